Source: an optimization exercise on an open RTL-to-GDS flow (aim: small area, a short achievable clock period and few clock cycles per item). Production flows keep margins and buffers that such runs may drop. Where RTL was checked, it was by simulation tests only, not by an equivalence proof against the original. Order is by start time. A run may have started before the one above it ended, and the first run may already hold edits. Some runs may be left out. An edit can pass the tests and still lose a function that they never use. Only the layout flow was run in runs 2 to 6; the RTL was not checked for function there.

--- flow/design.v ---
module skim_pixel (
    input  wire        clk,
    input  wire        rst,           
    input  wire        in_valid,
    output wire        in_ready,
    input  wire [13:0] in_code,       
    input  wire        in_ovr,        
    input  wire [15:0] in_tapm_ofs,   
    input  wire [15:0] in_tapm_gain,  
    input  wire [15:0] in_dark,       
    input  wire [15:0] in_gain,       
    input  wire        in_dead,       
    input  wire        in_bypass,     
    input  wire        in_last,       
    output reg         out_valid,
    input  wire        out_ready,
    output reg  [15:0] out_pix,
    output reg         out_sat,       
    output reg         out_dead,      
    output reg         out_nsat,      
    output reg         out_last
);
    wire signed [17:0] tm_diff = $signed({2'b00, in_code, 2'b00}) - $signed({2'b00, in_tapm_ofs});
    wire signed [34:0] tm_prod = tm_diff * $signed({1'b0, in_tapm_gain});
    wire signed [34:0] tm_rnd  = (tm_prod + 35'sd8192) >>> 14;
    wire               tm_lo   = tm_rnd < 0;
    wire               tm_hi   = tm_rnd > 35'sd65535;
    wire        [15:0] tm_m    = tm_lo ? 16'd0 : tm_hi ? 16'hFFFF : tm_rnd[15:0];
    reg        s1_valid;
    reg [15:0] s1_m;
    reg        s1_sat;
    reg [15:0] s1_dark;
    reg [15:0] s1_gain;
    reg        s1_dead;
    reg        s1_bypass;
    reg        s1_last;
    wire s2_ready;
    wire s2_load;
    wire s1_load = !s1_valid || s2_load;
    assign in_ready = s1_load;
    always @(posedge clk) begin
        if (rst) begin
            s1_valid <= 1'b0;
        end else if (s1_load) begin
            s1_valid  <= in_valid;
            s1_m      <= tm_m;
            s1_sat    <= in_ovr | tm_lo | tm_hi;
            s1_dark   <= in_dark;
            s1_gain   <= in_gain;
            s1_dead   <= in_dead;
            s1_bypass <= in_bypass;
            s1_last   <= in_last;
        end
    end
    wire signed [16:0] sk_diff = $signed({1'b0, s1_m}) - $signed({1'b0, s1_dark});
    wire signed [33:0] sk_prod = sk_diff * $signed({1'b0, s1_gain});
    wire signed [33:0] sk_rnd  = (sk_prod + 34'sd8192) >>> 14;
    wire               sk_lo   = sk_rnd < 0;
    wire               sk_hi   = sk_rnd > 34'sd65535;
    wire        [15:0] sk_v    = sk_lo ? 16'd0 : sk_hi ? 16'hFFFF : sk_rnd[15:0];
    reg        s2_valid;
    reg [15:0] s2_v;
    reg        s2_sat;
    reg        s2_dead;
    reg        s2_last;
    assign s2_load = !s2_valid || s2_ready;
    always @(posedge clk) begin
        if (rst) begin
            s2_valid <= 1'b0;
        end else if (s2_load) begin
            s2_valid <= s1_valid;
            if (s1_bypass) begin
                s2_v    <= s1_m;
                s2_sat  <= s1_sat;
                s2_dead <= 1'b0;
            end else begin
                s2_v    <= sk_v;
                s2_sat  <= s1_sat | sk_hi;
                s2_dead <= s1_dead || (s1_gain == 16'd0);
            end
            s2_last <= s1_last;
        end
    end
    localparam ST_ACC  = 2'd0;   
    localparam ST_RUN  = 2'd1;   
    localparam ST_GOOD = 2'd2;   
    reg  [1:0]  st;
    reg         have_l;           
    reg  [15:0] l_v;
    reg         l_sat;
    reg  [4:0]  run_n;            
    reg  [4:0]  run_i;            
    reg         have_r;           
    reg  [15:0] r_v;
    reg         r_sat;
    reg         r_last;
    wire o_load = !out_valid || out_ready;
    assign s2_ready = (st == ST_ACC) && (s2_dead || run_n != 5'd0 || o_load);
    wire [5:0]  run_d   = {1'b0, run_n} + 6'd1;
    wire [5:0]  w_r    = {1'b0, run_i};
    wire [5:0]  w_l    = run_d - w_r;
    wire [22:0] mix    = l_v * w_l + r_v * w_r;
    wire [23:0] num    = {mix, 1'b0} + {18'd0, run_d};
    wire [6:0]  den    = {run_d, 1'b0};
    wire [23:0] quo    = num / den;
    reg  [15:0] rep_v;
    reg         rep_nsat;
    always @(*) begin
        if (have_l && have_r) begin
            rep_v    = quo[15:0];
            rep_nsat = l_sat | r_sat;
        end else if (have_l) begin
            rep_v    = l_v;
            rep_nsat = l_sat;
        end else if (have_r) begin
            rep_v    = r_v;
            rep_nsat = r_sat;
        end else begin
            rep_v    = 16'd0;
            rep_nsat = 1'b0;
        end
    end
    always @(posedge clk) begin
        if (rst) begin
            st        <= ST_ACC;
            have_l    <= 1'b0;
            run_n     <= 5'd0;
            run_i     <= 5'd1;
            out_valid <= 1'b0;
        end else begin
            if (o_load)
                out_valid <= 1'b0;
            case (st)
            ST_ACC: begin
                if (s2_valid && s2_ready) begin
                    if (s2_dead) begin
                        run_n <= run_n + 5'd1;
                        if (s2_last) begin
                            have_r <= 1'b0;
                            run_i  <= 5'd1;
                            st     <= ST_RUN;
                        end
                    end else if (run_n != 5'd0) begin
                        have_r <= 1'b1;
                        r_v    <= s2_v;
                        r_sat  <= s2_sat;
                        r_last <= s2_last;
                        run_i  <= 5'd1;
                        st     <= ST_RUN;
                    end else begin
                        out_valid <= 1'b1;
                        out_pix   <= s2_v;
                        out_sat   <= s2_sat;
                        out_dead  <= 1'b0;
                        out_nsat  <= 1'b0;
                        out_last  <= s2_last;
                        have_l    <= !s2_last;
                        l_v       <= s2_v;
                        l_sat     <= s2_sat;
                    end
                end
            end
            ST_RUN: begin
                if (o_load) begin
                    out_valid <= 1'b1;
                    out_pix   <= rep_v;
                    out_sat   <= 1'b0;
                    out_dead  <= 1'b1;
                    out_nsat  <= rep_nsat;
                    out_last  <= !have_r && (run_i == run_n);
                    run_i     <= run_i + 5'd1;
                    if (run_i == run_n) begin
                        if (have_r) begin
                            st <= ST_GOOD;
                        end else begin
                            st     <= ST_ACC;
                            run_n  <= 5'd0;
                            have_l <= 1'b0;
                        end
                    end
                end
            end
            default: begin  
                if (o_load) begin
                    out_valid <= 1'b1;
                    out_pix   <= r_v;
                    out_sat   <= r_sat;
                    out_dead  <= 1'b0;
                    out_nsat  <= 1'b0;
                    out_last  <= r_last;
                    have_l    <= !r_last;
                    l_v       <= r_v;
                    l_sat     <= r_sat;
                    run_n     <= 5'd0;
                    st        <= ST_ACC;
                end
            end
            endcase
        end
    end
endmodule
--- flow/run.sh ---
#!/bin/bash
# synth_recipe.tcl (not shown) runs the flow's synth.tcl, then flattens the netlist and writes it again
# the make line also repeats each setting of config.mk as NAME=value (left out here)
make -C /OpenROAD-flow-scripts/flow DESIGN_CONFIG=/design/flow/config.mk WORK_HOME=/design/flow/orfs CLKGATE_MAP_FILE= SYNTH_SCRIPT=/design/flow/synth_recipe.tcl finish
--- flow/config.mk ---
export PLATFORM = sky130hd
export DESIGN_NAME = skim_pixel
export DESIGN_NICKNAME = skim_pixel
export VERILOG_FILES = /design/flow/design.v
export SDC_FILE = /design/flow/constraint.sdc
export NUM_CORES = 4
export LEC_CHECK = 0
export CAP_MARGIN = 20
export CORE_MARGIN = 2
export CORE_UTILIZATION = 40
export SLEW_MARGIN = 20
--- flow/constraint.sdc ---
create_clock -name core_clock -period 60.0 [get_ports {clk}]
set_input_delay 12.0000 -clock core_clock [delete_from_list [all_inputs] [get_ports {clk}]]
set_output_delay 12.0000 -clock core_clock [all_outputs]
set_load 0.01 [all_outputs]
==> qor.yml, run 1 <==
status:
  status: "timing/DRC/antenna clean"
synthesis:
  ys.flop_type: "edfxtp_1"
  ys_types: 122
  netlist_top_cells_area: "fa_1 33%, ha_1 12%, edfxtp_1 8.9%"
  synthTopCellsByCount: "846 x inv_1, 697 x fa_1, 610 x nand2_1, 411 x ha_1, 320 x and2_1"
  synth_edf_count: 127
  synthArstFlopShare: 0
  syn_area_sq_um: 42800
  postSynthAreaPerCell_sq_um: 8.72
  ys_seq_area_frac: 0.0965
  yosysWarnings: 1
  yosysMostFrequentCell: "inv_1"
  syn_inst: 4911
  synth_nets: 6105
  yosysTopAreaCell: "fa_1"
  synth.top_cell.area_share: 0.326
  ys_ff_latch: 143
clocking:
  cts-root-buf: "clkbuf_16"
  clkSlewWorstSetupHoldPaths_ns: 0.06
  insertion_delay_ns: 0.45
  cts-hold-fix-buffers: 0
  numCtsBuffers: 17
  cts-htree-levels: 4
  clockBufferDepth: 2
  cts_tree: "built"
  clock_sinks: 143
grt:
  antenna_found_initial: 4
  grt_busiest_layer: "met2"
  grt_use_met3: 0.0204
  grt_pass1_wl_um: 182000
  grt_use_met2: 0.360
  grt_overflow: 0
  grt_pass1_vias: 34800
  grt_max_degree: 53
  grt_util_met1: 0.278
  grt_use_total: 0.205
timing:
  slew-limit-headroom: 0.298
  setup_viol_count_final: 0
  fin_crit_ns: 55.71
  fin_crit_sh: 0.928
  drv_slew: 0
  fin_skew_ns: 0.00974
  hold_viol: 0
  setup_ws_ns: 4.29
  worstMarginPinSlew_ns: 1.05
  fmax_mhz: 18.0
floorplan:
  coreArea_sq_um: 107000
  rows: 120
  die_y_um: 331
  initial_core_util: 0.402
  io_pins: 108
  dieArea_sq_um: 110000
  dieWidth_um: 331
finish:
  drive_gt1_frac: 0.0660
  area_growth_pct: 9.18
  fin_util: 0.439
  nNetsFinal: 6154
critical_path:
  cp_max_fo: 16
  start_kind: "register"
  critPathTopFamily: "compound AO/OA/AOI/OAI gates"
  crit_top_cell: "o21a_1"
  critical-path-max-stage-delay_ns: 0.64
  worstPathArrival_ns: 55.91
  worstSetupEndpointType: "register"
  crit_required_ns: 60.20
  path_buf_inv: 17
  crit_slowest_cell: "or4_4"
  critPathKind: "register to register"
place:
  gp_congestion: 0.886
  dp_slack_ns: 0.329
  dp_hpwl_um: 89200
  portBuffers: 107
drt:
  vias: 33700
  routed_wl_um: 109000
  via_per_inst: 5.28
  drtAntennaViolNets: 0
  wl_per_cell_um: 17.0
  drc: 0
  drtIter0Drc: 1829
  drtPass1Iterations: 6
worst_hold_path:
  worstHoldPathType: "register to register"
job:
  maxCapViolations: 0
-- cells by family (layout without fill, tap and decap cells) --
| family | after synthesis | after routing | share of synthesized area |
|---|---|---|---|
| adder cells (fa/ha/maj) | 1112 | 1112 | 0.447 |
| multiplexers | 57 | 57 | 0.0151 |
| AO/OA/AOI/OAI | 777 | 777 | 0.129 |
| flip-flops | 143 | 143 | 0.0965 |
| other | 0 | 1 | 0 |
| AND/OR/NAND/NOR | 1646 | 1646 | 0.191 |
| buffers and inverters | 1024 | 1086 | 0.0905 |
| XOR/XNOR | 152 | 152 | 0.0311 |
-- flip-flops by register name, summed over array words and instances, names as in the netlist, 2 cells and up --
name and flops:
l_v 16, st 2, s1_dark 16, out_pix 16, s1_gain 16, s2_v 16
s1_m 16, run_n 5, r_v 16, run_i 5
-- worst paths after layout --
check	start	end	slack (ns)	depth (start not counted)
worst min-delay path	s1_last	s2_last	0.44	0
worst max register to register	run_n[1]	out_pix[0]	4.29	267
worst min register to register	s1_last	s2_last	0.44	0
worst max-delay path	run_n[1]	out_pix[0]	4.29	267
-- placed cells by master (no fill, tap or decap), types with 42 or more instances in the layout --
| cell | synthesis | layout |
|---|---|---|
| a21oi_1 | 157 | 150 |
| nor3_1 | 158 | 154 |
| nor2b_1 | 49 | 47 |
| o21a_1 | 141 | 141 |
| xor2_1 | 48 | 42 |
| ha_1 | 411 | 408 |
| o31ai_1 | 70 | 69 |
| and2_1 | 320 | 319 |
| xnor2_1 | 104 | 99 |
| inv_1 | 846 | 846 |
| edfxtp_1 | 127 | 127 |
| nand2_1 | 610 | 607 |
| o21ai_0 | 93 | 89 |
| buf_4 | 4 | 95 |
| clkdlybuf4s50_1 | 0 | 107 |
| fa_1 | 697 | 697 |
| nor2_1 | 233 | 229 |
-- area by class of cell --
class,count,area (sq um)
clock buffer,17,425
multi-input combinational,3744,35200
sequential,143,4140
clock inverter,15,205
antenna,1,2.50
timing repair buffer,206,1840
inverter,848,3180
fill,10700,59800
tap,1403,1760
-- stage by stage --
step / setup TNS, ns / cells / hold slack [ns] / cell area (sq um)
floorplan: 0 / 4911 / 0.400 / 42800
global placement: 0 / 6318 / 0.446 / 45600
detailed placement: 0 / 6318 / 0.433 / 45600
CTS: 0 / 6350 / 0.448 / 46200
global route: -0.160 / 6376 / 0.446 / 46800
finish: 0 / 6377 / 0.439 / 46800
-- layer usage --
layer	vias up	wire length, um
met5	-	34
met2	693	53800
met1	16700	48800
met4	4	1530
met3	112	4490
li1	16100	-
-- timing repair --
item / in CTS / in global routing
endpoints found under the setup margin: 0 / 3
setup buffers: 0 / 24
gates resized for setup: 0 / 73
Testbench counts, summed over its fixed seeds: cycles 32,129, items 30,720.
Power of run 1 is not shown: default switching activity piles up to over one toggle a cycle in this logic, so the estimate is an artifact.
## Run 2: large edit since run 1, in outline
flow/design.v: 201 -> 1739 lines; modules unchanged: 0
  skim_pixel: edited, 201 -> 1729 lines, shown in part
  fa: new, 10 lines
==> module skim_pixel, changes in run 2, first 54 of 1852 lines <==
@@ -20,181 +20,1709 @@
     output reg         out_nsat,      
     output reg         out_last
 );
-    wire signed [17:0] tm_diff = $signed({2'b00, in_code, 2'b00}) - $signed({2'b00, in_tapm_ofs});
-    wire signed [34:0] tm_prod = tm_diff * $signed({1'b0, in_tapm_gain});
-    wire signed [34:0] tm_rnd  = (tm_prod + 35'sd8192) >>> 14;
-    wire               tm_lo   = tm_rnd < 0;
-    wire               tm_hi   = tm_rnd > 35'sd65535;
-    wire        [15:0] tm_m    = tm_lo ? 16'd0 : tm_hi ? 16'hFFFF : tm_rnd[15:0];
-    reg        s1_valid;
-    reg [15:0] s1_m;
-    reg        s1_sat;
-    reg [15:0] s1_dark;
-    reg [15:0] s1_gain;
-    reg        s1_dead;
-    reg        s1_bypass;
-    reg        s1_last;
-    wire s2_ready;
-    wire s2_load;
-    wire s1_load = !s1_valid || s2_load;
-    assign in_ready = s1_load;
+    reg        p0_v;
+    reg [13:0] p0_code;
+    reg        p0_ovr;
+    reg [15:0] p0_ofs;
+    reg [15:0] p0_tg;
+    reg [15:0] p0_dark;
+    reg [15:0] p0_gain;
+    reg        p0_dead;
+    reg        p0_byp;
+    reg        p0_last;
+    wire adv1;                        
+    wire adv0 = !p0_v || adv1;        
+    assign in_ready = adv0;
     always @(posedge clk) begin
-        if (rst) begin
-            s1_valid <= 1'b0;
-        end else if (s1_load) begin
-            s1_valid  <= in_valid;
-            s1_m      <= tm_m;
-            s1_sat    <= in_ovr | tm_lo | tm_hi;
-            s1_dark   <= in_dark;
-            s1_gain   <= in_gain;
-            s1_dead   <= in_dead;
-            s1_bypass <= in_bypass;
-            s1_last   <= in_last;
+        if (rst)
+            p0_v <= 1'b0;
+        else if (adv0)
+            p0_v <= in_valid;
+        if (adv0) begin
+            p0_code <= in_code;
+            p0_ovr  <= in_ovr;
==> module fa as of run 2 <==
module fa (
    input  wire a,
    input  wire b,
    input  wire c,
    output wire s,
    output wire co
);
    assign s  = a ^ b ^ c;
    assign co = (a & b) | (a & c) | (b & c);
endmodule
--- a/flow/config.mk
+++ b/flow/config.mk
@@ -9,3 +9,4 @@
 export CORE_MARGIN = 2
 export CORE_UTILIZATION = 40
 export SLEW_MARGIN = 20
+export SYNTH_HIERARCHICAL = 1
==> run 2 against run 1 <==
  * Final area down 36%
  * Sequential share of layout area up 13 points
  * Flip-flop and latch count up 73
  * Die area down 37%
  * Non-clock buffer count down 51
  * Critical path depth down 261
  * Synthesized cell count down 45%
  * Routed wire length down 33%
  * Area after synthesis down 37%
==> qor.yml, run 2 <==
critical_path:
  startpoint: "st[0]"
  ff2ff_path_depth: 48  # -82%
  r2r-start: "p1_m[0]"
  r2r_setup_slack_ns: 45.99  # +41.70 ns
  r2r_end: "out_pix[12]"
  crit_required_ns: 48.00  # -12.20 ns
  worstPathArrival_ns: 3.43  # -52.48 ns
  critPathKind: "register to output port"
  crit_top_cell: "inv_1"
  path_cells: "inv_1 -> ha_1 -> inv_1 -> or4b_2 -> nand3_4 -> clkdlybuf4s50_1"
  start_kind: "register"
  worstSetupEndpointType: "output port"
  critPathCapture: "in_ready"
  crit_slowest_cell: "or4b_2"
  critical-path-max-stage-delay_ns: 0.86  # +0.22 ns
  cp_max_fo: 14  # -2
timing:
  fin_skew_ns: 0.0255  # +0.0157 ns
  fin_crit_sh: 0.257  # -0.671
  fmax_mhz: 64.8  # +260%
  fin_setup_tns_ns: 0  # unchanged
  setup_viol_count_final: 0  # unchanged
  fin_crit_ns: 15.43  # -40.28 ns
  worstMarginPinSlew_ns: 0.974  # -0.0710 ns
  rsz0062_at_grt: "no"
  drv_slew: 0  # unchanged
  setup_ws_ns: 44.57  # +40.28 ns
  slew-limit-headroom: 0.347  # +0.0488
  hold_viol: 0  # unchanged
drt:
  drtPass1Iterations: 6  # unchanged
  vias: 20200  # -40%
  drtAntennaViolNets: 0  # unchanged
  via_per_inst: 5.58  # +5.7%
  wl_per_cell_um: 20.0  # +18%
  drtIter0Drc: 1755  # -4.0%
  drc: 0  # unchanged
  routed_wl_um: 72700  # -33%
floorplan:
  coreArea_sq_um: 66900  # -37%
  rows: 95  # -21%
  io_pins: 108  # unchanged
  initial_core_util: 0.403  # +0.00148
  dieWidth_um: 264  # -20%
  die_y_um: 264  # -20%
  dieArea_sq_um: 69500  # -37%
synthesis:
  ys.flop_type: "edfxtp_1"
  yosysTopAreaCell: "fa_1"
  syn_area_sq_um: 27000  # -37%
  ys_ff_latch: 216  # +51%
  ys_seq_area_frac: 0.236  # +0.139
  synthArstFlopShare: 0  # unchanged
  yosysWarnings: 7  # +6
  synth_nets: 3373  # -45%
  synth_edf_count: 204  # +61%
  yosysMostFrequentCell: "nand2_1"
  ys_types: 81  # -34%
  synthTopCellsByCount: "584 x nand2_1, 452 x fa_1, 212 x inv_1, 204 x edfxtp_1, 155 x ha_1"
  netlist_top_cells_area: "fa_1 34%, edfxtp_1 23%, nand2_1 8.1%"
  postSynthAreaPerCell_sq_um: 10.1  # +15%
  syn_inst: 2680  # -45%
  synth.top_cell.area_share: 0.335  # +0.00953
status:
  status: "timing/DRC/antenna clean"
finish:
  multi_input_area_sq_um: 19400  # -45%
  nNetsFinal: 3425  # -44%
  drive_gt1_frac: 0.0462  # -0.0198
  n_fill_cell: 6241  # -41%
  area_growth_pct: 10.5
  register_area_sq_um: 6370  # +54%
  final_common_cell: "nand2_1"
  final_cell_mix: "583 x nand2_1, 452 x fa_1, 212 x inv_1, 204 x edfxtp_1, 155 x ha_1"
clocking:
  insertion_delay_ns: 0.55  # +0.10 ns
  cts_tree: "built"
  cts-htree-levels: 1  # -3
  post_cts_buffers: 0  # unchanged
  cts-root-buf: "clkbuf_16"
  cts-hold-fix-buffers: 0  # unchanged
  clkSlewWorstSetupHoldPaths_ns: 0.06  # about the same
  clockBufferDepth: 3  # +1
  numCtsBuffers: 25  # +8
  clock_sinks: 216  # +51%
  cts_resized: 0  # unchanged
grt:
  antenna_found_initial: 1  # -3
  grt_max_degree: 73  # +38%
  grt_pass1_wl_um: 117000  # -36%
  grt_overflow: 0  # unchanged
  grt_use_total: 0.210  # +0.00532
  grt_pass1_vias: 21700  # -38%
place:
  dp_slack_ns: 44.81  # +44.48 ns
  portBuffers: 107  # unchanged
  gp_congestion: 0.917  # +3.5%
  dp_hpwl_um: 55400  # -38%
worst_hold_path:
  worstHoldPathType: "register to register"
job:
  maxCapViolations: 0  # unchanged
==> run 2: cell count changes after synthesis, moves of 64 or more <==
cell,delta
ha_1,-256
o21a_1,-113
o31ai_1,-64
and2_1,-260
nor3_1,-131
nor2_1,-134
inv_1,-634
fa_1,-245
edfxtp_1,+77
==> run 2: worst max-delay path, delay by kind of cell (launching register included) <==
kind	cells	cell delay, ns
DFF	1	0.34
buffers and inverters	3	0.96
and+or+nand+nor	2	1.15
adders and majority gates	1	0.44
==> run 2: logic make-up (layout without fill, tap and decap cells) <==
group / after synthesis / count (layout) / synth area share
mux: 42 / 42 / 0.0166
xor+xnor: 106 / 106 / 0.0344
simple gates: 945 / 945 / 0.155
other cells: 0 / 1 / 0
buf+inv: 342 / 412 / 0.0488
flops: 216 / 216 / 0.236
fa+ha+maj: 607 / 607 / 0.407
compound gates: 422 / 422 / 0.102
==> run 2: per-stage QoR <==
step / cells / instance area (sq um) / hold WS [ns] / util
2_1_floorplan: 2680 / 27000 / 0.400 / -
4_1_cts: 3623 / 29800 / 0.417 / 0.445
6_report: 3624 / 29800 / 0.417 / 0.446
3_5_place_dp: 3578 / 29000 / 0.414 / 0.434
3_3_place_gp: 3578 / 29000 / 0.403 / 0.434
5_1_grt: 3624 / 29800 / 0.425 / 0.446
==> run 2: how the worst min path moves through the flow <==
stage / from / to / slack, ns / cells past startpoint
2_1_floorplan: p0_last / p1_last / 0.40 / 0
3_3_place_gp: p0_last / p1_last / 0.40 / 0
3_5_place_dp: p0_last / p1_last / 0.41 / 0
4_1_cts: p0_last / p1_last / 0.42 / 0
5_1_grt: p0_last / p1_last / 0.43 / 0
6_report: p0_last / p1_last / 0.42 / 0
==> run 2: routing by layer <==
layer	track usage	vias to the layer above	share of wire
met3	0.0213	170	0.062
met4	0.0687	0	0.033
li1	-	8993	-
met5	0	-	0
met2	0.360	787	0.49
met1	0.280	10300	0.42
==> run 2: cell type report <==
| cell class | instances | share of cell area |
|---|---|---|
| Tap cell | 873 | 0.0366 |
| Clock buffer | 33 | 0.0223 |
| Multi-Input combinational cell | 2122 | 0.649 |
| Timing Repair Buffer | 155 | 0.0480 |
| Clock inverter | 12 | 0.00332 |
| Antenna cell | 1 | 0.0000839 |
| Sequential cell | 216 | 0.214 |
| Inverter | 212 | 0.0267 |
==> run 2: per-module statistics from Yosys (local to each module, per instance) <==
module	area (sq um)	cells inside	copies in the design	flip-flops and latches
fa	20.0	1	438	0
skim_pixel	18200	2242	1	216
Power of run 2 is left out for the same reason.
==> run 3: changes to the inputs <==
--- a/flow/design.v
+++ b/flow/design.v
@@ -2,7 +2,7 @@
     input  wire        clk,
     input  wire        rst,           
     input  wire        in_valid,
-    output wire        in_ready,
+    output reg         in_ready,
     input  wire [13:0] in_code,       
     input  wire        in_ovr,        
     input  wire [15:0] in_tapm_ofs,   
@@ -22,17 +22,15 @@
 );
     reg        p0_v;
     reg [13:0] p0_code;
-    reg        p0_ovr;
     reg [15:0] p0_ofs;
+    reg        p0_ovr;
     reg [15:0] p0_tg;
     reg [15:0] p0_dark;
     reg [15:0] p0_gain;
     reg        p0_dead;
-    reg        p0_byp;
     reg        p0_last;
     wire adv1;                        
     wire adv0 = !p0_v || adv1;        
-    assign in_ready = adv0;
     always @(posedge clk) begin
         if (rst)
             p0_v <= 1'b0;
@@ -40,13 +38,12 @@
             p0_v <= in_valid;
         if (adv0) begin
             p0_code <= in_code;
-            p0_ovr  <= in_ovr;
             p0_ofs  <= in_tapm_ofs;
+            p0_ovr  <= in_ovr;
             p0_tg   <= in_tapm_gain;
-            p0_dark <= in_dark;
-            p0_gain <= in_gain;
-            p0_dead <= in_dead;
-            p0_byp  <= in_bypass;
+            p0_dark <= in_bypass ? 16'd0 : in_dark;
+            p0_gain <= in_bypass ? 16'h4000 : in_gain;
+            p0_dead <= !in_bypass && (in_dead || in_gain == 16'd0);
             p0_last <= in_last;
         end
     end
@@ -791,35 +788,146 @@
     fa u_t_463 (.a(t_402), .b(t_403), .c(t_462), .s(t_463), .co(t_464));
     wire t_465, t_466;
     fa u_t_465 (.a(t_404), .b(t_405), .c(t_464), .s(t_465), .co(t_466));
-    wire t_467, t_468;
-    fa u_t_467 (.a(t_406), .b(t_407), .c(t_466), .s(t_467), .co(t_468));
-    wire t_469, t_470;
-    fa u_t_469 (.a(t_408), .b(t_409), .c(t_468), .s(t_469), .co(t_470));
-    wire t_471, t_472;
-    fa u_t_471 (.a(t_410), .b(t_411), .c(t_470), .s(t_471), .co(t_472));
-    wire t_473, t_474;
-    fa u_t_473 (.a(t_412), .b(t_413), .c(t_472), .s(t_473), .co(t_474));
-    wire t_475, t_476;
-    fa u_t_475 (.a(t_414), .b(t_415), .c(t_474), .s(t_475), .co(t_476));
-    wire t_477, t_478;
-    fa u_t_477 (.a(t_416), .b(t_417), .c(t_476), .s(t_477), .co(t_478));
-    wire t_479, t_480;
-    fa u_t_479 (.a(t_418), .b(t_419), .c(t_478), .s(t_479), .co(t_480));
-    wire t_481, t_482;
-    fa u_t_481 (.a(t_420), .b(t_421), .c(t_480), .s(t_481), .co(t_482));
-    wire t_483, t_484;
-    fa u_t_483 (.a(t_422), .b(t_423), .c(t_482), .s(t_483), .co(t_484));
-    wire t_485, t_486;
-    fa u_t_485 (.a(t_424), .b(t_425), .c(t_484), .s(t_485), .co(t_486));
-    wire [13:0] t_ph = {1'b0, ~t_450, ~t_448, ~t_446, ~t_444, ~t_442, ~t_440, ~t_438, ~t_436, ~t_434, ~t_432, ~t_430, ~t_428, ~t_426} + {1'b0, ~t_pp15_15, ~t_449, ~t_447, ~t_445, ~t_443, ~t_441, ~t_439, ~t_437, ~t_435, ~t_433, ~t_431, ~t_429, ~t_427} + {~t_486};
-    wire [31:0] t_p = {t_ph, {~t_485, ~t_483, ~t_481, ~t_479, ~t_477, ~t_475, ~t_473, ~t_471, ~t_469, ~t_467, ~t_465, ~t_463, ~t_461, ~t_459, ~t_457, ~t_455, ~t_453, ~t_451}};
+    wire t_467 = ~t_406 & ~t_407;
+    wire t_468 = ~t_406 ^ ~t_407;
+    wire t_469 = ~t_408 & ~t_409;
+    wire t_470 = ~t_408 ^ ~t_409;
+    wire t_471 = ~t_410 & ~t_411;
+    wire t_472 = ~t_410 ^ ~t_411;
+    wire t_473 = ~t_412 & ~t_413;
+    wire t_474 = ~t_412 ^ ~t_413;
+    wire t_475 = ~t_414 & ~t_415;
+    wire t_476 = ~t_414 ^ ~t_415;
+    wire t_477 = ~t_416 & ~t_417;
+    wire t_478 = ~t_416 ^ ~t_417;
+    wire t_479 = ~t_418 & ~t_419;
+    wire t_480 = ~t_418 ^ ~t_419;
+    wire t_481 = ~t_420 & ~t_421;
+    wire t_482 = ~t_420 ^ ~t_421;
+    wire t_483 = ~t_422 & ~t_423;
+    wire t_484 = ~t_422 ^ ~t_423;
+    wire t_485 = ~t_424 & ~t_425;
+    wire t_486 = ~t_424 ^ ~t_425;
+    wire t_487 = ~t_426 & ~t_427;
+    wire t_488 = ~t_426 ^ ~t_427;
+    wire t_489 = ~t_428 & ~t_429;
+    wire t_490 = ~t_428 ^ ~t_429;
+    wire t_491 = ~t_430 & ~t_431;
+    wire t_492 = ~t_430 ^ ~t_431;
+    wire t_493 = ~t_432 & ~t_433;
+    wire t_494 = ~t_432 ^ ~t_433;
+    wire t_495 = ~t_434 & ~t_435;
+    wire t_496 = ~t_434 ^ ~t_435;
+    wire t_497 = ~t_436 & ~t_437;
+    wire t_498 = ~t_436 ^ ~t_437;
+    wire t_499 = ~t_438 & ~t_439;
+    wire t_500 = ~t_438 ^ ~t_439;
+    wire t_501 = ~t_440 & ~t_441;
+    wire t_502 = ~t_440 ^ ~t_441;
+    wire t_503 = ~t_442 & ~t_443;
+    wire t_504 = ~t_442 ^ ~t_443;
+    wire t_505 = ~t_444 & ~t_445;
+    wire t_506 = ~t_444 ^ ~t_445;
+    wire t_507 = ~t_446 & ~t_447;
+    wire t_508 = ~t_446 ^ ~t_447;
+    wire t_509 = ~t_448 & ~t_449;
+    wire t_510 = ~t_448 ^ ~t_449;
+    wire t_511 = ~t_450 & ~t_pp15_15;
+    wire t_512 = ~t_450 ^ ~t_pp15_15;
+    wire t_513 = 1'b0 & 1'b0;
+    wire t_514 = 1'b0 ^ 1'b0;
+    wire t_515 = t_467 | (t_468 & ~t_466);
+    wire t_516 = t_469 | (t_470 & t_515);
+    wire t_517 = t_473 | (t_474 & t_471);
+    wire t_518 = t_474 & t_472;
+    wire t_519 = t_477 | (t_478 & t_475);
+    wire t_520 = t_478 & t_476;
+    wire t_521 = t_481 | (t_482 & t_479);
+    wire t_522 = t_482 & t_480;
+    wire t_523 = t_485 | (t_486 & t_483);
+    wire t_524 = t_486 & t_484;
+    wire t_525 = t_489 | (t_490 & t_487);
+    wire t_526 = t_490 & t_488;
+    wire t_527 = t_493 | (t_494 & t_491);
+    wire t_528 = t_494 & t_492;
+    wire t_529 = t_497 | (t_498 & t_495);
+    wire t_530 = t_498 & t_496;
+    wire t_531 = t_501 | (t_502 & t_499);
+    wire t_532 = t_502 & t_500;
+    wire t_533 = t_505 | (t_506 & t_503);
+    wire t_534 = t_506 & t_504;
+    wire t_535 = t_509 | (t_510 & t_507);
+    wire t_536 = t_510 & t_508;
+    wire t_537 = t_513 | (t_514 & t_511);
+    wire t_538 = t_514 & t_512;
+    wire t_539 = t_517 | (t_518 & t_516);
+    wire t_540 = t_521 | (t_522 & t_519);
+    wire t_541 = t_522 & t_520;
+    wire t_542 = t_525 | (t_526 & t_523);
+    wire t_543 = t_526 & t_524;
+    wire t_544 = t_529 | (t_530 & t_527);
+    wire t_545 = t_530 & t_528;
+    wire t_546 = t_533 | (t_534 & t_531);
+    wire t_547 = t_534 & t_532;
+    wire t_548 = t_537 | (t_538 & t_535);
+    wire t_549 = t_538 & t_536;
+    wire t_550 = t_540 | (t_541 & t_539);
+    wire t_551 = t_544 | (t_545 & t_542);
+    wire t_552 = t_545 & t_543;
+    wire t_553 = t_548 | (t_549 & t_546);
+    wire t_554 = t_549 & t_547;
+    wire t_555 = t_551 | (t_552 & t_550);
+    wire t_556 = t_553 | (t_554 & t_555);
+    wire t_557 = t_542 | (t_543 & t_550);
+    wire t_558 = t_546 | (t_547 & t_555);
+    wire t_559 = t_519 | (t_520 & t_539);
+    wire t_560 = t_523 | (t_524 & t_550);
+    wire t_561 = t_527 | (t_528 & t_557);
+    wire t_562 = t_531 | (t_532 & t_555);
+    wire t_563 = t_535 | (t_536 & t_558);
+    wire t_564 = t_471 | (t_472 & t_516);
+    wire t_565 = t_475 | (t_476 & t_539);
+    wire t_566 = t_479 | (t_480 & t_559);
+    wire t_567 = t_483 | (t_484 & t_550);
+    wire t_568 = t_487 | (t_488 & t_560);
+    wire t_569 = t_491 | (t_492 & t_557);
+    wire t_570 = t_495 | (t_496 & t_561);
+    wire t_571 = t_499 | (t_500 & t_555);
+    wire t_572 = t_503 | (t_504 & t_562);
+    wire t_573 = t_507 | (t_508 & t_558);
+    wire t_574 = t_511 | (t_512 & t_563);
+    wire t_575 = t_468 ^ ~t_466;
+    wire t_576 = t_470 ^ t_515;
+    wire t_577 = t_472 ^ t_516;
+    wire t_578 = t_474 ^ t_564;
+    wire t_579 = t_476 ^ t_539;
+    wire t_580 = t_478 ^ t_565;
+    wire t_581 = t_480 ^ t_559;
+    wire t_582 = t_482 ^ t_566;
+    wire t_583 = t_484 ^ t_550;
+    wire t_584 = t_486 ^ t_567;
+    wire t_585 = t_488 ^ t_560;
+    wire t_586 = t_490 ^ t_568;
+    wire t_587 = t_492 ^ t_557;
+    wire t_588 = t_494 ^ t_569;
+    wire t_589 = t_496 ^ t_561;
+    wire t_590 = t_498 ^ t_570;
+    wire t_591 = t_500 ^ t_555;
+    wire t_592 = t_502 ^ t_571;
+    wire t_593 = t_504 ^ t_562;
+    wire t_594 = t_506 ^ t_572;
+    wire t_595 = t_508 ^ t_558;
+    wire t_596 = t_510 ^ t_573;
+    wire t_597 = t_512 ^ t_563;
+    wire t_598 = t_514 ^ t_574;
+    wire [31:0] t_p = {t_598, t_597, t_596, t_595, t_594, t_593, t_592, t_591, t_590, t_589, t_588, t_587, t_586, t_585, t_584, t_583, t_582, t_581, t_580, t_579, t_578, t_577, t_576, t_575, {~t_465, ~t_463, ~t_461, ~t_459, ~t_457, ~t_455, ~t_453, ~t_451}};
     wire        t_hi  = !t_neg && (t_p[31:30] != 2'b00);
     wire        t_lo  = t_neg && ((t_p[31:15] != 17'd0) || (t_p[14] && (t_p[13:0] != 14'd0)));
     wire [15:0] t_m   = t_neg ? 16'd0 : t_hi ? 16'hFFFF : t_p[29:14];
+    wire [16:0] t_x   = {1'b0, t_m} - {1'b0, p0_dark};
     reg        p1_v;
-    reg [15:0] p1_m;
+    reg [15:0] p1_x;
     reg        p1_sat;
-    reg [15:0] p1_dark;
     reg [15:0] p1_gain;
     reg        p1_dead;
     reg        p1_last;
@@ -829,273 +937,269 @@
         else if (adv1)
             p1_v <= p0_v;
         if (adv1) begin
-            p1_m    <= t_m;
+            p1_x    <= t_x[16] ? 16'd0 : t_x[15:0];
             p1_sat  <= p0_ovr | t_hi | t_lo;
-            p1_dark <= p0_byp ? 16'd0 : p0_dark;
-            p1_gain <= p0_byp ? 16'h4000 : p0_gain;
-            p1_dead <= !p0_byp && (p0_dead || p0_gain == 16'd0);
+            p1_gain <= p0_gain;
+            p1_dead <= p0_dead;
             p1_last <= p0_last;
         end
     end
-    wire [16:0] k_x   = {1'b0, p1_m} - {1'b0, p1_dark};
-    wire        k_neg = k_x[16];
-    wire [15:0] k_a   = k_x[15:0];
-    wire k_pp0_0 = ~(k_a[0] & p1_gain[0]);
-    wire k_pp0_1 = ~(k_a[0] & p1_gain[1]);
-    wire k_pp0_2 = ~(k_a[0] & p1_gain[2]);
-    wire k_pp0_3 = ~(k_a[0] & p1_gain[3]);
-    wire k_pp0_4 = ~(k_a[0] & p1_gain[4]);
-    wire k_pp0_5 = ~(k_a[0] & p1_gain[5]);
-    wire k_pp0_6 = ~(k_a[0] & p1_gain[6]);
-    wire k_pp0_7 = ~(k_a[0] & p1_gain[7]);
-    wire k_pp0_8 = ~(k_a[0] & p1_gain[8]);
-    wire k_pp0_9 = ~(k_a[0] & p1_gain[9]);
-    wire k_pp0_10 = ~(k_a[0] & p1_gain[10]);
-    wire k_pp0_11 = ~(k_a[0] & p1_gain[11]);
-    wire k_pp0_12 = ~(k_a[0] & p1_gain[12]);
-    wire k_pp0_13 = ~(k_a[0] & p1_gain[13]);
-    wire k_pp0_14 = ~(k_a[0] & p1_gain[14]);
-    wire k_pp0_15 = ~(k_a[0] & p1_gain[15]);
-    wire k_pp1_0 = ~(k_a[1] & p1_gain[0]);
-    wire k_pp1_1 = ~(k_a[1] & p1_gain[1]);
-    wire k_pp1_2 = ~(k_a[1] & p1_gain[2]);
-    wire k_pp1_3 = ~(k_a[1] & p1_gain[3]);
-    wire k_pp1_4 = ~(k_a[1] & p1_gain[4]);
-    wire k_pp1_5 = ~(k_a[1] & p1_gain[5]);
-    wire k_pp1_6 = ~(k_a[1] & p1_gain[6]);
-    wire k_pp1_7 = ~(k_a[1] & p1_gain[7]);
-    wire k_pp1_8 = ~(k_a[1] & p1_gain[8]);
-    wire k_pp1_9 = ~(k_a[1] & p1_gain[9]);
-    wire k_pp1_10 = ~(k_a[1] & p1_gain[10]);
-    wire k_pp1_11 = ~(k_a[1] & p1_gain[11]);
-    wire k_pp1_12 = ~(k_a[1] & p1_gain[12]);
-    wire k_pp1_13 = ~(k_a[1] & p1_gain[13]);
-    wire k_pp1_14 = ~(k_a[1] & p1_gain[14]);
-    wire k_pp1_15 = ~(k_a[1] & p1_gain[15]);
-    wire k_pp2_0 = ~(k_a[2] & p1_gain[0]);
-    wire k_pp2_1 = ~(k_a[2] & p1_gain[1]);
-    wire k_pp2_2 = ~(k_a[2] & p1_gain[2]);
-    wire k_pp2_3 = ~(k_a[2] & p1_gain[3]);
-    wire k_pp2_4 = ~(k_a[2] & p1_gain[4]);
-    wire k_pp2_5 = ~(k_a[2] & p1_gain[5]);
-    wire k_pp2_6 = ~(k_a[2] & p1_gain[6]);
-    wire k_pp2_7 = ~(k_a[2] & p1_gain[7]);
-    wire k_pp2_8 = ~(k_a[2] & p1_gain[8]);
-    wire k_pp2_9 = ~(k_a[2] & p1_gain[9]);
-    wire k_pp2_10 = ~(k_a[2] & p1_gain[10]);
-    wire k_pp2_11 = ~(k_a[2] & p1_gain[11]);
-    wire k_pp2_12 = ~(k_a[2] & p1_gain[12]);
-    wire k_pp2_13 = ~(k_a[2] & p1_gain[13]);
-    wire k_pp2_14 = ~(k_a[2] & p1_gain[14]);
-    wire k_pp2_15 = ~(k_a[2] & p1_gain[15]);
-    wire k_pp3_0 = ~(k_a[3] & p1_gain[0]);
-    wire k_pp3_1 = ~(k_a[3] & p1_gain[1]);
-    wire k_pp3_2 = ~(k_a[3] & p1_gain[2]);
-    wire k_pp3_3 = ~(k_a[3] & p1_gain[3]);
-    wire k_pp3_4 = ~(k_a[3] & p1_gain[4]);
-    wire k_pp3_5 = ~(k_a[3] & p1_gain[5]);
-    wire k_pp3_6 = ~(k_a[3] & p1_gain[6]);
-    wire k_pp3_7 = ~(k_a[3] & p1_gain[7]);
-    wire k_pp3_8 = ~(k_a[3] & p1_gain[8]);
-    wire k_pp3_9 = ~(k_a[3] & p1_gain[9]);
-    wire k_pp3_10 = ~(k_a[3] & p1_gain[10]);
-    wire k_pp3_11 = ~(k_a[3] & p1_gain[11]);
-    wire k_pp3_12 = ~(k_a[3] & p1_gain[12]);
-    wire k_pp3_13 = ~(k_a[3] & p1_gain[13]);
-    wire k_pp3_14 = ~(k_a[3] & p1_gain[14]);
-    wire k_pp3_15 = ~(k_a[3] & p1_gain[15]);
-    wire k_pp4_0 = ~(k_a[4] & p1_gain[0]);
-    wire k_pp4_1 = ~(k_a[4] & p1_gain[1]);
-    wire k_pp4_2 = ~(k_a[4] & p1_gain[2]);
-    wire k_pp4_3 = ~(k_a[4] & p1_gain[3]);
-    wire k_pp4_4 = ~(k_a[4] & p1_gain[4]);
-    wire k_pp4_5 = ~(k_a[4] & p1_gain[5]);
-    wire k_pp4_6 = ~(k_a[4] & p1_gain[6]);
-    wire k_pp4_7 = ~(k_a[4] & p1_gain[7]);
-    wire k_pp4_8 = ~(k_a[4] & p1_gain[8]);
-    wire k_pp4_9 = ~(k_a[4] & p1_gain[9]);
-    wire k_pp4_10 = ~(k_a[4] & p1_gain[10]);
-    wire k_pp4_11 = ~(k_a[4] & p1_gain[11]);
-    wire k_pp4_12 = ~(k_a[4] & p1_gain[12]);
-    wire k_pp4_13 = ~(k_a[4] & p1_gain[13]);
-    wire k_pp4_14 = ~(k_a[4] & p1_gain[14]);
-    wire k_pp4_15 = ~(k_a[4] & p1_gain[15]);
-    wire k_pp5_0 = ~(k_a[5] & p1_gain[0]);
-    wire k_pp5_1 = ~(k_a[5] & p1_gain[1]);
-    wire k_pp5_2 = ~(k_a[5] & p1_gain[2]);
-    wire k_pp5_3 = ~(k_a[5] & p1_gain[3]);
-    wire k_pp5_4 = ~(k_a[5] & p1_gain[4]);
-    wire k_pp5_5 = ~(k_a[5] & p1_gain[5]);
-    wire k_pp5_6 = ~(k_a[5] & p1_gain[6]);
-    wire k_pp5_7 = ~(k_a[5] & p1_gain[7]);
-    wire k_pp5_8 = ~(k_a[5] & p1_gain[8]);
-    wire k_pp5_9 = ~(k_a[5] & p1_gain[9]);
-    wire k_pp5_10 = ~(k_a[5] & p1_gain[10]);
-    wire k_pp5_11 = ~(k_a[5] & p1_gain[11]);
-    wire k_pp5_12 = ~(k_a[5] & p1_gain[12]);
-    wire k_pp5_13 = ~(k_a[5] & p1_gain[13]);
-    wire k_pp5_14 = ~(k_a[5] & p1_gain[14]);
-    wire k_pp5_15 = ~(k_a[5] & p1_gain[15]);
-    wire k_pp6_0 = ~(k_a[6] & p1_gain[0]);
-    wire k_pp6_1 = ~(k_a[6] & p1_gain[1]);
-    wire k_pp6_2 = ~(k_a[6] & p1_gain[2]);
-    wire k_pp6_3 = ~(k_a[6] & p1_gain[3]);
-    wire k_pp6_4 = ~(k_a[6] & p1_gain[4]);
-    wire k_pp6_5 = ~(k_a[6] & p1_gain[5]);
-    wire k_pp6_6 = ~(k_a[6] & p1_gain[6]);
-    wire k_pp6_7 = ~(k_a[6] & p1_gain[7]);
-    wire k_pp6_8 = ~(k_a[6] & p1_gain[8]);
-    wire k_pp6_9 = ~(k_a[6] & p1_gain[9]);
-    wire k_pp6_10 = ~(k_a[6] & p1_gain[10]);
-    wire k_pp6_11 = ~(k_a[6] & p1_gain[11]);
-    wire k_pp6_12 = ~(k_a[6] & p1_gain[12]);
-    wire k_pp6_13 = ~(k_a[6] & p1_gain[13]);
-    wire k_pp6_14 = ~(k_a[6] & p1_gain[14]);
-    wire k_pp6_15 = ~(k_a[6] & p1_gain[15]);
-    wire k_pp7_0 = ~(k_a[7] & p1_gain[0]);
-    wire k_pp7_1 = ~(k_a[7] & p1_gain[1]);
-    wire k_pp7_2 = ~(k_a[7] & p1_gain[2]);
-    wire k_pp7_3 = ~(k_a[7] & p1_gain[3]);
-    wire k_pp7_4 = ~(k_a[7] & p1_gain[4]);
-    wire k_pp7_5 = ~(k_a[7] & p1_gain[5]);
-    wire k_pp7_6 = ~(k_a[7] & p1_gain[6]);
-    wire k_pp7_7 = ~(k_a[7] & p1_gain[7]);
-    wire k_pp7_8 = ~(k_a[7] & p1_gain[8]);
-    wire k_pp7_9 = ~(k_a[7] & p1_gain[9]);
-    wire k_pp7_10 = ~(k_a[7] & p1_gain[10]);
-    wire k_pp7_11 = ~(k_a[7] & p1_gain[11]);
-    wire k_pp7_12 = ~(k_a[7] & p1_gain[12]);
-    wire k_pp7_13 = ~(k_a[7] & p1_gain[13]);
-    wire k_pp7_14 = ~(k_a[7] & p1_gain[14]);
-    wire k_pp7_15 = ~(k_a[7] & p1_gain[15]);
-    wire k_pp8_0 = ~(k_a[8] & p1_gain[0]);
-    wire k_pp8_1 = ~(k_a[8] & p1_gain[1]);
-    wire k_pp8_2 = ~(k_a[8] & p1_gain[2]);
-    wire k_pp8_3 = ~(k_a[8] & p1_gain[3]);
-    wire k_pp8_4 = ~(k_a[8] & p1_gain[4]);
-    wire k_pp8_5 = ~(k_a[8] & p1_gain[5]);
-    wire k_pp8_6 = ~(k_a[8] & p1_gain[6]);
-    wire k_pp8_7 = ~(k_a[8] & p1_gain[7]);
-    wire k_pp8_8 = ~(k_a[8] & p1_gain[8]);
-    wire k_pp8_9 = ~(k_a[8] & p1_gain[9]);
-    wire k_pp8_10 = ~(k_a[8] & p1_gain[10]);
-    wire k_pp8_11 = ~(k_a[8] & p1_gain[11]);
-    wire k_pp8_12 = ~(k_a[8] & p1_gain[12]);
-    wire k_pp8_13 = ~(k_a[8] & p1_gain[13]);
-    wire k_pp8_14 = ~(k_a[8] & p1_gain[14]);
-    wire k_pp8_15 = ~(k_a[8] & p1_gain[15]);
-    wire k_pp9_0 = ~(k_a[9] & p1_gain[0]);
-    wire k_pp9_1 = ~(k_a[9] & p1_gain[1]);
-    wire k_pp9_2 = ~(k_a[9] & p1_gain[2]);
-    wire k_pp9_3 = ~(k_a[9] & p1_gain[3]);
-    wire k_pp9_4 = ~(k_a[9] & p1_gain[4]);
-    wire k_pp9_5 = ~(k_a[9] & p1_gain[5]);
-    wire k_pp9_6 = ~(k_a[9] & p1_gain[6]);
-    wire k_pp9_7 = ~(k_a[9] & p1_gain[7]);
-    wire k_pp9_8 = ~(k_a[9] & p1_gain[8]);
-    wire k_pp9_9 = ~(k_a[9] & p1_gain[9]);
-    wire k_pp9_10 = ~(k_a[9] & p1_gain[10]);
-    wire k_pp9_11 = ~(k_a[9] & p1_gain[11]);
-    wire k_pp9_12 = ~(k_a[9] & p1_gain[12]);
-    wire k_pp9_13 = ~(k_a[9] & p1_gain[13]);
-    wire k_pp9_14 = ~(k_a[9] & p1_gain[14]);
-    wire k_pp9_15 = ~(k_a[9] & p1_gain[15]);
-    wire k_pp10_0 = ~(k_a[10] & p1_gain[0]);
-    wire k_pp10_1 = ~(k_a[10] & p1_gain[1]);
-    wire k_pp10_2 = ~(k_a[10] & p1_gain[2]);
-    wire k_pp10_3 = ~(k_a[10] & p1_gain[3]);
-    wire k_pp10_4 = ~(k_a[10] & p1_gain[4]);
-    wire k_pp10_5 = ~(k_a[10] & p1_gain[5]);
-    wire k_pp10_6 = ~(k_a[10] & p1_gain[6]);
-    wire k_pp10_7 = ~(k_a[10] & p1_gain[7]);
-    wire k_pp10_8 = ~(k_a[10] & p1_gain[8]);
-    wire k_pp10_9 = ~(k_a[10] & p1_gain[9]);
-    wire k_pp10_10 = ~(k_a[10] & p1_gain[10]);
-    wire k_pp10_11 = ~(k_a[10] & p1_gain[11]);
-    wire k_pp10_12 = ~(k_a[10] & p1_gain[12]);
-    wire k_pp10_13 = ~(k_a[10] & p1_gain[13]);
-    wire k_pp10_14 = ~(k_a[10] & p1_gain[14]);
-    wire k_pp10_15 = ~(k_a[10] & p1_gain[15]);
-    wire k_pp11_0 = ~(k_a[11] & p1_gain[0]);
-    wire k_pp11_1 = ~(k_a[11] & p1_gain[1]);
-    wire k_pp11_2 = ~(k_a[11] & p1_gain[2]);
-    wire k_pp11_3 = ~(k_a[11] & p1_gain[3]);
-    wire k_pp11_4 = ~(k_a[11] & p1_gain[4]);
-    wire k_pp11_5 = ~(k_a[11] & p1_gain[5]);
-    wire k_pp11_6 = ~(k_a[11] & p1_gain[6]);
-    wire k_pp11_7 = ~(k_a[11] & p1_gain[7]);
-    wire k_pp11_8 = ~(k_a[11] & p1_gain[8]);
-    wire k_pp11_9 = ~(k_a[11] & p1_gain[9]);
-    wire k_pp11_10 = ~(k_a[11] & p1_gain[10]);
-    wire k_pp11_11 = ~(k_a[11] & p1_gain[11]);
-    wire k_pp11_12 = ~(k_a[11] & p1_gain[12]);
-    wire k_pp11_13 = ~(k_a[11] & p1_gain[13]);
-    wire k_pp11_14 = ~(k_a[11] & p1_gain[14]);
-    wire k_pp11_15 = ~(k_a[11] & p1_gain[15]);
-    wire k_pp12_0 = ~(k_a[12] & p1_gain[0]);
-    wire k_pp12_1 = ~(k_a[12] & p1_gain[1]);
-    wire k_pp12_2 = ~(k_a[12] & p1_gain[2]);
-    wire k_pp12_3 = ~(k_a[12] & p1_gain[3]);
-    wire k_pp12_4 = ~(k_a[12] & p1_gain[4]);
-    wire k_pp12_5 = ~(k_a[12] & p1_gain[5]);
-    wire k_pp12_6 = ~(k_a[12] & p1_gain[6]);
-    wire k_pp12_7 = ~(k_a[12] & p1_gain[7]);
-    wire k_pp12_8 = ~(k_a[12] & p1_gain[8]);
-    wire k_pp12_9 = ~(k_a[12] & p1_gain[9]);
-    wire k_pp12_10 = ~(k_a[12] & p1_gain[10]);
-    wire k_pp12_11 = ~(k_a[12] & p1_gain[11]);
-    wire k_pp12_12 = ~(k_a[12] & p1_gain[12]);
-    wire k_pp12_13 = ~(k_a[12] & p1_gain[13]);
-    wire k_pp12_14 = ~(k_a[12] & p1_gain[14]);
-    wire k_pp12_15 = ~(k_a[12] & p1_gain[15]);
-    wire k_pp13_0 = ~(k_a[13] & p1_gain[0]);
-    wire k_pp13_1 = ~(k_a[13] & p1_gain[1]);
-    wire k_pp13_2 = ~(k_a[13] & p1_gain[2]);
-    wire k_pp13_3 = ~(k_a[13] & p1_gain[3]);
-    wire k_pp13_4 = ~(k_a[13] & p1_gain[4]);
-    wire k_pp13_5 = ~(k_a[13] & p1_gain[5]);
-    wire k_pp13_6 = ~(k_a[13] & p1_gain[6]);
-    wire k_pp13_7 = ~(k_a[13] & p1_gain[7]);
-    wire k_pp13_8 = ~(k_a[13] & p1_gain[8]);
-    wire k_pp13_9 = ~(k_a[13] & p1_gain[9]);
-    wire k_pp13_10 = ~(k_a[13] & p1_gain[10]);
-    wire k_pp13_11 = ~(k_a[13] & p1_gain[11]);
-    wire k_pp13_12 = ~(k_a[13] & p1_gain[12]);
-    wire k_pp13_13 = ~(k_a[13] & p1_gain[13]);
-    wire k_pp13_14 = ~(k_a[13] & p1_gain[14]);
-    wire k_pp13_15 = ~(k_a[13] & p1_gain[15]);
-    wire k_pp14_0 = ~(k_a[14] & p1_gain[0]);
-    wire k_pp14_1 = ~(k_a[14] & p1_gain[1]);
-    wire k_pp14_2 = ~(k_a[14] & p1_gain[2]);
-    wire k_pp14_3 = ~(k_a[14] & p1_gain[3]);
-    wire k_pp14_4 = ~(k_a[14] & p1_gain[4]);
-    wire k_pp14_5 = ~(k_a[14] & p1_gain[5]);
-    wire k_pp14_6 = ~(k_a[14] & p1_gain[6]);
-    wire k_pp14_7 = ~(k_a[14] & p1_gain[7]);
-    wire k_pp14_8 = ~(k_a[14] & p1_gain[8]);
-    wire k_pp14_9 = ~(k_a[14] & p1_gain[9]);
-    wire k_pp14_10 = ~(k_a[14] & p1_gain[10]);
-    wire k_pp14_11 = ~(k_a[14] & p1_gain[11]);
-    wire k_pp14_12 = ~(k_a[14] & p1_gain[12]);
-    wire k_pp14_13 = ~(k_a[14] & p1_gain[13]);
-    wire k_pp14_14 = ~(k_a[14] & p1_gain[14]);
-    wire k_pp14_15 = ~(k_a[14] & p1_gain[15]);
-    wire k_pp15_0 = ~(k_a[15] & p1_gain[0]);
-    wire k_pp15_1 = ~(k_a[15] & p1_gain[1]);
-    wire k_pp15_2 = ~(k_a[15] & p1_gain[2]);
-    wire k_pp15_3 = ~(k_a[15] & p1_gain[3]);
-    wire k_pp15_4 = ~(k_a[15] & p1_gain[4]);
-    wire k_pp15_5 = ~(k_a[15] & p1_gain[5]);
-    wire k_pp15_6 = ~(k_a[15] & p1_gain[6]);
-    wire k_pp15_7 = ~(k_a[15] & p1_gain[7]);
-    wire k_pp15_8 = ~(k_a[15] & p1_gain[8]);
-    wire k_pp15_9 = ~(k_a[15] & p1_gain[9]);
-    wire k_pp15_10 = ~(k_a[15] & p1_gain[10]);
-    wire k_pp15_11 = ~(k_a[15] & p1_gain[11]);
-    wire k_pp15_12 = ~(k_a[15] & p1_gain[12]);
-    wire k_pp15_13 = ~(k_a[15] & p1_gain[13]);
-    wire k_pp15_14 = ~(k_a[15] & p1_gain[14]);
-    wire k_pp15_15 = ~(k_a[15] & p1_gain[15]);
+    wire k_pp0_0 = ~(p1_x[0] & p1_gain[0]);
+    wire k_pp0_1 = ~(p1_x[0] & p1_gain[1]);
+    wire k_pp0_2 = ~(p1_x[0] & p1_gain[2]);
+    wire k_pp0_3 = ~(p1_x[0] & p1_gain[3]);
+    wire k_pp0_4 = ~(p1_x[0] & p1_gain[4]);
+    wire k_pp0_5 = ~(p1_x[0] & p1_gain[5]);
+    wire k_pp0_6 = ~(p1_x[0] & p1_gain[6]);
+    wire k_pp0_7 = ~(p1_x[0] & p1_gain[7]);
+    wire k_pp0_8 = ~(p1_x[0] & p1_gain[8]);
+    wire k_pp0_9 = ~(p1_x[0] & p1_gain[9]);
+    wire k_pp0_10 = ~(p1_x[0] & p1_gain[10]);
+    wire k_pp0_11 = ~(p1_x[0] & p1_gain[11]);
+    wire k_pp0_12 = ~(p1_x[0] & p1_gain[12]);
+    wire k_pp0_13 = ~(p1_x[0] & p1_gain[13]);
+    wire k_pp0_14 = ~(p1_x[0] & p1_gain[14]);
+    wire k_pp0_15 = ~(p1_x[0] & p1_gain[15]);
+    wire k_pp1_0 = ~(p1_x[1] & p1_gain[0]);
+    wire k_pp1_1 = ~(p1_x[1] & p1_gain[1]);
+    wire k_pp1_2 = ~(p1_x[1] & p1_gain[2]);
+    wire k_pp1_3 = ~(p1_x[1] & p1_gain[3]);
+    wire k_pp1_4 = ~(p1_x[1] & p1_gain[4]);
+    wire k_pp1_5 = ~(p1_x[1] & p1_gain[5]);
+    wire k_pp1_6 = ~(p1_x[1] & p1_gain[6]);
+    wire k_pp1_7 = ~(p1_x[1] & p1_gain[7]);
+    wire k_pp1_8 = ~(p1_x[1] & p1_gain[8]);
+    wire k_pp1_9 = ~(p1_x[1] & p1_gain[9]);
+    wire k_pp1_10 = ~(p1_x[1] & p1_gain[10]);
+    wire k_pp1_11 = ~(p1_x[1] & p1_gain[11]);
+    wire k_pp1_12 = ~(p1_x[1] & p1_gain[12]);
+    wire k_pp1_13 = ~(p1_x[1] & p1_gain[13]);
+    wire k_pp1_14 = ~(p1_x[1] & p1_gain[14]);
+    wire k_pp1_15 = ~(p1_x[1] & p1_gain[15]);
+    wire k_pp2_0 = ~(p1_x[2] & p1_gain[0]);
+    wire k_pp2_1 = ~(p1_x[2] & p1_gain[1]);
+    wire k_pp2_2 = ~(p1_x[2] & p1_gain[2]);
+    wire k_pp2_3 = ~(p1_x[2] & p1_gain[3]);
+    wire k_pp2_4 = ~(p1_x[2] & p1_gain[4]);
+    wire k_pp2_5 = ~(p1_x[2] & p1_gain[5]);
+    wire k_pp2_6 = ~(p1_x[2] & p1_gain[6]);
+    wire k_pp2_7 = ~(p1_x[2] & p1_gain[7]);
+    wire k_pp2_8 = ~(p1_x[2] & p1_gain[8]);
+    wire k_pp2_9 = ~(p1_x[2] & p1_gain[9]);
+    wire k_pp2_10 = ~(p1_x[2] & p1_gain[10]);
+    wire k_pp2_11 = ~(p1_x[2] & p1_gain[11]);
+    wire k_pp2_12 = ~(p1_x[2] & p1_gain[12]);
+    wire k_pp2_13 = ~(p1_x[2] & p1_gain[13]);
+    wire k_pp2_14 = ~(p1_x[2] & p1_gain[14]);
+    wire k_pp2_15 = ~(p1_x[2] & p1_gain[15]);
+    wire k_pp3_0 = ~(p1_x[3] & p1_gain[0]);
+    wire k_pp3_1 = ~(p1_x[3] & p1_gain[1]);
+    wire k_pp3_2 = ~(p1_x[3] & p1_gain[2]);
+    wire k_pp3_3 = ~(p1_x[3] & p1_gain[3]);
+    wire k_pp3_4 = ~(p1_x[3] & p1_gain[4]);
+    wire k_pp3_5 = ~(p1_x[3] & p1_gain[5]);
+    wire k_pp3_6 = ~(p1_x[3] & p1_gain[6]);
+    wire k_pp3_7 = ~(p1_x[3] & p1_gain[7]);
+    wire k_pp3_8 = ~(p1_x[3] & p1_gain[8]);
+    wire k_pp3_9 = ~(p1_x[3] & p1_gain[9]);
+    wire k_pp3_10 = ~(p1_x[3] & p1_gain[10]);
+    wire k_pp3_11 = ~(p1_x[3] & p1_gain[11]);
+    wire k_pp3_12 = ~(p1_x[3] & p1_gain[12]);
+    wire k_pp3_13 = ~(p1_x[3] & p1_gain[13]);
+    wire k_pp3_14 = ~(p1_x[3] & p1_gain[14]);
+    wire k_pp3_15 = ~(p1_x[3] & p1_gain[15]);
+    wire k_pp4_0 = ~(p1_x[4] & p1_gain[0]);
+    wire k_pp4_1 = ~(p1_x[4] & p1_gain[1]);
+    wire k_pp4_2 = ~(p1_x[4] & p1_gain[2]);
+    wire k_pp4_3 = ~(p1_x[4] & p1_gain[3]);
+    wire k_pp4_4 = ~(p1_x[4] & p1_gain[4]);
+    wire k_pp4_5 = ~(p1_x[4] & p1_gain[5]);
+    wire k_pp4_6 = ~(p1_x[4] & p1_gain[6]);
+    wire k_pp4_7 = ~(p1_x[4] & p1_gain[7]);
+    wire k_pp4_8 = ~(p1_x[4] & p1_gain[8]);
+    wire k_pp4_9 = ~(p1_x[4] & p1_gain[9]);
+    wire k_pp4_10 = ~(p1_x[4] & p1_gain[10]);
+    wire k_pp4_11 = ~(p1_x[4] & p1_gain[11]);
+    wire k_pp4_12 = ~(p1_x[4] & p1_gain[12]);
+    wire k_pp4_13 = ~(p1_x[4] & p1_gain[13]);
+    wire k_pp4_14 = ~(p1_x[4] & p1_gain[14]);
+    wire k_pp4_15 = ~(p1_x[4] & p1_gain[15]);
+    wire k_pp5_0 = ~(p1_x[5] & p1_gain[0]);
+    wire k_pp5_1 = ~(p1_x[5] & p1_gain[1]);
+    wire k_pp5_2 = ~(p1_x[5] & p1_gain[2]);
+    wire k_pp5_3 = ~(p1_x[5] & p1_gain[3]);
+    wire k_pp5_4 = ~(p1_x[5] & p1_gain[4]);
+    wire k_pp5_5 = ~(p1_x[5] & p1_gain[5]);
+    wire k_pp5_6 = ~(p1_x[5] & p1_gain[6]);
+    wire k_pp5_7 = ~(p1_x[5] & p1_gain[7]);
+    wire k_pp5_8 = ~(p1_x[5] & p1_gain[8]);
+    wire k_pp5_9 = ~(p1_x[5] & p1_gain[9]);
+    wire k_pp5_10 = ~(p1_x[5] & p1_gain[10]);
+    wire k_pp5_11 = ~(p1_x[5] & p1_gain[11]);
+    wire k_pp5_12 = ~(p1_x[5] & p1_gain[12]);
+    wire k_pp5_13 = ~(p1_x[5] & p1_gain[13]);
+    wire k_pp5_14 = ~(p1_x[5] & p1_gain[14]);
+    wire k_pp5_15 = ~(p1_x[5] & p1_gain[15]);
+    wire k_pp6_0 = ~(p1_x[6] & p1_gain[0]);
+    wire k_pp6_1 = ~(p1_x[6] & p1_gain[1]);
+    wire k_pp6_2 = ~(p1_x[6] & p1_gain[2]);
+    wire k_pp6_3 = ~(p1_x[6] & p1_gain[3]);
+    wire k_pp6_4 = ~(p1_x[6] & p1_gain[4]);
+    wire k_pp6_5 = ~(p1_x[6] & p1_gain[5]);
+    wire k_pp6_6 = ~(p1_x[6] & p1_gain[6]);
+    wire k_pp6_7 = ~(p1_x[6] & p1_gain[7]);
+    wire k_pp6_8 = ~(p1_x[6] & p1_gain[8]);
+    wire k_pp6_9 = ~(p1_x[6] & p1_gain[9]);
+    wire k_pp6_10 = ~(p1_x[6] & p1_gain[10]);
+    wire k_pp6_11 = ~(p1_x[6] & p1_gain[11]);
+    wire k_pp6_12 = ~(p1_x[6] & p1_gain[12]);
+    wire k_pp6_13 = ~(p1_x[6] & p1_gain[13]);
+    wire k_pp6_14 = ~(p1_x[6] & p1_gain[14]);
+    wire k_pp6_15 = ~(p1_x[6] & p1_gain[15]);
+    wire k_pp7_0 = ~(p1_x[7] & p1_gain[0]);
+    wire k_pp7_1 = ~(p1_x[7] & p1_gain[1]);
+    wire k_pp7_2 = ~(p1_x[7] & p1_gain[2]);
+    wire k_pp7_3 = ~(p1_x[7] & p1_gain[3]);
+    wire k_pp7_4 = ~(p1_x[7] & p1_gain[4]);
+    wire k_pp7_5 = ~(p1_x[7] & p1_gain[5]);
+    wire k_pp7_6 = ~(p1_x[7] & p1_gain[6]);
+    wire k_pp7_7 = ~(p1_x[7] & p1_gain[7]);
+    wire k_pp7_8 = ~(p1_x[7] & p1_gain[8]);
+    wire k_pp7_9 = ~(p1_x[7] & p1_gain[9]);
+    wire k_pp7_10 = ~(p1_x[7] & p1_gain[10]);
+    wire k_pp7_11 = ~(p1_x[7] & p1_gain[11]);
+    wire k_pp7_12 = ~(p1_x[7] & p1_gain[12]);
+    wire k_pp7_13 = ~(p1_x[7] & p1_gain[13]);
+    wire k_pp7_14 = ~(p1_x[7] & p1_gain[14]);
+    wire k_pp7_15 = ~(p1_x[7] & p1_gain[15]);
+    wire k_pp8_0 = ~(p1_x[8] & p1_gain[0]);
+    wire k_pp8_1 = ~(p1_x[8] & p1_gain[1]);
+    wire k_pp8_2 = ~(p1_x[8] & p1_gain[2]);
+    wire k_pp8_3 = ~(p1_x[8] & p1_gain[3]);
+    wire k_pp8_4 = ~(p1_x[8] & p1_gain[4]);
+    wire k_pp8_5 = ~(p1_x[8] & p1_gain[5]);
+    wire k_pp8_6 = ~(p1_x[8] & p1_gain[6]);
+    wire k_pp8_7 = ~(p1_x[8] & p1_gain[7]);
+    wire k_pp8_8 = ~(p1_x[8] & p1_gain[8]);
+    wire k_pp8_9 = ~(p1_x[8] & p1_gain[9]);
+    wire k_pp8_10 = ~(p1_x[8] & p1_gain[10]);
+    wire k_pp8_11 = ~(p1_x[8] & p1_gain[11]);
+    wire k_pp8_12 = ~(p1_x[8] & p1_gain[12]);
+    wire k_pp8_13 = ~(p1_x[8] & p1_gain[13]);
+    wire k_pp8_14 = ~(p1_x[8] & p1_gain[14]);
+    wire k_pp8_15 = ~(p1_x[8] & p1_gain[15]);
+    wire k_pp9_0 = ~(p1_x[9] & p1_gain[0]);
+    wire k_pp9_1 = ~(p1_x[9] & p1_gain[1]);
+    wire k_pp9_2 = ~(p1_x[9] & p1_gain[2]);
+    wire k_pp9_3 = ~(p1_x[9] & p1_gain[3]);
+    wire k_pp9_4 = ~(p1_x[9] & p1_gain[4]);
+    wire k_pp9_5 = ~(p1_x[9] & p1_gain[5]);
+    wire k_pp9_6 = ~(p1_x[9] & p1_gain[6]);
+    wire k_pp9_7 = ~(p1_x[9] & p1_gain[7]);
+    wire k_pp9_8 = ~(p1_x[9] & p1_gain[8]);
+    wire k_pp9_9 = ~(p1_x[9] & p1_gain[9]);
+    wire k_pp9_10 = ~(p1_x[9] & p1_gain[10]);
+    wire k_pp9_11 = ~(p1_x[9] & p1_gain[11]);
+    wire k_pp9_12 = ~(p1_x[9] & p1_gain[12]);
+    wire k_pp9_13 = ~(p1_x[9] & p1_gain[13]);
+    wire k_pp9_14 = ~(p1_x[9] & p1_gain[14]);
+    wire k_pp9_15 = ~(p1_x[9] & p1_gain[15]);
+    wire k_pp10_0 = ~(p1_x[10] & p1_gain[0]);
+    wire k_pp10_1 = ~(p1_x[10] & p1_gain[1]);
+    wire k_pp10_2 = ~(p1_x[10] & p1_gain[2]);
+    wire k_pp10_3 = ~(p1_x[10] & p1_gain[3]);
+    wire k_pp10_4 = ~(p1_x[10] & p1_gain[4]);
+    wire k_pp10_5 = ~(p1_x[10] & p1_gain[5]);
+    wire k_pp10_6 = ~(p1_x[10] & p1_gain[6]);
+    wire k_pp10_7 = ~(p1_x[10] & p1_gain[7]);
+    wire k_pp10_8 = ~(p1_x[10] & p1_gain[8]);
+    wire k_pp10_9 = ~(p1_x[10] & p1_gain[9]);
+    wire k_pp10_10 = ~(p1_x[10] & p1_gain[10]);
+    wire k_pp10_11 = ~(p1_x[10] & p1_gain[11]);
+    wire k_pp10_12 = ~(p1_x[10] & p1_gain[12]);
+    wire k_pp10_13 = ~(p1_x[10] & p1_gain[13]);
+    wire k_pp10_14 = ~(p1_x[10] & p1_gain[14]);
+    wire k_pp10_15 = ~(p1_x[10] & p1_gain[15]);
+    wire k_pp11_0 = ~(p1_x[11] & p1_gain[0]);
+    wire k_pp11_1 = ~(p1_x[11] & p1_gain[1]);
+    wire k_pp11_2 = ~(p1_x[11] & p1_gain[2]);
+    wire k_pp11_3 = ~(p1_x[11] & p1_gain[3]);
+    wire k_pp11_4 = ~(p1_x[11] & p1_gain[4]);
+    wire k_pp11_5 = ~(p1_x[11] & p1_gain[5]);
+    wire k_pp11_6 = ~(p1_x[11] & p1_gain[6]);
+    wire k_pp11_7 = ~(p1_x[11] & p1_gain[7]);
+    wire k_pp11_8 = ~(p1_x[11] & p1_gain[8]);
+    wire k_pp11_9 = ~(p1_x[11] & p1_gain[9]);
+    wire k_pp11_10 = ~(p1_x[11] & p1_gain[10]);
+    wire k_pp11_11 = ~(p1_x[11] & p1_gain[11]);
+    wire k_pp11_12 = ~(p1_x[11] & p1_gain[12]);
+    wire k_pp11_13 = ~(p1_x[11] & p1_gain[13]);
+    wire k_pp11_14 = ~(p1_x[11] & p1_gain[14]);
+    wire k_pp11_15 = ~(p1_x[11] & p1_gain[15]);
+    wire k_pp12_0 = ~(p1_x[12] & p1_gain[0]);
+    wire k_pp12_1 = ~(p1_x[12] & p1_gain[1]);
+    wire k_pp12_2 = ~(p1_x[12] & p1_gain[2]);
+    wire k_pp12_3 = ~(p1_x[12] & p1_gain[3]);
+    wire k_pp12_4 = ~(p1_x[12] & p1_gain[4]);
+    wire k_pp12_5 = ~(p1_x[12] & p1_gain[5]);
+    wire k_pp12_6 = ~(p1_x[12] & p1_gain[6]);
+    wire k_pp12_7 = ~(p1_x[12] & p1_gain[7]);
+    wire k_pp12_8 = ~(p1_x[12] & p1_gain[8]);
+    wire k_pp12_9 = ~(p1_x[12] & p1_gain[9]);
+    wire k_pp12_10 = ~(p1_x[12] & p1_gain[10]);
+    wire k_pp12_11 = ~(p1_x[12] & p1_gain[11]);
+    wire k_pp12_12 = ~(p1_x[12] & p1_gain[12]);
+    wire k_pp12_13 = ~(p1_x[12] & p1_gain[13]);
+    wire k_pp12_14 = ~(p1_x[12] & p1_gain[14]);
+    wire k_pp12_15 = ~(p1_x[12] & p1_gain[15]);
+    wire k_pp13_0 = ~(p1_x[13] & p1_gain[0]);
+    wire k_pp13_1 = ~(p1_x[13] & p1_gain[1]);
+    wire k_pp13_2 = ~(p1_x[13] & p1_gain[2]);
+    wire k_pp13_3 = ~(p1_x[13] & p1_gain[3]);
+    wire k_pp13_4 = ~(p1_x[13] & p1_gain[4]);
+    wire k_pp13_5 = ~(p1_x[13] & p1_gain[5]);
+    wire k_pp13_6 = ~(p1_x[13] & p1_gain[6]);
+    wire k_pp13_7 = ~(p1_x[13] & p1_gain[7]);
+    wire k_pp13_8 = ~(p1_x[13] & p1_gain[8]);
+    wire k_pp13_9 = ~(p1_x[13] & p1_gain[9]);
+    wire k_pp13_10 = ~(p1_x[13] & p1_gain[10]);
+    wire k_pp13_11 = ~(p1_x[13] & p1_gain[11]);
+    wire k_pp13_12 = ~(p1_x[13] & p1_gain[12]);
+    wire k_pp13_13 = ~(p1_x[13] & p1_gain[13]);
+    wire k_pp13_14 = ~(p1_x[13] & p1_gain[14]);
+    wire k_pp13_15 = ~(p1_x[13] & p1_gain[15]);
+    wire k_pp14_0 = ~(p1_x[14] & p1_gain[0]);
+    wire k_pp14_1 = ~(p1_x[14] & p1_gain[1]);
+    wire k_pp14_2 = ~(p1_x[14] & p1_gain[2]);
+    wire k_pp14_3 = ~(p1_x[14] & p1_gain[3]);
+    wire k_pp14_4 = ~(p1_x[14] & p1_gain[4]);
+    wire k_pp14_5 = ~(p1_x[14] & p1_gain[5]);
+    wire k_pp14_6 = ~(p1_x[14] & p1_gain[6]);
+    wire k_pp14_7 = ~(p1_x[14] & p1_gain[7]);
+    wire k_pp14_8 = ~(p1_x[14] & p1_gain[8]);
+    wire k_pp14_9 = ~(p1_x[14] & p1_gain[9]);
+    wire k_pp14_10 = ~(p1_x[14] & p1_gain[10]);
+    wire k_pp14_11 = ~(p1_x[14] & p1_gain[11]);
+    wire k_pp14_12 = ~(p1_x[14] & p1_gain[12]);
+    wire k_pp14_13 = ~(p1_x[14] & p1_gain[13]);
+    wire k_pp14_14 = ~(p1_x[14] & p1_gain[14]);
+    wire k_pp14_15 = ~(p1_x[14] & p1_gain[15]);
+    wire k_pp15_0 = ~(p1_x[15] & p1_gain[0]);
+    wire k_pp15_1 = ~(p1_x[15] & p1_gain[1]);
+    wire k_pp15_2 = ~(p1_x[15] & p1_gain[2]);
+    wire k_pp15_3 = ~(p1_x[15] & p1_gain[3]);
+    wire k_pp15_4 = ~(p1_x[15] & p1_gain[4]);
+    wire k_pp15_5 = ~(p1_x[15] & p1_gain[5]);
+    wire k_pp15_6 = ~(p1_x[15] & p1_gain[6]);
+    wire k_pp15_7 = ~(p1_x[15] & p1_gain[7]);
+    wire k_pp15_8 = ~(p1_x[15] & p1_gain[8]);
+    wire k_pp15_9 = ~(p1_x[15] & p1_gain[9]);
+    wire k_pp15_10 = ~(p1_x[15] & p1_gain[10]);
+    wire k_pp15_11 = ~(p1_x[15] & p1_gain[11]);
+    wire k_pp15_12 = ~(p1_x[15] & p1_gain[12]);
+    wire k_pp15_13 = ~(p1_x[15] & p1_gain[13]);
+    wire k_pp15_14 = ~(p1_x[15] & p1_gain[14]);
+    wire k_pp15_15 = ~(p1_x[15] & p1_gain[15]);
     wire k_1, k_2;
     fa u_k_1 (.a(k_pp0_13), .b(k_pp1_12), .c(k_pp2_11), .s(k_1), .co(k_2));
     wire k_3, k_4;
@@ -1530,30 +1634,141 @@
     fa u_k_431 (.a(k_372), .b(k_373), .c(k_430), .s(k_431), .co(k_432));
     wire k_433, k_434;
     fa u_k_433 (.a(k_374), .b(k_375), .c(k_432), .s(k_433), .co(k_434));
-    wire k_435, k_436;
-    fa u_k_435 (.a(k_376), .b(k_377), .c(k_434), .s(k_435), .co(k_436));
-    wire k_437, k_438;
-    fa u_k_437 (.a(k_378), .b(k_379), .c(k_436), .s(k_437), .co(k_438));
-    wire k_439, k_440;
-    fa u_k_439 (.a(k_380), .b(k_381), .c(k_438), .s(k_439), .co(k_440));
-    wire k_441, k_442;
-    fa u_k_441 (.a(k_382), .b(k_383), .c(k_440), .s(k_441), .co(k_442));
-    wire k_443, k_444;
-    fa u_k_443 (.a(k_384), .b(k_385), .c(k_442), .s(k_443), .co(k_444));
-    wire k_445, k_446;
-    fa u_k_445 (.a(k_386), .b(k_387), .c(k_444), .s(k_445), .co(k_446));
-    wire k_447, k_448;
-    fa u_k_447 (.a(k_388), .b(k_389), .c(k_446), .s(k_447), .co(k_448));
-    wire k_449, k_450;
-    fa u_k_449 (.a(k_390), .b(k_391), .c(k_448), .s(k_449), .co(k_450));
-    wire k_451, k_452;
-    fa u_k_451 (.a(k_392), .b(k_393), .c(k_450), .s(k_451), .co(k_452));
-    wire k_453, k_454;
-    fa u_k_453 (.a(k_394), .b(k_395), .c(k_452), .s(k_453), .co(k_454));
-    wire [13:0] k_ph = {1'b0, ~k_420, ~k_418, ~k_416, ~k_414, ~k_412, ~k_410, ~k_408, ~k_406, ~k_404, ~k_402, ~k_400, ~k_398, ~k_396} + {1'b0, ~k_pp15_15, ~k_419, ~k_417, ~k_415, ~k_413, ~k_411, ~k_409, ~k_407, ~k_405, ~k_403, ~k_401, ~k_399, ~k_397} + {~k_454};
-    wire [31:0] k_p = {k_ph, {~k_453, ~k_451, ~k_449, ~k_447, ~k_445, ~k_443, ~k_441, ~k_439, ~k_437, ~k_435, ~k_433, ~k_431, ~k_429, ~k_427, ~k_425, ~k_423, ~k_421, ~k_pp0_0}};
-    wire        k_hi  = !k_neg && (k_p[31:30] != 2'b00);
-    wire [15:0] k_v   = k_neg ? 16'd0 : k_hi ? 16'hFFFF : k_p[29:14];
+    wire k_435 = ~k_376 & ~k_377;
+    wire k_436 = ~k_376 ^ ~k_377;
+    wire k_437 = ~k_378 & ~k_379;
+    wire k_438 = ~k_378 ^ ~k_379;
+    wire k_439 = ~k_380 & ~k_381;
+    wire k_440 = ~k_380 ^ ~k_381;
+    wire k_441 = ~k_382 & ~k_383;
+    wire k_442 = ~k_382 ^ ~k_383;
+    wire k_443 = ~k_384 & ~k_385;
+    wire k_444 = ~k_384 ^ ~k_385;
+    wire k_445 = ~k_386 & ~k_387;
+    wire k_446 = ~k_386 ^ ~k_387;
+    wire k_447 = ~k_388 & ~k_389;
+    wire k_448 = ~k_388 ^ ~k_389;
+    wire k_449 = ~k_390 & ~k_391;
+    wire k_450 = ~k_390 ^ ~k_391;
+    wire k_451 = ~k_392 & ~k_393;
+    wire k_452 = ~k_392 ^ ~k_393;
+    wire k_453 = ~k_394 & ~k_395;
+    wire k_454 = ~k_394 ^ ~k_395;
+    wire k_455 = ~k_396 & ~k_397;
+    wire k_456 = ~k_396 ^ ~k_397;
+    wire k_457 = ~k_398 & ~k_399;
+    wire k_458 = ~k_398 ^ ~k_399;
+    wire k_459 = ~k_400 & ~k_401;
+    wire k_460 = ~k_400 ^ ~k_401;
+    wire k_461 = ~k_402 & ~k_403;
+    wire k_462 = ~k_402 ^ ~k_403;
+    wire k_463 = ~k_404 & ~k_405;
+    wire k_464 = ~k_404 ^ ~k_405;
+    wire k_465 = ~k_406 & ~k_407;
+    wire k_466 = ~k_406 ^ ~k_407;
+    wire k_467 = ~k_408 & ~k_409;
+    wire k_468 = ~k_408 ^ ~k_409;
+    wire k_469 = ~k_410 & ~k_411;
+    wire k_470 = ~k_410 ^ ~k_411;
+    wire k_471 = ~k_412 & ~k_413;
+    wire k_472 = ~k_412 ^ ~k_413;
+    wire k_473 = ~k_414 & ~k_415;
+    wire k_474 = ~k_414 ^ ~k_415;
+    wire k_475 = ~k_416 & ~k_417;
+    wire k_476 = ~k_416 ^ ~k_417;
+    wire k_477 = ~k_418 & ~k_419;
+    wire k_478 = ~k_418 ^ ~k_419;
+    wire k_479 = ~k_420 & ~k_pp15_15;
+    wire k_480 = ~k_420 ^ ~k_pp15_15;
+    wire k_481 = 1'b0 & 1'b0;
+    wire k_482 = 1'b0 ^ 1'b0;
+    wire k_483 = k_435 | (k_436 & ~k_434);
+    wire k_484 = k_437 | (k_438 & k_483);
+    wire k_485 = k_441 | (k_442 & k_439);
+    wire k_486 = k_442 & k_440;
+    wire k_487 = k_445 | (k_446 & k_443);
+    wire k_488 = k_446 & k_444;
+    wire k_489 = k_449 | (k_450 & k_447);
+    wire k_490 = k_450 & k_448;
+    wire k_491 = k_453 | (k_454 & k_451);
+    wire k_492 = k_454 & k_452;
+    wire k_493 = k_457 | (k_458 & k_455);
+    wire k_494 = k_458 & k_456;
+    wire k_495 = k_461 | (k_462 & k_459);
+    wire k_496 = k_462 & k_460;
+    wire k_497 = k_465 | (k_466 & k_463);
+    wire k_498 = k_466 & k_464;
+    wire k_499 = k_469 | (k_470 & k_467);
+    wire k_500 = k_470 & k_468;
+    wire k_501 = k_473 | (k_474 & k_471);
+    wire k_502 = k_474 & k_472;
+    wire k_503 = k_477 | (k_478 & k_475);
+    wire k_504 = k_478 & k_476;
+    wire k_505 = k_481 | (k_482 & k_479);
+    wire k_506 = k_482 & k_480;
+    wire k_507 = k_485 | (k_486 & k_484);
+    wire k_508 = k_489 | (k_490 & k_487);
+    wire k_509 = k_490 & k_488;
+    wire k_510 = k_493 | (k_494 & k_491);
+    wire k_511 = k_494 & k_492;
+    wire k_512 = k_497 | (k_498 & k_495);
+    wire k_513 = k_498 & k_496;
+    wire k_514 = k_501 | (k_502 & k_499);
+    wire k_515 = k_502 & k_500;
+    wire k_516 = k_505 | (k_506 & k_503);
+    wire k_517 = k_506 & k_504;
+    wire k_518 = k_508 | (k_509 & k_507);
+    wire k_519 = k_512 | (k_513 & k_510);
+    wire k_520 = k_513 & k_511;
+    wire k_521 = k_516 | (k_517 & k_514);
+    wire k_522 = k_517 & k_515;
+    wire k_523 = k_519 | (k_520 & k_518);
+    wire k_524 = k_521 | (k_522 & k_523);
+    wire k_525 = k_510 | (k_511 & k_518);
+    wire k_526 = k_514 | (k_515 & k_523);
+    wire k_527 = k_487 | (k_488 & k_507);
+    wire k_528 = k_491 | (k_492 & k_518);
+    wire k_529 = k_495 | (k_496 & k_525);
+    wire k_530 = k_499 | (k_500 & k_523);
+    wire k_531 = k_503 | (k_504 & k_526);
+    wire k_532 = k_439 | (k_440 & k_484);
+    wire k_533 = k_443 | (k_444 & k_507);
+    wire k_534 = k_447 | (k_448 & k_527);
+    wire k_535 = k_451 | (k_452 & k_518);
+    wire k_536 = k_455 | (k_456 & k_528);
+    wire k_537 = k_459 | (k_460 & k_525);
+    wire k_538 = k_463 | (k_464 & k_529);
+    wire k_539 = k_467 | (k_468 & k_523);
+    wire k_540 = k_471 | (k_472 & k_530);
+    wire k_541 = k_475 | (k_476 & k_526);
+    wire k_542 = k_479 | (k_480 & k_531);
+    wire k_543 = k_436 ^ ~k_434;
+    wire k_544 = k_438 ^ k_483;
+    wire k_545 = k_440 ^ k_484;
+    wire k_546 = k_442 ^ k_532;
+    wire k_547 = k_444 ^ k_507;
+    wire k_548 = k_446 ^ k_533;
+    wire k_549 = k_448 ^ k_527;
+    wire k_550 = k_450 ^ k_534;
+    wire k_551 = k_452 ^ k_518;
+    wire k_552 = k_454 ^ k_535;
+    wire k_553 = k_456 ^ k_528;
+    wire k_554 = k_458 ^ k_536;
+    wire k_555 = k_460 ^ k_525;
+    wire k_556 = k_462 ^ k_537;
+    wire k_557 = k_464 ^ k_529;
+    wire k_558 = k_466 ^ k_538;
+    wire k_559 = k_468 ^ k_523;
+    wire k_560 = k_470 ^ k_539;
+    wire k_561 = k_472 ^ k_530;
+    wire k_562 = k_474 ^ k_540;
+    wire k_563 = k_476 ^ k_526;
+    wire k_564 = k_478 ^ k_541;
+    wire k_565 = k_480 ^ k_531;
+    wire k_566 = k_482 ^ k_542;
+    wire [31:0] k_p = {k_566, k_565, k_564, k_563, k_562, k_561, k_560, k_559, k_558, k_557, k_556, k_555, k_554, k_553, k_552, k_551, k_550, k_549, k_548, k_547, k_546, k_545, k_544, k_543, {~k_433, ~k_431, ~k_429, ~k_427, ~k_425, ~k_423, ~k_421, ~k_pp0_0}};
+    wire        k_hi  = k_p[31:30] != 2'b00;
+    wire [15:0] k_v   = k_hi ? 16'hFFFF : k_p[29:14];
     wire        k_sat = p1_sat | k_hi;
     localparam DIV_STAGES = 4;
     localparam DIV_ITERS  = 16 / DIV_STAGES;
@@ -1570,13 +1785,15 @@
     reg  [15:0] dq;               
     reg  [4:0]  dr;               
     reg  [4:0]  de;               
+    reg         f_sat;            
+    reg         f_last;           
     reg         pend;             
-    reg  [15:0] sk_pix;
-    reg         sk_sat;
-    reg         sk_last;
     wire o_free = !out_valid || out_ready;
-    wire take  = p1_v && (st == ST_ACC) && !pend && (p1_dead || run_n == 5'd0);
-    wire det_r = p1_v && (st == ST_ACC) && !pend && !p1_dead && (run_n != 5'd0);
+    wire acc      = (st == ST_ACC) && !pend;
+    wire take     = p1_v && acc && (p1_dead || run_n == 5'd0);
+    wire take_g   = take && !p1_dead;
+    wire take_end = take && p1_dead && p1_last;         
+    wire det_r    = p1_v && acc && !p1_dead && (run_n != 5'd0);
     assign adv1 = !p1_v || take;
     wire [4:0]  d     = run_n + 5'd1;                  
     wire        pow2  = (run_n == 5'd1) || (run_n == 5'd3) || (run_n == 5'd7) || (run_n == 5'd15);
@@ -1585,7 +1802,7 @@
     reg  [4:0]  sh_r;
     always @(*) begin
         case (run_n)
-            5'd1:    begin sh_q = delta[16:1];                sh_r = {4'd0, delta[0]};   end
+            5'd1:    begin sh_q = delta[16:1];                   sh_r = {4'd0, delta[0]};   end
             5'd3:    begin sh_q = {{1{delta[16]}}, delta[16:2]}; sh_r = {3'd0, delta[1:0]}; end
             5'd7:    begin sh_q = {{2{delta[16]}}, delta[16:3]}; sh_r = {2'd0, delta[2:0]}; end
             default: begin sh_q = {{3{delta[16]}}, delta[16:4]}; sh_r = {1'b0, delta[3:0]}; end
@@ -1611,13 +1828,53 @@
             end
         end
     end
-    wire [5:0]  e_sum  = {1'b0, de} + {1'b0, dr};
-    wire        e_c    = e_sum >= {1'b0, d};
-    wire [5:0]  e_nxt  = e_c ? e_sum - {1'b0, d} : e_sum;
-    wire [15:0] em_base = (first && !have_l) ? (norr ? 16'd0 : k_v) : out_pix;
-    wire [15:0] em_pix  = em_base + dq + {15'd0, e_c};
-    wire        em_nsat = first ? ((have_l && out_sat) || (!norr && k_sat)) : out_nsat;
+    wire [5:0]  e_sum   = {1'b0, de} + {1'b0, dr};
+    wire        e_c     = e_sum >= {1'b0, d};
+    wire [5:0]  e_nxt   = e_c ? e_sum - {1'b0, d} : e_sum;
+    wire [15:0] em_pix  = have_l ? out_pix + dq + {15'd0, e_c} : dq;
+    wire        em_nsat = first ? ((have_l && out_sat) || f_sat) : out_nsat;
     wire        em_done = (cnt == run_n);
+    wire        emit    = (st == ST_EMIT);
+    reg  [1:0]  st_nx;
+    reg  [4:0]  run_n_nx;
+    reg         pend_nx;
+    always @(*) begin
+        st_nx    = st;
+        run_n_nx = run_n;
+        pend_nx  = pend;
+        if (pend && o_free)
+            pend_nx = 1'b0;
+        case (st)
+        ST_ACC: begin
+            if (take) begin
+                if (p1_dead) begin
+                    run_n_nx = run_n + 5'd1;
+                    if (p1_last)
+                        st_nx = ST_EMIT;
+                end else if (!o_free) begin
+                    pend_nx = 1'b1;
+                end
+            end else if (det_r) begin
+                st_nx = have_l ? ST_CAP : ST_EMIT;
+            end
+        end
+        ST_CAP:
+            st_nx = (pow2 || DIV_ITERS == 1) ? ST_EMIT : ST_DIV;
+        ST_DIV:
+            if (cnt == DIV_ITERS)
+                st_nx = ST_EMIT;
+        default:
+            if (o_free && em_done) begin
+                run_n_nx = 5'd0;
+                st_nx    = ST_ACC;
+            end
+        endcase
+    end
+    wire p0_v_nx   = adv0 ? in_valid : p0_v;
+    wire p1_v_nx   = adv1 ? p0_v : p1_v;
+    wire p1_dead_nx = adv1 ? p0_dead : p1_dead;
+    wire rdy_nx    = !p0_v_nx || !p1_v_nx ||
+                     (st_nx == ST_ACC && !pend_nx && (p1_dead_nx || run_n_nx == 5'd0));
     always @(posedge clk) begin
         if (rst) begin
             st        <= ST_ACC;
@@ -1625,105 +1882,81 @@
             have_l    <= 1'b0;
             pend      <= 1'b0;
             out_valid <= 1'b0;
+            in_ready  <= 1'b1;
         end else begin
+            st       <= st_nx;
+            run_n    <= run_n_nx;
+            pend     <= pend_nx;
+            in_ready <= rdy_nx;
             if (o_free)
-                out_valid <= 1'b0;
-            if (pend && o_free) begin
-                out_valid <= 1'b1;
-                out_pix   <= sk_pix;
-                out_sat   <= sk_sat;
-                out_dead  <= 1'b0;
-                out_nsat  <= 1'b0;
-                out_last  <= sk_last;
-                pend      <= 1'b0;
-            end
-            case (st)
-            ST_ACC: begin
-                if (take) begin
-                    if (p1_dead) begin
-                        run_n <= run_n + 5'd1;
-                        if (p1_last) begin
-                            norr  <= 1'b1;
-                            first <= 1'b1;
-                            cnt   <= 5'd1;
-                            dq    <= 16'd0;
-                            dr    <= 5'd0;
-                            de    <= 5'd0;
-                            st    <= ST_EMIT;
-                        end
-                    end else begin
-                        have_l <= !p1_last;
-                        if (o_free) begin
-                            out_valid <= 1'b1;
-                            out_pix   <= k_v;
-                            out_sat   <= k_sat;
-                            out_dead  <= 1'b0;
-                            out_nsat  <= 1'b0;
-                            out_last  <= p1_last;
-                        end else begin
-                            pend    <= 1'b1;
-                            sk_pix  <= k_v;
-                            sk_sat  <= k_sat;
-                            sk_last <= p1_last;
-                        end
-                    end
-                end else if (det_r) begin
-                    norr  <= 1'b0;
-                    first <= 1'b1;
-                    cnt   <= 5'd1;
-                    if (have_l) begin
-                        dq <= k_v;
-                        st <= ST_CAP;
-                    end else begin
-                        dq <= 16'd0;
-                        dr <= 5'd0;
-                        de <= 5'd0;
-                        st <= ST_EMIT;
-                    end
-                end
-            end
-            ST_CAP: begin
-                de <= {1'b0, d[4:1]};
-                if (pow2) begin
-                    dq <= sh_q;
-                    dr <= sh_r;
-                    st <= ST_EMIT;
-                end else begin
-                    dq  <= dv_q;
-                    dr  <= dv_r;
-                    cnt <= 5'd2;
-                    st  <= (DIV_ITERS == 1) ? ST_EMIT : ST_DIV;
-                end
+                out_valid <= pend || take_g || emit;
+            if (take_g)
+                have_l <= !p1_last;
+            if (emit && o_free && em_done && norr)
+                have_l <= 1'b0;
+        end
+        if (o_free && (pend || take_g || emit)) begin
+            if (pend) begin
+                out_pix  <= dq;
+                out_sat  <= f_sat;
+                out_dead <= 1'b0;
+                out_nsat <= 1'b0;
+                out_last <= f_last;
+            end else if (emit) begin
+                out_pix  <= em_pix;
+                out_sat  <= 1'b0;
+                out_dead <= 1'b1;
+                out_nsat <= em_nsat;
+                out_last <= norr && em_done;
+            end else begin
+                out_pix  <= k_v;
+                out_sat  <= k_sat;
+                out_dead <= 1'b0;
+                out_nsat <= 1'b0;
+                out_last <= p1_last;
             end
-            ST_DIV: begin
+        end
+        if (take_g || det_r) begin
+            dq    <= k_v;
+            f_sat <= k_sat;
+        end
+        if (take_g)
+            f_last <= p1_last;
+        if (take_end) begin
+            dq    <= 16'd0;
+            dr    <= 5'd0;
+            de    <= 5'd0;
+            f_sat <= 1'b0;
+        end
+        if (take_end || det_r) begin
+            norr  <= take_end;
+            first <= 1'b1;
+            cnt   <= 5'd1;
+        end
+        if (det_r && !have_l) begin
+            dr <= 5'd0;
+            de <= 5'd0;
+        end
+        if (st == ST_CAP) begin
+            de <= {1'b0, d[4:1]};
+            if (pow2) begin
+                dq <= sh_q;
+                dr <= sh_r;
+            end else begin
                 dq  <= dv_q;
                 dr  <= dv_r;
-                cnt <= cnt + 5'd1;
-                if (cnt == DIV_ITERS) begin
-                    cnt <= 5'd1;
-                    st  <= ST_EMIT;
-                end
+                cnt <= 5'd2;
             end
-            default: begin  
-                if (o_free) begin
-                    out_valid <= 1'b1;
-                    out_pix   <= em_pix;
-                    out_sat   <= 1'b0;
-                    out_dead  <= 1'b1;
-                    out_nsat  <= em_nsat;
-                    out_last  <= norr && em_done;
-                    de        <= e_nxt[4:0];
-                    first     <= 1'b0;
-                    cnt       <= cnt + 5'd1;
-                    if (em_done) begin
-                        run_n <= 5'd0;
-                        st    <= ST_ACC;
-                        if (norr)
-                            have_l <= 1'b0;
-                    end
-                end
-            end
-            endcase
+        end
+        if (st == ST_DIV) begin
+            dq  <= dv_q;
+            dr  <= dv_r;
+            cnt <= (cnt == DIV_ITERS) ? 5'd1 : cnt + 5'd1;
+        end
+        if (emit && o_free) begin
+            de    <= e_nxt[4:0];
+            first <= 1'b0;
+            cnt   <= cnt + 5'd1;
         end
     end
 endmodule
==> run 3 against run 2 <==
  * Global-route usage is 1.0 points higher
  * Flip-flop and latch count decreased by 32
  * Clock skew down 0.0082 ns
  * Count of clock-buffer cells in the layout fell by 15
  * Hold slack improved by 0.0035 ns
  * First-iteration DRC count fell by 19%
==> qor.yml, run 3 <==
synthesis:
  ys_types: 90  # +11%
  syn_inst: 2733  # +2.0%
  postSynthAreaPerCell_sq_um: 9.65  # -4.1%
  ys_seq_area_frac: 0.201  # -0.0345
  synth_edf_count: 163  # -20%
  ys_ff_latch: 184  # -15%
  yosysMostFrequentCell: "nand2_1"
  synthArstFlopShare: 0  # unchanged
  syn_area_sq_um: 26400  # -2.2%
  synth.top_cell.area_share: 0.341  # +0.00609
  ys.flop_type: "edfxtp_1"
  yosysWarnings: 7  # unchanged
  synth_nets: 3442  # +2.0%
  synthTopCellsByCount: "561 x nand2_1, 450 x fa_1, 252 x inv_1, 173 x ha_1, 163 x edfxtp_1"
  yosysTopAreaCell: "fa_1"
  netlist_top_cells_area: "fa_1 34%, edfxtp_1 19%, ha_1 8.2%"
drt:
  via_per_inst: 5.55  # -0.53%
  routed_wl_um: 72200  # -0.66%
  wl_per_cell_um: 19.9  # -0.60%
  wl_met3_um: 4120  # -9.0%
  wl_met1_um: 29300  # -3.7%
  drtIter0Drc: 1414  # -19%
  drc: 0  # unchanged
  drtAntennaViolNets: 0  # unchanged
  highest-signal-layer: "met4"
  wl_met2_um: 37100  # +5.1%
  drtPass1Iterations: 6  # unchanged
  vias: 20100  # -0.59%
timing:
  rsz0062_at_grt: "no"
  slew-limit-headroom: 0.348  # +0.00158
  hold_viol: 0  # unchanged
  fin_crit_ns: 13.68  # -1.76 ns
  drv_slew: 0  # unchanged
  worstMarginPinSlew_ns: 0.976  # +0.00217 ns
  setup_viol_count_final: 0  # unchanged
  fin_skew_ns: 0.0173  # -0.00819 ns
  fin_crit_sh: 0.228  # -0.0293
  fmax_mhz: 73.1  # +13%
  fin_setup_tns_ns: 0  # unchanged
critical_path:
  r2r_setup_slack_ns: 46.43  # +0.44 ns
  cp_max_fo: 7  # -7
  worstSetupEndpointType: "register"
  worstPathArrival_ns: 14.08  # +10.65 ns
  ff2ff_path_depth: 48  # unchanged
  critPathKind: "input port to register"
  crit_required_ns: 60.41  # +12.41 ns
  start_kind: "input port"
clocking:
  cts_tree: "built"
  cts-htree-levels: 4  # +3
  cts-hold-fix-buffers: 0  # unchanged
  cts-root-buf: "clkbuf_16"
  post_cts_buffers: 0  # unchanged
  clockBufferDepth: 2  # -1
  insertion_delay_ns: 0.49  # -0.06 ns
  numCtsBuffers: 17  # -32%
  cts_resized: 0  # unchanged
  clkSlewWorstSetupHoldPaths_ns: 0.07  # about the same
  clock_sinks: 184  # -15%
worst_hold_path:
  whs_path_depth: 0  # unchanged
  worstHoldPathType: "register to register"
finish:
  final_cell_mix: "560 x nand2_1, 450 x fa_1, 252 x inv_1, 173 x ha_1, 163 x edfxtp_1"
  drive_gt1_frac: 0.0381  # -0.00811
  antenna_cells: 0  # -1
  n_fill_cell: 6223  # -0.29%
  area_growth_pct: 9.20
  final_common_cell: "nand2_1"
  nNetsFinal: 3455  # +0.88%
grt:
  antenna_found_initial: 1  # unchanged
  grt_pass1_wl_um: 117000  # about the same
  grt_use_total: 0.220  # +0.0101
  grt_overflow: 0  # unchanged
  grt_pass1_vias: 21800  # +0.56%
  grt_max_degree: 82  # +12%
floorplan:
  dieWidth_um: 261  # -1.1%
  dieArea_sq_um: 68000  # -2.2%
  initial_core_util: 0.403  # -0.000451
  io_pins: 108  # unchanged
  die_y_um: 261  # -1.1%
  coreArea_sq_um: 65500  # -2.1%
  rows: 94  # -1.1%
place:
  dp_hpwl_um: 55300  # -0.27%
  portBuffers: 107  # unchanged
  gp_congestion: 0.904  # -1.4%
status:
  status: "timing/DRC/antenna clean"
job:
  maxCapViolations: 0  # unchanged
## run 3: cell families (layout without fill, tap and decap cells)
| kind of cell | Yosys count | in the layout | share of synthesized area |
|---|---|---|---|
| buffers and inverters | 394 | 419 | 0.0577 |
| AND/OR/NAND/NOR | 987 | 987 | 0.165 |
| adder cells (fa/ha/maj) | 623 | 623 | 0.424 |
| multiplexers | 22 | 22 | 0.00858 |
| AO/OA/AOI/OAI | 424 | 424 | 0.109 |
| XOR/XNOR | 99 | 99 | 0.0349 |
| flip-flops | 184 | 184 | 0.201 |
## run 3: cell type report
cell class              count  area, sq um  share of cell area
well taps                 864         1080              0.0375
inverters                 253          950              0.0330
multi-input cells        2155        19600               0.681
clock inverters            13          124             0.00430
clock buffers              18          429              0.0149
repair buffers            135         1280              0.0444
flip-flops and latches    184         5320               0.184
## run 3: metal layers
metal	track usage	vias to the layer above
met1	0.278	10200
met4	0.0686	0
met2	0.391	757
met3	0.0286	124
li1	-	9031
met5	0	-
## run 3: through the flow
stage	worst slack, ns	hold WS [ns]	utilization	cells	cell area (sq um)
after global routing	45.63	0.421	0.440	3622	28800
after global placement	45.84	0.402	0.431	3590	28200
after detailed placement	45.84	0.405	0.431	3591	28300
after CTS	46.37	0.418	0.440	3622	28800
final	46.32	0.420	0.440	3622	28800
after floorplan	46.42	0.400	-	2733	26400
## run 3: per-module statistics from Yosys, one instance, submodules excluded
| module | times used | area, sq um | cells |
|---|---|---|---|
| skim_pixel | 1 | 18000 | 2315 |
| fa | 418 | 20.0 | 1 |
## run 3: path summary, 6_finish.rpt
kind,start,to
setup / recovery,out_ready,in_ready
setup reg to reg,p0_ofs[0],p1_x[13]
hold reg to reg,p0_gain[12],p1_gain[12]
hold / removal,p0_gain[12],p1_gain[12]
## run 3: worst max-delay path: stages
cell and delay [ns]:
clkdlybuf4s50_1 0.52, nor2b_1 0.11, nor4_1 0.57, a21oi_1 0.29
o32ai_1 0.28, a41oi_1 0.15, o21ai_0 0.16
Power of run 3 is left out for the same reason.
--- run 4: outline of the changes from run 3 ---
flow/design.v: 1972 -> 1978 lines; modules unchanged: 1
  skim_pixel: edited, 1962 -> 1968 lines, shown in part
==> module skim_pixel as of run 4, first 54 of 1968 lines <==
module skim_pixel (
    input  wire        clk,
    input  wire        rst,           
    input  wire        in_valid,
    output reg         in_ready,
    input  wire [13:0] in_code,       
    input  wire        in_ovr,        
    input  wire [15:0] in_tapm_ofs,   
    input  wire [15:0] in_tapm_gain,  
    input  wire [15:0] in_dark,       
    input  wire [15:0] in_gain,       
    input  wire        in_dead,       
    input  wire        in_bypass,     
    input  wire        in_last,       
    output reg         out_valid,
    input  wire        out_ready,
    output reg  [15:0] out_pix,
    output reg         out_sat,       
    output reg         out_dead,      
    output reg         out_nsat,      
    output reg         out_last
);
    reg        p0_v;
    reg [13:0] p0_code;
    reg [15:0] p0_ofs;
    reg        p0_ovr;
    reg [15:0] p0_tg;
    reg [15:0] p0_dark;
    reg [15:0] p0_gain;
    reg        p0_dead;
    reg        p0_last;
    wire adv1;                        
    wire adv0 = !p0_v || adv1;        
    always @(posedge clk) begin
        if (rst)
            p0_v <= 1'b0;
        else if (adv0)
            p0_v <= in_valid;
        if (adv0) begin
            p0_code <= in_code;
            p0_ofs  <= in_tapm_ofs;
            p0_ovr  <= in_ovr;
            p0_tg   <= in_tapm_gain;
            p0_dark <= in_bypass ? 16'd0 : in_dark;
            p0_gain <= in_bypass ? 16'h4000 : in_gain;
            p0_dead <= !in_bypass && (in_dead || in_gain == 16'd0);
            p0_last <= in_last;
        end
    end
    wire [16:0] t_d   = {1'b0, p0_code, 2'b00} - {1'b0, p0_ofs};
    wire        t_neg = t_d[16];
    wire t_pp0 = ~(t_d[0] & p0_tg[0]);
    wire t_pp1 = ~(t_d[0] & p0_tg[1]);
    wire t_pp2 = ~(t_d[0] & p0_tg[2]);
==> run 4 against run 3 <==
  * Non-clock buffer count is 5 lower
  * Synthesized cell count is 3.0% lower
  * Highest routed layer unchanged
  * Area after synthesis is 1.7% lower
  * Sequential share of layout area is 0.31 points higher
  * Critical endpoint is now out_pix[1]
  * Global-route usage is 0.91 points lower
  * Hold slack better by 0.0016 ns
  * Core utilization is 0.14 points higher
  * Routed wire length is 4.7% lower
  * Fmax is 1.2% higher
  * Clock skew is 0.0067 ns higher
  * Die area is 1.7% lower
==> qor.yml, run 4 <==
status:
  status: "timing/DRC/antenna clean"
synthesis:
  ys_types: 86  # -4.4%
  yosysMostFrequentCell: "nand2_1"
  synth_comb_area_leader: "adder cells"
  synthSimpleGateAreaFrac: 0.160  # -0.00545
  synth_edf_count: 163  # unchanged
  synth_compound_area_frac: 0.105  # -0.00353
  synthTopCellsByCount: "540 x nand2_1, 444 x fa_1, 250 x inv_1, 178 x ha_1, 163 x edfxtp_1"
  netlist_top_cells_area: "fa_1 34%, edfxtp_1 19%, ha_1 8.6%"
  syn_area_sq_um: 25900  # -1.7%
  synth_nets: 3360  # -2.4%
  synth-xor-area-share: 0.0307  # -0.00413
  ys_seq_area_frac: 0.205  # +0.00347
  yosysWarnings: 7  # unchanged
  synth_fa_ha_area_frac: 0.429  # +0.00507
  ys_ff_latch: 184  # unchanged
  synthArstFlopShare: 0  # unchanged
  synth.top_cell.area_share: 0.343  # +0.00125
  syn_inst: 2652  # -3.0%
  synth.area.mux_share: 0.0130  # +0.00444
  yosysTopAreaCell: "fa_1"
  ys.flop_type: "edfxtp_1"
  postSynthAreaPerCell_sq_um: 9.78  # +1.3%
critical_path:
  crit_slowest_cell: "clkdlybuf4s50_1"
  crit_required_ns: 48.00  # -12.41 ns
  path_cells: "clkdlybuf4s50_1"
  critPathTopFamily: "buffers and inverters"
  r2r_end: "dr[1]"
  r2r_setup_slack_ns: 49.74  # +3.31 ns
  cp_max_fo: 4  # -3
  critPathCapture: "out_pix[1]"
  worstSetupEndpointType: "output port"
  startpoint: "out_pix[1]"
  start_kind: "register"
  critPathKind: "register to output port"
  r2r-start: "dq[1]"
  ff2ff_path_depth: 39  # -19%
  path_buf_inv: 1  # unchanged
  cp.depth: 1  # -6
  critical-path-max-stage-delay_ns: 0.57  # about the same
  worstPathArrival_ns: 1.52  # -12.56 ns
finish:
  final_cell_mix: "539 x nand2_1, 444 x fa_1, 250 x inv_1, 178 x ha_1, 163 x edfxtp_1"
  antenna_cells: 0  # unchanged
  area_growth_pct: 9.24  # about the same
  drive_gt1_frac: 0.0392  # +0.00109
  register_area_sq_um: 5320  # unchanged
  multi_input_area_sq_um: 19200  # -2.2%
  nNetsFinal: 3377  # -2.3%
  n_fill_cell: 6152  # -1.1%
  final_common_cell: "nand2_1"
clocking:
  clockBufferDepth: 2  # unchanged
  cts_resized: 0  # unchanged
  clock_sinks: 184  # unchanged
  cts-htree-levels: 4  # unchanged
  clkSlewWorstSetupHoldPaths_ns: 0.08  # about the same
  insertion_delay_ns: 0.51  # +0.02 ns
  numCtsBuffers: 17  # unchanged
  cts-hold-fix-buffers: 0  # unchanged
  post_cts_buffers: 0  # unchanged
  cts-root-buf: "clkbuf_16"
  cts_tree: "built"
timing:
  fin_setup_tns_ns: 0  # unchanged
  hold_viol: 0  # unchanged
  fin_crit_ns: 13.52  # -0.158 ns
  fin_crit_sh: 0.225  # -0.00263
  slew-limit-headroom: 0.286  # -0.0617
  fmax_mhz: 74.0  # +1.2%
  setup_viol_count_final: 0  # unchanged
  drv_slew: 0  # unchanged
  fin_skew_ns: 0.0240  # +0.00671 ns
  rsz0062_at_grt: "no"
  worstMarginPinSlew_ns: 1.07  # +0.0887 ns
floorplan:
  coreArea_sq_um: 64200  # -2.0%
  dieArea_sq_um: 66900  # -1.7%
  die_y_um: 259  # -0.84%
  io_pins: 108  # unchanged
  dieWidth_um: 259  # -0.84%
  initial_core_util: 0.404  # +0.00106
  rows: 93  # -1.1%
worst_hold_path:
  hold_start: "p0_gain[5]"
  worstHoldPathType: "register to register"
drt:
  routed_wl_um: 68800  # -4.7%
  drtIter0Drc: 1215  # -14%
  drtPass1Iterations: 7  # +1
  drc: 0  # unchanged
  vias: 19200  # -4.3%
  wl_per_cell_um: 19.4  # -2.4%
  via_per_inst: 5.44  # -1.9%
  drtAntennaViolNets: 0  # unchanged
place:
  dp_hpwl_um: 53100  # -3.8%
  portBuffers: 107  # unchanged
  gp_congestion: 0.934  # +3.4%
grt:
  grt_pass1_vias: 20900  # -4.2%
  grt_use_total: 0.211  # -0.00914
  antenna_found_initial: 0  # -1
  grt_overflow: 0  # unchanged
  grt_max_degree: 62  # -24%
  grt_pass1_wl_um: 111000  # -5.2%
job:
  maxCapViolations: 0  # unchanged
-- run 4: worst reg2reg max path: cells and delay by family (launching register included) --
kind	cells	cell delay, ns
AOI/OAI and AO/OA	23	5.31
xor gates and xnor gates	1	0.23
adders and majority gates	6	2.11
buffers and inverters	1	0.06
DFF	1	0.56
muxes	2	0.76
and+or+nand+nor	6	0.97
-- run 4: cells by family after synthesis --
family          after synthesis
xor+xnor                     91
compound gates              404
flops                       184
mux                          32
fa+ha+maj                   622
buf+inv                     386
simple gates                933
-- run 4: worst min-delay path by stage --
stage / depth (start not counted) / slack, ns / end
after floorplan: 0 / 0.40 / p1_gain[0]
after global placement: 0 / 0.40 / p1_gain[6]
after detailed placement: 0 / 0.40 / p1_gain[6]
after CTS: 0 / 0.42 / p1_gain[5]
after global routing: 0 / 0.44 / p1_gain[8]
final: 0 / 0.42 / p1_gain[5]
-- run 4: area by class of cell --
cell class / count / share of cell area
Clock buffer: 17 / 0.0150
Clock inverter: 14 / 0.00490
Inverter: 254 / 0.0337
Multi-Input combinational cell: 2082 / 0.677
Sequential cell: 184 / 0.188
Tap cell: 855 / 0.0378
Timing Repair Buffer: 130 / 0.0437
-- run 4: Yosys stat by module (local to each module, per instance) --
module      times used  flip-flops and latches
skim_pixel           1                     184
fa                 416                       0
-- run 4: metrics by stage --
stage               utilization  area (sq um)  worst slack [ns]  instances  hold WS (ns)
global route              0.441         28300             46.39       3536         0.439
floorplan                     -         25900             46.43       2652         0.400
CTS                       0.441         28300             46.41       3536         0.424
detailed placement        0.432         27800             46.11       3505         0.405
finish                    0.441         28300             46.48       3536         0.422
global placement          0.432         27800             46.15       3505         0.404
-- run 4: metal layers --
layer | up-vias | GRT usage | wire [um]
met2 | 611 | 0.374 | 34800
met4 | 0 | 0.0735 | 1720
met3 | 119 | 0.0335 | 3570
met1 | 9742 | 0.261 | 28600
met5 | - | 0 | 0
li1 | 8762 | - | -
Power of run 4 is left out for the same reason.
==> run 5: changes to the inputs <==
--- a/flow/design.v
+++ b/flow/design.v
@@ -1774,7 +1774,6 @@
     localparam DIV_STAGES = 4;
     localparam DIV_ITERS  = 16 / DIV_STAGES;
     localparam ST_ACC  = 2'd0;    
-    localparam ST_CAP  = 2'd1;    
     localparam ST_DIV  = 2'd2;    
     localparam ST_EMIT = 2'd3;    
     reg  [1:0]  st;
@@ -1798,7 +1797,7 @@
     assign adv1 = !p1_v || take;
     wire [4:0]  d     = run_n + 5'd1;                  
     wire        pow2  = (run_n == 5'd1) || (run_n == 5'd3) || (run_n == 5'd7) || (run_n == 5'd15);
-    wire [16:0] delta = {1'b0, dq} - {1'b0, out_pix};  
+    wire [16:0] delta = {1'b0, k_v} - {1'b0, out_pix};  
     reg  [15:0] sh_q;
     reg  [4:0]  sh_r;
     always @(*) begin
@@ -1809,15 +1808,13 @@
             default: begin sh_q = {{3{delta[16]}}, delta[16:4]}; sh_r = {1'b0, delta[3:0]}; end
         endcase
     end
-    wire [15:0] dv_in = (st == ST_CAP) ? delta[15:0] : dq;
-    wire [4:0]  dv_r0 = (st == ST_CAP) ? (delta[16] ? run_n : 5'd0) : dr;
     reg  [15:0] dv_q;
     reg  [4:0]  dv_r;
     reg  [5:0]  dv_t;
     integer k;
     always @(*) begin
-        dv_q = dv_in;
-        dv_r = dv_r0;
+        dv_q = dq;
+        dv_r = dr;
         for (k = 0; k < DIV_STAGES; k = k + 1) begin
             dv_t = {dv_r, dv_q[15]};
             if (dv_t >= {1'b0, d}) begin
@@ -1856,11 +1853,9 @@
                     pend_nx = 1'b1;
                 end
             end else if (det_r) begin
-                st_nx = have_l ? ST_CAP : ST_EMIT;
+                st_nx = (have_l && !pow2) ? ST_DIV : ST_EMIT;
             end
         end
-        ST_CAP:
-            st_nx = (pow2 || DIV_ITERS == 1) ? ST_EMIT : ST_DIV;
         ST_DIV:
             if (cnt == DIV_ITERS)
                 st_nx = ST_EMIT;
@@ -1922,10 +1917,10 @@
                 out_last <= p1_last;
             end
         end
-        if (take_g || det_r) begin
-            dq    <= k_v;
+        if (take_g || (det_r && !have_l))
+            dq <= k_v;
+        if (take_g || det_r)
             f_sat <= k_sat;
-        end
         if (take_g)
             f_last <= p1_last;
         if (take_end) begin
@@ -1943,15 +1938,14 @@
             dr <= 5'd0;
             de <= 5'd0;
         end
-        if (st == ST_CAP) begin
+        if (det_r && have_l) begin
             de <= {1'b0, d[4:1]};
             if (pow2) begin
                 dq <= sh_q;
                 dr <= sh_r;
             end else begin
-                dq  <= dv_q;
-                dr  <= dv_r;
-                cnt <= 5'd2;
+                dq <= delta[15:0];
+                dr <= delta[16] ? run_n : 5'd0;
             end
         end
         if (st == ST_DIV) begin
==> run 5 against run 4 <==
  * Critical path depth did not move
  * Sequential share of layout area rose by 0.22 points
  * Area after synthesis fell by 0.48%
  * Global-route usage fell by 0.072 points
  * Worst setup slack got worse by 0.041 ns
  * Fmax fell by 0.31%
  * First-iteration DRC count rose by 25%
  * Routed wire length fell by 1.1%
  * Core utilization barely moved
  * Flip-flop and latch count did not move
  * Largest cell class unchanged
==> qor.yml, run 5 <==
status:
  status: "timing/DRC/antenna clean"
critical_path:
  worstSetupEndpointType: "output port"
  ff2ff_path_depth: 33  # -15%
  r2r_end: "dq[11]"
  cp.depth: 1  # unchanged
  critPathTopFamily: "buffers and inverters"
  crit_required_ns: 48.00  # about the same
  r2r-start: "p1_x[3]"
  path_buf_inv: 1  # unchanged
  critical-path-max-stage-delay_ns: 0.58  # about the same
  startpoint: "out_pix[1]"
  path_cells: "clkdlybuf4s50_1"
  worstPathArrival_ns: 1.56  # +0.04 ns
  start_kind: "register"
  r2r_setup_slack_ns: 49.50  # -0.24 ns
  critPathCapture: "out_pix[1]"
  critPathKind: "register to output port"
  cp_max_fo: 5  # +1
  crit_slowest_cell: "clkdlybuf4s50_1"
synthesis:
  yosysWarnings: 7  # unchanged
  ys_types: 87  # +1.2%
  synth_nets: 3333  # -0.80%
  ys.flop_type: "edfxtp_1"
  ys_ff_latch: 184  # unchanged
  yosysMostFrequentCell: "nand2_1"
  syn_inst: 2632  # -0.75%
  ys_seq_area_frac: 0.208  # +0.00292
  synth.top_cell.area_share: 0.344  # +0.00164
  postSynthAreaPerCell_sq_um: 9.81  # +0.28%
  synthTopCellsByCount: "561 x nand2_1, 444 x fa_1, 247 x inv_1, 171 x ha_1, 168 x edfxtp_1"
  yosysTopAreaCell: "fa_1"
  netlist_top_cells_area: "fa_1 34%, edfxtp_1 20%, ha_1 8.3%"
  synthArstFlopShare: 0  # unchanged
  synth_edf_count: 168  # +3.1%
  syn_area_sq_um: 25800  # -0.48%
finish:
  area_growth_pct: 9.51
  drive_gt1_frac: 0.0375  # -0.00167
  antenna_cells: 0  # unchanged
  nNetsFinal: 3355  # -0.65%
  final_common_cell: "nand2_1"
  final_cell_mix: "560 x nand2_1, 444 x fa_1, 247 x inv_1, 171 x ha_1, 168 x edfxtp_1"
clocking:
  clkSlewWorstSetupHoldPaths_ns: 0.08  # about the same
  cts-root-buf: "clkbuf_16"
  insertion_delay_ns: 0.51  # about the same
  clockBufferDepth: 2  # unchanged
  cts_resized: 0  # unchanged
  post_cts_buffers: 0  # unchanged
  numCtsBuffers: 17  # unchanged
  cts-hold-fix-buffers: 0  # unchanged
  cts_tree: "built"
  cts-htree-levels: 4  # unchanged
  clock_sinks: 184  # unchanged
worst_hold_path:
  worstHoldPathType: "register to register"
timing:
  fin_skew_ns: 0.0115  # -0.0125 ns
  hold_viol: 0  # unchanged
  fin_crit_ns: 13.56  # +0.0415 ns
  rsz0062_at_grt: "no"
  fin_setup_tns_ns: 0  # unchanged
  worstMarginPinSlew_ns: 1.08  # +0.0131 ns
  drv_slew: 0  # unchanged
  fmax_mhz: 73.8  # -0.31%
  setup_viol_count_final: 0  # unchanged
  slew-limit-headroom: 0.279  # -0.00787
  fin_crit_sh: 0.226  # +0.000692
floorplan:
  dieWidth_um: 258  # -0.23%
  die_y_um: 258  # -0.23%
  dieArea_sq_um: 66600  # -0.47%
  coreArea_sq_um: 64100  # -0.18%
  rows: 93  # unchanged
  initial_core_util: 0.403  # -0.00120
  io_pins: 108  # unchanged
drt:
  routed_wl_um: 68000  # -1.1%
  drtAntennaViolNets: 0  # unchanged
  via_per_inst: 5.56  # +2.2%
  vias: 19600  # +1.8%
  drc: 0  # unchanged
  wl_per_cell_um: 19.3  # -0.66%
  drtIter0Drc: 1518  # +25%
  drtPass1Iterations: 7  # unchanged
place:
  portBuffers: 107  # unchanged
  gp_congestion: 0.912  # -2.4%
  dp_hpwl_um: 52500  # -1.2%
grt:
  antenna_found_initial: 0  # unchanged
  grt_use_total: 0.210  # -0.000723
  grt_max_degree: 67  # +8.1%
  grt_overflow: 0  # unchanged
  grt_pass1_wl_um: 111000  # +0.19%
  grt_pass1_vias: 21200  # +1.2%
job:
  maxCapViolations: 0  # unchanged
==> run 5: cell types whose count changed after synthesis, sizes merged, moves of 8 or more <==
cell / previous run / this run
a221o: 10 / 2
xnor2: 62 / 48
buf: 20 / 10
mux2i: 21 / 6
o22ai: 16 / 25
nand2: 541 / 561
a21o: 36 / 47
xor2: 29 / 43
a22oi: 6 / 15
nor2: 128 / 95
a31oi: 29 / 15
o21ai: 73 / 65
a21oi: 112 / 98
nand3: 20 / 38
==> run 5: cell families (layout without fill, tap and decap cells) <==
logic type	Yosys count	count (layout)	synth area share
and+or+nand+nor	951	951	0.167
buffers and inverters	376	411	0.0550
xor gates and xnor gates	91	91	0.0312
DFF	184	184	0.208
AOI/OAI and AO/OA	399	399	0.105
adders and majority gates	616	616	0.428
muxes	15	15	0.00625
==> run 5: how the worst min path moves through the flow <==
stage | from | to | depth (start not counted)
global placement | p0_gain[12] | p1_gain[12] | 0
floorplan | p0_gain[0] | p1_gain[0] | 0
CTS | p0_gain[12] | p1_gain[12] | 0
finish | p0_gain[10] | p1_gain[10] | 0
global route | p0_gain[2] | p1_gain[2] | 0
detailed placement | p0_gain[10] | p1_gain[10] | 0
==> run 5: per-module statistics from Yosys (local to each module, per instance) <==
| module | flops+latches | times used | area [sq um] | cells |
|---|---|---|---|---|
| fa | 0 | 416 | 20.0 | 1 |
| skim_pixel | 184 | 1 | 17500 | 2216 |
==> run 5: layout make-up <==
type,instances,area (sq um)
clock buffers,18,439
clock inverters,14,148
fillers,6035,35800
inverters,249,935
multi-input cells,2072,19100
flip-flops and latches,184,5370
well taps,855,1070
repair buffers,130,1240
==> run 5: through the flow <==
step	std cells	worst slack [ns]	util	hold slack (ns)	cell area [sq um]
after floorplan	2632	46.38	-	0.400	25800
after global placement	3490	46.40	0.432	0.409	27700
after detailed placement	3490	46.42	0.432	0.405	27700
after CTS	3522	46.38	0.441	0.428	28300
after global routing	3522	46.36	0.441	0.432	28300
final	3522	46.44	0.441	0.427	28300
==> run 5: per-layer routing <==
| layer | vias up | track usage | routed length (um) |
|---|---|---|---|
| met4 | 0 | 0.0740 | 1930 |
| met1 | 9927 | 0.259 | 27900 |
| met3 | 142 | 0.0393 | 4290 |
| met2 | 750 | 0.370 | 33900 |
| li1 | 8762 | - | - |
| met5 | - | 0 | 0 |
Power of run 5 is left out for the same reason.
==> run 6: changes to the inputs <==
==> flow/flow/run.sh (new file) <==
#!/bin/bash
# The standard layout (standard synthesis included), with timing repair
# aiming at a 13 ns period instead of leaving the clock's 47 ns of slack unused,
# and faster port buffers. Each step's full output goes to ORFS's own logs
# under orfs/logs; make's output goes to standard.log.
set -euo pipefail
bash standard.sh SETUP_SLACK_MARGIN=47 "BUFFER_PORTS_ARGS=-buffer_cell sky130_fd_sc_hd__buf_2" finish > standard.log 2>&1
==> flow/standard.sh (new file) <==
#!/bin/bash
# synth_recipe.tcl (not shown) runs the flow's synth.tcl, then flattens the netlist and writes it again
# the make line also repeats each setting of config.mk as NAME=value (left out here)
make -C /OpenROAD-flow-scripts/flow DESIGN_CONFIG=/design/flow/config.mk WORK_HOME=/design/flow/orfs CLKGATE_MAP_FILE= SYNTH_SCRIPT=/design/flow/synth_recipe.tcl "${@:-finish}"
removed: flow/run.sh
==> run 6 against run 5 <==
  * Via count barely moved
  * Fmax rose by 3.5%
  * Die area did not move
  * Flip-flop and latch count did not move
  * Largest cell class unchanged
  * Sequential share of layout area rose by 0.23 points
  * Critical path depth did not move
  * Routed wire length rose by 2.0%
  * Critical path type unchanged
  * Critical endpoint is now out_pix[13]
  * Hold slack got worse by 0.0050 ns
  * Highest routed layer unchanged
  * Cell count rose by 0.71%
  * Global-route usage rose by 0.24 points
  * Register-to-register slack got worse by 0.26 ns
  * Clock skew rose by 0.0057 ns
==> qor.yml, run 6 <==
status:
  status: "timing/DRC/antenna clean"
drt:
  wl_per_cell_um: 19.6  # +1.3%
  via_per_inst: 5.53  # -0.62%
  drtIter0Drc: 1399  # -7.8%
  vias: 19600  # +0.087%
  drc: 0  # unchanged
  routed_wl_um: 69400  # +2.0%
  drtAntennaViolNets: 0  # unchanged
  drtPass1Iterations: 9  # +2
floorplan:
  die_y_um: 258  # unchanged
  initial_core_util: 0.403  # unchanged
  coreArea_sq_um: 64100  # unchanged
  dieArea_sq_um: 66600  # unchanged
  rows: 93  # unchanged
  dieWidth_um: 258  # unchanged
  io_pins: 108  # unchanged
synthesis:
  yosysWarnings: 7  # unchanged
  synth_compound_area_frac: 0.105  # unchanged
  synthTopCellsByCount: "561 x nand2_1, 444 x fa_1, 247 x inv_1, 171 x ha_1, 168 x edfxtp_1"
  synth_comb_area_leader: "adder cells"
  postSynthAreaPerCell_sq_um: 9.81  # unchanged
  ys_seq_area_frac: 0.208  # unchanged
  synth_fa_ha_area_frac: 0.428  # unchanged
  synth_nets: 3333  # unchanged
  synth.top_cell.area_share: 0.344  # unchanged
  synth.area.mux_share: 0.00625  # unchanged
  syn_area_sq_um: 25800  # unchanged
  netlist_top_cells_area: "fa_1 34%, edfxtp_1 20%, ha_1 8.3%"
  synthSimpleGateAreaFrac: 0.167  # unchanged
  synth_edf_count: 168  # unchanged
  ys.flop_type: "edfxtp_1"
  synth-xor-area-share: 0.0312  # unchanged
  ys_ff_latch: 184  # unchanged
  syn_inst: 2632  # unchanged
  ys_types: 87  # unchanged
  synthArstFlopShare: 0  # unchanged
  yosysTopAreaCell: "fa_1"
  yosysMostFrequentCell: "nand2_1"
critical_path:
  critical-path-max-stage-delay_ns: 0.43  # -0.15 ns
  path_cells: "buf_2"
  r2r_setup_slack_ns: 49.24  # -0.26 ns
  r2r-start: "p0_ofs[0]"
  crit_slowest_cell: "edfxtp_1"
  path_buf_inv: 1  # unchanged
  startpoint: "out_pix[13]"
  start_kind: "register"
  critPathKind: "register to output port"
  cp.depth: 1  # unchanged
  ff2ff_path_depth: 35  # +6.1%
  critPathTopFamily: "flip-flops"
  worstPathArrival_ns: 1.10  # -0.46 ns
  worstSetupEndpointType: "output port"
  crit_required_ns: 48.00  # about the same
  r2r_end: "p1_x[0]"
  critPathCapture: "out_pix[13]"
  cp_max_fo: 2  # -3
finish:
  register_area_sq_um: 5370  # about the same
  multi_input_area_sq_um: 19100  # unchanged
  final_common_cell: "nand2_1"
  drive_gt1_frac: 0.0854  # +0.0479
  antenna_cells: 0  # unchanged
  n_fill_cell: 6061  # +0.43%
  area_growth_pct: 8.23
  final_cell_mix: "560 x nand2_1, 444 x fa_1, 247 x inv_1, 171 x ha_1, 168 x edfxtp_1"
  nNetsFinal: 3381  # +0.77%
timing:
  fin_skew_ns: 0.0172  # +0.00568 ns
  slew-limit-headroom: 0.260  # -0.0187
  fin_crit_sh: 0.218  # -0.00761
  setup_viol_count_final: 0  # unchanged
  worstMarginPinSlew_ns: 1.11  # +0.0321 ns
  fin_setup_tns_ns: 0  # unchanged
  rsz0062_at_grt: "yes"
  fin_crit_ns: 13.10  # -0.457 ns
  fmax_mhz: 76.3  # +3.5%
  hold_viol: 0  # unchanged
  drv_slew: 0  # unchanged
clocking:
  cts-hold-fix-buffers: 0  # unchanged
  numCtsBuffers: 17  # unchanged
  clkSlewWorstSetupHoldPaths_ns: 0.08  # about the same
  clock_sinks: 184  # unchanged
  cts_tree: "built"
  clockBufferDepth: 2  # unchanged
  insertion_delay_ns: 0.51  # about the same
  cts-root-buf: "clkbuf_16"
  cts-htree-levels: 4  # unchanged
grt:
  grt_pass1_vias: 21100  # -0.11%
  grt_use_total: 0.213  # +0.00239
  grt_overflow: 0  # unchanged
  antenna_found_initial: 0  # unchanged
  grt_pass1_wl_um: 112000  # +0.67%
  grt_max_degree: 61  # -9.0%
place:
  portBuffers: 107  # unchanged
  gp_congestion: 0.935  # +2.5%
  dp_hpwl_um: 53100  # +1.2%
job:
  maxCapViolations: 0  # unchanged
worst_hold_path:
  worstHoldPathType: "register to register"
run 6: changes by cell type in the layout (fill, tap and decap cells not counted), sizes merged:
cell / previous run / this run
buf: 23 / 156
clkdlybuf4s50: 107 / 0
inv: 259 / 255
bufinv: 0 / 3
clkinv: 4 / 3
clkinvlp: 0 / 1
run 6: kinds of logic (layout without fill, tap and decap cells):
kind of cell / after synthesis / after routing
xor+xnor: 91 / 91
buf+inv: 376 / 436
compound gates: 399 / 399
flops: 184 / 184
simple gates: 951 / 951
fa+ha+maj: 616 / 616
mux: 15 / 15
run 6: worst min path at each step:
| stage | start | cells past startpoint | to | slack [ns] |
|---|---|---|---|---|
| after detailed placement | p0_gain[9] | 0 | p1_gain[9] | 0.41 |
| after CTS | p0_gain[9] | 0 | p1_gain[9] | 0.42 |
| after global placement | p0_gain[8] | 0 | p1_gain[8] | 0.41 |
| after floorplan | p0_gain[0] | 0 | p1_gain[0] | 0.40 |
| final | p0_gain[9] | 0 | p1_gain[9] | 0.42 |
| after global routing | p0_gain[9] | 0 | p1_gain[9] | 0.44 |
run 6: metrics by stage:
| step | cells | utilization | hold slack, ns | worst slack [ns] | cell area [sq um] |
|---|---|---|---|---|---|
| 2_1_floorplan | 2632 | - | 0.400 | 46.94 | 25800 |
| 3_3_place_gp | 3488 | 0.423 | 0.408 | 46.67 | 27100 |
| 5_1_grt | 3547 | 0.436 | 0.438 | 46.86 | 27900 |
| 3_5_place_dp | 3488 | 0.423 | 0.406 | 46.64 | 27100 |
| 6_report | 3547 | 0.436 | 0.422 | 46.90 | 27900 |
| 4_1_cts | 3535 | 0.434 | 0.425 | 46.88 | 27800 |
run 6: layout make-up:
type	instances	area share
Clock inverter	13	0.00596
Multi-Input combinational cell	2072	0.683
Tap cell	855	0.0383
Inverter	249	0.0335
Timing Repair Buffer	156	0.0323
Sequential cell	184	0.192
Clock buffer	18	0.0154
run 6: metal layers:
| metal | global-route usage | vias to the layer above | part of all wire |
|---|---|---|---|
| met3 | 0.0412 | 135 | 0.063 |
| met5 | 0 | - | 0 |
| li1 | - | 8815 | - |
| met1 | 0.261 | 9939 | 0.41 |
| met2 | 0.374 | 709 | 0.50 |
| met4 | 0.0732 | 0 | 0.027 |
run 6: worst register-to-register path, delay by kind of cell (launching register included):
| kind | cells | cell delay (ns) |
|---|---|---|
| buf+inv | 3 | 0.45 |
| compound gates | 15 | 3.59 |
| flops | 1 | 0.78 |
| simple gates | 6 | 1.24 |
| xor+xnor | 1 | 0.12 |
| fa+ha+maj | 10 | 4.28 |
run 6: repair_timing:
action                                  4_1_cts  5_1_grt
endpoints found under the setup margin       21       21
resized for setup                             1        0
setup buffers                                16       12
run 6: per-module statistics from Yosys (local to each module, per instance):
module      copies in the design  cell area [sq um]  flops+latches
fa                           416               20.0              0
skim_pixel                     1              17500            184
Power of run 6 is left out for the same reason.
==> run 7: changes to the inputs <==
--- a/flow/design.v
+++ b/flow/design.v
@@ -22,10 +22,10 @@
 );
     reg        p0_v;
     reg [13:0] p0_code;
-    reg [15:0] p0_ofs;
+    reg [15:0] p0_ofs_n;              
     reg        p0_ovr;
     reg [15:0] p0_tg;
-    reg [15:0] p0_dark;
+    reg [15:0] p0_dark_n;             
     reg [15:0] p0_gain;
     reg        p0_dead;
     reg        p0_last;
@@ -37,17 +37,17 @@
         else if (adv0)
             p0_v <= in_valid;
         if (adv0) begin
-            p0_code <= in_code;
-            p0_ofs  <= in_tapm_ofs;
+            p0_code  <= in_code;
+            p0_ofs_n <= ~in_tapm_ofs;
             p0_ovr  <= in_ovr;
             p0_tg   <= in_tapm_gain;
-            p0_dark <= in_bypass ? 16'd0 : in_dark;
+            p0_dark_n <= in_bypass ? 16'hFFFF : ~in_dark;
             p0_gain <= in_bypass ? 16'h4000 : in_gain;
             p0_dead <= !in_bypass && (in_dead || in_gain == 16'd0);
             p0_last <= in_last;
         end
     end
-    wire [16:0] t_d   = {1'b0, p0_code, 2'b00} - {1'b0, p0_ofs};
+    wire [16:0] t_d   = {1'b0, p0_code, 2'b00} + {1'b1, p0_ofs_n} + 17'd1;
     wire        t_neg = t_d[16];
     wire t_pp0 = ~(t_d[0] & p0_tg[0]);
     wire t_pp1 = ~(t_d[0] & p0_tg[1]);
@@ -785,147 +785,145 @@
     fa u_t_461 (.a(t_400), .b(t_401), .c(t_460), .s(t_461), .co(t_462));
     wire t_463, t_464;
     fa u_t_463 (.a(t_402), .b(t_403), .c(t_462), .s(t_463), .co(t_464));
-    wire t_465 = ~t_404 & ~t_405;
-    wire t_466 = ~t_404 ^ ~t_405;
-    wire t_467 = ~t_406 & ~t_407;
-    wire t_468 = ~t_406 ^ ~t_407;
-    wire t_469 = ~t_408 & ~t_409;
-    wire t_470 = ~t_408 ^ ~t_409;
-    wire t_471 = ~t_410 & ~t_411;
-    wire t_472 = ~t_410 ^ ~t_411;
-    wire t_473 = ~t_412 & ~t_413;
-    wire t_474 = ~t_412 ^ ~t_413;
-    wire t_475 = ~t_414 & ~t_415;
-    wire t_476 = ~t_414 ^ ~t_415;
-    wire t_477 = ~t_416 & ~t_417;
-    wire t_478 = ~t_416 ^ ~t_417;
-    wire t_479 = ~t_418 & ~t_419;
-    wire t_480 = ~t_418 ^ ~t_419;
-    wire t_481 = ~t_420 & ~t_421;
-    wire t_482 = ~t_420 ^ ~t_421;
-    wire t_483 = ~t_422 & ~t_423;
-    wire t_484 = ~t_422 ^ ~t_423;
-    wire t_485 = ~t_424 & ~t_425;
-    wire t_486 = ~t_424 ^ ~t_425;
-    wire t_487 = ~t_426 & ~t_427;
-    wire t_488 = ~t_426 ^ ~t_427;
-    wire t_489 = ~t_428 & ~t_429;
-    wire t_490 = ~t_428 ^ ~t_429;
-    wire t_491 = ~t_430 & ~t_431;
-    wire t_492 = ~t_430 ^ ~t_431;
-    wire t_493 = ~t_432 & ~t_433;
-    wire t_494 = ~t_432 ^ ~t_433;
-    wire t_495 = ~t_434 & ~t_435;
-    wire t_496 = ~t_434 ^ ~t_435;
-    wire t_497 = ~t_436 & ~t_437;
-    wire t_498 = ~t_436 ^ ~t_437;
-    wire t_499 = ~t_438 & ~t_439;
-    wire t_500 = ~t_438 ^ ~t_439;
-    wire t_501 = ~t_440 & ~t_441;
-    wire t_502 = ~t_440 ^ ~t_441;
-    wire t_503 = ~t_442 & ~t_443;
-    wire t_504 = ~t_442 ^ ~t_443;
-    wire t_505 = ~t_444 & ~t_445;
-    wire t_506 = ~t_444 ^ ~t_445;
-    wire t_507 = ~t_446 & ~t_447;
-    wire t_508 = ~t_446 ^ ~t_447;
-    wire t_509 = ~t_448 & ~t_449;
-    wire t_510 = ~t_448 ^ ~t_449;
-    wire t_511 = ~t_450 & ~t_pp271;
-    wire t_512 = ~t_450 ^ ~t_pp271;
-    wire t_513 = 1'b1 & 1'b0;
-    wire t_514 = 1'b1 ^ 1'b0;
-    wire t_515 = t_465 | (t_466 & ~t_464);
-    wire t_516 = t_467 | (t_468 & t_515);
-    wire t_517 = t_471 | (t_472 & t_469);
-    wire t_518 = t_472 & t_470;
-    wire t_519 = t_475 | (t_476 & t_473);
-    wire t_520 = t_476 & t_474;
-    wire t_521 = t_479 | (t_480 & t_477);
-    wire t_522 = t_480 & t_478;
-    wire t_523 = t_483 | (t_484 & t_481);
-    wire t_524 = t_484 & t_482;
-    wire t_525 = t_487 | (t_488 & t_485);
-    wire t_526 = t_488 & t_486;
-    wire t_527 = t_491 | (t_492 & t_489);
-    wire t_528 = t_492 & t_490;
-    wire t_529 = t_495 | (t_496 & t_493);
-    wire t_530 = t_496 & t_494;
-    wire t_531 = t_499 | (t_500 & t_497);
-    wire t_532 = t_500 & t_498;
-    wire t_533 = t_503 | (t_504 & t_501);
-    wire t_534 = t_504 & t_502;
-    wire t_535 = t_507 | (t_508 & t_505);
-    wire t_536 = t_508 & t_506;
-    wire t_537 = t_511 | (t_512 & t_509);
-    wire t_538 = t_512 & t_510;
-    wire t_539 = t_517 | (t_518 & t_516);
-    wire t_540 = t_521 | (t_522 & t_519);
-    wire t_541 = t_522 & t_520;
-    wire t_542 = t_525 | (t_526 & t_523);
-    wire t_543 = t_526 & t_524;
-    wire t_544 = t_529 | (t_530 & t_527);
-    wire t_545 = t_530 & t_528;
-    wire t_546 = t_533 | (t_534 & t_531);
-    wire t_547 = t_534 & t_532;
-    wire t_548 = t_537 | (t_538 & t_535);
-    wire t_549 = t_538 & t_536;
-    wire t_550 = t_540 | (t_541 & t_539);
-    wire t_551 = t_544 | (t_545 & t_542);
-    wire t_552 = t_545 & t_543;
-    wire t_553 = t_548 | (t_549 & t_546);
-    wire t_554 = t_549 & t_547;
-    wire t_555 = t_551 | (t_552 & t_550);
-    wire t_556 = t_553 | (t_554 & t_555);
-    wire t_557 = t_542 | (t_543 & t_550);
-    wire t_558 = t_546 | (t_547 & t_555);
-    wire t_559 = t_519 | (t_520 & t_539);
-    wire t_560 = t_523 | (t_524 & t_550);
-    wire t_561 = t_527 | (t_528 & t_557);
-    wire t_562 = t_531 | (t_532 & t_555);
-    wire t_563 = t_535 | (t_536 & t_558);
-    wire t_564 = t_469 | (t_470 & t_516);
-    wire t_565 = t_473 | (t_474 & t_539);
-    wire t_566 = t_477 | (t_478 & t_559);
-    wire t_567 = t_481 | (t_482 & t_550);
-    wire t_568 = t_485 | (t_486 & t_560);
-    wire t_569 = t_489 | (t_490 & t_557);
-    wire t_570 = t_493 | (t_494 & t_561);
-    wire t_571 = t_497 | (t_498 & t_555);
-    wire t_572 = t_501 | (t_502 & t_562);
-    wire t_573 = t_505 | (t_506 & t_558);
-    wire t_574 = t_509 | (t_510 & t_563);
-    wire t_575 = t_513 | (t_514 & t_556);
-    wire t_576 = t_466 ^ ~t_464;
-    wire t_577 = t_468 ^ t_515;
-    wire t_578 = t_470 ^ t_516;
-    wire t_579 = t_472 ^ t_564;
-    wire t_580 = t_474 ^ t_539;
-    wire t_581 = t_476 ^ t_565;
-    wire t_582 = t_478 ^ t_559;
-    wire t_583 = t_480 ^ t_566;
-    wire t_584 = t_482 ^ t_550;
-    wire t_585 = t_484 ^ t_567;
-    wire t_586 = t_486 ^ t_560;
-    wire t_587 = t_488 ^ t_568;
-    wire t_588 = t_490 ^ t_557;
-    wire t_589 = t_492 ^ t_569;
-    wire t_590 = t_494 ^ t_561;
-    wire t_591 = t_496 ^ t_570;
-    wire t_592 = t_498 ^ t_555;
-    wire t_593 = t_500 ^ t_571;
-    wire t_594 = t_502 ^ t_562;
-    wire t_595 = t_504 ^ t_572;
-    wire t_596 = t_506 ^ t_558;
-    wire t_597 = t_508 ^ t_573;
-    wire t_598 = t_510 ^ t_563;
-    wire t_599 = t_512 ^ t_574;
-    wire t_600 = t_514 ^ t_556;
-    wire [32:0] t_p = {t_600, t_599, t_598, t_597, t_596, t_595, t_594, t_593, t_592, t_591, t_590, t_589, t_588, t_587, t_586, t_585, t_584, t_583, t_582, t_581, t_580, t_579, t_578, t_577, t_576, {~t_463, ~t_461, ~t_459, ~t_457, ~t_455, ~t_453, ~t_451, ~t_pp0}};
+    wire t_465 = t_404 ^ t_405;
+    wire t_466 = t_404 & t_405;
+    wire t_467 = t_406 ^ t_407;
+    wire t_468 = t_406 & t_407;
+    wire t_469 = t_408 ^ t_409;
+    wire t_470 = t_408 & t_409;
+    wire t_471 = t_410 ^ t_411;
+    wire t_472 = t_410 & t_411;
+    wire t_473 = t_412 ^ t_413;
+    wire t_474 = t_412 & t_413;
+    wire t_475 = t_414 ^ t_415;
+    wire t_476 = t_414 & t_415;
+    wire t_477 = t_416 ^ t_417;
+    wire t_478 = t_416 & t_417;
+    wire t_479 = t_418 ^ t_419;
+    wire t_480 = t_418 & t_419;
+    wire t_481 = t_420 ^ t_421;
+    wire t_482 = t_420 & t_421;
+    wire t_483 = t_422 ^ t_423;
+    wire t_484 = t_422 & t_423;
+    wire t_485 = t_424 ^ t_425;
+    wire t_486 = t_424 & t_425;
+    wire t_487 = t_426 ^ t_427;
+    wire t_488 = t_426 & t_427;
+    wire t_489 = t_428 ^ t_429;
+    wire t_490 = t_428 & t_429;
+    wire t_491 = t_430 ^ t_431;
+    wire t_492 = t_430 & t_431;
+    wire t_493 = t_432 ^ t_433;
+    wire t_494 = t_432 & t_433;
+    wire t_495 = t_434 ^ t_435;
+    wire t_496 = t_434 & t_435;
+    wire t_497 = t_436 ^ t_437;
+    wire t_498 = t_436 & t_437;
+    wire t_499 = t_438 ^ t_439;
+    wire t_500 = t_438 & t_439;
+    wire t_501 = t_440 ^ t_441;
+    wire t_502 = t_440 & t_441;
+    wire t_503 = t_442 ^ t_443;
+    wire t_504 = t_442 & t_443;
+    wire t_505 = t_444 ^ t_445;
+    wire t_506 = t_444 & t_445;
+    wire t_507 = t_446 ^ t_447;
+    wire t_508 = t_446 & t_447;
+    wire t_509 = t_448 ^ t_449;
+    wire t_510 = t_448 & t_449;
+    wire t_511 = t_450 ^ t_pp271;
+    wire t_512 = t_450 & t_pp271;
+    wire t_513 = t_466 | (t_465 & t_464);
+    wire t_514 = t_468 | (t_467 & t_513);
+    wire t_515 = t_472 | (t_471 & t_470);
+    wire t_516 = t_471 & t_469;
+    wire t_517 = t_476 | (t_475 & t_474);
+    wire t_518 = t_475 & t_473;
+    wire t_519 = t_480 | (t_479 & t_478);
+    wire t_520 = t_479 & t_477;
+    wire t_521 = t_484 | (t_483 & t_482);
+    wire t_522 = t_483 & t_481;
+    wire t_523 = t_488 | (t_487 & t_486);
+    wire t_524 = t_487 & t_485;
+    wire t_525 = t_492 | (t_491 & t_490);
+    wire t_526 = t_491 & t_489;
+    wire t_527 = t_496 | (t_495 & t_494);
+    wire t_528 = t_495 & t_493;
+    wire t_529 = t_500 | (t_499 & t_498);
+    wire t_530 = t_499 & t_497;
+    wire t_531 = t_504 | (t_503 & t_502);
+    wire t_532 = t_503 & t_501;
+    wire t_533 = t_508 | (t_507 & t_506);
+    wire t_534 = t_507 & t_505;
+    wire t_535 = t_512 | (t_511 & t_510);
+    wire t_536 = t_511 & t_509;
+    wire t_537 = t_515 | (t_516 & t_514);
+    wire t_538 = t_519 | (t_520 & t_517);
+    wire t_539 = t_520 & t_518;
+    wire t_540 = t_523 | (t_524 & t_521);
+    wire t_541 = t_524 & t_522;
+    wire t_542 = t_527 | (t_528 & t_525);
+    wire t_543 = t_528 & t_526;
+    wire t_544 = t_531 | (t_532 & t_529);
+    wire t_545 = t_532 & t_530;
+    wire t_546 = t_535 | (t_536 & t_533);
+    wire t_547 = t_536 & t_534;
+    wire t_548 = t_538 | (t_539 & t_537);
+    wire t_549 = t_542 | (t_543 & t_540);
+    wire t_550 = t_543 & t_541;
+    wire t_551 = t_546 | (t_547 & t_544);
+    wire t_552 = t_547 & t_545;
+    wire t_553 = t_549 | (t_550 & t_548);
+    wire t_554 = t_551 | (t_552 & t_553);
+    wire t_555 = t_540 | (t_541 & t_548);
+    wire t_556 = t_544 | (t_545 & t_553);
+    wire t_557 = t_517 | (t_518 & t_537);
+    wire t_558 = t_521 | (t_522 & t_548);
+    wire t_559 = t_525 | (t_526 & t_555);
+    wire t_560 = t_529 | (t_530 & t_553);
+    wire t_561 = t_533 | (t_534 & t_556);
+    wire t_562 = t_470 | (t_469 & t_514);
+    wire t_563 = t_474 | (t_473 & t_537);
+    wire t_564 = t_478 | (t_477 & t_557);
+    wire t_565 = t_482 | (t_481 & t_548);
+    wire t_566 = t_486 | (t_485 & t_558);
+    wire t_567 = t_490 | (t_489 & t_555);
+    wire t_568 = t_494 | (t_493 & t_559);
+    wire t_569 = t_498 | (t_497 & t_553);
+    wire t_570 = t_502 | (t_501 & t_560);
+    wire t_571 = t_506 | (t_505 & t_556);
+    wire t_572 = t_510 | (t_509 & t_561);
+    wire t_573 = 1'b0 | (1'b1 & t_554);
+    wire t_574 = ~(t_465 ^ t_464);
+    wire t_575 = ~(t_467 ^ t_513);
+    wire t_576 = ~(t_469 ^ t_514);
+    wire t_577 = ~(t_471 ^ t_562);
+    wire t_578 = ~(t_473 ^ t_537);
+    wire t_579 = ~(t_475 ^ t_563);
+    wire t_580 = ~(t_477 ^ t_557);
+    wire t_581 = ~(t_479 ^ t_564);
+    wire t_582 = ~(t_481 ^ t_548);
+    wire t_583 = ~(t_483 ^ t_565);
+    wire t_584 = ~(t_485 ^ t_558);
+    wire t_585 = ~(t_487 ^ t_566);
+    wire t_586 = ~(t_489 ^ t_555);
+    wire t_587 = ~(t_491 ^ t_567);
+    wire t_588 = ~(t_493 ^ t_559);
+    wire t_589 = ~(t_495 ^ t_568);
+    wire t_590 = ~(t_497 ^ t_553);
+    wire t_591 = ~(t_499 ^ t_569);
+    wire t_592 = ~(t_501 ^ t_560);
+    wire t_593 = ~(t_503 ^ t_570);
+    wire t_594 = ~(t_505 ^ t_556);
+    wire t_595 = ~(t_507 ^ t_571);
+    wire t_596 = ~(t_509 ^ t_561);
+    wire t_597 = ~(t_511 ^ t_572);
+    wire t_598 = ~(1'b1 ^ t_554);
+    wire [32:0] t_p = {t_598, t_597, t_596, t_595, t_594, t_593, t_592, t_591, t_590, t_589, t_588, t_587, t_586, t_585, t_584, t_583, t_582, t_581, t_580, t_579, t_578, t_577, t_576, t_575, t_574, {~t_463, ~t_461, ~t_459, ~t_457, ~t_455, ~t_453, ~t_451, ~t_pp0}};
     wire        t_lo  = t_p[32];
     wire        t_hi  = !t_p[32] && (t_p[31:30] != 2'b00);
-    wire [16:0] t_xn  = {1'b0, t_p[29:14]} - {1'b0, p0_dark};
-    wire [15:0] t_x   = t_lo ? 16'd0 : t_hi ? ~p0_dark : t_xn[16] ? 16'd0 : t_xn[15:0];
+    wire [16:0] t_xn  = {1'b0, t_p[29:14]} + {1'b1, p0_dark_n} + 17'd1;
+    wire [15:0] t_x   = t_lo ? 16'd0 : t_hi ? p0_dark_n : t_xn[16] ? 16'd0 : t_xn[15:0];
     reg        p1_v;
     reg [15:0] p1_x;
     reg        p1_sat;
@@ -1635,139 +1633,137 @@
     fa u_k_431 (.a(k_372), .b(k_373), .c(k_430), .s(k_431), .co(k_432));
     wire k_433, k_434;
     fa u_k_433 (.a(k_374), .b(k_375), .c(k_432), .s(k_433), .co(k_434));
-    wire k_435 = ~k_376 & ~k_377;
-    wire k_436 = ~k_376 ^ ~k_377;
-    wire k_437 = ~k_378 & ~k_379;
-    wire k_438 = ~k_378 ^ ~k_379;
-    wire k_439 = ~k_380 & ~k_381;
-    wire k_440 = ~k_380 ^ ~k_381;
-    wire k_441 = ~k_382 & ~k_383;
-    wire k_442 = ~k_382 ^ ~k_383;
-    wire k_443 = ~k_384 & ~k_385;
-    wire k_444 = ~k_384 ^ ~k_385;
-    wire k_445 = ~k_386 & ~k_387;
-    wire k_446 = ~k_386 ^ ~k_387;
-    wire k_447 = ~k_388 & ~k_389;
-    wire k_448 = ~k_388 ^ ~k_389;
-    wire k_449 = ~k_390 & ~k_391;
-    wire k_450 = ~k_390 ^ ~k_391;
-    wire k_451 = ~k_392 & ~k_393;
-    wire k_452 = ~k_392 ^ ~k_393;
-    wire k_453 = ~k_394 & ~k_395;
-    wire k_454 = ~k_394 ^ ~k_395;
-    wire k_455 = ~k_396 & ~k_397;
-    wire k_456 = ~k_396 ^ ~k_397;
-    wire k_457 = ~k_398 & ~k_399;
-    wire k_458 = ~k_398 ^ ~k_399;
-    wire k_459 = ~k_400 & ~k_401;
-    wire k_460 = ~k_400 ^ ~k_401;
-    wire k_461 = ~k_402 & ~k_403;
-    wire k_462 = ~k_402 ^ ~k_403;
-    wire k_463 = ~k_404 & ~k_405;
-    wire k_464 = ~k_404 ^ ~k_405;
-    wire k_465 = ~k_406 & ~k_407;
-    wire k_466 = ~k_406 ^ ~k_407;
-    wire k_467 = ~k_408 & ~k_409;
-    wire k_468 = ~k_408 ^ ~k_409;
-    wire k_469 = ~k_410 & ~k_411;
-    wire k_470 = ~k_410 ^ ~k_411;
-    wire k_471 = ~k_412 & ~k_413;
-    wire k_472 = ~k_412 ^ ~k_413;
-    wire k_473 = ~k_414 & ~k_415;
-    wire k_474 = ~k_414 ^ ~k_415;
-    wire k_475 = ~k_416 & ~k_417;
-    wire k_476 = ~k_416 ^ ~k_417;
-    wire k_477 = ~k_418 & ~k_419;
-    wire k_478 = ~k_418 ^ ~k_419;
-    wire k_479 = ~k_420 & ~k_pp255;
-    wire k_480 = ~k_420 ^ ~k_pp255;
-    wire k_481 = 1'b0 & 1'b0;
-    wire k_482 = 1'b0 ^ 1'b0;
-    wire k_483 = k_435 | (k_436 & ~k_434);
-    wire k_484 = k_437 | (k_438 & k_483);
-    wire k_485 = k_441 | (k_442 & k_439);
-    wire k_486 = k_442 & k_440;
-    wire k_487 = k_445 | (k_446 & k_443);
-    wire k_488 = k_446 & k_444;
-    wire k_489 = k_449 | (k_450 & k_447);
-    wire k_490 = k_450 & k_448;
-    wire k_491 = k_453 | (k_454 & k_451);
-    wire k_492 = k_454 & k_452;
-    wire k_493 = k_457 | (k_458 & k_455);
-    wire k_494 = k_458 & k_456;
-    wire k_495 = k_461 | (k_462 & k_459);
-    wire k_496 = k_462 & k_460;
-    wire k_497 = k_465 | (k_466 & k_463);
-    wire k_498 = k_466 & k_464;
-    wire k_499 = k_469 | (k_470 & k_467);
-    wire k_500 = k_470 & k_468;
-    wire k_501 = k_473 | (k_474 & k_471);
-    wire k_502 = k_474 & k_472;
-    wire k_503 = k_477 | (k_478 & k_475);
-    wire k_504 = k_478 & k_476;
-    wire k_505 = k_481 | (k_482 & k_479);
-    wire k_506 = k_482 & k_480;
-    wire k_507 = k_485 | (k_486 & k_484);
-    wire k_508 = k_489 | (k_490 & k_487);
-    wire k_509 = k_490 & k_488;
-    wire k_510 = k_493 | (k_494 & k_491);
-    wire k_511 = k_494 & k_492;
-    wire k_512 = k_497 | (k_498 & k_495);
-    wire k_513 = k_498 & k_496;
-    wire k_514 = k_501 | (k_502 & k_499);
-    wire k_515 = k_502 & k_500;
-    wire k_516 = k_505 | (k_506 & k_503);
-    wire k_517 = k_506 & k_504;
-    wire k_518 = k_508 | (k_509 & k_507);
-    wire k_519 = k_512 | (k_513 & k_510);
-    wire k_520 = k_513 & k_511;
-    wire k_521 = k_516 | (k_517 & k_514);
-    wire k_522 = k_517 & k_515;
-    wire k_523 = k_519 | (k_520 & k_518);
-    wire k_524 = k_521 | (k_522 & k_523);
-    wire k_525 = k_510 | (k_511 & k_518);
-    wire k_526 = k_514 | (k_515 & k_523);
-    wire k_527 = k_487 | (k_488 & k_507);
-    wire k_528 = k_491 | (k_492 & k_518);
-    wire k_529 = k_495 | (k_496 & k_525);
-    wire k_530 = k_499 | (k_500 & k_523);
-    wire k_531 = k_503 | (k_504 & k_526);
-    wire k_532 = k_439 | (k_440 & k_484);
-    wire k_533 = k_443 | (k_444 & k_507);
-    wire k_534 = k_447 | (k_448 & k_527);
-    wire k_535 = k_451 | (k_452 & k_518);
-    wire k_536 = k_455 | (k_456 & k_528);
-    wire k_537 = k_459 | (k_460 & k_525);
-    wire k_538 = k_463 | (k_464 & k_529);
-    wire k_539 = k_467 | (k_468 & k_523);
-    wire k_540 = k_471 | (k_472 & k_530);
-    wire k_541 = k_475 | (k_476 & k_526);
-    wire k_542 = k_479 | (k_480 & k_531);
-    wire k_543 = k_436 ^ ~k_434;
-    wire k_544 = k_438 ^ k_483;
-    wire k_545 = k_440 ^ k_484;
-    wire k_546 = k_442 ^ k_532;
-    wire k_547 = k_444 ^ k_507;
-    wire k_548 = k_446 ^ k_533;
-    wire k_549 = k_448 ^ k_527;
-    wire k_550 = k_450 ^ k_534;
-    wire k_551 = k_452 ^ k_518;
-    wire k_552 = k_454 ^ k_535;
-    wire k_553 = k_456 ^ k_528;
-    wire k_554 = k_458 ^ k_536;
-    wire k_555 = k_460 ^ k_525;
-    wire k_556 = k_462 ^ k_537;
-    wire k_557 = k_464 ^ k_529;
-    wire k_558 = k_466 ^ k_538;
-    wire k_559 = k_468 ^ k_523;
-    wire k_560 = k_470 ^ k_539;
-    wire k_561 = k_472 ^ k_530;
-    wire k_562 = k_474 ^ k_540;
-    wire k_563 = k_476 ^ k_526;
-    wire k_564 = k_478 ^ k_541;
-    wire k_565 = k_480 ^ k_531;
-    wire k_566 = k_482 ^ k_542;
-    wire [31:0] k_p = {k_566, k_565, k_564, k_563, k_562, k_561, k_560, k_559, k_558, k_557, k_556, k_555, k_554, k_553, k_552, k_551, k_550, k_549, k_548, k_547, k_546, k_545, k_544, k_543, {~k_433, ~k_431, ~k_429, ~k_427, ~k_425, ~k_423, ~k_421, ~k_pp0}};
+    wire k_435 = k_376 ^ k_377;
+    wire k_436 = k_376 & k_377;
+    wire k_437 = k_378 ^ k_379;
+    wire k_438 = k_378 & k_379;
+    wire k_439 = k_380 ^ k_381;
+    wire k_440 = k_380 & k_381;
+    wire k_441 = k_382 ^ k_383;
+    wire k_442 = k_382 & k_383;
+    wire k_443 = k_384 ^ k_385;
+    wire k_444 = k_384 & k_385;
+    wire k_445 = k_386 ^ k_387;
+    wire k_446 = k_386 & k_387;
+    wire k_447 = k_388 ^ k_389;
+    wire k_448 = k_388 & k_389;
+    wire k_449 = k_390 ^ k_391;
+    wire k_450 = k_390 & k_391;
+    wire k_451 = k_392 ^ k_393;
+    wire k_452 = k_392 & k_393;
+    wire k_453 = k_394 ^ k_395;
+    wire k_454 = k_394 & k_395;
+    wire k_455 = k_396 ^ k_397;
+    wire k_456 = k_396 & k_397;
+    wire k_457 = k_398 ^ k_399;
+    wire k_458 = k_398 & k_399;
+    wire k_459 = k_400 ^ k_401;
+    wire k_460 = k_400 & k_401;
+    wire k_461 = k_402 ^ k_403;
+    wire k_462 = k_402 & k_403;
+    wire k_463 = k_404 ^ k_405;
+    wire k_464 = k_404 & k_405;
+    wire k_465 = k_406 ^ k_407;
+    wire k_466 = k_406 & k_407;
+    wire k_467 = k_408 ^ k_409;
+    wire k_468 = k_408 & k_409;
+    wire k_469 = k_410 ^ k_411;
+    wire k_470 = k_410 & k_411;
+    wire k_471 = k_412 ^ k_413;
+    wire k_472 = k_412 & k_413;
+    wire k_473 = k_414 ^ k_415;
+    wire k_474 = k_414 & k_415;
+    wire k_475 = k_416 ^ k_417;
+    wire k_476 = k_416 & k_417;
+    wire k_477 = k_418 ^ k_419;
+    wire k_478 = k_418 & k_419;
+    wire k_479 = k_420 ^ k_pp255;
+    wire k_480 = k_420 & k_pp255;
+    wire k_481 = k_436 | (k_435 & k_434);
+    wire k_482 = k_438 | (k_437 & k_481);
+    wire k_483 = k_442 | (k_441 & k_440);
+    wire k_484 = k_441 & k_439;
+    wire k_485 = k_446 | (k_445 & k_444);
+    wire k_486 = k_445 & k_443;
+    wire k_487 = k_450 | (k_449 & k_448);
+    wire k_488 = k_449 & k_447;
+    wire k_489 = k_454 | (k_453 & k_452);
+    wire k_490 = k_453 & k_451;
+    wire k_491 = k_458 | (k_457 & k_456);
+    wire k_492 = k_457 & k_455;
+    wire k_493 = k_462 | (k_461 & k_460);
+    wire k_494 = k_461 & k_459;
+    wire k_495 = k_466 | (k_465 & k_464);
+    wire k_496 = k_465 & k_463;
+    wire k_497 = k_470 | (k_469 & k_468);
+    wire k_498 = k_469 & k_467;
+    wire k_499 = k_474 | (k_473 & k_472);
+    wire k_500 = k_473 & k_471;
+    wire k_501 = k_478 | (k_477 & k_476);
+    wire k_502 = k_477 & k_475;
+    wire k_503 = 1'b1 | (1'b0 & k_480);
+    wire k_504 = 1'b0 & k_479;
+    wire k_505 = k_483 | (k_484 & k_482);
+    wire k_506 = k_487 | (k_488 & k_485);
+    wire k_507 = k_488 & k_486;
+    wire k_508 = k_491 | (k_492 & k_489);
+    wire k_509 = k_492 & k_490;
+    wire k_510 = k_495 | (k_496 & k_493);
+    wire k_511 = k_496 & k_494;
+    wire k_512 = k_499 | (k_500 & k_497);
+    wire k_513 = k_500 & k_498;
+    wire k_514 = k_503 | (k_504 & k_501);
+    wire k_515 = k_504 & k_502;
+    wire k_516 = k_506 | (k_507 & k_505);
+    wire k_517 = k_510 | (k_511 & k_508);
+    wire k_518 = k_511 & k_509;
+    wire k_519 = k_514 | (k_515 & k_512);
+    wire k_520 = k_515 & k_513;
+    wire k_521 = k_517 | (k_518 & k_516);
+    wire k_522 = k_519 | (k_520 & k_521);
+    wire k_523 = k_508 | (k_509 & k_516);
+    wire k_524 = k_512 | (k_513 & k_521);
+    wire k_525 = k_485 | (k_486 & k_505);
+    wire k_526 = k_489 | (k_490 & k_516);
+    wire k_527 = k_493 | (k_494 & k_523);
+    wire k_528 = k_497 | (k_498 & k_521);
+    wire k_529 = k_501 | (k_502 & k_524);
+    wire k_530 = k_440 | (k_439 & k_482);
+    wire k_531 = k_444 | (k_443 & k_505);
+    wire k_532 = k_448 | (k_447 & k_525);
+    wire k_533 = k_452 | (k_451 & k_516);
+    wire k_534 = k_456 | (k_455 & k_526);
+    wire k_535 = k_460 | (k_459 & k_523);
+    wire k_536 = k_464 | (k_463 & k_527);
+    wire k_537 = k_468 | (k_467 & k_521);
+    wire k_538 = k_472 | (k_471 & k_528);
+    wire k_539 = k_476 | (k_475 & k_524);
+    wire k_540 = k_480 | (k_479 & k_529);
+    wire k_541 = ~(k_435 ^ k_434);
+    wire k_542 = ~(k_437 ^ k_481);
+    wire k_543 = ~(k_439 ^ k_482);
+    wire k_544 = ~(k_441 ^ k_530);
+    wire k_545 = ~(k_443 ^ k_505);
+    wire k_546 = ~(k_445 ^ k_531);
+    wire k_547 = ~(k_447 ^ k_525);
+    wire k_548 = ~(k_449 ^ k_532);
+    wire k_549 = ~(k_451 ^ k_516);
+    wire k_550 = ~(k_453 ^ k_533);
+    wire k_551 = ~(k_455 ^ k_526);
+    wire k_552 = ~(k_457 ^ k_534);
+    wire k_553 = ~(k_459 ^ k_523);
+    wire k_554 = ~(k_461 ^ k_535);
+    wire k_555 = ~(k_463 ^ k_527);
+    wire k_556 = ~(k_465 ^ k_536);
+    wire k_557 = ~(k_467 ^ k_521);
+    wire k_558 = ~(k_469 ^ k_537);
+    wire k_559 = ~(k_471 ^ k_528);
+    wire k_560 = ~(k_473 ^ k_538);
+    wire k_561 = ~(k_475 ^ k_524);
+    wire k_562 = ~(k_477 ^ k_539);
+    wire k_563 = ~(k_479 ^ k_529);
+    wire k_564 = ~(1'b0 ^ k_540);
+    wire [31:0] k_p = {k_564, k_563, k_562, k_561, k_560, k_559, k_558, k_557, k_556, k_555, k_554, k_553, k_552, k_551, k_550, k_549, k_548, k_547, k_546, k_545, k_544, k_543, k_542, k_541, {~k_433, ~k_431, ~k_429, ~k_427, ~k_425, ~k_423, ~k_421, ~k_pp0}};
     wire        k_hi  = k_p[31:30] != 2'b00;
     wire [15:0] k_v   = k_hi ? 16'hFFFF : k_p[29:14];
     wire        k_sat = p1_sat | k_hi;
==> run 7 against run 6 <==
  * Non-clock buffer count decreased by 7
  * Count of clock-buffer cells in the layout increased by 1
  * Flip-flop and latch count unchanged
  * Clock skew increased by 0.0067 ns
==> qor.yml, run 7 <==
status:
  status: "timing/DRC/antenna clean"
floorplan:
  dieWidth_um: 255  # -1.2%
  rows: 92  # -1.1%
  die_y_um: 255  # -1.2%
  dieArea_sq_um: 65000  # -2.3%
  initial_core_util: 0.402  # -0.000757
  io_pins: 108  # unchanged
  coreArea_sq_um: 62700  # -2.2%
finish:
  final_cell_mix: "537 x nand2_1, 444 x fa_1, 172 x inv_1, 171 x ha_1, 168 x edfxtp_1"
  instances_no_fill: 3408  # -3.9%
  drive_gt1_frac: 0.0839  # -0.00152
  nNetsFinal: 3250  # -3.9%
  antenna_cells: 0  # unchanged
  n_fill_cell: 5967  # -1.6%
  area_growth_pct: 8.20  # about the same
  fin_util: 0.435  # -0.000945
  final_common_cell: "nand2_1"
critical_path:
  critPathTopFamily: "flip-flops"
  worstSetupEndpointType: "output port"
  start_kind: "register"
  r2r_setup_slack_ns: 49.12  # -0.12 ns
  path_cells: "buf_2"
  critical-path-max-stage-delay_ns: 0.43  # about the same
  r2r-start: "p1_gain[3]"
  worstPathArrival_ns: 1.10  # about the same
  path_buf_inv: 1  # unchanged
  cp_max_fo: 2  # unchanged
  crit_required_ns: 48.00  # about the same
  ff2ff_path_depth: 34  # -2.9%
  r2r_end: "dq[13]"
  crit_slowest_cell: "edfxtp_1"
  critPathKind: "register to output port"
synthesis:
  yosysMostFrequentCell: "nand2_1"
  synth_nets: 3206  # -3.8%
  ys.flop_type: "edfxtp_1"
  syn_inst: 2505  # -4.8%
  synthArstFlopShare: 0  # unchanged
  synth.top_cell.area_share: 0.353  # +0.00824
  yosysWarnings: 7  # unchanged
  yosysTopAreaCell: "fa_1"
  ys_seq_area_frac: 0.213  # +0.00497
  netlist_top_cells_area: "fa_1 35%, edfxtp_1 20%, ha_1 8.5%"
  ys_types: 82  # -5.7%
  synthTopCellsByCount: "538 x nand2_1, 444 x fa_1, 172 x inv_1, 171 x ha_1, 168 x edfxtp_1"
  postSynthAreaPerCell_sq_um: 10.1  # +2.6%
  synth_edf_count: 168  # unchanged
  ys_ff_latch: 184  # unchanged
  syn_area_sq_um: 25200  # -2.3%
place:
  dp_hpwl_um: 51400  # -3.3%
  gp_congestion: 0.922  # -1.4%
  portBuffers: 107  # unchanged
  dp.cells: 3354  # -3.8%
grt:
  grt_overflow: 0  # unchanged
  grt_pass1_wl_um: 107000  # -4.3%
  grt_use_total: 0.213  # +0.000633
  antenna_found_initial: 0  # unchanged
  grt_pass1_vias: 20000  # -5.4%
  grt_max_degree: 68  # +11%
clocking:
  cts-htree-levels: 4  # unchanged
  insertion_delay_ns: 0.51  # about the same
  clkSlewWorstSetupHoldPaths_ns: 0.09  # about the same
  clock_sinks: 184  # unchanged
  clockBufferDepth: 2  # unchanged
  cts-root-buf: "clkbuf_16"
  numCtsBuffers: 17  # unchanged
  cts_tree: "built"
worst_hold_path:
  whs_path_depth: 0  # unchanged
  hold_start: "p0_gain[2]"
  holdPathEnd: "p1_gain[2]"
  worstHoldPathType: "register to register"
timing:
  drv_slew: 0  # unchanged
  rsz0062_at_grt: "yes"
  fin_crit_ns: 13.10  # -0.00420 ns
  fin_setup_tns_ns: 0  # unchanged
  fin_skew_ns: 0.0239  # +0.00671 ns
  hold_viol: 0  # unchanged
  fmax_mhz: 76.3  # about the same
  worstMarginPinSlew_ns: 1.13  # +0.0161 ns
  fin_crit_sh: 0.218  # about the same
  fin_hold_ws_ns: 0.411  # -0.0107 ns
  setup_viol_count_final: 0  # unchanged
  slew-limit-headroom: 0.245  # -0.0144
drt:
  routed_wl_um: 67500  # -2.7%
  drtAntennaViolNets: 0  # unchanged
  drc: 0  # unchanged
  wl_per_cell_um: 19.8  # +1.3%
  drtIter0Drc: 1387  # -0.86%
  wl_met1_um: 27800  # -2.6%
  via_per_inst: 5.51  # -0.25%
  wl_met2_um: 33700  # -2.8%
  vias: 18800  # -4.2%
  drtPass1Iterations: 5  # -4
  highest-signal-layer: "met4"
  wl_met3_um: 4200  # -4.4%
job:
  maxCapViolations: 0  # unchanged
-- run 7: per-layer routing --
layer	up-vias	track usage
met3	130	0.0382
met5	-	0
li1	8447	-
met1	9548	0.266
met4	0	0.0762
met2	658	0.372
-- run 7: cell type report --
class | instances | area [sq um] | share of cell area
clock inverter | 13 | 130 | 0.00477
clock buffer | 19 | 454 | 0.0167
multi-input combinational | 2023 | 18700 | 0.687
inverter | 174 | 656 | 0.0240
timing repair buffer | 149 | 870 | 0.0319
sequential | 184 | 5370 | 0.197
tap | 846 | 1060 | 0.0388
-- run 7: metrics by stage --
| stage | setup slack (ns) | instance area [sq um] |
|---|---|---|
| 2_1_floorplan | 46.92 | 25200 |
| 3_3_place_gp | 46.67 | 26500 |
| 3_5_place_dp | 46.61 | 26500 |
| 4_1_cts | 46.87 | 27200 |
| 5_1_grt | 46.87 | 27300 |
| 6_report | 46.90 | 27300 |
-- run 7: worst max path at each step --
stage	startpoint	to	cells past startpoint
final	out_pix[10]	out_pix[10]	1
after CTS	out_pix[8]	out_pix[8]	1
after floorplan	out_ready	in_ready	4
after global placement	out_ready	in_ready	5
after global routing	out_pix[10]	out_pix[10]	1
after detailed placement	out_ready	in_ready	5
-- run 7: logic make-up after synthesis --
family          count (synthesis)  synth area share
xor+xnor                       89            0.0317
flops                         184             0.213
compound gates                404             0.107
fa+ha+maj                     615             0.437
simple gates                  900             0.159
mux                            15           0.00675
buf+inv                       298            0.0451
-- run 7: timing repair --
item                                   4_1_cts  5_1_grt
setup endpoints to repair                   21       22
setup buffers                               17        5
hold buffers                                 0        0
cloned                                       0        0
pin swaps                                    0        0
endpoints found under the hold margin        0        0
resized for setup                            2        3
-- run 7: per-module statistics from Yosys (local to each module, per instance) --
module      flops+latches  area [sq um]
skim_pixel            184         16900
fa                      0          20.0
Testbench counts for the RTL of run 7, summed over its fixed seeds: cycles 32,733, items 30,720.
Power of run 7 is left out for the same reason.
==> run 8: changes to the inputs <==
==> flow/run.sh (new file) <==
#!/bin/bash
# synth_recipe.tcl (not shown) runs the flow's synth.tcl, then flattens the netlist and writes it again
# the make line also repeats each setting of config.mk as NAME=value (left out here)
make -C /OpenROAD-flow-scripts/flow DESIGN_CONFIG=/design/flow/config.mk WORK_HOME=/design/flow/orfs CLKGATE_MAP_FILE= SYNTH_SCRIPT=/design/flow/synth_recipe.tcl finish
removed: flow/flow/run.sh
removed: flow/standard.sh
==> run 8 against run 7 <==
  * Routed wire length about the same
  * Synthesized cell count unchanged
  * Fmax down 3.4%
  * Count of clock-buffer cells in the layout down 1
  * First-iteration DRC count up 2.1%
  * Area after synthesis unchanged
  * Cell count down 0.56%
  * Register-to-register slack better by 0.16 ns
  * Highest routed layer is now met5
  * Still clean on timing, DRC and antenna
  * Largest cell class unchanged
  * Non-clock buffer count down 20
  * Worst setup slack worse by 0.46 ns
==> qor.yml, run 8 <==
synthesis:
  ys.flop_type: "edfxtp_1"
  ys_types: 82  # unchanged
  yosysWarnings: 7  # unchanged
  netlist_top_cells_area: "fa_1 35%, edfxtp_1 20%, ha_1 8.5%"
  synth.top_cell.area_share: 0.353  # unchanged
  yosysMostFrequentCell: "nand2_1"
  synth_nets: 3206  # unchanged
  synthTopCellsByCount: "538 x nand2_1, 444 x fa_1, 172 x inv_1, 171 x ha_1, 168 x edfxtp_1"
  postSynthAreaPerCell_sq_um: 10.1  # unchanged
  syn_inst: 2505  # unchanged
  syn_area_sq_um: 25200  # unchanged
  yosysTopAreaCell: "fa_1"
  ys_ff_latch: 184  # unchanged
  synthArstFlopShare: 0  # unchanged
  synth_edf_count: 168  # unchanged
  ys_seq_area_frac: 0.213  # unchanged
timing:
  rsz0062_at_grt: "no"
  worstMarginPinSlew_ns: 1.09  # -0.0347 ns
  fin_crit_ns: 13.55  # +0.457 ns
  fin_skew_ns: 0.0123  # -0.0116 ns
  setup_viol_count_final: 0  # unchanged
  slew-limit-headroom: 0.269  # +0.0232
  hold_viol: 0  # unchanged
  fmax_mhz: 73.8  # -3.4%
  fin_setup_tns_ns: 0  # unchanged
  fin_crit_sh: 0.226  # +0.00762
  drv_slew: 0  # unchanged
clocking:
  insertion_delay_ns: 0.50  # about the same
  numCtsBuffers: 17  # unchanged
  cts_tree: "built"
  cts-root-buf: "clkbuf_16"
  clock_sinks: 184  # unchanged
  cts_resized: 0  # -2
  cts-htree-levels: 4  # unchanged
  cts-hold-fix-buffers: 0  # unchanged
  clockBufferDepth: 2  # unchanged
  post_cts_buffers: 0  # -17
  clkSlewWorstSetupHoldPaths_ns: 0.08  # about the same
floorplan:
  io_pins: 108  # unchanged
  die_y_um: 255  # unchanged
  dieWidth_um: 255  # unchanged
  initial_core_util: 0.402  # unchanged
  rows: 92  # unchanged
  coreArea_sq_um: 62700  # unchanged
  dieArea_sq_um: 65000  # unchanged
finish:
  nNetsFinal: 3230  # -0.62%
  area_growth_pct: 9.74
  drive_gt1_frac: 0.0346  # -0.0493
  final_cell_mix: "537 x nand2_1, 444 x fa_1, 172 x inv_1, 171 x ha_1, 168 x edfxtp_1"
  final_common_cell: "nand2_1"
grt:
  antenna_found_initial: 1  # +1
  grt_pass1_wl_um: 109000  # +2.2%
  grt_max_degree: 68  # unchanged
  grt_use_total: 0.217  # +0.00337
  grt_pass1_vias: 20600  # +2.8%
  grt_overflow: 0  # unchanged
worst_hold_path:
  worstHoldPathType: "register to register"
  whs_path_depth: 0  # unchanged
job:
  maxCapViolations: 0  # unchanged
critical_path:
  critPathTopFamily: "buffers and inverters"
  path_buf_inv: 1  # unchanged
  critPathKind: "register to output port"
  worstSetupEndpointType: "output port"
  cp_max_fo: 5  # +3
  worstPathArrival_ns: 1.55  # +0.45 ns
  crit_required_ns: 48.00  # about the same
  cp.depth: 1  # unchanged
  critical-path-max-stage-delay_ns: 0.58  # +0.15 ns
  start_kind: "register"
  path_cells: "clkdlybuf4s50_1"
  ff2ff_path_depth: 33  # -2.9%
  crit_slowest_cell: "clkdlybuf4s50_1"
drt:
  wl_met3_um: 4480  # +6.7%
  wl_met1_um: 27400  # -1.3%
  vias: 18800  # +0.35%
  wl_per_cell_um: 19.9  # +0.58%
  wl_met2_um: 33600  # -0.40%
  drtAntennaViolNets: 0  # unchanged
  routed_wl_um: 67500  # about the same
  drc: 0  # unchanged
  drtIter0Drc: 1416  # +2.1%
  drtPass1Iterations: 6  # +1
  via_per_inst: 5.56  # +0.91%
  highest-signal-layer: "met5"
place:
  dp_hpwl_um: 51800  # +0.78%
  portBuffers: 107  # unchanged
  gp_congestion: 0.936  # +1.5%
status:
  status: "timing/DRC/antenna clean"
## run 8: metrics by stage
stage	setup slack, ns	hold WS, ns	area (sq um)	util	instances
detailed placement	46.08	0.405	27100	0.431	3356
global route	46.33	0.430	27700	0.441	3388
CTS	46.38	0.422	27700	0.441	3388
finish	46.45	0.421	27700	0.441	3389
global placement	46.14	0.409	27100	0.431	3356
floorplan	46.38	0.400	25200	-	2505
## run 8: modules after synthesis, one instance, submodules excluded
module      cells  cell area (sq um)  times used  flops+latches
fa              1               20.0         416              0
skim_pixel   2089              16900           1            184
## run 8: area by class of cell
cell class	count	area, sq um
antenna	1	2.50
clock buffer	18	429
clock inverter	14	181
fill	5901	35100
inverter	174	656
multi-input combinational	2023	18700
sequential	184	5370
tap	846	1060
timing repair buffer	129	1230
## run 8: worst register-to-register path, delay by kind of cell (launching register included)
| family | cells | cell delay (ns) |
|---|---|---|
| AO/OA/AOI/OAI | 15 | 3.50 |
| adder cells (fa/ha/maj) | 10 | 4.45 |
| buffers and inverters | 1 | 0.07 |
| multiplexers | 1 | 0.33 |
| flip-flops | 1 | 0.83 |
| AND/OR/NAND/NOR | 6 | 1.27 |
## run 8: cell families (layout without fill, tap and decap cells)
logic type | count (synthesis) | in the layout | share of synthesized area
other | 0 | 1 | 0
buffers and inverters | 298 | 335 | 0.0451
muxes | 15 | 15 | 0.00675
and+or+nand+nor | 900 | 900 | 0.159
DFF | 184 | 184 | 0.213
adders and majority gates | 615 | 615 | 0.437
xor gates and xnor gates | 89 | 89 | 0.0317
AOI/OAI and AO/OA | 404 | 404 | 0.107
## run 8: path summary, 6_finish.rpt
| kind | startpoint | to | slack [ns] |
|---|---|---|---|
| worst max-delay path | out_pix[1] | out_pix[1] | 46.45 |
| worst min register to register | p0_gain[13] | p1_gain[13] | 0.42 |
| worst max register to register | p1_gain[15] | dq[13] | 49.28 |
| worst min-delay path | p0_gain[13] | p1_gain[13] | 0.42 |
## run 8: metal layers
layer,vias up,track usage
li1,8402,-
met1,9556,0.269
met2,736,0.376
met3,152,0.0390
met4,2,0.0825
met5,-,0
Power of run 8 is left out for the same reason.
==> run 9: changes to the inputs <==
--- a/flow/design.v
+++ b/flow/design.v
@@ -47,7 +47,97 @@
             p0_last <= in_last;
         end
     end
-    wire [16:0] t_d   = {1'b0, p0_code, 2'b00} + {1'b1, p0_ofs_n} + 17'd1;
+    wire t_d_1 = 1'b0 & p0_ofs_n[0];
+    wire t_d_2 = 1'b0 ^ p0_ofs_n[0];
+    wire t_d_3 = 1'b0 & p0_ofs_n[1];
+    wire t_d_4 = 1'b0 ^ p0_ofs_n[1];
+    wire t_d_5 = p0_code[0] & p0_ofs_n[2];
+    wire t_d_6 = p0_code[0] ^ p0_ofs_n[2];
+    wire t_d_7 = p0_code[1] & p0_ofs_n[3];
+    wire t_d_8 = p0_code[1] ^ p0_ofs_n[3];
+    wire t_d_9 = p0_code[2] & p0_ofs_n[4];
+    wire t_d_10 = p0_code[2] ^ p0_ofs_n[4];
+    wire t_d_11 = p0_code[3] & p0_ofs_n[5];
+    wire t_d_12 = p0_code[3] ^ p0_ofs_n[5];
+    wire t_d_13 = p0_code[4] & p0_ofs_n[6];
+    wire t_d_14 = p0_code[4] ^ p0_ofs_n[6];
+    wire t_d_15 = p0_code[5] & p0_ofs_n[7];
+    wire t_d_16 = p0_code[5] ^ p0_ofs_n[7];
+    wire t_d_17 = p0_code[6] & p0_ofs_n[8];
+    wire t_d_18 = p0_code[6] ^ p0_ofs_n[8];
+    wire t_d_19 = p0_code[7] & p0_ofs_n[9];
+    wire t_d_20 = p0_code[7] ^ p0_ofs_n[9];
+    wire t_d_21 = p0_code[8] & p0_ofs_n[10];
+    wire t_d_22 = p0_code[8] ^ p0_ofs_n[10];
+    wire t_d_23 = p0_code[9] & p0_ofs_n[11];
+    wire t_d_24 = p0_code[9] ^ p0_ofs_n[11];
+    wire t_d_25 = p0_code[10] & p0_ofs_n[12];
+    wire t_d_26 = p0_code[10] ^ p0_ofs_n[12];
+    wire t_d_27 = p0_code[11] & p0_ofs_n[13];
+    wire t_d_28 = p0_code[11] ^ p0_ofs_n[13];
+    wire t_d_29 = p0_code[12] & p0_ofs_n[14];
+    wire t_d_30 = p0_code[12] ^ p0_ofs_n[14];
+    wire t_d_31 = p0_code[13] & p0_ofs_n[15];
+    wire t_d_32 = p0_code[13] ^ p0_ofs_n[15];
+    wire t_d_33 = 1'b0 & 1'b1;
+    wire t_d_34 = 1'b0 ^ 1'b1;
+    wire t_d_35 = t_d_1 | (t_d_2 & 1'b1);
+    wire t_d_36 = t_d_3 | (t_d_4 & t_d_35);
+    wire t_d_37 = t_d_7 | (t_d_8 & t_d_5);
+    wire t_d_38 = t_d_8 & t_d_6;
+    wire t_d_39 = t_d_11 | (t_d_12 & t_d_9);
+    wire t_d_40 = t_d_12 & t_d_10;
+    wire t_d_41 = t_d_15 | (t_d_16 & t_d_13);
+    wire t_d_42 = t_d_16 & t_d_14;
+    wire t_d_43 = t_d_19 | (t_d_20 & t_d_17);
+    wire t_d_44 = t_d_20 & t_d_18;
+    wire t_d_45 = t_d_23 | (t_d_24 & t_d_21);
+    wire t_d_46 = t_d_24 & t_d_22;
+    wire t_d_47 = t_d_27 | (t_d_28 & t_d_25);
+    wire t_d_48 = t_d_28 & t_d_26;
+    wire t_d_49 = t_d_31 | (t_d_32 & t_d_29);
+    wire t_d_50 = t_d_32 & t_d_30;
+    wire t_d_51 = t_d_37 | (t_d_38 & t_d_36);
+    wire t_d_52 = t_d_41 | (t_d_42 & t_d_39);
+    wire t_d_53 = t_d_42 & t_d_40;
+    wire t_d_54 = t_d_45 | (t_d_46 & t_d_43);
+    wire t_d_55 = t_d_46 & t_d_44;
+    wire t_d_56 = t_d_49 | (t_d_50 & t_d_47);
+    wire t_d_57 = t_d_50 & t_d_48;
+    wire t_d_58 = t_d_52 | (t_d_53 & t_d_51);
+    wire t_d_59 = t_d_56 | (t_d_57 & t_d_54);
+    wire t_d_60 = t_d_57 & t_d_55;
+    wire t_d_61 = t_d_59 | (t_d_60 & t_d_58);
+    wire t_d_62 = t_d_54 | (t_d_55 & t_d_58);
+    wire t_d_63 = t_d_39 | (t_d_40 & t_d_51);
+    wire t_d_64 = t_d_43 | (t_d_44 & t_d_58);
+    wire t_d_65 = t_d_47 | (t_d_48 & t_d_62);
+    wire t_d_66 = t_d_5 | (t_d_6 & t_d_36);
+    wire t_d_67 = t_d_9 | (t_d_10 & t_d_51);
+    wire t_d_68 = t_d_13 | (t_d_14 & t_d_63);
+    wire t_d_69 = t_d_17 | (t_d_18 & t_d_58);
+    wire t_d_70 = t_d_21 | (t_d_22 & t_d_64);
+    wire t_d_71 = t_d_25 | (t_d_26 & t_d_62);
+    wire t_d_72 = t_d_29 | (t_d_30 & t_d_65);
+    wire t_d_73 = t_d_33 | (t_d_34 & t_d_61);
+    wire t_d_74 = t_d_2 ^ 1'b1;
+    wire t_d_75 = t_d_4 ^ t_d_35;
+    wire t_d_76 = t_d_6 ^ t_d_36;
+    wire t_d_77 = t_d_8 ^ t_d_66;
+    wire t_d_78 = t_d_10 ^ t_d_51;
+    wire t_d_79 = t_d_12 ^ t_d_67;
+    wire t_d_80 = t_d_14 ^ t_d_63;
+    wire t_d_81 = t_d_16 ^ t_d_68;
+    wire t_d_82 = t_d_18 ^ t_d_58;
+    wire t_d_83 = t_d_20 ^ t_d_69;
+    wire t_d_84 = t_d_22 ^ t_d_64;
+    wire t_d_85 = t_d_24 ^ t_d_70;
+    wire t_d_86 = t_d_26 ^ t_d_62;
+    wire t_d_87 = t_d_28 ^ t_d_71;
+    wire t_d_88 = t_d_30 ^ t_d_65;
+    wire t_d_89 = t_d_32 ^ t_d_72;
+    wire t_d_90 = t_d_34 ^ t_d_61;
+    wire [16:0] t_d = {t_d_90, t_d_89, t_d_88, t_d_87, t_d_86, t_d_85, t_d_84, t_d_83, t_d_82, t_d_81, t_d_80, t_d_79, t_d_78, t_d_77, t_d_76, t_d_75, t_d_74};
     wire        t_neg = t_d[16];
     wire t_pp0 = ~(t_d[0] & p0_tg[0]);
     wire t_pp1 = ~(t_d[0] & p0_tg[1]);
@@ -305,22 +395,6 @@
     wire t_pp253 = ~(t_d[15] & p0_tg[13]);
     wire t_pp254 = ~(t_d[15] & p0_tg[14]);
     wire t_pp255 = ~(t_d[15] & p0_tg[15]);
-    wire t_pp256 = (t_neg & p0_tg[0]);
-    wire t_pp257 = (t_neg & p0_tg[1]);
-    wire t_pp258 = (t_neg & p0_tg[2]);
-    wire t_pp259 = (t_neg & p0_tg[3]);
-    wire t_pp260 = (t_neg & p0_tg[4]);
-    wire t_pp261 = (t_neg & p0_tg[5]);
-    wire t_pp262 = (t_neg & p0_tg[6]);
-    wire t_pp263 = (t_neg & p0_tg[7]);
-    wire t_pp264 = (t_neg & p0_tg[8]);
-    wire t_pp265 = (t_neg & p0_tg[9]);
-    wire t_pp266 = (t_neg & p0_tg[10]);
-    wire t_pp267 = (t_neg & p0_tg[11]);
-    wire t_pp268 = (t_neg & p0_tg[12]);
-    wire t_pp269 = (t_neg & p0_tg[13]);
-    wire t_pp270 = (t_neg & p0_tg[14]);
-    wire t_pp271 = (t_neg & p0_tg[15]);
     wire t_1, t_2;
     fa u_t_1 (.a(t_pp13), .b(t_pp28), .c(t_pp43), .s(t_1), .co(t_2));
     wire t_3, t_4;
@@ -337,593 +411,649 @@
     fa u_t_13 (.a(t_pp31), .b(t_pp46), .c(t_pp61), .s(t_13), .co(t_14));
     wire t_15, t_16;
     fa u_t_15 (.a(t_pp76), .b(t_pp91), .c(t_pp106), .s(t_15), .co(t_16));
-    wire t_17, t_18;
-    fa u_t_17 (.a(t_pp121), .b(t_pp136), .c(t_pp151), .s(t_17), .co(t_18));
-    wire t_19 = ~(t_pp166 ^ t_pp181);
-    wire t_20 = t_pp166 | t_pp181;
+    wire t_17 = ~(t_pp121 ^ t_pp136);
+    wire t_18 = t_pp121 | t_pp136;
+    wire t_19, t_20;
+    fa u_t_19 (.a(t_pp47), .b(t_pp62), .c(t_pp77), .s(t_19), .co(t_20));
     wire t_21, t_22;
-    fa u_t_21 (.a(t_pp47), .b(t_pp62), .c(t_pp77), .s(t_21), .co(t_22));
+    fa u_t_21 (.a(t_pp92), .b(t_pp107), .c(t_pp122), .s(t_21), .co(t_22));
     wire t_23, t_24;
-    fa u_t_23 (.a(t_pp92), .b(t_pp107), .c(t_pp122), .s(t_23), .co(t_24));
-    wire t_25, t_26;
-    fa u_t_25 (.a(t_pp137), .b(t_pp152), .c(t_pp167), .s(t_25), .co(t_26));
+    fa u_t_23 (.a(t_pp63), .b(t_pp78), .c(t_pp93), .s(t_23), .co(t_24));
+    wire t_25 = ~(t_pp9 ^ t_pp24);
+    wire t_26 = t_pp9 | t_pp24;
     wire t_27, t_28;
-    fa u_t_27 (.a(t_pp63), .b(t_pp78), .c(t_pp93), .s(t_27), .co(t_28));
-    wire t_29, t_30;
-    fa u_t_29 (.a(t_pp108), .b(t_pp123), .c(t_pp138), .s(t_29), .co(t_30));
+    fa u_t_27 (.a(t_pp10), .b(t_pp25), .c(t_pp40), .s(t_27), .co(t_28));
+    wire t_29 = ~(t_pp55 ^ t_pp70);
+    wire t_30 = t_pp55 | t_pp70;
     wire t_31, t_32;
-    fa u_t_31 (.a(t_pp79), .b(t_pp94), .c(t_pp109), .s(t_31), .co(t_32));
-    wire t_33 = ~(t_pp9 ^ t_pp24);
-    wire t_34 = t_pp9 | t_pp24;
-    wire t_35, t_36;
-    fa u_t_35 (.a(t_pp10), .b(t_pp25), .c(t_pp40), .s(t_35), .co(t_36));
-    wire t_37 = ~(t_pp55 ^ t_pp70);
-    wire t_38 = t_pp55 | t_pp70;
+    fa u_t_31 (.a(t_pp11), .b(t_pp26), .c(t_pp41), .s(t_31), .co(t_32));
+    wire t_33, t_34;
+    fa u_t_33 (.a(t_pp56), .b(t_pp71), .c(t_pp86), .s(t_33), .co(t_34));
+    wire t_35 = ~(t_pp101 ^ t_pp116);
+    wire t_36 = t_pp101 | t_pp116;
+    wire t_37, t_38;
+    fa u_t_37 (.a(t_pp12), .b(t_pp27), .c(t_pp42), .s(t_37), .co(t_38));
     wire t_39, t_40;
-    fa u_t_39 (.a(t_pp11), .b(t_pp26), .c(t_pp41), .s(t_39), .co(t_40));
+    fa u_t_39 (.a(t_pp57), .b(t_pp72), .c(t_pp87), .s(t_39), .co(t_40));
     wire t_41, t_42;
-    fa u_t_41 (.a(t_pp56), .b(t_pp71), .c(t_pp86), .s(t_41), .co(t_42));
-    wire t_43 = ~(t_pp101 ^ t_pp116);
-    wire t_44 = t_pp101 | t_pp116;
+    fa u_t_41 (.a(t_pp102), .b(t_pp117), .c(t_pp132), .s(t_41), .co(t_42));
+    wire t_43 = ~(t_pp147 ^ t_pp162);
+    wire t_44 = t_pp147 | t_pp162;
     wire t_45, t_46;
-    fa u_t_45 (.a(t_pp12), .b(t_pp27), .c(t_pp42), .s(t_45), .co(t_46));
+    fa u_t_45 (.a(t_1), .b(t_pp58), .c(t_pp73), .s(t_45), .co(t_46));
     wire t_47, t_48;
-    fa u_t_47 (.a(t_pp57), .b(t_pp72), .c(t_pp87), .s(t_47), .co(t_48));
+    fa u_t_47 (.a(t_pp88), .b(t_pp103), .c(t_pp118), .s(t_47), .co(t_48));
     wire t_49, t_50;
-    fa u_t_49 (.a(t_pp102), .b(t_pp117), .c(t_pp132), .s(t_49), .co(t_50));
-    wire t_51 = ~(t_pp147 ^ t_pp162);
-    wire t_52 = t_pp147 | t_pp162;
+    fa u_t_49 (.a(t_pp133), .b(t_pp148), .c(t_pp163), .s(t_49), .co(t_50));
+    wire t_51, t_52;
+    fa u_t_51 (.a(t_pp178), .b(t_pp193), .c(t_pp208), .s(t_51), .co(t_52));
     wire t_53, t_54;
-    fa u_t_53 (.a(t_1), .b(t_pp58), .c(t_pp73), .s(t_53), .co(t_54));
+    fa u_t_53 (.a(t_2), .b(t_3), .c(t_5), .s(t_53), .co(t_54));
     wire t_55, t_56;
-    fa u_t_55 (.a(t_pp88), .b(t_pp103), .c(t_pp118), .s(t_55), .co(t_56));
+    fa u_t_55 (.a(t_pp89), .b(t_pp104), .c(t_pp119), .s(t_55), .co(t_56));
     wire t_57, t_58;
-    fa u_t_57 (.a(t_pp133), .b(t_pp148), .c(t_pp163), .s(t_57), .co(t_58));
+    fa u_t_57 (.a(t_pp134), .b(t_pp149), .c(t_pp164), .s(t_57), .co(t_58));
     wire t_59, t_60;
-    fa u_t_59 (.a(t_pp178), .b(t_pp193), .c(t_pp208), .s(t_59), .co(t_60));
+    fa u_t_59 (.a(t_pp179), .b(t_pp194), .c(t_pp209), .s(t_59), .co(t_60));
     wire t_61, t_62;
-    fa u_t_61 (.a(t_2), .b(t_3), .c(t_5), .s(t_61), .co(t_62));
+    fa u_t_61 (.a(t_4), .b(t_6), .c(t_7), .s(t_61), .co(t_62));
     wire t_63, t_64;
-    fa u_t_63 (.a(t_pp89), .b(t_pp104), .c(t_pp119), .s(t_63), .co(t_64));
+    fa u_t_63 (.a(t_9), .b(t_11), .c(t_pp135), .s(t_63), .co(t_64));
     wire t_65, t_66;
-    fa u_t_65 (.a(t_pp134), .b(t_pp149), .c(t_pp164), .s(t_65), .co(t_66));
+    fa u_t_65 (.a(t_pp150), .b(t_pp165), .c(t_pp180), .s(t_65), .co(t_66));
     wire t_67, t_68;
-    fa u_t_67 (.a(t_pp179), .b(t_pp194), .c(t_pp209), .s(t_67), .co(t_68));
+    fa u_t_67 (.a(t_pp195), .b(t_pp210), .c(t_pp225), .s(t_67), .co(t_68));
     wire t_69, t_70;
-    fa u_t_69 (.a(t_4), .b(t_6), .c(t_7), .s(t_69), .co(t_70));
+    fa u_t_69 (.a(t_8), .b(t_10), .c(t_12), .s(t_69), .co(t_70));
     wire t_71, t_72;
-    fa u_t_71 (.a(t_9), .b(t_11), .c(t_pp135), .s(t_71), .co(t_72));
+    fa u_t_71 (.a(t_13), .b(t_15), .c(t_17), .s(t_71), .co(t_72));
     wire t_73, t_74;
-    fa u_t_73 (.a(t_pp150), .b(t_pp165), .c(t_pp180), .s(t_73), .co(t_74));
+    fa u_t_73 (.a(t_pp151), .b(t_pp166), .c(t_pp181), .s(t_73), .co(t_74));
     wire t_75, t_76;
-    fa u_t_75 (.a(t_pp195), .b(t_pp210), .c(t_pp225), .s(t_75), .co(t_76));
+    fa u_t_75 (.a(t_pp196), .b(t_pp211), .c(t_pp226), .s(t_75), .co(t_76));
     wire t_77, t_78;
-    fa u_t_77 (.a(t_8), .b(t_10), .c(t_12), .s(t_77), .co(t_78));
+    fa u_t_77 (.a(t_14), .b(t_16), .c(t_18), .s(t_77), .co(t_78));
     wire t_79, t_80;
-    fa u_t_79 (.a(t_13), .b(t_15), .c(t_17), .s(t_79), .co(t_80));
+    fa u_t_79 (.a(t_19), .b(t_21), .c(t_pp137), .s(t_79), .co(t_80));
     wire t_81, t_82;
-    fa u_t_81 (.a(t_19), .b(t_pp196), .c(t_pp211), .s(t_81), .co(t_82));
+    fa u_t_81 (.a(t_pp152), .b(t_pp167), .c(t_pp182), .s(t_81), .co(t_82));
     wire t_83, t_84;
-    fa u_t_83 (.a(t_pp226), .b(t_pp241), .c(t_pp256), .s(t_83), .co(t_84));
+    fa u_t_83 (.a(t_pp197), .b(t_pp212), .c(t_pp227), .s(t_83), .co(t_84));
     wire t_85, t_86;
-    fa u_t_85 (.a(t_14), .b(t_16), .c(t_18), .s(t_85), .co(t_86));
+    fa u_t_85 (.a(t_20), .b(t_22), .c(t_23), .s(t_85), .co(t_86));
     wire t_87, t_88;
-    fa u_t_87 (.a(t_20), .b(t_21), .c(t_23), .s(t_87), .co(t_88));
+    fa u_t_87 (.a(t_pp108), .b(t_pp123), .c(t_pp138), .s(t_87), .co(t_88));
     wire t_89, t_90;
-    fa u_t_89 (.a(t_25), .b(t_pp182), .c(t_pp197), .s(t_89), .co(t_90));
+    fa u_t_89 (.a(t_pp153), .b(t_pp168), .c(t_pp183), .s(t_89), .co(t_90));
     wire t_91, t_92;
-    fa u_t_91 (.a(t_pp212), .b(t_pp227), .c(t_pp242), .s(t_91), .co(t_92));
+    fa u_t_91 (.a(t_pp198), .b(t_pp213), .c(t_pp228), .s(t_91), .co(t_92));
     wire t_93, t_94;
-    fa u_t_93 (.a(t_22), .b(t_24), .c(t_26), .s(t_93), .co(t_94));
+    fa u_t_93 (.a(t_24), .b(t_pp79), .c(t_pp94), .s(t_93), .co(t_94));
     wire t_95, t_96;
-    fa u_t_95 (.a(t_27), .b(t_29), .c(t_pp153), .s(t_95), .co(t_96));
+    fa u_t_95 (.a(t_pp109), .b(t_pp124), .c(t_pp139), .s(t_95), .co(t_96));
     wire t_97, t_98;
-    fa u_t_97 (.a(t_pp168), .b(t_pp183), .c(t_pp198), .s(t_97), .co(t_98));
+    fa u_t_97 (.a(t_pp154), .b(t_pp169), .c(t_pp184), .s(t_97), .co(t_98));
     wire t_99, t_100;
-    fa u_t_99 (.a(t_pp213), .b(t_pp228), .c(t_pp243), .s(t_99), .co(t_100));
+    fa u_t_99 (.a(t_pp199), .b(t_pp214), .c(t_pp229), .s(t_99), .co(t_100));
     wire t_101, t_102;
-    fa u_t_101 (.a(t_28), .b(t_30), .c(t_31), .s(t_101), .co(t_102));
+    fa u_t_101 (.a(t_pp95), .b(t_pp110), .c(t_pp125), .s(t_101), .co(t_102));
     wire t_103, t_104;
-    fa u_t_103 (.a(t_pp124), .b(t_pp139), .c(t_pp154), .s(t_103), .co(t_104));
+    fa u_t_103 (.a(t_pp140), .b(t_pp155), .c(t_pp170), .s(t_103), .co(t_104));
     wire t_105, t_106;
-    fa u_t_105 (.a(t_pp169), .b(t_pp184), .c(t_pp199), .s(t_105), .co(t_106));
+    fa u_t_105 (.a(t_pp185), .b(t_pp200), .c(t_pp215), .s(t_105), .co(t_106));
     wire t_107, t_108;
-    fa u_t_107 (.a(t_pp214), .b(t_pp229), .c(t_pp244), .s(t_107), .co(t_108));
+    fa u_t_107 (.a(t_pp111), .b(t_pp126), .c(t_pp141), .s(t_107), .co(t_108));
     wire t_109, t_110;
-    fa u_t_109 (.a(t_32), .b(t_pp95), .c(t_pp110), .s(t_109), .co(t_110));
+    fa u_t_109 (.a(t_pp156), .b(t_pp171), .c(t_pp186), .s(t_109), .co(t_110));
     wire t_111, t_112;
-    fa u_t_111 (.a(t_pp125), .b(t_pp140), .c(t_pp155), .s(t_111), .co(t_112));
-    wire t_113, t_114;
-    fa u_t_113 (.a(t_pp170), .b(t_pp185), .c(t_pp200), .s(t_113), .co(t_114));
+    fa u_t_111 (.a(t_pp127), .b(t_pp142), .c(t_pp157), .s(t_111), .co(t_112));
+    wire t_113 = ~(t_pp6 ^ t_pp21);
+    wire t_114 = t_pp6 | t_pp21;
     wire t_115, t_116;
-    fa u_t_115 (.a(t_pp215), .b(t_pp230), .c(t_pp245), .s(t_115), .co(t_116));
-    wire t_117, t_118;
-    fa u_t_117 (.a(t_pp111), .b(t_pp126), .c(t_pp141), .s(t_117), .co(t_118));
+    fa u_t_115 (.a(t_pp7), .b(t_pp22), .c(t_pp37), .s(t_115), .co(t_116));
+    wire t_117 = ~(t_pp52 ^ t_pp67);
+    wire t_118 = t_pp52 | t_pp67;
     wire t_119, t_120;
-    fa u_t_119 (.a(t_pp156), .b(t_pp171), .c(t_pp186), .s(t_119), .co(t_120));
+    fa u_t_119 (.a(t_pp8), .b(t_pp23), .c(t_pp38), .s(t_119), .co(t_120));
     wire t_121, t_122;
-    fa u_t_121 (.a(t_pp201), .b(t_pp216), .c(t_pp231), .s(t_121), .co(t_122));
-    wire t_123, t_124;
-    fa u_t_123 (.a(t_pp127), .b(t_pp142), .c(t_pp157), .s(t_123), .co(t_124));
+    fa u_t_121 (.a(t_pp53), .b(t_pp68), .c(t_pp83), .s(t_121), .co(t_122));
+    wire t_123 = ~(t_pp98 ^ t_pp113);
+    wire t_124 = t_pp98 | t_pp113;
     wire t_125, t_126;
-    fa u_t_125 (.a(t_pp172), .b(t_pp187), .c(t_pp202), .s(t_125), .co(t_126));
+    fa u_t_125 (.a(t_25), .b(t_pp39), .c(t_pp54), .s(t_125), .co(t_126));
     wire t_127, t_128;
-    fa u_t_127 (.a(t_pp143), .b(t_pp158), .c(t_pp173), .s(t_127), .co(t_128));
-    wire t_129 = ~(t_pp6 ^ t_pp21);
-    wire t_130 = t_pp6 | t_pp21;
+    fa u_t_127 (.a(t_pp69), .b(t_pp84), .c(t_pp99), .s(t_127), .co(t_128));
+    wire t_129, t_130;
+    fa u_t_129 (.a(t_pp114), .b(t_pp129), .c(t_pp144), .s(t_129), .co(t_130));
     wire t_131, t_132;
-    fa u_t_131 (.a(t_pp7), .b(t_pp22), .c(t_pp37), .s(t_131), .co(t_132));
-    wire t_133 = ~(t_pp52 ^ t_pp67);
-    wire t_134 = t_pp52 | t_pp67;
+    fa u_t_131 (.a(t_26), .b(t_27), .c(t_29), .s(t_131), .co(t_132));
+    wire t_133, t_134;
+    fa u_t_133 (.a(t_pp85), .b(t_pp100), .c(t_pp115), .s(t_133), .co(t_134));
     wire t_135, t_136;
-    fa u_t_135 (.a(t_pp8), .b(t_pp23), .c(t_pp38), .s(t_135), .co(t_136));
+    fa u_t_135 (.a(t_pp130), .b(t_pp145), .c(t_pp160), .s(t_135), .co(t_136));
     wire t_137, t_138;
-    fa u_t_137 (.a(t_pp53), .b(t_pp68), .c(t_pp83), .s(t_137), .co(t_138));
-    wire t_139 = ~(t_pp98 ^ t_pp113);
-    wire t_140 = t_pp98 | t_pp113;
+    fa u_t_137 (.a(t_28), .b(t_30), .c(t_31), .s(t_137), .co(t_138));
+    wire t_139, t_140;
+    fa u_t_139 (.a(t_33), .b(t_35), .c(t_pp131), .s(t_139), .co(t_140));
     wire t_141, t_142;
-    fa u_t_141 (.a(t_33), .b(t_pp39), .c(t_pp54), .s(t_141), .co(t_142));
+    fa u_t_141 (.a(t_pp146), .b(t_pp161), .c(t_pp176), .s(t_141), .co(t_142));
     wire t_143, t_144;
-    fa u_t_143 (.a(t_pp69), .b(t_pp84), .c(t_pp99), .s(t_143), .co(t_144));
+    fa u_t_143 (.a(t_32), .b(t_34), .c(t_36), .s(t_143), .co(t_144));
     wire t_145, t_146;
-    fa u_t_145 (.a(t_pp114), .b(t_pp129), .c(t_pp144), .s(t_145), .co(t_146));
+    fa u_t_145 (.a(t_37), .b(t_39), .c(t_41), .s(t_145), .co(t_146));
     wire t_147, t_148;
-    fa u_t_147 (.a(t_34), .b(t_35), .c(t_37), .s(t_147), .co(t_148));
+    fa u_t_147 (.a(t_43), .b(t_pp177), .c(t_pp192), .s(t_147), .co(t_148));
     wire t_149, t_150;
-    fa u_t_149 (.a(t_pp85), .b(t_pp100), .c(t_pp115), .s(t_149), .co(t_150));
+    fa u_t_149 (.a(t_38), .b(t_40), .c(t_42), .s(t_149), .co(t_150));
     wire t_151, t_152;
-    fa u_t_151 (.a(t_pp130), .b(t_pp145), .c(t_pp160), .s(t_151), .co(t_152));
-    wire t_153, t_154;
-    fa u_t_153 (.a(t_36), .b(t_38), .c(t_39), .s(t_153), .co(t_154));
+    fa u_t_151 (.a(t_44), .b(t_45), .c(t_47), .s(t_151), .co(t_152));
+    wire t_153 = t_49 ^ t_51;
+    wire t_154 = t_49 & t_51;
     wire t_155, t_156;
-    fa u_t_155 (.a(t_41), .b(t_43), .c(t_pp131), .s(t_155), .co(t_156));
+    fa u_t_155 (.a(t_46), .b(t_48), .c(t_50), .s(t_155), .co(t_156));
     wire t_157, t_158;
-    fa u_t_157 (.a(t_pp146), .b(t_pp161), .c(t_pp176), .s(t_157), .co(t_158));
+    fa u_t_157 (.a(t_52), .b(t_53), .c(t_55), .s(t_157), .co(t_158));
     wire t_159, t_160;
-    fa u_t_159 (.a(t_40), .b(t_42), .c(t_44), .s(t_159), .co(t_160));
+    fa u_t_159 (.a(t_57), .b(t_59), .c(t_pp224), .s(t_159), .co(t_160));
     wire t_161, t_162;
-    fa u_t_161 (.a(t_45), .b(t_47), .c(t_49), .s(t_161), .co(t_162));
+    fa u_t_161 (.a(t_54), .b(t_56), .c(t_58), .s(t_161), .co(t_162));
     wire t_163, t_164;
-    fa u_t_163 (.a(t_51), .b(t_pp177), .c(t_pp192), .s(t_163), .co(t_164));
+    fa u_t_163 (.a(t_60), .b(t_61), .c(t_63), .s(t_163), .co(t_164));
     wire t_165, t_166;
-    fa u_t_165 (.a(t_46), .b(t_48), .c(t_50), .s(t_165), .co(t_166));
+    fa u_t_165 (.a(t_65), .b(t_67), .c(t_pp240), .s(t_165), .co(t_166));
     wire t_167, t_168;
-    fa u_t_167 (.a(t_52), .b(t_53), .c(t_55), .s(t_167), .co(t_168));
-    wire t_169 = t_57 ^ t_59;
-    wire t_170 = t_57 & t_59;
+    fa u_t_167 (.a(t_62), .b(t_64), .c(t_66), .s(t_167), .co(t_168));
+    wire t_169, t_170;
+    fa u_t_169 (.a(t_68), .b(t_69), .c(t_71), .s(t_169), .co(t_170));
     wire t_171, t_172;
-    fa u_t_171 (.a(t_54), .b(t_56), .c(t_58), .s(t_171), .co(t_172));
+    fa u_t_171 (.a(t_73), .b(t_75), .c(t_pp241), .s(t_171), .co(t_172));
     wire t_173, t_174;
-    fa u_t_173 (.a(t_60), .b(t_61), .c(t_63), .s(t_173), .co(t_174));
+    fa u_t_173 (.a(t_70), .b(t_72), .c(t_74), .s(t_173), .co(t_174));
     wire t_175, t_176;
-    fa u_t_175 (.a(t_65), .b(t_67), .c(t_pp224), .s(t_175), .co(t_176));
+    fa u_t_175 (.a(t_76), .b(t_77), .c(t_79), .s(t_175), .co(t_176));
     wire t_177, t_178;
-    fa u_t_177 (.a(t_62), .b(t_64), .c(t_66), .s(t_177), .co(t_178));
+    fa u_t_177 (.a(t_81), .b(t_83), .c(t_pp242), .s(t_177), .co(t_178));
     wire t_179, t_180;
-    fa u_t_179 (.a(t_68), .b(t_69), .c(t_71), .s(t_179), .co(t_180));
+    fa u_t_179 (.a(t_78), .b(t_80), .c(t_82), .s(t_179), .co(t_180));
     wire t_181, t_182;
-    fa u_t_181 (.a(t_73), .b(t_75), .c(t_pp240), .s(t_181), .co(t_182));
+    fa u_t_181 (.a(t_84), .b(t_85), .c(t_87), .s(t_181), .co(t_182));
     wire t_183, t_184;
-    fa u_t_183 (.a(t_70), .b(t_72), .c(t_74), .s(t_183), .co(t_184));
+    fa u_t_183 (.a(t_89), .b(t_91), .c(t_pp243), .s(t_183), .co(t_184));
     wire t_185, t_186;
-    fa u_t_185 (.a(t_76), .b(t_77), .c(t_79), .s(t_185), .co(t_186));
-    wire t_187 = t_81 ^ t_83;
-    wire t_188 = t_81 & t_83;
+    fa u_t_185 (.a(t_86), .b(t_88), .c(t_90), .s(t_185), .co(t_186));
+    wire t_187, t_188;
+    fa u_t_187 (.a(t_92), .b(t_93), .c(t_95), .s(t_187), .co(t_188));
     wire t_189, t_190;
-    fa u_t_189 (.a(t_78), .b(t_80), .c(t_82), .s(t_189), .co(t_190));
+    fa u_t_189 (.a(t_97), .b(t_99), .c(t_pp244), .s(t_189), .co(t_190));
     wire t_191, t_192;
-    fa u_t_191 (.a(t_84), .b(t_85), .c(t_87), .s(t_191), .co(t_192));
+    fa u_t_191 (.a(t_94), .b(t_96), .c(t_98), .s(t_191), .co(t_192));
     wire t_193, t_194;
-    fa u_t_193 (.a(t_89), .b(t_91), .c(t_pp257), .s(t_193), .co(t_194));
+    fa u_t_193 (.a(t_100), .b(t_101), .c(t_103), .s(t_193), .co(t_194));
     wire t_195, t_196;
-    fa u_t_195 (.a(t_86), .b(t_88), .c(t_90), .s(t_195), .co(t_196));
+    fa u_t_195 (.a(t_105), .b(t_pp230), .c(t_pp245), .s(t_195), .co(t_196));
     wire t_197, t_198;
-    fa u_t_197 (.a(t_92), .b(t_93), .c(t_95), .s(t_197), .co(t_198));
+    fa u_t_197 (.a(t_102), .b(t_104), .c(t_106), .s(t_197), .co(t_198));
     wire t_199, t_200;
-    fa u_t_199 (.a(t_97), .b(t_99), .c(t_pp258), .s(t_199), .co(t_200));
+    fa u_t_199 (.a(t_107), .b(t_109), .c(t_pp201), .s(t_199), .co(t_200));
     wire t_201, t_202;
-    fa u_t_201 (.a(t_94), .b(t_96), .c(t_98), .s(t_201), .co(t_202));
+    fa u_t_201 (.a(t_pp216), .b(t_pp231), .c(t_pp246), .s(t_201), .co(t_202));
     wire t_203, t_204;
-    fa u_t_203 (.a(t_100), .b(t_101), .c(t_103), .s(t_203), .co(t_204));
+    fa u_t_203 (.a(t_108), .b(t_110), .c(t_111), .s(t_203), .co(t_204));
     wire t_205, t_206;
-    fa u_t_205 (.a(t_105), .b(t_107), .c(t_pp259), .s(t_205), .co(t_206));
+    fa u_t_205 (.a(t_pp172), .b(t_pp187), .c(t_pp202), .s(t_205), .co(t_206));
     wire t_207, t_208;
-    fa u_t_207 (.a(t_102), .b(t_104), .c(t_106), .s(t_207), .co(t_208));
+    fa u_t_207 (.a(t_pp217), .b(t_pp232), .c(t_pp247), .s(t_207), .co(t_208));
     wire t_209, t_210;
-    fa u_t_209 (.a(t_108), .b(t_109), .c(t_111), .s(t_209), .co(t_210));
+    fa u_t_209 (.a(t_112), .b(t_pp143), .c(t_pp158), .s(t_209), .co(t_210));
     wire t_211, t_212;
-    fa u_t_211 (.a(t_113), .b(t_115), .c(t_pp260), .s(t_211), .co(t_212));
+    fa u_t_211 (.a(t_pp173), .b(t_pp188), .c(t_pp203), .s(t_211), .co(t_212));
     wire t_213, t_214;
-    fa u_t_213 (.a(t_110), .b(t_112), .c(t_114), .s(t_213), .co(t_214));
+    fa u_t_213 (.a(t_pp218), .b(t_pp233), .c(t_pp248), .s(t_213), .co(t_214));
     wire t_215, t_216;
-    fa u_t_215 (.a(t_116), .b(t_117), .c(t_119), .s(t_215), .co(t_216));
+    fa u_t_215 (.a(t_pp159), .b(t_pp174), .c(t_pp189), .s(t_215), .co(t_216));
     wire t_217, t_218;
-    fa u_t_217 (.a(t_121), .b(t_pp246), .c(t_pp261), .s(t_217), .co(t_218));
+    fa u_t_217 (.a(t_pp204), .b(t_pp219), .c(t_pp234), .s(t_217), .co(t_218));
     wire t_219, t_220;
-    fa u_t_219 (.a(t_118), .b(t_120), .c(t_122), .s(t_219), .co(t_220));
-    wire t_221, t_222;
-    fa u_t_221 (.a(t_123), .b(t_125), .c(t_pp217), .s(t_221), .co(t_222));
+    fa u_t_219 (.a(t_pp175), .b(t_pp190), .c(t_pp205), .s(t_219), .co(t_220));
+    wire t_221 = ~(t_pp4 ^ t_pp19);
+    wire t_222 = t_pp4 | t_pp19;
     wire t_223, t_224;
-    fa u_t_223 (.a(t_pp232), .b(t_pp247), .c(t_pp262), .s(t_223), .co(t_224));
-    wire t_225, t_226;
-    fa u_t_225 (.a(t_124), .b(t_126), .c(t_127), .s(t_225), .co(t_226));
+    fa u_t_223 (.a(t_pp5), .b(t_pp20), .c(t_pp35), .s(t_223), .co(t_224));
+    wire t_225 = ~(t_pp50 ^ t_pp65);
+    wire t_226 = t_pp50 | t_pp65;
     wire t_227, t_228;
-    fa u_t_227 (.a(t_pp188), .b(t_pp203), .c(t_pp218), .s(t_227), .co(t_228));
+    fa u_t_227 (.a(t_113), .b(t_pp36), .c(t_pp51), .s(t_227), .co(t_228));
     wire t_229, t_230;
-    fa u_t_229 (.a(t_pp233), .b(t_pp248), .c(t_pp263), .s(t_229), .co(t_230));
+    fa u_t_229 (.a(t_pp66), .b(t_pp81), .c(t_pp96), .s(t_229), .co(t_230));
     wire t_231, t_232;
-    fa u_t_231 (.a(t_128), .b(t_pp159), .c(t_pp174), .s(t_231), .co(t_232));
+    fa u_t_231 (.a(t_114), .b(t_115), .c(t_117), .s(t_231), .co(t_232));
     wire t_233, t_234;
-    fa u_t_233 (.a(t_pp189), .b(t_pp204), .c(t_pp219), .s(t_233), .co(t_234));
+    fa u_t_233 (.a(t_pp82), .b(t_pp97), .c(t_pp112), .s(t_233), .co(t_234));
     wire t_235, t_236;
-    fa u_t_235 (.a(t_pp234), .b(t_pp249), .c(t_pp264), .s(t_235), .co(t_236));
+    fa u_t_235 (.a(t_116), .b(t_118), .c(t_119), .s(t_235), .co(t_236));
     wire t_237, t_238;
-    fa u_t_237 (.a(t_pp175), .b(t_pp190), .c(t_pp205), .s(t_237), .co(t_238));
+    fa u_t_237 (.a(t_121), .b(t_123), .c(t_pp128), .s(t_237), .co(t_238));
     wire t_239, t_240;
-    fa u_t_239 (.a(t_pp220), .b(t_pp235), .c(t_pp250), .s(t_239), .co(t_240));
+    fa u_t_239 (.a(t_120), .b(t_122), .c(t_124), .s(t_239), .co(t_240));
     wire t_241, t_242;
-    fa u_t_241 (.a(t_pp191), .b(t_pp206), .c(t_pp221), .s(t_241), .co(t_242));
-    wire t_243 = ~(t_pp4 ^ t_pp19);
-    wire t_244 = t_pp4 | t_pp19;
+    fa u_t_241 (.a(t_125), .b(t_127), .c(t_129), .s(t_241), .co(t_242));
+    wire t_243, t_244;
+    fa u_t_243 (.a(t_126), .b(t_128), .c(t_130), .s(t_243), .co(t_244));
     wire t_245, t_246;
-    fa u_t_245 (.a(t_pp5), .b(t_pp20), .c(t_pp35), .s(t_245), .co(t_246));
-    wire t_247 = ~(t_pp50 ^ t_pp65);
-    wire t_248 = t_pp50 | t_pp65;
+    fa u_t_245 (.a(t_131), .b(t_133), .c(t_135), .s(t_245), .co(t_246));
+    wire t_247, t_248;
+    fa u_t_247 (.a(t_132), .b(t_134), .c(t_136), .s(t_247), .co(t_248));
     wire t_249, t_250;
-    fa u_t_249 (.a(t_129), .b(t_pp36), .c(t_pp51), .s(t_249), .co(t_250));
+    fa u_t_249 (.a(t_137), .b(t_139), .c(t_141), .s(t_249), .co(t_250));
     wire t_251, t_252;
-    fa u_t_251 (.a(t_pp66), .b(t_pp81), .c(t_pp96), .s(t_251), .co(t_252));
+    fa u_t_251 (.a(t_138), .b(t_140), .c(t_142), .s(t_251), .co(t_252));
     wire t_253, t_254;
-    fa u_t_253 (.a(t_130), .b(t_131), .c(t_133), .s(t_253), .co(t_254));
+    fa u_t_253 (.a(t_143), .b(t_145), .c(t_147), .s(t_253), .co(t_254));
     wire t_255, t_256;
-    fa u_t_255 (.a(t_pp82), .b(t_pp97), .c(t_pp112), .s(t_255), .co(t_256));
+    fa u_t_255 (.a(t_144), .b(t_146), .c(t_148), .s(t_255), .co(t_256));
     wire t_257, t_258;
-    fa u_t_257 (.a(t_132), .b(t_134), .c(t_135), .s(t_257), .co(t_258));
+    fa u_t_257 (.a(t_149), .b(t_151), .c(t_153), .s(t_257), .co(t_258));
     wire t_259, t_260;
-    fa u_t_259 (.a(t_137), .b(t_139), .c(t_pp128), .s(t_259), .co(t_260));
+    fa u_t_259 (.a(t_150), .b(t_152), .c(t_154), .s(t_259), .co(t_260));
     wire t_261, t_262;
-    fa u_t_261 (.a(t_136), .b(t_138), .c(t_140), .s(t_261), .co(t_262));
+    fa u_t_261 (.a(t_155), .b(t_157), .c(t_159), .s(t_261), .co(t_262));
     wire t_263, t_264;
-    fa u_t_263 (.a(t_141), .b(t_143), .c(t_145), .s(t_263), .co(t_264));
+    fa u_t_263 (.a(t_156), .b(t_158), .c(t_160), .s(t_263), .co(t_264));
     wire t_265, t_266;
-    fa u_t_265 (.a(t_142), .b(t_144), .c(t_146), .s(t_265), .co(t_266));
+    fa u_t_265 (.a(t_161), .b(t_163), .c(t_165), .s(t_265), .co(t_266));
     wire t_267, t_268;
-    fa u_t_267 (.a(t_147), .b(t_149), .c(t_151), .s(t_267), .co(t_268));
+    fa u_t_267 (.a(t_162), .b(t_164), .c(t_166), .s(t_267), .co(t_268));
     wire t_269, t_270;
-    fa u_t_269 (.a(t_148), .b(t_150), .c(t_152), .s(t_269), .co(t_270));
+    fa u_t_269 (.a(t_167), .b(t_169), .c(t_171), .s(t_269), .co(t_270));
     wire t_271, t_272;
-    fa u_t_271 (.a(t_153), .b(t_155), .c(t_157), .s(t_271), .co(t_272));
+    fa u_t_271 (.a(t_168), .b(t_170), .c(t_172), .s(t_271), .co(t_272));
     wire t_273, t_274;
-    fa u_t_273 (.a(t_154), .b(t_156), .c(t_158), .s(t_273), .co(t_274));
+    fa u_t_273 (.a(t_173), .b(t_175), .c(t_177), .s(t_273), .co(t_274));
     wire t_275, t_276;
-    fa u_t_275 (.a(t_159), .b(t_161), .c(t_163), .s(t_275), .co(t_276));
+    fa u_t_275 (.a(t_174), .b(t_176), .c(t_178), .s(t_275), .co(t_276));
     wire t_277, t_278;
-    fa u_t_277 (.a(t_160), .b(t_162), .c(t_164), .s(t_277), .co(t_278));
+    fa u_t_277 (.a(t_179), .b(t_181), .c(t_183), .s(t_277), .co(t_278));
     wire t_279, t_280;
-    fa u_t_279 (.a(t_165), .b(t_167), .c(t_169), .s(t_279), .co(t_280));
+    fa u_t_279 (.a(t_180), .b(t_182), .c(t_184), .s(t_279), .co(t_280));
     wire t_281, t_282;
-    fa u_t_281 (.a(t_166), .b(t_168), .c(t_170), .s(t_281), .co(t_282));
+    fa u_t_281 (.a(t_185), .b(t_187), .c(t_189), .s(t_281), .co(t_282));
     wire t_283, t_284;
-    fa u_t_283 (.a(t_171), .b(t_173), .c(t_175), .s(t_283), .co(t_284));
+    fa u_t_283 (.a(t_186), .b(t_188), .c(t_190), .s(t_283), .co(t_284));
     wire t_285, t_286;
-    fa u_t_285 (.a(t_172), .b(t_174), .c(t_176), .s(t_285), .co(t_286));
+    fa u_t_285 (.a(t_191), .b(t_193), .c(t_195), .s(t_285), .co(t_286));
     wire t_287, t_288;
-    fa u_t_287 (.a(t_177), .b(t_179), .c(t_181), .s(t_287), .co(t_288));
+    fa u_t_287 (.a(t_192), .b(t_194), .c(t_196), .s(t_287), .co(t_288));
     wire t_289, t_290;
-    fa u_t_289 (.a(t_178), .b(t_180), .c(t_182), .s(t_289), .co(t_290));
+    fa u_t_289 (.a(t_197), .b(t_199), .c(t_201), .s(t_289), .co(t_290));
     wire t_291, t_292;
-    fa u_t_291 (.a(t_183), .b(t_185), .c(t_187), .s(t_291), .co(t_292));
+    fa u_t_291 (.a(t_198), .b(t_200), .c(t_202), .s(t_291), .co(t_292));
     wire t_293, t_294;
-    fa u_t_293 (.a(t_184), .b(t_186), .c(t_188), .s(t_293), .co(t_294));
+    fa u_t_293 (.a(t_203), .b(t_205), .c(t_207), .s(t_293), .co(t_294));
     wire t_295, t_296;
-    fa u_t_295 (.a(t_189), .b(t_191), .c(t_193), .s(t_295), .co(t_296));
+    fa u_t_295 (.a(t_204), .b(t_206), .c(t_208), .s(t_295), .co(t_296));
     wire t_297, t_298;
-    fa u_t_297 (.a(t_190), .b(t_192), .c(t_194), .s(t_297), .co(t_298));
+    fa u_t_297 (.a(t_209), .b(t_211), .c(t_213), .s(t_297), .co(t_298));
     wire t_299, t_300;
-    fa u_t_299 (.a(t_195), .b(t_197), .c(t_199), .s(t_299), .co(t_300));
+    fa u_t_299 (.a(t_210), .b(t_212), .c(t_214), .s(t_299), .co(t_300));
     wire t_301, t_302;
-    fa u_t_301 (.a(t_196), .b(t_198), .c(t_200), .s(t_301), .co(t_302));
+    fa u_t_301 (.a(t_215), .b(t_217), .c(t_pp249), .s(t_301), .co(t_302));
     wire t_303, t_304;
-    fa u_t_303 (.a(t_201), .b(t_203), .c(t_205), .s(t_303), .co(t_304));
+    fa u_t_303 (.a(t_216), .b(t_218), .c(t_219), .s(t_303), .co(t_304));
     wire t_305, t_306;
-    fa u_t_305 (.a(t_202), .b(t_204), .c(t_206), .s(t_305), .co(t_306));
+    fa u_t_305 (.a(t_pp220), .b(t_pp235), .c(t_pp250), .s(t_305), .co(t_306));
     wire t_307, t_308;
-    fa u_t_307 (.a(t_207), .b(t_209), .c(t_211), .s(t_307), .co(t_308));
+    fa u_t_307 (.a(t_220), .b(t_pp191), .c(t_pp206), .s(t_307), .co(t_308));
     wire t_309, t_310;
-    fa u_t_309 (.a(t_208), .b(t_210), .c(t_212), .s(t_309), .co(t_310));
+    fa u_t_309 (.a(t_pp221), .b(t_pp236), .c(t_pp251), .s(t_309), .co(t_310));
     wire t_311, t_312;
-    fa u_t_311 (.a(t_213), .b(t_215), .c(t_217), .s(t_311), .co(t_312));
-    wire t_313, t_314;
-    fa u_t_313 (.a(t_214), .b(t_216), .c(t_218), .s(t_313), .co(t_314));
+    fa u_t_311 (.a(t_pp207), .b(t_pp222), .c(t_pp237), .s(t_311), .co(t_312));
+    wire t_313 = ~(t_pp3 ^ t_pp18);
+    wire t_314 = t_pp3 | t_pp18;
     wire t_315, t_316;
-    fa u_t_315 (.a(t_219), .b(t_221), .c(t_223), .s(t_315), .co(t_316));
+    fa u_t_315 (.a(t_221), .b(t_pp34), .c(t_pp49), .s(t_315), .co(t_316));
     wire t_317, t_318;
-    fa u_t_317 (.a(t_220), .b(t_222), .c(t_224), .s(t_317), .co(t_318));
+    fa u_t_317 (.a(t_222), .b(t_223), .c(t_225), .s(t_317), .co(t_318));
     wire t_319, t_320;
-    fa u_t_319 (.a(t_225), .b(t_227), .c(t_229), .s(t_319), .co(t_320));
+    fa u_t_319 (.a(t_224), .b(t_226), .c(t_227), .s(t_319), .co(t_320));
     wire t_321, t_322;
-    fa u_t_321 (.a(t_226), .b(t_228), .c(t_230), .s(t_321), .co(t_322));
+    fa u_t_321 (.a(t_228), .b(t_230), .c(t_231), .s(t_321), .co(t_322));
     wire t_323, t_324;
-    fa u_t_323 (.a(t_231), .b(t_233), .c(t_235), .s(t_323), .co(t_324));
+    fa u_t_323 (.a(t_232), .b(t_234), .c(t_235), .s(t_323), .co(t_324));
     wire t_325, t_326;
-    fa u_t_325 (.a(t_232), .b(t_234), .c(t_236), .s(t_325), .co(t_326));
+    fa u_t_325 (.a(t_236), .b(t_238), .c(t_239), .s(t_325), .co(t_326));
     wire t_327, t_328;
-    fa u_t_327 (.a(t_237), .b(t_239), .c(t_pp265), .s(t_327), .co(t_328));
+    fa u_t_327 (.a(t_240), .b(t_242), .c(t_243), .s(t_327), .co(t_328));
     wire t_329, t_330;
-    fa u_t_329 (.a(t_238), .b(t_240), .c(t_241), .s(t_329), .co(t_330));
+    fa u_t_329 (.a(t_244), .b(t_246), .c(t_247), .s(t_329), .co(t_330));
     wire t_331, t_332;
-    fa u_t_331 (.a(t_pp236), .b(t_pp251), .c(t_pp266), .s(t_331), .co(t_332));
+    fa u_t_331 (.a(t_248), .b(t_250), .c(t_251), .s(t_331), .co(t_332));
     wire t_333, t_334;
-    fa u_t_333 (.a(t_242), .b(t_pp207), .c(t_pp222), .s(t_333), .co(t_334));
+    fa u_t_333 (.a(t_252), .b(t_254), .c(t_255), .s(t_333), .co(t_334));
     wire t_335, t_336;
-    fa u_t_335 (.a(t_pp237), .b(t_pp252), .c(t_pp267), .s(t_335), .co(t_336));
+    fa u_t_335 (.a(t_256), .b(t_258), .c(t_259), .s(t_335), .co(t_336));
     wire t_337, t_338;
-    fa u_t_337 (.a(t_pp223), .b(t_pp238), .c(t_pp253), .s(t_337), .co(t_338));
-    wire t_339 = ~(t_pp3 ^ t_pp18);
-    wire t_340 = t_pp3 | t_pp18;
+    fa u_t_337 (.a(t_260), .b(t_262), .c(t_263), .s(t_337), .co(t_338));
+    wire t_339, t_340;
+    fa u_t_339 (.a(t_264), .b(t_266), .c(t_267), .s(t_339), .co(t_340));
     wire t_341, t_342;
-    fa u_t_341 (.a(t_243), .b(t_pp34), .c(t_pp49), .s(t_341), .co(t_342));
+    fa u_t_341 (.a(t_268), .b(t_270), .c(t_271), .s(t_341), .co(t_342));
     wire t_343, t_344;
-    fa u_t_343 (.a(t_244), .b(t_245), .c(t_247), .s(t_343), .co(t_344));
+    fa u_t_343 (.a(t_272), .b(t_274), .c(t_275), .s(t_343), .co(t_344));
     wire t_345, t_346;
-    fa u_t_345 (.a(t_246), .b(t_248), .c(t_249), .s(t_345), .co(t_346));
+    fa u_t_345 (.a(t_276), .b(t_278), .c(t_279), .s(t_345), .co(t_346));
     wire t_347, t_348;
-    fa u_t_347 (.a(t_250), .b(t_252), .c(t_253), .s(t_347), .co(t_348));
+    fa u_t_347 (.a(t_280), .b(t_282), .c(t_283), .s(t_347), .co(t_348));
     wire t_349, t_350;
-    fa u_t_349 (.a(t_254), .b(t_256), .c(t_257), .s(t_349), .co(t_350));
+    fa u_t_349 (.a(t_284), .b(t_286), .c(t_287), .s(t_349), .co(t_350));
     wire t_351, t_352;
-    fa u_t_351 (.a(t_258), .b(t_260), .c(t_261), .s(t_351), .co(t_352));
+    fa u_t_351 (.a(t_288), .b(t_290), .c(t_291), .s(t_351), .co(t_352));
     wire t_353, t_354;
-    fa u_t_353 (.a(t_262), .b(t_264), .c(t_265), .s(t_353), .co(t_354));
+    fa u_t_353 (.a(t_292), .b(t_294), .c(t_295), .s(t_353), .co(t_354));
     wire t_355, t_356;
-    fa u_t_355 (.a(t_266), .b(t_268), .c(t_269), .s(t_355), .co(t_356));
+    fa u_t_355 (.a(t_296), .b(t_298), .c(t_299), .s(t_355), .co(t_356));
     wire t_357, t_358;
-    fa u_t_357 (.a(t_270), .b(t_272), .c(t_273), .s(t_357), .co(t_358));
+    fa u_t_357 (.a(t_300), .b(t_302), .c(t_303), .s(t_357), .co(t_358));
     wire t_359, t_360;
-    fa u_t_359 (.a(t_274), .b(t_276), .c(t_277), .s(t_359), .co(t_360));
+    fa u_t_359 (.a(t_304), .b(t_306), .c(t_307), .s(t_359), .co(t_360));
     wire t_361, t_362;
-    fa u_t_361 (.a(t_278), .b(t_280), .c(t_281), .s(t_361), .co(t_362));
+    fa u_t_361 (.a(t_308), .b(t_310), .c(t_311), .s(t_361), .co(t_362));
     wire t_363, t_364;
-    fa u_t_363 (.a(t_282), .b(t_284), .c(t_285), .s(t_363), .co(t_364));
-    wire t_365, t_366;
-    fa u_t_365 (.a(t_286), .b(t_288), .c(t_289), .s(t_365), .co(t_366));
+    fa u_t_363 (.a(t_312), .b(t_pp223), .c(t_pp238), .s(t_363), .co(t_364));
+    wire t_365 = ~(t_pp2 ^ t_pp17);
+    wire t_366 = t_pp2 | t_pp17;
     wire t_367, t_368;
-    fa u_t_367 (.a(t_290), .b(t_292), .c(t_293), .s(t_367), .co(t_368));
+    fa u_t_367 (.a(t_313), .b(t_pp33), .c(t_pp48), .s(t_367), .co(t_368));
     wire t_369, t_370;
-    fa u_t_369 (.a(t_294), .b(t_296), .c(t_297), .s(t_369), .co(t_370));
+    fa u_t_369 (.a(t_314), .b(t_315), .c(t_pp64), .s(t_369), .co(t_370));
     wire t_371, t_372;
-    fa u_t_371 (.a(t_298), .b(t_300), .c(t_301), .s(t_371), .co(t_372));
+    fa u_t_371 (.a(t_316), .b(t_317), .c(t_pp80), .s(t_371), .co(t_372));
     wire t_373, t_374;
-    fa u_t_373 (.a(t_302), .b(t_304), .c(t_305), .s(t_373), .co(t_374));
+    fa u_t_373 (.a(t_318), .b(t_319), .c(t_229), .s(t_373), .co(t_374));
     wire t_375, t_376;
-    fa u_t_375 (.a(t_306), .b(t_308), .c(t_309), .s(t_375), .co(t_376));
+    fa u_t_375 (.a(t_320), .b(t_321), .c(t_233), .s(t_375), .co(t_376));
     wire t_377, t_378;
-    fa u_t_377 (.a(t_310), .b(t_312), .c(t_313), .s(t_377), .co(t_378));
+    fa u_t_377 (.a(t_322), .b(t_323), .c(t_237), .s(t_377), .co(t_378));
     wire t_379, t_380;
-    fa u_t_379 (.a(t_314), .b(t_316), .c(t_317), .s(t_379), .co(t_380));
+    fa u_t_379 (.a(t_324), .b(t_325), .c(t_241), .s(t_379), .co(t_380));
     wire t_381, t_382;
-    fa u_t_381 (.a(t_318), .b(t_320), .c(t_321), .s(t_381), .co(t_382));
+    fa u_t_381 (.a(t_326), .b(t_327), .c(t_245), .s(t_381), .co(t_382));
     wire t_383, t_384;
-    fa u_t_383 (.a(t_322), .b(t_324), .c(t_325), .s(t_383), .co(t_384));
+    fa u_t_383 (.a(t_328), .b(t_329), .c(t_249), .s(t_383), .co(t_384));
     wire t_385, t_386;
-    fa u_t_385 (.a(t_326), .b(t_328), .c(t_329), .s(t_385), .co(t_386));
+    fa u_t_385 (.a(t_330), .b(t_331), .c(t_253), .s(t_385), .co(t_386));
     wire t_387, t_388;
-    fa u_t_387 (.a(t_330), .b(t_332), .c(t_333), .s(t_387), .co(t_388));
+    fa u_t_387 (.a(t_332), .b(t_333), .c(t_257), .s(t_387), .co(t_388));
     wire t_389, t_390;
-    fa u_t_389 (.a(t_334), .b(t_336), .c(t_337), .s(t_389), .co(t_390));
+    fa u_t_389 (.a(t_334), .b(t_335), .c(t_261), .s(t_389), .co(t_390));
     wire t_391, t_392;
-    fa u_t_391 (.a(t_338), .b(t_pp239), .c(t_pp254), .s(t_391), .co(t_392));
-    wire t_393 = ~(t_pp2 ^ t_pp17);
-    wire t_394 = t_pp2 | t_pp17;
+    fa u_t_391 (.a(t_336), .b(t_337), .c(t_265), .s(t_391), .co(t_392));
+    wire t_393, t_394;
+    fa u_t_393 (.a(t_338), .b(t_339), .c(t_269), .s(t_393), .co(t_394));
     wire t_395, t_396;
-    fa u_t_395 (.a(t_339), .b(t_pp33), .c(t_pp48), .s(t_395), .co(t_396));
+    fa u_t_395 (.a(t_340), .b(t_341), .c(t_273), .s(t_395), .co(t_396));
     wire t_397, t_398;
-    fa u_t_397 (.a(t_340), .b(t_341), .c(t_pp64), .s(t_397), .co(t_398));
+    fa u_t_397 (.a(t_342), .b(t_343), .c(t_277), .s(t_397), .co(t_398));
     wire t_399, t_400;
-    fa u_t_399 (.a(t_342), .b(t_343), .c(t_pp80), .s(t_399), .co(t_400));
+    fa u_t_399 (.a(t_344), .b(t_345), .c(t_281), .s(t_399), .co(t_400));
     wire t_401, t_402;
-    fa u_t_401 (.a(t_344), .b(t_345), .c(t_251), .s(t_401), .co(t_402));
+    fa u_t_401 (.a(t_346), .b(t_347), .c(t_285), .s(t_401), .co(t_402));
     wire t_403, t_404;
-    fa u_t_403 (.a(t_346), .b(t_347), .c(t_255), .s(t_403), .co(t_404));
+    fa u_t_403 (.a(t_348), .b(t_349), .c(t_289), .s(t_403), .co(t_404));
     wire t_405, t_406;
-    fa u_t_405 (.a(t_348), .b(t_349), .c(t_259), .s(t_405), .co(t_406));
+    fa u_t_405 (.a(t_350), .b(t_351), .c(t_293), .s(t_405), .co(t_406));
     wire t_407, t_408;
-    fa u_t_407 (.a(t_350), .b(t_351), .c(t_263), .s(t_407), .co(t_408));
+    fa u_t_407 (.a(t_352), .b(t_353), .c(t_297), .s(t_407), .co(t_408));
     wire t_409, t_410;
-    fa u_t_409 (.a(t_352), .b(t_353), .c(t_267), .s(t_409), .co(t_410));
+    fa u_t_409 (.a(t_354), .b(t_355), .c(t_301), .s(t_409), .co(t_410));
     wire t_411, t_412;
-    fa u_t_411 (.a(t_354), .b(t_355), .c(t_271), .s(t_411), .co(t_412));
+    fa u_t_411 (.a(t_356), .b(t_357), .c(t_305), .s(t_411), .co(t_412));
     wire t_413, t_414;
-    fa u_t_413 (.a(t_356), .b(t_357), .c(t_275), .s(t_413), .co(t_414));
+    fa u_t_413 (.a(t_358), .b(t_359), .c(t_309), .s(t_413), .co(t_414));
     wire t_415, t_416;
-    fa u_t_415 (.a(t_358), .b(t_359), .c(t_279), .s(t_415), .co(t_416));
+    fa u_t_415 (.a(t_360), .b(t_361), .c(t_pp252), .s(t_415), .co(t_416));
     wire t_417, t_418;
-    fa u_t_417 (.a(t_360), .b(t_361), .c(t_283), .s(t_417), .co(t_418));
+    fa u_t_417 (.a(t_362), .b(t_363), .c(t_pp253), .s(t_417), .co(t_418));
     wire t_419, t_420;
-    fa u_t_419 (.a(t_362), .b(t_363), .c(t_287), .s(t_419), .co(t_420));
-    wire t_421, t_422;
-    fa u_t_421 (.a(t_364), .b(t_365), .c(t_291), .s(t_421), .co(t_422));
+    fa u_t_419 (.a(t_364), .b(t_pp239), .c(t_pp254), .s(t_419), .co(t_420));
+    wire t_421 = ~(t_pp1 ^ t_pp16);
+    wire t_422 = t_pp1 | t_pp16;
     wire t_423, t_424;
-    fa u_t_423 (.a(t_366), .b(t_367), .c(t_295), .s(t_423), .co(t_424));
+    fa u_t_423 (.a(t_365), .b(t_pp32), .c(t_422), .s(t_423), .co(t_424));
     wire t_425, t_426;
-    fa u_t_425 (.a(t_368), .b(t_369), .c(t_299), .s(t_425), .co(t_426));
+    fa u_t_425 (.a(t_366), .b(t_367), .c(t_424), .s(t_425), .co(t_426));
     wire t_427, t_428;
-    fa u_t_427 (.a(t_370), .b(t_371), .c(t_303), .s(t_427), .co(t_428));
+    fa u_t_427 (.a(t_368), .b(t_369), .c(t_426), .s(t_427), .co(t_428));
     wire t_429, t_430;
-    fa u_t_429 (.a(t_372), .b(t_373), .c(t_307), .s(t_429), .co(t_430));
+    fa u_t_429 (.a(t_370), .b(t_371), .c(t_428), .s(t_429), .co(t_430));
     wire t_431, t_432;
-    fa u_t_431 (.a(t_374), .b(t_375), .c(t_311), .s(t_431), .co(t_432));
+    fa u_t_431 (.a(t_372), .b(t_373), .c(t_430), .s(t_431), .co(t_432));
     wire t_433, t_434;
-    fa u_t_433 (.a(t_376), .b(t_377), .c(t_315), .s(t_433), .co(t_434));
-    wire t_435, t_436;
-    fa u_t_435 (.a(t_378), .b(t_379), .c(t_319), .s(t_435), .co(t_436));
-    wire t_437, t_438;
-    fa u_t_437 (.a(t_380), .b(t_381), .c(t_323), .s(t_437), .co(t_438));
-    wire t_439, t_440;
-    fa u_t_439 (.a(t_382), .b(t_383), .c(t_327), .s(t_439), .co(t_440));
-    wire t_441, t_442;
-    fa u_t_441 (.a(t_384), .b(t_385), .c(t_331), .s(t_441), .co(t_442));
-    wire t_443, t_444;
-    fa u_t_443 (.a(t_386), .b(t_387), .c(t_335), .s(t_443), .co(t_444));
-    wire t_445, t_446;
-    fa u_t_445 (.a(t_388), .b(t_389), .c(t_pp268), .s(t_445), .co(t_446));
-    wire t_447, t_448;
-    fa u_t_447 (.a(t_390), .b(t_391), .c(t_pp269), .s(t_447), .co(t_448));
-    wire t_449, t_450;
-    fa u_t_449 (.a(t_392), .b(t_pp255), .c(t_pp270), .s(t_449), .co(t_450));
-    wire t_451 = ~(t_pp1 ^ t_pp16);
-    wire t_452 = t_pp1 | t_pp16;
-    wire t_453, t_454;
-    fa u_t_453 (.a(t_393), .b(t_pp32), .c(t_452), .s(t_453), .co(t_454));
-    wire t_455, t_456;
-    fa u_t_455 (.a(t_394), .b(t_395), .c(t_454), .s(t_455), .co(t_456));
-    wire t_457, t_458;
-    fa u_t_457 (.a(t_396), .b(t_397), .c(t_456), .s(t_457), .co(t_458));
-    wire t_459, t_460;
-    fa u_t_459 (.a(t_398), .b(t_399), .c(t_458), .s(t_459), .co(t_460));
-    wire t_461, t_462;
-    fa u_t_461 (.a(t_400), .b(t_401), .c(t_460), .s(t_461), .co(t_462));
-    wire t_463, t_464;
-    fa u_t_463 (.a(t_402), .b(t_403), .c(t_462), .s(t_463), .co(t_464));
-    wire t_465 = t_404 ^ t_405;
-    wire t_466 = t_404 & t_405;
-    wire t_467 = t_406 ^ t_407;
-    wire t_468 = t_406 & t_407;
-    wire t_469 = t_408 ^ t_409;
-    wire t_470 = t_408 & t_409;
-    wire t_471 = t_410 ^ t_411;
-    wire t_472 = t_410 & t_411;
-    wire t_473 = t_412 ^ t_413;
-    wire t_474 = t_412 & t_413;
-    wire t_475 = t_414 ^ t_415;
-    wire t_476 = t_414 & t_415;
-    wire t_477 = t_416 ^ t_417;
-    wire t_478 = t_416 & t_417;
-    wire t_479 = t_418 ^ t_419;
-    wire t_480 = t_418 & t_419;
-    wire t_481 = t_420 ^ t_421;
-    wire t_482 = t_420 & t_421;
-    wire t_483 = t_422 ^ t_423;
-    wire t_484 = t_422 & t_423;
-    wire t_485 = t_424 ^ t_425;
-    wire t_486 = t_424 & t_425;
-    wire t_487 = t_426 ^ t_427;
-    wire t_488 = t_426 & t_427;
-    wire t_489 = t_428 ^ t_429;
-    wire t_490 = t_428 & t_429;
-    wire t_491 = t_430 ^ t_431;
-    wire t_492 = t_430 & t_431;
-    wire t_493 = t_432 ^ t_433;
-    wire t_494 = t_432 & t_433;
-    wire t_495 = t_434 ^ t_435;
-    wire t_496 = t_434 & t_435;
-    wire t_497 = t_436 ^ t_437;
-    wire t_498 = t_436 & t_437;
-    wire t_499 = t_438 ^ t_439;
-    wire t_500 = t_438 & t_439;
-    wire t_501 = t_440 ^ t_441;
-    wire t_502 = t_440 & t_441;
-    wire t_503 = t_442 ^ t_443;
-    wire t_504 = t_442 & t_443;
-    wire t_505 = t_444 ^ t_445;
-    wire t_506 = t_444 & t_445;
-    wire t_507 = t_446 ^ t_447;
-    wire t_508 = t_446 & t_447;
-    wire t_509 = t_448 ^ t_449;
-    wire t_510 = t_448 & t_449;
-    wire t_511 = t_450 ^ t_pp271;
-    wire t_512 = t_450 & t_pp271;
-    wire t_513 = t_466 | (t_465 & t_464);
-    wire t_514 = t_468 | (t_467 & t_513);
-    wire t_515 = t_472 | (t_471 & t_470);
-    wire t_516 = t_471 & t_469;
-    wire t_517 = t_476 | (t_475 & t_474);
-    wire t_518 = t_475 & t_473;
-    wire t_519 = t_480 | (t_479 & t_478);
-    wire t_520 = t_479 & t_477;
-    wire t_521 = t_484 | (t_483 & t_482);
-    wire t_522 = t_483 & t_481;
-    wire t_523 = t_488 | (t_487 & t_486);
-    wire t_524 = t_487 & t_485;
-    wire t_525 = t_492 | (t_491 & t_490);
-    wire t_526 = t_491 & t_489;
-    wire t_527 = t_496 | (t_495 & t_494);
-    wire t_528 = t_495 & t_493;
-    wire t_529 = t_500 | (t_499 & t_498);
-    wire t_530 = t_499 & t_497;
-    wire t_531 = t_504 | (t_503 & t_502);
-    wire t_532 = t_503 & t_501;
-    wire t_533 = t_508 | (t_507 & t_506);
-    wire t_534 = t_507 & t_505;
-    wire t_535 = t_512 | (t_511 & t_510);
-    wire t_536 = t_511 & t_509;
-    wire t_537 = t_515 | (t_516 & t_514);
-    wire t_538 = t_519 | (t_520 & t_517);
-    wire t_539 = t_520 & t_518;
-    wire t_540 = t_523 | (t_524 & t_521);
-    wire t_541 = t_524 & t_522;
-    wire t_542 = t_527 | (t_528 & t_525);
-    wire t_543 = t_528 & t_526;
-    wire t_544 = t_531 | (t_532 & t_529);
-    wire t_545 = t_532 & t_530;
-    wire t_546 = t_535 | (t_536 & t_533);
-    wire t_547 = t_536 & t_534;
-    wire t_548 = t_538 | (t_539 & t_537);
-    wire t_549 = t_542 | (t_543 & t_540);
-    wire t_550 = t_543 & t_541;
-    wire t_551 = t_546 | (t_547 & t_544);
-    wire t_552 = t_547 & t_545;
-    wire t_553 = t_549 | (t_550 & t_548);
-    wire t_554 = t_551 | (t_552 & t_553);
-    wire t_555 = t_540 | (t_541 & t_548);
-    wire t_556 = t_544 | (t_545 & t_553);
-    wire t_557 = t_517 | (t_518 & t_537);
-    wire t_558 = t_521 | (t_522 & t_548);
-    wire t_559 = t_525 | (t_526 & t_555);
-    wire t_560 = t_529 | (t_530 & t_553);
-    wire t_561 = t_533 | (t_534 & t_556);
-    wire t_562 = t_470 | (t_469 & t_514);
-    wire t_563 = t_474 | (t_473 & t_537);
-    wire t_564 = t_478 | (t_477 & t_557);
-    wire t_565 = t_482 | (t_481 & t_548);
-    wire t_566 = t_486 | (t_485 & t_558);
-    wire t_567 = t_490 | (t_489 & t_555);
-    wire t_568 = t_494 | (t_493 & t_559);
-    wire t_569 = t_498 | (t_497 & t_553);
-    wire t_570 = t_502 | (t_501 & t_560);
-    wire t_571 = t_506 | (t_505 & t_556);
-    wire t_572 = t_510 | (t_509 & t_561);
-    wire t_573 = 1'b0 | (1'b1 & t_554);
-    wire t_574 = ~(t_465 ^ t_464);
-    wire t_575 = ~(t_467 ^ t_513);
-    wire t_576 = ~(t_469 ^ t_514);
-    wire t_577 = ~(t_471 ^ t_562);
-    wire t_578 = ~(t_473 ^ t_537);
-    wire t_579 = ~(t_475 ^ t_563);
-    wire t_580 = ~(t_477 ^ t_557);
-    wire t_581 = ~(t_479 ^ t_564);
-    wire t_582 = ~(t_481 ^ t_548);
-    wire t_583 = ~(t_483 ^ t_565);
-    wire t_584 = ~(t_485 ^ t_558);
-    wire t_585 = ~(t_487 ^ t_566);
-    wire t_586 = ~(t_489 ^ t_555);
-    wire t_587 = ~(t_491 ^ t_567);
-    wire t_588 = ~(t_493 ^ t_559);
-    wire t_589 = ~(t_495 ^ t_568);
-    wire t_590 = ~(t_497 ^ t_553);
-    wire t_591 = ~(t_499 ^ t_569);
-    wire t_592 = ~(t_501 ^ t_560);
-    wire t_593 = ~(t_503 ^ t_570);
-    wire t_594 = ~(t_505 ^ t_556);
-    wire t_595 = ~(t_507 ^ t_571);
-    wire t_596 = ~(t_509 ^ t_561);
-    wire t_597 = ~(t_511 ^ t_572);
-    wire t_598 = ~(1'b1 ^ t_554);
-    wire [32:0] t_p = {t_598, t_597, t_596, t_595, t_594, t_593, t_592, t_591, t_590, t_589, t_588, t_587, t_586, t_585, t_584, t_583, t_582, t_581, t_580, t_579, t_578, t_577, t_576, t_575, t_574, {~t_463, ~t_461, ~t_459, ~t_457, ~t_455, ~t_453, ~t_451, ~t_pp0}};
-    wire        t_lo  = t_p[32];
-    wire        t_hi  = !t_p[32] && (t_p[31:30] != 2'b00);
-    wire [16:0] t_xn  = {1'b0, t_p[29:14]} + {1'b1, p0_dark_n} + 17'd1;
-    wire [15:0] t_x   = t_lo ? 16'd0 : t_hi ? p0_dark_n : t_xn[16] ? 16'd0 : t_xn[15:0];
+    fa u_t_433 (.a(t_374), .b(t_375), .c(t_432), .s(t_433), .co(t_434));
+    wire t_435 = t_376 ^ t_377;
+    wire t_436 = t_376 & t_377;
+    wire t_437 = t_378 ^ t_379;
+    wire t_438 = t_378 & t_379;
+    wire t_439 = t_380 ^ t_381;
+    wire t_440 = t_380 & t_381;
+    wire t_441 = t_382 ^ t_383;
+    wire t_442 = t_382 & t_383;
+    wire t_443 = t_384 ^ t_385;
+    wire t_444 = t_384 & t_385;
+    wire t_445 = t_386 ^ t_387;
+    wire t_446 = t_386 & t_387;
+    wire t_447 = t_388 ^ t_389;
+    wire t_448 = t_388 & t_389;
+    wire t_449 = t_390 ^ t_391;
+    wire t_450 = t_390 & t_391;
+    wire t_451 = t_392 ^ t_393;
+    wire t_452 = t_392 & t_393;
+    wire t_453 = t_394 ^ t_395;
+    wire t_454 = t_394 & t_395;
+    wire t_455 = t_396 ^ t_397;
+    wire t_456 = t_396 & t_397;
+    wire t_457 = t_398 ^ t_399;
+    wire t_458 = t_398 & t_399;
+    wire t_459 = t_400 ^ t_401;
+    wire t_460 = t_400 & t_401;
+    wire t_461 = t_402 ^ t_403;
+    wire t_462 = t_402 & t_403;
+    wire t_463 = t_404 ^ t_405;
+    wire t_464 = t_404 & t_405;
+    wire t_465 = t_406 ^ t_407;
+    wire t_466 = t_406 & t_407;
+    wire t_467 = t_408 ^ t_409;
+    wire t_468 = t_408 & t_409;
+    wire t_469 = t_410 ^ t_411;
+    wire t_470 = t_410 & t_411;
+    wire t_471 = t_412 ^ t_413;
+    wire t_472 = t_412 & t_413;
+    wire t_473 = t_414 ^ t_415;
+    wire t_474 = t_414 & t_415;
+    wire t_475 = t_416 ^ t_417;
+    wire t_476 = t_416 & t_417;
+    wire t_477 = t_418 ^ t_419;
+    wire t_478 = t_418 & t_419;
+    wire t_479 = t_420 ^ t_pp255;
+    wire t_480 = t_420 & t_pp255;
+    wire t_481 = t_436 | (t_435 & t_434);
+    wire t_482 = t_438 | (t_437 & t_481);
+    wire t_483 = t_442 | (t_441 & t_440);
+    wire t_484 = t_441 & t_439;
+    wire t_485 = t_446 | (t_445 & t_444);
+    wire t_486 = t_445 & t_443;
+    wire t_487 = t_450 | (t_449 & t_448);
+    wire t_488 = t_449 & t_447;
+    wire t_489 = t_454 | (t_453 & t_452);
+    wire t_490 = t_453 & t_451;
+    wire t_491 = t_458 | (t_457 & t_456);
+    wire t_492 = t_457 & t_455;
+    wire t_493 = t_462 | (t_461 & t_460);
+    wire t_494 = t_461 & t_459;
+    wire t_495 = t_466 | (t_465 & t_464);
+    wire t_496 = t_465 & t_463;
+    wire t_497 = t_470 | (t_469 & t_468);
+    wire t_498 = t_469 & t_467;
+    wire t_499 = t_474 | (t_473 & t_472);
+    wire t_500 = t_473 & t_471;
+    wire t_501 = t_478 | (t_477 & t_476);
+    wire t_502 = t_477 & t_475;
+    wire t_503 = 1'b1 | (1'b0 & t_480);
+    wire t_504 = 1'b0 & t_479;
+    wire t_505 = t_483 | (t_484 & t_482);
+    wire t_506 = t_487 | (t_488 & t_485);
+    wire t_507 = t_488 & t_486;
+    wire t_508 = t_491 | (t_492 & t_489);
+    wire t_509 = t_492 & t_490;
+    wire t_510 = t_495 | (t_496 & t_493);
+    wire t_511 = t_496 & t_494;
+    wire t_512 = t_499 | (t_500 & t_497);
+    wire t_513 = t_500 & t_498;
+    wire t_514 = t_503 | (t_504 & t_501);
+    wire t_515 = t_504 & t_502;
+    wire t_516 = t_506 | (t_507 & t_505);
+    wire t_517 = t_510 | (t_511 & t_508);
+    wire t_518 = t_511 & t_509;
+    wire t_519 = t_514 | (t_515 & t_512);
+    wire t_520 = t_515 & t_513;
+    wire t_521 = t_517 | (t_518 & t_516);
+    wire t_522 = t_519 | (t_520 & t_521);
+    wire t_523 = t_508 | (t_509 & t_516);
+    wire t_524 = t_512 | (t_513 & t_521);
+    wire t_525 = t_485 | (t_486 & t_505);
+    wire t_526 = t_489 | (t_490 & t_516);
+    wire t_527 = t_493 | (t_494 & t_523);
+    wire t_528 = t_497 | (t_498 & t_521);
+    wire t_529 = t_501 | (t_502 & t_524);
+    wire t_530 = t_440 | (t_439 & t_482);
+    wire t_531 = t_444 | (t_443 & t_505);
+    wire t_532 = t_448 | (t_447 & t_525);
+    wire t_533 = t_452 | (t_451 & t_516);
+    wire t_534 = t_456 | (t_455 & t_526);
+    wire t_535 = t_460 | (t_459 & t_523);
+    wire t_536 = t_464 | (t_463 & t_527);
+    wire t_537 = t_468 | (t_467 & t_521);
+    wire t_538 = t_472 | (t_471 & t_528);
+    wire t_539 = t_476 | (t_475 & t_524);
+    wire t_540 = t_480 | (t_479 & t_529);
+    wire t_541 = ~(t_435 ^ t_434);
+    wire t_542 = ~(t_437 ^ t_481);
+    wire t_543 = ~(t_439 ^ t_482);
+    wire t_544 = ~(t_441 ^ t_530);
+    wire t_545 = ~(t_443 ^ t_505);
+    wire t_546 = ~(t_445 ^ t_531);
+    wire t_547 = ~(t_447 ^ t_525);
+    wire t_548 = ~(t_449 ^ t_532);
+    wire t_549 = ~(t_451 ^ t_516);
+    wire t_550 = ~(t_453 ^ t_533);
+    wire t_551 = ~(t_455 ^ t_526);
+    wire t_552 = ~(t_457 ^ t_534);
+    wire t_553 = ~(t_459 ^ t_523);
+    wire t_554 = ~(t_461 ^ t_535);
+    wire t_555 = ~(t_463 ^ t_527);
+    wire t_556 = ~(t_465 ^ t_536);
+    wire t_557 = ~(t_467 ^ t_521);
+    wire t_558 = ~(t_469 ^ t_537);
+    wire t_559 = ~(t_471 ^ t_528);
+    wire t_560 = ~(t_473 ^ t_538);
+    wire t_561 = ~(t_475 ^ t_524);
+    wire t_562 = ~(t_477 ^ t_539);
+    wire t_563 = ~(t_479 ^ t_529);
+    wire t_564 = ~(1'b0 ^ t_540);
+    wire [31:0] t_p = {t_564, t_563, t_562, t_561, t_560, t_559, t_558, t_557, t_556, t_555, t_554, t_553, t_552, t_551, t_550, t_549, t_548, t_547, t_546, t_545, t_544, t_543, t_542, t_541, {~t_433, ~t_431, ~t_429, ~t_427, ~t_425, ~t_423, ~t_421, ~t_pp0}};
+    wire        t_lo  = t_neg && (t_p[31:16] < p0_tg);
+    wire        t_hi  = !t_neg && (t_p[31:30] != 2'b00);
+    wire t_xn_1 = t_p[14] & p0_dark_n[0];
+    wire t_xn_2 = t_p[14] ^ p0_dark_n[0];
+    wire t_xn_3 = t_p[15] & p0_dark_n[1];
+    wire t_xn_4 = t_p[15] ^ p0_dark_n[1];
+    wire t_xn_5 = t_p[16] & p0_dark_n[2];
+    wire t_xn_6 = t_p[16] ^ p0_dark_n[2];
+    wire t_xn_7 = t_p[17] & p0_dark_n[3];
+    wire t_xn_8 = t_p[17] ^ p0_dark_n[3];
+    wire t_xn_9 = t_p[18] & p0_dark_n[4];
+    wire t_xn_10 = t_p[18] ^ p0_dark_n[4];
+    wire t_xn_11 = t_p[19] & p0_dark_n[5];
+    wire t_xn_12 = t_p[19] ^ p0_dark_n[5];
+    wire t_xn_13 = t_p[20] & p0_dark_n[6];
+    wire t_xn_14 = t_p[20] ^ p0_dark_n[6];
+    wire t_xn_15 = t_p[21] & p0_dark_n[7];
+    wire t_xn_16 = t_p[21] ^ p0_dark_n[7];
+    wire t_xn_17 = t_p[22] & p0_dark_n[8];
+    wire t_xn_18 = t_p[22] ^ p0_dark_n[8];
+    wire t_xn_19 = t_p[23] & p0_dark_n[9];
+    wire t_xn_20 = t_p[23] ^ p0_dark_n[9];
+    wire t_xn_21 = t_p[24] & p0_dark_n[10];
+    wire t_xn_22 = t_p[24] ^ p0_dark_n[10];
+    wire t_xn_23 = t_p[25] & p0_dark_n[11];
+    wire t_xn_24 = t_p[25] ^ p0_dark_n[11];
+    wire t_xn_25 = t_p[26] & p0_dark_n[12];
+    wire t_xn_26 = t_p[26] ^ p0_dark_n[12];
+    wire t_xn_27 = t_p[27] & p0_dark_n[13];
+    wire t_xn_28 = t_p[27] ^ p0_dark_n[13];
+    wire t_xn_29 = t_p[28] & p0_dark_n[14];
+    wire t_xn_30 = t_p[28] ^ p0_dark_n[14];
+    wire t_xn_31 = t_p[29] & p0_dark_n[15];
+    wire t_xn_32 = t_p[29] ^ p0_dark_n[15];
+    wire t_xn_33 = 1'b0 & 1'b1;
+    wire t_xn_34 = 1'b0 ^ 1'b1;
+    wire t_xn_35 = t_xn_1 | (t_xn_2 & 1'b1);
+    wire t_xn_36 = t_xn_3 | (t_xn_4 & t_xn_35);
+    wire t_xn_37 = t_xn_7 | (t_xn_8 & t_xn_5);
+    wire t_xn_38 = t_xn_8 & t_xn_6;
+    wire t_xn_39 = t_xn_11 | (t_xn_12 & t_xn_9);
+    wire t_xn_40 = t_xn_12 & t_xn_10;
+    wire t_xn_41 = t_xn_15 | (t_xn_16 & t_xn_13);
+    wire t_xn_42 = t_xn_16 & t_xn_14;
+    wire t_xn_43 = t_xn_19 | (t_xn_20 & t_xn_17);
+    wire t_xn_44 = t_xn_20 & t_xn_18;
+    wire t_xn_45 = t_xn_23 | (t_xn_24 & t_xn_21);
+    wire t_xn_46 = t_xn_24 & t_xn_22;
+    wire t_xn_47 = t_xn_27 | (t_xn_28 & t_xn_25);
+    wire t_xn_48 = t_xn_28 & t_xn_26;
+    wire t_xn_49 = t_xn_31 | (t_xn_32 & t_xn_29);
+    wire t_xn_50 = t_xn_32 & t_xn_30;
+    wire t_xn_51 = t_xn_37 | (t_xn_38 & t_xn_36);
+    wire t_xn_52 = t_xn_41 | (t_xn_42 & t_xn_39);
+    wire t_xn_53 = t_xn_42 & t_xn_40;
+    wire t_xn_54 = t_xn_45 | (t_xn_46 & t_xn_43);
+    wire t_xn_55 = t_xn_46 & t_xn_44;
+    wire t_xn_56 = t_xn_49 | (t_xn_50 & t_xn_47);
+    wire t_xn_57 = t_xn_50 & t_xn_48;
+    wire t_xn_58 = t_xn_52 | (t_xn_53 & t_xn_51);
+    wire t_xn_59 = t_xn_56 | (t_xn_57 & t_xn_54);
+    wire t_xn_60 = t_xn_57 & t_xn_55;
+    wire t_xn_61 = t_xn_59 | (t_xn_60 & t_xn_58);
+    wire t_xn_62 = t_xn_54 | (t_xn_55 & t_xn_58);
+    wire t_xn_63 = t_xn_39 | (t_xn_40 & t_xn_51);
+    wire t_xn_64 = t_xn_43 | (t_xn_44 & t_xn_58);
+    wire t_xn_65 = t_xn_47 | (t_xn_48 & t_xn_62);
+    wire t_xn_66 = t_xn_5 | (t_xn_6 & t_xn_36);
+    wire t_xn_67 = t_xn_9 | (t_xn_10 & t_xn_51);
+    wire t_xn_68 = t_xn_13 | (t_xn_14 & t_xn_63);
+    wire t_xn_69 = t_xn_17 | (t_xn_18 & t_xn_58);
+    wire t_xn_70 = t_xn_21 | (t_xn_22 & t_xn_64);
+    wire t_xn_71 = t_xn_25 | (t_xn_26 & t_xn_62);
+    wire t_xn_72 = t_xn_29 | (t_xn_30 & t_xn_65);
+    wire t_xn_73 = t_xn_33 | (t_xn_34 & t_xn_61);
+    wire t_xn_74 = t_xn_2 ^ 1'b1;
+    wire t_xn_75 = t_xn_4 ^ t_xn_35;
+    wire t_xn_76 = t_xn_6 ^ t_xn_36;
+    wire t_xn_77 = t_xn_8 ^ t_xn_66;
+    wire t_xn_78 = t_xn_10 ^ t_xn_51;
+    wire t_xn_79 = t_xn_12 ^ t_xn_67;
+    wire t_xn_80 = t_xn_14 ^ t_xn_63;
+    wire t_xn_81 = t_xn_16 ^ t_xn_68;
+    wire t_xn_82 = t_xn_18 ^ t_xn_58;
+    wire t_xn_83 = t_xn_20 ^ t_xn_69;
+    wire t_xn_84 = t_xn_22 ^ t_xn_64;
+    wire t_xn_85 = t_xn_24 ^ t_xn_70;
+    wire t_xn_86 = t_xn_26 ^ t_xn_62;
+    wire t_xn_87 = t_xn_28 ^ t_xn_71;
+    wire t_xn_88 = t_xn_30 ^ t_xn_65;
+    wire t_xn_89 = t_xn_32 ^ t_xn_72;
+    wire t_xn_90 = t_xn_34 ^ t_xn_61;
+    wire [16:0] t_xn = {t_xn_90, t_xn_89, t_xn_88, t_xn_87, t_xn_86, t_xn_85, t_xn_84, t_xn_83, t_xn_82, t_xn_81, t_xn_80, t_xn_79, t_xn_78, t_xn_77, t_xn_76, t_xn_75, t_xn_74};
+    wire [15:0] t_x   = t_neg ? 16'd0 : t_hi ? p0_dark_n : t_xn[16] ? 16'd0 : t_xn[15:0];
     reg        p1_v;
     reg [15:0] p1_x;
     reg        p1_sat;
@@ -1793,7 +1923,97 @@
     assign adv1 = !p1_v || take;
     wire [4:0]  d     = run_n + 5'd1;                  
     wire        pow2  = (run_n == 5'd1) || (run_n == 5'd3) || (run_n == 5'd7) || (run_n == 5'd15);
-    wire [16:0] delta = {1'b0, k_v} - {1'b0, out_pix};  
+    wire delta_1 = k_v[0] & ~out_pix[0];
+    wire delta_2 = k_v[0] ^ ~out_pix[0];
+    wire delta_3 = k_v[1] & ~out_pix[1];
+    wire delta_4 = k_v[1] ^ ~out_pix[1];
+    wire delta_5 = k_v[2] & ~out_pix[2];
+    wire delta_6 = k_v[2] ^ ~out_pix[2];
+    wire delta_7 = k_v[3] & ~out_pix[3];
+    wire delta_8 = k_v[3] ^ ~out_pix[3];
+    wire delta_9 = k_v[4] & ~out_pix[4];
+    wire delta_10 = k_v[4] ^ ~out_pix[4];
+    wire delta_11 = k_v[5] & ~out_pix[5];
+    wire delta_12 = k_v[5] ^ ~out_pix[5];
+    wire delta_13 = k_v[6] & ~out_pix[6];
+    wire delta_14 = k_v[6] ^ ~out_pix[6];
+    wire delta_15 = k_v[7] & ~out_pix[7];
+    wire delta_16 = k_v[7] ^ ~out_pix[7];
+    wire delta_17 = k_v[8] & ~out_pix[8];
+    wire delta_18 = k_v[8] ^ ~out_pix[8];
+    wire delta_19 = k_v[9] & ~out_pix[9];
+    wire delta_20 = k_v[9] ^ ~out_pix[9];
+    wire delta_21 = k_v[10] & ~out_pix[10];
+    wire delta_22 = k_v[10] ^ ~out_pix[10];
+    wire delta_23 = k_v[11] & ~out_pix[11];
+    wire delta_24 = k_v[11] ^ ~out_pix[11];
+    wire delta_25 = k_v[12] & ~out_pix[12];
+    wire delta_26 = k_v[12] ^ ~out_pix[12];
+    wire delta_27 = k_v[13] & ~out_pix[13];
+    wire delta_28 = k_v[13] ^ ~out_pix[13];
+    wire delta_29 = k_v[14] & ~out_pix[14];
+    wire delta_30 = k_v[14] ^ ~out_pix[14];
+    wire delta_31 = k_v[15] & ~out_pix[15];
+    wire delta_32 = k_v[15] ^ ~out_pix[15];
+    wire delta_33 = 1'b0 & 1'b1;
+    wire delta_34 = 1'b0 ^ 1'b1;
+    wire delta_35 = delta_1 | (delta_2 & 1'b1);
+    wire delta_36 = delta_3 | (delta_4 & delta_35);
+    wire delta_37 = delta_7 | (delta_8 & delta_5);
+    wire delta_38 = delta_8 & delta_6;
+    wire delta_39 = delta_11 | (delta_12 & delta_9);
+    wire delta_40 = delta_12 & delta_10;
+    wire delta_41 = delta_15 | (delta_16 & delta_13);
+    wire delta_42 = delta_16 & delta_14;
+    wire delta_43 = delta_19 | (delta_20 & delta_17);
+    wire delta_44 = delta_20 & delta_18;
+    wire delta_45 = delta_23 | (delta_24 & delta_21);
+    wire delta_46 = delta_24 & delta_22;
+    wire delta_47 = delta_27 | (delta_28 & delta_25);
+    wire delta_48 = delta_28 & delta_26;
+    wire delta_49 = delta_31 | (delta_32 & delta_29);
+    wire delta_50 = delta_32 & delta_30;
+    wire delta_51 = delta_37 | (delta_38 & delta_36);
+    wire delta_52 = delta_41 | (delta_42 & delta_39);
+    wire delta_53 = delta_42 & delta_40;
+    wire delta_54 = delta_45 | (delta_46 & delta_43);
+    wire delta_55 = delta_46 & delta_44;
+    wire delta_56 = delta_49 | (delta_50 & delta_47);
+    wire delta_57 = delta_50 & delta_48;
+    wire delta_58 = delta_52 | (delta_53 & delta_51);
+    wire delta_59 = delta_56 | (delta_57 & delta_54);
+    wire delta_60 = delta_57 & delta_55;
+    wire delta_61 = delta_59 | (delta_60 & delta_58);
+    wire delta_62 = delta_54 | (delta_55 & delta_58);
+    wire delta_63 = delta_39 | (delta_40 & delta_51);
+    wire delta_64 = delta_43 | (delta_44 & delta_58);
+    wire delta_65 = delta_47 | (delta_48 & delta_62);
+    wire delta_66 = delta_5 | (delta_6 & delta_36);
+    wire delta_67 = delta_9 | (delta_10 & delta_51);
+    wire delta_68 = delta_13 | (delta_14 & delta_63);
+    wire delta_69 = delta_17 | (delta_18 & delta_58);
+    wire delta_70 = delta_21 | (delta_22 & delta_64);
+    wire delta_71 = delta_25 | (delta_26 & delta_62);
+    wire delta_72 = delta_29 | (delta_30 & delta_65);
+    wire delta_73 = delta_33 | (delta_34 & delta_61);
+    wire delta_74 = delta_2 ^ 1'b1;
+    wire delta_75 = delta_4 ^ delta_35;
+    wire delta_76 = delta_6 ^ delta_36;
+    wire delta_77 = delta_8 ^ delta_66;
+    wire delta_78 = delta_10 ^ delta_51;
+    wire delta_79 = delta_12 ^ delta_67;
+    wire delta_80 = delta_14 ^ delta_63;
+    wire delta_81 = delta_16 ^ delta_68;
+    wire delta_82 = delta_18 ^ delta_58;
+    wire delta_83 = delta_20 ^ delta_69;
+    wire delta_84 = delta_22 ^ delta_64;
+    wire delta_85 = delta_24 ^ delta_70;
+    wire delta_86 = delta_26 ^ delta_62;
+    wire delta_87 = delta_28 ^ delta_71;
+    wire delta_88 = delta_30 ^ delta_65;
+    wire delta_89 = delta_32 ^ delta_72;
+    wire delta_90 = delta_34 ^ delta_61;
+    wire [16:0] delta = {delta_90, delta_89, delta_88, delta_87, delta_86, delta_85, delta_84, delta_83, delta_82, delta_81, delta_80, delta_79, delta_78, delta_77, delta_76, delta_75, delta_74};
     reg  [15:0] sh_q;
     reg  [4:0]  sh_r;
     always @(*) begin
@@ -1825,7 +2045,40 @@
     wire [5:0]  e_sum   = {1'b0, de} + {1'b0, dr};
     wire        e_c     = e_sum >= {1'b0, d};
     wire [5:0]  e_nxt   = e_c ? e_sum - {1'b0, d} : e_sum;
-    wire [15:0] em_pix  = have_l ? out_pix + dq + {15'd0, e_c} : dq;
+    wire em_sum_1, em_sum_2;
+    fa u_em_sum_1 (.a(out_pix[0]), .b(dq[0]), .c(e_c), .s(em_sum_1), .co(em_sum_2));
+    wire em_sum_3, em_sum_4;
+    fa u_em_sum_3 (.a(out_pix[1]), .b(dq[1]), .c(em_sum_2), .s(em_sum_3), .co(em_sum_4));
+    wire em_sum_5, em_sum_6;
+    fa u_em_sum_5 (.a(out_pix[2]), .b(dq[2]), .c(em_sum_4), .s(em_sum_5), .co(em_sum_6));
+    wire em_sum_7, em_sum_8;
+    fa u_em_sum_7 (.a(out_pix[3]), .b(dq[3]), .c(em_sum_6), .s(em_sum_7), .co(em_sum_8));
+    wire em_sum_9, em_sum_10;
+    fa u_em_sum_9 (.a(out_pix[4]), .b(dq[4]), .c(em_sum_8), .s(em_sum_9), .co(em_sum_10));
+    wire em_sum_11, em_sum_12;
+    fa u_em_sum_11 (.a(out_pix[5]), .b(dq[5]), .c(em_sum_10), .s(em_sum_11), .co(em_sum_12));
+    wire em_sum_13, em_sum_14;
+    fa u_em_sum_13 (.a(out_pix[6]), .b(dq[6]), .c(em_sum_12), .s(em_sum_13), .co(em_sum_14));
+    wire em_sum_15, em_sum_16;
+    fa u_em_sum_15 (.a(out_pix[7]), .b(dq[7]), .c(em_sum_14), .s(em_sum_15), .co(em_sum_16));
+    wire em_sum_17, em_sum_18;
+    fa u_em_sum_17 (.a(out_pix[8]), .b(dq[8]), .c(em_sum_16), .s(em_sum_17), .co(em_sum_18));
+    wire em_sum_19, em_sum_20;
+    fa u_em_sum_19 (.a(out_pix[9]), .b(dq[9]), .c(em_sum_18), .s(em_sum_19), .co(em_sum_20));
+    wire em_sum_21, em_sum_22;
+    fa u_em_sum_21 (.a(out_pix[10]), .b(dq[10]), .c(em_sum_20), .s(em_sum_21), .co(em_sum_22));
+    wire em_sum_23, em_sum_24;
+    fa u_em_sum_23 (.a(out_pix[11]), .b(dq[11]), .c(em_sum_22), .s(em_sum_23), .co(em_sum_24));
+    wire em_sum_25, em_sum_26;
+    fa u_em_sum_25 (.a(out_pix[12]), .b(dq[12]), .c(em_sum_24), .s(em_sum_25), .co(em_sum_26));
+    wire em_sum_27, em_sum_28;
+    fa u_em_sum_27 (.a(out_pix[13]), .b(dq[13]), .c(em_sum_26), .s(em_sum_27), .co(em_sum_28));
+    wire em_sum_29, em_sum_30;
+    fa u_em_sum_29 (.a(out_pix[14]), .b(dq[14]), .c(em_sum_28), .s(em_sum_29), .co(em_sum_30));
+    wire em_sum_31, em_sum_32;
+    fa u_em_sum_31 (.a(out_pix[15]), .b(dq[15]), .c(em_sum_30), .s(em_sum_31), .co(em_sum_32));
+    wire [15:0] em_sum = {em_sum_31, em_sum_29, em_sum_27, em_sum_25, em_sum_23, em_sum_21, em_sum_19, em_sum_17, em_sum_15, em_sum_13, em_sum_11, em_sum_9, em_sum_7, em_sum_5, em_sum_3, em_sum_1};
+    wire [15:0] em_pix  = have_l ? em_sum : dq;
     wire        em_nsat = first ? ((have_l && out_sat) || f_sat) : out_nsat;
     wire        em_done = (cnt == run_n);
     wire        emit    = (st == ST_EMIT);
==> flow/flow/run.sh (new file) <==
#!/bin/bash
# The standard layout (standard synthesis included), with timing repair
# aiming at a 13 ns period instead of leaving the clock's 47 ns of slack unused,
# and faster port buffers. Each step's full output goes to ORFS's own logs
# under orfs/logs; make's output goes to standard.log.
set -euo pipefail
bash standard.sh SETUP_SLACK_MARGIN=47 "BUFFER_PORTS_ARGS=-buffer_cell sky130_fd_sc_hd__buf_2" finish > standard.log 2>&1
==> flow/standard.sh (new file) <==
#!/bin/bash
# synth_recipe.tcl (not shown) runs the flow's synth.tcl, then flattens the netlist and writes it again
# the make line also repeats each setting of config.mk as NAME=value (left out here)
make -C /OpenROAD-flow-scripts/flow DESIGN_CONFIG=/design/flow/config.mk WORK_HOME=/design/flow/orfs CLKGATE_MAP_FILE= SYNTH_SCRIPT=/design/flow/synth_recipe.tcl "${@:-finish}"
removed: flow/run.sh
==> run 9 against run 8 <==
  * Sequential share of layout area up 0.64 points
  * Hold slack better by 0.00085 ns
  * Flip-flop and latch count did not move
  * Register-to-register slack lost 0.51 ns
  * Final area down 3.2%
  * Non-clock buffer count rose by 21
  * Critical path depth did not move
  * Synthesized cell count decreased by 4.6%
  * Highest routed layer is now met4
  * Global-route usage down 0.69 points
  * Via count shrank 4.8%
==> qor.yml, run 9 <==
drt:
  drc: 0  # unchanged
  wl_per_cell_um: 19.7  # -1.3%
  drtAntennaViolNets: 0  # unchanged
  via_per_inst: 5.52  # -0.68%
  drtIter0Drc: 1473  # +4.0%
  routed_wl_um: 63900  # -5.5%
  vias: 17900  # -4.8%
  drtPass1Iterations: 7  # +1
worst_hold_path:
  worstHoldPathType: "register to register"
critical_path:
  critical-path-max-stage-delay_ns: 0.46  # -0.12 ns
  worstPathArrival_ns: 1.13  # -0.42 ns
  path_buf_inv: 1  # unchanged
  cp_max_fo: 2  # -3
  critPathKind: "register to output port"
  crit_required_ns: 48.00  # about the same
  path_cells: "buf_2"
  critPathTopFamily: "flip-flops"
  crit_slowest_cell: "edfxtp_1"
  start_kind: "register"
  worstSetupEndpointType: "output port"
finish:
  area_growth_pct: 8.37
  antenna_cells: 0  # -1
  final_common_cell: "nand2_1"
  nNetsFinal: 3165  # -2.0%
  final_cell_mix: "507 x nand2_1, 465 x fa_1, 189 x inv_1, 170 x ha_1, 168 x edfxtp_1"
  drive_gt1_frac: 0.0879  # +0.0533
  n_fill_cell: 5764  # -2.3%
  fin_util: 0.436  # -0.00448
  design_area_sq_um: 26800  # -3.2%
place:
  portBuffers: 107  # unchanged
  gp_congestion: 0.869  # -7.2%
  detailed_place.area_sq_um: 26000  # -3.9%
  dp_hpwl_um: 48600  # -6.1%
floorplan:
  rows: 91  # -1.1%
  dieArea_sq_um: 63800  # -1.9%
  io_pins: 108  # unchanged
  initial_core_util: 0.403  # +0.000946
  coreArea_sq_um: 61400  # -2.2%
  dieWidth_um: 253  # -0.96%
  die_y_um: 253  # -0.96%
grt:
  grt_pass1_vias: 19700  # -4.0%
  grt_max_degree: 82  # +21%
  grt_pass1_wl_um: 105000  # -4.1%
  grt_use_total: 0.210  # -0.00688
  grt_overflow: 0  # unchanged
  antenna_found_initial: 0  # -1
clocking:
  cts-root-buf: "clkbuf_16"
  cts-htree-levels: 4  # unchanged
  clkSlewWorstSetupHoldPaths_ns: 0.08  # about the same
  insertion_delay_ns: 0.50  # about the same
  cts_tree: "built"
  clockBufferDepth: 2  # unchanged
  clock_sinks: 184  # unchanged
  numCtsBuffers: 17  # unchanged
synthesis:
  synth_edf_count: 168  # unchanged
  ys.flop_type: "edfxtp_1"
  ys_types: 73  # -11%
  synth.top_cell.area_share: 0.377  # +0.0240
  postSynthAreaPerCell_sq_um: 10.3  # +2.8%
  netlist_top_cells_area: "fa_1 38%, edfxtp_1 20%, ha_1 8.6%"
  syn_area_sq_um: 24700  # -1.9%
  synthArstFlopShare: 0  # unchanged
  yosysMostFrequentCell: "nand2_1"
  yosysTopAreaCell: "fa_1"
  synth_nets: 3111  # -3.0%
  synthTopCellsByCount: "508 x nand2_1, 465 x fa_1, 189 x inv_1, 170 x ha_1, 168 x edfxtp_1"
  yosysWarnings: 7  # unchanged
  ys_ff_latch: 184  # unchanged
  ys_seq_area_frac: 0.217  # +0.00422
  syn_inst: 2390  # -4.6%
timing:
  fin_setup_tns_ns: 0  # unchanged
  rsz0062_at_grt: "yes"
  setup_viol_count_final: 0  # unchanged
  hold_viol: 0  # unchanged
  slew-limit-headroom: 0.374  # +0.106
  fin_crit_ns: 13.13  # -0.429 ns
  fin_hold_ws_ns: 0.422  # +0.000848 ns
  fin_skew_ns: 0.0214  # +0.00906 ns
  worstMarginPinSlew_ns: 0.936  # -0.155 ns
  drv_slew: 0  # unchanged
  fmax_mhz: 76.2  # +3.3%
  fin_crit_sh: 0.219  # -0.00716
job:
  maxCapViolations: 0  # unchanged
status:
  status: "timing/DRC/antenna clean"
-- run 9: changes by cell type after synthesis, sizes merged, moves of 14 or more --
| cell | change |
|---|---|
| nand2b | +35 |
| nand2 | -30 |
| nor2b | -26 |
| fa | +21 |
| xnor2 | -21 |
| a21oi | -17 |
| inv | +15 |
| a22o | -14 |
| mux2i | +14 |
-- run 9: path summary, 6_finish.rpt --
kind | slack, ns | end | cells past startpoint | from
min reg2reg | 0.42 | p1_gain[6] | 0 | p0_gain[6]
max reg2reg | 48.77 | p1_x[9] | 34 | p0_ofs_n[0]
max | 46.87 | out_sat | 1 | out_sat
min | 0.42 | p1_gain[6] | 0 | p0_gain[6]
-- run 9: final cells by class --
cell class	instances	area, sq um	area share
tap	790	988	0.0369
sequential	184	5370	0.200
timing repair buffer	150	887	0.0331
clock inverter	13	126	0.00472
multi-input combinational	1902	18300	0.681
clock buffer	19	454	0.0170
inverter	189	709	0.0265
-- run 9: routing by layer --
metal / wire length [um] / GRT usage / share of wire
met3: 3590 / 0.0363 / 0.056
met1: 26300 / 0.266 / 0.41
met4: 1490 / 0.0666 / 0.023
met5: 0 / 0 / 0
met2: 32500 / 0.365 / 0.51
-- run 9: kinds of logic after synthesis --
kind of cell               Yosys count  synth area share
buffers and inverters              304            0.0463
muxes                               25            0.0107
adders and majority gates          635             0.463
AOI/OAI and AO/OA                  331            0.0876
xor gates and xnor gates            61            0.0216
and+or+nand+nor                    850             0.154
DFF                                184             0.217
-- run 9: metrics by stage --
stage	std cells	worst slack, ns
detailed placement	3192	46.68
global placement	3192	46.73
floorplan	2390	47.09
CTS	3241	46.84
finish	3247	46.87
global route	3247	46.84
-- run 9: what timing repair did --
item / 4_1_cts / 5_1_grt
resized for setup: 6 / 3
endpoints found under the setup margin: 22 / 20
hold buffers: 0 / 0
setup buffers: 17 / 6
-- run 9: modules after synthesis, one instance, submodules excluded --
module	cells	area, sq um	flip-flops and latches
skim_pixel	1972	16400	184
fa	1	20.0	0
Testbench counts for the RTL of run 9, summed over its fixed seeds: cycles 32,733, items 30,720.
Power of run 9 is left out for the same reason.
==> run 10: changes to the inputs <==
--- a/flow/config.mk
+++ b/flow/config.mk
@@ -8,5 +8,6 @@
 export CAP_MARGIN = 20
 export CORE_MARGIN = 2
 export CORE_UTILIZATION = 40
+export CTS_BUF_LIST = sky130_fd_sc_hd__clkbuf_8
 export SLEW_MARGIN = 20
 export SYNTH_HIERARCHICAL = 1
==> run 10 against run 9 <==
  * Still clean on timing, DRC and antenna
  * Global-route usage barely moved
  * Die area did not move
  * Routed wire length barely moved
  * First-iteration DRC count rose by 1.5%
  * Non-clock buffer count did not move
  * Core utilization fell by 0.28 points
==> qor.yml, run 10 <==
finish:
  antenna_cells: 0  # unchanged
  final_cell_mix: "507 x nand2_1, 465 x fa_1, 190 x inv_1, 170 x ha_1, 168 x edfxtp_1"
  nNetsFinal: 3165  # unchanged
  area_growth_pct: 7.66
  final_common_cell: "nand2_1"
  drive_gt1_frac: 0.0879  # unchanged
  instances_no_fill: 3247  # unchanged
  n_fill_cell: 5777  # +0.23%
timing:
  setup_viol_count_final: 0  # unchanged
  fin_hold_ws_ns: 0.430  # +0.00827 ns
  worstMarginPinSlew_ns: 0.955  # +0.0181 ns
  slew-limit-headroom: 0.363  # -0.0110
  fin_skew_ns: 0.0292  # +0.00780 ns
  rsz0062_at_grt: "yes"
  fin_crit_sh: 0.221  # +0.00188
  fin_crit_ns: 13.24  # +0.113 ns
  hold_viol: 0  # unchanged
  fmax_mhz: 75.5  # -0.85%
  fin_setup_tns_ns: 0  # unchanged
  drv_slew: 0  # unchanged
clocking:
  cts-hold-fix-buffers: 0  # unchanged
  numCtsBuffers: 17  # unchanged
  clockBufferDepth: 2  # unchanged
  cts_tree: "built"
  cts-root-buf: "clkbuf_8"
  cts-htree-levels: 4  # unchanged
  clock_sinks: 184  # unchanged
  insertion_delay_ns: 0.58  # +0.08 ns
  clkSlewWorstSetupHoldPaths_ns: 0.12  # +0.04 ns
critical_path:
  critPathTopFamily: "flip-flops"
  crit_required_ns: 48.00  # about the same
  worstPathArrival_ns: 1.24  # +0.11 ns
  r2r_setup_slack_ns: 48.77  # about the same
  critPathKind: "register to output port"
  path_cells: "buf_2"
  worstSetupEndpointType: "output port"
  crit_slowest_cell: "edfxtp_1"
  start_kind: "register"
  critical-path-max-stage-delay_ns: 0.48  # +0.02 ns
  ff2ff_path_depth: 34  # unchanged
  r2r-start: "p0_ofs_n[0]"
  r2r_end: "p1_x[9]"
  cp_max_fo: 2  # unchanged
  path_buf_inv: 1  # unchanged
worst_hold_path:
  hold_start: "p0_gain[6]"
  worstHoldPathType: "register to register"
  holdPathEnd: "p1_gain[6]"
  whs_path_depth: 0  # unchanged
place:
  dp.cells: 3192  # unchanged
  dp_hpwl_um: 48600  # unchanged
  gp_congestion: 0.869  # unchanged
  portBuffers: 107  # unchanged
drt:
  via_per_inst: 5.52  # about the same
  routed_wl_um: 63900  # about the same
  drtIter0Drc: 1495  # +1.5%
  vias: 17900  # -0.011%
  drc: 0  # unchanged
  wl_per_cell_um: 19.7  # about the same
  drtAntennaViolNets: 0  # unchanged
  drtPass1Iterations: 5  # -2
grt:
  grt_overflow: 0  # unchanged
  antenna_found_initial: 0  # unchanged
  grt_pass1_wl_um: 105000  # +0.15%
  grt_max_degree: 82  # unchanged
  grt_pass1_vias: 19800  # +0.31%
  grt_use_total: 0.210  # +0.000423
synthesis:
  postSynthAreaPerCell_sq_um: 10.3  # unchanged
  synthArstFlopShare: 0  # unchanged
  yosysWarnings: 7  # unchanged
  netlist_top_cells_area: "fa_1 38%, edfxtp_1 20%, ha_1 8.6%"
  ys_types: 73  # unchanged
  ys_ff_latch: 184  # unchanged
  synth_nets: 3111  # unchanged
  ys_seq_area_frac: 0.217  # unchanged
  yosysMostFrequentCell: "nand2_1"
  synthTopCellsByCount: "508 x nand2_1, 465 x fa_1, 189 x inv_1, 170 x ha_1, 168 x edfxtp_1"
  synth_edf_count: 168  # unchanged
  syn_area_sq_um: 24700  # unchanged
  ys.flop_type: "edfxtp_1"
  synth.top_cell.area_share: 0.377  # unchanged
  yosysTopAreaCell: "fa_1"
  syn_inst: 2390  # unchanged
floorplan:
  coreArea_sq_um: 61400  # unchanged
  dieWidth_um: 253  # unchanged
  initial_core_util: 0.403  # unchanged
  io_pins: 108  # unchanged
  dieArea_sq_um: 63800  # unchanged
  rows: 91  # unchanged
  die_y_um: 253  # unchanged
job:
  maxCapViolations: 0  # unchanged
status:
  status: "timing/DRC/antenna clean"
## run 10: layout make-up
cell class,instances,area (sq um),area share
clock buffer,17,234,0.00879
clock inverter,15,160,0.00602
inverter,189,709,0.0267
multi-input combinational,1902,18300,0.686
sequential,184,5370,0.202
tap,790,988,0.0371
timing repair buffer,150,900,0.0338
## run 10: what timing repair did
item	CTS	global route
endpoints found under the setup margin	22	22
resized for setup	8	3
setup buffers	17	6
## run 10: per-stage QoR
step           area, sq um  setup WS (ns)   util
6_report             26600          46.76  0.434
5_1_grt              26600          46.73  0.434
4_1_cts              26600          46.73  0.433
3_5_place_dp         26000          46.68  0.424
3_3_place_gp         26000          46.73  0.424
2_1_floorplan        24700          47.09      -
## run 10: worst max path at each step
| stage | from | end | slack (ns) | cells after the start |
|---|---|---|---|---|
| after floorplan | out_ready | out_nsat | 47.09 | 3 |
| after global placement | out_ready | out_nsat | 46.73 | 4 |
| after detailed placement | out_ready | out_nsat | 46.68 | 4 |
| after CTS | out_sat | out_sat | 46.73 | 1 |
| after global routing | out_sat | out_sat | 46.73 | 1 |
| final | out_sat | out_sat | 46.76 | 1 |
## run 10: cell families (layout without fill, tap and decap cells)
logic type                 Yosys count  count (layout)  synth area share
AOI/OAI and AO/OA                  331             331            0.0876
xor gates and xnor gates            61              61            0.0216
adders and majority gates          635             635             0.463
buffers and inverters              304             371            0.0463
DFF                                184             184             0.217
muxes                               25              25            0.0107
and+or+nand+nor                    850             850             0.154
## run 10: routing by layer
layer,share of wire,GRT usage,vias up
met5,0,0,-
met4,0.023,0.0697,0
met3,0.059,0.0349,97
met2,0.51,0.365,616
met1,0.41,0.267,9273
li1,-,-,7947
## run 10: modules after synthesis (local to each module, per instance)
| module | cell area, sq um | copies in the design | flip-flops and latches |
|---|---|---|---|
| fa | 20.0 | 418 | 0 |
| skim_pixel | 16400 | 1 | 184 |
Power of run 10 is left out for the same reason.
==> run 11: changes to the inputs <==
==> flow/flow/run.sh (replaced) <==
#!/bin/bash
# The standard layout (standard synthesis included), with timing repair
# aiming at a 13 ns period instead of leaving the clock's 47 ns of slack unused,
# and faster port buffers. Each step's full output goes to ORFS's own logs
# under orfs/logs; make's output goes to standard.log.
set -euo pipefail
bash standard.sh SETUP_SLACK_MARGIN=47 "BUFFER_PORTS_ARGS=-buffer_cell sky130_fd_sc_hd__buf_1" finish > standard.log 2>&1
--- a/flow/config.mk
+++ b/flow/config.mk
@@ -8,6 +8,5 @@
 export CAP_MARGIN = 20
 export CORE_MARGIN = 2
 export CORE_UTILIZATION = 40
-export CTS_BUF_LIST = sky130_fd_sc_hd__clkbuf_8
 export SLEW_MARGIN = 20
 export SYNTH_HIERARCHICAL = 1
==> run 11 against run 10 <==
  * Still clean
  * Core utilization up 0.092 points
  * Clock skew up 0.012 ns
  * Cell count down 0.22%
  * Critical path depth unchanged
  * Worst setup slack better by 0.12 ns
  * Sequential share of layout area about the same
  * Area after synthesis unchanged
  * Non-clock buffer count down 7
  * Routed wire length down 0.31%
  * Register-to-register slack worse by 0.03 ns
  * Hold slack worse by 0.0027 ns
  * Critical endpoint is now out_pix[10]
  * Highest routed layer unchanged
==> qor.yml, run 11 <==
drt:
  routed_wl_um: 63700  # -0.31%
  vias: 17800  # -0.68%
  drtPass1Iterations: 6  # +1
  drtIter0Drc: 1300  # -13%
  via_per_inst: 5.50  # -0.47%
  drc: 0  # unchanged
  wl_per_cell_um: 19.7  # about the same
  drtAntennaViolNets: 0  # unchanged
finish:
  final_common_cell: "nand2_1"
  register_area_sq_um: 5370  # about the same
  drive_gt1_frac: 0.0494  # -0.0385
  instances_no_fill: 3240  # -0.22%
  multi_input_area_sq_um: 18300  # about the same
  n_fill_cell: 5799  # +0.38%
  final_cell_mix: "507 x nand2_1, 465 x fa_1, 189 x inv_1, 170 x ha_1, 168 x edfxtp_1"
  fin_util: 0.435  # +0.000917
  nNetsFinal: 3158  # -0.22%
  area_growth_pct: 7.89
  antenna_cells: 0  # unchanged
floorplan:
  rows: 91  # unchanged
  initial_core_util: 0.403  # unchanged
  coreArea_sq_um: 61400  # unchanged
  die_y_um: 253  # unchanged
  dieWidth_um: 253  # unchanged
  dieArea_sq_um: 63800  # unchanged
  io_pins: 108  # unchanged
place:
  gp_congestion: 0.866  # -0.35%
  dp_slack_ns: 46.71  # +0.0246 ns
  dp_hpwl_um: 48600  # -0.17%
  dp.cells: 3190  # -0.063%
  portBuffers: 107  # unchanged
grt:
  antenna_found_initial: 0  # unchanged
  grt_max_degree: 82  # unchanged
  grt_pass1_vias: 19700  # -0.62%
  grt_use_total: 0.209  # -0.00159
  grt_pass1_wl_um: 104000  # -0.55%
  grt_overflow: 0  # unchanged
clocking:
  cts-hold-fix-buffers: 0  # unchanged
  cts-htree-levels: 4  # unchanged
  cts_tree: "built"
  clock_sinks: 184  # unchanged
  cts-root-buf: "clkbuf_16"
  clockBufferDepth: 2  # unchanged
  clkSlewWorstSetupHoldPaths_ns: 0.10  # -0.02 ns
  numCtsBuffers: 17  # unchanged
  insertion_delay_ns: 0.52  # -0.06 ns
timing:
  setup_viol_count_final: 0  # unchanged
  hold_viol: 0  # unchanged
  setup_ws_ns: 46.88  # +0.117 ns
  rsz0062_at_grt: "yes"
  fin_crit_sh: 0.219  # -0.00195
  drv_slew: 0  # unchanged
  fin_setup_tns_ns: 0  # unchanged
  fin_crit_ns: 13.12  # -0.117 ns
  fmax_mhz: 76.2  # +0.89%
  fin_skew_ns: 0.0410  # +0.0118 ns
  slew-limit-headroom: 0.304  # -0.0589
  worstMarginPinSlew_ns: 1.04  # +0.0870 ns
synthesis:
  syn_inst: 2390  # unchanged
  ys_types: 73  # unchanged
  synthArstFlopShare: 0  # unchanged
  ys_seq_area_frac: 0.217  # unchanged
  synth_nets: 3111  # unchanged
  netlist_top_cells_area: "fa_1 38%, edfxtp_1 20%, ha_1 8.6%"
  synth.top_cell.area_share: 0.377  # unchanged
  ys.flop_type: "edfxtp_1"
  yosysTopAreaCell: "fa_1"
  synth_edf_count: 168  # unchanged
  yosysMostFrequentCell: "nand2_1"
  syn_area_sq_um: 24700  # unchanged
  postSynthAreaPerCell_sq_um: 10.3  # unchanged
  ys_ff_latch: 184  # unchanged
  yosysWarnings: 7  # unchanged
  synthTopCellsByCount: "508 x nand2_1, 465 x fa_1, 189 x inv_1, 170 x ha_1, 168 x edfxtp_1"
critical_path:
  cp_max_fo: 2  # unchanged
  crit_slowest_cell: "edfxtp_1"
  critPathTopFamily: "flip-flops"
  path_cells: "clkbuf_2"
  worstSetupEndpointType: "output port"
  critical-path-max-stage-delay_ns: 0.44  # -0.04 ns
  path_buf_inv: 1  # unchanged
  critPathKind: "register to output port"
  crit_required_ns: 48.00  # about the same
  worstPathArrival_ns: 1.12  # -0.12 ns
  start_kind: "register"
status:
  status: "timing/DRC/antenna clean"
job:
  maxCapViolations: 0  # unchanged
worst_hold_path:
  worstHoldPathType: "register to register"
==> run 11: per-stage QoR <==
step           cell area (sq um)  hold WS (ns)
4_1_cts                    26600         0.429
3_5_place_dp               25900         0.413
5_1_grt                    26700         0.441
3_3_place_gp               25900         0.410
2_1_floorplan              24700         0.400
6_report                   26700         0.427
==> run 11: cell type report <==
class,count,share of cell area
Clock buffer,17,0.0160
Clock inverter,15,0.00732
Inverter,189,0.0266
Multi-Input combinational cell,1902,0.685
Sequential cell,184,0.201
Tap cell,790,0.0371
Timing Repair Buffer,143,0.0272
==> run 11: worst paths after layout <==
check,from,to,slack (ns),depth (start not counted)
setup / recovery,out_pix[10],out_pix[10],46.88,1
hold / removal,p0_gain[0],p1_gain[0],0.43,0
setup reg to reg,p0_ofs_n[0],p1_x[3],48.74,34
hold reg to reg,p0_gain[0],p1_gain[0],0.43,0
==> run 11: timing repair <==
action                     CTS  global route
setup endpoints to repair   22            21
gates resized for setup     13            14
hold endpoints to repair     0             0
setup buffers               16             2
==> run 11: cells by family (layout without fill, tap and decap cells) <==
| kind of cell | Yosys count | count (layout) | synth area share |
|---|---|---|---|
| AOI/OAI and AO/OA | 331 | 331 | 0.0876 |
| buffers and inverters | 304 | 364 | 0.0463 |
| and+or+nand+nor | 850 | 850 | 0.154 |
| DFF | 184 | 184 | 0.217 |
| adders and majority gates | 635 | 635 | 0.463 |
| muxes | 25 | 25 | 0.0107 |
| xor gates and xnor gates | 61 | 61 | 0.0216 |
==> run 11: per-module statistics from Yosys, one instance, submodules excluded <==
module | cells | area (sq um)
skim_pixel | 1972 | 16400
fa | 1 | 20.0
==> run 11: routing by layer <==
layer	vias to the layer above	track usage	wire length, um
met5	-	0	0
li1	7938	-	-
met2	645	0.369	32200
met1	9128	0.262	26200
met4	0	0.0705	1570
met3	100	0.0290	3710
Power of run 11 is left out for the same reason.
==> run 12: changes to the inputs <==
==> flow/flow/run.sh (replaced) <==
#!/bin/bash
# The standard layout (standard synthesis included), with timing repair
# aiming at a 13 ns period instead of leaving the clock's 47 ns of slack unused,
# and faster port buffers. Each step's full output goes to ORFS's own logs
# under orfs/logs; make's output goes to standard.log.
set -euo pipefail
bash standard.sh SETUP_SLACK_MARGIN=47 "BUFFER_PORTS_ARGS=-buffer_cell sky130_fd_sc_hd__buf_2" finish > standard.log 2>&1
--- a/flow/config.mk
+++ b/flow/config.mk
@@ -7,6 +7,6 @@
 export LEC_CHECK = 0
 export CAP_MARGIN = 20
 export CORE_MARGIN = 2
-export CORE_UTILIZATION = 40
+export CORE_UTILIZATION = 60
 export SLEW_MARGIN = 20
 export SYNTH_HIERARCHICAL = 1
==> run 12 against run 11 <==
  * Still clean on timing, DRC and antenna
  * Flip-flop and latch count stayed put
  * Cell count is 7.9% lower
  * Register-to-register slack hardly changed
  * Fmax shrank 0.11%
  * Non-clock buffer count rose by 3
  * Core utilization grew 21 points
  * Routed wire length down 4.5%
  * Count of clock-buffer cells in the layout is the same
  * Hold slack worse by 0.0058 ns
  * Via count is essentially flat
  * Synthesized cell count stayed put
  * Sequential share of layout area up 0.16 points
  * Highest routed layer unchanged
==> qor.yml, run 12 <==
status:
  status: "timing/DRC/antenna clean"
place:
  dp_hpwl_um: 46000  # -5.2%
  dp_slack_ns: 46.66  # -0.0452 ns
  portBuffers: 107  # unchanged
  detailed_place.area_sq_um: 25700  # -0.70%
  gp_congestion: 0.847  # -2.2%
finish:
  antenna_cells: 0  # unchanged
  area_growth_pct: 7.01
  final_cell_mix: "507 x nand2_1, 465 x fa_1, 189 x inv_1, 170 x ha_1, 168 x edfxtp_1"
  multi_input_area_sq_um: 18300  # about the same
  n_fill_cell: 3318  # -43%
  nNetsFinal: 3161  # +0.095%
  drive_gt1_frac: 0.0856  # +0.0362
  final_common_cell: "nand2_1"
  register_area_sq_um: 5370  # about the same
  fin_util: 0.649  # +0.215
  design_area_sq_um: 26500  # -0.82%
floorplan:
  dieWidth_um: 207  # -18%
  io_pins: 108  # unchanged
  dieArea_sq_um: 42800  # -33%
  die_y_um: 207  # -18%
  coreArea_sq_um: 40700  # -34%
  rows: 74  # -19%
  initial_core_util: 0.607  # +0.204
drt:
  wl_per_cell_um: 20.4  # +3.6%
  drtIter0Drc: 1395  # +7.3%
  drc: 0  # unchanged
  via_per_inst: 5.97  # +8.6%
  vias: 17800  # +0.028%
  drtAntennaViolNets: 0  # unchanged
  drtPass1Iterations: 5  # -1
  routed_wl_um: 60800  # -4.5%
synthesis:
  ys_ff_latch: 184  # unchanged
  synth_nets: 3111  # unchanged
  postSynthAreaPerCell_sq_um: 10.3  # unchanged
  synthArstFlopShare: 0  # unchanged
  yosysTopAreaCell: "fa_1"
  synth.top_cell.area_share: 0.377  # unchanged
  syn_area_sq_um: 24700  # unchanged
  ys.flop_type: "edfxtp_1"
  ys_types: 73  # unchanged
  yosysWarnings: 7  # unchanged
  synth_edf_count: 168  # unchanged
  yosysMostFrequentCell: "nand2_1"
  netlist_top_cells_area: "fa_1 38%, edfxtp_1 20%, ha_1 8.6%"
  syn_inst: 2390  # unchanged
  synthTopCellsByCount: "508 x nand2_1, 465 x fa_1, 189 x inv_1, 170 x ha_1, 168 x edfxtp_1"
  ys_seq_area_frac: 0.217  # unchanged
critical_path:
  cp.depth: 1  # unchanged
  r2r_setup_slack_ns: 48.75  # about the same
  ff2ff_path_depth: 34  # unchanged
  r2r_end: "p1_x[5]"
  path_cells: "buf_2"
  crit_slowest_cell: "edfxtp_1"
  startpoint: "out_pix[11]"
  critPathTopFamily: "flip-flops"
  critPathCapture: "out_pix[11]"
  worstPathArrival_ns: 1.14  # +0.02 ns
  crit_required_ns: 48.00  # about the same
  cp_max_fo: 3  # +1
  r2r-start: "p0_ofs_n[0]"
  start_kind: "register"
  worstSetupEndpointType: "output port"
  path_buf_inv: 1  # unchanged
  critical-path-max-stage-delay_ns: 0.48  # +0.04 ns
  critPathKind: "register to output port"
timing:
  fin_crit_sh: 0.219  # +0.000247
  fin_skew_ns: 0.0191  # -0.0219 ns
  setup_viol_count_final: 0  # unchanged
  rsz0062_at_grt: "yes"
  fin_crit_ns: 13.14  # +0.0148 ns
  fmax_mhz: 76.1  # -0.11%
  fin_setup_tns_ns: 0  # unchanged
  setup_ws_ns: 46.86  # -0.0148 ns
  slew-limit-headroom: 0.301  # -0.00377
  hold_viol: 0  # unchanged
  drv_slew: 0  # unchanged
  worstMarginPinSlew_ns: 1.05  # +0.00514 ns
clocking:
  numCtsBuffers: 17  # unchanged
  clockBufferDepth: 2  # unchanged
  cts-root-buf: "clkbuf_16"
  clock_sinks: 184  # unchanged
  cts-htree-levels: 4  # unchanged
  insertion_delay_ns: 0.47  # -0.05 ns
  cts-hold-fix-buffers: 0  # unchanged
  clkSlewWorstSetupHoldPaths_ns: 0.08  # -0.02 ns
  cts_tree: "built"
grt:
  grt_use_met3: 0.0468  # +0.0177
  grt_use_total: 0.302  # +0.0932
  grt_use_met2: 0.527  # +0.158
  grt_util_met1: 0.388  # +0.126
  grt_pass1_vias: 19700  # +0.036%
  antenna_found_initial: 0  # unchanged
  grt_pass1_wl_um: 99500  # -4.5%
  grt_max_degree: 59  # -28%
  grt_overflow: 0  # unchanged
  grt_busiest_layer: "met2"
job:
  maxCapViolations: 0  # unchanged
worst_hold_path:
  worstHoldPathType: "register to register"
run 12: changes by cell type in the layout (fill, tap and decap cells not counted), moves of 2 or more:
cell	change
buf_1	-88
clkinv_8	-3
bufinv_16	+2
buf_4	+4
clkbuf_2	-12
inv_6	+2
buf_6	-2
buf_2	+101
inv_12	-4
run 12: logic make-up after synthesis:
| logic type | after synthesis | synth area share |
|---|---|---|
| adders and majority gates | 635 | 0.463 |
| muxes | 25 | 0.0107 |
| xor gates and xnor gates | 61 | 0.0216 |
| AOI/OAI and AO/OA | 331 | 0.0876 |
| buffers and inverters | 304 | 0.0463 |
| and+or+nand+nor | 850 | 0.154 |
| DFF | 184 | 0.217 |
run 12: what timing repair did:
| action | in CTS | in global routing |
|---|---|---|
| endpoints found under the setup margin | 19 | 20 |
| pin swaps | 0 | 0 |
| hold endpoints to repair | 0 | 0 |
| gates resized for setup | 4 | 2 |
| setup buffers | 15 | 5 |
run 12: layout make-up:
type	instances	share of cell area
Clock inverter	15	0.00700
Clock buffer	17	0.0161
Timing Repair Buffer	146	0.0320
Tap cell	532	0.0252
Multi-Input combinational cell	1902	0.690
Sequential cell	184	0.203
Inverter	189	0.0268
run 12: metrics by stage:
| step | instances | hold WS [ns] |
|---|---|---|
| floorplan | 2390 | 0.400 |
| global placement | 2933 | 0.404 |
| detailed placement | 2933 | 0.406 |
| CTS | 2980 | 0.421 |
| global route | 2985 | 0.428 |
| finish | 2985 | 0.421 |
run 12: routing by layer:
layer  routed length [um]  part of all wire
met3                 3920             0.064
met5                    0                 0
met1                24700              0.41
met4                 1410             0.023
met2                30800              0.51
run 12: per-module statistics from Yosys, one instance, submodules excluded:
| module | flops+latches | times used | cells | area (sq um) |
|---|---|---|---|---|
| fa | 0 | 418 | 1 | 20.0 |
| skim_pixel | 184 | 1 | 1972 | 16400 |
run 12: how the worst min path moves through the flow:
stage	slack, ns	to	cells after the start	startpoint
detailed placement	0.41	p1_gain[2]	0	p0_gain[2]
CTS	0.42	p1_gain[4]	0	p0_gain[4]
global route	0.43	p1_gain[0]	0	p0_gain[0]
global placement	0.40	p1_gain[6]	0	p0_gain[6]
floorplan	0.40	p1_gain[0]	0	p0_gain[0]
finish	0.42	p1_gain[4]	0	p0_gain[4]
Power of run 12 is left out for the same reason.
==> run 13: changes to the inputs <==
==> flow/flow/run.sh (replaced) <==
#!/bin/bash
# The standard layout (standard synthesis included), with timing repair
# aiming at a 13 ns period instead of leaving the clock's 47 ns of slack unused,
# and faster port buffers. Each step's full output goes to ORFS's own logs
# under orfs/logs; make's output goes to standard.log.
set -euo pipefail
bash standard.sh SETUP_SLACK_MARGIN=47 "BUFFER_PORTS_ARGS=-buffer_cell sky130_fd_sc_hd__buf_1" finish > standard.log 2>&1
--- a/flow/config.mk
+++ b/flow/config.mk
@@ -7,6 +7,7 @@
 export LEC_CHECK = 0
 export CAP_MARGIN = 20
 export CORE_MARGIN = 2
-export CORE_UTILIZATION = 60
+export CORE_UTILIZATION = 40
+export CTS_CLUSTER_SIZE = 80
 export SLEW_MARGIN = 20
 export SYNTH_HIERARCHICAL = 1
==> run 13 against run 12 <==
  * Worst setup slack improved by 0.015 ns
  * Die area increased by 49%
  * First-iteration DRC count fell by 6.8%
  * Cell count grew 8.5%
  * Non-clock buffer count is 3 lower
  * Critical path depth unchanged
  * Routed wire length up 4.7%
  * Largest cell class unchanged
==> qor.yml, run 13 <==
synthesis:
  ys_ff_latch: 184  # unchanged
  synth_edf_count: 168  # unchanged
  synth_nets: 3111  # unchanged
  yosysTopAreaCell: "fa_1"
  yosysWarnings: 7  # unchanged
  synthTopCellsByCount: "508 x nand2_1, 465 x fa_1, 189 x inv_1, 170 x ha_1, 168 x edfxtp_1"
  synth.top_cell.area_share: 0.377  # unchanged
  ys_types: 73  # unchanged
  synthArstFlopShare: 0  # unchanged
  netlist_top_cells_area: "fa_1 38%, edfxtp_1 20%, ha_1 8.6%"
  syn_inst: 2390  # unchanged
  postSynthAreaPerCell_sq_um: 10.3  # unchanged
  yosysMostFrequentCell: "nand2_1"
  ys.flop_type: "edfxtp_1"
  ys_seq_area_frac: 0.217  # unchanged
  syn_area_sq_um: 24700  # unchanged
finish:
  final_cell_mix: "507 x nand2_1, 465 x fa_1, 189 x inv_1, 170 x ha_1, 168 x edfxtp_1"
  design_area_sq_um: 26700  # +0.82%
  antenna_cells: 0  # unchanged
  drive_gt1_frac: 0.0494  # -0.0362
  area_growth_pct: 7.89
  final_common_cell: "nand2_1"
  nNetsFinal: 3158  # -0.095%
drt:
  drtPass1Iterations: 6  # +1
  wl_per_cell_um: 19.7  # -3.5%
  via_per_inst: 5.50  # -7.9%
  routed_wl_um: 63700  # +4.7%
  drc: 0  # unchanged
  vias: 17800  # -0.028%
  drtAntennaViolNets: 0  # unchanged
  drtIter0Drc: 1300  # -6.8%
critical_path:
  crit_slowest_cell: "edfxtp_1"
  r2r-start: "p0_ofs_n[0]"
  start_kind: "register"
  path_buf_inv: 1  # unchanged
  ff2ff_path_depth: 34  # unchanged
  critPathTopFamily: "flip-flops"
  worstSetupEndpointType: "output port"
  r2r_setup_slack_ns: 48.74  # about the same
  worstPathArrival_ns: 1.12  # -0.02 ns
  crit_required_ns: 48.00  # about the same
  path_cells: "clkbuf_2"
  critPathKind: "register to output port"
  critical-path-max-stage-delay_ns: 0.44  # -0.04 ns
  cp_max_fo: 2  # -1
  r2r_end: "p1_x[3]"
grt:
  grt_max_degree: 82  # +39%
  grt_busiest_layer: "met2"
  grt_pass1_wl_um: 104000  # +4.7%
  grt_pass1_vias: 19700  # -0.036%
  grt_use_met3: 0.0290  # -0.0177
  grt_overflow: 0  # unchanged
  antenna_found_initial: 0  # unchanged
  grt_use_met2: 0.369  # -0.158
  grt_use_total: 0.209  # -0.0932
  grt_util_met1: 0.262  # -0.126
clocking:
  cts-root-buf: "clkbuf_16"
  numCtsBuffers: 17  # unchanged
  cts-hold-fix-buffers: 0  # unchanged
  clockBufferDepth: 2  # unchanged
  cts-htree-levels: 4  # unchanged
  cts_tree: "built"
  clock_sinks: 184  # unchanged
  insertion_delay_ns: 0.52  # +0.05 ns
  clkSlewWorstSetupHoldPaths_ns: 0.10  # +0.02 ns
timing:
  setup_ws_ns: 46.88  # +0.0148 ns
  slew-limit-headroom: 0.304  # +0.00377
  worstMarginPinSlew_ns: 1.04  # -0.00514 ns
  fin_setup_tns_ns: 0  # unchanged
  drv_slew: 0  # unchanged
  setup_viol_count_final: 0  # unchanged
  fin_skew_ns: 0.0410  # +0.0219 ns
  fmax_mhz: 76.2  # +0.11%
  hold_viol: 0  # unchanged
  rsz0062_at_grt: "yes"
  fin_crit_ns: 13.12  # -0.0148 ns
  fin_hold_ws_ns: 0.427  # +0.00583 ns
  fin_crit_sh: 0.219  # -0.000247
place:
  portBuffers: 107  # unchanged
  detailed_place.area_sq_um: 25900  # +0.71%
  dp_slack_ns: 46.71  # +0.0452 ns
  gp_congestion: 0.866  # +2.3%
  dp_hpwl_um: 48600  # +5.5%
floorplan:
  rows: 91  # +23%
  die_y_um: 253  # +22%
  coreArea_sq_um: 61400  # +51%
  dieWidth_um: 253  # +22%
  dieArea_sq_um: 63800  # +49%
  io_pins: 108  # unchanged
  initial_core_util: 0.403  # -0.204
worst_hold_path:
  worstHoldPathType: "register to register"
  whs_path_depth: 0  # unchanged
  hold_start: "p0_gain[0]"
  holdPathEnd: "p1_gain[0]"
job:
  maxCapViolations: 0  # unchanged
status:
  status: "timing/DRC/antenna clean"
[run 13: cell counts after synthesis]
No cell type changed its count.
[run 13: worst max-delay path by stage]
stage	slack, ns	depth (start not counted)	from	to
finish	46.88	1	out_pix[10]	out_pix[10]
global route	46.83	1	out_pix[10]	out_pix[10]
CTS	46.85	1	out_sat	out_sat
detailed placement	46.71	4	out_ready	out_nsat
global placement	46.72	4	out_ready	out_nsat
floorplan	47.09	3	out_ready	out_nsat
[run 13: repair_timing]
item / in CTS / in global routing
setup buffers: 16 / 2
gates resized for setup: 13 / 14
pin swaps: 0 / 0
endpoints found under the setup margin: 22 / 21
cloned: 0 / 0
[run 13: per-module statistics from Yosys (local to each module, per instance)]
module      cells inside  copies in the design
fa                     1                   418
skim_pixel          1972                     1
[run 13: layout make-up]
type	count	area (sq um)
clock buffer	17	425
clock inverter	15	195
fill	5799	34700
inverter	189	709
multi-input combinational	1902	18300
sequential	184	5370
tap	790	988
timing repair buffer	143	724
[run 13: worst reg2reg max path: cells and delay by family, from the launching register on]
family	cells	cell delay, ns
AOI/OAI and AO/OA	15	3.89
xor gates and xnor gates	1	0.28
adders and majority gates	10	4.90
DFF	1	0.64
and+or+nand+nor	8	1.30
[run 13: routing by layer]
layer | vias up | part of all wire
met5 | - | 0
met4 | 0 | 0.025
met3 | 100 | 0.058
met2 | 645 | 0.51
met1 | 9128 | 0.41
li1 | 7938 | -
[run 13: kinds of logic (layout without fill, tap and decap cells)]
kind of cell,count (synthesis),count (layout),share of synthesized area
AOI/OAI and AO/OA,331,331,0.0876
xor gates and xnor gates,61,61,0.0216
adders and majority gates,635,635,0.463
buffers and inverters,304,364,0.0463
DFF,184,184,0.217
muxes,25,25,0.0107
and+or+nand+nor,850,850,0.154
[run 13: per-stage QoR]
stage | utilization | cells
3_5_place_dp | 0.421 | 3190
6_report | 0.435 | 3240
4_1_cts | 0.434 | 3238
2_1_floorplan | - | 2390
5_1_grt | 0.435 | 3240
3_3_place_gp | 0.421 | 3190
Power of run 13 is left out for the same reason.
==> run 14: changes to the inputs <==
--- a/flow/config.mk
+++ b/flow/config.mk
@@ -8,6 +8,6 @@
 export CAP_MARGIN = 20
 export CORE_MARGIN = 2
 export CORE_UTILIZATION = 40
-export CTS_CLUSTER_SIZE = 80
+export CTS_CLUSTER_SIZE = 40
 export SLEW_MARGIN = 20
 export SYNTH_HIERARCHICAL = 1
==> run 14 against run 13 <==
  * Flip-flop and latch count stayed put
  * Routed wire length stayed put
  * Via count did not move
==> qor.yml, run 14 <==
drt:
  drtIter0Drc: 1300  # unchanged
  vias: 17800  # unchanged
  routed_wl_um: 63700  # unchanged
  wl_per_cell_um: 19.7  # unchanged
  drc: 0  # unchanged
  drtPass1Iterations: 6  # unchanged
  drtAntennaViolNets: 0  # unchanged
  via_per_inst: 5.50  # unchanged
timing:
  hold_viol: 0  # unchanged
  slew-limit-headroom: 0.304  # unchanged
  fin_crit_ns: 13.12  # unchanged
  fmax_mhz: 76.2  # unchanged
  fin_skew_ns: 0.0410  # unchanged
  fin_setup_tns_ns: 0  # unchanged
  drv_slew: 0  # unchanged
  rsz0062_at_grt: "yes"
  worstMarginPinSlew_ns: 1.04  # unchanged
  fin_crit_sh: 0.219  # unchanged
  setup_viol_count_final: 0  # unchanged
finish:
  instances_no_fill: 3240  # unchanged
  area_growth_pct: 7.89  # unchanged
  final_common_cell: "nand2_1"
  drive_gt1_frac: 0.0494  # unchanged
  antenna_cells: 0  # unchanged
  nNetsFinal: 3158  # unchanged
  final_cell_mix: "507 x nand2_1, 465 x fa_1, 189 x inv_1, 170 x ha_1, 168 x edfxtp_1"
grt:
  grt_pass1_vias: 19700  # unchanged
  grt_use_total: 0.209  # unchanged
  grt_max_degree: 82  # unchanged
  antenna_found_initial: 0  # unchanged
  grt_pass1_wl_um: 104000  # unchanged
  grt_overflow: 0  # unchanged
status:
  status: "timing/DRC/antenna clean"
critical_path:
  critPathCapture: "out_pix[10]"
  ff2ff_path_depth: 34  # unchanged
  r2r_end: "p1_x[3]"
  crit_required_ns: 48.00  # about the same
  critPathTopFamily: "flip-flops"
  crit_slowest_cell: "edfxtp_1"
  critical-path-max-stage-delay_ns: 0.44  # about the same
  r2r-start: "p0_ofs_n[0]"
  critPathKind: "register to output port"
  cp.depth: 1  # unchanged
  cp_max_fo: 2  # unchanged
  path_cells: "clkbuf_2"
  r2r_setup_slack_ns: 48.74  # about the same
  start_kind: "register"
  path_buf_inv: 1  # unchanged
  startpoint: "out_pix[10]"
  worstPathArrival_ns: 1.12  # about the same
  worstSetupEndpointType: "output port"
job:
  maxCapViolations: 0  # unchanged
clocking:
  cts-htree-levels: 4  # unchanged
  cts-root-buf: "clkbuf_16"
  clockBufferDepth: 2  # unchanged
  insertion_delay_ns: 0.52  # about the same
  numCtsBuffers: 17  # unchanged
  clock_sinks: 184  # unchanged
  cts_tree: "built"
  clkSlewWorstSetupHoldPaths_ns: 0.10  # about the same
synthesis:
  synthArstFlopShare: 0  # unchanged
  postSynthAreaPerCell_sq_um: 10.3  # unchanged
  ys_types: 73  # unchanged
  syn_area_sq_um: 24700  # unchanged
  yosysWarnings: 7  # unchanged
  ys_seq_area_frac: 0.217  # unchanged
  synthTopCellsByCount: "508 x nand2_1, 465 x fa_1, 189 x inv_1, 170 x ha_1, 168 x edfxtp_1"
  synth.top_cell.area_share: 0.377  # unchanged
  yosysTopAreaCell: "fa_1"
  synth_edf_count: 168  # unchanged
  ys_ff_latch: 184  # unchanged
  ys.flop_type: "edfxtp_1"
  netlist_top_cells_area: "fa_1 38%, edfxtp_1 20%, ha_1 8.6%"
  synth_nets: 3111  # unchanged
  yosysMostFrequentCell: "nand2_1"
  syn_inst: 2390  # unchanged
place:
  portBuffers: 107  # unchanged
  dp_hpwl_um: 48600  # unchanged
  dp.cells: 3190  # unchanged
  gp_congestion: 0.866  # unchanged
worst_hold_path:
  worstHoldPathType: "register to register"
floorplan:
  coreArea_sq_um: 61400  # unchanged
  io_pins: 108  # unchanged
  dieWidth_um: 253  # unchanged
  dieArea_sq_um: 63800  # unchanged
  initial_core_util: 0.403  # unchanged
  die_y_um: 253  # unchanged
  rows: 91  # unchanged
## run 14: cell counts after synthesis
Identical to the previous run, type by type.
## run 14: cells by family (layout without fill, tap and decap cells)
family          after synthesis  after routing  share of synthesized area
mux                          25             25                     0.0107
flops                       184            184                      0.217
buf+inv                     304            364                     0.0463
simple gates                850            850                      0.154
compound gates              331            331                     0.0876
fa+ha+maj                   635            635                      0.463
xor+xnor                     61             61                     0.0216
## run 14: worst min-delay path by stage
| stage | start | end | cells past startpoint |
|---|---|---|---|
| global route | p0_gain[5] | p1_gain[5] | 0 |
| CTS | p0_gain[1] | p1_gain[1] | 0 |
| detailed placement | p0_gain[0] | p1_gain[0] | 0 |
| floorplan | p0_gain[0] | p1_gain[0] | 0 |
| global placement | p0_gain[7] | p1_gain[7] | 0 |
| finish | p0_gain[0] | p1_gain[0] | 0 |
## run 14: modules after synthesis (local to each module, per instance)
| module | cells | flops+latches | cell area [sq um] | copies in the design |
|---|---|---|---|---|
| fa | 1 | 0 | 20.0 | 418 |
| skim_pixel | 1972 | 184 | 16400 | 1 |
## run 14: what timing repair did
| action | CTS | global route |
|---|---|---|
| hold buffers | 0 | 0 |
| endpoints found under the setup margin | 22 | 21 |
| setup buffers | 16 | 2 |
| resized for setup | 13 | 14 |
## run 14: routing by layer
| metal | vias to the layer above | global-route usage | part of all wire |
|---|---|---|---|
| li1 | 7938 | - | - |
| met1 | 9128 | 0.262 | 0.41 |
| met2 | 645 | 0.369 | 0.51 |
| met3 | 100 | 0.0290 | 0.058 |
| met4 | 0 | 0.0705 | 0.025 |
| met5 | - | 0 | 0 |
## run 14: final cells by class
| cell class | instances | area (sq um) |
|---|---|---|
| sequential | 184 | 5370 |
| clock inverter | 15 | 195 |
| timing repair buffer | 143 | 724 |
| multi-input combinational | 1902 | 18300 |
| clock buffer | 17 | 425 |
| tap | 790 | 988 |
| inverter | 189 | 709 |
| fill | 5799 | 34700 |
## run 14: per-stage QoR
stage / setup slack [ns] / hold WS [ns] / utilization / cell area, sq um
after global placement: 46.72 / 0.410 / 0.421 / 25900
after detailed placement: 46.71 / 0.413 / 0.421 / 25900
after floorplan: 47.09 / 0.400 / - / 24700
final: 46.88 / 0.427 / 0.435 / 26700
after CTS: 46.85 / 0.429 / 0.434 / 26600
after global routing: 46.83 / 0.441 / 0.435 / 26700
Power of run 14 is left out for the same reason.
==> run 15: changes to the inputs <==
--- a/flow/design.v
+++ b/flow/design.v
@@ -815,151 +815,144 @@
     fa u_t_417 (.a(t_362), .b(t_363), .c(t_pp253), .s(t_417), .co(t_418));
     wire t_419, t_420;
     fa u_t_419 (.a(t_364), .b(t_pp239), .c(t_pp254), .s(t_419), .co(t_420));
-    wire t_421 = ~(t_pp1 ^ t_pp16);
-    wire t_422 = t_pp1 | t_pp16;
-    wire t_423, t_424;
-    fa u_t_423 (.a(t_365), .b(t_pp32), .c(t_422), .s(t_423), .co(t_424));
-    wire t_425, t_426;
-    fa u_t_425 (.a(t_366), .b(t_367), .c(t_424), .s(t_425), .co(t_426));
-    wire t_427, t_428;
-    fa u_t_427 (.a(t_368), .b(t_369), .c(t_426), .s(t_427), .co(t_428));
-    wire t_429, t_430;
-    fa u_t_429 (.a(t_370), .b(t_371), .c(t_428), .s(t_429), .co(t_430));
-    wire t_431, t_432;
-    fa u_t_431 (.a(t_372), .b(t_373), .c(t_430), .s(t_431), .co(t_432));
-    wire t_433, t_434;
-    fa u_t_433 (.a(t_374), .b(t_375), .c(t_432), .s(t_433), .co(t_434));
-    wire t_435 = t_376 ^ t_377;
-    wire t_436 = t_376 & t_377;
-    wire t_437 = t_378 ^ t_379;
-    wire t_438 = t_378 & t_379;
-    wire t_439 = t_380 ^ t_381;
-    wire t_440 = t_380 & t_381;
-    wire t_441 = t_382 ^ t_383;
-    wire t_442 = t_382 & t_383;
-    wire t_443 = t_384 ^ t_385;
-    wire t_444 = t_384 & t_385;
-    wire t_445 = t_386 ^ t_387;
-    wire t_446 = t_386 & t_387;
-    wire t_447 = t_388 ^ t_389;
-    wire t_448 = t_388 & t_389;
-    wire t_449 = t_390 ^ t_391;
-    wire t_450 = t_390 & t_391;
-    wire t_451 = t_392 ^ t_393;
-    wire t_452 = t_392 & t_393;
-    wire t_453 = t_394 ^ t_395;
-    wire t_454 = t_394 & t_395;
-    wire t_455 = t_396 ^ t_397;
-    wire t_456 = t_396 & t_397;
-    wire t_457 = t_398 ^ t_399;
-    wire t_458 = t_398 & t_399;
-    wire t_459 = t_400 ^ t_401;
-    wire t_460 = t_400 & t_401;
-    wire t_461 = t_402 ^ t_403;
-    wire t_462 = t_402 & t_403;
-    wire t_463 = t_404 ^ t_405;
-    wire t_464 = t_404 & t_405;
-    wire t_465 = t_406 ^ t_407;
-    wire t_466 = t_406 & t_407;
-    wire t_467 = t_408 ^ t_409;
-    wire t_468 = t_408 & t_409;
-    wire t_469 = t_410 ^ t_411;
-    wire t_470 = t_410 & t_411;
-    wire t_471 = t_412 ^ t_413;
-    wire t_472 = t_412 & t_413;
-    wire t_473 = t_414 ^ t_415;
-    wire t_474 = t_414 & t_415;
-    wire t_475 = t_416 ^ t_417;
-    wire t_476 = t_416 & t_417;
-    wire t_477 = t_418 ^ t_419;
-    wire t_478 = t_418 & t_419;
-    wire t_479 = t_420 ^ t_pp255;
-    wire t_480 = t_420 & t_pp255;
-    wire t_481 = t_436 | (t_435 & t_434);
-    wire t_482 = t_438 | (t_437 & t_481);
-    wire t_483 = t_442 | (t_441 & t_440);
-    wire t_484 = t_441 & t_439;
-    wire t_485 = t_446 | (t_445 & t_444);
-    wire t_486 = t_445 & t_443;
-    wire t_487 = t_450 | (t_449 & t_448);
-    wire t_488 = t_449 & t_447;
-    wire t_489 = t_454 | (t_453 & t_452);
-    wire t_490 = t_453 & t_451;
-    wire t_491 = t_458 | (t_457 & t_456);
-    wire t_492 = t_457 & t_455;
-    wire t_493 = t_462 | (t_461 & t_460);
-    wire t_494 = t_461 & t_459;
-    wire t_495 = t_466 | (t_465 & t_464);
-    wire t_496 = t_465 & t_463;
-    wire t_497 = t_470 | (t_469 & t_468);
-    wire t_498 = t_469 & t_467;
-    wire t_499 = t_474 | (t_473 & t_472);
-    wire t_500 = t_473 & t_471;
-    wire t_501 = t_478 | (t_477 & t_476);
-    wire t_502 = t_477 & t_475;
-    wire t_503 = 1'b1 | (1'b0 & t_480);
-    wire t_504 = 1'b0 & t_479;
-    wire t_505 = t_483 | (t_484 & t_482);
-    wire t_506 = t_487 | (t_488 & t_485);
-    wire t_507 = t_488 & t_486;
-    wire t_508 = t_491 | (t_492 & t_489);
-    wire t_509 = t_492 & t_490;
-    wire t_510 = t_495 | (t_496 & t_493);
-    wire t_511 = t_496 & t_494;
-    wire t_512 = t_499 | (t_500 & t_497);
-    wire t_513 = t_500 & t_498;
-    wire t_514 = t_503 | (t_504 & t_501);
-    wire t_515 = t_504 & t_502;
-    wire t_516 = t_506 | (t_507 & t_505);
-    wire t_517 = t_510 | (t_511 & t_508);
-    wire t_518 = t_511 & t_509;
-    wire t_519 = t_514 | (t_515 & t_512);
-    wire t_520 = t_515 & t_513;
-    wire t_521 = t_517 | (t_518 & t_516);
-    wire t_522 = t_519 | (t_520 & t_521);
-    wire t_523 = t_508 | (t_509 & t_516);
-    wire t_524 = t_512 | (t_513 & t_521);
-    wire t_525 = t_485 | (t_486 & t_505);
-    wire t_526 = t_489 | (t_490 & t_516);
-    wire t_527 = t_493 | (t_494 & t_523);
-    wire t_528 = t_497 | (t_498 & t_521);
-    wire t_529 = t_501 | (t_502 & t_524);
-    wire t_530 = t_440 | (t_439 & t_482);
-    wire t_531 = t_444 | (t_443 & t_505);
-    wire t_532 = t_448 | (t_447 & t_525);
-    wire t_533 = t_452 | (t_451 & t_516);
-    wire t_534 = t_456 | (t_455 & t_526);
-    wire t_535 = t_460 | (t_459 & t_523);
-    wire t_536 = t_464 | (t_463 & t_527);
-    wire t_537 = t_468 | (t_467 & t_521);
-    wire t_538 = t_472 | (t_471 & t_528);
-    wire t_539 = t_476 | (t_475 & t_524);
-    wire t_540 = t_480 | (t_479 & t_529);
-    wire t_541 = ~(t_435 ^ t_434);
-    wire t_542 = ~(t_437 ^ t_481);
-    wire t_543 = ~(t_439 ^ t_482);
-    wire t_544 = ~(t_441 ^ t_530);
-    wire t_545 = ~(t_443 ^ t_505);
-    wire t_546 = ~(t_445 ^ t_531);
-    wire t_547 = ~(t_447 ^ t_525);
-    wire t_548 = ~(t_449 ^ t_532);
-    wire t_549 = ~(t_451 ^ t_516);
-    wire t_550 = ~(t_453 ^ t_533);
-    wire t_551 = ~(t_455 ^ t_526);
-    wire t_552 = ~(t_457 ^ t_534);
-    wire t_553 = ~(t_459 ^ t_523);
-    wire t_554 = ~(t_461 ^ t_535);
-    wire t_555 = ~(t_463 ^ t_527);
-    wire t_556 = ~(t_465 ^ t_536);
-    wire t_557 = ~(t_467 ^ t_521);
-    wire t_558 = ~(t_469 ^ t_537);
-    wire t_559 = ~(t_471 ^ t_528);
-    wire t_560 = ~(t_473 ^ t_538);
-    wire t_561 = ~(t_475 ^ t_524);
-    wire t_562 = ~(t_477 ^ t_539);
-    wire t_563 = ~(t_479 ^ t_529);
-    wire t_564 = ~(1'b0 ^ t_540);
-    wire [31:0] t_p = {t_564, t_563, t_562, t_561, t_560, t_559, t_558, t_557, t_556, t_555, t_554, t_553, t_552, t_551, t_550, t_549, t_548, t_547, t_546, t_545, t_544, t_543, t_542, t_541, {~t_433, ~t_431, ~t_429, ~t_427, ~t_425, ~t_423, ~t_421, ~t_pp0}};
+    wire t_421 = t_pp1 | t_pp16;
+    wire t_422 = (t_365 & t_pp32) | (t_365 & t_421) | (t_pp32 & t_421);
+    wire t_423 = (t_366 & t_367) | (t_366 & t_422) | (t_367 & t_422);
+    wire t_424 = (t_368 & t_369) | (t_368 & t_423) | (t_369 & t_423);
+    wire t_425 = (t_370 & t_371) | (t_370 & t_424) | (t_371 & t_424);
+    wire t_426 = (t_372 & t_373) | (t_372 & t_425) | (t_373 & t_425);
+    wire t_427 = (t_374 & t_375) | (t_374 & t_426) | (t_375 & t_426);
+    wire t_428 = t_376 ^ t_377;
+    wire t_429 = t_376 & t_377;
+    wire t_430 = t_378 ^ t_379;
+    wire t_431 = t_378 & t_379;
+    wire t_432 = t_380 ^ t_381;
+    wire t_433 = t_380 & t_381;
+    wire t_434 = t_382 ^ t_383;
+    wire t_435 = t_382 & t_383;
+    wire t_436 = t_384 ^ t_385;
+    wire t_437 = t_384 & t_385;
+    wire t_438 = t_386 ^ t_387;
+    wire t_439 = t_386 & t_387;
+    wire t_440 = t_388 ^ t_389;
+    wire t_441 = t_388 & t_389;
+    wire t_442 = t_390 ^ t_391;
+    wire t_443 = t_390 & t_391;
+    wire t_444 = t_392 ^ t_393;
+    wire t_445 = t_392 & t_393;
+    wire t_446 = t_394 ^ t_395;
+    wire t_447 = t_394 & t_395;
+    wire t_448 = t_396 ^ t_397;
+    wire t_449 = t_396 & t_397;
+    wire t_450 = t_398 ^ t_399;
+    wire t_451 = t_398 & t_399;
+    wire t_452 = t_400 ^ t_401;
+    wire t_453 = t_400 & t_401;
+    wire t_454 = t_402 ^ t_403;
+    wire t_455 = t_402 & t_403;
+    wire t_456 = t_404 ^ t_405;
+    wire t_457 = t_404 & t_405;
+    wire t_458 = t_406 ^ t_407;
+    wire t_459 = t_406 & t_407;
+    wire t_460 = t_408 ^ t_409;
+    wire t_461 = t_408 & t_409;
+    wire t_462 = t_410 ^ t_411;
+    wire t_463 = t_410 & t_411;
+    wire t_464 = t_412 ^ t_413;
+    wire t_465 = t_412 & t_413;
+    wire t_466 = t_414 ^ t_415;
+    wire t_467 = t_414 & t_415;
+    wire t_468 = t_416 ^ t_417;
+    wire t_469 = t_416 & t_417;
+    wire t_470 = t_418 ^ t_419;
+    wire t_471 = t_418 & t_419;
+    wire t_472 = t_420 ^ t_pp255;
+    wire t_473 = t_420 & t_pp255;
+    wire t_474 = t_429 | (t_428 & t_427);
+    wire t_475 = t_431 | (t_430 & t_474);
+    wire t_476 = t_435 | (t_434 & t_433);
+    wire t_477 = t_434 & t_432;
+    wire t_478 = t_439 | (t_438 & t_437);
+    wire t_479 = t_438 & t_436;
+    wire t_480 = t_443 | (t_442 & t_441);
+    wire t_481 = t_442 & t_440;
+    wire t_482 = t_447 | (t_446 & t_445);
+    wire t_483 = t_446 & t_444;
+    wire t_484 = t_451 | (t_450 & t_449);
+    wire t_485 = t_450 & t_448;
+    wire t_486 = t_455 | (t_454 & t_453);
+    wire t_487 = t_454 & t_452;
+    wire t_488 = t_459 | (t_458 & t_457);
+    wire t_489 = t_458 & t_456;
+    wire t_490 = t_463 | (t_462 & t_461);
+    wire t_491 = t_462 & t_460;
+    wire t_492 = t_467 | (t_466 & t_465);
+    wire t_493 = t_466 & t_464;
+    wire t_494 = t_471 | (t_470 & t_469);
+    wire t_495 = t_470 & t_468;
+    wire t_496 = 1'b1 | (1'b0 & t_473);
+    wire t_497 = 1'b0 & t_472;
+    wire t_498 = t_476 | (t_477 & t_475);
+    wire t_499 = t_480 | (t_481 & t_478);
+    wire t_500 = t_481 & t_479;
+    wire t_501 = t_484 | (t_485 & t_482);
+    wire t_502 = t_485 & t_483;
+    wire t_503 = t_488 | (t_489 & t_486);
+    wire t_504 = t_489 & t_487;
+    wire t_505 = t_492 | (t_493 & t_490);
+    wire t_506 = t_493 & t_491;
+    wire t_507 = t_496 | (t_497 & t_494);
+    wire t_508 = t_497 & t_495;
+    wire t_509 = t_499 | (t_500 & t_498);
+    wire t_510 = t_503 | (t_504 & t_501);
+    wire t_511 = t_504 & t_502;
+    wire t_512 = t_507 | (t_508 & t_505);
+    wire t_513 = t_508 & t_506;
+    wire t_514 = t_510 | (t_511 & t_509);
+    wire t_515 = t_512 | (t_513 & t_514);
+    wire t_516 = t_501 | (t_502 & t_509);
+    wire t_517 = t_505 | (t_506 & t_514);
+    wire t_518 = t_478 | (t_479 & t_498);
+    wire t_519 = t_482 | (t_483 & t_509);
+    wire t_520 = t_486 | (t_487 & t_516);
+    wire t_521 = t_490 | (t_491 & t_514);
+    wire t_522 = t_494 | (t_495 & t_517);
+    wire t_523 = t_433 | (t_432 & t_475);
+    wire t_524 = t_437 | (t_436 & t_498);
+    wire t_525 = t_441 | (t_440 & t_518);
+    wire t_526 = t_445 | (t_444 & t_509);
+    wire t_527 = t_449 | (t_448 & t_519);
+    wire t_528 = t_453 | (t_452 & t_516);
+    wire t_529 = t_457 | (t_456 & t_520);
+    wire t_530 = t_461 | (t_460 & t_514);
+    wire t_531 = t_465 | (t_464 & t_521);
+    wire t_532 = t_469 | (t_468 & t_517);
+    wire t_533 = t_473 | (t_472 & t_522);
+    wire t_534 = ~(t_428 ^ t_427);
+    wire t_535 = ~(t_430 ^ t_474);
+    wire t_536 = ~(t_432 ^ t_475);
+    wire t_537 = ~(t_434 ^ t_523);
+    wire t_538 = ~(t_436 ^ t_498);
+    wire t_539 = ~(t_438 ^ t_524);
+    wire t_540 = ~(t_440 ^ t_518);
+    wire t_541 = ~(t_442 ^ t_525);
+    wire t_542 = ~(t_444 ^ t_509);
+    wire t_543 = ~(t_446 ^ t_526);
+    wire t_544 = ~(t_448 ^ t_519);
+    wire t_545 = ~(t_450 ^ t_527);
+    wire t_546 = ~(t_452 ^ t_516);
+    wire t_547 = ~(t_454 ^ t_528);
+    wire t_548 = ~(t_456 ^ t_520);
+    wire t_549 = ~(t_458 ^ t_529);
+    wire t_550 = ~(t_460 ^ t_514);
+    wire t_551 = ~(t_462 ^ t_530);
+    wire t_552 = ~(t_464 ^ t_521);
+    wire t_553 = ~(t_466 ^ t_531);
+    wire t_554 = ~(t_468 ^ t_517);
+    wire t_555 = ~(t_470 ^ t_532);
+    wire t_556 = ~(t_472 ^ t_522);
+    wire t_557 = ~(1'b0 ^ t_533);
+    wire [31:0] t_p = {t_557, t_556, t_555, t_554, t_553, t_552, t_551, t_550, t_549, t_548, t_547, t_546, t_545, t_544, t_543, t_542, t_541, t_540, t_539, t_538, t_537, t_536, t_535, t_534, {1'b0, 1'b0, 1'b0, 1'b0, 1'b0, 1'b0, 1'b0, 1'b0}};
     wire        t_lo  = t_neg && (t_p[31:16] < p0_tg);
     wire        t_hi  = !t_neg && (t_p[31:30] != 2'b00);
     wire t_xn_1 = t_p[14] & p0_dark_n[0];
@@ -1749,151 +1742,144 @@
     fa u_k_417 (.a(k_362), .b(k_363), .c(k_pp253), .s(k_417), .co(k_418));
     wire k_419, k_420;
     fa u_k_419 (.a(k_364), .b(k_pp239), .c(k_pp254), .s(k_419), .co(k_420));
-    wire k_421 = ~(k_pp1 ^ k_pp16);
-    wire k_422 = k_pp1 | k_pp16;
-    wire k_423, k_424;
-    fa u_k_423 (.a(k_365), .b(k_pp32), .c(k_422), .s(k_423), .co(k_424));
-    wire k_425, k_426;
-    fa u_k_425 (.a(k_366), .b(k_367), .c(k_424), .s(k_425), .co(k_426));
-    wire k_427, k_428;
-    fa u_k_427 (.a(k_368), .b(k_369), .c(k_426), .s(k_427), .co(k_428));
-    wire k_429, k_430;
-    fa u_k_429 (.a(k_370), .b(k_371), .c(k_428), .s(k_429), .co(k_430));
-    wire k_431, k_432;
-    fa u_k_431 (.a(k_372), .b(k_373), .c(k_430), .s(k_431), .co(k_432));
-    wire k_433, k_434;
-    fa u_k_433 (.a(k_374), .b(k_375), .c(k_432), .s(k_433), .co(k_434));
-    wire k_435 = k_376 ^ k_377;
-    wire k_436 = k_376 & k_377;
-    wire k_437 = k_378 ^ k_379;
-    wire k_438 = k_378 & k_379;
-    wire k_439 = k_380 ^ k_381;
-    wire k_440 = k_380 & k_381;
-    wire k_441 = k_382 ^ k_383;
-    wire k_442 = k_382 & k_383;
-    wire k_443 = k_384 ^ k_385;
-    wire k_444 = k_384 & k_385;
-    wire k_445 = k_386 ^ k_387;
-    wire k_446 = k_386 & k_387;
-    wire k_447 = k_388 ^ k_389;
-    wire k_448 = k_388 & k_389;
-    wire k_449 = k_390 ^ k_391;
-    wire k_450 = k_390 & k_391;
-    wire k_451 = k_392 ^ k_393;
-    wire k_452 = k_392 & k_393;
-    wire k_453 = k_394 ^ k_395;
-    wire k_454 = k_394 & k_395;
-    wire k_455 = k_396 ^ k_397;
-    wire k_456 = k_396 & k_397;
-    wire k_457 = k_398 ^ k_399;
-    wire k_458 = k_398 & k_399;
-    wire k_459 = k_400 ^ k_401;
-    wire k_460 = k_400 & k_401;
-    wire k_461 = k_402 ^ k_403;
-    wire k_462 = k_402 & k_403;
-    wire k_463 = k_404 ^ k_405;
-    wire k_464 = k_404 & k_405;
-    wire k_465 = k_406 ^ k_407;
-    wire k_466 = k_406 & k_407;
-    wire k_467 = k_408 ^ k_409;
-    wire k_468 = k_408 & k_409;
-    wire k_469 = k_410 ^ k_411;
-    wire k_470 = k_410 & k_411;
-    wire k_471 = k_412 ^ k_413;
-    wire k_472 = k_412 & k_413;
-    wire k_473 = k_414 ^ k_415;
-    wire k_474 = k_414 & k_415;
-    wire k_475 = k_416 ^ k_417;
-    wire k_476 = k_416 & k_417;
-    wire k_477 = k_418 ^ k_419;
-    wire k_478 = k_418 & k_419;
-    wire k_479 = k_420 ^ k_pp255;
-    wire k_480 = k_420 & k_pp255;
-    wire k_481 = k_436 | (k_435 & k_434);
-    wire k_482 = k_438 | (k_437 & k_481);
-    wire k_483 = k_442 | (k_441 & k_440);
-    wire k_484 = k_441 & k_439;
-    wire k_485 = k_446 | (k_445 & k_444);
-    wire k_486 = k_445 & k_443;
-    wire k_487 = k_450 | (k_449 & k_448);
-    wire k_488 = k_449 & k_447;
-    wire k_489 = k_454 | (k_453 & k_452);
-    wire k_490 = k_453 & k_451;
-    wire k_491 = k_458 | (k_457 & k_456);
-    wire k_492 = k_457 & k_455;
-    wire k_493 = k_462 | (k_461 & k_460);
-    wire k_494 = k_461 & k_459;
-    wire k_495 = k_466 | (k_465 & k_464);
-    wire k_496 = k_465 & k_463;
-    wire k_497 = k_470 | (k_469 & k_468);
-    wire k_498 = k_469 & k_467;
-    wire k_499 = k_474 | (k_473 & k_472);
-    wire k_500 = k_473 & k_471;
-    wire k_501 = k_478 | (k_477 & k_476);
-    wire k_502 = k_477 & k_475;
-    wire k_503 = 1'b1 | (1'b0 & k_480);
-    wire k_504 = 1'b0 & k_479;
-    wire k_505 = k_483 | (k_484 & k_482);
-    wire k_506 = k_487 | (k_488 & k_485);
-    wire k_507 = k_488 & k_486;
-    wire k_508 = k_491 | (k_492 & k_489);
-    wire k_509 = k_492 & k_490;
-    wire k_510 = k_495 | (k_496 & k_493);
-    wire k_511 = k_496 & k_494;
-    wire k_512 = k_499 | (k_500 & k_497);
-    wire k_513 = k_500 & k_498;
-    wire k_514 = k_503 | (k_504 & k_501);
-    wire k_515 = k_504 & k_502;
-    wire k_516 = k_506 | (k_507 & k_505);
-    wire k_517 = k_510 | (k_511 & k_508);
-    wire k_518 = k_511 & k_509;
-    wire k_519 = k_514 | (k_515 & k_512);
-    wire k_520 = k_515 & k_513;
-    wire k_521 = k_517 | (k_518 & k_516);
-    wire k_522 = k_519 | (k_520 & k_521);
-    wire k_523 = k_508 | (k_509 & k_516);
-    wire k_524 = k_512 | (k_513 & k_521);
-    wire k_525 = k_485 | (k_486 & k_505);
-    wire k_526 = k_489 | (k_490 & k_516);
-    wire k_527 = k_493 | (k_494 & k_523);
-    wire k_528 = k_497 | (k_498 & k_521);
-    wire k_529 = k_501 | (k_502 & k_524);
-    wire k_530 = k_440 | (k_439 & k_482);
-    wire k_531 = k_444 | (k_443 & k_505);
-    wire k_532 = k_448 | (k_447 & k_525);
-    wire k_533 = k_452 | (k_451 & k_516);
-    wire k_534 = k_456 | (k_455 & k_526);
-    wire k_535 = k_460 | (k_459 & k_523);
-    wire k_536 = k_464 | (k_463 & k_527);
-    wire k_537 = k_468 | (k_467 & k_521);
-    wire k_538 = k_472 | (k_471 & k_528);
-    wire k_539 = k_476 | (k_475 & k_524);
-    wire k_540 = k_480 | (k_479 & k_529);
-    wire k_541 = ~(k_435 ^ k_434);
-    wire k_542 = ~(k_437 ^ k_481);
-    wire k_543 = ~(k_439 ^ k_482);
-    wire k_544 = ~(k_441 ^ k_530);
-    wire k_545 = ~(k_443 ^ k_505);
-    wire k_546 = ~(k_445 ^ k_531);
-    wire k_547 = ~(k_447 ^ k_525);
-    wire k_548 = ~(k_449 ^ k_532);
-    wire k_549 = ~(k_451 ^ k_516);
-    wire k_550 = ~(k_453 ^ k_533);
-    wire k_551 = ~(k_455 ^ k_526);
-    wire k_552 = ~(k_457 ^ k_534);
-    wire k_553 = ~(k_459 ^ k_523);
-    wire k_554 = ~(k_461 ^ k_535);
-    wire k_555 = ~(k_463 ^ k_527);
-    wire k_556 = ~(k_465 ^ k_536);
-    wire k_557 = ~(k_467 ^ k_521);
-    wire k_558 = ~(k_469 ^ k_537);
-    wire k_559 = ~(k_471 ^ k_528);
-    wire k_560 = ~(k_473 ^ k_538);
-    wire k_561 = ~(k_475 ^ k_524);
-    wire k_562 = ~(k_477 ^ k_539);
-    wire k_563 = ~(k_479 ^ k_529);
-    wire k_564 = ~(1'b0 ^ k_540);
-    wire [31:0] k_p = {k_564, k_563, k_562, k_561, k_560, k_559, k_558, k_557, k_556, k_555, k_554, k_553, k_552, k_551, k_550, k_549, k_548, k_547, k_546, k_545, k_544, k_543, k_542, k_541, {~k_433, ~k_431, ~k_429, ~k_427, ~k_425, ~k_423, ~k_421, ~k_pp0}};
+    wire k_421 = k_pp1 | k_pp16;
+    wire k_422 = (k_365 & k_pp32) | (k_365 & k_421) | (k_pp32 & k_421);
+    wire k_423 = (k_366 & k_367) | (k_366 & k_422) | (k_367 & k_422);
+    wire k_424 = (k_368 & k_369) | (k_368 & k_423) | (k_369 & k_423);
+    wire k_425 = (k_370 & k_371) | (k_370 & k_424) | (k_371 & k_424);
+    wire k_426 = (k_372 & k_373) | (k_372 & k_425) | (k_373 & k_425);
+    wire k_427 = (k_374 & k_375) | (k_374 & k_426) | (k_375 & k_426);
+    wire k_428 = k_376 ^ k_377;
+    wire k_429 = k_376 & k_377;
+    wire k_430 = k_378 ^ k_379;
+    wire k_431 = k_378 & k_379;
+    wire k_432 = k_380 ^ k_381;
+    wire k_433 = k_380 & k_381;
+    wire k_434 = k_382 ^ k_383;
+    wire k_435 = k_382 & k_383;
+    wire k_436 = k_384 ^ k_385;
+    wire k_437 = k_384 & k_385;
+    wire k_438 = k_386 ^ k_387;
+    wire k_439 = k_386 & k_387;
+    wire k_440 = k_388 ^ k_389;
+    wire k_441 = k_388 & k_389;
+    wire k_442 = k_390 ^ k_391;
+    wire k_443 = k_390 & k_391;
+    wire k_444 = k_392 ^ k_393;
+    wire k_445 = k_392 & k_393;
+    wire k_446 = k_394 ^ k_395;
+    wire k_447 = k_394 & k_395;
+    wire k_448 = k_396 ^ k_397;
+    wire k_449 = k_396 & k_397;
+    wire k_450 = k_398 ^ k_399;
+    wire k_451 = k_398 & k_399;
+    wire k_452 = k_400 ^ k_401;
+    wire k_453 = k_400 & k_401;
+    wire k_454 = k_402 ^ k_403;
+    wire k_455 = k_402 & k_403;
+    wire k_456 = k_404 ^ k_405;
+    wire k_457 = k_404 & k_405;
+    wire k_458 = k_406 ^ k_407;
+    wire k_459 = k_406 & k_407;
+    wire k_460 = k_408 ^ k_409;
+    wire k_461 = k_408 & k_409;
+    wire k_462 = k_410 ^ k_411;
+    wire k_463 = k_410 & k_411;
+    wire k_464 = k_412 ^ k_413;
+    wire k_465 = k_412 & k_413;
+    wire k_466 = k_414 ^ k_415;
+    wire k_467 = k_414 & k_415;
+    wire k_468 = k_416 ^ k_417;
+    wire k_469 = k_416 & k_417;
+    wire k_470 = k_418 ^ k_419;
+    wire k_471 = k_418 & k_419;
+    wire k_472 = k_420 ^ k_pp255;
+    wire k_473 = k_420 & k_pp255;
+    wire k_474 = k_429 | (k_428 & k_427);
+    wire k_475 = k_431 | (k_430 & k_474);
+    wire k_476 = k_435 | (k_434 & k_433);
+    wire k_477 = k_434 & k_432;
+    wire k_478 = k_439 | (k_438 & k_437);
+    wire k_479 = k_438 & k_436;
+    wire k_480 = k_443 | (k_442 & k_441);
+    wire k_481 = k_442 & k_440;
+    wire k_482 = k_447 | (k_446 & k_445);
+    wire k_483 = k_446 & k_444;
+    wire k_484 = k_451 | (k_450 & k_449);
+    wire k_485 = k_450 & k_448;
+    wire k_486 = k_455 | (k_454 & k_453);
+    wire k_487 = k_454 & k_452;
+    wire k_488 = k_459 | (k_458 & k_457);
+    wire k_489 = k_458 & k_456;
+    wire k_490 = k_463 | (k_462 & k_461);
+    wire k_491 = k_462 & k_460;
+    wire k_492 = k_467 | (k_466 & k_465);
+    wire k_493 = k_466 & k_464;
+    wire k_494 = k_471 | (k_470 & k_469);
+    wire k_495 = k_470 & k_468;
+    wire k_496 = 1'b1 | (1'b0 & k_473);
+    wire k_497 = 1'b0 & k_472;
+    wire k_498 = k_476 | (k_477 & k_475);
+    wire k_499 = k_480 | (k_481 & k_478);
+    wire k_500 = k_481 & k_479;
+    wire k_501 = k_484 | (k_485 & k_482);
+    wire k_502 = k_485 & k_483;
+    wire k_503 = k_488 | (k_489 & k_486);
+    wire k_504 = k_489 & k_487;
+    wire k_505 = k_492 | (k_493 & k_490);
+    wire k_506 = k_493 & k_491;
+    wire k_507 = k_496 | (k_497 & k_494);
+    wire k_508 = k_497 & k_495;
+    wire k_509 = k_499 | (k_500 & k_498);
+    wire k_510 = k_503 | (k_504 & k_501);
+    wire k_511 = k_504 & k_502;
+    wire k_512 = k_507 | (k_508 & k_505);
+    wire k_513 = k_508 & k_506;
+    wire k_514 = k_510 | (k_511 & k_509);
+    wire k_515 = k_512 | (k_513 & k_514);
+    wire k_516 = k_501 | (k_502 & k_509);
+    wire k_517 = k_505 | (k_506 & k_514);
+    wire k_518 = k_478 | (k_479 & k_498);
+    wire k_519 = k_482 | (k_483 & k_509);
+    wire k_520 = k_486 | (k_487 & k_516);
+    wire k_521 = k_490 | (k_491 & k_514);
+    wire k_522 = k_494 | (k_495 & k_517);
+    wire k_523 = k_433 | (k_432 & k_475);
+    wire k_524 = k_437 | (k_436 & k_498);
+    wire k_525 = k_441 | (k_440 & k_518);
+    wire k_526 = k_445 | (k_444 & k_509);
+    wire k_527 = k_449 | (k_448 & k_519);
+    wire k_528 = k_453 | (k_452 & k_516);
+    wire k_529 = k_457 | (k_456 & k_520);
+    wire k_530 = k_461 | (k_460 & k_514);
+    wire k_531 = k_465 | (k_464 & k_521);
+    wire k_532 = k_469 | (k_468 & k_517);
+    wire k_533 = k_473 | (k_472 & k_522);
+    wire k_534 = ~(k_428 ^ k_427);
+    wire k_535 = ~(k_430 ^ k_474);
+    wire k_536 = ~(k_432 ^ k_475);
+    wire k_537 = ~(k_434 ^ k_523);
+    wire k_538 = ~(k_436 ^ k_498);
+    wire k_539 = ~(k_438 ^ k_524);
+    wire k_540 = ~(k_440 ^ k_518);
+    wire k_541 = ~(k_442 ^ k_525);
+    wire k_542 = ~(k_444 ^ k_509);
+    wire k_543 = ~(k_446 ^ k_526);
+    wire k_544 = ~(k_448 ^ k_519);
+    wire k_545 = ~(k_450 ^ k_527);
+    wire k_546 = ~(k_452 ^ k_516);
+    wire k_547 = ~(k_454 ^ k_528);
+    wire k_548 = ~(k_456 ^ k_520);
+    wire k_549 = ~(k_458 ^ k_529);
+    wire k_550 = ~(k_460 ^ k_514);
+    wire k_551 = ~(k_462 ^ k_530);
+    wire k_552 = ~(k_464 ^ k_521);
+    wire k_553 = ~(k_466 ^ k_531);
+    wire k_554 = ~(k_468 ^ k_517);
+    wire k_555 = ~(k_470 ^ k_532);
+    wire k_556 = ~(k_472 ^ k_522);
+    wire k_557 = ~(1'b0 ^ k_533);
+    wire [31:0] k_p = {k_557, k_556, k_555, k_554, k_553, k_552, k_551, k_550, k_549, k_548, k_547, k_546, k_545, k_544, k_543, k_542, k_541, k_540, k_539, k_538, k_537, k_536, k_535, k_534, {1'b0, 1'b0, 1'b0, 1'b0, 1'b0, 1'b0, 1'b0, 1'b0}};
     wire        k_hi  = k_p[31:30] != 2'b00;
     wire [15:0] k_v   = k_hi ? 16'hFFFF : k_p[29:14];
     wire        k_sat = p1_sat | k_hi;
==> flow/flow/run.sh (replaced) <==
#!/bin/bash
# The standard layout (standard synthesis included), with timing repair
# aiming at a 13 ns period instead of leaving the clock's 47 ns of slack unused,
# and small, fast port buffers. Each step's full output goes to ORFS's own logs
# under orfs/logs; make's output goes to standard.log.
set -euo pipefail
bash standard.sh SETUP_SLACK_MARGIN=47 "BUFFER_PORTS_ARGS=-buffer_cell sky130_fd_sc_hd__buf_1" finish > standard.log 2>&1
--- a/flow/config.mk
+++ b/flow/config.mk
@@ -8,6 +8,5 @@
 export CAP_MARGIN = 20
 export CORE_MARGIN = 2
 export CORE_UTILIZATION = 40
-export CTS_CLUSTER_SIZE = 40
 export SLEW_MARGIN = 20
 export SYNTH_HIERARCHICAL = 1
==> run 15 against run 14 <==
  * Still clean
  * Clock skew is 0.0099 ns lower
  * Via count decreased by 0.94%
  * Highest routed layer unchanged
  * Core utilization is 0.24 points higher
  * Cell count fell by 1.2%
  * Hold slack worse by 0.0067 ns
  * Final area shrank 0.92%
==> qor.yml, run 15 <==
place:
  portBuffers: 107  # unchanged
  gp_congestion: 0.846  # -2.2%
  dp_hpwl_um: 47600  # -2.0%
synthesis:
  syn_inst: 2361  # -1.2%
  synth_comb_area_leader: "adder cells"
  synth.top_cell.area_share: 0.370  # -0.00676
  ys.flop_type: "edfxtp_1"
  postSynthAreaPerCell_sq_um: 10.4  # +0.42%
  synthTopCellsByCount: "494 x nand2_1, 453 x fa_1, 187 x inv_1, 170 x ha_1, 168 x edfxtp_1"
  synth-xor-area-share: 0.0232  # +0.00160
  synth.area.mux_share: 0.0105  # -0.000220
  yosysWarnings: 7  # unchanged
  synth_fa_ha_area_frac: 0.457  # -0.00566
  ys_types: 79  # +8.2%
  ys_ff_latch: 184  # unchanged
  synth_edf_count: 168  # unchanged
  synth_nets: 3070  # -1.3%
  synth_compound_area_frac: 0.0953  # +0.00770
  yosysMostFrequentCell: "nand2_1"
  synthSimpleGateAreaFrac: 0.147  # -0.00728
  netlist_top_cells_area: "fa_1 37%, edfxtp_1 21%, ha_1 8.7%"
  syn_area_sq_um: 24500  # -0.80%
  ys_seq_area_frac: 0.219  # +0.00175
  yosysTopAreaCell: "fa_1"
  synthArstFlopShare: 0  # unchanged
drt:
  vias: 17600  # -0.94%
  drtPass1Iterations: 6  # unchanged
  drtAntennaViolNets: 0  # unchanged
  via_per_inst: 5.51  # +0.30%
  drtIter0Drc: 1381  # +6.2%
  wl_per_cell_um: 19.6  # about the same
  routed_wl_um: 62800  # -1.3%
  drc: 0  # unchanged
timing:
  fin_crit_ns: 13.15  # +0.0252 ns
  fin_crit_sh: 0.219  # +0.000420
  worstMarginPinSlew_ns: 1.08  # +0.0432 ns
  slew-limit-headroom: 0.276  # -0.0281
  fin_skew_ns: 0.0311  # -0.00992 ns
  rsz0062_at_grt: "yes"
  fin_setup_tns_ns: 0  # unchanged
  setup_viol_count_final: 0  # unchanged
  fmax_mhz: 76.1  # -0.19%
  drv_slew: 0  # unchanged
  hold_viol: 0  # unchanged
clocking:
  cts-htree-levels: 4  # unchanged
  insertion_delay_ns: 0.51  # about the same
  cts-root-buf: "clkbuf_16"
  cts-hold-fix-buffers: 0  # unchanged
  clock_sinks: 184  # unchanged
  clockBufferDepth: 2  # unchanged
  clkSlewWorstSetupHoldPaths_ns: 0.09  # about the same
  numCtsBuffers: 17  # unchanged
  cts_tree: "built"
grt:
  grt_use_total: 0.206  # -0.00300
  grt_busiest_layer: "met2"
  grt_use_met3: 0.0298  # +0.000773
  antenna_found_initial: 0  # unchanged
  grt_overflow: 0  # unchanged
  grt_pass1_wl_um: 102000  # -2.3%
  grt_max_degree: 83  # +1.2%
  grt_use_met2: 0.361  # -0.00877
  grt_pass1_vias: 19200  # -2.4%
  grt_util_met1: 0.260  # -0.00260
floorplan:
  dieArea_sq_um: 63300  # -0.79%
  io_pins: 108  # unchanged
  die_y_um: 252  # -0.39%
  dieWidth_um: 252  # -0.39%
  rows: 90  # -1.1%
  coreArea_sq_um: 60500  # -1.5%
  initial_core_util: 0.406  # +0.00272
status:
  status: "timing/DRC/antenna clean"
finish:
  nNetsFinal: 3115  # -1.4%
  fin_util: 0.437  # +0.00241
  drive_gt1_frac: 0.0517  # +0.00231
  antenna_cells: 0  # unchanged
  final_common_cell: "nand2_1"
  final_cell_mix: "494 x nand2_1, 453 x fa_1, 187 x inv_1, 170 x ha_1, 168 x edfxtp_1"
  area_growth_pct: 7.76
critical_path:
  critical-path-max-stage-delay_ns: 0.47  # +0.03 ns
  critPathKind: "register to output port"
  worstSetupEndpointType: "output port"
  crit_required_ns: 48.00  # about the same
  start_kind: "register"
  critPathTopFamily: "flip-flops"
  path_cells: "buf_6"
  path_buf_inv: 1  # unchanged
  worstPathArrival_ns: 1.15  # +0.03 ns
  crit_slowest_cell: "edfxtp_1"
  cp_max_fo: 4  # +2
job:
  maxCapViolations: 0  # unchanged
worst_hold_path:
  worstHoldPathType: "register to register"
-- run 15: timing repair --
item	CTS	global route
setup buffers	16	6
cloned	0	1
resized for setup	9	15
setup endpoints to repair	21	21
-- run 15: stage by stage --
step	hold slack (ns)	instance area, sq um	setup slack [ns]	cells
global route	0.436	26400	46.81	3200
detailed placement	0.405	25600	46.46	3146
global placement	0.408	25600	46.54	3146
CTS	0.422	26300	46.76	3193
finish	0.421	26400	46.85	3200
floorplan	0.400	24500	46.92	2361
-- run 15: cell type report --
type	count	area, sq um
sequential	184	5370
clock buffer	17	425
fill	5690	34000
timing repair buffer	146	741
tap	782	978
clock inverter	14	151
inverter	190	713
multi-input combinational	1867	18000
-- run 15: worst paths after layout --
path	start	endpoint	slack, ns	cells past startpoint
worst max-delay path	out_pix[12]	out_pix[12]	46.85	1
worst min-delay path	p0_gain[1]	p1_gain[1]	0.42	0
worst max register to register	run_n[0]	out_pix[15]	49.20	25
worst min register to register	p0_gain[1]	p1_gain[1]	0.42	0
-- run 15: metal layers --
metal	wire, um	part of all wire	up-vias
met5	0	0	-
li1	-	-	7883
met2	31500	0.50	568
met4	1710	0.027	0
met3	3540	0.056	98
met1	26100	0.42	9095
-- run 15: logic make-up (layout without fill, tap and decap cells) --
group           after synthesis  count (layout)
buf+inv                     311             367
xor+xnor                     65              65
flops                       184             184
compound gates              342             343
simple gates                810             810
mux                          25              25
fa+ha+maj                   624             624
-- run 15: per-module statistics from Yosys (local to each module, per instance) --
module	cell area, sq um	times used	cells inside	flip-flops and latches
fa	20.0	406	1	0
skim_pixel	16400	1	1955	184
Testbench counts for the RTL of run 15, summed over its fixed seeds: cycles 32,733, items 30,720.
Power of run 15 is left out for the same reason.
==> run 16: changes to the inputs <==
--- a/flow/config.mk
+++ b/flow/config.mk
@@ -8,5 +8,7 @@
 export CAP_MARGIN = 20
 export CORE_MARGIN = 2
 export CORE_UTILIZATION = 40
+export CTS_CLUSTER_DIAMETER = 400
+export CTS_CLUSTER_SIZE = 100
 export SLEW_MARGIN = 20
 export SYNTH_HIERARCHICAL = 1
==> run 16 against run 15 <==
  * Global-route usage did not move
  * Non-clock buffer count is the same
  * Flip-flop and latch count is the same
  * Core utilization did not move
  * Final area unchanged
  * Count of clock-buffer cells in the layout is the same
  * Worst setup slack did not move
  * Routed wire length did not move
  * Cell count is the same
  * Synthesized cell count did not move
  * First-iteration DRC count unchanged
  * Register-to-register slack hardly changed
  * Critical endpoint unchanged
  * Largest cell class unchanged
==> qor.yml, run 16 <==
status:
  status: "timing/DRC/antenna clean"
place:
  gp_congestion: 0.846  # unchanged
  dp_hpwl_um: 47600  # unchanged
  dp_slack_ns: 46.46  # unchanged
  portBuffers: 107  # unchanged
  detailed_place.area_sq_um: 25600  # unchanged
clocking:
  cts-htree-levels: 4  # unchanged
  clock_sinks: 184  # unchanged
  cts_tree: "built"
  cts-root-buf: "clkbuf_16"
  insertion_delay_ns: 0.51  # about the same
  numCtsBuffers: 17  # unchanged
  clockBufferDepth: 2  # unchanged
  clkSlewWorstSetupHoldPaths_ns: 0.09  # about the same
finish:
  multi_input_area_sq_um: 18000  # unchanged
  n_fill_cell: 5690  # unchanged
  register_area_sq_um: 5370  # unchanged
  drive_gt1_frac: 0.0517  # unchanged
  nNetsFinal: 3115  # unchanged
  final_cell_mix: "494 x nand2_1, 453 x fa_1, 187 x inv_1, 170 x ha_1, 168 x edfxtp_1"
  antenna_cells: 0  # unchanged
  area_growth_pct: 7.76  # unchanged
  final_common_cell: "nand2_1"
  design_area_sq_um: 26400  # unchanged
synthesis:
  yosysMostFrequentCell: "nand2_1"
  ys_types: 79  # unchanged
  synth_compound_area_frac: 0.0953  # unchanged
  synth_nets: 3070  # unchanged
  ys.flop_type: "edfxtp_1"
  synth.top_cell.area_share: 0.370  # unchanged
  syn_inst: 2361  # unchanged
  synth-xor-area-share: 0.0232  # unchanged
  synth_comb_area_leader: "adder cells"
  ys_seq_area_frac: 0.219  # unchanged
  syn_area_sq_um: 24500  # unchanged
  synth_fa_ha_area_frac: 0.457  # unchanged
  synthTopCellsByCount: "494 x nand2_1, 453 x fa_1, 187 x inv_1, 170 x ha_1, 168 x edfxtp_1"
  synth.area.mux_share: 0.0105  # unchanged
  yosysWarnings: 7  # unchanged
  postSynthAreaPerCell_sq_um: 10.4  # unchanged
  synthSimpleGateAreaFrac: 0.147  # unchanged
  synth_edf_count: 168  # unchanged
  ys_ff_latch: 184  # unchanged
  yosysTopAreaCell: "fa_1"
  synthArstFlopShare: 0  # unchanged
  netlist_top_cells_area: "fa_1 37%, edfxtp_1 21%, ha_1 8.7%"
timing:
  fmax_mhz: 76.1  # unchanged
  drv_slew: 0  # unchanged
  worstMarginPinSlew_ns: 1.08  # unchanged
  fin_skew_ns: 0.0311  # unchanged
  setup_ws_ns: 46.85  # unchanged
  fin_crit_ns: 13.15  # unchanged
  setup_viol_count_final: 0  # unchanged
  fin_crit_sh: 0.219  # unchanged
  fin_setup_tns_ns: 0  # unchanged
  hold_viol: 0  # unchanged
  slew-limit-headroom: 0.276  # unchanged
  rsz0062_at_grt: "yes"
critical_path:
  crit_required_ns: 48.00  # about the same
  cp_max_fo: 4  # unchanged
  critical-path-max-stage-delay_ns: 0.47  # about the same
  path_cells: "buf_6"
  crit_slowest_cell: "edfxtp_1"
  ff2ff_path_depth: 25  # unchanged
  path_buf_inv: 1  # unchanged
  critPathKind: "register to output port"
  critPathTopFamily: "flip-flops"
  worstSetupEndpointType: "output port"
  r2r_end: "out_pix[15]"
  start_kind: "register"
  r2r-start: "run_n[0]"
  r2r_setup_slack_ns: 49.20  # about the same
  worstPathArrival_ns: 1.15  # about the same
  cp.depth: 1  # unchanged
grt:
  grt_overflow: 0  # unchanged
  grt_pass1_wl_um: 102000  # unchanged
  grt_max_degree: 83  # unchanged
  antenna_found_initial: 0  # unchanged
  grt_pass1_vias: 19200  # unchanged
  grt_use_total: 0.206  # unchanged
floorplan:
  rows: 90  # unchanged
  dieWidth_um: 252  # unchanged
  coreArea_sq_um: 60500  # unchanged
  dieArea_sq_um: 63300  # unchanged
  die_y_um: 252  # unchanged
  io_pins: 108  # unchanged
  initial_core_util: 0.406  # unchanged
worst_hold_path:
  holdPathEnd: "p1_gain[1]"
  worstHoldPathType: "register to register"
  whs_path_depth: 0  # unchanged
  hold_start: "p0_gain[1]"
drt:
  vias: 17600  # unchanged
  drtPass1Iterations: 6  # unchanged
  wl_per_cell_um: 19.6  # unchanged
  drtIter0Drc: 1381  # unchanged
  routed_wl_um: 62800  # unchanged
  via_per_inst: 5.51  # unchanged
  drtAntennaViolNets: 0  # unchanged
  drc: 0  # unchanged
job:
  maxCapViolations: 0  # unchanged
==> run 16: cell counts in the layout (fill, tap and decap cells not counted) <==
No cell type changed its count.
==> run 16: what timing repair did <==
item,4_1_cts,5_1_grt
setup buffers,16,6
endpoints found under the setup margin,21,21
gates resized for setup,9,15
hold buffers,0,0
gates cloned,0,1
==> run 16: through the flow <==
step	instances	hold slack (ns)	utilization
after global placement	3146	0.408	0.424
after CTS	3193	0.422	0.436
after detailed placement	3146	0.405	0.424
after floorplan	2361	0.400	-
after global routing	3200	0.436	0.437
final	3200	0.421	0.437
==> run 16: layout make-up <==
cell class | instances | area share
inverters | 190 | 0.0270
well taps | 782 | 0.0370
clock inverters | 14 | 0.00573
repair buffers | 146 | 0.0280
clock buffers | 17 | 0.0161
flip-flops and latches | 184 | 0.203
multi-input cells | 1867 | 0.683
==> run 16: logic make-up (layout without fill, tap and decap cells) <==
logic type / Yosys count / in the layout
buffers and inverters: 311 / 367
multiplexers: 25 / 25
adder cells (fa/ha/maj): 624 / 624
AO/OA/AOI/OAI: 342 / 343
XOR/XNOR: 65 / 65
flip-flops: 184 / 184
AND/OR/NAND/NOR: 810 / 810
==> run 16: worst max path at each step <==
stage                 from     endpoint  slack, ns
2_1_floorplan    out_ready     out_nsat      46.92
3_3_place_gp     out_ready     out_nsat      46.54
3_5_place_dp     out_ready     out_nsat      46.46
4_1_cts        out_pix[12]  out_pix[12]      46.76
5_1_grt        out_pix[12]  out_pix[12]      46.81
6_report       out_pix[12]  out_pix[12]      46.85
==> run 16: routing by layer <==
layer | vias up | global-route usage | share of wire
met5 | - | 0 | 0
met4 | 0 | 0.0730 | 0.027
met3 | 98 | 0.0298 | 0.056
met2 | 568 | 0.361 | 0.50
met1 | 9095 | 0.260 | 0.42
li1 | 7883 | - | -
==> run 16: modules after synthesis, one instance, submodules excluded <==
module,cell area [sq um],flip-flops and latches,cells
skim_pixel,16400,184,1955
fa,20.0,0,1
Power of run 16 is left out for the same reason.
==> run 17: changes to the inputs <==
==> flow/config.mk (replaced) <==
export PLATFORM = sky130hd
export DESIGN_NAME = skim_pixel
export DESIGN_NICKNAME = skim_pixel
export VERILOG_FILES = /design/flow/design.v
export SDC_FILE = /design/flow/constraint.sdc
export NUM_CORES = 4
export LEC_CHECK = 0
export CAP_MARGIN = 0
export CORE_MARGIN = 2
export CORE_UTILIZATION = 40
export SLEW_MARGIN = 0
export SYNTH_HIERARCHICAL = 1
==> run 17 against run 16 <==
  * Core utilization barely moved
  * Critical path depth unchanged
  * Area after synthesis stayed put
  * Cell count did not move
  * Routed wire length is essentially flat
  * Critical endpoint unchanged
  * Flip-flop and latch count unchanged
  * Non-clock buffer count stayed put
  * Register-to-register slack barely moved
==> qor.yml, run 17 <==
critical_path:
  path_buf_inv: 1  # unchanged
  crit_slowest_cell: "edfxtp_1"
  r2r_setup_slack_ns: 49.19  # about the same
  ff2ff_path_depth: 25  # unchanged
  critPathTopFamily: "flip-flops"
  worstSetupEndpointType: "output port"
  r2r-start: "run_n[0]"
  worstPathArrival_ns: 1.16  # about the same
  startpoint: "out_pix[12]"
  crit_required_ns: 48.00  # about the same
  start_kind: "register"
  cp_max_fo: 4  # unchanged
  cp.depth: 1  # unchanged
  critical-path-max-stage-delay_ns: 0.47  # about the same
  path_cells: "buf_6"
  critPathKind: "register to output port"
timing:
  fin_skew_ns: 0.0346  # +0.00353 ns
  rsz0062_at_grt: "yes"
  setup_viol_count_final: 0  # unchanged
  fin_setup_tns_ns: 0  # unchanged
  worstMarginPinSlew_ns: 1.13  # +0.0479 ns
  fin_crit_ns: 13.16  # +0.0154 ns
  fin_crit_sh: 0.219  # +0.000257
  fmax_mhz: 76.0  # -0.12%
  slew-limit-headroom: 0.245  # -0.0313
  drv_slew: 0  # unchanged
  hold_viol: 0  # unchanged
  fin_hold_ws_ns: 0.421  # +0.0000120 ns
worst_hold_path:
  worstHoldPathType: "register to register"
  whs_path_depth: 0  # unchanged
  hold_start: "p0_gain[1]"
clocking:
  clockBufferDepth: 2  # unchanged
  cts_tree: "built"
  clkSlewWorstSetupHoldPaths_ns: 0.09  # about the same
  insertion_delay_ns: 0.52  # about the same
  cts-root-buf: "clkbuf_16"
  numCtsBuffers: 17  # unchanged
  clock_sinks: 184  # unchanged
  cts-htree-levels: 4  # unchanged
drt:
  drtPass1Iterations: 6  # unchanged
  drtIter0Drc: 1338  # -3.1%
  via_per_inst: 5.52  # about the same
  routed_wl_um: 62900  # about the same
  drc: 0  # unchanged
  wl_per_cell_um: 19.7  # about the same
  vias: 17600  # +0.028%
  drtAntennaViolNets: 0  # unchanged
synthesis:
  netlist_top_cells_area: "fa_1 37%, edfxtp_1 21%, ha_1 8.7%"
  yosysWarnings: 7  # unchanged
  synth_fa_ha_area_frac: 0.457  # unchanged
  synth.area.mux_share: 0.0105  # unchanged
  yosysMostFrequentCell: "nand2_1"
  synthArstFlopShare: 0  # unchanged
  ys_ff_latch: 184  # unchanged
  synth_nets: 3070  # unchanged
  synthSimpleGateAreaFrac: 0.147  # unchanged
  ys.flop_type: "edfxtp_1"
  synthTopCellsByCount: "494 x nand2_1, 453 x fa_1, 187 x inv_1, 170 x ha_1, 168 x edfxtp_1"
  postSynthAreaPerCell_sq_um: 10.4  # unchanged
  syn_area_sq_um: 24500  # unchanged
  ys_types: 79  # unchanged
  synth_edf_count: 168  # unchanged
  synth-xor-area-share: 0.0232  # unchanged
  synth_comb_area_leader: "adder cells"
  ys_seq_area_frac: 0.219  # unchanged
  syn_inst: 2361  # unchanged
  yosysTopAreaCell: "fa_1"
  synth_compound_area_frac: 0.0953  # unchanged
  synth.top_cell.area_share: 0.370  # unchanged
floorplan:
  rows: 90  # unchanged
  coreArea_sq_um: 60500  # unchanged
  die_y_um: 252  # unchanged
  dieArea_sq_um: 63300  # unchanged
  io_pins: 108  # unchanged
  initial_core_util: 0.406  # unchanged
  dieWidth_um: 252  # unchanged
place:
  gp_congestion: 0.846  # unchanged
  detailed_place.area_sq_um: 25600  # unchanged
  portBuffers: 107  # unchanged
  dp_hpwl_um: 47600  # unchanged
grt:
  grt_pass1_vias: 19200  # unchanged
  grt_overflow: 0  # unchanged
  grt_pass1_wl_um: 102000  # unchanged
  grt_max_degree: 83  # unchanged
  grt_use_total: 0.206  # unchanged
  antenna_found_initial: 0  # unchanged
finish:
  area_growth_pct: 7.75  # about the same
  final_common_cell: "nand2_1"
  design_area_sq_um: 26400  # about the same
  final_cell_mix: "494 x nand2_1, 453 x fa_1, 187 x inv_1, 170 x ha_1, 168 x edfxtp_1"
  nNetsFinal: 3115  # unchanged
  drive_gt1_frac: 0.0517  # unchanged
  antenna_cells: 0  # unchanged
status:
  status: "timing/DRC/antenna clean"
job:
  maxCapViolations: 0  # unchanged
## run 17: cell count changes in the layout (fill, tap and decap cells not counted)
cell,before,now
buf_4,38,39
buf_6,4,3
## run 17: timing repair
action | CTS | global route
resized for setup | 9 | 15
hold buffers | 0 | 0
setup buffers | 16 | 6
setup endpoints to repair | 21 | 21
pin swaps | 0 | 0
gates cloned | 0 | 1
## run 17: cell families after synthesis
family	Yosys count
xor+xnor	65
compound gates	342
simple gates	810
buf+inv	311
fa+ha+maj	624
mux	25
flops	184
## run 17: final timing paths
kind                                     to
worst max-delay path            out_pix[12]
worst min-delay path             p1_gain[1]
worst max register to register  out_pix[15]
worst min register to register   p1_gain[1]
## run 17: layer usage
metal | vias up | track usage | part of all wire
met4 | 0 | 0.0730 | 0.026
met2 | 557 | 0.361 | 0.50
li1 | 7882 | - | -
met5 | - | 0 | 0
met3 | 91 | 0.0298 | 0.053
met1 | 9119 | 0.260 | 0.42
## run 17: metrics by stage
step	utilization	worst slack, ns	std cells
after floorplan	-	46.92	2361
after global placement	0.424	46.54	3146
after detailed placement	0.424	46.46	3146
after CTS	0.436	46.76	3193
after global routing	0.437	46.81	3200
final	0.437	46.84	3200
## run 17: cell type report
type	count	area, sq um
fillers	5689	34100
multi-input cells	1867	18000
flip-flops and latches	184	5370
well taps	782	978
repair buffers	146	737
inverters	190	713
clock buffers	17	425
clock inverters	14	151
## run 17: modules after synthesis (local to each module, per instance)
module      cells inside  cell area (sq um)  copies in the design  flip-flops and latches
skim_pixel          1955              16400                     1                     184
fa                     1               20.0                   406                       0
Power of run 17 is left out for the same reason.
==> run 18: changes to the inputs <==
--- a/flow/config.mk
+++ b/flow/config.mk
@@ -5,8 +5,9 @@
 export SDC_FILE = /design/flow/constraint.sdc
 export NUM_CORES = 4
 export LEC_CHECK = 0
-export CAP_MARGIN = 0
+export CAP_MARGIN = 20
 export CORE_MARGIN = 2
 export CORE_UTILIZATION = 40
-export SLEW_MARGIN = 0
+export PLACE_DENSITY = 0.8
+export SLEW_MARGIN = 20
 export SYNTH_HIERARCHICAL = 1
==> run 18 against run 17 <==
  * Clock skew fell by 0.012 ns
  * Count of clock-buffer cells in the layout did not move
  * Worst setup slack improved by 0.027 ns
  * Via count rose by 0.83%
  * Sequential share of layout area barely moved
  * Core utilization fell by 0.070 points
  * Critical path depth did not move
  * Hold slack improved by 0.0018 ns
==> qor.yml, run 18 <==
critical_path:
  critPathKind: "register to output port"
  path_buf_inv: 1  # unchanged
  worstSetupEndpointType: "output port"
  start_kind: "register"
  critical-path-max-stage-delay_ns: 0.47  # about the same
  cp_max_fo: 2  # -2
  crit_required_ns: 48.00  # about the same
  r2r_setup_slack_ns: 49.16  # -0.03 ns
  worstPathArrival_ns: 1.13  # -0.03 ns
  critPathTopFamily: "flip-flops"
  path_cells: "clkbuf_2"
  crit_slowest_cell: "edfxtp_1"
synthesis:
  yosysWarnings: 7  # unchanged
  synthArstFlopShare: 0  # unchanged
  yosysMostFrequentCell: "nand2_1"
  ys.flop_type: "edfxtp_1"
  synth-xor-area-share: 0.0232  # unchanged
  yosysTopAreaCell: "fa_1"
  synth_comb_area_leader: "adder cells"
  syn_inst: 2361  # unchanged
  postSynthAreaPerCell_sq_um: 10.4  # unchanged
  synth_edf_count: 168  # unchanged
  netlist_top_cells_area: "fa_1 37%, edfxtp_1 21%, ha_1 8.7%"
  ys_ff_latch: 184  # unchanged
  synth.area.mux_share: 0.0105  # unchanged
  synth.top_cell.area_share: 0.370  # unchanged
  syn_area_sq_um: 24500  # unchanged
  synth_nets: 3070  # unchanged
  synthTopCellsByCount: "494 x nand2_1, 453 x fa_1, 187 x inv_1, 170 x ha_1, 168 x edfxtp_1"
  synthSimpleGateAreaFrac: 0.147  # unchanged
  ys_seq_area_frac: 0.219  # unchanged
  synth_compound_area_frac: 0.0953  # unchanged
  ys_types: 79  # unchanged
  synth_fa_ha_area_frac: 0.457  # unchanged
floorplan:
  dieWidth_um: 252  # unchanged
  initial_core_util: 0.406  # unchanged
  dieArea_sq_um: 63300  # unchanged
  die_y_um: 252  # unchanged
  rows: 90  # unchanged
  coreArea_sq_um: 60500  # unchanged
  io_pins: 108  # unchanged
finish:
  area_growth_pct: 7.57
  n_fill_cell: 5523  # -2.9%
  nNetsFinal: 3112  # -0.096%
  drive_gt1_frac: 0.0509  # -0.000785
  antenna_cells: 0  # unchanged
  register_area_sq_um: 5370  # about the same
  final_common_cell: "nand2_1"
  multi_input_area_sq_um: 18000  # about the same
  final_cell_mix: "494 x nand2_1, 453 x fa_1, 187 x inv_1, 170 x ha_1, 168 x edfxtp_1"
timing:
  fin_skew_ns: 0.0222  # -0.0124 ns
  drv_slew: 0  # unchanged
  fin_setup_tns_ns: 0  # unchanged
  fin_crit_sh: 0.219  # -0.000457
  fmax_mhz: 76.1  # +0.21%
  hold_viol: 0  # unchanged
  fin_hold_ws_ns: 0.422  # +0.00180 ns
  setup_viol_count_final: 0  # unchanged
  worstMarginPinSlew_ns: 1.04  # -0.0897 ns
  rsz0062_at_grt: "yes"
  fin_crit_ns: 13.13  # -0.0274 ns
  slew-limit-headroom: 0.302  # +0.0567
clocking:
  clock_sinks: 184  # unchanged
  cts-root-buf: "clkbuf_16"
  numCtsBuffers: 17  # unchanged
  cts-htree-levels: 4  # unchanged
  cts-hold-fix-buffers: 0  # unchanged
  insertion_delay_ns: 0.50  # -0.02 ns
  clkSlewWorstSetupHoldPaths_ns: 0.09  # about the same
  clockBufferDepth: 2  # unchanged
  cts_tree: "built"
drt:
  vias: 17800  # +0.83%
  drtPass1Iterations: 6  # unchanged
  drtIter0Drc: 1683  # +26%
  drc: 0  # unchanged
  routed_wl_um: 60200  # -4.3%
  drtAntennaViolNets: 0  # unchanged
  wl_per_cell_um: 18.8  # -4.3%
  via_per_inst: 5.56  # +0.89%
grt:
  grt_overflow: 0  # unchanged
  grt_pass1_wl_um: 98400  # -3.3%
  grt_max_degree: 83  # unchanged
  grt_use_total: 0.197  # -0.00847
  grt_pass1_vias: 19000  # -0.91%
  antenna_found_initial: 0  # unchanged
job:
  maxCapViolations: 0  # unchanged
status:
  status: "timing/DRC/antenna clean"
place:
  portBuffers: 107  # unchanged
  gp_congestion: 0.886  # +4.7%
  dp_hpwl_um: 45100  # -5.2%
worst_hold_path:
  worstHoldPathType: "register to register"
## run 18: cell counts after synthesis
No cell type changed its count.
## run 18: area by class of cell
cell class	count	share of cell area
tap	782	0.0371
timing repair buffer	144	0.0275
clock inverter	15	0.00503
inverter	190	0.0270
clock buffer	17	0.0161
multi-input combinational	1866	0.684
sequential	184	0.203
## run 18: path summary, 6_finish.rpt
check / startpoint / end / depth (start not counted)
worst min-delay path: p0_last / p1_last / 0
worst max-delay path: out_pix[13] / out_pix[13] / 1
worst min register to register: p0_last / p1_last / 0
worst max register to register: p1_x[6] / dq[10] / 33
## run 18: cells by family (layout without fill, tap and decap cells)
logic type	after synthesis	count (layout)
AO/OA/AOI/OAI	342	342
XOR/XNOR	65	65
adder cells (fa/ha/maj)	624	624
buffers and inverters	311	366
flip-flops	184	184
multiplexers	25	25
AND/OR/NAND/NOR	810	810
## run 18: metrics by stage
step | instances | setup slack, ns | area (sq um) | util
6_report | 3198 | 46.87 | 26400 | 0.436
5_1_grt | 3198 | 46.82 | 26400 | 0.436
4_1_cts | 3192 | 46.84 | 26300 | 0.435
3_5_place_dp | 3143 | 46.55 | 25600 | 0.423
3_3_place_gp | 3143 | 46.57 | 25600 | 0.423
2_1_floorplan | 2361 | 46.92 | 24500 | -
## run 18: timing repair
action / in CTS / in global routing
setup buffers: 17 / 6
resized for setup: 8 / 17
endpoints found under the setup margin: 21 / 20
hold endpoints to repair: 0 / 0
## run 18: layer usage
| layer | GRT usage | vias up | routed length [um] | share of wire |
|---|---|---|---|---|
| met5 | 0 | - | 0 | 0 |
| met4 | 0.0776 | 0 | 2110 | 0.035 |
| met3 | 0.0454 | 152 | 5300 | 0.088 |
| met2 | 0.335 | 872 | 29500 | 0.49 |
| met1 | 0.244 | 8879 | 23300 | 0.39 |
| li1 | - | 7892 | - | - |
## run 18: modules after synthesis (local to each module, per instance)
module	flops+latches	times used	area [sq um]
fa	0	406	20.0
skim_pixel	184	1	16400
Power of run 18 is left out for the same reason.
==> run 19: changes to the inputs <==
--- a/flow/config.mk
+++ b/flow/config.mk
@@ -8,6 +8,6 @@
 export CAP_MARGIN = 20
 export CORE_MARGIN = 2
 export CORE_UTILIZATION = 40
-export PLACE_DENSITY = 0.8
+export GPL_TIMING_DRIVEN = 0
 export SLEW_MARGIN = 20
 export SYNTH_HIERARCHICAL = 1
==> run 19 against run 18 <==
  * Still clean on timing, DRC and antenna
  * Routed wire length up 12%
  * Sequential share of layout area down 0.31 points
  * Fmax about the same
  * Final area up 1.5%
  * Area after synthesis unchanged
  * First-iteration DRC count down 16%
  * Critical path depth unchanged
  * Cell count up 3.4%
  * Clock skew up 0.0098 ns
  * Count of clock-buffer cells in the layout up 4
  * Worst setup slack worse by 0.011 ns
==> qor.yml, run 19 <==
timing:
  slew-limit-headroom: 0.312  # +0.0103
  fin_setup_tns_ns: 0  # unchanged
  worstMarginPinSlew_ns: 1.02  # -0.0183 ns
  fin_crit_sh: 0.219  # about the same
  fmax_mhz: 76.1  # about the same
  hold_viol: 0  # unchanged
  fin_crit_ns: 13.15  # +0.0105 ns
  fin_skew_ns: 0.0319  # +0.00975 ns
  drv_slew: 0  # unchanged
  rsz0062_at_grt: "yes"
  setup_ws_ns: 46.85  # -0.0105 ns
  setup_viol_count_final: 0  # unchanged
job:
  maxCapViolations: 0  # unchanged
finish:
  design_area_sq_um: 26800  # +1.5%
  instances_no_fill: 3308  # +3.4%
  drive_gt1_frac: 0.0451  # -0.00578
  area_growth_pct: 9.23
  nNetsFinal: 3222  # +3.5%
  final_cell_mix: "494 x nand2_1, 453 x fa_1, 187 x inv_1, 170 x ha_1, 168 x edfxtp_1"
  final_common_cell: "nand2_1"
  antenna_cells: 0  # unchanged
floorplan:
  rows: 90  # unchanged
  io_pins: 108  # unchanged
  dieWidth_um: 252  # unchanged
  die_y_um: 252  # unchanged
  initial_core_util: 0.406  # unchanged
  dieArea_sq_um: 63300  # unchanged
  coreArea_sq_um: 60500  # unchanged
synthesis:
  syn_inst: 2361  # unchanged
  yosysTopAreaCell: "fa_1"
  synth_nets: 3070  # unchanged
  synthTopCellsByCount: "494 x nand2_1, 453 x fa_1, 187 x inv_1, 170 x ha_1, 168 x edfxtp_1"
  netlist_top_cells_area: "fa_1 37%, edfxtp_1 21%, ha_1 8.7%"
  yosysMostFrequentCell: "nand2_1"
  synth.top_cell.area_share: 0.370  # unchanged
  synthArstFlopShare: 0  # unchanged
  postSynthAreaPerCell_sq_um: 10.4  # unchanged
  syn_area_sq_um: 24500  # unchanged
  yosysWarnings: 7  # unchanged
  ys_types: 79  # unchanged
  ys.flop_type: "edfxtp_1"
  ys_ff_latch: 184  # unchanged
  ys_seq_area_frac: 0.219  # unchanged
  synth_edf_count: 168  # unchanged
place:
  dp.cells: 3254  # +3.5%
  detailed_place.area_sq_um: 26000  # +1.5%
  dp_hpwl_um: 54700  # +21%
  portBuffers: 107  # unchanged
  gp_congestion: 0.951  # +7.3%
  dp_slack_ns: 46.47  # -0.0790 ns
critical_path:
  r2r_setup_slack_ns: 48.45  # -0.71 ns
  worstSetupEndpointType: "output port"
  path_cells: "clkbuf_2"
  critPathTopFamily: "flip-flops"
  crit_slowest_cell: "edfxtp_1"
  worstPathArrival_ns: 1.15  # +0.02 ns
  critical-path-max-stage-delay_ns: 0.48  # about the same
  cp.depth: 1  # unchanged
  ff2ff_path_depth: 34  # +3.0%
  crit_required_ns: 48.00  # about the same
  start_kind: "register"
  cp_max_fo: 2  # unchanged
  critPathKind: "register to output port"
  path_buf_inv: 1  # unchanged
drt:
  via_per_inst: 5.53  # -0.70%
  vias: 18300  # +2.7%
  routed_wl_um: 67600  # +12%
  drtAntennaViolNets: 0  # unchanged
  drtPass1Iterations: 6  # unchanged
  wl_per_cell_um: 20.4  # +8.7%
  drtIter0Drc: 1421  # -16%
  drc: 0  # unchanged
clocking:
  cts-root-buf: "clkbuf_16"
  clkSlewWorstSetupHoldPaths_ns: 0.08  # about the same
  cts-htree-levels: 4  # unchanged
  clockBufferDepth: 2  # unchanged
  cts-hold-fix-buffers: 0  # unchanged
  clock_sinks: 184  # unchanged
  numCtsBuffers: 17  # unchanged
  cts_tree: "built"
  insertion_delay_ns: 0.50  # about the same
status:
  status: "timing/DRC/antenna clean"
grt:
  grt_overflow: 0  # unchanged
  grt_pass1_vias: 19800  # +4.1%
  grt_max_degree: 49  # -41%
  grt_use_total: 0.219  # +0.0217
  antenna_found_initial: 0  # unchanged
  grt_pass1_wl_um: 108000  # +9.4%
worst_hold_path:
  whs_path_depth: 0  # unchanged
  worstHoldPathType: "register to register"
[run 19: worst paths after layout]
path	startpoint	end
worst max register to register	p1_x[2]	dq[10]
worst min register to register	p0_gain[13]	p1_gain[13]
worst min-delay path	p0_gain[13]	p1_gain[13]
worst max-delay path	out_pix[11]	out_pix[11]
[run 19: what timing repair did]
action                     in CTS  in global routing
setup endpoints to repair      21                 24
resized for setup              14                 14
setup buffers                  18                  3
cloned                          0                  1
[run 19: metrics by stage]
stage | util | hold WS (ns)
floorplan | - | 0.400
global placement | 0.429 | 0.403
detailed placement | 0.430 | 0.405
CTS | 0.442 | 0.420
global route | 0.443 | 0.433
finish | 0.443 | 0.418
[run 19: routing by layer]
layer	part of all wire	routed length [um]	global-route usage	vias up
li1	-	-	-	8109
met1	0.42	28100	0.283	9386
met2	0.49	33200	0.377	680
met3	0.063	4280	0.0319	104
met4	0.029	1990	0.0731	0
met5	0	0	0	-
[run 19: logic make-up (layout without fill, tap and decap cells)]
family	Yosys count	in the layout	synth area share
simple gates	810	810	0.147
fa+ha+maj	624	624	0.457
compound gates	342	343	0.0953
buf+inv	311	475	0.0484
flops	184	184	0.219
xor+xnor	65	65	0.0232
mux	25	25	0.0105
[run 19: layout make-up]
cell class	count	area, sq um
Fill cell	5646	33700
Multi-Input combinational cell	1867	18000
Sequential cell	184	5370
Tap cell	782	978
Inverter	190	713
Timing Repair Buffer	132	658
Buffer	121	474
Clock buffer	21	470
Clock inverter	11	106
[run 19: Yosys stat by module, one instance, submodules excluded]
module / times used / flops+latches / cells / area, sq um
skim_pixel: 1 / 184 / 1955 / 16400
fa: 406 / 0 / 1 / 20.0
Power of run 19 is left out for the same reason.
==> run 20: changes to the inputs <==
--- a/flow/design.v
+++ b/flow/design.v
@@ -1908,7 +1908,7 @@
     wire det_r    = p1_v && acc && !p1_dead && (run_n != 5'd0);
     assign adv1 = !p1_v || take;
     wire [4:0]  d     = run_n + 5'd1;                  
-    wire        pow2  = (run_n == 5'd1) || (run_n == 5'd3) || (run_n == 5'd7) || (run_n == 5'd15);
+    wire        pow2  = (run_n == 5'd1) || (run_n == 5'd3);    
     wire delta_1 = k_v[0] & ~out_pix[0];
     wire delta_2 = k_v[0] ^ ~out_pix[0];
     wire delta_3 = k_v[1] & ~out_pix[1];
@@ -2000,16 +2000,8 @@
     wire delta_89 = delta_32 ^ delta_72;
     wire delta_90 = delta_34 ^ delta_61;
     wire [16:0] delta = {delta_90, delta_89, delta_88, delta_87, delta_86, delta_85, delta_84, delta_83, delta_82, delta_81, delta_80, delta_79, delta_78, delta_77, delta_76, delta_75, delta_74};
-    reg  [15:0] sh_q;
-    reg  [4:0]  sh_r;
-    always @(*) begin
-        case (run_n)
-            5'd1:    begin sh_q = delta[16:1];                   sh_r = {4'd0, delta[0]};   end
-            5'd3:    begin sh_q = {{1{delta[16]}}, delta[16:2]}; sh_r = {3'd0, delta[1:0]}; end
-            5'd7:    begin sh_q = {{2{delta[16]}}, delta[16:3]}; sh_r = {2'd0, delta[2:0]}; end
-            default: begin sh_q = {{3{delta[16]}}, delta[16:4]}; sh_r = {1'b0, delta[3:0]}; end
-        endcase
-    end
+    wire [15:0] sh_q = run_n[1] ? {delta[16], delta[16:2]} : delta[16:1];
+    wire [4:0]  sh_r = run_n[1] ? {3'd0, delta[1:0]} : {4'd0, delta[0]};
     reg  [15:0] dv_q;
     reg  [4:0]  dv_r;
     reg  [5:0]  dv_t;
--- a/flow/config.mk
+++ b/flow/config.mk
@@ -8,6 +8,5 @@
 export CAP_MARGIN = 20
 export CORE_MARGIN = 2
 export CORE_UTILIZATION = 40
-export GPL_TIMING_DRIVEN = 0
 export SLEW_MARGIN = 20
 export SYNTH_HIERARCHICAL = 1
==> run 20 against run 19 <==
  * Still clean on timing, DRC and antenna
  * Routed wire length fell by 6.3%
  * First-iteration DRC count fell by 19%
  * Clock skew fell by 0.0051 ns
  * Register-to-register slack improved by 0.63 ns
  * Die area fell by 0.39%
  * Sequential share of layout area rose by 0.39 points
  * Critical path depth did not move
  * Non-clock buffer count fell by 112
  * Hold slack improved by 0.0034 ns
  * Core utilization fell by 0.76 points
  * Flip-flop and latch count did not move
  * Global-route usage fell by 0.74 points
  * Critical endpoint unchanged
==> qor.yml, run 20 <==
critical_path:
  path_buf_inv: 1  # unchanged
  critPathKind: "register to output port"
  r2r_end: "p1_x[0]"
  crit_required_ns: 48.00  # about the same
  critPathCapture: "out_pix[11]"
  worstPathArrival_ns: 1.13  # -0.02 ns
  start_kind: "register"
  critPathTopFamily: "flip-flops"
  worstSetupEndpointType: "output port"
  ff2ff_path_depth: 29  # -15%
  startpoint: "out_pix[11]"
  critical-path-max-stage-delay_ns: 0.46  # -0.02 ns
  r2r-start: "p0_ofs_n[0]"
  r2r_setup_slack_ns: 49.08  # +0.63 ns
  crit_slowest_cell: "edfxtp_1"
  path_cells: "clkbuf_2"
  cp.depth: 1  # unchanged
  cp_max_fo: 2  # unchanged
clocking:
  insertion_delay_ns: 0.51  # about the same
  cts-hold-fix-buffers: 0  # unchanged
  cts_tree: "built"
  clkSlewWorstSetupHoldPaths_ns: 0.08  # about the same
  numCtsBuffers: 17  # unchanged
  clock_sinks: 184  # unchanged
  clockBufferDepth: 2  # unchanged
  cts-htree-levels: 4  # unchanged
  cts-root-buf: "clkbuf_16"
floorplan:
  dieArea_sq_um: 63100  # -0.39%
  coreArea_sq_um: 60400  # -0.19%
  rows: 90  # unchanged
  io_pins: 108  # unchanged
  dieWidth_um: 251  # -0.19%
  die_y_um: 251  # -0.19%
  initial_core_util: 0.405  # -0.000840
synthesis:
  ys_ff_latch: 184  # unchanged
  synthArstFlopShare: 0  # unchanged
  yosysMostFrequentCell: "nand2_1"
  postSynthAreaPerCell_sq_um: 10.5  # +1.1%
  syn_area_sq_um: 24400  # -0.39%
  ys_types: 83  # +5.1%
  netlist_top_cells_area: "fa_1 37%, edfxtp_1 21%, ha_1 8.7%"
  syn_inst: 2325  # -1.5%
  synthTopCellsByCount: "476 x nand2_1, 453 x fa_1, 178 x inv_1, 169 x ha_1, 168 x edfxtp_1"
  synth.top_cell.area_share: 0.371  # +0.00146
  synth_nets: 3033  # -1.2%
  synth_edf_count: 168  # unchanged
  ys.flop_type: "edfxtp_1"
  ys_seq_area_frac: 0.220  # +0.000863
  yosysTopAreaCell: "fa_1"
  yosysWarnings: 7  # unchanged
drt:
  via_per_inst: 5.52  # -0.19%
  drc: 0  # unchanged
  drtAntennaViolNets: 0  # unchanged
  wl_per_cell_um: 20.0  # -2.2%
  vias: 17500  # -4.4%
  routed_wl_um: 63300  # -6.3%
  drtIter0Drc: 1155  # -19%
  drtPass1Iterations: 5  # -1
finish:
  final_common_cell: "nand2_1"
  drive_gt1_frac: 0.0490  # +0.00388
  n_fill_cell: 5755  # +1.9%
  nNetsFinal: 3082  # -4.3%
  final_cell_mix: "475 x nand2_1, 453 x fa_1, 178 x inv_1, 169 x ha_1, 168 x edfxtp_1"
  antenna_cells: 0  # unchanged
  area_growth_pct: 7.58
grt:
  grt_pass1_vias: 19600  # -1.3%
  antenna_found_initial: 0  # unchanged
  grt_pass1_wl_um: 104000  # -3.2%
  grt_max_degree: 82  # +67%
  grt_use_total: 0.212  # -0.00737
  grt_overflow: 0  # unchanged
place:
  dp_hpwl_um: 48600  # -11%
  portBuffers: 107  # unchanged
  gp_congestion: 0.892  # -6.2%
timing:
  fin_crit_sh: 0.219  # -0.000292
  fin_skew_ns: 0.0268  # -0.00509 ns
  fin_crit_ns: 13.13  # -0.0175 ns
  worstMarginPinSlew_ns: 1.07  # +0.0425 ns
  rsz0062_at_grt: "yes"
  fin_setup_tns_ns: 0  # unchanged
  fmax_mhz: 76.2  # +0.13%
  slew-limit-headroom: 0.287  # -0.0248
  drv_slew: 0  # unchanged
  hold_viol: 0  # unchanged
  setup_viol_count_final: 0  # unchanged
worst_hold_path:
  worstHoldPathType: "register to register"
status:
  status: "timing/DRC/antenna clean"
job:
  maxCapViolations: 0  # unchanged
[run 20: cell types whose count changed after synthesis, moves of 7 or more]
cell	before	now
nand2b_1	69	85
a211oi_1	6	16
o2bb2ai_1	3	11
o21a_1	8	24
a21oi_1	76	64
clkbuf_1	113	106
nand2_1	494	476
inv_1	187	178
o21ai_0	75	57
a21o_1	31	39
mux2i_1	19	5
a31oi_1	18	7
a22o_1	16	1
[run 20: metal layers]
metal  global-route usage  vias to the layer above  share of wire
li1                     -                     7810              -
met1                0.267                     8961           0.41
met2                0.369                      607           0.50
met3               0.0335                      100          0.061
met4               0.0752                        0          0.027
met5                    0                        -              0
[run 20: cell type report]
class | instances | area (sq um) | share of cell area
Clock buffer | 20 | 447 | 0.0170
Clock inverter | 12 | 116 | 0.00443
Inverter | 178 | 668 | 0.0254
Multi-Input combinational cell | 1852 | 18000 | 0.686
Sequential cell | 184 | 5370 | 0.204
Tap cell | 782 | 978 | 0.0372
Timing Repair Buffer | 141 | 683 | 0.0260
[run 20: timing repair]
action,CTS,global route
resized for setup,4,14
setup buffers,16,0
gates cloned,0,0
endpoints found under the setup margin,22,20
hold endpoints to repair,0,0
[run 20: logic make-up (layout without fill, tap and decap cells)]
logic type / count (synthesis) / count (layout) / synth area share
compound gates: 331 / 331 / 0.0965
xor+xnor: 63 / 63 / 0.0226
fa+ha+maj: 623 / 623 / 0.458
buf+inv: 289 / 351 / 0.0447
flops: 184 / 184 / 0.220
mux: 13 / 13 / 0.00630
simple gates: 822 / 822 / 0.152
[run 20: worst min-delay path by stage]
stage                     cells past startpoint  slack, ns       start          to
after detailed placement                      0       0.41  p0_gain[6]  p1_gain[6]
after global placement                        0       0.40     p0_last     p1_last
after floorplan                               0       0.40  p0_gain[0]  p1_gain[0]
after CTS                                     0       0.42  p0_gain[6]  p1_gain[6]
after global routing                          0       0.43  p0_gain[3]  p1_gain[3]
final                                         0       0.42  p0_gain[5]  p1_gain[5]
[run 20: metrics by stage]
step | utilization | setup slack, ns | hold slack [ns] | cells | cell area, sq um
final | 0.435 | 46.87 | 0.421 | 3169 | 26300
after global routing | 0.435 | 46.83 | 0.430 | 3169 | 26300
after CTS | 0.435 | 46.83 | 0.423 | 3169 | 26200
after detailed placement | 0.423 | 46.58 | 0.407 | 3121 | 25600
after global placement | 0.423 | 46.68 | 0.404 | 3121 | 25600
after floorplan | - | 47.00 | 0.400 | 2325 | 24400
[run 20: per-module statistics from Yosys, one instance, submodules excluded]
module / copies in the design / area, sq um
skim_pixel: 1 / 16300
fa: 406 / 20.0
Testbench counts for the RTL of run 20, summed over its fixed seeds: cycles 32,733, items 30,720.
Power of run 20 is left out for the same reason.
==> run 21: changes to the inputs <==
==> flow/run.sh (new file) <==
#!/bin/bash
# synth_recipe.tcl (not shown) runs the flow's synth.tcl, then flattens the netlist and writes it again
# the make line also repeats each setting of config.mk as NAME=value (left out here)
make -C /OpenROAD-flow-scripts/flow DESIGN_CONFIG=/design/flow/config.mk WORK_HOME=/design/flow/orfs CLKGATE_MAP_FILE= SYNTH_SCRIPT=/design/flow/synth_recipe.tcl finish
removed: flow/flow/run.sh
removed: flow/standard.sh
==> run 21 against run 20 <==
  * Still clean on timing, DRC and antenna
  * Critical path depth stayed put
  * First-iteration DRC count increased by 0.52%
  * Global-route usage is 0.16 points lower
  * Worst setup slack worse by 0.50 ns
  * Routed wire length about the same
  * Sequential share of layout area is 0.42 points lower
  * Count of clock-buffer cells in the layout is 3 higher
  * Die area did not move
  * Critical path type unchanged
  * Largest cell class unchanged
  * Highest routed layer unchanged
==> qor.yml, run 21 <==
critical_path:
  worstSetupEndpointType: "output port"
  critPathKind: "register to output port"
  critPathTopFamily: "buffers and inverters"
  crit_slowest_cell: "clkdlybuf4s50_1"
  r2r_setup_slack_ns: 49.16  # +0.08 ns
  path_buf_inv: 1  # unchanged
  crit_required_ns: 48.00  # about the same
  worstPathArrival_ns: 1.63  # +0.50 ns
  start_kind: "register"
  cp_max_fo: 4  # +2
  critical-path-max-stage-delay_ns: 0.60  # +0.14 ns
  path_cells: "clkdlybuf4s50_1"
floorplan:
  dieArea_sq_um: 63100  # unchanged
  rows: 90  # unchanged
  initial_core_util: 0.405  # unchanged
  coreArea_sq_um: 60400  # unchanged
  die_y_um: 251  # unchanged
  io_pins: 108  # unchanged
  dieWidth_um: 251  # unchanged
synthesis:
  yosysMostFrequentCell: "nand2_1"
  netlist_top_cells_area: "fa_1 37%, edfxtp_1 21%, ha_1 8.7%"
  synth_edf_count: 168  # unchanged
  syn_inst: 2325  # unchanged
  ys_types: 83  # unchanged
  synth_nets: 3033  # unchanged
  yosysWarnings: 7  # unchanged
  yosysTopAreaCell: "fa_1"
  synthTopCellsByCount: "476 x nand2_1, 453 x fa_1, 178 x inv_1, 169 x ha_1, 168 x edfxtp_1"
  ys.flop_type: "edfxtp_1"
  syn_area_sq_um: 24400  # unchanged
  ys_ff_latch: 184  # unchanged
  ys_seq_area_frac: 0.220  # unchanged
  postSynthAreaPerCell_sq_um: 10.5  # unchanged
  synthArstFlopShare: 0  # unchanged
  synth.top_cell.area_share: 0.371  # unchanged
drt:
  wl_met2_um: 32400  # +1.5%
  wl_met1_um: 25800  # -0.12%
  drtAntennaViolNets: 0  # unchanged
  drtPass1Iterations: 5  # unchanged
  highest-signal-layer: "met4"
  drtIter0Drc: 1161  # +0.52%
  vias: 17400  # -0.22%
  routed_wl_um: 63300  # about the same
  via_per_inst: 5.53  # +0.25%
  drc: 0  # unchanged
  wl_per_cell_um: 20.1  # +0.49%
  wl_met3_um: 3830  # -0.78%
grt:
  grt_pass1_wl_um: 103000  # -0.85%
  antenna_found_initial: 0  # unchanged
  grt_use_total: 0.210  # -0.00161
  grt_max_degree: 82  # unchanged
  grt_pass1_vias: 19300  # -1.5%
  grt_overflow: 0  # unchanged
finish:
  multi_input_area_sq_um: 18000  # about the same
  area_growth_pct: 9.80
  nNetsFinal: 3067  # -0.49%
  final_cell_mix: "475 x nand2_1, 453 x fa_1, 178 x inv_1, 169 x ha_1, 168 x edfxtp_1"
  final_common_cell: "nand2_1"
  n_fill_cell: 5681  # -1.3%
  antenna_cells: 0  # unchanged
  drive_gt1_frac: 0.0358  # -0.0132
  register_area_sq_um: 5370  # about the same
clocking:
  cts_tree: "built"
  cts-root-buf: "clkbuf_16"
  cts-hold-fix-buffers: 0  # unchanged
  cts-htree-levels: 4  # unchanged
  clkSlewWorstSetupHoldPaths_ns: 0.09  # about the same
  clockBufferDepth: 2  # unchanged
  clock_sinks: 184  # unchanged
  post_cts_buffers: 0  # -16
  insertion_delay_ns: 0.51  # about the same
  numCtsBuffers: 17  # unchanged
  cts_resized: 0  # -4
timing:
  worstMarginPinSlew_ns: 1.11  # +0.0477 ns
  fin_skew_ns: 0.0281  # +0.00123 ns
  fin_crit_sh: 0.227  # +0.00831
  hold_viol: 0  # unchanged
  rsz0062_at_grt: "no"
  fin_crit_ns: 13.63  # +0.498 ns
  slew-limit-headroom: 0.255  # -0.0319
  drv_slew: 0  # unchanged
  fmax_mhz: 73.4  # -3.7%
  fin_setup_tns_ns: 0  # unchanged
  setup_viol_count_final: 0  # unchanged
place:
  gp_congestion: 0.870  # -2.5%
  portBuffers: 107  # unchanged
  dp_hpwl_um: 48600  # about the same
job:
  maxCapViolations: 0  # unchanged
worst_hold_path:
  worstHoldPathType: "register to register"
status:
  status: "timing/DRC/antenna clean"
run 21: changes by cell type in the layout (fill, tap and decap cells not counted), moves of 2 or more:
cell and change:
inv_6 -2, buf_4 -16, clkbuf_1 +2, clkbuf_2 -14, buf_1 -91, clkbuf_16 +2, inv_4 +3, clkdlybuf4s50_1 +107
run 21: logic make-up (layout without fill, tap and decap cells):
| kind of cell | after synthesis | after routing | synth area share |
|---|---|---|---|
| AO/OA/AOI/OAI | 331 | 331 | 0.0965 |
| XOR/XNOR | 63 | 63 | 0.0226 |
| adder cells (fa/ha/maj) | 623 | 623 | 0.458 |
| buffers and inverters | 289 | 336 | 0.0447 |
| flip-flops | 184 | 184 | 0.220 |
| multiplexers | 13 | 13 | 0.00630 |
| AND/OR/NAND/NOR | 822 | 822 | 0.152 |
run 21: Yosys stat by module (local to each module, per instance):
module	flops+latches	times used	area, sq um	cells inside
skim_pixel	184	1	16300	1919
fa	0	406	20.0	1
run 21: worst paths after layout:
check,startpoint,to,cells after the start
worst max-delay path,out_pix[10],out_pix[10],1
worst min-delay path,p0_gain[3],p1_gain[3],0
worst max register to register,run_n[1],out_pix[15],26
worst min register to register,p0_gain[3],p1_gain[3],0
run 21: layer usage:
metal	GRT usage	vias to the layer above
met5	0	-
met4	0.0638	0
met3	0.0344	92
met2	0.375	595
met1	0.261	8976
li1	-	7776
run 21: cell type report:
type | instances | share of cell area
multi-input cells | 1852 | 0.672
clock buffers | 23 | 0.0183
well taps | 782 | 0.0365
flip-flops and latches | 184 | 0.200
clock inverters | 9 | 0.00303
inverters | 178 | 0.0249
repair buffers | 126 | 0.0455
run 21: stage by stage:
step	area (sq um)	util	cells	setup WS (ns)	hold WS [ns]
global route	26800	0.444	3154	46.30	0.430
CTS	26800	0.444	3153	46.33	0.425
finish	26800	0.444	3154	46.37	0.424
global placement	26200	0.434	3121	46.19	0.408
detailed placement	26200	0.434	3121	46.17	0.406
floorplan	24400	-	2325	46.54	0.400
Power of run 21 is left out for the same reason.
==> run 22: changes to the inputs <==
--- a/flow/design.v
+++ b/flow/design.v
@@ -822,137 +822,107 @@
     wire t_425 = (t_370 & t_371) | (t_370 & t_424) | (t_371 & t_424);
     wire t_426 = (t_372 & t_373) | (t_372 & t_425) | (t_373 & t_425);
     wire t_427 = (t_374 & t_375) | (t_374 & t_426) | (t_375 & t_426);
-    wire t_428 = t_376 ^ t_377;
-    wire t_429 = t_376 & t_377;
-    wire t_430 = t_378 ^ t_379;
-    wire t_431 = t_378 & t_379;
-    wire t_432 = t_380 ^ t_381;
-    wire t_433 = t_380 & t_381;
-    wire t_434 = t_382 ^ t_383;
-    wire t_435 = t_382 & t_383;
-    wire t_436 = t_384 ^ t_385;
-    wire t_437 = t_384 & t_385;
-    wire t_438 = t_386 ^ t_387;
-    wire t_439 = t_386 & t_387;
-    wire t_440 = t_388 ^ t_389;
-    wire t_441 = t_388 & t_389;
-    wire t_442 = t_390 ^ t_391;
-    wire t_443 = t_390 & t_391;
-    wire t_444 = t_392 ^ t_393;
-    wire t_445 = t_392 & t_393;
-    wire t_446 = t_394 ^ t_395;
-    wire t_447 = t_394 & t_395;
-    wire t_448 = t_396 ^ t_397;
-    wire t_449 = t_396 & t_397;
-    wire t_450 = t_398 ^ t_399;
-    wire t_451 = t_398 & t_399;
-    wire t_452 = t_400 ^ t_401;
-    wire t_453 = t_400 & t_401;
-    wire t_454 = t_402 ^ t_403;
-    wire t_455 = t_402 & t_403;
-    wire t_456 = t_404 ^ t_405;
-    wire t_457 = t_404 & t_405;
-    wire t_458 = t_406 ^ t_407;
-    wire t_459 = t_406 & t_407;
-    wire t_460 = t_408 ^ t_409;
-    wire t_461 = t_408 & t_409;
-    wire t_462 = t_410 ^ t_411;
-    wire t_463 = t_410 & t_411;
-    wire t_464 = t_412 ^ t_413;
-    wire t_465 = t_412 & t_413;
-    wire t_466 = t_414 ^ t_415;
-    wire t_467 = t_414 & t_415;
-    wire t_468 = t_416 ^ t_417;
-    wire t_469 = t_416 & t_417;
-    wire t_470 = t_418 ^ t_419;
-    wire t_471 = t_418 & t_419;
-    wire t_472 = t_420 ^ t_pp255;
-    wire t_473 = t_420 & t_pp255;
-    wire t_474 = t_429 | (t_428 & t_427);
-    wire t_475 = t_431 | (t_430 & t_474);
-    wire t_476 = t_435 | (t_434 & t_433);
-    wire t_477 = t_434 & t_432;
-    wire t_478 = t_439 | (t_438 & t_437);
-    wire t_479 = t_438 & t_436;
-    wire t_480 = t_443 | (t_442 & t_441);
-    wire t_481 = t_442 & t_440;
-    wire t_482 = t_447 | (t_446 & t_445);
-    wire t_483 = t_446 & t_444;
-    wire t_484 = t_451 | (t_450 & t_449);
-    wire t_485 = t_450 & t_448;
-    wire t_486 = t_455 | (t_454 & t_453);
-    wire t_487 = t_454 & t_452;
-    wire t_488 = t_459 | (t_458 & t_457);
-    wire t_489 = t_458 & t_456;
-    wire t_490 = t_463 | (t_462 & t_461);
-    wire t_491 = t_462 & t_460;
-    wire t_492 = t_467 | (t_466 & t_465);
-    wire t_493 = t_466 & t_464;
-    wire t_494 = t_471 | (t_470 & t_469);
-    wire t_495 = t_470 & t_468;
-    wire t_496 = 1'b1 | (1'b0 & t_473);
-    wire t_497 = 1'b0 & t_472;
-    wire t_498 = t_476 | (t_477 & t_475);
-    wire t_499 = t_480 | (t_481 & t_478);
-    wire t_500 = t_481 & t_479;
-    wire t_501 = t_484 | (t_485 & t_482);
-    wire t_502 = t_485 & t_483;
-    wire t_503 = t_488 | (t_489 & t_486);
-    wire t_504 = t_489 & t_487;
-    wire t_505 = t_492 | (t_493 & t_490);
-    wire t_506 = t_493 & t_491;
-    wire t_507 = t_496 | (t_497 & t_494);
-    wire t_508 = t_497 & t_495;
-    wire t_509 = t_499 | (t_500 & t_498);
-    wire t_510 = t_503 | (t_504 & t_501);
-    wire t_511 = t_504 & t_502;
-    wire t_512 = t_507 | (t_508 & t_505);
-    wire t_513 = t_508 & t_506;
-    wire t_514 = t_510 | (t_511 & t_509);
-    wire t_515 = t_512 | (t_513 & t_514);
-    wire t_516 = t_501 | (t_502 & t_509);
-    wire t_517 = t_505 | (t_506 & t_514);
-    wire t_518 = t_478 | (t_479 & t_498);
-    wire t_519 = t_482 | (t_483 & t_509);
-    wire t_520 = t_486 | (t_487 & t_516);
-    wire t_521 = t_490 | (t_491 & t_514);
-    wire t_522 = t_494 | (t_495 & t_517);
-    wire t_523 = t_433 | (t_432 & t_475);
-    wire t_524 = t_437 | (t_436 & t_498);
-    wire t_525 = t_441 | (t_440 & t_518);
-    wire t_526 = t_445 | (t_444 & t_509);
-    wire t_527 = t_449 | (t_448 & t_519);
-    wire t_528 = t_453 | (t_452 & t_516);
-    wire t_529 = t_457 | (t_456 & t_520);
-    wire t_530 = t_461 | (t_460 & t_514);
-    wire t_531 = t_465 | (t_464 & t_521);
-    wire t_532 = t_469 | (t_468 & t_517);
-    wire t_533 = t_473 | (t_472 & t_522);
-    wire t_534 = ~(t_428 ^ t_427);
-    wire t_535 = ~(t_430 ^ t_474);
-    wire t_536 = ~(t_432 ^ t_475);
-    wire t_537 = ~(t_434 ^ t_523);
-    wire t_538 = ~(t_436 ^ t_498);
-    wire t_539 = ~(t_438 ^ t_524);
-    wire t_540 = ~(t_440 ^ t_518);
-    wire t_541 = ~(t_442 ^ t_525);
-    wire t_542 = ~(t_444 ^ t_509);
-    wire t_543 = ~(t_446 ^ t_526);
-    wire t_544 = ~(t_448 ^ t_519);
-    wire t_545 = ~(t_450 ^ t_527);
-    wire t_546 = ~(t_452 ^ t_516);
-    wire t_547 = ~(t_454 ^ t_528);
-    wire t_548 = ~(t_456 ^ t_520);
-    wire t_549 = ~(t_458 ^ t_529);
-    wire t_550 = ~(t_460 ^ t_514);
-    wire t_551 = ~(t_462 ^ t_530);
-    wire t_552 = ~(t_464 ^ t_521);
-    wire t_553 = ~(t_466 ^ t_531);
-    wire t_554 = ~(t_468 ^ t_517);
-    wire t_555 = ~(t_470 ^ t_532);
-    wire t_556 = ~(t_472 ^ t_522);
-    wire t_557 = ~(1'b0 ^ t_533);
-    wire [31:0] t_p = {t_557, t_556, t_555, t_554, t_553, t_552, t_551, t_550, t_549, t_548, t_547, t_546, t_545, t_544, t_543, t_542, t_541, t_540, t_539, t_538, t_537, t_536, t_535, t_534, {1'b0, 1'b0, 1'b0, 1'b0, 1'b0, 1'b0, 1'b0, 1'b0}};
+    wire t_428 = (t_376 & t_377) | (t_376 & t_427) | (t_377 & t_427);
+    wire t_429 = (t_378 & t_379) | (t_378 & t_428) | (t_379 & t_428);
+    wire t_430 = (t_380 & t_381) | (t_380 & t_429) | (t_381 & t_429);
+    wire t_431 = (t_382 & t_383) | (t_382 & t_430) | (t_383 & t_430);
+    wire t_432 = (t_384 & t_385) | (t_384 & t_431) | (t_385 & t_431);
+    wire t_433 = (t_386 & t_387) | (t_386 & t_432) | (t_387 & t_432);
+    wire t_434 = t_388 ^ t_389;
+    wire t_435 = t_388 & t_389;
+    wire t_436 = t_390 ^ t_391;
+    wire t_437 = t_390 & t_391;
+    wire t_438 = t_392 ^ t_393;
+    wire t_439 = t_392 & t_393;
+    wire t_440 = t_394 ^ t_395;
+    wire t_441 = t_394 & t_395;
+    wire t_442 = t_396 ^ t_397;
+    wire t_443 = t_396 & t_397;
+    wire t_444 = t_398 ^ t_399;
+    wire t_445 = t_398 & t_399;
+    wire t_446 = t_400 ^ t_401;
+    wire t_447 = t_400 & t_401;
+    wire t_448 = t_402 ^ t_403;
+    wire t_449 = t_402 & t_403;
+    wire t_450 = t_404 ^ t_405;
+    wire t_451 = t_404 & t_405;
+    wire t_452 = t_406 ^ t_407;
+    wire t_453 = t_406 & t_407;
+    wire t_454 = t_408 ^ t_409;
+    wire t_455 = t_408 & t_409;
+    wire t_456 = t_410 ^ t_411;
+    wire t_457 = t_410 & t_411;
+    wire t_458 = t_412 ^ t_413;
+    wire t_459 = t_412 & t_413;
+    wire t_460 = t_414 ^ t_415;
+    wire t_461 = t_414 & t_415;
+    wire t_462 = t_416 ^ t_417;
+    wire t_463 = t_416 & t_417;
+    wire t_464 = t_418 ^ t_419;
+    wire t_465 = t_418 & t_419;
+    wire t_466 = t_420 ^ t_pp255;
+    wire t_467 = t_420 & t_pp255;
+    wire t_468 = t_435 | (t_434 & t_433);
+    wire t_469 = t_437 | (t_436 & t_468);
+    wire t_470 = t_441 | (t_440 & t_439);
+    wire t_471 = t_440 & t_438;
+    wire t_472 = t_445 | (t_444 & t_443);
+    wire t_473 = t_444 & t_442;
+    wire t_474 = t_449 | (t_448 & t_447);
+    wire t_475 = t_448 & t_446;
+    wire t_476 = t_453 | (t_452 & t_451);
+    wire t_477 = t_452 & t_450;
+    wire t_478 = t_457 | (t_456 & t_455);
+    wire t_479 = t_456 & t_454;
+    wire t_480 = t_461 | (t_460 & t_459);
+    wire t_481 = t_460 & t_458;
+    wire t_482 = t_465 | (t_464 & t_463);
+    wire t_483 = t_464 & t_462;
+    wire t_484 = 1'b1 | (1'b0 & t_467);
+    wire t_485 = 1'b0 & t_466;
+    wire t_486 = t_470 | (t_471 & t_469);
+    wire t_487 = t_474 | (t_475 & t_472);
+    wire t_488 = t_475 & t_473;
+    wire t_489 = t_478 | (t_479 & t_476);
+    wire t_490 = t_479 & t_477;
+    wire t_491 = t_482 | (t_483 & t_480);
+    wire t_492 = t_483 & t_481;
+    wire t_493 = t_487 | (t_488 & t_486);
+    wire t_494 = t_491 | (t_492 & t_489);
+    wire t_495 = t_492 & t_490;
+    wire t_496 = t_494 | (t_495 & t_493);
+    wire t_497 = t_489 | (t_490 & t_493);
+    wire t_498 = t_472 | (t_473 & t_486);
+    wire t_499 = t_476 | (t_477 & t_493);
+    wire t_500 = t_480 | (t_481 & t_497);
+    wire t_501 = t_484 | (t_485 & t_496);
+    wire t_502 = t_439 | (t_438 & t_469);
+    wire t_503 = t_443 | (t_442 & t_486);
+    wire t_504 = t_447 | (t_446 & t_498);
+    wire t_505 = t_451 | (t_450 & t_493);
+    wire t_506 = t_455 | (t_454 & t_499);
+    wire t_507 = t_459 | (t_458 & t_497);
+    wire t_508 = t_463 | (t_462 & t_500);
+    wire t_509 = t_467 | (t_466 & t_496);
+    wire t_510 = ~(t_434 ^ t_433);
+    wire t_511 = ~(t_436 ^ t_468);
+    wire t_512 = ~(t_438 ^ t_469);
+    wire t_513 = ~(t_440 ^ t_502);
+    wire t_514 = ~(t_442 ^ t_486);
+    wire t_515 = ~(t_444 ^ t_503);
+    wire t_516 = ~(t_446 ^ t_498);
+    wire t_517 = ~(t_448 ^ t_504);
+    wire t_518 = ~(t_450 ^ t_493);
+    wire t_519 = ~(t_452 ^ t_505);
+    wire t_520 = ~(t_454 ^ t_499);
+    wire t_521 = ~(t_456 ^ t_506);
+    wire t_522 = ~(t_458 ^ t_497);
+    wire t_523 = ~(t_460 ^ t_507);
+    wire t_524 = ~(t_462 ^ t_500);
+    wire t_525 = ~(t_464 ^ t_508);
+    wire t_526 = ~(t_466 ^ t_496);
+    wire t_527 = ~(1'b0 ^ t_509);
+    wire [31:0] t_p = {t_527, t_526, t_525, t_524, t_523, t_522, t_521, t_520, t_519, t_518, t_517, t_516, t_515, t_514, t_513, t_512, t_511, t_510, {1'b0, 1'b0, 1'b0, 1'b0, 1'b0, 1'b0, 1'b0, 1'b0, 1'b0, 1'b0, 1'b0, 1'b0, 1'b0, 1'b0}};
     wire        t_lo  = t_neg && (t_p[31:16] < p0_tg);
     wire        t_hi  = !t_neg && (t_p[31:30] != 2'b00);
     wire t_xn_1 = t_p[14] & p0_dark_n[0];
@@ -1749,137 +1719,107 @@
     wire k_425 = (k_370 & k_371) | (k_370 & k_424) | (k_371 & k_424);
     wire k_426 = (k_372 & k_373) | (k_372 & k_425) | (k_373 & k_425);
     wire k_427 = (k_374 & k_375) | (k_374 & k_426) | (k_375 & k_426);
-    wire k_428 = k_376 ^ k_377;
-    wire k_429 = k_376 & k_377;
-    wire k_430 = k_378 ^ k_379;
-    wire k_431 = k_378 & k_379;
-    wire k_432 = k_380 ^ k_381;
-    wire k_433 = k_380 & k_381;
-    wire k_434 = k_382 ^ k_383;
-    wire k_435 = k_382 & k_383;
-    wire k_436 = k_384 ^ k_385;
-    wire k_437 = k_384 & k_385;
-    wire k_438 = k_386 ^ k_387;
-    wire k_439 = k_386 & k_387;
-    wire k_440 = k_388 ^ k_389;
-    wire k_441 = k_388 & k_389;
-    wire k_442 = k_390 ^ k_391;
-    wire k_443 = k_390 & k_391;
-    wire k_444 = k_392 ^ k_393;
-    wire k_445 = k_392 & k_393;
-    wire k_446 = k_394 ^ k_395;
-    wire k_447 = k_394 & k_395;
-    wire k_448 = k_396 ^ k_397;
-    wire k_449 = k_396 & k_397;
-    wire k_450 = k_398 ^ k_399;
-    wire k_451 = k_398 & k_399;
-    wire k_452 = k_400 ^ k_401;
-    wire k_453 = k_400 & k_401;
-    wire k_454 = k_402 ^ k_403;
-    wire k_455 = k_402 & k_403;
-    wire k_456 = k_404 ^ k_405;
-    wire k_457 = k_404 & k_405;
-    wire k_458 = k_406 ^ k_407;
-    wire k_459 = k_406 & k_407;
-    wire k_460 = k_408 ^ k_409;
-    wire k_461 = k_408 & k_409;
-    wire k_462 = k_410 ^ k_411;
-    wire k_463 = k_410 & k_411;
-    wire k_464 = k_412 ^ k_413;
-    wire k_465 = k_412 & k_413;
-    wire k_466 = k_414 ^ k_415;
-    wire k_467 = k_414 & k_415;
-    wire k_468 = k_416 ^ k_417;
-    wire k_469 = k_416 & k_417;
-    wire k_470 = k_418 ^ k_419;
-    wire k_471 = k_418 & k_419;
-    wire k_472 = k_420 ^ k_pp255;
-    wire k_473 = k_420 & k_pp255;
-    wire k_474 = k_429 | (k_428 & k_427);
-    wire k_475 = k_431 | (k_430 & k_474);
-    wire k_476 = k_435 | (k_434 & k_433);
-    wire k_477 = k_434 & k_432;
-    wire k_478 = k_439 | (k_438 & k_437);
-    wire k_479 = k_438 & k_436;
-    wire k_480 = k_443 | (k_442 & k_441);
-    wire k_481 = k_442 & k_440;
-    wire k_482 = k_447 | (k_446 & k_445);
-    wire k_483 = k_446 & k_444;
-    wire k_484 = k_451 | (k_450 & k_449);
-    wire k_485 = k_450 & k_448;
-    wire k_486 = k_455 | (k_454 & k_453);
-    wire k_487 = k_454 & k_452;
-    wire k_488 = k_459 | (k_458 & k_457);
-    wire k_489 = k_458 & k_456;
-    wire k_490 = k_463 | (k_462 & k_461);
-    wire k_491 = k_462 & k_460;
-    wire k_492 = k_467 | (k_466 & k_465);
-    wire k_493 = k_466 & k_464;
-    wire k_494 = k_471 | (k_470 & k_469);
-    wire k_495 = k_470 & k_468;
-    wire k_496 = 1'b1 | (1'b0 & k_473);
-    wire k_497 = 1'b0 & k_472;
-    wire k_498 = k_476 | (k_477 & k_475);
-    wire k_499 = k_480 | (k_481 & k_478);
-    wire k_500 = k_481 & k_479;
-    wire k_501 = k_484 | (k_485 & k_482);
-    wire k_502 = k_485 & k_483;
-    wire k_503 = k_488 | (k_489 & k_486);
-    wire k_504 = k_489 & k_487;
-    wire k_505 = k_492 | (k_493 & k_490);
-    wire k_506 = k_493 & k_491;
-    wire k_507 = k_496 | (k_497 & k_494);
-    wire k_508 = k_497 & k_495;
-    wire k_509 = k_499 | (k_500 & k_498);
-    wire k_510 = k_503 | (k_504 & k_501);
-    wire k_511 = k_504 & k_502;
-    wire k_512 = k_507 | (k_508 & k_505);
-    wire k_513 = k_508 & k_506;
-    wire k_514 = k_510 | (k_511 & k_509);
-    wire k_515 = k_512 | (k_513 & k_514);
-    wire k_516 = k_501 | (k_502 & k_509);
-    wire k_517 = k_505 | (k_506 & k_514);
-    wire k_518 = k_478 | (k_479 & k_498);
-    wire k_519 = k_482 | (k_483 & k_509);
-    wire k_520 = k_486 | (k_487 & k_516);
-    wire k_521 = k_490 | (k_491 & k_514);
-    wire k_522 = k_494 | (k_495 & k_517);
-    wire k_523 = k_433 | (k_432 & k_475);
-    wire k_524 = k_437 | (k_436 & k_498);
-    wire k_525 = k_441 | (k_440 & k_518);
-    wire k_526 = k_445 | (k_444 & k_509);
-    wire k_527 = k_449 | (k_448 & k_519);
-    wire k_528 = k_453 | (k_452 & k_516);
-    wire k_529 = k_457 | (k_456 & k_520);
-    wire k_530 = k_461 | (k_460 & k_514);
-    wire k_531 = k_465 | (k_464 & k_521);
-    wire k_532 = k_469 | (k_468 & k_517);
-    wire k_533 = k_473 | (k_472 & k_522);
-    wire k_534 = ~(k_428 ^ k_427);
-    wire k_535 = ~(k_430 ^ k_474);
-    wire k_536 = ~(k_432 ^ k_475);
-    wire k_537 = ~(k_434 ^ k_523);
-    wire k_538 = ~(k_436 ^ k_498);
-    wire k_539 = ~(k_438 ^ k_524);
-    wire k_540 = ~(k_440 ^ k_518);
-    wire k_541 = ~(k_442 ^ k_525);
-    wire k_542 = ~(k_444 ^ k_509);
-    wire k_543 = ~(k_446 ^ k_526);
-    wire k_544 = ~(k_448 ^ k_519);
-    wire k_545 = ~(k_450 ^ k_527);
-    wire k_546 = ~(k_452 ^ k_516);
-    wire k_547 = ~(k_454 ^ k_528);
-    wire k_548 = ~(k_456 ^ k_520);
-    wire k_549 = ~(k_458 ^ k_529);
-    wire k_550 = ~(k_460 ^ k_514);
-    wire k_551 = ~(k_462 ^ k_530);
-    wire k_552 = ~(k_464 ^ k_521);
-    wire k_553 = ~(k_466 ^ k_531);
-    wire k_554 = ~(k_468 ^ k_517);
-    wire k_555 = ~(k_470 ^ k_532);
-    wire k_556 = ~(k_472 ^ k_522);
-    wire k_557 = ~(1'b0 ^ k_533);
-    wire [31:0] k_p = {k_557, k_556, k_555, k_554, k_553, k_552, k_551, k_550, k_549, k_548, k_547, k_546, k_545, k_544, k_543, k_542, k_541, k_540, k_539, k_538, k_537, k_536, k_535, k_534, {1'b0, 1'b0, 1'b0, 1'b0, 1'b0, 1'b0, 1'b0, 1'b0}};
+    wire k_428 = (k_376 & k_377) | (k_376 & k_427) | (k_377 & k_427);
+    wire k_429 = (k_378 & k_379) | (k_378 & k_428) | (k_379 & k_428);
+    wire k_430 = (k_380 & k_381) | (k_380 & k_429) | (k_381 & k_429);
+    wire k_431 = (k_382 & k_383) | (k_382 & k_430) | (k_383 & k_430);
+    wire k_432 = (k_384 & k_385) | (k_384 & k_431) | (k_385 & k_431);
+    wire k_433 = (k_386 & k_387) | (k_386 & k_432) | (k_387 & k_432);
+    wire k_434 = k_388 ^ k_389;
+    wire k_435 = k_388 & k_389;
+    wire k_436 = k_390 ^ k_391;
+    wire k_437 = k_390 & k_391;
+    wire k_438 = k_392 ^ k_393;
+    wire k_439 = k_392 & k_393;
+    wire k_440 = k_394 ^ k_395;
+    wire k_441 = k_394 & k_395;
+    wire k_442 = k_396 ^ k_397;
+    wire k_443 = k_396 & k_397;
+    wire k_444 = k_398 ^ k_399;
+    wire k_445 = k_398 & k_399;
+    wire k_446 = k_400 ^ k_401;
+    wire k_447 = k_400 & k_401;
+    wire k_448 = k_402 ^ k_403;
+    wire k_449 = k_402 & k_403;
+    wire k_450 = k_404 ^ k_405;
+    wire k_451 = k_404 & k_405;
+    wire k_452 = k_406 ^ k_407;
+    wire k_453 = k_406 & k_407;
+    wire k_454 = k_408 ^ k_409;
+    wire k_455 = k_408 & k_409;
+    wire k_456 = k_410 ^ k_411;
+    wire k_457 = k_410 & k_411;
+    wire k_458 = k_412 ^ k_413;
+    wire k_459 = k_412 & k_413;
+    wire k_460 = k_414 ^ k_415;
+    wire k_461 = k_414 & k_415;
+    wire k_462 = k_416 ^ k_417;
+    wire k_463 = k_416 & k_417;
+    wire k_464 = k_418 ^ k_419;
+    wire k_465 = k_418 & k_419;
+    wire k_466 = k_420 ^ k_pp255;
+    wire k_467 = k_420 & k_pp255;
+    wire k_468 = k_435 | (k_434 & k_433);
+    wire k_469 = k_437 | (k_436 & k_468);
+    wire k_470 = k_441 | (k_440 & k_439);
+    wire k_471 = k_440 & k_438;
+    wire k_472 = k_445 | (k_444 & k_443);
+    wire k_473 = k_444 & k_442;
+    wire k_474 = k_449 | (k_448 & k_447);
+    wire k_475 = k_448 & k_446;
+    wire k_476 = k_453 | (k_452 & k_451);
+    wire k_477 = k_452 & k_450;
+    wire k_478 = k_457 | (k_456 & k_455);
+    wire k_479 = k_456 & k_454;
+    wire k_480 = k_461 | (k_460 & k_459);
+    wire k_481 = k_460 & k_458;
+    wire k_482 = k_465 | (k_464 & k_463);
+    wire k_483 = k_464 & k_462;
+    wire k_484 = 1'b1 | (1'b0 & k_467);
+    wire k_485 = 1'b0 & k_466;
+    wire k_486 = k_470 | (k_471 & k_469);
+    wire k_487 = k_474 | (k_475 & k_472);
+    wire k_488 = k_475 & k_473;
+    wire k_489 = k_478 | (k_479 & k_476);
+    wire k_490 = k_479 & k_477;
+    wire k_491 = k_482 | (k_483 & k_480);
+    wire k_492 = k_483 & k_481;
+    wire k_493 = k_487 | (k_488 & k_486);
+    wire k_494 = k_491 | (k_492 & k_489);
+    wire k_495 = k_492 & k_490;
+    wire k_496 = k_494 | (k_495 & k_493);
+    wire k_497 = k_489 | (k_490 & k_493);
+    wire k_498 = k_472 | (k_473 & k_486);
+    wire k_499 = k_476 | (k_477 & k_493);
+    wire k_500 = k_480 | (k_481 & k_497);
+    wire k_501 = k_484 | (k_485 & k_496);
+    wire k_502 = k_439 | (k_438 & k_469);
+    wire k_503 = k_443 | (k_442 & k_486);
+    wire k_504 = k_447 | (k_446 & k_498);
+    wire k_505 = k_451 | (k_450 & k_493);
+    wire k_506 = k_455 | (k_454 & k_499);
+    wire k_507 = k_459 | (k_458 & k_497);
+    wire k_508 = k_463 | (k_462 & k_500);
+    wire k_509 = k_467 | (k_466 & k_496);
+    wire k_510 = ~(k_434 ^ k_433);
+    wire k_511 = ~(k_436 ^ k_468);
+    wire k_512 = ~(k_438 ^ k_469);
+    wire k_513 = ~(k_440 ^ k_502);
+    wire k_514 = ~(k_442 ^ k_486);
+    wire k_515 = ~(k_444 ^ k_503);
+    wire k_516 = ~(k_446 ^ k_498);
+    wire k_517 = ~(k_448 ^ k_504);
+    wire k_518 = ~(k_450 ^ k_493);
+    wire k_519 = ~(k_452 ^ k_505);
+    wire k_520 = ~(k_454 ^ k_499);
+    wire k_521 = ~(k_456 ^ k_506);
+    wire k_522 = ~(k_458 ^ k_497);
+    wire k_523 = ~(k_460 ^ k_507);
+    wire k_524 = ~(k_462 ^ k_500);
+    wire k_525 = ~(k_464 ^ k_508);
+    wire k_526 = ~(k_466 ^ k_496);
+    wire k_527 = ~(1'b0 ^ k_509);
+    wire [31:0] k_p = {k_527, k_526, k_525, k_524, k_523, k_522, k_521, k_520, k_519, k_518, k_517, k_516, k_515, k_514, k_513, k_512, k_511, k_510, {1'b0, 1'b0, 1'b0, 1'b0, 1'b0, 1'b0, 1'b0, 1'b0, 1'b0, 1'b0, 1'b0, 1'b0, 1'b0, 1'b0}};
     wire        k_hi  = k_p[31:30] != 2'b00;
     wire [15:0] k_v   = k_hi ? 16'hFFFF : k_p[29:14];
     wire        k_sat = p1_sat | k_hi;
==> flow/flow/run.sh (new file) <==
#!/bin/bash
# The standard layout (standard synthesis included), with timing repair
# aiming at a 13 ns period instead of leaving the clock's 47 ns of slack unused,
# and small, fast port buffers. Each step's full output goes to ORFS's own logs
# under orfs/logs; make's output goes to standard.log.
set -euo pipefail
bash standard.sh SETUP_SLACK_MARGIN=47 "BUFFER_PORTS_ARGS=-buffer_cell sky130_fd_sc_hd__buf_1" finish > standard.log 2>&1
==> flow/standard.sh (new file) <==
#!/bin/bash
# synth_recipe.tcl (not shown) runs the flow's synth.tcl, then flattens the netlist and writes it again
# the make line also repeats each setting of config.mk as NAME=value (left out here)
make -C /OpenROAD-flow-scripts/flow DESIGN_CONFIG=/design/flow/config.mk WORK_HOME=/design/flow/orfs CLKGATE_MAP_FILE= SYNTH_SCRIPT=/design/flow/synth_recipe.tcl "${@:-finish}"
removed: flow/run.sh
==> run 22 against run 21 <==
  * Sequential share of layout area increased by 0.70 points
  * Hold slack got worse by 0.0049 ns
  * Cell count decreased by 0.79%
  * Flip-flop and latch count unchanged
  * Count of clock-buffer cells in the layout decreased by 6
  * Routed wire length decreased by 3.1%
  * Register-to-register slack got worse by 0.08 ns
  * Final area decreased by 3.3%
  * Worst setup slack improved by 0.52 ns
  * Clock skew decreased by 0.0064 ns
  * Critical path type unchanged
==> qor.yml, run 22 <==
synthesis:
  ys.flop_type: "edfxtp_1"
  yosysWarnings: 7  # unchanged
  yosysTopAreaCell: "fa_1"
  ys_ff_latch: 184  # unchanged
  yosysMostFrequentCell: "nand2_1"
  postSynthAreaPerCell_sq_um: 10.5  # -0.19%
  synthArstFlopShare: 0  # unchanged
  syn_area_sq_um: 24000  # -1.9%
  ys_seq_area_frac: 0.224  # +0.00416
  synth_edf_count: 168  # unchanged
  synth.top_cell.area_share: 0.380  # +0.00871
  netlist_top_cells_area: "fa_1 38%, edfxtp_1 21%, ha_1 8.0%"
  ys_types: 76  # -8.4%
  synthTopCellsByCount: "478 x nand2_1, 455 x fa_1, 175 x inv_1, 168 x edfxtp_1, 153 x ha_1"
  syn_inst: 2286  # -1.7%
  synth_nets: 2980  # -1.7%
drt:
  routed_wl_um: 61400  # -3.1%
  vias: 17100  # -1.9%
  drtIter0Drc: 1231  # +6.0%
  wl_per_cell_um: 19.6  # -2.4%
  drtAntennaViolNets: 0  # unchanged
  drtPass1Iterations: 7  # +2
  via_per_inst: 5.47  # -1.1%
  drc: 0  # unchanged
critical_path:
  critical-path-max-stage-delay_ns: 0.45  # -0.15 ns
  r2r_end: "dq[13]"
  crit_slowest_cell: "edfxtp_1"
  worstPathArrival_ns: 1.11  # -0.52 ns
  worstSetupEndpointType: "output port"
  start_kind: "register"
  r2r-start: "p1_gain[10]"
  startpoint: "out_pix[11]"
  cp_max_fo: 2  # -2
  ff2ff_path_depth: 36  # +38%
  critPathKind: "register to output port"
  r2r_setup_slack_ns: 49.08  # -0.08 ns
  path_buf_inv: 1  # unchanged
  path_cells: "buf_1"
  cp.depth: 1  # unchanged
  crit_required_ns: 48.00  # about the same
  critPathTopFamily: "flip-flops"
timing:
  fin_crit_sh: 0.219  # -0.00860
  fin_skew_ns: 0.0216  # -0.00644 ns
  slew-limit-headroom: 0.319  # +0.0641
  fin_hold_ws_ns: 0.419  # -0.00494 ns
  rsz0062_at_grt: "yes"
  fin_crit_ns: 13.11  # -0.516 ns
  worstMarginPinSlew_ns: 1.02  # -0.0964 ns
  drv_slew: 0  # unchanged
  fin_setup_tns_ns: 0  # unchanged
  setup_viol_count_final: 0  # unchanged
  fmax_mhz: 76.3  # +3.9%
  hold_viol: 0  # unchanged
floorplan:
  io_pins: 108  # unchanged
  initial_core_util: 0.405  # +0.000719
  die_y_um: 249  # -0.92%
  coreArea_sq_um: 59100  # -2.0%
  dieArea_sq_um: 61900  # -1.8%
  rows: 89  # -1.1%
  dieWidth_um: 249  # -0.92%
job:
  maxCapViolations: 0  # unchanged
worst_hold_path:
  worstHoldPathType: "register to register"
  holdPathEnd: "p1_gain[11]"
  whs_path_depth: 0  # unchanged
  hold_start: "p0_gain[11]"
clocking:
  cts-root-buf: "clkbuf_16"
  numCtsBuffers: 17  # unchanged
  insertion_delay_ns: 0.51  # about the same
  cts-htree-levels: 4  # unchanged
  cts-hold-fix-buffers: 0  # unchanged
  cts_tree: "built"
  clock_sinks: 184  # unchanged
  clkSlewWorstSetupHoldPaths_ns: 0.09  # about the same
  clockBufferDepth: 2  # unchanged
grt:
  grt_overflow: 0  # unchanged
  antenna_found_initial: 1  # +1
  grt_use_total: 0.205  # -0.00473
  grt_pass1_vias: 18600  # -3.4%
  grt_pass1_wl_um: 99600  # -3.6%
  grt_max_degree: 82  # unchanged
finish:
  area_growth_pct: 8.18
  n_fill_cell: 5473  # -3.7%
  final_common_cell: "nand2_1"
  multi_input_area_sq_um: 17600  # -2.4%
  antenna_cells: 0  # unchanged
  final_cell_mix: "477 x nand2_1, 455 x fa_1, 175 x inv_1, 168 x edfxtp_1, 153 x ha_1"
  nNetsFinal: 3037  # -0.98%
  register_area_sq_um: 5370  # about the same
  drive_gt1_frac: 0.0480  # +0.0121
place:
  portBuffers: 107  # unchanged
  dp_hpwl_um: 46600  # -4.0%
  gp_congestion: 0.873  # +0.38%
status:
  status: "timing/DRC/antenna clean"
==> run 22: cell count changes after synthesis, sizes merged, moves of 6 or more <==
cell,before,now
a21oi,66,74
a21o,39,26
o21a,24,16
o2bb2ai,11,0
xnor2,32,26
o211ai,11,3
nand3,18,34
ha,169,153
a22o,1,17
==> run 22: how the worst max path moves through the flow <==
stage	end	slack [ns]
final	out_pix[11]	46.89
after global routing	out_pix[12]	46.85
after CTS	out_pix[11]	46.85
after detailed placement	out_nsat	46.66
after global placement	out_nsat	46.71
after floorplan	in_ready	47.03
==> run 22: logic make-up (layout without fill, tap and decap cells) <==
kind of cell	count (synthesis)	after routing	synth area share
and+or+nand+nor	824	824	0.154
adders and majority gates	611	611	0.461
AOI/OAI and AO/OA	309	309	0.0881
buffers and inverters	286	356	0.0454
DFF	184	184	0.224
xor gates and xnor gates	61	61	0.0223
muxes	11	11	0.00491
==> run 22: Yosys stat by module, one instance, submodules excluded <==
module,copies in the design,area (sq um)
skim_pixel,1,15800
fa,406,20.0
==> run 22: layer usage <==
layer  vias to the layer above  GRT usage  part of all wire
li1                       7655          -                 -
met1                      8787      0.264              0.42
met2                       581      0.357              0.50
met3                        91     0.0352             0.059
met4                         0     0.0590             0.019
met5                         -          0                 0
==> run 22: what timing repair did <==
action	in CTS	in global routing
resized for setup	6	17
cloned	0	0
endpoints found under the setup margin	22	22
setup buffers	16	2
==> run 22: through the flow <==
| step | util | std cells | worst slack (ns) | instance area, sq um |
|---|---|---|---|---|
| 2_1_floorplan | - | 2286 | 47.03 | 24000 |
| 3_3_place_gp | 0.425 | 3079 | 46.71 | 25100 |
| 3_5_place_dp | 0.425 | 3079 | 46.66 | 25100 |
| 4_1_cts | 0.438 | 3127 | 46.85 | 25900 |
| 5_1_grt | 0.439 | 3129 | 46.85 | 25900 |
| 6_report | 0.439 | 3129 | 46.89 | 25900 |
==> run 22: cell type report <==
cell class | count | area share
Clock buffer | 17 | 0.0164
Inverter | 175 | 0.0253
Sequential cell | 184 | 0.207
Tap cell | 773 | 0.0373
Clock inverter | 15 | 0.00700
Timing Repair Buffer | 149 | 0.0291
Multi-Input combinational cell | 1816 | 0.678
Testbench counts for the RTL of run 22, summed over its fixed seeds: cycles 32,733, items 30,720.
Power of run 22 is left out for the same reason.
==> run 23: changes to the inputs <==
==> flow/flow/run.sh (replaced) <==
#!/bin/bash
# The standard layout (standard synthesis included), with timing repair
# aiming at a 13 ns period instead of leaving the clock's 47 ns of slack unused,
# and small, fast port buffers. Each step's full output goes to ORFS's own logs
# under orfs/logs; make's output goes to standard.log.
set -euo pipefail
bash standard.sh SETUP_SLACK_MARGIN=47 RECOVER_POWER=100 "BUFFER_PORTS_ARGS=-buffer_cell sky130_fd_sc_hd__buf_1" finish > standard.log 2>&1
==> run 23 against run 22 <==
  * Now fails the layout checks on capacitance limit, slew limit
  * Count of clock-buffer cells in the layout stayed put
  * Global-route usage unchanged
  * Area after synthesis unchanged
  * Critical path depth grew 3
  * Largest cell class unchanged
  * Highest routed layer unchanged
==> qor.yml, run 23 <==
place:
  gp_congestion: 0.873  # unchanged
  portBuffers: 107  # unchanged
  dp_hpwl_um: 46600  # unchanged
  dp_slack_ns: 46.66  # unchanged
critical_path:
  critPathKind: "input port to register"
  crit_slowest_cell: "nor2_1"
  critical-path-max-stage-delay_ns: 1.55  # +1.10 ns
  r2r-start: "p0_ofs_n[0]"
  worstSetupEndpointType: "register"
  path_buf_inv: 1  # unchanged
  start_kind: "input port"
  startpoint: "out_ready"
  critPathTopFamily: "simple AND/OR/NAND/NOR gates"
  cp_max_fo: 20  # +18
  crit_required_ns: 60.22  # +12.22 ns
  path_cells: "buf_1 -> nor2b_1 -> nor2_1 -> o31a_1"
  worstPathArrival_ns: 14.03  # +12.92 ns
finish:
  area_growth_pct: 7.78
  antenna_cells: 0  # unchanged
  fin_util: 0.437  # -0.00161
  nNetsFinal: 3037  # unchanged
  final_common_cell: "nand2_1"
  final_cell_mix: "478 x nand2_1, 455 x fa_1, 175 x inv_1, 168 x edfxtp_1, 153 x ha_1"
  drive_gt1_frac: 0.0374  # -0.0106
grt:
  grt_use_met3: 0.0352  # unchanged
  grt_util_met1: 0.264  # unchanged
  antenna_found_initial: 1  # unchanged
  grt_pass1_wl_um: 99600  # unchanged
  grt_pass1_vias: 18600  # unchanged
  grt_use_total: 0.205  # unchanged
  grt_overflow: 0  # unchanged
  grt_max_degree: 82  # unchanged
  grt_busiest_layer: "met2"
  grt_use_met2: 0.357  # unchanged
floorplan:
  io_pins: 108  # unchanged
  die_y_um: 249  # unchanged
  rows: 89  # unchanged
  coreArea_sq_um: 59100  # unchanged
  initial_core_util: 0.405  # unchanged
  dieWidth_um: 249  # unchanged
  dieArea_sq_um: 61900  # unchanged
clocking:
  cts-root-buf: "clkbuf_16"
  cts-hold-fix-buffers: 0  # unchanged
  clkSlewWorstSetupHoldPaths_ns: 0.08  # about the same
  cts_tree: "built"
  insertion_delay_ns: 0.51  # about the same
  numCtsBuffers: 17  # unchanged
  clock_sinks: 184  # unchanged
  clockBufferDepth: 2  # unchanged
  cts-htree-levels: 4  # unchanged
timing:
  rsz0062_at_grt: "yes"
  worstMarginPinSlew_ns: 3.41  # +2.39 ns
  fin_skew_ns: 0.0203  # -0.00135 ns
  setup_ws_ns: 46.19  # -0.700 ns
  setup_viol_count_final: 0  # unchanged
  fmax_mhz: 72.4  # -5.1%
  fin_crit_ns: 13.81  # +0.700 ns
  fin_crit_sh: 0.230  # +0.0117
  drv_slew: 156  # +156
  fin_setup_tns_ns: 0  # unchanged
  slew-limit-headroom: -1.27  # -1.59
  hold_viol: 0  # unchanged
synthesis:
  ys_seq_area_frac: 0.224  # unchanged
  synthTopCellsByCount: "478 x nand2_1, 455 x fa_1, 175 x inv_1, 168 x edfxtp_1, 153 x ha_1"
  postSynthAreaPerCell_sq_um: 10.5  # unchanged
  syn_area_sq_um: 24000  # unchanged
  netlist_top_cells_area: "fa_1 38%, edfxtp_1 21%, ha_1 8.0%"
  yosysTopAreaCell: "fa_1"
  yosysMostFrequentCell: "nand2_1"
  synth.top_cell.area_share: 0.380  # unchanged
  synthArstFlopShare: 0  # unchanged
  synth_edf_count: 168  # unchanged
  synth_nets: 2980  # unchanged
  syn_inst: 2286  # unchanged
  ys_ff_latch: 184  # unchanged
  yosysWarnings: 7  # unchanged
  ys.flop_type: "edfxtp_1"
  ys_types: 76  # unchanged
worst_hold_path:
  worstHoldPathType: "register to register"
  hold_start: "p0_gain[11]"
drt:
  drc: 0  # unchanged
  via_per_inst: 5.48  # +0.28%
  vias: 17200  # +0.28%
  wl_per_cell_um: 19.6  # about the same
  drtAntennaViolNets: 0  # unchanged
  drtPass1Iterations: 7  # unchanged
  drtIter0Drc: 1193  # -3.1%
  routed_wl_um: 61300  # about the same
status:
  failed_checks: "capacitance limit, slew limit"
  status: "failed layout checks"
job:
  maxCapViolations: 4  # +4
==> run 23: cell type report <==
class / count / area [sq um]
fillers: 5489 / 33300
clock buffers: 17 / 425
repair buffers: 149 / 718
multi-input cells: 1816 / 17500
clock inverters: 15 / 181
flip-flops and latches: 184 / 5370
inverters: 175 / 657
well taps: 773 / 967
==> run 23: stage by stage <==
| stage | hold WS (ns) | std cells | area (sq um) |
|---|---|---|---|
| after floorplan | 0.400 | 2286 | 24000 |
| after global placement | 0.406 | 3079 | 25100 |
| after detailed placement | 0.405 | 3079 | 25100 |
| after CTS | 0.421 | 3127 | 25900 |
| after global routing | 0.424 | 3129 | 25800 |
| final | 0.419 | 3129 | 25800 |
==> run 23: cell families (layout without fill, tap and decap cells) <==
| logic type | count (synthesis) | count (layout) | synth area share |
|---|---|---|---|
| AOI/OAI and AO/OA | 309 | 309 | 0.0881 |
| xor gates and xnor gates | 61 | 61 | 0.0223 |
| adders and majority gates | 611 | 611 | 0.461 |
| buffers and inverters | 286 | 356 | 0.0454 |
| DFF | 184 | 184 | 0.224 |
| muxes | 11 | 11 | 0.00491 |
| and+or+nand+nor | 824 | 824 | 0.154 |
==> run 23: path summary, 6_finish.rpt <==
check / to / slack (ns) / depth (start not counted)
worst max-delay path: out_nsat / 46.19 / 4
worst min-delay path: p1_gain[11] / 0.42 / 0
worst max register to register: p1_x[0] / 48.68 / 34
worst min register to register: p1_gain[11] / 0.42 / 0
==> run 23: layer usage <==
layer,part of all wire,wire length (um),up-vias
met4,0.019,1150,0
met3,0.059,3620,90
li1,-,-,7653
met5,0,0,-
met1,0.42,25700,8837
met2,0.50,30800,582
==> run 23: timing repair <==
action	CTS	global route
setup buffers	16	2
pin swaps	0	0
setup endpoints to repair	22	22
gates resized for setup	6	17
==> run 23: modules after synthesis, one instance, submodules excluded <==
| module | copies in the design | cells | flip-flops and latches | area, sq um |
|---|---|---|---|---|
| fa | 406 | 1 | 0 | 20.0 |
| skim_pixel | 1 | 1880 | 184 | 15800 |
Power of run 23 is left out for the same reason.

==> re-timing with driven ports <==
No port has a modelled driver above. Below, the same layouts with a new extraction and two added sets of constraints. Step 1: set_driving_cell puts a clkbuf_16 on clk and a buf_2 on each other input, an assumption about the parent block. Step 2 times the ports against the registers' clock, not the clock port: input delays grow and output delays shrink by t, the midpoint of the rising clock arrivals with the driver on. Slacks: no drivers / after step 1 / after step 2; pairs: no drivers / after step 1.
run | t (ns) | setup WS [ns] | hold slack, ns | worst slew at a driven data input, ns
run 1 | 0.487 | 4.290 / 4.290 / 4.290 | 0.439 / 0.439 / 0.439 | 0.07
run 2 | 0.593 | 44.569 / 44.510 / 44.723 | 0.417 / 0.417 / 0.417 | 0.10
run 3 | 0.535 | 46.325 / 46.358 / 45.823 | 0.420 / 0.420 / 0.420 | 0.05
run 4 | 0.558 | 46.483 / 46.428 / 46.076 | 0.422 / 0.422 / 0.422 | 0.05
run 5 | 0.556 | 46.442 / 46.387 / 46.392 | 0.427 / 0.427 / 0.427 | 0.04
run 6 | 0.554 | 46.898 / 46.843 / 46.650 | 0.422 / 0.422 / 0.422 | 0.03
run 7 | 0.549 | 46.902 / 46.849 / 46.621 | 0.411 / 0.411 / 0.411 | 0.03
run 8 | 0.548 | 46.445 / 46.391 / 46.442 | 0.421 / 0.421 / 0.421 | 0.04
run 9 | 0.542 | 46.875 / 46.818 / 46.745 | 0.422 / 0.422 / 0.422 | 0.06
run 10 | 0.617 | 46.762 / 46.708 / 46.752 | 0.430 / 0.430 / 0.430 | 0.06
run 11 | 0.555 | 46.878 / 46.822 / 46.716 | 0.427 / 0.427 / 0.427 | 0.06
run 12 | 0.518 | 46.864 / 46.807 / 46.687 | 0.421 / 0.421 / 0.421 | 0.05
run 13 | 0.555 | 46.878 / 46.822 / 46.716 | 0.427 / 0.427 / 0.427 | 0.06
run 14 | 0.555 | 46.878 / 46.822 / 46.716 | 0.427 / 0.427 / 0.427 | 0.06
run 15 | 0.553 | 46.853 / 46.798 / 46.668 | 0.421 / 0.421 / 0.421 | 0.04
run 16 | 0.553 | 46.853 / 46.798 / 46.668 | 0.421 / 0.421 / 0.421 | 0.04
run 17 | 0.554 | 46.838 / 46.783 / 46.666 | 0.421 / 0.421 / 0.421 | 0.04
run 18 | 0.541 | 46.865 / 46.812 / 46.564 | 0.422 / 0.422 / 0.422 | 0.06
run 19 | 0.545 | 46.855 / 46.797 / 46.567 | 0.418 / 0.418 / 0.418 | 0.04
run 20 | 0.553 | 46.872 / 46.813 / 46.576 | 0.421 / 0.421 / 0.421 | 0.04
run 21 | 0.551 | 46.374 / 46.316 / 46.243 | 0.424 / 0.424 / 0.424 | 0.04
run 22 | 0.555 | 46.890 / 46.833 / 46.667 | 0.419 / 0.419 / 0.419 | 0.04
run 23 | 0.556 | 46.189 / 46.223 / 45.667 | 0.419 / 0.419 / 0.419 | 0.04
The setup slack of run 23, which loses most, moves by +0.034 ns with the drivers and by -0.522 ns with both steps.
